Context: an optimization exercise on an open-source flow, tuned for small area and a short achievable clock period. The choices shown serve that exercise and are no tape-out recipe.
Where RTL was checked, it was by simulation tests only, not by an equivalence proof against the original.
Order is by start time. A run may have started before the one above it ended, and the first run may already hold edits.
The series may have gaps, and a smaller design here may also do less where the tests do not look.
For runs 5 to 10, only the layout was checked, not whether the RTL still works. The flow treats the clock pin as an ideal source, which a real chip does not have.

### flow/design.v
module ecc_codec (
    input  wire        clk,
    input  wire        rst,
    input  wire        in_valid,
    input  wire        in_decode,
    input  wire [1:0]  in_code,
    input  wire [63:0] in_data,
    input  wire [14:0] in_chk,
    output reg         out_valid,
    output reg  [63:0] out_data,
    output reg  [14:0] out_chk,
    output reg  [1:0]  out_status
);
    localparam [1:0] ST_CLEAN  = 2'd0;
    localparam [1:0] ST_CORR   = 2'd1;
    localparam [1:0] ST_UNC    = 2'd2;
    localparam [1:0] ST_POISON = 2'd3;
    localparam [511:0] LCOL = {
        8'h57, 8'h4f, 8'h3e, 8'h3d, 8'h3b, 8'h37, 8'h2f, 8'h1f,
        8'he0, 8'hd0, 8'hc8, 8'hc4, 8'hc2, 8'hc1, 8'hb0, 8'ha8,
        8'ha4, 8'ha2, 8'ha1, 8'h98, 8'h94, 8'h92, 8'h91, 8'h8c,
        8'h8a, 8'h89, 8'h86, 8'h85, 8'h83, 8'h70, 8'h68, 8'h64,
        8'h62, 8'h61, 8'h58, 8'h54, 8'h52, 8'h51, 8'h4c, 8'h4a,
        8'h49, 8'h46, 8'h45, 8'h43, 8'h38, 8'h34, 8'h32, 8'h31,
        8'h2c, 8'h2a, 8'h29, 8'h26, 8'h25, 8'h23, 8'h1c, 8'h1a,
        8'h19, 8'h16, 8'h15, 8'h13, 8'h0e, 8'h0d, 8'h0b, 8'h07
    };
    localparam [14:0] GEN_S = 15'h4377;
    function [7:0] enc_l(input [63:0] d);
        integer i;
        begin
            enc_l = 8'h00;
            for (i = 0; i < 64; i = i + 1)
                if (d[i]) enc_l = enc_l ^ LCOL[8*i +: 8];
        end
    endfunction
    function [13:0] enc_s(input [63:0] d);
        integer i;
        reg fb;
        begin
            enc_s = 14'h0000;
            for (i = 63; i >= 0; i = i - 1) begin
                fb    = enc_s[13] ^ d[i];
                enc_s = {enc_s[12:0], 1'b0} ^ (fb ? GEN_S[13:0] : 14'h0000);
            end
        end
    endfunction
    function [6:0] gf_mul(input [6:0] a, input [6:0] b);
        integer i;
        reg [6:0] p, s;
        begin
            p = 7'h00;
            s = a;
            for (i = 0; i < 7; i = i + 1) begin
                if (b[i]) p = p ^ s;
                s = {s[5:0], 1'b0} ^ (s[6] ? 7'h09 : 7'h00);
            end
            gf_mul = p;
        end
    endfunction
    function [6:0] gf_alpha_pow(input integer n);
        integer i;
        begin
            gf_alpha_pow = 7'h01;
            for (i = 0; i < n; i = i + 1)
                gf_alpha_pow = gf_mul(gf_alpha_pow, 7'h02);
        end
    endfunction
    wire [7:0]  gen_l = enc_l(in_data);
    wire [13:0] gen_s = enc_s(in_data);
    wire [7:0]  syn_l   = gen_l ^ in_chk[7:0];
    wire [13:0] syn_s   = gen_s ^ in_chk[13:0];
    wire        par_s   = ^{in_data, in_chk};    
    wire        gen_par = ^{in_data, gen_s};
    reg [6:0] s1, s3;
    integer k;
    always @* begin
        s1 = 7'h00;
        s3 = 7'h00;
        for (k = 0; k < 14; k = k + 1)
            if (syn_s[k]) begin
                s1 = s1 ^ gf_alpha_pow(k);
                s3 = s3 ^ gf_alpha_pow(3 * k);
            end
    end
    wire poison_l = (in_data == 64'd0) && (in_chk[7:0] == 8'hff);
    wire poison_s = (in_data == 64'd0) && (in_chk == 15'h7fff);
    reg        r1_valid;
    reg        r1_decode;
    reg [1:0]  r1_code;
    reg [63:0] r1_data;
    reg [14:0] r1_chk;
    reg [7:0]  r1_syn_l;
    reg [6:0]  r1_s1, r1_s3;
    reg        r1_par;
    reg        r1_poison;
    always @(posedge clk) begin
        if (rst) r1_valid <= 1'b0;
        else     r1_valid <= in_valid;
        r1_decode <= in_decode;
        r1_code   <= in_code;
        r1_data   <= in_data;
        if (!in_decode)
            r1_chk <= (in_code == 2'd1) ? {7'd0, gen_l} :
                      (in_code == 2'd2) ? {gen_par, gen_s} : 15'd0;
        else
            r1_chk <= (in_code == 2'd1) ? {7'd0, in_chk[7:0]} :
                      (in_code == 2'd2) ? in_chk : 15'd0;
        r1_syn_l  <= syn_l;
        r1_s1     <= s1;
        r1_s3     <= s3;
        r1_par    <= par_s;
        r1_poison <= (in_code == 2'd1) ? poison_l :
                     (in_code == 2'd2) ? poison_s : 1'b0;
    end
    reg [71:0] flip_l;        
    integer i;
    always @* begin
        for (i = 0; i < 64; i = i + 1)
            flip_l[i] = (r1_syn_l == LCOL[8*i +: 8]);
        for (i = 0; i < 8; i = i + 1)
            flip_l[64 + i] = (r1_syn_l == (8'h01 << i));
    end
    wire [1:0] st_l = (r1_syn_l == 8'h00) ? ST_CLEAN :
                      (|flip_l)           ? ST_CORR  : ST_UNC;
    wire [6:0] s1_sq  = gf_mul(r1_s1, r1_s1);
    wire [6:0] s1_cub = gf_mul(s1_sq, r1_s1);
    wire [6:0] dterm  = r1_s3 ^ s1_cub;
    reg [77:0] root;
    integer p;
    always @* begin
        for (p = 0; p < 78; p = p + 1)
            root[p] = ((gf_mul(r1_s1, gf_alpha_pow(2 * p)) ^
                        gf_mul(s1_sq, gf_alpha_pow(p)) ^ dterm) == 7'h00);
    end
    reg [6:0] nroots;
    integer n;
    always @* begin
        nroots = 7'd0;
        for (n = 0; n < 78; n = n + 1)
            nroots = nroots + {6'd0, root[n]};
    end
    wire s1_zero = (r1_s1 == 7'h00);
    wire s3_zero = (r1_s3 == 7'h00);
    wire d_zero  = (dterm == 7'h00);
    reg [1:0]  st_s;
    reg [78:0] flip_s;        
    always @* begin
        st_s   = ST_UNC;
        flip_s = 79'd0;
        if (s1_zero && s3_zero) begin
            st_s       = r1_par ? ST_CORR : ST_CLEAN;
            flip_s[78] = r1_par;
        end else if (!s1_zero && d_zero) begin
            if (nroots == 7'd1) begin
                st_s       = ST_CORR;
                flip_s     = {~r1_par, root};
            end
        end else if (!s1_zero && !r1_par) begin
            if (nroots == 7'd2) begin
                st_s   = ST_CORR;
                flip_s = {1'b0, root};
            end
        end
    end
    reg [63:0] res_data;
    reg [14:0] res_chk;
    reg [1:0]  res_status;
    always @* begin
        res_data   = r1_data;
        res_chk    = r1_chk;
        res_status = ST_CLEAN;
        if (r1_decode) begin
            if (r1_poison) begin
                res_status = ST_POISON;
            end else if (r1_code == 2'd1) begin
                res_status = st_l;
                if (st_l == ST_CORR) begin
                    res_data = r1_data ^ flip_l[63:0];
                    res_chk  = r1_chk ^ {7'd0, flip_l[71:64]};
                end
            end else if (r1_code == 2'd2) begin
                res_status = st_s;
                if (st_s == ST_CORR) begin
                    res_data = r1_data ^ flip_s[77:14];
                    res_chk  = r1_chk ^ {flip_s[78], flip_s[13:0]};
                end
            end
        end
    end
    always @(posedge clk) begin
        if (rst) out_valid <= 1'b0;
        else     out_valid <= r1_valid;
        out_data   <= res_data;
        out_chk    <= res_chk;
        out_status <= res_status;
    end
endmodule
### flow/run.sh
#!/bin/bash
# synth_recipe.tcl (not shown) runs the flow's synth.tcl, then flattens the netlist and writes it again
# the make line also repeats each setting of config.mk as NAME=value (left out here)
make -C /OpenROAD-flow-scripts/flow DESIGN_CONFIG=/design/flow/config.mk WORK_HOME=/design/flow/orfs CLKGATE_MAP_FILE= SYNTH_SCRIPT=/design/flow/synth_recipe.tcl finish
### flow/config.mk
export PLATFORM = sky130hd
export DESIGN_NAME = ecc_codec
export DESIGN_NICKNAME = ecc_codec
export VERILOG_FILES = /design/flow/design.v
export SDC_FILE = /design/flow/constraint.sdc
export NUM_CORES = 4
export LEC_CHECK = 0
export CAP_MARGIN = 20
export CORE_MARGIN = 2
export CORE_UTILIZATION = 40
export PLACE_DENSITY = 0.6
export SLEW_MARGIN = 20
### flow/constraint.sdc
create_clock -name core_clock -period 13.0 [get_ports {clk}]
set_input_delay 2.6000 -clock core_clock [delete_from_list [all_inputs] [get_ports {clk}]]
set_output_delay 2.6000 -clock core_clock [all_outputs]
set_load 0.01 [all_outputs]
==> results.toml, run 1 <==
[route]
vias = 26200
wire_per_inst_um = 32.0
dr.pass1.iters = 6
antenna_left = 0
wl_um = 148000
avgViaCountPerCell = 5.67
remaining_drc_errors = 0
first_iter_violations = 3654

[timing]
skew_ns = 0.0279
fin_crit_sh_pct = 94.5
grt_setup_unrepaired = "no"
fin_setup_tns_ns = 0
final-setup-viol-count = 0
tightestPinTransition_ns = 1.19
final_max_slew_viol_count = 0
hold_violations = 0
clock.fmax_ghz = 0.0814
slew_headroom_pct = 20.1
period_needed_ns = 12.29

[finish]
drive_above_1_share_pct = 9.36
area_growth_pct = 16.6
nets = 3796

[synth]
synth-edff-count = 0
synth_top_cell_by_area = "xnor2_1"
synth_mux_area_share_pct = 0.261
synth_top_cell_area_share_pct = 36.7
yosys.area_share.simple_pct = 8.01
ys_seq_area_share_pct = 12.3
synth_fa_ha_area_share_pct = 7.05
async_flop_share_pct = 0
synth_comb_area_leader = "XOR/XNOR gates"
synth-main-ff-cell = "dfxtp_1"
avgSynthCellArea_um2 = 9.22
ys_ff_latch = 189
syn_inst = 3332
yosysMostFrequentCell = "xnor2_1"
ys_warn_count = 1
yosys-top-cells-count = "xnor2_1, xor2_1, dfxtp_1"
ys_types = 64
synthTopCellsByArea = "xnor2_1, xor2_1, dfxtp_1, xnor3_1, fa_1"
netlist_area_um2 = 30700
synth-compound-area-share_pct = 5.03
synth-xor-area-share_pct = 63.6
synth_nets = 3550

[clock_tree]
htree_levels = 4
numCtsBuffers = 17
clkTransAtPathRegs_ns = 0.09
root_buffer = "clkbuf_16"
cts_tree = "built"
cts_resized = 0
cts.sinks = 189
clockBufferDepth = 2
hold_buffers = 0
insertion_delay_ns = 0.50
post_cts_buffers = 0

[global_routing]
grt.overflow.total = 0
grt_max_degree = 42
grt_pass1_vias = 25200
track_usage_pct = 37.1
antenna_found_initial = 5
grt_pass1_wl_um = 203000

[floorplanning]
rows = 101
ioPinCount = 167
die_w_um = 281
die_h_um = 281
start_util_pct = 40.4
dieArea_um2 = 79000
core_area_um2 = 75900

[critical_path]
path_max_fanout = 19
path_delay_family = "adder cells"
cp_slowest_cell = "xnor2_2"
critPathKind = "register to register"
critical_path.most_common_cell = "fa_1"
critPathMaxStageDelay_ns = 0.79
end_kind = "register"
cp.required_ns = 13.42
critPathBufInv = 9
worstPathArrival_ns = 12.71
start_kind = "register"

[placement]
gp_congestion = 1.11
portBuffers = 166
dp_hpwl_um = 119000

[hold_path]
hp-class = "register to register"

[job]
max-cap-violations = 0

[outcome]
status = "no timing/DRC/antenna violations"
## per-stage QoR
stage          instance area [um2]  cells  setup WS (ns)  util (%)  hold slack (ns)
3_5_place_dp                 35100   4589          0.983      46.3            0.413
4_1_cts                      35800   4621          0.901      47.1            0.417
3_3_place_gp                 35100   4589          0.960      46.2            0.413
2_1_floorplan                30700   3332          0.320         -            0.409
5_1_grt                      35800   4622          0.215      47.2            0.428
6_report                     35800   4622          0.710      47.2            0.416
## area by class of cell
cell class	count	area, um2
Clock inverter	15	229
Timing Repair Buffer	388	3420
Fill cell	7353	40100
Sequential cell	189	3790
Multi-Input combinational cell	2846	26200
Clock buffer	17	425
Antenna cell	1	2.50
Inverter	136	510
Tap cell	1030	1290
## sequential cells by signal, summed over array words and instances, names as in the netlist
name	flops
r1_data	64
r1_s1	7
out_valid	1
r1_par	1
out_data	64
r1_decode	1
r1_code	2
out_status	2
r1_s3	7
r1_poison	1
r1_syn_l	8
out_chk	15
r1_valid	1
r1_chk	15
## cell usage in the layout, fill, tap and decap left out, drive strengths merged, types with 5 or more instances in the layout
master,synthesis,layout
inv,134,145
o211ai,6,6
and3,9,9
a22oi,27,27
nand3,40,40
mux2i,8,8
nor2b,16,16
nand4,59,59
fa,67,67
a21oi,45,45
nor3,43,43
a211oi,9,9
xnor3,130,130
nor4,58,58
o2111ai,7,7
a221oi,8,8
clkinv,2,6
o21ai,72,72
nor2,99,99
xor3,24,24
xor2,500,500
nand2,149,149
dfxtp,189,189
or4,6,6
buf,57,222
a32oi,8,8
clkdlybuf4s50,0,166
ha,66,66
nand2b,15,15
clkbuf,104,17
o22ai,18,18
a31oi,8,8
xnor2,1304,1304
or3,5,5
## layer usage
layer	up-vias	wire, um	GRT usage, %
li1	11300	-	-
met1	12900	61300	50.8
met2	1718	62300	54.9
met3	372	15400	7.44
met4	0	9020	19.2
met5	-	0	0
## worst register-to-register path, delay by kind of cell, from the launching register on
kind / cells / cell delay (ns)
AOI/OAI and AO/OA: 3 / 0.49
xor gates and xnor gates: 5 / 1.69
adders and majority gates: 11 / 5.23
buffers and inverters: 9 / 1.74
DFF: 1 / 0.32
muxes: 1 / 0.45
and+or+nand+nor: 8 / 2.32
## final timing paths
| path | slack, ns | cells past startpoint | startpoint | endpoint |
|---|---|---|---|---|
| setup / recovery | 0.71 | 37 | r1_s1[0]$_DFF_P_ | out_chk[11]$_DFF_P_ |
| hold / removal | 0.42 | 1 | r1_data[56]$_DFF_P_ | out_data[56]$_DFF_P_ |
| setup reg to reg | 0.71 | 37 | r1_s1[0]$_DFF_P_ | out_chk[11]$_DFF_P_ |
| hold reg to reg | 0.42 | 1 | r1_data[56]$_DFF_P_ | out_data[56]$_DFF_P_ |
## cell families after synthesis
kind of cell,count (synthesis)
xor gates and xnor gates,1958
and+or+nand+nor,507
DFF,189
muxes,8
adders and majority gates,133
buffers and inverters,297
AOI/OAI and AO/OA,240
Power of run 1 is left out: the tool's default activity adds up to more than one toggle a clock period on the data nets, which glitch-free logic cannot reach.
==> inputs of run 2 (changes only) <==
==> flow/design.v (replaced) <==
module ecc_codec (
    input  wire        clk,
    input  wire        rst,
    input  wire        in_valid,
    input  wire        in_decode,
    input  wire [1:0]  in_code,
    input  wire [63:0] in_data,
    input  wire [14:0] in_chk,
    output wire        out_valid,
    output wire [63:0] out_data,
    output wire [14:0] out_chk,
    output wire [1:0]  out_status
);
    function [6:0] gf_mul(input [6:0] a, input [6:0] b);
        integer i;
        reg [6:0] p, s;
        begin
            p = 7'h00;
            s = a;
            for (i = 0; i < 7; i = i + 1) begin
                p = p ^ (s & {7{b[i]}});
                s = {s[5:0], 1'b0} ^ (s[6] ? 7'h09 : 7'h00);
            end
            gf_mul = p;
        end
    endfunction
    wire [63:0] d = in_data;
    wire [7:0]  gen_l;
    wire [13:0] gen_s;
    assign gen_l[0] = d[0] ^ d[1] ^ d[2] ^ d[4] ^ d[5] ^ d[7] ^ d[10] ^ d[11] ^ d[13] ^ d[16] ^ d[20] ^ d[21] ^ d[23] ^ d[26] ^ d[30] ^ d[35] ^ d[36] ^ d[38] ^ d[41] ^ d[45] ^ d[50] ^ d[56] ^ d[57] ^ d[58] ^ d[59] ^ d[60] ^ d[62] ^ d[63];
    assign gen_l[1] = d[0] ^ d[1] ^ d[3] ^ d[4] ^ d[6] ^ d[8] ^ d[10] ^ d[12] ^ d[14] ^ d[17] ^ d[20] ^ d[22] ^ d[24] ^ d[27] ^ d[31] ^ d[35] ^ d[37] ^ d[39] ^ d[42] ^ d[46] ^ d[51] ^ d[56] ^ d[57] ^ d[58] ^ d[59] ^ d[61] ^ d[62] ^ d[63];
    assign gen_l[2] = d[0] ^ d[2] ^ d[3] ^ d[5] ^ d[6] ^ d[9] ^ d[11] ^ d[12] ^ d[15] ^ d[18] ^ d[21] ^ d[22] ^ d[25] ^ d[28] ^ d[32] ^ d[36] ^ d[37] ^ d[40] ^ d[43] ^ d[47] ^ d[52] ^ d[56] ^ d[57] ^ d[58] ^ d[60] ^ d[61] ^ d[62] ^ d[63];
    assign gen_l[3] = d[1] ^ d[2] ^ d[3] ^ d[7] ^ d[8] ^ d[9] ^ d[13] ^ d[14] ^ d[15] ^ d[19] ^ d[23] ^ d[24] ^ d[25] ^ d[29] ^ d[33] ^ d[38] ^ d[39] ^ d[40] ^ d[44] ^ d[48] ^ d[53] ^ d[56] ^ d[57] ^ d[59] ^ d[60] ^ d[61] ^ d[62];
    assign gen_l[4] = d[4] ^ d[5] ^ d[6] ^ d[7] ^ d[8] ^ d[9] ^ d[16] ^ d[17] ^ d[18] ^ d[19] ^ d[26] ^ d[27] ^ d[28] ^ d[29] ^ d[34] ^ d[41] ^ d[42] ^ d[43] ^ d[44] ^ d[49] ^ d[54] ^ d[56] ^ d[58] ^ d[59] ^ d[60] ^ d[61] ^ d[63];
    assign gen_l[5] = d[10] ^ d[11] ^ d[12] ^ d[13] ^ d[14] ^ d[15] ^ d[16] ^ d[17] ^ d[18] ^ d[19] ^ d[30] ^ d[31] ^ d[32] ^ d[33] ^ d[34] ^ d[45] ^ d[46] ^ d[47] ^ d[48] ^ d[49] ^ d[55] ^ d[57] ^ d[58] ^ d[59] ^ d[60] ^ d[61];
    assign gen_l[6] = d[20] ^ d[21] ^ d[22] ^ d[23] ^ d[24] ^ d[25] ^ d[26] ^ d[27] ^ d[28] ^ d[29] ^ d[30] ^ d[31] ^ d[32] ^ d[33] ^ d[34] ^ d[50] ^ d[51] ^ d[52] ^ d[53] ^ d[54] ^ d[55] ^ d[62] ^ d[63];
    assign gen_l[7] = d[35] ^ d[36] ^ d[37] ^ d[38] ^ d[39] ^ d[40] ^ d[41] ^ d[42] ^ d[43] ^ d[44] ^ d[45] ^ d[46] ^ d[47] ^ d[48] ^ d[49] ^ d[50] ^ d[51] ^ d[52] ^ d[53] ^ d[54] ^ d[55];
    assign gen_s[0] = d[0] ^ d[5] ^ d[6] ^ d[8] ^ d[9] ^ d[13] ^ d[14] ^ d[15] ^ d[17] ^ d[18] ^ d[19] ^ d[22] ^ d[27] ^ d[28] ^ d[29] ^ d[30] ^ d[33] ^ d[34] ^ d[37] ^ d[39] ^ d[43] ^ d[44] ^ d[45] ^ d[46] ^ d[48] ^ d[50] ^ d[51] ^ d[53] ^ d[57] ^ d[59] ^ d[61];
    assign gen_s[1] = d[0] ^ d[1] ^ d[5] ^ d[7] ^ d[8] ^ d[10] ^ d[13] ^ d[16] ^ d[17] ^ d[20] ^ d[22] ^ d[23] ^ d[27] ^ d[31] ^ d[33] ^ d[35] ^ d[37] ^ d[38] ^ d[39] ^ d[40] ^ d[43] ^ d[47] ^ d[48] ^ d[49] ^ d[50] ^ d[52] ^ d[53] ^ d[54] ^ d[57] ^ d[58] ^ d[59] ^ d[60] ^ d[61] ^ d[62];
    assign gen_s[2] = d[0] ^ d[1] ^ d[2] ^ d[5] ^ d[11] ^ d[13] ^ d[15] ^ d[19] ^ d[21] ^ d[22] ^ d[23] ^ d[24] ^ d[27] ^ d[29] ^ d[30] ^ d[32] ^ d[33] ^ d[36] ^ d[37] ^ d[38] ^ d[40] ^ d[41] ^ d[43] ^ d[45] ^ d[46] ^ d[49] ^ d[54] ^ d[55] ^ d[57] ^ d[58] ^ d[60] ^ d[62] ^ d[63];
    assign gen_s[3] = d[1] ^ d[2] ^ d[3] ^ d[6] ^ d[12] ^ d[14] ^ d[16] ^ d[20] ^ d[22] ^ d[23] ^ d[24] ^ d[25] ^ d[28] ^ d[30] ^ d[31] ^ d[33] ^ d[34] ^ d[37] ^ d[38] ^ d[39] ^ d[41] ^ d[42] ^ d[44] ^ d[46] ^ d[47] ^ d[50] ^ d[55] ^ d[56] ^ d[58] ^ d[59] ^ d[61] ^ d[63];
    assign gen_s[4] = d[0] ^ d[2] ^ d[3] ^ d[4] ^ d[5] ^ d[6] ^ d[7] ^ d[8] ^ d[9] ^ d[14] ^ d[18] ^ d[19] ^ d[21] ^ d[22] ^ d[23] ^ d[24] ^ d[25] ^ d[26] ^ d[27] ^ d[28] ^ d[30] ^ d[31] ^ d[32] ^ d[33] ^ d[35] ^ d[37] ^ d[38] ^ d[40] ^ d[42] ^ d[44] ^ d[46] ^ d[47] ^ d[50] ^ d[53] ^ d[56] ^ d[60] ^ d[61] ^ d[62];
    assign gen_s[5] = d[0] ^ d[1] ^ d[3] ^ d[4] ^ d[7] ^ d[10] ^ d[13] ^ d[14] ^ d[17] ^ d[18] ^ d[20] ^ d[23] ^ d[24] ^ d[25] ^ d[26] ^ d[30] ^ d[31] ^ d[32] ^ d[36] ^ d[37] ^ d[38] ^ d[41] ^ d[44] ^ d[46] ^ d[47] ^ d[50] ^ d[53] ^ d[54] ^ d[59] ^ d[62] ^ d[63];
    assign gen_s[6] = d[0] ^ d[1] ^ d[2] ^ d[4] ^ d[6] ^ d[9] ^ d[11] ^ d[13] ^ d[17] ^ d[21] ^ d[22] ^ d[24] ^ d[25] ^ d[26] ^ d[28] ^ d[29] ^ d[30] ^ d[31] ^ d[32] ^ d[34] ^ d[38] ^ d[42] ^ d[43] ^ d[44] ^ d[46] ^ d[47] ^ d[50] ^ d[53] ^ d[54] ^ d[55] ^ d[57] ^ d[59] ^ d[60] ^ d[61] ^ d[63];
    assign gen_s[7] = d[1] ^ d[2] ^ d[3] ^ d[5] ^ d[7] ^ d[10] ^ d[12] ^ d[14] ^ d[18] ^ d[22] ^ d[23] ^ d[25] ^ d[26] ^ d[27] ^ d[29] ^ d[30] ^ d[31] ^ d[32] ^ d[33] ^ d[35] ^ d[39] ^ d[43] ^ d[44] ^ d[45] ^ d[47] ^ d[48] ^ d[51] ^ d[54] ^ d[55] ^ d[56] ^ d[58] ^ d[60] ^ d[61] ^ d[62];
    assign gen_s[8] = d[0] ^ d[2] ^ d[3] ^ d[4] ^ d[5] ^ d[9] ^ d[11] ^ d[14] ^ d[17] ^ d[18] ^ d[22] ^ d[23] ^ d[24] ^ d[26] ^ d[29] ^ d[31] ^ d[32] ^ d[36] ^ d[37] ^ d[39] ^ d[40] ^ d[43] ^ d[49] ^ d[50] ^ d[51] ^ d[52] ^ d[53] ^ d[55] ^ d[56] ^ d[62] ^ d[63];
    assign gen_s[9] = d[0] ^ d[1] ^ d[3] ^ d[4] ^ d[8] ^ d[9] ^ d[10] ^ d[12] ^ d[13] ^ d[14] ^ d[17] ^ d[22] ^ d[23] ^ d[24] ^ d[25] ^ d[28] ^ d[29] ^ d[32] ^ d[34] ^ d[38] ^ d[39] ^ d[40] ^ d[41] ^ d[43] ^ d[45] ^ d[46] ^ d[48] ^ d[52] ^ d[54] ^ d[56] ^ d[59] ^ d[61] ^ d[63];
    assign gen_s[10] = d[1] ^ d[2] ^ d[4] ^ d[5] ^ d[9] ^ d[10] ^ d[11] ^ d[13] ^ d[14] ^ d[15] ^ d[18] ^ d[23] ^ d[24] ^ d[25] ^ d[26] ^ d[29] ^ d[30] ^ d[33] ^ d[35] ^ d[39] ^ d[40] ^ d[41] ^ d[42] ^ d[44] ^ d[46] ^ d[47] ^ d[49] ^ d[53] ^ d[55] ^ d[57] ^ d[60] ^ d[62];
    assign gen_s[11] = d[2] ^ d[3] ^ d[5] ^ d[6] ^ d[10] ^ d[11] ^ d[12] ^ d[14] ^ d[15] ^ d[16] ^ d[19] ^ d[24] ^ d[25] ^ d[26] ^ d[27] ^ d[30] ^ d[31] ^ d[34] ^ d[36] ^ d[40] ^ d[41] ^ d[42] ^ d[43] ^ d[45] ^ d[47] ^ d[48] ^ d[50] ^ d[54] ^ d[56] ^ d[58] ^ d[61] ^ d[63];
    assign gen_s[12] = d[3] ^ d[4] ^ d[6] ^ d[7] ^ d[11] ^ d[12] ^ d[13] ^ d[15] ^ d[16] ^ d[17] ^ d[20] ^ d[25] ^ d[26] ^ d[27] ^ d[28] ^ d[31] ^ d[32] ^ d[35] ^ d[37] ^ d[41] ^ d[42] ^ d[43] ^ d[44] ^ d[46] ^ d[48] ^ d[49] ^ d[51] ^ d[55] ^ d[57] ^ d[59] ^ d[62];
    assign gen_s[13] = d[4] ^ d[5] ^ d[7] ^ d[8] ^ d[12] ^ d[13] ^ d[14] ^ d[16] ^ d[17] ^ d[18] ^ d[21] ^ d[26] ^ d[27] ^ d[28] ^ d[29] ^ d[32] ^ d[33] ^ d[36] ^ d[38] ^ d[42] ^ d[43] ^ d[44] ^ d[45] ^ d[47] ^ d[49] ^ d[50] ^ d[52] ^ d[56] ^ d[58] ^ d[60] ^ d[63];
    wire par_d   = ^gen_l;
    wire gen_par = par_d ^ (^gen_s);
    wire par_s   = par_d ^ (^in_chk);
    wire is_l = (in_code == 2'd1);
    wire is_s = (in_code == 2'd2);
    wire dzero = (in_data == 64'd0);
    wire poison = dzero & (&in_chk[7:0]) & (is_l | (&in_chk[14:8]));
    wire [14:0] chk0 = in_decode ? (is_l ? {7'd0, in_chk[7:0]} : is_s ? in_chk : 15'd0)
                                 : (is_l ? {7'd0, gen_l} : is_s ? {gen_par, gen_s} : 15'd0);
    wire dec_l = in_decode & is_l & ~poison;
    wire dec_s = in_decode & is_s & ~poison;
    wire poi   = in_decode & (is_l | is_s) & poison;
    wire [7:0]  syn_l = gen_l ^ in_chk[7:0];
    wire [13:0] syn_s = gen_s ^ in_chk[13:0];
    reg v1;
    always @(posedge clk) v1 <= rst ? 1'b0 : in_valid;
    reg  [63:0] d1;
    reg  [14:0] chk1;
    reg  dl1;
    reg  ds1;
    reg  poi1;
    reg  [7:0] sl1;
    reg  [13:0] ss1;
    reg  par1;
    always @(posedge clk) begin
        d1 <= in_data;
        chk1 <= chk0;
        dl1 <= dec_l;
        ds1 <= dec_s;
        poi1 <= poi;
        sl1 <= syn_l;
        ss1 <= syn_s;
        par1 <= par_s;
    end
    wire [6:0] s1, s3;
    assign s1[0] = ss1[0] ^ ss1[7] ^ ss1[11];
    assign s3[0] = ss1[0] ^ ss1[5] ^ ss1[7] ^ ss1[9] ^ ss1[10];
    assign s1[1] = ss1[1] ^ ss1[8] ^ ss1[12];
    assign s3[1] = ss1[4] ^ ss1[5] ^ ss1[8] ^ ss1[13];
    assign s1[2] = ss1[2] ^ ss1[9] ^ ss1[13];
    assign s3[2] = ss1[3] ^ ss1[7] ^ ss1[8] ^ ss1[9] ^ ss1[10] ^ ss1[11] ^ ss1[13];
    assign s1[3] = ss1[3] ^ ss1[7] ^ ss1[10] ^ ss1[11];
    assign s3[3] = ss1[1] ^ ss1[5] ^ ss1[6] ^ ss1[7] ^ ss1[8] ^ ss1[9] ^ ss1[11];
    assign s1[4] = ss1[4] ^ ss1[8] ^ ss1[11] ^ ss1[12];
    assign s3[4] = ss1[4] ^ ss1[6] ^ ss1[8] ^ ss1[9] ^ ss1[13];
    assign s1[5] = ss1[5] ^ ss1[9] ^ ss1[12] ^ ss1[13];
    assign s3[5] = ss1[3] ^ ss1[4] ^ ss1[7] ^ ss1[12] ^ ss1[13];
    assign s1[6] = ss1[6] ^ ss1[10] ^ ss1[13];
    assign s3[6] = ss1[2] ^ ss1[6] ^ ss1[7] ^ ss1[8] ^ ss1[9] ^ ss1[10] ^ ss1[12];
    reg [6:0] f;
    always @* begin
        case (s1)
            7'd0: f = 7'd0;
            7'd1: f = 7'd1;
            7'd2: f = 7'd17;
            7'd3: f = 7'd24;
            7'd4: f = 7'd19;
            7'd5: f = 7'd82;
            7'd6: f = 7'd3;
            7'd7: f = 7'd122;
            7'd8: f = 7'd49;
            7'd9: f = 7'd56;
            7'd10: f = 7'd40;
            7'd11: f = 7'd33;
            7'd12: f = 7'd51;
            7'd13: f = 7'd4;
            7'd14: f = 7'd45;
            7'd15: f = 7'd71;
            7'd16: f = 7'd23;
            7'd17: f = 7'd36;
            7'd18: f = 7'd7;
            7'd19: f = 7'd88;
            7'd20: f = 7'd5;
            7'd21: f = 7'd44;
            7'd22: f = 7'd21;
            7'd23: f = 7'd96;
            7'd24: f = 7'd53;
            7'd25: f = 7'd30;
            7'd26: f = 7'd68;
            7'd27: f = 7'd100;
            7'd28: f = 7'd80;
            7'd29: f = 7'd46;
            7'd30: f = 7'd127;
            7'd31: f = 7'd103;
            7'd32: f = 7'd117;
            7'd33: f = 7'd18;
            7'd34: f = 7'd64;
            7'd35: f = 7'd115;
            7'd36: f = 7'd119;
            7'd37: f = 7'd38;
            7'd38: f = 7'd11;
            7'd39: f = 7'd47;
            7'd40: f = 7'd85;
            7'd41: f = 7'd124;
            7'd42: f = 7'd65;
            7'd43: f = 7'd2;
            7'd44: f = 7'd87;
            7'd45: f = 7'd58;
            7'd46: f = 7'd12;
            7'd47: f = 7'd110;
            7'd48: f = 7'd83;
            7'd49: f = 7'd93;
            7'd50: f = 7'd101;
            7'd51: f = 7'd86;
            7'd52: f = 7'd76;
            7'd53: f = 7'd62;
            7'd54: f = 7'd72;
            7'd55: f = 7'd66;
            7'd56: f = 7'd10;
            7'd57: f = 7'd90;
            7'd58: f = 7'd99;
            7'd59: f = 7'd79;
            7'd60: f = 7'd120;
            7'd61: f = 7'd81;
            7'd62: f = 7'd123;
            7'd63: f = 7'd31;
            7'd64: f = 7'd91;
            7'd65: f = 7'd26;
            7'd66: f = 7'd32;
            7'd67: f = 7'd28;
            7'd68: f = 7'd8;
            7'd69: f = 7'd73;
            7'd70: f = 7'd61;
            7'd71: f = 7'd111;
            7'd72: f = 7'd121;
            7'd73: f = 7'd22;
            7'd74: f = 7'd98;
            7'd75: f = 7'd14;
            7'd76: f = 7'd50;
            7'd77: f = 7'd109;
            7'd78: f = 7'd114;
            7'd79: f = 7'd54;
            7'd80: f = 7'd95;
            7'd81: f = 7'd16;
            7'd82: f = 7'd75;
            7'd83: f = 7'd70;
            7'd84: f = 7'd25;
            7'd85: f = 7'd39;
            7'd86: f = 7'd34;
            7'd87: f = 7'd106;
            7'd88: f = 7'd125;
            7'd89: f = 7'd92;
            7'd90: f = 7'd37;
            7'd91: f = 7'd113;
            7'd92: f = 7'd69;
            7'd93: f = 7'd29;
            7'd94: f = 7'd107;
            7'd95: f = 7'd52;
            7'd96: f = 7'd57;
            7'd97: f = 7'd112;
            7'd98: f = 7'd94;
            7'd99: f = 7'd43;
            7'd100: f = 7'd89;
            7'd101: f = 7'd105;
            7'd102: f = 7'd108;
            7'd103: f = 7'd78;
            7'd104: f = 7'd77;
            7'd105: f = 7'd55;
            7'd106: f = 7'd97;
            7'd107: f = 7'd59;
            7'd108: f = 7'd9;
            7'd109: f = 7'd20;
            7'd110: f = 7'd42;
            7'd111: f = 7'd102;
            7'd112: f = 7'd35;
            7'd113: f = 7'd67;
            7'd114: f = 7'd41;
            7'd115: f = 7'd6;
            7'd116: f = 7'd63;
            7'd117: f = 7'd74;
            7'd118: f = 7'd126;
            7'd119: f = 7'd84;
            7'd120: f = 7'd15;
            7'd121: f = 7'd118;
            7'd122: f = 7'd27;
            7'd123: f = 7'd104;
            7'd124: f = 7'd60;
            7'd125: f = 7'd48;
            7'd126: f = 7'd116;
            7'd127: f = 7'd13;
        endcase
    end
    wire [6:0] wq = gf_mul(s3, f);
    wire [6:0] z0;
    assign z0[0] = 1'b0;
    assign z0[1] = wq[2] ^ wq[3] ^ wq[4] ^ wq[6];
    assign z0[2] = wq[3] ^ wq[4] ^ wq[6];
    assign z0[3] = wq[5] ^ wq[6];
    assign z0[4] = wq[1] ^ wq[2] ^ wq[4];
    assign z0[5] = wq[3] ^ wq[5] ^ wq[6];
    assign z0[6] = wq[3] ^ wq[6];
    wire tr0 = wq[0];    
    wire [6:0] x1 = gf_mul(s1, z0);
    wire [6:0] x2 = x1 ^ s1;
    wire s1z = (s1 == 7'd0);
    wire s3z = (s3 == 7'd0);
    wire v2 = v1;
    wire [63:0] d2 = d1;
    wire [14:0] chk2 = chk1;
    wire dl2 = dl1;
    wire ds2 = ds1;
    wire poi2 = poi1;
    wire [7:0] sl2 = sl1;
    wire par2 = par1;
    wire [6:0] x1r = x1;
    wire [6:0] x2r = x2;
    wire s1z2 = s1z;
    wire s3z2 = s3z;
    wire tr02 = tr0;
    function inr(input [6:0] x);
        begin
            case (x)
                7'd1, 7'd2, 7'd3, 7'd4, 7'd5, 7'd6, 7'd8, 7'd9, 7'd10, 7'd11, 7'd12, 7'd16, 7'd18, 7'd20, 7'd22, 7'd24, 7'd25, 7'd27, 7'd29, 7'd31, 7'd32, 7'd35, 7'd36, 7'd37, 7'd39, 7'd40, 7'd41, 7'd43, 7'd44, 7'd45, 7'd47, 7'd48, 7'd50, 7'd51, 7'd53, 7'd54, 7'd55, 7'd57, 7'd58, 7'd61, 7'd62, 7'd64, 7'd65, 7'd69, 7'd70, 7'd72, 7'd73, 7'd74, 7'd75, 7'd80, 7'd81, 7'd82, 7'd83, 7'd85, 7'd86, 7'd87, 7'd88, 7'd90, 7'd93, 7'd94, 7'd95, 7'd96, 7'd97, 7'd100, 7'd102, 7'd106, 7'd107, 7'd108, 7'd109, 7'd110, 7'd111, 7'd113, 7'd114, 7'd115, 7'd116, 7'd122, 7'd124, 7'd125: inr = 1'b1;
                default: inr = 1'b0;
            endcase
        end
    endfunction
    wire inr1 = inr(x1r);
    wire inr2 = inr(x2r);
    wire x1z = (x1r == 7'd0);
    wire bch_ok = ~s1z2 & tr02 & inr2 & (x1z | (inr1 & ~par2));
    wire en_s   = ds2 & bch_ok;
    wire st_s_clean = s1z2 & s3z2 & ~par2;
    wire st_s_corr  = bch_ok | (s1z2 & s3z2 & par2);
    wire flip_p     = ds2 & ((s1z2 & s3z2 & par2) | (bch_ok & x1z & ~par2));
    wire [7:0]  h1 = (8'd1 << x1r[6:4]) & {8{en_s}};
    wire [15:0] l1 = 16'd1 << x1r[3:0];
    wire [7:0]  h2 = (8'd1 << x2r[6:4]) & {8{en_s}};
    wire [15:0] l2 = 16'd1 << x2r[3:0];
    wire [15:0] hl = (16'd1 << sl2[7:4]) & {16{dl2}};
    wire [15:0] ll = 16'd1 << sl2[3:0];
    wire [77:0] fs;
    assign fs[0] = (h1[0] & l1[1]) | (h2[0] & l2[1]);
    assign fs[1] = (h1[0] & l1[2]) | (h2[0] & l2[2]);
    assign fs[2] = (h1[0] & l1[4]) | (h2[0] & l2[4]);
    assign fs[3] = (h1[0] & l1[8]) | (h2[0] & l2[8]);
    assign fs[4] = (h1[1] & l1[0]) | (h2[1] & l2[0]);
    assign fs[5] = (h1[2] & l1[0]) | (h2[2] & l2[0]);
    assign fs[6] = (h1[4] & l1[0]) | (h2[4] & l2[0]);
    assign fs[7] = (h1[0] & l1[9]) | (h2[0] & l2[9]);
    assign fs[8] = (h1[1] & l1[2]) | (h2[1] & l2[2]);
    assign fs[9] = (h1[2] & l1[4]) | (h2[2] & l2[4]);
    assign fs[10] = (h1[4] & l1[8]) | (h2[4] & l2[8]);
    assign fs[11] = (h1[1] & l1[9]) | (h2[1] & l2[9]);
    assign fs[12] = (h1[3] & l1[2]) | (h2[3] & l2[2]);
    assign fs[13] = (h1[6] & l1[4]) | (h2[6] & l2[4]);
    assign fs[14] = (h1[4] & l1[1]) | (h2[4] & l2[1]);
    assign fs[15] = (h1[0] & l1[11]) | (h2[0] & l2[11]);
    assign fs[16] = (h1[1] & l1[6]) | (h2[1] & l2[6]);
    assign fs[17] = (h1[2] & l1[12]) | (h2[2] & l2[12]);
    assign fs[18] = (h1[5] & l1[8]) | (h2[5] & l2[8]);
    assign fs[19] = (h1[3] & l1[9]) | (h2[3] & l2[9]);
    assign fs[20] = (h1[7] & l1[2]) | (h2[7] & l2[2]);
    assign fs[21] = (h1[6] & l1[13]) | (h2[6] & l2[13]);
    assign fs[22] = (h1[5] & l1[3]) | (h2[5] & l2[3]);
    assign fs[23] = (h1[2] & l1[15]) | (h2[2] & l2[15]);
    assign fs[24] = (h1[5] & l1[14]) | (h2[5] & l2[14]);
    assign fs[25] = (h1[3] & l1[5]) | (h2[3] & l2[5]);
    assign fs[26] = (h1[6] & l1[10]) | (h2[6] & l2[10]);
    assign fs[27] = (h1[5] & l1[13]) | (h2[5] & l2[13]);
    assign fs[28] = (h1[3] & l1[3]) | (h2[3] & l2[3]);
    assign fs[29] = (h1[6] & l1[6]) | (h2[6] & l2[6]);
    assign fs[30] = (h1[4] & l1[5]) | (h2[4] & l2[5]);
    assign fs[31] = (h1[0] & l1[3]) | (h2[0] & l2[3]);
    assign fs[32] = (h1[0] & l1[6]) | (h2[0] & l2[6]);
    assign fs[33] = (h1[0] & l1[12]) | (h2[0] & l2[12]);
    assign fs[34] = (h1[1] & l1[8]) | (h2[1] & l2[8]);
    assign fs[35] = (h1[3] & l1[0]) | (h2[3] & l2[0]);
    assign fs[36] = (h1[6] & l1[0]) | (h2[6] & l2[0]);
    assign fs[37] = (h1[4] & l1[9]) | (h2[4] & l2[9]);
    assign fs[38] = (h1[1] & l1[11]) | (h2[1] & l2[11]);
    assign fs[39] = (h1[3] & l1[6]) | (h2[3] & l2[6]);
    assign fs[40] = (h1[6] & l1[12]) | (h2[6] & l2[12]);
    assign fs[41] = (h1[5] & l1[1]) | (h2[5] & l2[1]);
    assign fs[42] = (h1[2] & l1[11]) | (h2[2] & l2[11]);
    assign fs[43] = (h1[5] & l1[6]) | (h2[5] & l2[6]);
    assign fs[44] = (h1[2] & l1[5]) | (h2[2] & l2[5]);
    assign fs[45] = (h1[4] & l1[10]) | (h2[4] & l2[10]);
    assign fs[46] = (h1[1] & l1[13]) | (h2[1] & l2[13]);
    assign fs[47] = (h1[3] & l1[10]) | (h2[3] & l2[10]);
    assign fs[48] = (h1[7] & l1[4]) | (h2[7] & l2[4]);
    assign fs[49] = (h1[6] & l1[1]) | (h2[6] & l2[1]);
    assign fs[50] = (h1[4] & l1[11]) | (h2[4] & l2[11]);
    assign fs[51] = (h1[1] & l1[15]) | (h2[1] & l2[15]);
    assign fs[52] = (h1[3] & l1[14]) | (h2[3] & l2[14]);
    assign fs[53] = (h1[7] & l1[12]) | (h2[7] & l2[12]);
    assign fs[54] = (h1[7] & l1[1]) | (h2[7] & l2[1]);
    assign fs[55] = (h1[6] & l1[11]) | (h2[6] & l2[11]);
    assign fs[56] = (h1[5] & l1[15]) | (h2[5] & l2[15]);
    assign fs[57] = (h1[3] & l1[7]) | (h2[3] & l2[7]);
    assign fs[58] = (h1[6] & l1[14]) | (h2[6] & l2[14]);
    assign fs[59] = (h1[5] & l1[5]) | (h2[5] & l2[5]);
    assign fs[60] = (h1[2] & l1[3]) | (h2[2] & l2[3]);
    assign fs[61] = (h1[4] & l1[6]) | (h2[4] & l2[6]);
    assign fs[62] = (h1[0] & l1[5]) | (h2[0] & l2[5]);
    assign fs[63] = (h1[0] & l1[10]) | (h2[0] & l2[10]);
    assign fs[64] = (h1[1] & l1[4]) | (h2[1] & l2[4]);
    assign fs[65] = (h1[2] & l1[8]) | (h2[2] & l2[8]);
    assign fs[66] = (h1[5] & l1[0]) | (h2[5] & l2[0]);
    assign fs[67] = (h1[2] & l1[9]) | (h2[2] & l2[9]);
    assign fs[68] = (h1[5] & l1[2]) | (h2[5] & l2[2]);
    assign fs[69] = (h1[2] & l1[13]) | (h2[2] & l2[13]);
    assign fs[70] = (h1[5] & l1[10]) | (h2[5] & l2[10]);
    assign fs[71] = (h1[3] & l1[13]) | (h2[3] & l2[13]);
    assign fs[72] = (h1[7] & l1[10]) | (h2[7] & l2[10]);
    assign fs[73] = (h1[7] & l1[13]) | (h2[7] & l2[13]);
    assign fs[74] = (h1[7] & l1[3]) | (h2[7] & l2[3]);
    assign fs[75] = (h1[6] & l1[15]) | (h2[6] & l2[15]);
    assign fs[76] = (h1[5] & l1[7]) | (h2[5] & l2[7]);
    assign fs[77] = (h1[2] & l1[7]) | (h2[2] & l2[7]);
    wire [71:0] fl;
    assign fl[0] = hl[0] & ll[7];
    assign fl[1] = hl[0] & ll[11];
    assign fl[2] = hl[0] & ll[13];
    assign fl[3] = hl[0] & ll[14];
    assign fl[4] = hl[1] & ll[3];
    assign fl[5] = hl[1] & ll[5];
    assign fl[6] = hl[1] & ll[6];
    assign fl[7] = hl[1] & ll[9];
    assign fl[8] = hl[1] & ll[10];
    assign fl[9] = hl[1] & ll[12];
    assign fl[10] = hl[2] & ll[3];
    assign fl[11] = hl[2] & ll[5];
    assign fl[12] = hl[2] & ll[6];
    assign fl[13] = hl[2] & ll[9];
    assign fl[14] = hl[2] & ll[10];
    assign fl[15] = hl[2] & ll[12];
    assign fl[16] = hl[3] & ll[1];
    assign fl[17] = hl[3] & ll[2];
    assign fl[18] = hl[3] & ll[4];
    assign fl[19] = hl[3] & ll[8];
    assign fl[20] = hl[4] & ll[3];
    assign fl[21] = hl[4] & ll[5];
    assign fl[22] = hl[4] & ll[6];
    assign fl[23] = hl[4] & ll[9];
    assign fl[24] = hl[4] & ll[10];
    assign fl[25] = hl[4] & ll[12];
    assign fl[26] = hl[5] & ll[1];
    assign fl[27] = hl[5] & ll[2];
    assign fl[28] = hl[5] & ll[4];
    assign fl[29] = hl[5] & ll[8];
    assign fl[30] = hl[6] & ll[1];
    assign fl[31] = hl[6] & ll[2];
    assign fl[32] = hl[6] & ll[4];
    assign fl[33] = hl[6] & ll[8];
    assign fl[34] = hl[7] & ll[0];
    assign fl[35] = hl[8] & ll[3];
    assign fl[36] = hl[8] & ll[5];
    assign fl[37] = hl[8] & ll[6];
    assign fl[38] = hl[8] & ll[9];
    assign fl[39] = hl[8] & ll[10];
    assign fl[40] = hl[8] & ll[12];
    assign fl[41] = hl[9] & ll[1];
    assign fl[42] = hl[9] & ll[2];
    assign fl[43] = hl[9] & ll[4];
    assign fl[44] = hl[9] & ll[8];
    assign fl[45] = hl[10] & ll[1];
    assign fl[46] = hl[10] & ll[2];
    assign fl[47] = hl[10] & ll[4];
    assign fl[48] = hl[10] & ll[8];
    assign fl[49] = hl[11] & ll[0];
    assign fl[50] = hl[12] & ll[1];
    assign fl[51] = hl[12] & ll[2];
    assign fl[52] = hl[12] & ll[4];
    assign fl[53] = hl[12] & ll[8];
    assign fl[54] = hl[13] & ll[0];
    assign fl[55] = hl[14] & ll[0];
    assign fl[56] = hl[1] & ll[15];
    assign fl[57] = hl[2] & ll[15];
    assign fl[58] = hl[3] & ll[7];
    assign fl[59] = hl[3] & ll[11];
    assign fl[60] = hl[3] & ll[13];
    assign fl[61] = hl[3] & ll[14];
    assign fl[62] = hl[4] & ll[15];
    assign fl[63] = hl[5] & ll[7];
    assign fl[64] = hl[0] & ll[1];
    assign fl[65] = hl[0] & ll[2];
    assign fl[66] = hl[0] & ll[4];
    assign fl[67] = hl[0] & ll[8];
    assign fl[68] = hl[1] & ll[0];
    assign fl[69] = hl[2] & ll[0];
    assign fl[70] = hl[4] & ll[0];
    assign fl[71] = hl[8] & ll[0];
    function lcol(input [7:0] s);
        begin
            case (s)
                8'd1, 8'd2, 8'd4, 8'd7, 8'd8, 8'd11, 8'd13, 8'd14, 8'd16, 8'd19, 8'd21, 8'd22, 8'd25, 8'd26, 8'd28, 8'd31, 8'd32, 8'd35, 8'd37, 8'd38, 8'd41, 8'd42, 8'd44, 8'd47, 8'd49, 8'd50, 8'd52, 8'd55, 8'd56, 8'd59, 8'd61, 8'd62, 8'd64, 8'd67, 8'd69, 8'd70, 8'd73, 8'd74, 8'd76, 8'd79, 8'd81, 8'd82, 8'd84, 8'd87, 8'd88, 8'd97, 8'd98, 8'd100, 8'd104, 8'd112, 8'd128, 8'd131, 8'd133, 8'd134, 8'd137, 8'd138, 8'd140, 8'd145, 8'd146, 8'd148, 8'd152, 8'd161, 8'd162, 8'd164, 8'd168, 8'd176, 8'd193, 8'd194, 8'd196, 8'd200, 8'd208, 8'd224: lcol = 1'b1;
                default: lcol = 1'b0;
            endcase
        end
    endfunction
    wire l_zero = (sl2 == 8'd0);
    wire l_col  = lcol(sl2);
    assign out_valid = v2;
    assign out_data  = d2 ^ fs[77:14] ^ fl[63:0];
    assign out_chk   = chk2 ^ {flip_p, fs[13:0]} ^ {7'd0, fl[71:64]};
    assign out_status = poi2 ? 2'd3 :
                        dl2 ? (l_zero ? 2'd0 : l_col ? 2'd1 : 2'd2) :
                        ds2 ? (st_s_clean ? 2'd0 : st_s_corr ? 2'd1 : 2'd2) : 2'd0;
endmodule
==> run 2 against run 1 <==
  * Still clean
  * Final cell count fell by 43%
  * Critical path depth is 9 lower
  * Hold slack improved by 2.3 ns
  * Flip-flop and latch count fell by 82
  * Global-route usage decreased by 5.3 points
  * Via count fell by 38%
  * Sequential share of layout area rose by 0.61 points
  * Final area fell by 47%
  * Maximum frequency shrank 1.9%
  * Die area fell by 45%
  * Synthesized cell count shrank 39%
  * Non-clock buffer count fell by 171
  * Critical endpoint is now out_data[4]
  * Largest cell class unchanged
==> results.toml, run 2 <==
[outcome]
status = "no timing/DRC/antenna violations"

[floorplanning]
rows = 74
core_area_um2 = 40900
dieArea_um2 = 43200
ioPinCount = 167
start_util_pct = 40.6
die_h_um = 208
die_w_um = 208

[timing]
fin_crit_sh_pct = 96.4
clock.fmax_ghz = 0.0798
final_max_slew_viol_count = 0
grt_setup_unrepaired = "no"
period_needed_ns = 12.53
final-setup-viol-count = 0
fin_setup_tns_ns = 0
slew_headroom_pct = 25.8
tightestPinTransition_ns = 1.11
hold_violations = 0

[clock_tree]
htree_levels = 3
post_cts_buffers = 0
cts.sinks = 107
cts_resized = 0
root_buffer = "clkbuf_16"
clkTransAtPathRegs_ns = 0.08
clockBufferDepth = 2
cts_tree = "built"
numCtsBuffers = 9
hold_buffers = 0

[placement]
dp_hpwl_um = 56900
gp_congestion = 1.04
dp.cells = 2625
dpl_cell_area_um2 = 18700
portBuffers = 166

[critical_path]
worstPathArrival_ns = 9.93
cp_slowest_cell = "xor3_2"
cp.required_ns = 10.40
path_max_fanout = 63
critPathMaxStageDelay_ns = 0.69
start_kind = "register"
end_kind = "primary output"
critPathKind = "register to primary output"

[route]
avgViaCountPerCell = 6.12
dr.pass1.iters = 7
antenna_left = 0
wl_um = 71100
wl_met1_um = 29800
remaining_drc_errors = 0
wl_met2_um = 33000
wl_met3_um = 5280
first_iter_violations = 2162
wire_per_inst_um = 26.9
vias = 16200
top_layer = "met4"

[global_routing]
track_usage_pct = 31.8
grt.overflow.total = 0
grt_pass1_vias = 15600
antenna_found_initial = 0
grt_pass1_wl_um = 105000
grt_max_degree = 64

[synth]
yosysMostFrequentCell = "xnor2_1"
synth-main-ff-cell = "dfxtp_1"
ys_ff_latch = 107
synth-edff-count = 0
ys_types = 98
syn_inst = 2029
yosys-top-cells-count = "xnor2_1, nor2_1, nand2_1"
synth_top_cell_by_area = "xnor2_1"
avgSynthCellArea_um2 = 8.19
ys_seq_area_share_pct = 12.9
synth_top_cell_area_share_pct = 25.6
synth_nets = 2157
netlist_area_um2 = 16600
async_flop_share_pct = 0
synthTopCellsByArea = "xnor2_1, dfxtp_1, xor2_1, a221oi_2, nor2_1"
ys_warn_count = 1

[hold_path]
hp-class = "primary input to register"

[finish]
area_growth_pct = 15.2
largest_reg_flops = 64
drive_above_1_share_pct = 9.95
diodes = 0
nets = 2234
largest-register = "d1"
fin_cells = 2643
final_area_um2 = 19100
final_common_cell = "xnor2_1"
layout_common_cells = "xnor2_1, nor2_1, clkdlybuf4s50_1"
largestRegisters = "d1 (64), chk1 (15), ss1 (14)"

[job]
max-cap-violations = 0
## run 2: cell count changes in the layout (fill, tap and decap cells not counted), moves of 38 or more
cell      change
inv_1        -93
buf_4       -170
nor2_1       +86
fa_1         -67
xnor2_1     -775
xnor3_1     -110
xor2_1      -346
dfxtp_1      -79
a221oi_2     +78
nand4_1      -39
nor4_1       -38
o21ai_0      -46
## run 2: layout make-up
cell class,count,area [um2]
Multi-Input combinational cell,1727,13700
Tap cell,532,666
Fill cell,4104,21800
Sequential cell,107,2140
Clock inverter,7,81.3
Inverter,44,166
Clock buffer,9,225
Timing Repair Buffer,217,2130
## run 2: logic make-up (layout without fill, tap and decap cells)
family	after synthesis	in the layout	share of synthesized area, %
AO/OA/AOI/OAI	431	432	22.9
flip-flops	107	107	12.9
multiplexers	32	32	2.12
AND/OR/NAND/NOR	552	552	15.4
adder cells (fa/ha/maj)	43	43	3.24
XOR/XNOR	668	668	38.2
buffers and inverters	196	277	5.35
## run 2: path summary, 6_finish.rpt
check           start             to  slack (ns)  depth (start not counted)
max    ss1[7]$_DFF_P_    out_data[4]        0.47                         28
min               rst  v1$_SDFF_PP0_        2.76                          2
## run 2: per-layer routing
| metal | up-vias | global-route usage (%) |
|---|---|---|
| li1 | 7349 | - |
| met1 | 7744 | 42.0 |
| met2 | 901 | 52.6 |
| met3 | 173 | 3.96 |
| met4 | 0 | 12.1 |
| met5 | - | 0 |
## run 2: through the flow
step / hold WS, ns / setup slack (ns) / utilization, %
final: 2.76 / 0.468 / 46.8
after global routing: 2.77 / 0.00493 / 46.8
after CTS: 2.76 / 0.234 / 46.5
after detailed placement: 3.14 / 0.662 / 45.8
after global placement: 3.13 / 0.788 / 45.8
after floorplan: 2.63 / 2.81 / -
## run 2: critical path, delay by kind of cell, from the launching register on
family | cells | cell delay, ns
xor gates and xnor gates | 8 | 3.21
AOI/OAI and AO/OA | 7 | 2.60
buffers and inverters | 6 | 1.60
adders and majority gates | 2 | 0.71
and+or+nand+nor | 4 | 0.65
DFF | 1 | 0.56
muxes | 1 | 0.16
Power of run 2 is left out for the same reason.
==> inputs of run 3 (changes only) <==
--- a/flow/config.mk
+++ b/flow/config.mk
@@ -9,4 +9,5 @@
 export CORE_MARGIN = 2
 export CORE_UTILIZATION = 40
 export PLACE_DENSITY = 0.6
+export SETUP_SLACK_MARGIN = 2
 export SLEW_MARGIN = 20
==> run 3 against run 2 <==
  * First-iteration DRC count increased by 6.3%
  * Flip-flop and latch count stayed put
  * Hold slack lost 0.00095 ns
  * Routed wire length up 4.5%
  * Final cell count up 4.1%
  * Sequential share of layout area down 0.81 points
  * Synthesized area stayed put
  * Core utilization is 4.1 points higher
==> results.toml, run 3 <==
[outcome]
status = "no timing/DRC/antenna violations"

[finish]
post-route-util_pct = 50.9
largest-register = "d1"
diodes = 0
area_growth_pct = 25.4
largestRegisters = "d1 (64), chk1 (15), ss1 (14)"
final_common_cell = "xnor2_1"
drive_above_1_share_pct = 18.7
fillerInstances = 3964
largest_reg_flops = 64
layout_common_cells = "xnor2_1, nor2_1, nand2_1"
nets = 2343

[timing]
slew_headroom_pct = 27.5
grt_setup_unrepaired = "yes"
fin_crit_sh_pct = 83.8
hold_violations = 0
tightestPinTransition_ns = 1.08
final_max_slew_viol_count = 0
clock.fmax_ghz = 0.0918
period_needed_ns = 10.90
final-setup-viol-count = 0
fin_setup_tns_ns = 0

[clock_tree]
htree_levels = 3
root_buffer = "clkbuf_16"
clockBufferDepth = 2
numCtsBuffers = 9
cts_tree = "built"
cts.sinks = 107
clkTransAtPathRegs_ns = 0.08

[route]
wl_um = 74300
dr.pass1.iters = 6
wl_met3_um = 6010
wl_met1_um = 30200
wl_met2_um = 34600
wire_per_inst_um = 27.0
vias = 17000
remaining_drc_errors = 0
first_iter_violations = 2299
top_layer = "met4"
antenna_left = 0
avgViaCountPerCell = 6.17

[synth]
synth_nets = 2157
avgSynthCellArea_um2 = 8.19
yosys-top-cells-count = "xnor2_1, nor2_1, nand2_1"
ys_warn_count = 1
synth-edff-count = 0
synth_top_cell_area_share_pct = 25.6
ys_ff_latch = 107
ys_seq_area_share_pct = 12.9
synth-main-ff-cell = "dfxtp_1"
synth_top_cell_by_area = "xnor2_1"
netlist_area_um2 = 16600
yosysMostFrequentCell = "xnor2_1"
async_flop_share_pct = 0
syn_inst = 2029
synthTopCellsByArea = "xnor2_1, dfxtp_1, xor2_1, a221oi_2, nor2_1"
ys_types = 98

[global_routing]
track_usage_pct = 32.9
antenna_found_initial = 0
grt_max_degree = 41
grt.overflow.total = 0
grt_pass1_wl_um = 109000
grt_pass1_vias = 16100

[floorplanning]
core_area_um2 = 40900
die_h_um = 208
die_w_um = 208
start_util_pct = 40.6
ioPinCount = 167
dieArea_um2 = 43200
rows = 74

[critical_path]
end_kind = "primary output"
cp.required_ns = 10.40
start_kind = "register"
path_max_fanout = 31
critPathKind = "register to primary output"
worstPathArrival_ns = 8.30

[job]
max-cap-violations = 0

[placement]
portBuffers = 166
gp_congestion = 1.04
dp_hpwl_um = 56900

[hold_path]
hp-class = "primary input to register"
[run 3: changes by cell type in the layout (fill, tap and decap cells not counted), sizes merged]
cell | before | now
dlymetal6s2s | 0 | 17
xor2 | 148 | 149
dlygate4sd2 | 0 | 25
buf | 51 | 154
dlygate4sd1 | 0 | 1
clkbuf | 9 | 26
clkdlybuf4s50 | 166 | 91
xnor2 | 496 | 498
bufbuf | 0 | 2
clkdlybuf4s15 | 0 | 16
[run 3: cell families after synthesis]
logic type	Yosys count	share of synthesized area (%)
xor+xnor	668	38.2
simple gates	552	15.4
compound gates	431	22.9
buf+inv	196	5.35
flops	107	12.9
fa+ha+maj	43	3.24
mux	32	2.12
[run 3: final cells by class]
type                            instances  area [um2]  area share, %
Inverter                               44         179          0.859
Clock inverter                          7        81.3          0.390
Sequential cell                       107        2160           10.4
Clock buffer                            9         225           1.08
Timing Repair Buffer                  323        3070           14.7
Tap cell                              532         666           3.19
Multi-Input combinational cell       1730       14500           69.3
[run 3: path summary, 6_finish.rpt]
kind | start | end | slack (ns) | cells after the start
max | ss1[13]$_DFF_P_ | out_data[41] | 2.10 | 24
min | rst | v1$_SDFF_PP0_ | 2.76 | 2
[run 3: metal layers]
| metal | track usage (%) | vias to the layer above |
|---|---|---|
| met4 | 12.7 | 0 |
| met1 | 43.0 | 8148 |
| met2 | 54.6 | 1051 |
| met5 | 0 | - |
| met3 | 4.69 | 203 |
| li1 | - | 7582 |
[run 3: metrics by stage]
stage                     hold slack (ns)  instance area (um2)  setup slack (ns)  instances
after floorplan                      2.63                16600              2.81       2029
after global placement               3.13                18700             0.788       2625
after detailed placement             3.14                18700             0.662       2625
after CTS                            2.76                20000              1.88       2692
after global routing                 2.77                20800              1.84       2752
final                                2.76                20800              2.10       2752
[run 3: critical path, stage by stage, from the launching register on]
cell	delay (ns)
dfxtp_2	0.48
xnor3_2	0.66
buf_4	0.29
nor2_1	0.30
a2111oi_0	0.17
o22ai_1	0.47
or2_1	0.36
nor2_1	0.09
a221oi_2	0.27
xor3_2	0.44
xor2_4	0.27
xor2_4	0.27
mux2_2	0.41
or4_4	0.46
and3_1	0.27
or2_4	0.32
nor2b_1	0.24
buf_6	0.24
and4_1	0.29
a41oi_4	0.06
buf_12	0.22
buf_12	0.21
a222oi_1	0.36
xnor2_1	0.17
clkdlybuf4s50_1	0.55
[run 3: repair_timing]
action | in CTS | in global routing
setup buffers | 45 | 59
hold buffers | 0 | 0
pin swaps | 32 | 32
endpoints found under the setup margin | 81 | 81
resized for setup | 155 | 131
cloned | 6 | 1
Power of run 3 is left out for the same reason.
==> inputs of run 4 (changes only) <==
--- a/flow/config.mk
+++ b/flow/config.mk
@@ -9,5 +9,5 @@
 export CORE_MARGIN = 2
 export CORE_UTILIZATION = 40
 export PLACE_DENSITY = 0.6
-export SETUP_SLACK_MARGIN = 2
+export SETUP_SLACK_MARGIN = 4
 export SLEW_MARGIN = 20
==> run 4 against run 3 <==
  * Critical endpoint is now out_data[4]
  * Non-clock buffer count is 107 higher
  * Clock-buffer cell count stayed put
  * Die area unchanged
  * Global-route usage increased by 1.0 points
  * Flip-flop and latch count unchanged
  * Sequential share of layout area down 1.1 points
  * Core utilization is 5.8 points higher
  * Hold slack improved by 0.011 ns
==> results.toml, run 4 <==
[clock_tree]
root_buffer = "clkbuf_16"
htree_levels = 3
numCtsBuffers = 9
clkTransAtPathRegs_ns = 0.08
hold_buffers = 0
cts_tree = "built"
clockBufferDepth = 2
cts.sinks = 107

[timing]
slew_headroom_pct = 34.9
tightestPinTransition_ns = 0.969
grt_setup_unrepaired = "yes"
final_max_slew_viol_count = 0
timing.final.ws_setup_ns = 2.07
clock.fmax_ghz = 0.0915
fin_crit_sh_pct = 84.1
final-setup-viol-count = 0
period_needed_ns = 10.93
fin_setup_tns_ns = 0
hold_violations = 0

[synth]
ys_ff_latch = 107
netlist_area_um2 = 16600
ys_types = 98
syn_inst = 2029
synth_top_cell_area_share_pct = 25.6
yosysMostFrequentCell = "xnor2_1"
async_flop_share_pct = 0
avgSynthCellArea_um2 = 8.19
synth_top_cell_by_area = "xnor2_1"
synthTopCellsByArea = "xnor2_1, dfxtp_1, xor2_1, a221oi_2, nor2_1"
synth_nets = 2157
yosys-top-cells-count = "xnor2_1, nor2_1, nand2_1"
synth-main-ff-cell = "dfxtp_1"
synth-edff-count = 0
ys_warn_count = 1
ys_seq_area_share_pct = 12.9

[critical_path]
start_kind = "register"
path_max_fanout = 6
critPathBufInv = 8
end_kind = "primary output"
cp.required_ns = 10.40
worstPathArrival_ns = 8.33
critPathKind = "register to primary output"
cp_slowest_cell = "a222oi_1"
critPathLaunch = "ss1[1]$_DFF_P_"
path_delay_family = "XOR/XNOR gates"
critPathMaxStageDelay_ns = 0.64

[route]
wire_per_inst_um = 27.3
remaining_drc_errors = 0
first_iter_violations = 2433
dr.pass1.iters = 7
wl_um = 78200
antenna_left = 0
vias = 17900
avgViaCountPerCell = 6.26

[global_routing]
grt_max_degree = 32
grt_use_met2_pct = 55.3
grt.busiest_layer = "met2"
grt_pass1_wl_um = 112000
antenna_found_initial = 3
met3_usage_pct = 6.81
track_usage_pct = 33.9
grt_pass1_vias = 17100
grt.overflow.total = 0
use_met1_pct = 42.1

[finish]
area_growth_pct = 39.7
nets = 2453
largestRegisters = "d1 (64), chk1 (15), ss1 (14)"
largest-register = "d1"
layout_common_cells = "xnor2_1, buf_4, nor2_1"
drive_above_1_share_pct = 27.9
final_common_cell = "xnor2_1"
fin_cells = 2865
largest_reg_flops = 64

[floorplanning]
die_h_um = 208
die_w_um = 208
ioPinCount = 167
start_util_pct = 40.6
dieArea_um2 = 43200
rows = 74
core_area_um2 = 40900

[hold_path]
hp-class = "primary input to register"
holdPathEnd = "v1$_SDFF_PP0_"
min_from = "rst"
holdPathStages = 2

[outcome]
status = "no timing/DRC/antenna violations"

[job]
max-cap-violations = 0

[placement]
gp_congestion = 1.03
place_ws_ns = 0.897
dp_hpwl_um = 55000
dp.cells = 2626
portBuffers = 166
==> run 4: cell counts after synthesis <==
No cell type changed its count.
==> run 4: worst max path at each step <==
stage / slack (ns) / endpoint / cells past startpoint
3_5_place_dp: 0.90 / out_data[4] / 27
2_1_floorplan: 3.62 / out_data[41] / 30
4_1_cts: 2.29 / out_data[4] / 31
3_3_place_gp: 0.86 / out_data[4] / 27
5_1_grt: 2.01 / out_data[4] / 31
6_report: 2.07 / out_data[4] / 31
==> run 4: cells by family (layout without fill, tap and decap cells) <==
family                     count (synthesis)  count (layout)  share of synthesized area [%]
buffers and inverters                    196             490                           5.35
other                                      0               3                              0
and+or+nand+nor                          552             553                           15.4
muxes                                     32              32                           2.12
DFF                                      107             107                           12.9
adders and majority gates                 43              43                           3.24
xor gates and xnor gates                 668             672                           38.2
AOI/OAI and AO/OA                        431             433                           22.9
==> run 4: repair_timing <==
item / in CTS / in global routing
endpoints found under the setup margin: 81 / 81
cloned: 18 / 5
resized for setup: 505 / 155
endpoints found under the hold margin: 0 / 0
pin swaps: 119 / 104
setup buffers: 136 / 61
==> run 4: layer usage <==
layer  part of all wire [%]  wire length [um]
met4                    6.9              5400
met2                     46             35600
met1                     38             29300
met5                      0                 0
met3                     10              7820
==> run 4: layout make-up <==
type                            instances  area, um2
Fill cell                            3647      17700
Sequential cell                       107       2160
Multi-Input combinational cell       1733      15700
Timing Repair Buffer                  430       4150
Inverter                               44        183
Clock inverter                          7       75.1
Clock buffer                            9        225
Tap cell                              532        666
Antenna cell                            3       7.51
==> run 4: through the flow <==
stage               hold slack, ns  cell area, um2  utilization [%]
floorplan                     2.63           16900                -
CTS                           2.77           21800             53.3
global placement              3.13           18900             46.2
detailed placement            3.14           18900             46.2
finish                        2.77           23200             56.7
global route                  2.79           23200             56.7
Power of run 4 is left out for the same reason.
==> inputs of run 5 (changes only) <==
==> flow/design.v (replaced) <==
module ecc_codec (
    input  wire        clk,
    input  wire        rst,
    input  wire        in_valid,
    input  wire        in_decode,
    input  wire [1:0]  in_code,
    input  wire [63:0] in_data,
    input  wire [14:0] in_chk,
    output wire        out_valid,
    output wire [63:0] out_data,
    output wire [14:0] out_chk,
    output wire [1:0]  out_status
);
    reg v1;
    always @(posedge clk) v1 <= rst ? 1'b0 : in_valid;
    reg in_decode_q1;
    reg [1:0] in_code_q1;
    reg [63:0] in_data_q1;
    reg [14:0] in_chk_q1;
    always @(posedge clk) begin
        in_decode_q1 <= in_decode;
        in_code_q1 <= in_code;
        in_data_q1 <= in_data;
        in_chk_q1 <= in_chk;
    end
    wire x79 = in_data_q1[23] ^ in_data_q1[62];
    wire x80 = in_data_q1[14] ^ in_data_q1[61];
    wire x81 = in_data_q1[24] ^ in_data_q1[63];
    wire x82 = in_data_q1[25] ^ in_data_q1[3];
    wire x83 = in_data_q1[5] ^ in_data_q1[60];
    wire x84 = in_data_q1[13] ^ in_data_q1[57];
    wire x85 = in_data_q1[0] ^ in_data_q1[22];
    wire x86 = in_data_q1[17] ^ in_data_q1[59];
    wire x87 = in_data_q1[26] ^ in_data_q1[4];
    wire x88 = in_data_q1[29] ^ in_data_q1[43];
    wire x89 = in_data_q1[1] ^ in_data_q1[38];
    wire x90 = in_data_q1[44] ^ in_data_q1[47];
    wire x91 = in_data_q1[30] ^ in_data_q1[33];
    wire x92 = in_data_q1[2] ^ in_data_q1[56];
    wire x93 = in_data_q1[50] ^ in_data_q1[53];
    wire x94 = in_data_q1[31] ^ in_data_q1[32];
    wire x95 = in_data_q1[37] ^ in_data_q1[46];
    wire x96 = in_data_q1[27] ^ in_data_q1[58];
    wire x97 = in_data_q1[42] ^ in_data_q1[6];
    wire x98 = in_data_q1[48] ^ x80;
    wire x99 = in_data_q1[9] ^ x85;
    wire x100 = in_data_q1[40] ^ x79;
    wire x101 = in_data_q1[18] ^ x83;
    wire x102 = x82 ^ x92;
    wire x103 = in_data_q1[11] ^ x84;
    wire x104 = in_data_q1[55] ^ x94;
    wire x105 = in_data_q1[54] ^ x81;
    wire x106 = in_data_q1[28] ^ in_data_q1[34];
    wire x107 = in_data_q1[7] ^ x87;
    wire x108 = in_data_q1[45] ^ x88;
    wire x109 = in_data_q1[10] ^ in_data_q1[12];
    wire x110 = in_data_q1[16] ^ in_data_q1[49];
    wire x111 = in_data_q1[8] ^ x86;
    wire x112 = in_data_q1[36] ^ in_data_q1[41];
    wire x113 = in_data_q1[35] ^ in_data_q1[39];
    wire x114 = in_data_q1[15] ^ in_data_q1[19];
    wire x115 = x98 ^ x109;
    wire x116 = in_data_q1[20] ^ x89;
    wire x117 = in_data_q1[52] ^ x93;
    wire x118 = x95 ^ x97;
    wire x119 = in_data_q1[51] ^ x104;
    wire x120 = x90 ^ x101;
    wire x121 = x96 ^ x108;
    wire x122 = in_data_q1[21] ^ x99;
    wire x123 = x106 ^ x111;
    wire x124 = x91 ^ x120;
    wire x125 = x107 ^ x110;
    wire x126 = x105 ^ x112;
    wire x127 = in_data_q1[54] ^ x113;
    wire x128 = x80 ^ x118;
    wire x129 = in_data_q1[49] ^ x100;
    wire x130 = in_data_q1[31] ^ x96;
    wire x131 = in_data_q1[43] ^ in_data_q1[48];
    wire x132 = in_data_q1[46] ^ x103;
    wire x133 = in_data_q1[16] ^ in_data_q1[50];
    wire x134 = in_data_q1[10] ^ x116;
    wire x135 = in_data_q1[32] ^ in_data_q1[52];
    wire x136 = in_data_q1[12] ^ in_data_q1[28];
    wire x137 = x91 ^ x114;
    wire x138 = in_data_q1[39] ^ x99;
    wire x139 = in_data_q1[21] ^ in_data_q1[63];
    wire x140 = x102 ^ x114;
    wire x141 = in_data_q1[11] ^ in_data_q1[37];
    wire x142 = in_data_q1[57] ^ in_data_q1[62];
    wire x143 = in_data_q1[33] ^ in_data_q1[7];
    wire x144 = x117 ^ x119;
    wire x145 = in_data_q1[44] ^ x98;
    wire x146 = in_data_q1[18] ^ x93;
    wire x147 = in_data_q1[58] ^ x133;
    wire x148 = in_data_q1[2] ^ x89;
    wire x149 = x91 ^ x106;
    wire x150 = x117 ^ x131;
    wire x151 = in_data_q1[1] ^ x124;
    wire x152 = x125 ^ x136;
    wire x153 = in_data_q1[27] ^ in_data_q1[35];
    wire x154 = in_data_q1[61] ^ x97;
    wire x155 = x86 ^ x132;
    wire x156 = in_data_q1[14] ^ in_data_q1[42];
    wire x157 = x84 ^ x145;
    wire x158 = in_data_q1[29] ^ in_data_q1[9];
    wire x159 = in_data_q1[25] ^ x87;
    wire x160 = in_data_q1[63] ^ x101;
    wire x161 = in_data_q1[43] ^ in_data_q1[47];
    wire x162 = in_data_q1[40] ^ x115;
    wire x163 = in_data_q1[23] ^ in_data_q1[41];
    wire x164 = in_data_q1[15] ^ in_data_q1[41];
    wire x165 = in_data_q1[56] ^ x123;
    wire x166 = in_data_q1[59] ^ x147;
    wire x167 = in_data_q1[55] ^ x90;
    wire x168 = in_data_q1[0] ^ in_data_q1[30];
    wire x169 = x107 ^ x134;
    wire x170 = x108 ^ x138;
    wire x171 = in_data_q1[24] ^ x100;
    wire x172 = in_data_q1[26] ^ x79;
    wire x173 = in_data_q1[36] ^ x135;
    wire x174 = in_data_q1[51] ^ x95;
    wire x175 = x93 ^ x122;
    wire x176 = x88 ^ x154;
    wire x177 = in_data_q1[38] ^ in_data_q1[8];
    wire x178 = in_data_q1[3] ^ x81;
    wire x179 = x85 ^ x130;
    wire x180 = x127 ^ x150;
    wire x181 = x111 ^ x179;
    wire x182 = in_data_q1[47] ^ x110;
    wire x183 = in_data_q1[53] ^ x158;
    wire x184 = x79 ^ x169;
    wire x185 = in_data_q1[22] ^ x172;
    wire x186 = in_data_q1[60] ^ x104;
    wire x187 = in_data_q1[13] ^ x82;
    wire x188 = in_data_q1[34] ^ in_data_q1[45];
    wire x189 = x102 ^ x128;
    wire x190 = x83 ^ x103;
    wire x191 = x95 ^ x126;
    wire x192 = in_data_q1[55] ^ x129;
    wire x193 = x155 ^ x186;
    wire x194 = x115 ^ x121;
    wire x195 = in_data_q1[45] ^ x112;
    wire x196 = x168 ^ x184;
    wire x197 = x103 ^ x118;
    wire x198 = in_data_q1[17] ^ x139;
    wire x199 = in_data_q1[51] ^ x142;
    wire x200 = in_data_q1[19] ^ in_data_q1[9];
    wire x201 = in_data_q1[4] ^ x199;
    wire x202 = x126 ^ x140;
    wire x203 = in_data_q1[6] ^ x141;
    wire x204 = in_data_q1[28] ^ x175;
    wire x205 = in_data_q1[24] ^ in_data_q1[2];
    wire x206 = x86 ^ x164;
    wire x207 = in_data_q1[41] ^ x165;
    wire x208 = in_data_q1[12] ^ x166;
    wire x209 = in_data_q1[26] ^ x162;
    wire x210 = x163 ^ x165;
    wire x211 = in_data_q1[30] ^ x202;
    wire x212 = x143 ^ x171;
    wire x213 = in_data_q1[10] ^ x132;
    wire x214 = x136 ^ x142;
    wire x215 = in_data_q1[33] ^ x156;
    wire x216 = x183 ^ x192;
    wire x217 = x90 ^ x146;
    wire x218 = in_data_q1[58] ^ x214;
    wire x219 = x137 ^ x191;
    wire x220 = x161 ^ x173;
    wire x221 = x173 ^ x215;
    wire x222 = x167 ^ x180;
    wire x223 = x174 ^ x195;
    wire x224 = in_data_q1[14] ^ x129;
    wire x225 = x85 ^ x190;
    wire x226 = in_data_q1[40] ^ x218;
    wire x227 = in_data_q1[27] ^ in_data_q1[5];
    wire x228 = in_data_q1[13] ^ in_data_q1[50];
    wire x229 = x156 ^ x205;
    wire x230 = in_chk_q1[0] ^ x123;
    wire x231 = in_data_q1[39] ^ x140;
    wire x232 = x161 ^ x209;
    wire x233 = in_data_q1[36] ^ x141;
    wire x234 = in_data_q1[29] ^ x144;
    wire x235 = in_data_q1[40] ^ in_data_q1[42];
    wire x236 = x189 ^ x208;
    wire x237 = x121 ^ x221;
    wire x238 = x105 ^ x176;
    wire x239 = x121 ^ x219;
    wire x240 = in_data_q1[5] ^ x178;
    wire x241 = x94 ^ x189;
    wire x242 = x92 ^ x233;
    wire x243 = in_data_q1[59] ^ x212;
    wire x244 = x153 ^ x177;
    wire x245 = x119 ^ x206;
    wire x246 = x124 ^ x204;
    wire x247 = in_data_q1[6] ^ x137;
    wire x248 = x176 ^ x200;
    wire x249 = x182 ^ x188;
    wire x250 = x153 ^ x245;
    wire x251 = x148 ^ x225;
    wire x252 = in_data_q1[25] ^ x149;
    wire x253 = in_data_q1[20] ^ x152;
    wire x254 = x135 ^ x210;
    wire x255 = x197 ^ x250;
    wire x256 = x170 ^ x227;
    wire x257 = x185 ^ x194;
    wire x258 = x94 ^ x191;
    wire x259 = in_data_q1[37] ^ x134;
    wire x260 = x84 ^ x182;
    wire x261 = in_data_q1[22] ^ in_data_q1[39];
    wire x262 = in_data_q1[19] ^ x107;
    wire x263 = x89 ^ x187;
    wire x264 = x144 ^ x224;
    wire x265 = x90 ^ x159;
    wire x266 = x113 ^ x201;
    wire x267 = in_data_q1[20] ^ x181;
    wire x268 = in_data_q1[35] ^ x139;
    wire x269 = in_data_q1[62] ^ x131;
    wire x270 = x113 ^ x151;
    wire x271 = x102 ^ x220;
    wire x272 = x122 ^ x271;
    wire x273 = x162 ^ x170;
    wire x274 = x137 ^ x249;
    wire x275 = x81 ^ x167;
    wire x276 = in_data_q1[11] ^ x130;
    wire x277 = x100 ^ x260;
    wire x278 = x138 ^ x240;
    wire x279 = x88 ^ x242;
    wire x280 = x96 ^ x207;
    wire x281 = x116 ^ x163;
    wire x282 = x106 ^ x238;
    wire x283 = in_data_q1[44] ^ in_data_q1[54];
    wire x284 = in_data_q1[31] ^ x275;
    wire x285 = in_data_q1[17] ^ x278;
    wire x286 = in_data_q1[21] ^ x234;
    wire x287 = x261 ^ x281;
    wire x288 = x177 ^ x198;
    wire x289 = in_data_q1[61] ^ x203;
    wire x290 = in_data_q1[30] ^ x282;
    wire x291 = x127 ^ x151;
    wire x292 = x92 ^ x190;
    wire x293 = x187 ^ x217;
    wire x294 = x174 ^ x247;
    wire x295 = x157 ^ x294;
    wire x296 = in_data_q1[21] ^ in_data_q1[32];
    wire x297 = x160 ^ x248;
    wire x298 = x97 ^ x276;
    wire x299 = in_data_q1[5] ^ x188;
    wire x300 = in_data_q1[60] ^ x183;
    wire x301 = x171 ^ x244;
    wire x302 = x120 ^ x237;
    wire x303 = in_data_q1[8] ^ x157;
    wire x304 = x181 ^ x277;
    wire x305 = in_data_q1[27] ^ x252;
    wire x306 = x143 ^ x259;
    wire x307 = x149 ^ x236;
    wire x308 = in_data_q1[18] ^ x115;
    wire x309 = x152 ^ x228;
    wire x310 = in_data_q1[58] ^ x308;
    wire x311 = x125 ^ x283;
    wire x312 = x146 ^ x256;
    wire x313 = x279 ^ x285;
    wire x314 = x160 ^ x226;
    wire x315 = in_data_q1[4] ^ x263;
    wire x316 = in_data_q1[56] ^ x309;
    wire x317 = in_data_q1[56] ^ x128;
    wire x318 = x180 ^ x304;
    wire x319 = x300 ^ x303;
    wire x320 = in_data_q1[38] ^ in_data_q1[49];
    wire x321 = x235 ^ x320;
    wire x322 = x102 ^ x119;
    wire x323 = in_data_q1[44] ^ x269;
    wire x324 = x159 ^ x229;
    wire x325 = x266 ^ x267;
    wire x326 = x105 ^ x305;
    wire x327 = x178 ^ x317;
    wire x328 = in_data_q1[18] ^ x87;
    wire x329 = in_data_q1[1] ^ x109;
    wire x330 = x222 ^ x223;
    wire x331 = in_data_q1[14] ^ x86;
    wire x332 = in_data_q1[15] ^ x289;
    wire x333 = x82 ^ x323;
    wire x334 = x284 ^ x287;
    wire x335 = x272 ^ x314;
    wire x336 = x166 ^ x292;
    wire x337 = x193 ^ x310;
    wire x338 = x195 ^ x268;
    wire x339 = in_data_q1[61] ^ x83;
    wire x340 = in_data_q1[46] ^ x105;
    wire x341 = in_data_q1[20] ^ x185;
    wire x342 = x133 ^ x299;
    wire x343 = x338 ^ x336;
    wire x344 = x196 ^ x343;
    wire x345 = x329 ^ x327;
    wire x346 = x325 ^ x345;
    wire x347 = x332 ^ x335;
    wire x348 = x89 ^ x231;
    wire x349 = x243 ^ x348;
    wire x350 = x319 ^ x349;
    wire x351 = x311 ^ x297;
    wire x352 = x280 ^ x351;
    wire x353 = x274 ^ x337;
    wire x354 = x341 ^ x326;
    wire x355 = x286 ^ x354;
    wire x356 = x321 ^ x330;
    wire x357 = in_chk_q1[0] ^ x338;
    wire x358 = x357 ^ x336;
    wire x359 = x196 ^ x358;
    wire x360 = in_chk_q1[1] ^ x329;
    wire x361 = x360 ^ x327;
    wire x362 = x325 ^ x361;
    wire x363 = in_chk_q1[2] ^ x332;
    wire x364 = x363 ^ x335;
    wire x365 = in_chk_q1[3] ^ x89;
    wire x366 = x365 ^ x231;
    wire x367 = x243 ^ x366;
    wire x368 = x319 ^ x367;
    wire x369 = in_chk_q1[4] ^ x311;
    wire x370 = x297 ^ x369;
    wire x371 = x280 ^ x370;
    wire x372 = in_chk_q1[5] ^ x274;
    wire x373 = x372 ^ x337;
    wire x374 = in_chk_q1[6] ^ x341;
    wire x375 = x326 ^ x374;
    wire x376 = x286 ^ x375;
    wire x377 = in_chk_q1[7] ^ x321;
    wire x378 = x377 ^ x330;
    wire x379 = x123 ^ x295;
    wire x380 = x312 ^ x379;
    wire x381 = x339 ^ x306;
    wire x382 = x318 ^ x381;
    wire x383 = x296 ^ x192;
    wire x384 = x251 ^ x383;
    wire x385 = x239 ^ x384;
    wire x386 = x334 ^ x307;
    wire x387 = x262 ^ x301;
    wire x388 = x241 ^ x387;
    wire x389 = x246 ^ x388;
    wire x390 = x331 ^ x293;
    wire x391 = x258 ^ x390;
    wire x392 = x196 ^ x391;
    wire x393 = x148 ^ x265;
    wire x394 = x175 ^ x393;
    wire x395 = x193 ^ x394;
    wire x396 = x290 ^ x395;
    wire x397 = in_data_q1[7] ^ x322;
    wire x398 = x257 ^ x397;
    wire x399 = x291 ^ x398;
    wire x400 = x328 ^ x264;
    wire x401 = x313 ^ x400;
    wire x402 = x340 ^ x315;
    wire x403 = x273 ^ x402;
    wire x404 = x254 ^ x403;
    wire x405 = x164 ^ x324;
    wire x406 = x213 ^ x405;
    wire x407 = x216 ^ x406;
    wire x408 = x270 ^ x407;
    wire x409 = x342 ^ x298;
    wire x410 = x211 ^ x409;
    wire x411 = x232 ^ x410;
    wire x412 = x333 ^ x253;
    wire x413 = x255 ^ x412;
    wire x414 = x288 ^ x302;
    wire x415 = x316 ^ x414;
    wire x416 = in_data_q1[0] ^ in_data_q1[2];
    wire x417 = in_data_q1[3] ^ in_data_q1[49];
    wire x418 = in_data_q1[52] ^ x143;
    wire x419 = x200 ^ x416;
    wire x420 = x417 ^ x116;
    wire x421 = x198 ^ x203;
    wire x422 = x418 ^ x419;
    wire x423 = x201 ^ x420;
    wire x424 = x421 ^ x422;
    wire x425 = x194 ^ x423;
    wire x426 = x424 ^ x425;
    wire x427 = in_chk_q1[10] ^ in_chk_q1[11];
    wire x428 = in_chk_q1[12] ^ in_chk_q1[13];
    wire x429 = in_chk_q1[14] ^ in_chk_q1[1];
    wire x430 = in_chk_q1[2] ^ in_chk_q1[3];
    wire x431 = in_chk_q1[4] ^ in_chk_q1[5];
    wire x432 = in_chk_q1[6] ^ in_chk_q1[7];
    wire x433 = in_chk_q1[8] ^ in_chk_q1[9];
    wire x434 = x113 ^ x427;
    wire x435 = x428 ^ x429;
    wire x436 = x430 ^ x431;
    wire x437 = x432 ^ x433;
    wire x438 = x100 ^ x116;
    wire x439 = x434 ^ x435;
    wire x440 = x436 ^ x437;
    wire x441 = x122 ^ x125;
    wire x442 = x197 ^ x438;
    wire x443 = x439 ^ x440;
    wire x444 = x124 ^ x144;
    wire x445 = x194 ^ x202;
    wire x446 = x230 ^ x441;
    wire x447 = x442 ^ x443;
    wire x448 = x444 ^ x445;
    wire x449 = x446 ^ x447;
    wire x450 = x448 ^ x449;
    wire x451 = x230 ^ x295;
    wire x452 = x312 ^ x451;
    wire x453 = in_chk_q1[1] ^ x339;
    wire x454 = x453 ^ x306;
    wire x455 = x318 ^ x454;
    wire x456 = in_chk_q1[2] ^ x296;
    wire x457 = x456 ^ x192;
    wire x458 = x251 ^ x457;
    wire x459 = x239 ^ x458;
    wire x460 = in_chk_q1[3] ^ x334;
    wire x461 = x307 ^ x460;
    wire x462 = in_chk_q1[4] ^ x262;
    wire x463 = x301 ^ x462;
    wire x464 = x241 ^ x463;
    wire x465 = x246 ^ x464;
    wire x466 = in_chk_q1[5] ^ x331;
    wire x467 = x466 ^ x293;
    wire x468 = x258 ^ x467;
    wire x469 = x196 ^ x468;
    wire x470 = in_chk_q1[6] ^ x148;
    wire x471 = x265 ^ x470;
    wire x472 = x175 ^ x471;
    wire x473 = x193 ^ x472;
    wire x474 = x290 ^ x473;
    wire x475 = in_chk_q1[7] ^ in_data_q1[7];
    wire x476 = x475 ^ x322;
    wire x477 = x257 ^ x476;
    wire x478 = x291 ^ x477;
    wire x479 = in_chk_q1[8] ^ x328;
    wire x480 = x479 ^ x264;
    wire x481 = x313 ^ x480;
    wire x482 = in_chk_q1[9] ^ x340;
    wire x483 = x315 ^ x482;
    wire x484 = x273 ^ x483;
    wire x485 = x254 ^ x484;
    wire x486 = in_chk_q1[10] ^ x164;
    wire x487 = x486 ^ x324;
    wire x488 = x213 ^ x487;
    wire x489 = x216 ^ x488;
    wire x490 = x270 ^ x489;
    wire x491 = in_chk_q1[11] ^ x342;
    wire x492 = x298 ^ x491;
    wire x493 = x211 ^ x492;
    wire x494 = x232 ^ x493;
    wire x495 = in_chk_q1[12] ^ x333;
    wire x496 = x253 ^ x495;
    wire x497 = x255 ^ x496;
    wire x498 = in_chk_q1[13] ^ x288;
    wire x499 = x498 ^ x302;
    wire x500 = x316 ^ x499;
    wire [7:0] gen_l = {x356, x355, x353, x352, x350, x347, x346, x344};
    wire [7:0] syn_l = {x378, x376, x373, x371, x368, x364, x362, x359};
    wire [13:0] gen_s = {x415, x413, x411, x408, x404, x401, x399, x396, x392, x389, x386, x385, x382, x380};
    wire gen_par = x426;
    wire par_s = x450;
    wire [13:0] syn_s = {x500, x497, x494, x490, x485, x481, x478, x474, x469, x465, x461, x459, x455, x452};
    wire is_l = (in_code_q1 == 2'd1);
    wire is_s = (in_code_q1 == 2'd2);
    wire poison = (in_data_q1 == 64'd0) & (&in_chk_q1[7:0]) & (is_l | (&in_chk_q1[14:8]));
    wire [14:0] chk0 = in_decode_q1 ? (is_l ? {7'd0, in_chk_q1[7:0]} : is_s ? in_chk_q1 : 15'd0) : (is_l ? {7'd0, gen_l} : is_s ? {gen_par, gen_s} : 15'd0);
    wire dl = in_decode_q1 & is_l & ~poison;
    wire ds = in_decode_q1 & is_s & ~poison;
    wire poi = in_decode_q1 & (is_l | is_s) & poison;
    reg v2;
    always @(posedge clk) v2 <= rst ? 1'b0 : v1;
    reg [63:0] d_q2;
    reg [14:0] chk0_q2;
    reg dl_q2;
    reg ds_q2;
    reg poi_q2;
    reg [7:0] syn_l_q2;
    reg par_s_q2;
    reg [13:0] syn_s_q2;
    always @(posedge clk) begin
        d_q2 <= in_data_q1;
        chk0_q2 <= chk0;
        dl_q2 <= dl;
        ds_q2 <= ds;
        poi_q2 <= poi;
        syn_l_q2 <= syn_l;
        par_s_q2 <= par_s;
        syn_s_q2 <= syn_s;
    end
    wire [6:0] s1;
    wire [6:0] s3;
    assign s1[0] = syn_s_q2[0] ^ syn_s_q2[7] ^ syn_s_q2[11];
    assign s3[0] = syn_s_q2[0] ^ syn_s_q2[5] ^ syn_s_q2[7] ^ syn_s_q2[9] ^ syn_s_q2[10];
    assign s1[1] = syn_s_q2[1] ^ syn_s_q2[8] ^ syn_s_q2[12];
    assign s3[1] = syn_s_q2[4] ^ syn_s_q2[5] ^ syn_s_q2[8] ^ syn_s_q2[13];
    assign s1[2] = syn_s_q2[2] ^ syn_s_q2[9] ^ syn_s_q2[13];
    assign s3[2] = syn_s_q2[3] ^ syn_s_q2[7] ^ syn_s_q2[8] ^ syn_s_q2[9] ^ syn_s_q2[10] ^ syn_s_q2[11] ^ syn_s_q2[13];
    assign s1[3] = syn_s_q2[3] ^ syn_s_q2[7] ^ syn_s_q2[10] ^ syn_s_q2[11];
    assign s3[3] = syn_s_q2[1] ^ syn_s_q2[5] ^ syn_s_q2[6] ^ syn_s_q2[7] ^ syn_s_q2[8] ^ syn_s_q2[9] ^ syn_s_q2[11];
    assign s1[4] = syn_s_q2[4] ^ syn_s_q2[8] ^ syn_s_q2[11] ^ syn_s_q2[12];
    assign s3[4] = syn_s_q2[4] ^ syn_s_q2[6] ^ syn_s_q2[8] ^ syn_s_q2[9] ^ syn_s_q2[13];
    assign s1[5] = syn_s_q2[5] ^ syn_s_q2[9] ^ syn_s_q2[12] ^ syn_s_q2[13];
    assign s3[5] = syn_s_q2[3] ^ syn_s_q2[4] ^ syn_s_q2[7] ^ syn_s_q2[12] ^ syn_s_q2[13];
    assign s1[6] = syn_s_q2[6] ^ syn_s_q2[10] ^ syn_s_q2[13];
    assign s3[6] = syn_s_q2[2] ^ syn_s_q2[6] ^ syn_s_q2[7] ^ syn_s_q2[8] ^ syn_s_q2[9] ^ syn_s_q2[10] ^ syn_s_q2[12];
    wire [6:0] f;
    assign f[0] = (s1 == 7'd1) | (s1 == 7'd2) | (s1 == 7'd4) | (s1 == 7'd6) | (s1 == 7'd8) | (s1 == 7'd11) | (s1 == 7'd12) | (s1 == 7'd14) | (s1 == 7'd15) | (s1 == 7'd16) | (s1 == 7'd18) | (s1 == 7'd20) | (s1 == 7'd22) | (s1 == 7'd24) | (s1 == 7'd30) | (s1 == 7'd31) | (s1 == 7'd32) | (s1 == 7'd35) | (s1 == 7'd36) | (s1 == 7'd38) | (s1 == 7'd39) | (s1 == 7'd40) | (s1 == 7'd42) | (s1 == 7'd44) | (s1 == 7'd48) | (s1 == 7'd49) | (s1 == 7'd50) | (s1 == 7'd58) | (s1 == 7'd59) | (s1 == 7'd61) | (s1 == 7'd62) | (s1 == 7'd63) | (s1 == 7'd64) | (s1 == 7'd69) | (s1 == 7'd70) | (s1 == 7'd71) | (s1 == 7'd72) | (s1 == 7'd77) | (s1 == 7'd80) | (s1 == 7'd82) | (s1 == 7'd84) | (s1 == 7'd85) | (s1 == 7'd88) | (s1 == 7'd90) | (s1 == 7'd91) | (s1 == 7'd92) | (s1 == 7'd93) | (s1 == 7'd94) | (s1 == 7'd96) | (s1 == 7'd99) | (s1 == 7'd100) | (s1 == 7'd101) | (s1 == 7'd104) | (s1 == 7'd105) | (s1 == 7'd106) | (s1 == 7'd107) | (s1 == 7'd108) | (s1 == 7'd112) | (s1 == 7'd113) | (s1 == 7'd114) | (s1 == 7'd116) | (s1 == 7'd120) | (s1 == 7'd122) | (s1 == 7'd127);
    assign f[1] = (s1 == 7'd4) | (s1 == 7'd5) | (s1 == 7'd6) | (s1 == 7'd7) | (s1 == 7'd12) | (s1 == 7'd15) | (s1 == 7'd16) | (s1 == 7'd18) | (s1 == 7'd25) | (s1 == 7'd29) | (s1 == 7'd30) | (s1 == 7'd31) | (s1 == 7'd33) | (s1 == 7'd35) | (s1 == 7'd36) | (s1 == 7'd37) | (s1 == 7'd38) | (s1 == 7'd39) | (s1 == 7'd43) | (s1 == 7'd44) | (s1 == 7'd45) | (s1 == 7'd47) | (s1 == 7'd48) | (s1 == 7'd51) | (s1 == 7'd53) | (s1 == 7'd55) | (s1 == 7'd56) | (s1 == 7'd57) | (s1 == 7'd58) | (s1 == 7'd59) | (s1 == 7'd62) | (s1 == 7'd63) | (s1 == 7'd64) | (s1 == 7'd65) | (s1 == 7'd71) | (s1 == 7'd73) | (s1 == 7'd74) | (s1 == 7'd75) | (s1 == 7'd76) | (s1 == 7'd78) | (s1 == 7'd79) | (s1 == 7'd80) | (s1 == 7'd82) | (s1 == 7'd83) | (s1 == 7'd85) | (s1 == 7'd86) | (s1 == 7'd87) | (s1 == 7'd94) | (s1 == 7'd98) | (s1 == 7'd99) | (s1 == 7'd103) | (s1 == 7'd105) | (s1 == 7'd107) | (s1 == 7'd110) | (s1 == 7'd111) | (s1 == 7'd112) | (s1 == 7'd113) | (s1 == 7'd115) | (s1 == 7'd116) | (s1 == 7'd117) | (s1 == 7'd118) | (s1 == 7'd120) | (s1 == 7'd121) | (s1 == 7'd122);
    assign f[2] = (s1 == 7'd13) | (s1 == 7'd14) | (s1 == 7'd15) | (s1 == 7'd16) | (s1 == 7'd17) | (s1 == 7'd18) | (s1 == 7'd20) | (s1 == 7'd21) | (s1 == 7'd22) | (s1 == 7'd24) | (s1 == 7'd25) | (s1 == 7'd26) | (s1 == 7'd27) | (s1 == 7'd29) | (s1 == 7'd30) | (s1 == 7'd31) | (s1 == 7'd32) | (s1 == 7'd36) | (s1 == 7'd37) | (s1 == 7'd39) | (s1 == 7'd40) | (s1 == 7'd41) | (s1 == 7'd44) | (s1 == 7'd46) | (s1 == 7'd47) | (s1 == 7'd49) | (s1 == 7'd50) | (s1 == 7'd51) | (s1 == 7'd52) | (s1 == 7'd53) | (s1 == 7'd59) | (s1 == 7'd63) | (s1 == 7'd67) | (s1 == 7'd70) | (s1 == 7'd71) | (s1 == 7'd73) | (s1 == 7'd75) | (s1 == 7'd77) | (s1 == 7'd79) | (s1 == 7'd80) | (s1 == 7'd83) | (s1 == 7'd85) | (s1 == 7'd88) | (s1 == 7'd89) | (s1 == 7'd90) | (s1 == 7'd92) | (s1 == 7'd93) | (s1 == 7'd95) | (s1 == 7'd98) | (s1 == 7'd102) | (s1 == 7'd103) | (s1 == 7'd104) | (s1 == 7'd105) | (s1 == 7'd109) | (s1 == 7'd111) | (s1 == 7'd115) | (s1 == 7'd116) | (s1 == 7'd118) | (s1 == 7'd119) | (s1 == 7'd120) | (s1 == 7'd121) | (s1 == 7'd124) | (s1 == 7'd126) | (s1 == 7'd127);
    assign f[3] = (s1 == 7'd3) | (s1 == 7'd7) | (s1 == 7'd9) | (s1 == 7'd10) | (s1 == 7'd14) | (s1 == 7'd19) | (s1 == 7'd21) | (s1 == 7'd25) | (s1 == 7'd29) | (s1 == 7'd30) | (s1 == 7'd38) | (s1 == 7'd39) | (s1 == 7'd41) | (s1 == 7'd45) | (s1 == 7'd46) | (s1 == 7'd47) | (s1 == 7'd49) | (s1 == 7'd52) | (s1 == 7'd53) | (s1 == 7'd54) | (s1 == 7'd56) | (s1 == 7'd57) | (s1 == 7'd59) | (s1 == 7'd60) | (s1 == 7'd62) | (s1 == 7'd63) | (s1 == 7'd64) | (s1 == 7'd65) | (s1 == 7'd67) | (s1 == 7'd68) | (s1 == 7'd69) | (s1 == 7'd70) | (s1 == 7'd71) | (s1 == 7'd72) | (s1 == 7'd75) | (s1 == 7'd77) | (s1 == 7'd80) | (s1 == 7'd82) | (s1 == 7'd84) | (s1 == 7'd87) | (s1 == 7'd88) | (s1 == 7'd89) | (s1 == 7'd93) | (s1 == 7'd94) | (s1 == 7'd96) | (s1 == 7'd98) | (s1 == 7'd99) | (s1 == 7'd100) | (s1 == 7'd101) | (s1 == 7'd102) | (s1 == 7'd103) | (s1 == 7'd104) | (s1 == 7'd107) | (s1 == 7'd108) | (s1 == 7'd110) | (s1 == 7'd114) | (s1 == 7'd116) | (s1 == 7'd117) | (s1 == 7'd118) | (s1 == 7'd120) | (s1 == 7'd122) | (s1 == 7'd123) | (s1 == 7'd124) | (s1 == 7'd127);
    assign f[4] = (s1 == 7'd2) | (s1 == 7'd3) | (s1 == 7'd4) | (s1 == 7'd5) | (s1 == 7'd7) | (s1 == 7'd8) | (s1 == 7'd9) | (s1 == 7'd12) | (s1 == 7'd16) | (s1 == 7'd19) | (s1 == 7'd22) | (s1 == 7'd24) | (s1 == 7'd25) | (s1 == 7'd28) | (s1 == 7'd30) | (s1 == 7'd32) | (s1 == 7'd33) | (s1 == 7'd35) | (s1 == 7'd36) | (s1 == 7'd40) | (s1 == 7'd41) | (s1 == 7'd44) | (s1 == 7'd45) | (s1 == 7'd48) | (s1 == 7'd49) | (s1 == 7'd51) | (s1 == 7'd53) | (s1 == 7'd57) | (s1 == 7'd60) | (s1 == 7'd61) | (s1 == 7'd62) | (s1 == 7'd63) | (s1 == 7'd64) | (s1 == 7'd65) | (s1 == 7'd67) | (s1 == 7'd70) | (s1 == 7'd72) | (s1 == 7'd73) | (s1 == 7'd76) | (s1 == 7'd78) | (s1 == 7'd79) | (s1 == 7'd80) | (s1 == 7'd81) | (s1 == 7'd84) | (s1 == 7'd88) | (s1 == 7'd89) | (s1 == 7'd91) | (s1 == 7'd93) | (s1 == 7'd95) | (s1 == 7'd96) | (s1 == 7'd97) | (s1 == 7'd98) | (s1 == 7'd100) | (s1 == 7'd105) | (s1 == 7'd107) | (s1 == 7'd109) | (s1 == 7'd116) | (s1 == 7'd118) | (s1 == 7'd119) | (s1 == 7'd121) | (s1 == 7'd122) | (s1 == 7'd124) | (s1 == 7'd125) | (s1 == 7'd126);
    assign f[5] = (s1 == 7'd7) | (s1 == 7'd8) | (s1 == 7'd9) | (s1 == 7'd10) | (s1 == 7'd11) | (s1 == 7'd12) | (s1 == 7'd14) | (s1 == 7'd17) | (s1 == 7'd21) | (s1 == 7'd23) | (s1 == 7'd24) | (s1 == 7'd27) | (s1 == 7'd29) | (s1 == 7'd30) | (s1 == 7'd31) | (s1 == 7'd32) | (s1 == 7'd35) | (s1 == 7'd36) | (s1 == 7'd37) | (s1 == 7'd39) | (s1 == 7'd41) | (s1 == 7'd45) | (s1 == 7'd47) | (s1 == 7'd50) | (s1 == 7'd53) | (s1 == 7'd58) | (s1 == 7'd60) | (s1 == 7'd62) | (s1 == 7'd66) | (s1 == 7'd70) | (s1 == 7'd71) | (s1 == 7'd72) | (s1 == 7'd74) | (s1 == 7'd76) | (s1 == 7'd77) | (s1 == 7'd78) | (s1 == 7'd79) | (s1 == 7'd85) | (s1 == 7'd86) | (s1 == 7'd87) | (s1 == 7'd88) | (s1 == 7'd90) | (s1 == 7'd91) | (s1 == 7'd94) | (s1 == 7'd95) | (s1 == 7'd96) | (s1 == 7'd97) | (s1 == 7'd99) | (s1 == 7'd101) | (s1 == 7'd102) | (s1 == 7'd105) | (s1 == 7'd106) | (s1 == 7'd107) | (s1 == 7'd110) | (s1 == 7'd111) | (s1 == 7'd112) | (s1 == 7'd114) | (s1 == 7'd116) | (s1 == 7'd118) | (s1 == 7'd121) | (s1 == 7'd123) | (s1 == 7'd124) | (s1 == 7'd125) | (s1 == 7'd126);
    assign f[6] = (s1 == 7'd5) | (s1 == 7'd7) | (s1 == 7'd15) | (s1 == 7'd19) | (s1 == 7'd23) | (s1 == 7'd26) | (s1 == 7'd27) | (s1 == 7'd28) | (s1 == 7'd30) | (s1 == 7'd31) | (s1 == 7'd32) | (s1 == 7'd34) | (s1 == 7'd35) | (s1 == 7'd36) | (s1 == 7'd40) | (s1 == 7'd41) | (s1 == 7'd42) | (s1 == 7'd44) | (s1 == 7'd47) | (s1 == 7'd48) | (s1 == 7'd49) | (s1 == 7'd50) | (s1 == 7'd51) | (s1 == 7'd52) | (s1 == 7'd54) | (s1 == 7'd55) | (s1 == 7'd57) | (s1 == 7'd58) | (s1 == 7'd59) | (s1 == 7'd60) | (s1 == 7'd61) | (s1 == 7'd62) | (s1 == 7'd64) | (s1 == 7'd69) | (s1 == 7'd71) | (s1 == 7'd72) | (s1 == 7'd74) | (s1 == 7'd77) | (s1 == 7'd78) | (s1 == 7'd80) | (s1 == 7'd82) | (s1 == 7'd83) | (s1 == 7'd87) | (s1 == 7'd88) | (s1 == 7'd89) | (s1 == 7'd91) | (s1 == 7'd92) | (s1 == 7'd94) | (s1 == 7'd97) | (s1 == 7'd98) | (s1 == 7'd100) | (s1 == 7'd101) | (s1 == 7'd102) | (s1 == 7'd103) | (s1 == 7'd104) | (s1 == 7'd106) | (s1 == 7'd111) | (s1 == 7'd113) | (s1 == 7'd117) | (s1 == 7'd118) | (s1 == 7'd119) | (s1 == 7'd121) | (s1 == 7'd123) | (s1 == 7'd126);
    reg v3;
    always @(posedge clk) v3 <= rst ? 1'b0 : v2;
    reg [63:0] d_q3;
    reg [14:0] chk0_q3;
    reg dl_q3;
    reg ds_q3;
    reg poi_q3;
    reg [7:0] syn_l_q3;
    reg par_s_q3;
    reg [6:0] s1_q3;
    reg [6:0] s3_q3;
    reg [6:0] f_q3;
    always @(posedge clk) begin
        d_q3 <= d_q2;
        chk0_q3 <= chk0_q2;
        dl_q3 <= dl_q2;
        ds_q3 <= ds_q2;
        poi_q3 <= poi_q2;
        syn_l_q3 <= syn_l_q2;
        par_s_q3 <= par_s_q2;
        s1_q3 <= s1;
        s3_q3 <= s3;
        f_q3 <= f;
    end
    wire [6:0] wq;
    assign wq[0] = (s3_q3[0] & f_q3[0]) ^ (s3_q3[1] & f_q3[6]) ^ (s3_q3[2] & f_q3[5]) ^ (s3_q3[3] & f_q3[4]) ^ (s3_q3[4] & f_q3[3]) ^ (s3_q3[5] & f_q3[2]) ^ (s3_q3[5] & f_q3[6]) ^ (s3_q3[6] & f_q3[1]) ^ (s3_q3[6] & f_q3[5]);
    assign wq[1] = (s3_q3[0] & f_q3[1]) ^ (s3_q3[1] & f_q3[0]) ^ (s3_q3[2] & f_q3[6]) ^ (s3_q3[3] & f_q3[5]) ^ (s3_q3[4] & f_q3[4]) ^ (s3_q3[5] & f_q3[3]) ^ (s3_q3[6] & f_q3[2]) ^ (s3_q3[6] & f_q3[6]);
    assign wq[2] = (s3_q3[0] & f_q3[2]) ^ (s3_q3[1] & f_q3[1]) ^ (s3_q3[2] & f_q3[0]) ^ (s3_q3[3] & f_q3[6]) ^ (s3_q3[4] & f_q3[5]) ^ (s3_q3[5] & f_q3[4]) ^ (s3_q3[6] & f_q3[3]);
    assign wq[3] = (s3_q3[0] & f_q3[3]) ^ (s3_q3[1] & f_q3[2]) ^ (s3_q3[1] & f_q3[6]) ^ (s3_q3[2] & f_q3[1]) ^ (s3_q3[2] & f_q3[5]) ^ (s3_q3[3] & f_q3[0]) ^ (s3_q3[3] & f_q3[4]) ^ (s3_q3[4] & f_q3[3]) ^ (s3_q3[4] & f_q3[6]) ^ (s3_q3[5] & f_q3[2]) ^ (s3_q3[5] & f_q3[5]) ^ (s3_q3[5] & f_q3[6]) ^ (s3_q3[6] & f_q3[1]) ^ (s3_q3[6] & f_q3[4]) ^ (s3_q3[6] & f_q3[5]);
    assign wq[4] = (s3_q3[0] & f_q3[4]) ^ (s3_q3[1] & f_q3[3]) ^ (s3_q3[2] & f_q3[2]) ^ (s3_q3[2] & f_q3[6]) ^ (s3_q3[3] & f_q3[1]) ^ (s3_q3[3] & f_q3[5]) ^ (s3_q3[4] & f_q3[0]) ^ (s3_q3[4] & f_q3[4]) ^ (s3_q3[5] & f_q3[3]) ^ (s3_q3[5] & f_q3[6]) ^ (s3_q3[6] & f_q3[2]) ^ (s3_q3[6] & f_q3[5]) ^ (s3_q3[6] & f_q3[6]);
    assign wq[5] = (s3_q3[0] & f_q3[5]) ^ (s3_q3[1] & f_q3[4]) ^ (s3_q3[2] & f_q3[3]) ^ (s3_q3[3] & f_q3[2]) ^ (s3_q3[3] & f_q3[6]) ^ (s3_q3[4] & f_q3[1]) ^ (s3_q3[4] & f_q3[5]) ^ (s3_q3[5] & f_q3[0]) ^ (s3_q3[5] & f_q3[4]) ^ (s3_q3[6] & f_q3[3]) ^ (s3_q3[6] & f_q3[6]);
    assign wq[6] = (s3_q3[0] & f_q3[6]) ^ (s3_q3[1] & f_q3[5]) ^ (s3_q3[2] & f_q3[4]) ^ (s3_q3[3] & f_q3[3]) ^ (s3_q3[4] & f_q3[2]) ^ (s3_q3[4] & f_q3[6]) ^ (s3_q3[5] & f_q3[1]) ^ (s3_q3[5] & f_q3[5]) ^ (s3_q3[6] & f_q3[0]) ^ (s3_q3[6] & f_q3[4]);
    wire [6:0] z0;
    assign z0[0] = (1'b0);
    assign z0[1] = (wq[2] ^ wq[3] ^ wq[4] ^ wq[6]);
    assign z0[2] = (wq[3] ^ wq[4] ^ wq[6]);
    assign z0[3] = (wq[5] ^ wq[6]);
    assign z0[4] = (wq[1] ^ wq[2] ^ wq[4]);
    assign z0[5] = (wq[3] ^ wq[5] ^ wq[6]);
    assign z0[6] = (wq[3] ^ wq[6]);
    wire tr0 = wq[0];
    wire s1z = (s1_q3 == 7'd0);
    wire s3z = (s3_q3 == 7'd0);
    wire [6:0] x1;
    assign x1[0] = (s1_q3[0] & z0[0]) ^ (s1_q3[1] & z0[6]) ^ (s1_q3[2] & z0[5]) ^ (s1_q3[3] & z0[4]) ^ (s1_q3[4] & z0[3]) ^ (s1_q3[5] & z0[2]) ^ (s1_q3[5] & z0[6]) ^ (s1_q3[6] & z0[1]) ^ (s1_q3[6] & z0[5]);
    assign x1[1] = (s1_q3[0] & z0[1]) ^ (s1_q3[1] & z0[0]) ^ (s1_q3[2] & z0[6]) ^ (s1_q3[3] & z0[5]) ^ (s1_q3[4] & z0[4]) ^ (s1_q3[5] & z0[3]) ^ (s1_q3[6] & z0[2]) ^ (s1_q3[6] & z0[6]);
    assign x1[2] = (s1_q3[0] & z0[2]) ^ (s1_q3[1] & z0[1]) ^ (s1_q3[2] & z0[0]) ^ (s1_q3[3] & z0[6]) ^ (s1_q3[4] & z0[5]) ^ (s1_q3[5] & z0[4]) ^ (s1_q3[6] & z0[3]);
    assign x1[3] = (s1_q3[0] & z0[3]) ^ (s1_q3[1] & z0[2]) ^ (s1_q3[1] & z0[6]) ^ (s1_q3[2] & z0[1]) ^ (s1_q3[2] & z0[5]) ^ (s1_q3[3] & z0[0]) ^ (s1_q3[3] & z0[4]) ^ (s1_q3[4] & z0[3]) ^ (s1_q3[4] & z0[6]) ^ (s1_q3[5] & z0[2]) ^ (s1_q3[5] & z0[5]) ^ (s1_q3[5] & z0[6]) ^ (s1_q3[6] & z0[1]) ^ (s1_q3[6] & z0[4]) ^ (s1_q3[6] & z0[5]);
    assign x1[4] = (s1_q3[0] & z0[4]) ^ (s1_q3[1] & z0[3]) ^ (s1_q3[2] & z0[2]) ^ (s1_q3[2] & z0[6]) ^ (s1_q3[3] & z0[1]) ^ (s1_q3[3] & z0[5]) ^ (s1_q3[4] & z0[0]) ^ (s1_q3[4] & z0[4]) ^ (s1_q3[5] & z0[3]) ^ (s1_q3[5] & z0[6]) ^ (s1_q3[6] & z0[2]) ^ (s1_q3[6] & z0[5]) ^ (s1_q3[6] & z0[6]);
    assign x1[5] = (s1_q3[0] & z0[5]) ^ (s1_q3[1] & z0[4]) ^ (s1_q3[2] & z0[3]) ^ (s1_q3[3] & z0[2]) ^ (s1_q3[3] & z0[6]) ^ (s1_q3[4] & z0[1]) ^ (s1_q3[4] & z0[5]) ^ (s1_q3[5] & z0[0]) ^ (s1_q3[5] & z0[4]) ^ (s1_q3[6] & z0[3]) ^ (s1_q3[6] & z0[6]);
    assign x1[6] = (s1_q3[0] & z0[6]) ^ (s1_q3[1] & z0[5]) ^ (s1_q3[2] & z0[4]) ^ (s1_q3[3] & z0[3]) ^ (s1_q3[4] & z0[2]) ^ (s1_q3[4] & z0[6]) ^ (s1_q3[5] & z0[1]) ^ (s1_q3[5] & z0[5]) ^ (s1_q3[6] & z0[0]) ^ (s1_q3[6] & z0[4]);
    wire [6:0] x2 = x1 ^ s1_q3;
    reg v4;
    always @(posedge clk) v4 <= rst ? 1'b0 : v3;
    reg [63:0] d_q4;
    reg [14:0] chk0_q4;
    reg dl_q4;
    reg ds_q4;
    reg poi_q4;
    reg [7:0] syn_l_q4;
    reg par_s_q4;
    reg [6:0] x1_q4;
    reg [6:0] x2_q4;
    reg tr0_q4;
    reg s1z_q4;
    reg s3z_q4;
    always @(posedge clk) begin
        d_q4 <= d_q3;
        chk0_q4 <= chk0_q3;
        dl_q4 <= dl_q3;
        ds_q4 <= ds_q3;
        poi_q4 <= poi_q3;
        syn_l_q4 <= syn_l_q3;
        par_s_q4 <= par_s_q3;
        x1_q4 <= x1;
        x2_q4 <= x2;
        tr0_q4 <= tr0;
        s1z_q4 <= s1z;
        s3z_q4 <= s3z;
    end
    function inr(input [6:0] x);
        inr = (x == 7'd1) | (x == 7'd2) | (x == 7'd3) | (x == 7'd4) | (x == 7'd5) | (x == 7'd6) | (x == 7'd8) | (x == 7'd9) | (x == 7'd10) | (x == 7'd11) | (x == 7'd12) | (x == 7'd16) | (x == 7'd18) | (x == 7'd20) | (x == 7'd22) | (x == 7'd24) | (x == 7'd25) | (x == 7'd27) | (x == 7'd29) | (x == 7'd31) | (x == 7'd32) | (x == 7'd35) | (x == 7'd36) | (x == 7'd37) | (x == 7'd39) | (x == 7'd40) | (x == 7'd41) | (x == 7'd43) | (x == 7'd44) | (x == 7'd45) | (x == 7'd47) | (x == 7'd48) | (x == 7'd50) | (x == 7'd51) | (x == 7'd53) | (x == 7'd54) | (x == 7'd55) | (x == 7'd57) | (x == 7'd58) | (x == 7'd61) | (x == 7'd62) | (x == 7'd64) | (x == 7'd65) | (x == 7'd69) | (x == 7'd70) | (x == 7'd72) | (x == 7'd73) | (x == 7'd74) | (x == 7'd75) | (x == 7'd80) | (x == 7'd81) | (x == 7'd82) | (x == 7'd83) | (x == 7'd85) | (x == 7'd86) | (x == 7'd87) | (x == 7'd88) | (x == 7'd90) | (x == 7'd93) | (x == 7'd94) | (x == 7'd95) | (x == 7'd96) | (x == 7'd97) | (x == 7'd100) | (x == 7'd102) | (x == 7'd106) | (x == 7'd107) | (x == 7'd108) | (x == 7'd109) | (x == 7'd110) | (x == 7'd111) | (x == 7'd113) | (x == 7'd114) | (x == 7'd115) | (x == 7'd116) | (x == 7'd122) | (x == 7'd124) | (x == 7'd125);
    endfunction
    function lcol(input [7:0] s);
        lcol = (s == 8'd1) | (s == 8'd2) | (s == 8'd4) | (s == 8'd7) | (s == 8'd8) | (s == 8'd11) | (s == 8'd13) | (s == 8'd14) | (s == 8'd16) | (s == 8'd19) | (s == 8'd21) | (s == 8'd22) | (s == 8'd25) | (s == 8'd26) | (s == 8'd28) | (s == 8'd31) | (s == 8'd32) | (s == 8'd35) | (s == 8'd37) | (s == 8'd38) | (s == 8'd41) | (s == 8'd42) | (s == 8'd44) | (s == 8'd47) | (s == 8'd49) | (s == 8'd50) | (s == 8'd52) | (s == 8'd55) | (s == 8'd56) | (s == 8'd59) | (s == 8'd61) | (s == 8'd62) | (s == 8'd64) | (s == 8'd67) | (s == 8'd69) | (s == 8'd70) | (s == 8'd73) | (s == 8'd74) | (s == 8'd76) | (s == 8'd79) | (s == 8'd81) | (s == 8'd82) | (s == 8'd84) | (s == 8'd87) | (s == 8'd88) | (s == 8'd97) | (s == 8'd98) | (s == 8'd100) | (s == 8'd104) | (s == 8'd112) | (s == 8'd128) | (s == 8'd131) | (s == 8'd133) | (s == 8'd134) | (s == 8'd137) | (s == 8'd138) | (s == 8'd140) | (s == 8'd145) | (s == 8'd146) | (s == 8'd148) | (s == 8'd152) | (s == 8'd161) | (s == 8'd162) | (s == 8'd164) | (s == 8'd168) | (s == 8'd176) | (s == 8'd193) | (s == 8'd194) | (s == 8'd196) | (s == 8'd200) | (s == 8'd208) | (s == 8'd224);
    endfunction
    wire inr1 = inr(x1_q4);
    wire inr2 = inr(x2_q4);
    wire x1z  = (x1_q4 == 7'd0);
    wire bch_ok = ~s1z_q4 & tr0_q4 & inr2 & (x1z | (inr1 & ~par_s_q4));
    wire en_s   = ds_q4 & bch_ok;
    wire st_s_clean = s1z_q4 & s3z_q4 & ~par_s_q4;
    wire st_s_corr  = bch_ok | (s1z_q4 & s3z_q4 & par_s_q4);
    wire flip_p     = ds_q4 & ((s1z_q4 & s3z_q4 & par_s_q4) | (bch_ok & x1z & ~par_s_q4));
    wire [7:0]  h1, h2;
    wire [15:0] l1, l2, hl, ll;
    genvar g;
    generate
        for (g = 0; g < 8; g = g + 1) begin : g_h
            assign h1[g] = en_s & (x1_q4[6:4] == g);
            assign h2[g] = en_s & (x2_q4[6:4] == g);
        end
        for (g = 0; g < 16; g = g + 1) begin : g_l
            assign l1[g] = (x1_q4[3:0] == g);
            assign l2[g] = (x2_q4[3:0] == g);
            assign hl[g] = dl_q4 & (syn_l_q4[7:4] == g);
            assign ll[g] = (syn_l_q4[3:0] == g);
        end
    endgenerate
    wire [77:0] fs;
    assign fs[0] = (h1[0] & l1[1]) | (h2[0] & l2[1]);
    assign fs[1] = (h1[0] & l1[2]) | (h2[0] & l2[2]);
    assign fs[2] = (h1[0] & l1[4]) | (h2[0] & l2[4]);
    assign fs[3] = (h1[0] & l1[8]) | (h2[0] & l2[8]);
    assign fs[4] = (h1[1] & l1[0]) | (h2[1] & l2[0]);
    assign fs[5] = (h1[2] & l1[0]) | (h2[2] & l2[0]);
    assign fs[6] = (h1[4] & l1[0]) | (h2[4] & l2[0]);
    assign fs[7] = (h1[0] & l1[9]) | (h2[0] & l2[9]);
    assign fs[8] = (h1[1] & l1[2]) | (h2[1] & l2[2]);
    assign fs[9] = (h1[2] & l1[4]) | (h2[2] & l2[4]);
    assign fs[10] = (h1[4] & l1[8]) | (h2[4] & l2[8]);
    assign fs[11] = (h1[1] & l1[9]) | (h2[1] & l2[9]);
    assign fs[12] = (h1[3] & l1[2]) | (h2[3] & l2[2]);
    assign fs[13] = (h1[6] & l1[4]) | (h2[6] & l2[4]);
    assign fs[14] = (h1[4] & l1[1]) | (h2[4] & l2[1]);
    assign fs[15] = (h1[0] & l1[11]) | (h2[0] & l2[11]);
    assign fs[16] = (h1[1] & l1[6]) | (h2[1] & l2[6]);
    assign fs[17] = (h1[2] & l1[12]) | (h2[2] & l2[12]);
    assign fs[18] = (h1[5] & l1[8]) | (h2[5] & l2[8]);
    assign fs[19] = (h1[3] & l1[9]) | (h2[3] & l2[9]);
    assign fs[20] = (h1[7] & l1[2]) | (h2[7] & l2[2]);
    assign fs[21] = (h1[6] & l1[13]) | (h2[6] & l2[13]);
    assign fs[22] = (h1[5] & l1[3]) | (h2[5] & l2[3]);
    assign fs[23] = (h1[2] & l1[15]) | (h2[2] & l2[15]);
    assign fs[24] = (h1[5] & l1[14]) | (h2[5] & l2[14]);
    assign fs[25] = (h1[3] & l1[5]) | (h2[3] & l2[5]);
    assign fs[26] = (h1[6] & l1[10]) | (h2[6] & l2[10]);
    assign fs[27] = (h1[5] & l1[13]) | (h2[5] & l2[13]);
    assign fs[28] = (h1[3] & l1[3]) | (h2[3] & l2[3]);
    assign fs[29] = (h1[6] & l1[6]) | (h2[6] & l2[6]);
    assign fs[30] = (h1[4] & l1[5]) | (h2[4] & l2[5]);
    assign fs[31] = (h1[0] & l1[3]) | (h2[0] & l2[3]);
    assign fs[32] = (h1[0] & l1[6]) | (h2[0] & l2[6]);
    assign fs[33] = (h1[0] & l1[12]) | (h2[0] & l2[12]);
    assign fs[34] = (h1[1] & l1[8]) | (h2[1] & l2[8]);
    assign fs[35] = (h1[3] & l1[0]) | (h2[3] & l2[0]);
    assign fs[36] = (h1[6] & l1[0]) | (h2[6] & l2[0]);
    assign fs[37] = (h1[4] & l1[9]) | (h2[4] & l2[9]);
    assign fs[38] = (h1[1] & l1[11]) | (h2[1] & l2[11]);
    assign fs[39] = (h1[3] & l1[6]) | (h2[3] & l2[6]);
    assign fs[40] = (h1[6] & l1[12]) | (h2[6] & l2[12]);
    assign fs[41] = (h1[5] & l1[1]) | (h2[5] & l2[1]);
    assign fs[42] = (h1[2] & l1[11]) | (h2[2] & l2[11]);
    assign fs[43] = (h1[5] & l1[6]) | (h2[5] & l2[6]);
    assign fs[44] = (h1[2] & l1[5]) | (h2[2] & l2[5]);
    assign fs[45] = (h1[4] & l1[10]) | (h2[4] & l2[10]);
    assign fs[46] = (h1[1] & l1[13]) | (h2[1] & l2[13]);
    assign fs[47] = (h1[3] & l1[10]) | (h2[3] & l2[10]);
    assign fs[48] = (h1[7] & l1[4]) | (h2[7] & l2[4]);
    assign fs[49] = (h1[6] & l1[1]) | (h2[6] & l2[1]);
    assign fs[50] = (h1[4] & l1[11]) | (h2[4] & l2[11]);
    assign fs[51] = (h1[1] & l1[15]) | (h2[1] & l2[15]);
    assign fs[52] = (h1[3] & l1[14]) | (h2[3] & l2[14]);
    assign fs[53] = (h1[7] & l1[12]) | (h2[7] & l2[12]);
    assign fs[54] = (h1[7] & l1[1]) | (h2[7] & l2[1]);
    assign fs[55] = (h1[6] & l1[11]) | (h2[6] & l2[11]);
    assign fs[56] = (h1[5] & l1[15]) | (h2[5] & l2[15]);
    assign fs[57] = (h1[3] & l1[7]) | (h2[3] & l2[7]);
    assign fs[58] = (h1[6] & l1[14]) | (h2[6] & l2[14]);
    assign fs[59] = (h1[5] & l1[5]) | (h2[5] & l2[5]);
    assign fs[60] = (h1[2] & l1[3]) | (h2[2] & l2[3]);
    assign fs[61] = (h1[4] & l1[6]) | (h2[4] & l2[6]);
    assign fs[62] = (h1[0] & l1[5]) | (h2[0] & l2[5]);
    assign fs[63] = (h1[0] & l1[10]) | (h2[0] & l2[10]);
    assign fs[64] = (h1[1] & l1[4]) | (h2[1] & l2[4]);
    assign fs[65] = (h1[2] & l1[8]) | (h2[2] & l2[8]);
    assign fs[66] = (h1[5] & l1[0]) | (h2[5] & l2[0]);
    assign fs[67] = (h1[2] & l1[9]) | (h2[2] & l2[9]);
    assign fs[68] = (h1[5] & l1[2]) | (h2[5] & l2[2]);
    assign fs[69] = (h1[2] & l1[13]) | (h2[2] & l2[13]);
    assign fs[70] = (h1[5] & l1[10]) | (h2[5] & l2[10]);
    assign fs[71] = (h1[3] & l1[13]) | (h2[3] & l2[13]);
    assign fs[72] = (h1[7] & l1[10]) | (h2[7] & l2[10]);
    assign fs[73] = (h1[7] & l1[13]) | (h2[7] & l2[13]);
    assign fs[74] = (h1[7] & l1[3]) | (h2[7] & l2[3]);
    assign fs[75] = (h1[6] & l1[15]) | (h2[6] & l2[15]);
    assign fs[76] = (h1[5] & l1[7]) | (h2[5] & l2[7]);
    assign fs[77] = (h1[2] & l1[7]) | (h2[2] & l2[7]);
    wire [71:0] fl;
    assign fl[0] = hl[0] & ll[7];
    assign fl[1] = hl[0] & ll[11];
    assign fl[2] = hl[0] & ll[13];
    assign fl[3] = hl[0] & ll[14];
    assign fl[4] = hl[1] & ll[3];
    assign fl[5] = hl[1] & ll[5];
    assign fl[6] = hl[1] & ll[6];
    assign fl[7] = hl[1] & ll[9];
    assign fl[8] = hl[1] & ll[10];
    assign fl[9] = hl[1] & ll[12];
    assign fl[10] = hl[2] & ll[3];
    assign fl[11] = hl[2] & ll[5];
    assign fl[12] = hl[2] & ll[6];
    assign fl[13] = hl[2] & ll[9];
    assign fl[14] = hl[2] & ll[10];
    assign fl[15] = hl[2] & ll[12];
    assign fl[16] = hl[3] & ll[1];
    assign fl[17] = hl[3] & ll[2];
    assign fl[18] = hl[3] & ll[4];
    assign fl[19] = hl[3] & ll[8];
    assign fl[20] = hl[4] & ll[3];
    assign fl[21] = hl[4] & ll[5];
    assign fl[22] = hl[4] & ll[6];
    assign fl[23] = hl[4] & ll[9];
    assign fl[24] = hl[4] & ll[10];
    assign fl[25] = hl[4] & ll[12];
    assign fl[26] = hl[5] & ll[1];
    assign fl[27] = hl[5] & ll[2];
    assign fl[28] = hl[5] & ll[4];
    assign fl[29] = hl[5] & ll[8];
    assign fl[30] = hl[6] & ll[1];
    assign fl[31] = hl[6] & ll[2];
    assign fl[32] = hl[6] & ll[4];
    assign fl[33] = hl[6] & ll[8];
    assign fl[34] = hl[7] & ll[0];
    assign fl[35] = hl[8] & ll[3];
    assign fl[36] = hl[8] & ll[5];
    assign fl[37] = hl[8] & ll[6];
    assign fl[38] = hl[8] & ll[9];
    assign fl[39] = hl[8] & ll[10];
    assign fl[40] = hl[8] & ll[12];
    assign fl[41] = hl[9] & ll[1];
    assign fl[42] = hl[9] & ll[2];
    assign fl[43] = hl[9] & ll[4];
    assign fl[44] = hl[9] & ll[8];
    assign fl[45] = hl[10] & ll[1];
    assign fl[46] = hl[10] & ll[2];
    assign fl[47] = hl[10] & ll[4];
    assign fl[48] = hl[10] & ll[8];
    assign fl[49] = hl[11] & ll[0];
    assign fl[50] = hl[12] & ll[1];
    assign fl[51] = hl[12] & ll[2];
    assign fl[52] = hl[12] & ll[4];
    assign fl[53] = hl[12] & ll[8];
    assign fl[54] = hl[13] & ll[0];
    assign fl[55] = hl[14] & ll[0];
    assign fl[56] = hl[1] & ll[15];
    assign fl[57] = hl[2] & ll[15];
    assign fl[58] = hl[3] & ll[7];
    assign fl[59] = hl[3] & ll[11];
    assign fl[60] = hl[3] & ll[13];
    assign fl[61] = hl[3] & ll[14];
    assign fl[62] = hl[4] & ll[15];
    assign fl[63] = hl[5] & ll[7];
    assign fl[64] = hl[0] & ll[1];
    assign fl[65] = hl[0] & ll[2];
    assign fl[66] = hl[0] & ll[4];
    assign fl[67] = hl[0] & ll[8];
    assign fl[68] = hl[1] & ll[0];
    assign fl[69] = hl[2] & ll[0];
    assign fl[70] = hl[4] & ll[0];
    assign fl[71] = hl[8] & ll[0];
    wire l_zero = (syn_l_q4 == 8'd0);
    wire l_col  = lcol(syn_l_q4);
    wire [63:0] res_data = d_q4 ^ fs[77:14] ^ fl[63:0];
    wire [14:0] res_chk = chk0_q4 ^ {flip_p, fs[13:0]} ^ {7'd0, fl[71:64]};
    wire [1:0] res_st = poi_q4 ? 2'd3 : dl_q4 ? (l_zero ? 2'd0 : l_col ? 2'd1 : 2'd2) : ds_q4 ? (st_s_clean ? 2'd0 : st_s_corr ? 2'd1 : 2'd2) : 2'd0;
    reg v5;
    always @(posedge clk) v5 <= rst ? 1'b0 : v4;
    reg [63:0] res_data_q5;
    reg [14:0] res_chk_q5;
    reg [1:0] res_st_q5;
    always @(posedge clk) begin
        res_data_q5 <= res_data;
        res_chk_q5 <= res_chk;
        res_st_q5 <= res_st;
    end
    assign out_valid  = v5;
    assign out_data   = res_data_q5;
    assign out_chk    = res_chk_q5;
    assign out_status = res_st_q5;
endmodule
--- a/flow/config.mk
+++ b/flow/config.mk
@@ -9,5 +9,4 @@
 export CORE_MARGIN = 2
 export CORE_UTILIZATION = 40
 export PLACE_DENSITY = 0.6
-export SETUP_SLACK_MARGIN = 4
 export SLEW_MARGIN = 20
==> run 5 against run 4 <==
  * Still clean
  * Maximum frequency grew to 2.6 times the previous value
  * Final area up 9.7%
  * Final cell count is 8.0% higher
  * Routed wire length down 5.0%
==> results.toml, run 5 <==
[outcome]
status = "no timing/DRC/antenna violations"

[global_routing]
grt_pass1_vias = 16100
track_usage_pct = 25.9
grt_max_degree = 51
grt_pass1_wl_um = 108000
grt.overflow.total = 0
antenna_found_initial = 1

[clock_tree]
numCtsBuffers = 49
clockBufferDepth = 3
post_cts_buffers = 0
hold_buffers = 0
insertion_delay_ns = 0.62
clkTransAtPathRegs_ns = 0.06
root_buffer = "clkbuf_16"
htree_levels = 2
cts_tree = "built"
cts.sinks = 493
cts_resized = 0

[timing]
slew_headroom_pct = 27.6
clock.fmax_ghz = 0.237
period_needed_ns = 4.22
timing.hold.ws_ns = 0.317
grt_setup_unrepaired = "no"
final_max_slew_viol_count = 0
skew_ns = 0.0441
fin_setup_tns_ns = 0
final-setup-viol-count = 0
hold_violations = 0
timing.final.ws_setup_ns = 8.78
tightestPinTransition_ns = 1.06
fin_crit_sh_pct = 32.4

[synth]
synth-main-ff-cell = "dfxtp_1"
ys_types = 69
synth_top_cell_by_area = "dfxtp_1"
netlist_area_um2 = 21600
yosys-top-cells-count = "dfxtp_1, xnor2_1, nand2_1"
syn_inst = 2260
ys_ff_latch = 493
synth_nets = 2353
synth_top_cell_area_share_pct = 45.8
ys_warn_count = 1
avgSynthCellArea_um2 = 9.54
ys_seq_area_share_pct = 45.8
synth-edff-count = 0
async_flop_share_pct = 0
synthTopCellsByArea = "dfxtp_1, xnor2_1, xor2_1, nand2_1, o22ai_1"
yosysMostFrequentCell = "dfxtp_1"

[critical_path]
crit_path_cell_trace = "clkdlybuf4s50_1"
path_max_fanout = 1
critPathBufInv = 1
worstPathArrival_ns = 1.62
cp_slowest_cell = "clkdlybuf4s50_1"
critPathMaxStageDelay_ns = 0.59
critPathKind = "register to primary output"
cp.required_ns = 10.40
start_kind = "register"
end_kind = "primary output"
path_delay_family = "buffers and inverters"

[route]
wl_met2_um = 32900
wl_met1_um = 34400
top_layer = "met4"
antenna_left = 0
dr.pass1.iters = 8
wl_um = 74300
avgViaCountPerCell = 5.36
wl_met3_um = 5140
remaining_drc_errors = 0
vias = 16600
wire_per_inst_um = 24.0
first_iter_violations = 2008

[finish]
regArea_um2 = 9870
final_common_cell = "dfxtp_1"
fillerInstances = 5009
layout_common_cells = "dfxtp_1, xnor2_1, nand2_1"
area_growth_pct = 18.2
multi_input_area_um2 = 11200
drive_above_1_share_pct = 5.13
diodes = 0
nets = 2450

[floorplanning]
core_area_um2 = 53500
die_h_um = 236
dieArea_um2 = 55800
rows = 85
start_util_pct = 40.3
die_w_um = 236
ioPinCount = 167

[placement]
gp_congestion = 0.955
portBuffers = 166
place_ws_ns = 9.16
dp_hpwl_um = 56600

[job]
max-cap-violations = 0

[hold_path]
hp-class = "register to register"
-- run 5: cell types whose count changed in the layout (fill, tap and decap cells not counted), moves of 44 or more --
cell             change
a221oi_4            -65
clkdlybuf4s50_1     +81
o22ai_1             +94
nand2_1            +147
buf_2               -79
buf_4              -163
a22oi_1             -44
dfxtp_1            +394
-- run 5: path summary, 6_finish.rpt --
kind	endpoint	cells past startpoint	start	slack, ns
hold reg to reg	d_q4[57]$_DFF_P_	0	d_q3[57]$_DFF_P_	0.32
setup reg to reg	f_q3[3]$_DFF_P_	11	syn_s_q2[12]$_DFF_P_	9.02
hold / removal	d_q4[57]$_DFF_P_	0	d_q3[57]$_DFF_P_	0.32
setup / recovery	out_chk[9]	1	res_chk_q5[9]$_DFF_P_	8.78
-- run 5: worst reg2reg max path, cell delays in order (launching register included) --
cell	delay (ns)
dfxtp_1	0.48
xor2_1	0.26
xnor2_2	0.13
buf_4	0.36
inv_1	0.27
buf_4	0.29
nand2_1	0.44
o22ai_1	0.18
a2111oi_1	0.85
nand4_1	0.20
nor2_1	0.17
nand4_1	0.15
-- run 5: routing by layer --
layer / global-route usage (%) / up-vias
li1: - / 7713
met1: 37.4 / 7957
met2: 40.6 / 781
met3: 3.48 / 113
met4: 7.23 / 0
met5: 0 / -
-- run 5: cells by family after synthesis --
group                    share of synthesized area (%)
AND/OR/NAND/NOR                                   12.8
adder cells (fa/ha/maj)                          0.464
flip-flops                                        45.8
buffers and inverters                             2.80
multiplexers                                     0.900
AO/OA/AOI/OAI                                     9.25
XOR/XNOR                                          28.0
-- run 5: layout make-up --
| type | instances | share of cell area (%) |
|---|---|---|
| Tap cell | 696 | 3.42 |
| Clock inverter | 30 | 1.56 |
| Multi-Input combinational cell | 1615 | 43.8 |
| Sequential cell | 493 | 38.7 |
| Timing Repair Buffer | 179 | 6.91 |
| Inverter | 19 | 0.280 |
| Clock buffer | 61 | 5.30 |
-- run 5: metrics by stage --
stage	cells	util, %	instance area, um2
6_report	3093	47.6	25500
5_1_grt	3093	47.6	25500
4_1_cts	3093	47.6	25500
3_5_place_dp	3002	44.3	23700
3_3_place_gp	3002	44.3	23700
2_1_floorplan	2260	-	21600
Power of run 5 is left out for the same reason.
==> inputs of run 6 (changes only) <==
==> flow/design.v (replaced) <==
module ecc_codec (
    input  wire        clk,
    input  wire        rst,
    input  wire        in_valid,
    input  wire        in_decode,
    input  wire [1:0]  in_code,
    input  wire [63:0] in_data,
    input  wire [14:0] in_chk,
    output wire        out_valid,
    output wire [63:0] out_data,
    output wire [14:0] out_chk,
    output wire [1:0]  out_status
);
    wire x79 = in_data[23] ^ in_data[62];
    wire x80 = in_data[14] ^ in_data[61];
    wire x81 = in_data[24] ^ in_data[63];
    wire x82 = in_data[25] ^ in_data[3];
    wire x83 = in_data[5] ^ in_data[60];
    wire x84 = in_data[13] ^ in_data[57];
    wire x85 = in_data[0] ^ in_data[22];
    wire x86 = in_data[17] ^ in_data[59];
    wire x87 = in_data[26] ^ in_data[4];
    wire x88 = in_data[29] ^ in_data[43];
    wire x89 = in_data[1] ^ in_data[38];
    wire x90 = in_data[44] ^ in_data[47];
    wire x91 = in_data[30] ^ in_data[33];
    wire x92 = in_data[2] ^ in_data[56];
    wire x93 = in_data[50] ^ in_data[53];
    wire x94 = in_data[31] ^ in_data[32];
    wire x95 = in_data[37] ^ in_data[46];
    wire x96 = in_data[27] ^ in_data[58];
    wire x97 = in_data[42] ^ in_data[6];
    wire x98 = in_data[48] ^ x80;
    wire x99 = in_data[9] ^ x85;
    wire x100 = in_data[40] ^ x79;
    wire x101 = in_data[18] ^ x83;
    wire x102 = x82 ^ x92;
    wire x103 = in_data[11] ^ x84;
    wire x104 = in_data[55] ^ x94;
    wire x105 = in_data[54] ^ x81;
    wire x106 = in_data[28] ^ in_data[34];
    wire x107 = in_data[7] ^ x87;
    wire x108 = in_data[45] ^ x88;
    wire x109 = in_data[10] ^ in_data[12];
    wire x110 = in_data[16] ^ in_data[49];
    wire x111 = in_data[8] ^ x86;
    wire x112 = in_data[36] ^ in_data[41];
    wire x113 = in_data[35] ^ in_data[39];
    wire x114 = in_data[15] ^ in_data[19];
    wire x115 = x98 ^ x109;
    wire x116 = in_data[20] ^ x89;
    wire x117 = in_data[52] ^ x93;
    wire x118 = x95 ^ x97;
    wire x119 = in_data[51] ^ x104;
    wire x120 = x90 ^ x101;
    wire x121 = x96 ^ x108;
    wire x122 = in_data[21] ^ x99;
    wire x123 = x106 ^ x111;
    wire x124 = x91 ^ x120;
    wire x125 = x107 ^ x110;
    wire x126 = x105 ^ x112;
    wire x127 = in_data[54] ^ x113;
    wire x128 = x80 ^ x118;
    wire x129 = in_data[49] ^ x100;
    wire x130 = in_data[31] ^ x96;
    wire x131 = in_data[43] ^ in_data[48];
    wire x132 = in_data[46] ^ x103;
    wire x133 = in_data[16] ^ in_data[50];
    wire x134 = in_data[10] ^ x116;
    wire x135 = in_data[32] ^ in_data[52];
    wire x136 = in_data[12] ^ in_data[28];
    wire x137 = x91 ^ x114;
    wire x138 = in_data[39] ^ x99;
    wire x139 = in_data[21] ^ in_data[63];
    wire x140 = x102 ^ x114;
    wire x141 = in_data[11] ^ in_data[37];
    wire x142 = in_data[57] ^ in_data[62];
    wire x143 = in_data[33] ^ in_data[7];
    wire x144 = x117 ^ x119;
    wire x145 = in_data[44] ^ x98;
    wire x146 = in_data[18] ^ x93;
    wire x147 = in_data[58] ^ x133;
    wire x148 = in_data[2] ^ x89;
    wire x149 = x91 ^ x106;
    wire x150 = x117 ^ x131;
    wire x151 = in_data[1] ^ x124;
    wire x152 = x125 ^ x136;
    wire x153 = in_data[27] ^ in_data[35];
    wire x154 = in_data[61] ^ x97;
    wire x155 = x86 ^ x132;
    wire x156 = in_data[14] ^ in_data[42];
    wire x157 = x84 ^ x145;
    wire x158 = in_data[29] ^ in_data[9];
    wire x159 = in_data[25] ^ x87;
    wire x160 = in_data[63] ^ x101;
    wire x161 = in_data[43] ^ in_data[47];
    wire x162 = in_data[40] ^ x115;
    wire x163 = in_data[23] ^ in_data[41];
    wire x164 = in_data[15] ^ in_data[41];
    wire x165 = in_data[56] ^ x123;
    wire x166 = in_data[59] ^ x147;
    wire x167 = in_data[55] ^ x90;
    wire x168 = in_data[0] ^ in_data[30];
    wire x169 = x107 ^ x134;
    wire x170 = x108 ^ x138;
    wire x171 = in_data[24] ^ x100;
    wire x172 = in_data[26] ^ x79;
    wire x173 = in_data[36] ^ x135;
    wire x174 = in_data[51] ^ x95;
    wire x175 = x93 ^ x122;
    wire x176 = x88 ^ x154;
    wire x177 = in_data[38] ^ in_data[8];
    wire x178 = in_data[3] ^ x81;
    wire x179 = x85 ^ x130;
    wire x180 = x127 ^ x150;
    wire x181 = x111 ^ x179;
    wire x182 = in_data[47] ^ x110;
    wire x183 = in_data[53] ^ x158;
    wire x184 = x79 ^ x169;
    wire x185 = in_data[22] ^ x172;
    wire x186 = in_data[60] ^ x104;
    wire x187 = in_data[13] ^ x82;
    wire x188 = in_data[34] ^ in_data[45];
    wire x189 = x102 ^ x128;
    wire x190 = x83 ^ x103;
    wire x191 = x95 ^ x126;
    wire x192 = in_data[55] ^ x129;
    wire x193 = x155 ^ x186;
    wire x194 = x115 ^ x121;
    wire x195 = in_data[45] ^ x112;
    wire x196 = x168 ^ x184;
    wire x197 = x103 ^ x118;
    wire x198 = in_data[17] ^ x139;
    wire x199 = in_data[51] ^ x142;
    wire x200 = in_data[19] ^ in_data[9];
    wire x201 = in_data[4] ^ x199;
    wire x202 = x126 ^ x140;
    wire x203 = in_data[6] ^ x141;
    wire x204 = in_data[28] ^ x175;
    wire x205 = in_data[24] ^ in_data[2];
    wire x206 = x86 ^ x164;
    wire x207 = in_data[41] ^ x165;
    wire x208 = in_data[12] ^ x166;
    wire x209 = in_data[26] ^ x162;
    wire x210 = x163 ^ x165;
    wire x211 = in_data[30] ^ x202;
    wire x212 = x143 ^ x171;
    wire x213 = in_data[10] ^ x132;
    wire x214 = x136 ^ x142;
    wire x215 = in_data[33] ^ x156;
    wire x216 = x183 ^ x192;
    wire x217 = x90 ^ x146;
    wire x218 = in_data[58] ^ x214;
    wire x219 = x137 ^ x191;
    wire x220 = x161 ^ x173;
    wire x221 = x173 ^ x215;
    wire x222 = x167 ^ x180;
    wire x223 = x174 ^ x195;
    wire x224 = in_data[14] ^ x129;
    wire x225 = x85 ^ x190;
    wire x226 = in_data[40] ^ x218;
    wire x227 = in_data[27] ^ in_data[5];
    wire x228 = in_data[13] ^ in_data[50];
    wire x229 = x156 ^ x205;
    wire x230 = in_chk[0] ^ x123;
    wire x231 = in_data[39] ^ x140;
    wire x232 = x161 ^ x209;
    wire x233 = in_data[36] ^ x141;
    wire x234 = in_data[29] ^ x144;
    wire x235 = in_data[40] ^ in_data[42];
    wire x236 = x189 ^ x208;
    wire x237 = x121 ^ x221;
    wire x238 = x105 ^ x176;
    wire x239 = x121 ^ x219;
    wire x240 = in_data[5] ^ x178;
    wire x241 = x94 ^ x189;
    wire x242 = x92 ^ x233;
    wire x243 = in_data[59] ^ x212;
    wire x244 = x153 ^ x177;
    wire x245 = x119 ^ x206;
    wire x246 = x124 ^ x204;
    wire x247 = in_data[6] ^ x137;
    wire x248 = x176 ^ x200;
    wire x249 = x182 ^ x188;
    wire x250 = x153 ^ x245;
    wire x251 = x148 ^ x225;
    wire x252 = in_data[25] ^ x149;
    wire x253 = in_data[20] ^ x152;
    wire x254 = x135 ^ x210;
    wire x255 = x197 ^ x250;
    wire x256 = x170 ^ x227;
    wire x257 = x185 ^ x194;
    wire x258 = x94 ^ x191;
    wire x259 = in_data[37] ^ x134;
    wire x260 = x84 ^ x182;
    wire x261 = in_data[22] ^ in_data[39];
    wire x262 = in_data[19] ^ x107;
    wire x263 = x89 ^ x187;
    wire x264 = x144 ^ x224;
    wire x265 = x90 ^ x159;
    wire x266 = x113 ^ x201;
    wire x267 = in_data[20] ^ x181;
    wire x268 = in_data[35] ^ x139;
    wire x269 = in_data[62] ^ x131;
    wire x270 = x113 ^ x151;
    wire x271 = x102 ^ x220;
    wire x272 = x122 ^ x271;
    wire x273 = x162 ^ x170;
    wire x274 = x137 ^ x249;
    wire x275 = x81 ^ x167;
    wire x276 = in_data[11] ^ x130;
    wire x277 = x100 ^ x260;
    wire x278 = x138 ^ x240;
    wire x279 = x88 ^ x242;
    wire x280 = x96 ^ x207;
    wire x281 = x116 ^ x163;
    wire x282 = x106 ^ x238;
    wire x283 = in_data[44] ^ in_data[54];
    wire x284 = in_data[31] ^ x275;
    wire x285 = in_data[17] ^ x278;
    wire x286 = in_data[21] ^ x234;
    wire x287 = x261 ^ x281;
    wire x288 = x177 ^ x198;
    wire x289 = in_data[61] ^ x203;
    wire x290 = in_data[30] ^ x282;
    wire x291 = x127 ^ x151;
    wire x292 = x92 ^ x190;
    wire x293 = x187 ^ x217;
    wire x294 = x174 ^ x247;
    wire x295 = x157 ^ x294;
    wire x296 = in_data[21] ^ in_data[32];
    wire x297 = x160 ^ x248;
    wire x298 = x97 ^ x276;
    wire x299 = in_data[5] ^ x188;
    wire x300 = in_data[60] ^ x183;
    wire x301 = x171 ^ x244;
    wire x302 = x120 ^ x237;
    wire x303 = in_data[8] ^ x157;
    wire x304 = x181 ^ x277;
    wire x305 = in_data[27] ^ x252;
    wire x306 = x143 ^ x259;
    wire x307 = x149 ^ x236;
    wire x308 = in_data[18] ^ x115;
    wire x309 = x152 ^ x228;
    wire x310 = in_data[58] ^ x308;
    wire x311 = x125 ^ x283;
    wire x312 = x146 ^ x256;
    wire x313 = x279 ^ x285;
    wire x314 = x160 ^ x226;
    wire x315 = in_data[4] ^ x263;
    wire x316 = in_data[56] ^ x309;
    wire x317 = in_data[56] ^ x128;
    wire x318 = x180 ^ x304;
    wire x319 = x300 ^ x303;
    wire x320 = in_data[38] ^ in_data[49];
    wire x321 = x235 ^ x320;
    wire x322 = x102 ^ x119;
    wire x323 = in_data[44] ^ x269;
    wire x324 = x159 ^ x229;
    wire x325 = x266 ^ x267;
    wire x326 = x105 ^ x305;
    wire x327 = x178 ^ x317;
    wire x328 = in_data[18] ^ x87;
    wire x329 = in_data[1] ^ x109;
    wire x330 = x222 ^ x223;
    wire x331 = in_data[14] ^ x86;
    wire x332 = in_data[15] ^ x289;
    wire x333 = x82 ^ x323;
    wire x334 = x284 ^ x287;
    wire x335 = x272 ^ x314;
    wire x336 = x166 ^ x292;
    wire x337 = x193 ^ x310;
    wire x338 = x195 ^ x268;
    wire x339 = in_data[61] ^ x83;
    wire x340 = in_data[46] ^ x105;
    wire x341 = in_data[20] ^ x185;
    wire x342 = x133 ^ x299;
    wire x343 = x338 ^ x336;
    wire x344 = x196 ^ x343;
    wire x345 = x329 ^ x327;
    wire x346 = x325 ^ x345;
    wire x347 = x332 ^ x335;
    wire x348 = x89 ^ x231;
    wire x349 = x243 ^ x348;
    wire x350 = x319 ^ x349;
    wire x351 = x311 ^ x297;
    wire x352 = x280 ^ x351;
    wire x353 = x274 ^ x337;
    wire x354 = x341 ^ x326;
    wire x355 = x286 ^ x354;
    wire x356 = x321 ^ x330;
    wire x357 = in_chk[0] ^ x338;
    wire x358 = x357 ^ x336;
    wire x359 = x196 ^ x358;
    wire x360 = in_chk[1] ^ x329;
    wire x361 = x360 ^ x327;
    wire x362 = x325 ^ x361;
    wire x363 = in_chk[2] ^ x332;
    wire x364 = x363 ^ x335;
    wire x365 = in_chk[3] ^ x89;
    wire x366 = x365 ^ x231;
    wire x367 = x243 ^ x366;
    wire x368 = x319 ^ x367;
    wire x369 = in_chk[4] ^ x311;
    wire x370 = x297 ^ x369;
    wire x371 = x280 ^ x370;
    wire x372 = in_chk[5] ^ x274;
    wire x373 = x372 ^ x337;
    wire x374 = in_chk[6] ^ x341;
    wire x375 = x326 ^ x374;
    wire x376 = x286 ^ x375;
    wire x377 = in_chk[7] ^ x321;
    wire x378 = x377 ^ x330;
    wire x379 = x123 ^ x295;
    wire x380 = x312 ^ x379;
    wire x381 = x339 ^ x306;
    wire x382 = x318 ^ x381;
    wire x383 = x296 ^ x192;
    wire x384 = x251 ^ x383;
    wire x385 = x239 ^ x384;
    wire x386 = x334 ^ x307;
    wire x387 = x262 ^ x301;
    wire x388 = x241 ^ x387;
    wire x389 = x246 ^ x388;
    wire x390 = x331 ^ x293;
    wire x391 = x258 ^ x390;
    wire x392 = x196 ^ x391;
    wire x393 = x148 ^ x265;
    wire x394 = x175 ^ x393;
    wire x395 = x193 ^ x394;
    wire x396 = x290 ^ x395;
    wire x397 = in_data[7] ^ x322;
    wire x398 = x257 ^ x397;
    wire x399 = x291 ^ x398;
    wire x400 = x328 ^ x264;
    wire x401 = x313 ^ x400;
    wire x402 = x340 ^ x315;
    wire x403 = x273 ^ x402;
    wire x404 = x254 ^ x403;
    wire x405 = x164 ^ x324;
    wire x406 = x213 ^ x405;
    wire x407 = x216 ^ x406;
    wire x408 = x270 ^ x407;
    wire x409 = x342 ^ x298;
    wire x410 = x211 ^ x409;
    wire x411 = x232 ^ x410;
    wire x412 = x333 ^ x253;
    wire x413 = x255 ^ x412;
    wire x414 = x288 ^ x302;
    wire x415 = x316 ^ x414;
    wire x416 = in_data[0] ^ in_data[2];
    wire x417 = in_data[3] ^ in_data[49];
    wire x418 = in_data[52] ^ x143;
    wire x419 = x200 ^ x416;
    wire x420 = x417 ^ x116;
    wire x421 = x198 ^ x203;
    wire x422 = x418 ^ x419;
    wire x423 = x201 ^ x420;
    wire x424 = x421 ^ x422;
    wire x425 = x194 ^ x423;
    wire x426 = x424 ^ x425;
    wire x427 = in_chk[10] ^ in_chk[11];
    wire x428 = in_chk[12] ^ in_chk[13];
    wire x429 = in_chk[14] ^ in_chk[1];
    wire x430 = in_chk[2] ^ in_chk[3];
    wire x431 = in_chk[4] ^ in_chk[5];
    wire x432 = in_chk[6] ^ in_chk[7];
    wire x433 = in_chk[8] ^ in_chk[9];
    wire x434 = x113 ^ x427;
    wire x435 = x428 ^ x429;
    wire x436 = x430 ^ x431;
    wire x437 = x432 ^ x433;
    wire x438 = x100 ^ x116;
    wire x439 = x434 ^ x435;
    wire x440 = x436 ^ x437;
    wire x441 = x122 ^ x125;
    wire x442 = x197 ^ x438;
    wire x443 = x439 ^ x440;
    wire x444 = x124 ^ x144;
    wire x445 = x194 ^ x202;
    wire x446 = x230 ^ x441;
    wire x447 = x442 ^ x443;
    wire x448 = x444 ^ x445;
    wire x449 = x446 ^ x447;
    wire x450 = x448 ^ x449;
    wire x451 = x230 ^ x295;
    wire x452 = x312 ^ x451;
    wire x453 = in_chk[1] ^ x339;
    wire x454 = x453 ^ x306;
    wire x455 = x318 ^ x454;
    wire x456 = in_chk[2] ^ x296;
    wire x457 = x456 ^ x192;
    wire x458 = x251 ^ x457;
    wire x459 = x239 ^ x458;
    wire x460 = in_chk[3] ^ x334;
    wire x461 = x307 ^ x460;
    wire x462 = in_chk[4] ^ x262;
    wire x463 = x301 ^ x462;
    wire x464 = x241 ^ x463;
    wire x465 = x246 ^ x464;
    wire x466 = in_chk[5] ^ x331;
    wire x467 = x466 ^ x293;
    wire x468 = x258 ^ x467;
    wire x469 = x196 ^ x468;
    wire x470 = in_chk[6] ^ x148;
    wire x471 = x265 ^ x470;
    wire x472 = x175 ^ x471;
    wire x473 = x193 ^ x472;
    wire x474 = x290 ^ x473;
    wire x475 = in_chk[7] ^ in_data[7];
    wire x476 = x475 ^ x322;
    wire x477 = x257 ^ x476;
    wire x478 = x291 ^ x477;
    wire x479 = in_chk[8] ^ x328;
    wire x480 = x479 ^ x264;
    wire x481 = x313 ^ x480;
    wire x482 = in_chk[9] ^ x340;
    wire x483 = x315 ^ x482;
    wire x484 = x273 ^ x483;
    wire x485 = x254 ^ x484;
    wire x486 = in_chk[10] ^ x164;
    wire x487 = x486 ^ x324;
    wire x488 = x213 ^ x487;
    wire x489 = x216 ^ x488;
    wire x490 = x270 ^ x489;
    wire x491 = in_chk[11] ^ x342;
    wire x492 = x298 ^ x491;
    wire x493 = x211 ^ x492;
    wire x494 = x232 ^ x493;
    wire x495 = in_chk[12] ^ x333;
    wire x496 = x253 ^ x495;
    wire x497 = x255 ^ x496;
    wire x498 = in_chk[13] ^ x288;
    wire x499 = x498 ^ x302;
    wire x500 = x316 ^ x499;
    wire [7:0] gen_l = {x356, x355, x353, x352, x350, x347, x346, x344};
    wire [7:0] syn_l = {x378, x376, x373, x371, x368, x364, x362, x359};
    wire [13:0] gen_s = {x415, x413, x411, x408, x404, x401, x399, x396, x392, x389, x386, x385, x382, x380};
    wire gen_par = x426;
    wire par_s = x450;
    wire [13:0] syn_s = {x500, x497, x494, x490, x485, x481, x478, x474, x469, x465, x461, x459, x455, x452};
    wire is_l = (in_code == 2'd1);
    wire is_s = (in_code == 2'd2);
    wire poison = (in_data == 64'd0) & (&in_chk[7:0]) & (is_l | (&in_chk[14:8]));
    wire [14:0] chk0 = in_decode ? (is_l ? {7'd0, in_chk[7:0]} : is_s ? in_chk : 15'd0) : (is_l ? {7'd0, gen_l} : is_s ? {gen_par, gen_s} : 15'd0);
    wire dl = in_decode & is_l & ~poison;
    wire ds = in_decode & is_s & ~poison;
    wire poi = in_decode & (is_l | is_s) & poison;
    reg v1;
    always @(posedge clk) v1 <= rst ? 1'b0 : in_valid;
    reg [63:0] d_q1;
    reg [14:0] chk0_q1;
    reg dl_q1;
    reg ds_q1;
    reg poi_q1;
    reg [7:0] syn_l_q1;
    reg par_s_q1;
    reg [13:0] syn_s_q1;
    always @(posedge clk) begin
        d_q1 <= in_data;
        chk0_q1 <= chk0;
        dl_q1 <= dl;
        ds_q1 <= ds;
        poi_q1 <= poi;
        syn_l_q1 <= syn_l;
        par_s_q1 <= par_s;
        syn_s_q1 <= syn_s;
    end
    wire [6:0] s1;
    wire [6:0] s3;
    assign s1[0] = syn_s_q1[0] ^ syn_s_q1[7] ^ syn_s_q1[11];
    assign s3[0] = syn_s_q1[0] ^ syn_s_q1[5] ^ syn_s_q1[7] ^ syn_s_q1[9] ^ syn_s_q1[10];
    assign s1[1] = syn_s_q1[1] ^ syn_s_q1[8] ^ syn_s_q1[12];
    assign s3[1] = syn_s_q1[4] ^ syn_s_q1[5] ^ syn_s_q1[8] ^ syn_s_q1[13];
    assign s1[2] = syn_s_q1[2] ^ syn_s_q1[9] ^ syn_s_q1[13];
    assign s3[2] = syn_s_q1[3] ^ syn_s_q1[7] ^ syn_s_q1[8] ^ syn_s_q1[9] ^ syn_s_q1[10] ^ syn_s_q1[11] ^ syn_s_q1[13];
    assign s1[3] = syn_s_q1[3] ^ syn_s_q1[7] ^ syn_s_q1[10] ^ syn_s_q1[11];
    assign s3[3] = syn_s_q1[1] ^ syn_s_q1[5] ^ syn_s_q1[6] ^ syn_s_q1[7] ^ syn_s_q1[8] ^ syn_s_q1[9] ^ syn_s_q1[11];
    assign s1[4] = syn_s_q1[4] ^ syn_s_q1[8] ^ syn_s_q1[11] ^ syn_s_q1[12];
    assign s3[4] = syn_s_q1[4] ^ syn_s_q1[6] ^ syn_s_q1[8] ^ syn_s_q1[9] ^ syn_s_q1[13];
    assign s1[5] = syn_s_q1[5] ^ syn_s_q1[9] ^ syn_s_q1[12] ^ syn_s_q1[13];
    assign s3[5] = syn_s_q1[3] ^ syn_s_q1[4] ^ syn_s_q1[7] ^ syn_s_q1[12] ^ syn_s_q1[13];
    assign s1[6] = syn_s_q1[6] ^ syn_s_q1[10] ^ syn_s_q1[13];
    assign s3[6] = syn_s_q1[2] ^ syn_s_q1[6] ^ syn_s_q1[7] ^ syn_s_q1[8] ^ syn_s_q1[9] ^ syn_s_q1[10] ^ syn_s_q1[12];
    wire [6:0] f;
    assign f[0] = (s1 == 7'd1) | (s1 == 7'd2) | (s1 == 7'd4) | (s1 == 7'd6) | (s1 == 7'd8) | (s1 == 7'd11) | (s1 == 7'd12) | (s1 == 7'd14) | (s1 == 7'd15) | (s1 == 7'd16) | (s1 == 7'd18) | (s1 == 7'd20) | (s1 == 7'd22) | (s1 == 7'd24) | (s1 == 7'd30) | (s1 == 7'd31) | (s1 == 7'd32) | (s1 == 7'd35) | (s1 == 7'd36) | (s1 == 7'd38) | (s1 == 7'd39) | (s1 == 7'd40) | (s1 == 7'd42) | (s1 == 7'd44) | (s1 == 7'd48) | (s1 == 7'd49) | (s1 == 7'd50) | (s1 == 7'd58) | (s1 == 7'd59) | (s1 == 7'd61) | (s1 == 7'd62) | (s1 == 7'd63) | (s1 == 7'd64) | (s1 == 7'd69) | (s1 == 7'd70) | (s1 == 7'd71) | (s1 == 7'd72) | (s1 == 7'd77) | (s1 == 7'd80) | (s1 == 7'd82) | (s1 == 7'd84) | (s1 == 7'd85) | (s1 == 7'd88) | (s1 == 7'd90) | (s1 == 7'd91) | (s1 == 7'd92) | (s1 == 7'd93) | (s1 == 7'd94) | (s1 == 7'd96) | (s1 == 7'd99) | (s1 == 7'd100) | (s1 == 7'd101) | (s1 == 7'd104) | (s1 == 7'd105) | (s1 == 7'd106) | (s1 == 7'd107) | (s1 == 7'd108) | (s1 == 7'd112) | (s1 == 7'd113) | (s1 == 7'd114) | (s1 == 7'd116) | (s1 == 7'd120) | (s1 == 7'd122) | (s1 == 7'd127);
    assign f[1] = (s1 == 7'd4) | (s1 == 7'd5) | (s1 == 7'd6) | (s1 == 7'd7) | (s1 == 7'd12) | (s1 == 7'd15) | (s1 == 7'd16) | (s1 == 7'd18) | (s1 == 7'd25) | (s1 == 7'd29) | (s1 == 7'd30) | (s1 == 7'd31) | (s1 == 7'd33) | (s1 == 7'd35) | (s1 == 7'd36) | (s1 == 7'd37) | (s1 == 7'd38) | (s1 == 7'd39) | (s1 == 7'd43) | (s1 == 7'd44) | (s1 == 7'd45) | (s1 == 7'd47) | (s1 == 7'd48) | (s1 == 7'd51) | (s1 == 7'd53) | (s1 == 7'd55) | (s1 == 7'd56) | (s1 == 7'd57) | (s1 == 7'd58) | (s1 == 7'd59) | (s1 == 7'd62) | (s1 == 7'd63) | (s1 == 7'd64) | (s1 == 7'd65) | (s1 == 7'd71) | (s1 == 7'd73) | (s1 == 7'd74) | (s1 == 7'd75) | (s1 == 7'd76) | (s1 == 7'd78) | (s1 == 7'd79) | (s1 == 7'd80) | (s1 == 7'd82) | (s1 == 7'd83) | (s1 == 7'd85) | (s1 == 7'd86) | (s1 == 7'd87) | (s1 == 7'd94) | (s1 == 7'd98) | (s1 == 7'd99) | (s1 == 7'd103) | (s1 == 7'd105) | (s1 == 7'd107) | (s1 == 7'd110) | (s1 == 7'd111) | (s1 == 7'd112) | (s1 == 7'd113) | (s1 == 7'd115) | (s1 == 7'd116) | (s1 == 7'd117) | (s1 == 7'd118) | (s1 == 7'd120) | (s1 == 7'd121) | (s1 == 7'd122);
    assign f[2] = (s1 == 7'd13) | (s1 == 7'd14) | (s1 == 7'd15) | (s1 == 7'd16) | (s1 == 7'd17) | (s1 == 7'd18) | (s1 == 7'd20) | (s1 == 7'd21) | (s1 == 7'd22) | (s1 == 7'd24) | (s1 == 7'd25) | (s1 == 7'd26) | (s1 == 7'd27) | (s1 == 7'd29) | (s1 == 7'd30) | (s1 == 7'd31) | (s1 == 7'd32) | (s1 == 7'd36) | (s1 == 7'd37) | (s1 == 7'd39) | (s1 == 7'd40) | (s1 == 7'd41) | (s1 == 7'd44) | (s1 == 7'd46) | (s1 == 7'd47) | (s1 == 7'd49) | (s1 == 7'd50) | (s1 == 7'd51) | (s1 == 7'd52) | (s1 == 7'd53) | (s1 == 7'd59) | (s1 == 7'd63) | (s1 == 7'd67) | (s1 == 7'd70) | (s1 == 7'd71) | (s1 == 7'd73) | (s1 == 7'd75) | (s1 == 7'd77) | (s1 == 7'd79) | (s1 == 7'd80) | (s1 == 7'd83) | (s1 == 7'd85) | (s1 == 7'd88) | (s1 == 7'd89) | (s1 == 7'd90) | (s1 == 7'd92) | (s1 == 7'd93) | (s1 == 7'd95) | (s1 == 7'd98) | (s1 == 7'd102) | (s1 == 7'd103) | (s1 == 7'd104) | (s1 == 7'd105) | (s1 == 7'd109) | (s1 == 7'd111) | (s1 == 7'd115) | (s1 == 7'd116) | (s1 == 7'd118) | (s1 == 7'd119) | (s1 == 7'd120) | (s1 == 7'd121) | (s1 == 7'd124) | (s1 == 7'd126) | (s1 == 7'd127);
    assign f[3] = (s1 == 7'd3) | (s1 == 7'd7) | (s1 == 7'd9) | (s1 == 7'd10) | (s1 == 7'd14) | (s1 == 7'd19) | (s1 == 7'd21) | (s1 == 7'd25) | (s1 == 7'd29) | (s1 == 7'd30) | (s1 == 7'd38) | (s1 == 7'd39) | (s1 == 7'd41) | (s1 == 7'd45) | (s1 == 7'd46) | (s1 == 7'd47) | (s1 == 7'd49) | (s1 == 7'd52) | (s1 == 7'd53) | (s1 == 7'd54) | (s1 == 7'd56) | (s1 == 7'd57) | (s1 == 7'd59) | (s1 == 7'd60) | (s1 == 7'd62) | (s1 == 7'd63) | (s1 == 7'd64) | (s1 == 7'd65) | (s1 == 7'd67) | (s1 == 7'd68) | (s1 == 7'd69) | (s1 == 7'd70) | (s1 == 7'd71) | (s1 == 7'd72) | (s1 == 7'd75) | (s1 == 7'd77) | (s1 == 7'd80) | (s1 == 7'd82) | (s1 == 7'd84) | (s1 == 7'd87) | (s1 == 7'd88) | (s1 == 7'd89) | (s1 == 7'd93) | (s1 == 7'd94) | (s1 == 7'd96) | (s1 == 7'd98) | (s1 == 7'd99) | (s1 == 7'd100) | (s1 == 7'd101) | (s1 == 7'd102) | (s1 == 7'd103) | (s1 == 7'd104) | (s1 == 7'd107) | (s1 == 7'd108) | (s1 == 7'd110) | (s1 == 7'd114) | (s1 == 7'd116) | (s1 == 7'd117) | (s1 == 7'd118) | (s1 == 7'd120) | (s1 == 7'd122) | (s1 == 7'd123) | (s1 == 7'd124) | (s1 == 7'd127);
    assign f[4] = (s1 == 7'd2) | (s1 == 7'd3) | (s1 == 7'd4) | (s1 == 7'd5) | (s1 == 7'd7) | (s1 == 7'd8) | (s1 == 7'd9) | (s1 == 7'd12) | (s1 == 7'd16) | (s1 == 7'd19) | (s1 == 7'd22) | (s1 == 7'd24) | (s1 == 7'd25) | (s1 == 7'd28) | (s1 == 7'd30) | (s1 == 7'd32) | (s1 == 7'd33) | (s1 == 7'd35) | (s1 == 7'd36) | (s1 == 7'd40) | (s1 == 7'd41) | (s1 == 7'd44) | (s1 == 7'd45) | (s1 == 7'd48) | (s1 == 7'd49) | (s1 == 7'd51) | (s1 == 7'd53) | (s1 == 7'd57) | (s1 == 7'd60) | (s1 == 7'd61) | (s1 == 7'd62) | (s1 == 7'd63) | (s1 == 7'd64) | (s1 == 7'd65) | (s1 == 7'd67) | (s1 == 7'd70) | (s1 == 7'd72) | (s1 == 7'd73) | (s1 == 7'd76) | (s1 == 7'd78) | (s1 == 7'd79) | (s1 == 7'd80) | (s1 == 7'd81) | (s1 == 7'd84) | (s1 == 7'd88) | (s1 == 7'd89) | (s1 == 7'd91) | (s1 == 7'd93) | (s1 == 7'd95) | (s1 == 7'd96) | (s1 == 7'd97) | (s1 == 7'd98) | (s1 == 7'd100) | (s1 == 7'd105) | (s1 == 7'd107) | (s1 == 7'd109) | (s1 == 7'd116) | (s1 == 7'd118) | (s1 == 7'd119) | (s1 == 7'd121) | (s1 == 7'd122) | (s1 == 7'd124) | (s1 == 7'd125) | (s1 == 7'd126);
    assign f[5] = (s1 == 7'd7) | (s1 == 7'd8) | (s1 == 7'd9) | (s1 == 7'd10) | (s1 == 7'd11) | (s1 == 7'd12) | (s1 == 7'd14) | (s1 == 7'd17) | (s1 == 7'd21) | (s1 == 7'd23) | (s1 == 7'd24) | (s1 == 7'd27) | (s1 == 7'd29) | (s1 == 7'd30) | (s1 == 7'd31) | (s1 == 7'd32) | (s1 == 7'd35) | (s1 == 7'd36) | (s1 == 7'd37) | (s1 == 7'd39) | (s1 == 7'd41) | (s1 == 7'd45) | (s1 == 7'd47) | (s1 == 7'd50) | (s1 == 7'd53) | (s1 == 7'd58) | (s1 == 7'd60) | (s1 == 7'd62) | (s1 == 7'd66) | (s1 == 7'd70) | (s1 == 7'd71) | (s1 == 7'd72) | (s1 == 7'd74) | (s1 == 7'd76) | (s1 == 7'd77) | (s1 == 7'd78) | (s1 == 7'd79) | (s1 == 7'd85) | (s1 == 7'd86) | (s1 == 7'd87) | (s1 == 7'd88) | (s1 == 7'd90) | (s1 == 7'd91) | (s1 == 7'd94) | (s1 == 7'd95) | (s1 == 7'd96) | (s1 == 7'd97) | (s1 == 7'd99) | (s1 == 7'd101) | (s1 == 7'd102) | (s1 == 7'd105) | (s1 == 7'd106) | (s1 == 7'd107) | (s1 == 7'd110) | (s1 == 7'd111) | (s1 == 7'd112) | (s1 == 7'd114) | (s1 == 7'd116) | (s1 == 7'd118) | (s1 == 7'd121) | (s1 == 7'd123) | (s1 == 7'd124) | (s1 == 7'd125) | (s1 == 7'd126);
    assign f[6] = (s1 == 7'd5) | (s1 == 7'd7) | (s1 == 7'd15) | (s1 == 7'd19) | (s1 == 7'd23) | (s1 == 7'd26) | (s1 == 7'd27) | (s1 == 7'd28) | (s1 == 7'd30) | (s1 == 7'd31) | (s1 == 7'd32) | (s1 == 7'd34) | (s1 == 7'd35) | (s1 == 7'd36) | (s1 == 7'd40) | (s1 == 7'd41) | (s1 == 7'd42) | (s1 == 7'd44) | (s1 == 7'd47) | (s1 == 7'd48) | (s1 == 7'd49) | (s1 == 7'd50) | (s1 == 7'd51) | (s1 == 7'd52) | (s1 == 7'd54) | (s1 == 7'd55) | (s1 == 7'd57) | (s1 == 7'd58) | (s1 == 7'd59) | (s1 == 7'd60) | (s1 == 7'd61) | (s1 == 7'd62) | (s1 == 7'd64) | (s1 == 7'd69) | (s1 == 7'd71) | (s1 == 7'd72) | (s1 == 7'd74) | (s1 == 7'd77) | (s1 == 7'd78) | (s1 == 7'd80) | (s1 == 7'd82) | (s1 == 7'd83) | (s1 == 7'd87) | (s1 == 7'd88) | (s1 == 7'd89) | (s1 == 7'd91) | (s1 == 7'd92) | (s1 == 7'd94) | (s1 == 7'd97) | (s1 == 7'd98) | (s1 == 7'd100) | (s1 == 7'd101) | (s1 == 7'd102) | (s1 == 7'd103) | (s1 == 7'd104) | (s1 == 7'd106) | (s1 == 7'd111) | (s1 == 7'd113) | (s1 == 7'd117) | (s1 == 7'd118) | (s1 == 7'd119) | (s1 == 7'd121) | (s1 == 7'd123) | (s1 == 7'd126);
    wire [6:0] wq;
    assign wq[0] = (s3[0] & f[0]) ^ (s3[1] & f[6]) ^ (s3[2] & f[5]) ^ (s3[3] & f[4]) ^ (s3[4] & f[3]) ^ (s3[5] & f[2]) ^ (s3[5] & f[6]) ^ (s3[6] & f[1]) ^ (s3[6] & f[5]);
    assign wq[1] = (s3[0] & f[1]) ^ (s3[1] & f[0]) ^ (s3[2] & f[6]) ^ (s3[3] & f[5]) ^ (s3[4] & f[4]) ^ (s3[5] & f[3]) ^ (s3[6] & f[2]) ^ (s3[6] & f[6]);
    assign wq[2] = (s3[0] & f[2]) ^ (s3[1] & f[1]) ^ (s3[2] & f[0]) ^ (s3[3] & f[6]) ^ (s3[4] & f[5]) ^ (s3[5] & f[4]) ^ (s3[6] & f[3]);
    assign wq[3] = (s3[0] & f[3]) ^ (s3[1] & f[2]) ^ (s3[1] & f[6]) ^ (s3[2] & f[1]) ^ (s3[2] & f[5]) ^ (s3[3] & f[0]) ^ (s3[3] & f[4]) ^ (s3[4] & f[3]) ^ (s3[4] & f[6]) ^ (s3[5] & f[2]) ^ (s3[5] & f[5]) ^ (s3[5] & f[6]) ^ (s3[6] & f[1]) ^ (s3[6] & f[4]) ^ (s3[6] & f[5]);
    assign wq[4] = (s3[0] & f[4]) ^ (s3[1] & f[3]) ^ (s3[2] & f[2]) ^ (s3[2] & f[6]) ^ (s3[3] & f[1]) ^ (s3[3] & f[5]) ^ (s3[4] & f[0]) ^ (s3[4] & f[4]) ^ (s3[5] & f[3]) ^ (s3[5] & f[6]) ^ (s3[6] & f[2]) ^ (s3[6] & f[5]) ^ (s3[6] & f[6]);
    assign wq[5] = (s3[0] & f[5]) ^ (s3[1] & f[4]) ^ (s3[2] & f[3]) ^ (s3[3] & f[2]) ^ (s3[3] & f[6]) ^ (s3[4] & f[1]) ^ (s3[4] & f[5]) ^ (s3[5] & f[0]) ^ (s3[5] & f[4]) ^ (s3[6] & f[3]) ^ (s3[6] & f[6]);
    assign wq[6] = (s3[0] & f[6]) ^ (s3[1] & f[5]) ^ (s3[2] & f[4]) ^ (s3[3] & f[3]) ^ (s3[4] & f[2]) ^ (s3[4] & f[6]) ^ (s3[5] & f[1]) ^ (s3[5] & f[5]) ^ (s3[6] & f[0]) ^ (s3[6] & f[4]);
    wire [6:0] z0;
    assign z0[0] = (1'b0);
    assign z0[1] = (wq[2] ^ wq[3] ^ wq[4] ^ wq[6]);
    assign z0[2] = (wq[3] ^ wq[4] ^ wq[6]);
    assign z0[3] = (wq[5] ^ wq[6]);
    assign z0[4] = (wq[1] ^ wq[2] ^ wq[4]);
    assign z0[5] = (wq[3] ^ wq[5] ^ wq[6]);
    assign z0[6] = (wq[3] ^ wq[6]);
    wire tr0 = wq[0];
    wire s1z = (s1 == 7'd0);
    wire s3z = (s3 == 7'd0);
    reg v2;
    always @(posedge clk) v2 <= rst ? 1'b0 : v1;
    reg [63:0] d_q2;
    reg [14:0] chk0_q2;
    reg dl_q2;
    reg ds_q2;
    reg poi_q2;
    reg [7:0] syn_l_q2;
    reg par_s_q2;
    reg [6:0] s1_q2;
    reg [6:0] z0_q2;
    reg tr0_q2;
    reg s1z_q2;
    reg s3z_q2;
    always @(posedge clk) begin
        d_q2 <= d_q1;
        chk0_q2 <= chk0_q1;
        dl_q2 <= dl_q1;
        ds_q2 <= ds_q1;
        poi_q2 <= poi_q1;
        syn_l_q2 <= syn_l_q1;
        par_s_q2 <= par_s_q1;
        s1_q2 <= s1;
        z0_q2 <= z0;
        tr0_q2 <= tr0;
        s1z_q2 <= s1z;
        s3z_q2 <= s3z;
    end
    wire [6:0] x1;
    assign x1[0] = (s1_q2[0] & z0_q2[0]) ^ (s1_q2[1] & z0_q2[6]) ^ (s1_q2[2] & z0_q2[5]) ^ (s1_q2[3] & z0_q2[4]) ^ (s1_q2[4] & z0_q2[3]) ^ (s1_q2[5] & z0_q2[2]) ^ (s1_q2[5] & z0_q2[6]) ^ (s1_q2[6] & z0_q2[1]) ^ (s1_q2[6] & z0_q2[5]);
    assign x1[1] = (s1_q2[0] & z0_q2[1]) ^ (s1_q2[1] & z0_q2[0]) ^ (s1_q2[2] & z0_q2[6]) ^ (s1_q2[3] & z0_q2[5]) ^ (s1_q2[4] & z0_q2[4]) ^ (s1_q2[5] & z0_q2[3]) ^ (s1_q2[6] & z0_q2[2]) ^ (s1_q2[6] & z0_q2[6]);
    assign x1[2] = (s1_q2[0] & z0_q2[2]) ^ (s1_q2[1] & z0_q2[1]) ^ (s1_q2[2] & z0_q2[0]) ^ (s1_q2[3] & z0_q2[6]) ^ (s1_q2[4] & z0_q2[5]) ^ (s1_q2[5] & z0_q2[4]) ^ (s1_q2[6] & z0_q2[3]);
    assign x1[3] = (s1_q2[0] & z0_q2[3]) ^ (s1_q2[1] & z0_q2[2]) ^ (s1_q2[1] & z0_q2[6]) ^ (s1_q2[2] & z0_q2[1]) ^ (s1_q2[2] & z0_q2[5]) ^ (s1_q2[3] & z0_q2[0]) ^ (s1_q2[3] & z0_q2[4]) ^ (s1_q2[4] & z0_q2[3]) ^ (s1_q2[4] & z0_q2[6]) ^ (s1_q2[5] & z0_q2[2]) ^ (s1_q2[5] & z0_q2[5]) ^ (s1_q2[5] & z0_q2[6]) ^ (s1_q2[6] & z0_q2[1]) ^ (s1_q2[6] & z0_q2[4]) ^ (s1_q2[6] & z0_q2[5]);
    assign x1[4] = (s1_q2[0] & z0_q2[4]) ^ (s1_q2[1] & z0_q2[3]) ^ (s1_q2[2] & z0_q2[2]) ^ (s1_q2[2] & z0_q2[6]) ^ (s1_q2[3] & z0_q2[1]) ^ (s1_q2[3] & z0_q2[5]) ^ (s1_q2[4] & z0_q2[0]) ^ (s1_q2[4] & z0_q2[4]) ^ (s1_q2[5] & z0_q2[3]) ^ (s1_q2[5] & z0_q2[6]) ^ (s1_q2[6] & z0_q2[2]) ^ (s1_q2[6] & z0_q2[5]) ^ (s1_q2[6] & z0_q2[6]);
    assign x1[5] = (s1_q2[0] & z0_q2[5]) ^ (s1_q2[1] & z0_q2[4]) ^ (s1_q2[2] & z0_q2[3]) ^ (s1_q2[3] & z0_q2[2]) ^ (s1_q2[3] & z0_q2[6]) ^ (s1_q2[4] & z0_q2[1]) ^ (s1_q2[4] & z0_q2[5]) ^ (s1_q2[5] & z0_q2[0]) ^ (s1_q2[5] & z0_q2[4]) ^ (s1_q2[6] & z0_q2[3]) ^ (s1_q2[6] & z0_q2[6]);
    assign x1[6] = (s1_q2[0] & z0_q2[6]) ^ (s1_q2[1] & z0_q2[5]) ^ (s1_q2[2] & z0_q2[4]) ^ (s1_q2[3] & z0_q2[3]) ^ (s1_q2[4] & z0_q2[2]) ^ (s1_q2[4] & z0_q2[6]) ^ (s1_q2[5] & z0_q2[1]) ^ (s1_q2[5] & z0_q2[5]) ^ (s1_q2[6] & z0_q2[0]) ^ (s1_q2[6] & z0_q2[4]);
    wire [6:0] x2 = x1 ^ s1_q2;
    function inr(input [6:0] x);
        inr = (x == 7'd1) | (x == 7'd2) | (x == 7'd3) | (x == 7'd4) | (x == 7'd5) | (x == 7'd6) | (x == 7'd8) | (x == 7'd9) | (x == 7'd10) | (x == 7'd11) | (x == 7'd12) | (x == 7'd16) | (x == 7'd18) | (x == 7'd20) | (x == 7'd22) | (x == 7'd24) | (x == 7'd25) | (x == 7'd27) | (x == 7'd29) | (x == 7'd31) | (x == 7'd32) | (x == 7'd35) | (x == 7'd36) | (x == 7'd37) | (x == 7'd39) | (x == 7'd40) | (x == 7'd41) | (x == 7'd43) | (x == 7'd44) | (x == 7'd45) | (x == 7'd47) | (x == 7'd48) | (x == 7'd50) | (x == 7'd51) | (x == 7'd53) | (x == 7'd54) | (x == 7'd55) | (x == 7'd57) | (x == 7'd58) | (x == 7'd61) | (x == 7'd62) | (x == 7'd64) | (x == 7'd65) | (x == 7'd69) | (x == 7'd70) | (x == 7'd72) | (x == 7'd73) | (x == 7'd74) | (x == 7'd75) | (x == 7'd80) | (x == 7'd81) | (x == 7'd82) | (x == 7'd83) | (x == 7'd85) | (x == 7'd86) | (x == 7'd87) | (x == 7'd88) | (x == 7'd90) | (x == 7'd93) | (x == 7'd94) | (x == 7'd95) | (x == 7'd96) | (x == 7'd97) | (x == 7'd100) | (x == 7'd102) | (x == 7'd106) | (x == 7'd107) | (x == 7'd108) | (x == 7'd109) | (x == 7'd110) | (x == 7'd111) | (x == 7'd113) | (x == 7'd114) | (x == 7'd115) | (x == 7'd116) | (x == 7'd122) | (x == 7'd124) | (x == 7'd125);
    endfunction
    function lcol(input [7:0] s);
        lcol = (s == 8'd1) | (s == 8'd2) | (s == 8'd4) | (s == 8'd7) | (s == 8'd8) | (s == 8'd11) | (s == 8'd13) | (s == 8'd14) | (s == 8'd16) | (s == 8'd19) | (s == 8'd21) | (s == 8'd22) | (s == 8'd25) | (s == 8'd26) | (s == 8'd28) | (s == 8'd31) | (s == 8'd32) | (s == 8'd35) | (s == 8'd37) | (s == 8'd38) | (s == 8'd41) | (s == 8'd42) | (s == 8'd44) | (s == 8'd47) | (s == 8'd49) | (s == 8'd50) | (s == 8'd52) | (s == 8'd55) | (s == 8'd56) | (s == 8'd59) | (s == 8'd61) | (s == 8'd62) | (s == 8'd64) | (s == 8'd67) | (s == 8'd69) | (s == 8'd70) | (s == 8'd73) | (s == 8'd74) | (s == 8'd76) | (s == 8'd79) | (s == 8'd81) | (s == 8'd82) | (s == 8'd84) | (s == 8'd87) | (s == 8'd88) | (s == 8'd97) | (s == 8'd98) | (s == 8'd100) | (s == 8'd104) | (s == 8'd112) | (s == 8'd128) | (s == 8'd131) | (s == 8'd133) | (s == 8'd134) | (s == 8'd137) | (s == 8'd138) | (s == 8'd140) | (s == 8'd145) | (s == 8'd146) | (s == 8'd148) | (s == 8'd152) | (s == 8'd161) | (s == 8'd162) | (s == 8'd164) | (s == 8'd168) | (s == 8'd176) | (s == 8'd193) | (s == 8'd194) | (s == 8'd196) | (s == 8'd200) | (s == 8'd208) | (s == 8'd224);
    endfunction
    wire inr1 = inr(x1);
    wire inr2 = inr(x2);
    wire x1z  = (x1 == 7'd0);
    wire bch_ok = ~s1z_q2 & tr0_q2 & inr2 & (x1z | (inr1 & ~par_s_q2));
    wire en_s   = ds_q2 & bch_ok;
    wire st_s_clean = s1z_q2 & s3z_q2 & ~par_s_q2;
    wire st_s_corr  = bch_ok | (s1z_q2 & s3z_q2 & par_s_q2);
    wire flip_p     = ds_q2 & ((s1z_q2 & s3z_q2 & par_s_q2) | (bch_ok & x1z & ~par_s_q2));
    wire [7:0]  h1, h2;
    wire [15:0] l1, l2, hl, ll;
    genvar g;
    generate
        for (g = 0; g < 8; g = g + 1) begin : g_h
            assign h1[g] = en_s & (x1[6:4] == g);
            assign h2[g] = en_s & (x2[6:4] == g);
        end
        for (g = 0; g < 16; g = g + 1) begin : g_l
            assign l1[g] = (x1[3:0] == g);
            assign l2[g] = (x2[3:0] == g);
            assign hl[g] = dl_q2 & (syn_l_q2[7:4] == g);
            assign ll[g] = (syn_l_q2[3:0] == g);
        end
    endgenerate
    wire [77:0] fs;
    assign fs[0] = (h1[0] & l1[1]) | (h2[0] & l2[1]);
    assign fs[1] = (h1[0] & l1[2]) | (h2[0] & l2[2]);
    assign fs[2] = (h1[0] & l1[4]) | (h2[0] & l2[4]);
    assign fs[3] = (h1[0] & l1[8]) | (h2[0] & l2[8]);
    assign fs[4] = (h1[1] & l1[0]) | (h2[1] & l2[0]);
    assign fs[5] = (h1[2] & l1[0]) | (h2[2] & l2[0]);
    assign fs[6] = (h1[4] & l1[0]) | (h2[4] & l2[0]);
    assign fs[7] = (h1[0] & l1[9]) | (h2[0] & l2[9]);
    assign fs[8] = (h1[1] & l1[2]) | (h2[1] & l2[2]);
    assign fs[9] = (h1[2] & l1[4]) | (h2[2] & l2[4]);
    assign fs[10] = (h1[4] & l1[8]) | (h2[4] & l2[8]);
    assign fs[11] = (h1[1] & l1[9]) | (h2[1] & l2[9]);
    assign fs[12] = (h1[3] & l1[2]) | (h2[3] & l2[2]);
    assign fs[13] = (h1[6] & l1[4]) | (h2[6] & l2[4]);
    assign fs[14] = (h1[4] & l1[1]) | (h2[4] & l2[1]);
    assign fs[15] = (h1[0] & l1[11]) | (h2[0] & l2[11]);
    assign fs[16] = (h1[1] & l1[6]) | (h2[1] & l2[6]);
    assign fs[17] = (h1[2] & l1[12]) | (h2[2] & l2[12]);
    assign fs[18] = (h1[5] & l1[8]) | (h2[5] & l2[8]);
    assign fs[19] = (h1[3] & l1[9]) | (h2[3] & l2[9]);
    assign fs[20] = (h1[7] & l1[2]) | (h2[7] & l2[2]);
    assign fs[21] = (h1[6] & l1[13]) | (h2[6] & l2[13]);
    assign fs[22] = (h1[5] & l1[3]) | (h2[5] & l2[3]);
    assign fs[23] = (h1[2] & l1[15]) | (h2[2] & l2[15]);
    assign fs[24] = (h1[5] & l1[14]) | (h2[5] & l2[14]);
    assign fs[25] = (h1[3] & l1[5]) | (h2[3] & l2[5]);
    assign fs[26] = (h1[6] & l1[10]) | (h2[6] & l2[10]);
    assign fs[27] = (h1[5] & l1[13]) | (h2[5] & l2[13]);
    assign fs[28] = (h1[3] & l1[3]) | (h2[3] & l2[3]);
    assign fs[29] = (h1[6] & l1[6]) | (h2[6] & l2[6]);
    assign fs[30] = (h1[4] & l1[5]) | (h2[4] & l2[5]);
    assign fs[31] = (h1[0] & l1[3]) | (h2[0] & l2[3]);
    assign fs[32] = (h1[0] & l1[6]) | (h2[0] & l2[6]);
    assign fs[33] = (h1[0] & l1[12]) | (h2[0] & l2[12]);
    assign fs[34] = (h1[1] & l1[8]) | (h2[1] & l2[8]);
    assign fs[35] = (h1[3] & l1[0]) | (h2[3] & l2[0]);
    assign fs[36] = (h1[6] & l1[0]) | (h2[6] & l2[0]);
    assign fs[37] = (h1[4] & l1[9]) | (h2[4] & l2[9]);
    assign fs[38] = (h1[1] & l1[11]) | (h2[1] & l2[11]);
    assign fs[39] = (h1[3] & l1[6]) | (h2[3] & l2[6]);
    assign fs[40] = (h1[6] & l1[12]) | (h2[6] & l2[12]);
    assign fs[41] = (h1[5] & l1[1]) | (h2[5] & l2[1]);
    assign fs[42] = (h1[2] & l1[11]) | (h2[2] & l2[11]);
    assign fs[43] = (h1[5] & l1[6]) | (h2[5] & l2[6]);
    assign fs[44] = (h1[2] & l1[5]) | (h2[2] & l2[5]);
    assign fs[45] = (h1[4] & l1[10]) | (h2[4] & l2[10]);
    assign fs[46] = (h1[1] & l1[13]) | (h2[1] & l2[13]);
    assign fs[47] = (h1[3] & l1[10]) | (h2[3] & l2[10]);
    assign fs[48] = (h1[7] & l1[4]) | (h2[7] & l2[4]);
    assign fs[49] = (h1[6] & l1[1]) | (h2[6] & l2[1]);
    assign fs[50] = (h1[4] & l1[11]) | (h2[4] & l2[11]);
    assign fs[51] = (h1[1] & l1[15]) | (h2[1] & l2[15]);
    assign fs[52] = (h1[3] & l1[14]) | (h2[3] & l2[14]);
    assign fs[53] = (h1[7] & l1[12]) | (h2[7] & l2[12]);
    assign fs[54] = (h1[7] & l1[1]) | (h2[7] & l2[1]);
    assign fs[55] = (h1[6] & l1[11]) | (h2[6] & l2[11]);
    assign fs[56] = (h1[5] & l1[15]) | (h2[5] & l2[15]);
    assign fs[57] = (h1[3] & l1[7]) | (h2[3] & l2[7]);
    assign fs[58] = (h1[6] & l1[14]) | (h2[6] & l2[14]);
    assign fs[59] = (h1[5] & l1[5]) | (h2[5] & l2[5]);
    assign fs[60] = (h1[2] & l1[3]) | (h2[2] & l2[3]);
    assign fs[61] = (h1[4] & l1[6]) | (h2[4] & l2[6]);
    assign fs[62] = (h1[0] & l1[5]) | (h2[0] & l2[5]);
    assign fs[63] = (h1[0] & l1[10]) | (h2[0] & l2[10]);
    assign fs[64] = (h1[1] & l1[4]) | (h2[1] & l2[4]);
    assign fs[65] = (h1[2] & l1[8]) | (h2[2] & l2[8]);
    assign fs[66] = (h1[5] & l1[0]) | (h2[5] & l2[0]);
    assign fs[67] = (h1[2] & l1[9]) | (h2[2] & l2[9]);
    assign fs[68] = (h1[5] & l1[2]) | (h2[5] & l2[2]);
    assign fs[69] = (h1[2] & l1[13]) | (h2[2] & l2[13]);
    assign fs[70] = (h1[5] & l1[10]) | (h2[5] & l2[10]);
    assign fs[71] = (h1[3] & l1[13]) | (h2[3] & l2[13]);
    assign fs[72] = (h1[7] & l1[10]) | (h2[7] & l2[10]);
    assign fs[73] = (h1[7] & l1[13]) | (h2[7] & l2[13]);
    assign fs[74] = (h1[7] & l1[3]) | (h2[7] & l2[3]);
    assign fs[75] = (h1[6] & l1[15]) | (h2[6] & l2[15]);
    assign fs[76] = (h1[5] & l1[7]) | (h2[5] & l2[7]);
    assign fs[77] = (h1[2] & l1[7]) | (h2[2] & l2[7]);
    wire [71:0] fl;
    assign fl[0] = hl[0] & ll[7];
    assign fl[1] = hl[0] & ll[11];
    assign fl[2] = hl[0] & ll[13];
    assign fl[3] = hl[0] & ll[14];
    assign fl[4] = hl[1] & ll[3];
    assign fl[5] = hl[1] & ll[5];
    assign fl[6] = hl[1] & ll[6];
    assign fl[7] = hl[1] & ll[9];
    assign fl[8] = hl[1] & ll[10];
    assign fl[9] = hl[1] & ll[12];
    assign fl[10] = hl[2] & ll[3];
    assign fl[11] = hl[2] & ll[5];
    assign fl[12] = hl[2] & ll[6];
    assign fl[13] = hl[2] & ll[9];
    assign fl[14] = hl[2] & ll[10];
    assign fl[15] = hl[2] & ll[12];
    assign fl[16] = hl[3] & ll[1];
    assign fl[17] = hl[3] & ll[2];
    assign fl[18] = hl[3] & ll[4];
    assign fl[19] = hl[3] & ll[8];
    assign fl[20] = hl[4] & ll[3];
    assign fl[21] = hl[4] & ll[5];
    assign fl[22] = hl[4] & ll[6];
    assign fl[23] = hl[4] & ll[9];
    assign fl[24] = hl[4] & ll[10];
    assign fl[25] = hl[4] & ll[12];
    assign fl[26] = hl[5] & ll[1];
    assign fl[27] = hl[5] & ll[2];
    assign fl[28] = hl[5] & ll[4];
    assign fl[29] = hl[5] & ll[8];
    assign fl[30] = hl[6] & ll[1];
    assign fl[31] = hl[6] & ll[2];
    assign fl[32] = hl[6] & ll[4];
    assign fl[33] = hl[6] & ll[8];
    assign fl[34] = hl[7] & ll[0];
    assign fl[35] = hl[8] & ll[3];
    assign fl[36] = hl[8] & ll[5];
    assign fl[37] = hl[8] & ll[6];
    assign fl[38] = hl[8] & ll[9];
    assign fl[39] = hl[8] & ll[10];
    assign fl[40] = hl[8] & ll[12];
    assign fl[41] = hl[9] & ll[1];
    assign fl[42] = hl[9] & ll[2];
    assign fl[43] = hl[9] & ll[4];
    assign fl[44] = hl[9] & ll[8];
    assign fl[45] = hl[10] & ll[1];
    assign fl[46] = hl[10] & ll[2];
    assign fl[47] = hl[10] & ll[4];
    assign fl[48] = hl[10] & ll[8];
    assign fl[49] = hl[11] & ll[0];
    assign fl[50] = hl[12] & ll[1];
    assign fl[51] = hl[12] & ll[2];
    assign fl[52] = hl[12] & ll[4];
    assign fl[53] = hl[12] & ll[8];
    assign fl[54] = hl[13] & ll[0];
    assign fl[55] = hl[14] & ll[0];
    assign fl[56] = hl[1] & ll[15];
    assign fl[57] = hl[2] & ll[15];
    assign fl[58] = hl[3] & ll[7];
    assign fl[59] = hl[3] & ll[11];
    assign fl[60] = hl[3] & ll[13];
    assign fl[61] = hl[3] & ll[14];
    assign fl[62] = hl[4] & ll[15];
    assign fl[63] = hl[5] & ll[7];
    assign fl[64] = hl[0] & ll[1];
    assign fl[65] = hl[0] & ll[2];
    assign fl[66] = hl[0] & ll[4];
    assign fl[67] = hl[0] & ll[8];
    assign fl[68] = hl[1] & ll[0];
    assign fl[69] = hl[2] & ll[0];
    assign fl[70] = hl[4] & ll[0];
    assign fl[71] = hl[8] & ll[0];
    wire l_zero = (syn_l_q2 == 8'd0);
    wire l_col  = lcol(syn_l_q2);
    wire [63:0] res_data = d_q2 ^ fs[77:14] ^ fl[63:0];
    wire [14:0] res_chk = chk0_q2 ^ {flip_p, fs[13:0]} ^ {7'd0, fl[71:64]};
    wire [1:0] res_st = poi_q2 ? 2'd3 : dl_q2 ? (l_zero ? 2'd0 : l_col ? 2'd1 : 2'd2) : ds_q2 ? (st_s_clean ? 2'd0 : st_s_corr ? 2'd1 : 2'd2) : 2'd0;
    reg v3;
    always @(posedge clk) v3 <= rst ? 1'b0 : v2;
    reg [63:0] res_data_q3;
    reg [14:0] res_chk_q3;
    reg [1:0] res_st_q3;
    always @(posedge clk) begin
        res_data_q3 <= res_data;
        res_chk_q3 <= res_chk;
        res_st_q3 <= res_st;
    end
    assign out_valid  = v3;
    assign out_data   = res_data_q3;
    assign out_chk    = res_chk_q3;
    assign out_status = res_st_q3;
endmodule
==> run 6 against run 5 <==
  * Sequential share of layout area fell by 11 points
  * First-iteration DRC count rose by 3.9%
  * Maximum frequency decreased by 29%
  * Clock skew decreased by 0.0067 ns
  * Still clean
  * Register-to-register slack got worse by 1.9 ns
  * Synthesized cell count down 6.7%
  * Non-clock buffer count is 4 lower
  * Hold slack got worse by 0.0083 ns
  * Highest routed layer is now met5
  * Die area is 15% lower
  * Critical path type is now register to register
==> results.toml, run 6 <==
[synth]
netlist_area_um2 = 18300
ys_types = 87
synth_top_cell_area_share_pct = 32.3
async_flop_share_pct = 0
synth-main-ff-cell = "dfxtp_1"
avgSynthCellArea_um2 = 8.69
ys_warn_count = 1
syn_inst = 2109
ys_seq_area_share_pct = 32.3
synth-edff-count = 0
yosysMostFrequentCell = "xnor2_1"
yosys-top-cells-count = "xnor2_1, dfxtp_1, nand2_1"
synthTopCellsByArea = "dfxtp_1, xnor2_1, xor2_1, nand2_1, nor2_1"
synth_nets = 2202
synth_top_cell_by_area = "dfxtp_1"
ys_ff_latch = 296

[route]
first_iter_violations = 2086
dr.pass1.iters = 6
wl_um = 70500
avgViaCountPerCell = 5.67
antenna_left = 0
wire_per_inst_um = 25.0
remaining_drc_errors = 0
vias = 16000

[finish]
final_common_cell = "xnor2_1"
layout_common_cells = "xnor2_1, dfxtp_1, nand2_1"
fillerInstances = 4389
drive_above_1_share_pct = 4.91
diodes = 0
fin_cells = 2820
area_growth_pct = 16.9
largestRegisters = "d_q1 (64), d_q2 (64), res_data_q3 (64)"
nets = 2290

[global_routing]
track_usage_pct = 28.7
grt_pass1_wl_um = 101000
antenna_found_initial = 4
grt.overflow.total = 0
grt_max_degree = 60
grt_pass1_vias = 15200

[critical_path]
r2r_start = "syn_s_q1[13]$_DFF_P_"
worstPathArrival_ns = 6.38
endpoint = "z0_q2[1]$_DFF_P_"
ff2ff_setup_slack_ns = 7.08
cp.required_ns = 13.46
path_max_fanout = 36
end_kind = "register"
start_kind = "register"
rr_endpoint = "z0_q2[1]$_DFF_P_"
critPathKind = "register to register"
reg2reg_depth = 15
critPathLaunch = "syn_s_q1[13]$_DFF_P_"

[timing]
timing.hold.ws_ns = 0.309
grt_setup_unrepaired = "no"
fin_crit_sh_pct = 45.5
tightestPinTransition_ns = 1.06
fin_setup_tns_ns = 0
final-setup-viol-count = 0
skew_ns = 0.0374
hold_violations = 0
clock.fmax_ghz = 0.169
final_max_slew_viol_count = 0
period_needed_ns = 5.92
slew_headroom_pct = 28.8
timing.final.ws_setup_ns = 7.08

[floorplanning]
dieArea_um2 = 47600
core_area_um2 = 45300
ioPinCount = 167
die_w_um = 218
die_h_um = 218
rows = 78
start_util_pct = 40.5

[clock_tree]
hold_buffers = 0
htree_levels = 1
root_buffer = "clkbuf_16"
post_cts_buffers = 0
insertion_delay_ns = 0.60
cts_resized = 0
clkTransAtPathRegs_ns = 0.07
cts.sinks = 296
cts_tree = "built"
clockBufferDepth = 3
numCtsBuffers = 30

[hold_path]
hp-class = "register to register"

[placement]
place_ws_ns = 7.14
portBuffers = 166
dp.cells = 2765
gp_congestion = 0.995
dp_hpwl_um = 55400

[job]
max-cap-violations = 0

[outcome]
status = "no timing/DRC/antenna violations"
run 6: cells by family after synthesis:
family / share of synthesized area (%)
XOR/XNOR: 34.0
AO/OA/AOI/OAI: 11.5
adder cells (fa/ha/maj): 0.601
buffers and inverters: 3.49
multiplexers: 0.553
AND/OR/NAND/NOR: 17.5
flip-flops: 32.3
run 6: layout make-up:
| cell class | count | area, um2 | area share [%] |
|---|---|---|---|
| Inverter | 18 | 67.6 | 0.315 |
| Multi-Input combinational cell | 1676 | 11800 | 55.1 |
| Tap cell | 600 | 751 | 3.50 |
| Sequential cell | 296 | 5930 | 27.6 |
| Timing Repair Buffer | 175 | 1720 | 8.04 |
| Clock buffer | 33 | 792 | 3.69 |
| Clock inverter | 22 | 360 | 1.68 |
run 6: stage by stage:
stage / instance area (um2) / util (%)
3_5_place_dp: 20300 / 44.8
5_1_grt: 21400 / 47.3
3_3_place_gp: 20300 / 44.8
6_report: 21400 / 47.3
2_1_floorplan: 18300 / -
4_1_cts: 21400 / 47.3
run 6: critical path: stages (launching register included):
cell	delay, ns
dfxtp_1	0.80
xnor3_1	0.43
buf_4	0.29
inv_2	0.55
nor2_1	0.22
a21oi_1	0.20
nor3_1	0.06
a311oi_1	0.62
nand2_1	0.13
or4_1	0.72
nand2b_1	0.24
a21oi_1	0.18
xnor3_1	0.44
xnor3_2	0.41
xnor3_2	0.30
xor2_1	0.18
run 6: how the worst min path moves through the flow:
stage	to	depth (start not counted)	slack (ns)	start
after floorplan	chk0_q2[0]$_DFF_P_	0	0.31	chk0_q1[0]$_DFF_P_
after global placement	d_q2[58]$_DFF_P_	0	0.31	d_q1[58]$_DFF_P_
final	chk0_q2[5]$_DFF_P_	0	0.31	chk0_q1[5]$_DFF_P_
after global routing	chk0_q2[5]$_DFF_P_	0	0.31	chk0_q1[5]$_DFF_P_
after detailed placement	d_q2[11]$_DFF_P_	0	0.31	d_q1[11]$_DFF_P_
after CTS	chk0_q2[5]$_DFF_P_	0	0.31	chk0_q1[5]$_DFF_P_
run 6: layer usage:
| layer | vias up | GRT usage (%) | part of all wire [%] |
|---|---|---|---|
| met5 | - | 0 | 0.018 |
| met4 | 2 | 7.17 | 2.8 |
| met1 | 7674 | 42.5 | 46 |
| met2 | 831 | 42.8 | 42 |
| met3 | 127 | 4.89 | 8.7 |
| li1 | 7360 | - | - |
Power of run 6 is left out for the same reason.
==> inputs of run 7 (changes only) <==
==> flow/design.v: back to that of run 5 <==
==> flow/flow/run.sh (new file) <==
#!/bin/bash
# Own layout flow: the standard layout (standard.sh, unchanged synthesis and
# steps), with the port buffers that global placement inserts on every input and
# output made from sky130_fd_sc_hd__buf_1 cells instead of ORFS's default choice.
# Each tool's full output is kept: ORFS writes its per-step logs under
# orfs/logs/, and this script keeps the make output in standard.log.
set -euo pipefail
cd "$(dirname "$0")/.."
export BUFFER_PORTS_ARGS="-buffer_cell sky130_fd_sc_hd__buf_1"
bash standard.sh > standard.log 2>&1
==> flow/standard.sh (new file) <==
#!/bin/bash
# synth_recipe.tcl (not shown) runs the flow's synth.tcl, then flattens the netlist and writes it again
# the make line also repeats each setting of config.mk as NAME=value (left out here)
make -C /OpenROAD-flow-scripts/flow DESIGN_CONFIG=/design/flow/config.mk WORK_HOME=/design/flow/orfs CLKGATE_MAP_FILE= SYNTH_SCRIPT=/design/flow/synth_recipe.tcl "${@:-finish}"
--- a/flow/config.mk
+++ b/flow/config.mk
@@ -8,5 +8,7 @@
 export CAP_MARGIN = 20
 export CORE_MARGIN = 2
 export CORE_UTILIZATION = 40
+export CTS_BUF_LIST = sky130_fd_sc_hd__clkbuf_4 sky130_fd_sc_hd__clkbuf_8
+export CTS_CLUSTER_SIZE = 30
 export PLACE_DENSITY = 0.6
 export SLEW_MARGIN = 20
removed: flow/run.sh
==> run 7 against run 6 <==
  * First-iteration DRC count is 18% lower
  * Critical endpoint is now f_q3[4]$_DFF_P_
  * Sequential share of layout area is 13 points higher
  * Largest cell class unchanged
  * Still clean on timing, DRC and antenna
  * Die area is 17% higher
==> results.toml, run 7 <==
[finish]
final_common_cell = "dfxtp_1"
area_growth_pct = 13.4
drive_above_1_share_pct = 6.97
nets = 2477
regArea_um2 = 9870
fillerInstances = 5117
layout_common_cells = "dfxtp_1, xnor2_1, nand2_1"
multi_input_area_um2 = 11200
diodes = 0

[clock_tree]
insertion_delay_ns = 0.68
cts_resized = 0
post_cts_buffers = 0
hold_buffers = 0
clkTransAtPathRegs_ns = 0.07
root_buffer = "clkbuf_8"
clockBufferDepth = 3
cts_tree = "built"
numCtsBuffers = 76
cts.sinks = 493
htree_levels = 3

[critical_path]
worstPathArrival_ns = 4.80
end_kind = "register"
critPathKind = "register to register"
cp.required_ns = 13.53
critPathLaunch = "syn_s_q2[7]$_DFF_P_"
r2r_start = "syn_s_q2[7]$_DFF_P_"
path_max_fanout = 34
start_kind = "register"

[route]
dr.pass1.iters = 6
avgViaCountPerCell = 5.33
vias = 16700
first_iter_violations = 1720
wire_per_inst_um = 23.2
antenna_left = 0
wl_um = 72900
remaining_drc_errors = 0

[job]
max-cap-violations = 0

[timing]
grt_setup_unrepaired = "no"
period_needed_ns = 4.27
fin_setup_tns_ns = 0
timing.final.ws_setup_ns = 8.73
final_max_slew_viol_count = 0
skew_ns = 0.0452
fin_crit_sh_pct = 32.8
clock.fmax_ghz = 0.234
final-setup-viol-count = 0
tightestPinTransition_ns = 1.05
hold_violations = 0
slew_headroom_pct = 29.6

[outcome]
status = "no timing/DRC/antenna violations"

[global_routing]
grt_pass1_wl_um = 106000
grt_pass1_vias = 16500
grt_max_degree = 58
track_usage_pct = 25.5
antenna_found_initial = 0
grt.overflow.total = 0

[synth]
synthTopCellsByArea = "dfxtp_1, xnor2_1, xor2_1, nand2_1, o22ai_1"
ys_ff_latch = 493
synth-main-ff-cell = "dfxtp_1"
synth_top_cell_by_area = "dfxtp_1"
netlist_area_um2 = 21600
yosysMostFrequentCell = "dfxtp_1"
ys_warn_count = 1
ys_types = 69
syn_inst = 2260
synth_nets = 2353
synth-edff-count = 0
async_flop_share_pct = 0
yosys-top-cells-count = "dfxtp_1, xnor2_1, nand2_1"
avgSynthCellArea_um2 = 9.54
ys_seq_area_share_pct = 45.8
synth_top_cell_area_share_pct = 45.8

[placement]
gp_congestion = 0.997
dp_hpwl_um = 55300
place_ws_ns = 8.90
portBuffers = 166

[floorplanning]
dieArea_um2 = 55800
ioPinCount = 167
start_util_pct = 40.3
die_h_um = 236
core_area_um2 = 53500
die_w_um = 236
rows = 85

[hold_path]
min_from = "d_q3[1]$_DFF_P_"
hp-class = "register to register"
## run 7: changes by cell type after synthesis, moves of 11 or more
cell / before / now
dfxtp_1: 296 / 493
o21ai_0: 30 / 53
nor3_1: 48 / 32
nor2_1: 169 / 145
buf_2: 31 / 13
nand2_1: 257 / 299
buf_1: 4 / 16
clkbuf_1: 68 / 100
a31oi_1: 6 / 17
nand4_1: 27 / 15
o22ai_1: 87 / 100
nand3_1: 44 / 27
xnor2_1: 497 / 475
## run 7: final timing paths
kind / end / slack [ns] / cells past startpoint
worst max-delay path: f_q3[4]$_DFF_P_ / 8.73 / 11
worst min-delay path: d_q4[1]$_DFF_P_ / 0.30 / 0
worst max register to register: f_q3[4]$_DFF_P_ / 8.73 / 11
worst min register to register: d_q4[1]$_DFF_P_ / 0.30 / 0
## run 7: worst max-delay path, stage by stage, from the launching register on
cell      delay (ns)
dfxtp_1         0.35
xnor2_1         0.46
xnor2_4         0.16
buf_4           0.40
clkinv_1        0.42
buf_4           0.35
nand2_1         0.22
a211oi_1        0.08
o21ai_0         0.54
o211ai_1        0.27
nor4_1          0.40
or4b_1          0.47
## run 7: metrics by stage
step,hold WS (ns),utilization (%),area (um2),std cells
global placement,0.312,42.4,22700,3002
floorplan,0.310,-,21600,2260
detailed placement,0.312,42.4,22700,3002
CTS,0.296,45.7,24400,3136
finish,0.303,45.7,24400,3136
global route,0.305,45.7,24400,3136
## run 7: area by class of cell
class / instances / area share, %
Multi-Input combinational cell: 1615 / 45.6
Sequential cell: 493 / 40.4
Clock buffer: 107 / 5.54
Tap cell: 696 / 3.56
Timing Repair Buffer: 179 / 2.95
Clock inverter: 27 / 1.62
Inverter: 19 / 0.292
## run 7: kinds of logic after synthesis
kind of cell | Yosys count | synth area share (%)
AO/OA/AOI/OAI | 311 | 9.25
XOR/XNOR | 651 | 28.0
adder cells (fa/ha/maj) | 8 | 0.464
buffers and inverters | 152 | 2.80
flip-flops | 493 | 45.8
multiplexers | 19 | 0.900
AND/OR/NAND/NOR | 626 | 12.8
## run 7: layer usage
| metal | track usage, % | routed length (um) | up-vias |
|---|---|---|---|
| met1 | 36.1 | 33100 | 8019 |
| met3 | 4.73 | 5360 | 137 |
| met4 | 8.44 | 2160 | 0 |
| met5 | 0 | 0 | - |
| met2 | 39.3 | 32200 | 784 |
| li1 | - | - | 7760 |
Power of run 7 is left out for the same reason.
==> run 8: too many edits to list; what changed since run 7 <==
flow/design.v: 785 -> 728 lines; modules unchanged: 0
  ecc_codec: edited, 785 -> 728 lines, shown in part
==> module ecc_codec, changes in run 8, first 44 of 904 lines <==
@@ -11,453 +11,410 @@
     output wire [14:0] out_chk,
     output wire [1:0]  out_status
 );
+    wire [14:0] chk_m = in_chk & {15{in_decode}};
     reg v1;
     always @(posedge clk) v1 <= rst ? 1'b0 : in_valid;
     reg in_decode_q1;
     reg [1:0] in_code_q1;
     reg [63:0] in_data_q1;
-    reg [14:0] in_chk_q1;
+    reg [14:0] chk_m_q1;
     always @(posedge clk) begin
         in_decode_q1 <= in_decode;
         in_code_q1 <= in_code;
         in_data_q1 <= in_data;
-        in_chk_q1 <= in_chk;
+        chk_m_q1 <= chk_m;
     end
-    wire x79 = in_data_q1[23] ^ in_data_q1[62];
-    wire x80 = in_data_q1[14] ^ in_data_q1[61];
-    wire x81 = in_data_q1[24] ^ in_data_q1[63];
-    wire x82 = in_data_q1[25] ^ in_data_q1[3];
-    wire x83 = in_data_q1[5] ^ in_data_q1[60];
-    wire x84 = in_data_q1[13] ^ in_data_q1[57];
-    wire x85 = in_data_q1[0] ^ in_data_q1[22];
+    wire x79 = in_data_q1[14] ^ in_data_q1[61];
+    wire x80 = in_data_q1[23] ^ in_data_q1[62];
+    wire x81 = in_data_q1[5] ^ in_data_q1[60];
+    wire x82 = in_data_q1[43] ^ in_data_q1[63];
+    wire x83 = in_data_q1[24] ^ in_data_q1[25];
+    wire x84 = in_data_q1[26] ^ in_data_q1[4];
+    wire x85 = in_data_q1[3] ^ in_data_q1[56];
     wire x86 = in_data_q1[17] ^ in_data_q1[59];
-    wire x87 = in_data_q1[26] ^ in_data_q1[4];
-    wire x88 = in_data_q1[29] ^ in_data_q1[43];
+    wire x87 = in_data_q1[0] ^ in_data_q1[22];
+    wire x88 = in_data_q1[13] ^ in_data_q1[57];
     wire x89 = in_data_q1[1] ^ in_data_q1[38];
-    wire x90 = in_data_q1[44] ^ in_data_q1[47];
-    wire x91 = in_data_q1[30] ^ in_data_q1[33];
-    wire x92 = in_data_q1[2] ^ in_data_q1[56];
-    wire x93 = in_data_q1[50] ^ in_data_q1[53];
-    wire x94 = in_data_q1[31] ^ in_data_q1[32];
--- a/flow/config.mk
+++ b/flow/config.mk
@@ -8,7 +8,5 @@
 export CAP_MARGIN = 20
 export CORE_MARGIN = 2
 export CORE_UTILIZATION = 40
-export CTS_BUF_LIST = sky130_fd_sc_hd__clkbuf_4 sky130_fd_sc_hd__clkbuf_8
-export CTS_CLUSTER_SIZE = 30
 export PLACE_DENSITY = 0.6
 export SLEW_MARGIN = 20
==> run 8 against run 7 <==
  * Still clean on timing, DRC and antenna
  * Core utilization hardly changed
  * Hold slack gained 0.017 ns
  * Register-to-register slack better by 0.44 ns
  * Clock skew rose by 0.0052 ns
  * Critical path depth is 1 lower
  * Die area grew 2.1%
  * Synthesized cell count rose by 2.1%
  * Clock-buffer cell count is 37 lower
  * Routed wire length is 0.61% lower
  * Via count rose by 1.3%
  * Non-clock buffer count is 1 lower
  * Critical path type unchanged
  * Critical endpoint is now x2_q4[2]$_DFF_P_
  * Highest routed layer unchanged
==> results.toml, run 8 <==
[outcome]
status = "no timing/DRC/antenna violations"

[route]
antenna_left = 0
vias = 16900
wl_um = 72500
top_layer = "met4"
first_iter_violations = 1934
wl_met1_um = 33600
wire_per_inst_um = 23.1
remaining_drc_errors = 0
dr.pass1.iters = 6
avgViaCountPerCell = 5.39
wl_met2_um = 31600
wl_met3_um = 5190

[critical_path]
cp_slowest_cell = "dfxtp_1"
critical_path.most_common_cell = "xnor3_1"
critPathMaxStageDelay_ns = 0.59
start_kind = "register"
path_max_fanout = 12
critPathKind = "register to register"
crit_path_cell_trace = "nand2_1 -> xnor3_1 -> xnor3_2 -> xnor2_4 -> xnor3_1 -> mux2i_1 -> a221oi_1 -> xor3_1 -> xnor2_2 -> xor2_1"
worstPathArrival_ns = 4.30
end_kind = "register"
cp.required_ns = 13.47

[synth]
yosysMostFrequentCell = "dfxtp_1"
synth-main-ff-cell = "dfxtp_1"
synth-edff-count = 0
ys_types = 75
ys_warn_count = 1
ys_ff_latch = 493
synth_top_cell_area_share_pct = 44.8
async_flop_share_pct = 0
synth_top_cell_by_area = "dfxtp_1"
ys_seq_area_share_pct = 44.8
synth_nets = 2397
syn_inst = 2308
avgSynthCellArea_um2 = 9.54
netlist_area_um2 = 22000
synthTopCellsByArea = "dfxtp_1, xnor2_1, xor2_1, nor2_1, nand2_1"
yosys-top-cells-count = "dfxtp_1, xnor2_1, nor2_1"

[finish]
diodes = 0
final_common_cell = "dfxtp_1"
final_area_um2 = 24700
layout_common_cells = "dfxtp_1, xnor2_1, nor2_1"
area_growth_pct = 12.3
nets = 2493
drive_above_1_share_pct = 4.83

[clock_tree]
post_cts_buffers = 0
numCtsBuffers = 48
htree_levels = 2
root_buffer = "clkbuf_16"
clkTransAtPathRegs_ns = 0.07
insertion_delay_ns = 0.60
cts.sinks = 493
clockBufferDepth = 3
hold_buffers = 0
cts_resized = 0
cts_tree = "built"

[placement]
portBuffers = 166
dpl_cell_area_um2 = 23100
dp_hpwl_um = 55300
gp_congestion = 1.02

[timing]
slew_headroom_pct = 22.8
hold_violations = 0
timing.hold.ws_ns = 0.320
grt_setup_unrepaired = "no"
clock.fmax_ghz = 0.261
skew_ns = 0.0504
fin_crit_sh_pct = 29.4
final-setup-viol-count = 0
tightestPinTransition_ns = 1.15
fin_setup_tns_ns = 0
final_max_slew_viol_count = 0
period_needed_ns = 3.83

[floorplanning]
rows = 85
die_w_um = 239
dieArea_um2 = 56900
die_h_um = 239
core_area_um2 = 54100
ioPinCount = 167
start_util_pct = 40.7

[global_routing]
track_usage_pct = 24.7
grt_pass1_wl_um = 105000
antenna_found_initial = 2
grt_pass1_vias = 16100
grt.overflow.total = 0
grt_max_degree = 58

[job]
max-cap-violations = 0

[hold_path]
hp-class = "register to register"
==> run 8: kinds of logic (layout without fill, tap and decap cells) <==
kind of cell	count (synthesis)	after routing	synth area share, %
DFF	493	493	44.8
adders and majority gates	4	4	0.227
xor gates and xnor gates	640	640	27.0
buffers and inverters	156	290	2.87
muxes	26	26	1.19
AOI/OAI and AO/OA	324	324	9.85
and+or+nand+nor	665	665	14.1
==> run 8: final cells by class <==
type,instances,area [um2]
clock buffers,70,1390
flip-flops and latches,493,9870
inverters,24,90.1
clock inverters,18,260
multi-input cells,1659,11500
fillers,5138,29400
well taps,696,871
repair buffers,178,713
==> run 8: path summary, 6_finish.rpt <==
path / startpoint / endpoint / slack, ns / cells after the start
max: f_q3[5]$_DFF_P_ / x2_q4[2]$_DFF_P_ / 9.17 / 10
min reg2reg: d_q2[63]$_DFF_P_ / d_q3[63]$_DFF_P_ / 0.32 / 0
max reg2reg: f_q3[5]$_DFF_P_ / x2_q4[2]$_DFF_P_ / 9.17 / 10
min: d_q2[63]$_DFF_P_ / d_q3[63]$_DFF_P_ / 0.32 / 0
==> run 8: critical path: cells and delay by family (launching register included) <==
family,cells,cell delay (ns)
AOI/OAI and AO/OA,1,0.42
muxes,1,0.14
DFF,1,0.59
xor gates and xnor gates,7,2.39
and+or+nand+nor,1,0.14
==> run 8: metrics by stage <==
stage | utilization [%] | std cells | setup WS [ns]
after floorplan | - | 2308 | 9.80
after global placement | 42.6 | 3050 | 9.28
after detailed placement | 42.6 | 3050 | 9.19
after CTS | 45.7 | 3138 | 9.13
after global routing | 45.7 | 3138 | 8.92
final | 45.7 | 3138 | 9.17
==> run 8: layer usage <==
layer | track usage, % | up-vias
li1 | - | 7917
met1 | 35.8 | 8031
met2 | 37.9 | 829
met3 | 3.73 | 135
met4 | 7.69 | 0
met5 | 0 | -
Power of run 8 is left out for the same reason.
==> inputs of run 9 (changes only) <==
--- a/flow/design.v
+++ b/flow/design.v
@@ -415,6 +415,9 @@
     assign s3[5] = syn_s[3] ^ syn_s[4] ^ syn_s[7] ^ syn_s[12] ^ syn_s[13];
     assign s1[6] = syn_s[6] ^ syn_s[10] ^ syn_s[13];
     assign s3[6] = syn_s[2] ^ syn_s[6] ^ syn_s[7] ^ syn_s[8] ^ syn_s[9] ^ syn_s[10] ^ syn_s[12];
+    wire lsel = in_decode_q1 & is_l;
+    wire [6:0] s1m = lsel ? syn_l[6:0] : s1;
+    wire [6:0] s3m = {s3[6:1], lsel ? syn_l[7] : s3[0]};
     reg v2;
     always @(posedge clk) v2 <= rst ? 1'b0 : v1;
     reg [63:0] d_q2;
@@ -422,7 +425,6 @@
     reg dl_q2;
     reg ds_q2;
     reg poi_q2;
-    reg [7:0] syn_l_q2;
     reg par_s_q2;
     reg [6:0] s1_q2;
     reg [6:0] s3_q2;
@@ -432,19 +434,19 @@
         dl_q2 <= dl;
         ds_q2 <= ds;
         poi_q2 <= poi;
-        syn_l_q2 <= syn_l;
         par_s_q2 <= par_s;
-        s1_q2 <= s1;
-        s3_q2 <= s3;
+        s1_q2 <= s1m;
+        s3_q2 <= s3m;
     end
-    wire [6:0] f;
-    assign f[0] = (s1_q2 == 7'd1) | (s1_q2 == 7'd2) | (s1_q2 == 7'd4) | (s1_q2 == 7'd6) | (s1_q2 == 7'd8) | (s1_q2 == 7'd11) | (s1_q2 == 7'd12) | (s1_q2 == 7'd14) | (s1_q2 == 7'd15) | (s1_q2 == 7'd16) | (s1_q2 == 7'd18) | (s1_q2 == 7'd20) | (s1_q2 == 7'd22) | (s1_q2 == 7'd24) | (s1_q2 == 7'd30) | (s1_q2 == 7'd31) | (s1_q2 == 7'd32) | (s1_q2 == 7'd35) | (s1_q2 == 7'd36) | (s1_q2 == 7'd38) | (s1_q2 == 7'd39) | (s1_q2 == 7'd40) | (s1_q2 == 7'd42) | (s1_q2 == 7'd44) | (s1_q2 == 7'd48) | (s1_q2 == 7'd49) | (s1_q2 == 7'd50) | (s1_q2 == 7'd58) | (s1_q2 == 7'd59) | (s1_q2 == 7'd61) | (s1_q2 == 7'd62) | (s1_q2 == 7'd63) | (s1_q2 == 7'd64) | (s1_q2 == 7'd69) | (s1_q2 == 7'd70) | (s1_q2 == 7'd71) | (s1_q2 == 7'd72) | (s1_q2 == 7'd77) | (s1_q2 == 7'd80) | (s1_q2 == 7'd82) | (s1_q2 == 7'd84) | (s1_q2 == 7'd85) | (s1_q2 == 7'd88) | (s1_q2 == 7'd90) | (s1_q2 == 7'd91) | (s1_q2 == 7'd92) | (s1_q2 == 7'd93) | (s1_q2 == 7'd94) | (s1_q2 == 7'd96) | (s1_q2 == 7'd99) | (s1_q2 == 7'd100) | (s1_q2 == 7'd101) | (s1_q2 == 7'd104) | (s1_q2 == 7'd105) | (s1_q2 == 7'd106) | (s1_q2 == 7'd107) | (s1_q2 == 7'd108) | (s1_q2 == 7'd112) | (s1_q2 == 7'd113) | (s1_q2 == 7'd114) | (s1_q2 == 7'd116) | (s1_q2 == 7'd120) | (s1_q2 == 7'd122) | (s1_q2 == 7'd127);
-    assign f[1] = (s1_q2 == 7'd4) | (s1_q2 == 7'd5) | (s1_q2 == 7'd6) | (s1_q2 == 7'd7) | (s1_q2 == 7'd12) | (s1_q2 == 7'd15) | (s1_q2 == 7'd16) | (s1_q2 == 7'd18) | (s1_q2 == 7'd25) | (s1_q2 == 7'd29) | (s1_q2 == 7'd30) | (s1_q2 == 7'd31) | (s1_q2 == 7'd33) | (s1_q2 == 7'd35) | (s1_q2 == 7'd36) | (s1_q2 == 7'd37) | (s1_q2 == 7'd38) | (s1_q2 == 7'd39) | (s1_q2 == 7'd43) | (s1_q2 == 7'd44) | (s1_q2 == 7'd45) | (s1_q2 == 7'd47) | (s1_q2 == 7'd48) | (s1_q2 == 7'd51) | (s1_q2 == 7'd53) | (s1_q2 == 7'd55) | (s1_q2 == 7'd56) | (s1_q2 == 7'd57) | (s1_q2 == 7'd58) | (s1_q2 == 7'd59) | (s1_q2 == 7'd62) | (s1_q2 == 7'd63) | (s1_q2 == 7'd64) | (s1_q2 == 7'd65) | (s1_q2 == 7'd71) | (s1_q2 == 7'd73) | (s1_q2 == 7'd74) | (s1_q2 == 7'd75) | (s1_q2 == 7'd76) | (s1_q2 == 7'd78) | (s1_q2 == 7'd79) | (s1_q2 == 7'd80) | (s1_q2 == 7'd82) | (s1_q2 == 7'd83) | (s1_q2 == 7'd85) | (s1_q2 == 7'd86) | (s1_q2 == 7'd87) | (s1_q2 == 7'd94) | (s1_q2 == 7'd98) | (s1_q2 == 7'd99) | (s1_q2 == 7'd103) | (s1_q2 == 7'd105) | (s1_q2 == 7'd107) | (s1_q2 == 7'd110) | (s1_q2 == 7'd111) | (s1_q2 == 7'd112) | (s1_q2 == 7'd113) | (s1_q2 == 7'd115) | (s1_q2 == 7'd116) | (s1_q2 == 7'd117) | (s1_q2 == 7'd118) | (s1_q2 == 7'd120) | (s1_q2 == 7'd121) | (s1_q2 == 7'd122);
-    assign f[2] = (s1_q2 == 7'd13) | (s1_q2 == 7'd14) | (s1_q2 == 7'd15) | (s1_q2 == 7'd16) | (s1_q2 == 7'd17) | (s1_q2 == 7'd18) | (s1_q2 == 7'd20) | (s1_q2 == 7'd21) | (s1_q2 == 7'd22) | (s1_q2 == 7'd24) | (s1_q2 == 7'd25) | (s1_q2 == 7'd26) | (s1_q2 == 7'd27) | (s1_q2 == 7'd29) | (s1_q2 == 7'd30) | (s1_q2 == 7'd31) | (s1_q2 == 7'd32) | (s1_q2 == 7'd36) | (s1_q2 == 7'd37) | (s1_q2 == 7'd39) | (s1_q2 == 7'd40) | (s1_q2 == 7'd41) | (s1_q2 == 7'd44) | (s1_q2 == 7'd46) | (s1_q2 == 7'd47) | (s1_q2 == 7'd49) | (s1_q2 == 7'd50) | (s1_q2 == 7'd51) | (s1_q2 == 7'd52) | (s1_q2 == 7'd53) | (s1_q2 == 7'd59) | (s1_q2 == 7'd63) | (s1_q2 == 7'd67) | (s1_q2 == 7'd70) | (s1_q2 == 7'd71) | (s1_q2 == 7'd73) | (s1_q2 == 7'd75) | (s1_q2 == 7'd77) | (s1_q2 == 7'd79) | (s1_q2 == 7'd80) | (s1_q2 == 7'd83) | (s1_q2 == 7'd85) | (s1_q2 == 7'd88) | (s1_q2 == 7'd89) | (s1_q2 == 7'd90) | (s1_q2 == 7'd92) | (s1_q2 == 7'd93) | (s1_q2 == 7'd95) | (s1_q2 == 7'd98) | (s1_q2 == 7'd102) | (s1_q2 == 7'd103) | (s1_q2 == 7'd104) | (s1_q2 == 7'd105) | (s1_q2 == 7'd109) | (s1_q2 == 7'd111) | (s1_q2 == 7'd115) | (s1_q2 == 7'd116) | (s1_q2 == 7'd118) | (s1_q2 == 7'd119) | (s1_q2 == 7'd120) | (s1_q2 == 7'd121) | (s1_q2 == 7'd124) | (s1_q2 == 7'd126) | (s1_q2 == 7'd127);
-    assign f[3] = (s1_q2 == 7'd3) | (s1_q2 == 7'd7) | (s1_q2 == 7'd9) | (s1_q2 == 7'd10) | (s1_q2 == 7'd14) | (s1_q2 == 7'd19) | (s1_q2 == 7'd21) | (s1_q2 == 7'd25) | (s1_q2 == 7'd29) | (s1_q2 == 7'd30) | (s1_q2 == 7'd38) | (s1_q2 == 7'd39) | (s1_q2 == 7'd41) | (s1_q2 == 7'd45) | (s1_q2 == 7'd46) | (s1_q2 == 7'd47) | (s1_q2 == 7'd49) | (s1_q2 == 7'd52) | (s1_q2 == 7'd53) | (s1_q2 == 7'd54) | (s1_q2 == 7'd56) | (s1_q2 == 7'd57) | (s1_q2 == 7'd59) | (s1_q2 == 7'd60) | (s1_q2 == 7'd62) | (s1_q2 == 7'd63) | (s1_q2 == 7'd64) | (s1_q2 == 7'd65) | (s1_q2 == 7'd67) | (s1_q2 == 7'd68) | (s1_q2 == 7'd69) | (s1_q2 == 7'd70) | (s1_q2 == 7'd71) | (s1_q2 == 7'd72) | (s1_q2 == 7'd75) | (s1_q2 == 7'd77) | (s1_q2 == 7'd80) | (s1_q2 == 7'd82) | (s1_q2 == 7'd84) | (s1_q2 == 7'd87) | (s1_q2 == 7'd88) | (s1_q2 == 7'd89) | (s1_q2 == 7'd93) | (s1_q2 == 7'd94) | (s1_q2 == 7'd96) | (s1_q2 == 7'd98) | (s1_q2 == 7'd99) | (s1_q2 == 7'd100) | (s1_q2 == 7'd101) | (s1_q2 == 7'd102) | (s1_q2 == 7'd103) | (s1_q2 == 7'd104) | (s1_q2 == 7'd107) | (s1_q2 == 7'd108) | (s1_q2 == 7'd110) | (s1_q2 == 7'd114) | (s1_q2 == 7'd116) | (s1_q2 == 7'd117) | (s1_q2 == 7'd118) | (s1_q2 == 7'd120) | (s1_q2 == 7'd122) | (s1_q2 == 7'd123) | (s1_q2 == 7'd124) | (s1_q2 == 7'd127);
-    assign f[4] = (s1_q2 == 7'd2) | (s1_q2 == 7'd3) | (s1_q2 == 7'd4) | (s1_q2 == 7'd5) | (s1_q2 == 7'd7) | (s1_q2 == 7'd8) | (s1_q2 == 7'd9) | (s1_q2 == 7'd12) | (s1_q2 == 7'd16) | (s1_q2 == 7'd19) | (s1_q2 == 7'd22) | (s1_q2 == 7'd24) | (s1_q2 == 7'd25) | (s1_q2 == 7'd28) | (s1_q2 == 7'd30) | (s1_q2 == 7'd32) | (s1_q2 == 7'd33) | (s1_q2 == 7'd35) | (s1_q2 == 7'd36) | (s1_q2 == 7'd40) | (s1_q2 == 7'd41) | (s1_q2 == 7'd44) | (s1_q2 == 7'd45) | (s1_q2 == 7'd48) | (s1_q2 == 7'd49) | (s1_q2 == 7'd51) | (s1_q2 == 7'd53) | (s1_q2 == 7'd57) | (s1_q2 == 7'd60) | (s1_q2 == 7'd61) | (s1_q2 == 7'd62) | (s1_q2 == 7'd63) | (s1_q2 == 7'd64) | (s1_q2 == 7'd65) | (s1_q2 == 7'd67) | (s1_q2 == 7'd70) | (s1_q2 == 7'd72) | (s1_q2 == 7'd73) | (s1_q2 == 7'd76) | (s1_q2 == 7'd78) | (s1_q2 == 7'd79) | (s1_q2 == 7'd80) | (s1_q2 == 7'd81) | (s1_q2 == 7'd84) | (s1_q2 == 7'd88) | (s1_q2 == 7'd89) | (s1_q2 == 7'd91) | (s1_q2 == 7'd93) | (s1_q2 == 7'd95) | (s1_q2 == 7'd96) | (s1_q2 == 7'd97) | (s1_q2 == 7'd98) | (s1_q2 == 7'd100) | (s1_q2 == 7'd105) | (s1_q2 == 7'd107) | (s1_q2 == 7'd109) | (s1_q2 == 7'd116) | (s1_q2 == 7'd118) | (s1_q2 == 7'd119) | (s1_q2 == 7'd121) | (s1_q2 == 7'd122) | (s1_q2 == 7'd124) | (s1_q2 == 7'd125) | (s1_q2 == 7'd126);
-    assign f[5] = (s1_q2 == 7'd7) | (s1_q2 == 7'd8) | (s1_q2 == 7'd9) | (s1_q2 == 7'd10) | (s1_q2 == 7'd11) | (s1_q2 == 7'd12) | (s1_q2 == 7'd14) | (s1_q2 == 7'd17) | (s1_q2 == 7'd21) | (s1_q2 == 7'd23) | (s1_q2 == 7'd24) | (s1_q2 == 7'd27) | (s1_q2 == 7'd29) | (s1_q2 == 7'd30) | (s1_q2 == 7'd31) | (s1_q2 == 7'd32) | (s1_q2 == 7'd35) | (s1_q2 == 7'd36) | (s1_q2 == 7'd37) | (s1_q2 == 7'd39) | (s1_q2 == 7'd41) | (s1_q2 == 7'd45) | (s1_q2 == 7'd47) | (s1_q2 == 7'd50) | (s1_q2 == 7'd53) | (s1_q2 == 7'd58) | (s1_q2 == 7'd60) | (s1_q2 == 7'd62) | (s1_q2 == 7'd66) | (s1_q2 == 7'd70) | (s1_q2 == 7'd71) | (s1_q2 == 7'd72) | (s1_q2 == 7'd74) | (s1_q2 == 7'd76) | (s1_q2 == 7'd77) | (s1_q2 == 7'd78) | (s1_q2 == 7'd79) | (s1_q2 == 7'd85) | (s1_q2 == 7'd86) | (s1_q2 == 7'd87) | (s1_q2 == 7'd88) | (s1_q2 == 7'd90) | (s1_q2 == 7'd91) | (s1_q2 == 7'd94) | (s1_q2 == 7'd95) | (s1_q2 == 7'd96) | (s1_q2 == 7'd97) | (s1_q2 == 7'd99) | (s1_q2 == 7'd101) | (s1_q2 == 7'd102) | (s1_q2 == 7'd105) | (s1_q2 == 7'd106) | (s1_q2 == 7'd107) | (s1_q2 == 7'd110) | (s1_q2 == 7'd111) | (s1_q2 == 7'd112) | (s1_q2 == 7'd114) | (s1_q2 == 7'd116) | (s1_q2 == 7'd118) | (s1_q2 == 7'd121) | (s1_q2 == 7'd123) | (s1_q2 == 7'd124) | (s1_q2 == 7'd125) | (s1_q2 == 7'd126);
-    assign f[6] = (s1_q2 == 7'd5) | (s1_q2 == 7'd7) | (s1_q2 == 7'd15) | (s1_q2 == 7'd19) | (s1_q2 == 7'd23) | (s1_q2 == 7'd26) | (s1_q2 == 7'd27) | (s1_q2 == 7'd28) | (s1_q2 == 7'd30) | (s1_q2 == 7'd31) | (s1_q2 == 7'd32) | (s1_q2 == 7'd34) | (s1_q2 == 7'd35) | (s1_q2 == 7'd36) | (s1_q2 == 7'd40) | (s1_q2 == 7'd41) | (s1_q2 == 7'd42) | (s1_q2 == 7'd44) | (s1_q2 == 7'd47) | (s1_q2 == 7'd48) | (s1_q2 == 7'd49) | (s1_q2 == 7'd50) | (s1_q2 == 7'd51) | (s1_q2 == 7'd52) | (s1_q2 == 7'd54) | (s1_q2 == 7'd55) | (s1_q2 == 7'd57) | (s1_q2 == 7'd58) | (s1_q2 == 7'd59) | (s1_q2 == 7'd60) | (s1_q2 == 7'd61) | (s1_q2 == 7'd62) | (s1_q2 == 7'd64) | (s1_q2 == 7'd69) | (s1_q2 == 7'd71) | (s1_q2 == 7'd72) | (s1_q2 == 7'd74) | (s1_q2 == 7'd77) | (s1_q2 == 7'd78) | (s1_q2 == 7'd80) | (s1_q2 == 7'd82) | (s1_q2 == 7'd83) | (s1_q2 == 7'd87) | (s1_q2 == 7'd88) | (s1_q2 == 7'd89) | (s1_q2 == 7'd91) | (s1_q2 == 7'd92) | (s1_q2 == 7'd94) | (s1_q2 == 7'd97) | (s1_q2 == 7'd98) | (s1_q2 == 7'd100) | (s1_q2 == 7'd101) | (s1_q2 == 7'd102) | (s1_q2 == 7'd103) | (s1_q2 == 7'd104) | (s1_q2 == 7'd106) | (s1_q2 == 7'd111) | (s1_q2 == 7'd113) | (s1_q2 == 7'd117) | (s1_q2 == 7'd118) | (s1_q2 == 7'd119) | (s1_q2 == 7'd121) | (s1_q2 == 7'd123) | (s1_q2 == 7'd126);
+    wire [6:0] ft;
+    assign ft[0] = (s1_q2 == 7'd1) | (s1_q2 == 7'd2) | (s1_q2 == 7'd4) | (s1_q2 == 7'd6) | (s1_q2 == 7'd8) | (s1_q2 == 7'd11) | (s1_q2 == 7'd12) | (s1_q2 == 7'd14) | (s1_q2 == 7'd15) | (s1_q2 == 7'd16) | (s1_q2 == 7'd18) | (s1_q2 == 7'd20) | (s1_q2 == 7'd22) | (s1_q2 == 7'd24) | (s1_q2 == 7'd30) | (s1_q2 == 7'd31) | (s1_q2 == 7'd32) | (s1_q2 == 7'd35) | (s1_q2 == 7'd36) | (s1_q2 == 7'd38) | (s1_q2 == 7'd39) | (s1_q2 == 7'd40) | (s1_q2 == 7'd42) | (s1_q2 == 7'd44) | (s1_q2 == 7'd48) | (s1_q2 == 7'd49) | (s1_q2 == 7'd50) | (s1_q2 == 7'd58) | (s1_q2 == 7'd59) | (s1_q2 == 7'd61) | (s1_q2 == 7'd62) | (s1_q2 == 7'd63) | (s1_q2 == 7'd64) | (s1_q2 == 7'd69) | (s1_q2 == 7'd70) | (s1_q2 == 7'd71) | (s1_q2 == 7'd72) | (s1_q2 == 7'd77) | (s1_q2 == 7'd80) | (s1_q2 == 7'd82) | (s1_q2 == 7'd84) | (s1_q2 == 7'd85) | (s1_q2 == 7'd88) | (s1_q2 == 7'd90) | (s1_q2 == 7'd91) | (s1_q2 == 7'd92) | (s1_q2 == 7'd93) | (s1_q2 == 7'd94) | (s1_q2 == 7'd96) | (s1_q2 == 7'd99) | (s1_q2 == 7'd100) | (s1_q2 == 7'd101) | (s1_q2 == 7'd104) | (s1_q2 == 7'd105) | (s1_q2 == 7'd106) | (s1_q2 == 7'd107) | (s1_q2 == 7'd108) | (s1_q2 == 7'd112) | (s1_q2 == 7'd113) | (s1_q2 == 7'd114) | (s1_q2 == 7'd116) | (s1_q2 == 7'd120) | (s1_q2 == 7'd122) | (s1_q2 == 7'd127);
+    assign ft[1] = (s1_q2 == 7'd4) | (s1_q2 == 7'd5) | (s1_q2 == 7'd6) | (s1_q2 == 7'd7) | (s1_q2 == 7'd12) | (s1_q2 == 7'd15) | (s1_q2 == 7'd16) | (s1_q2 == 7'd18) | (s1_q2 == 7'd25) | (s1_q2 == 7'd29) | (s1_q2 == 7'd30) | (s1_q2 == 7'd31) | (s1_q2 == 7'd33) | (s1_q2 == 7'd35) | (s1_q2 == 7'd36) | (s1_q2 == 7'd37) | (s1_q2 == 7'd38) | (s1_q2 == 7'd39) | (s1_q2 == 7'd43) | (s1_q2 == 7'd44) | (s1_q2 == 7'd45) | (s1_q2 == 7'd47) | (s1_q2 == 7'd48) | (s1_q2 == 7'd51) | (s1_q2 == 7'd53) | (s1_q2 == 7'd55) | (s1_q2 == 7'd56) | (s1_q2 == 7'd57) | (s1_q2 == 7'd58) | (s1_q2 == 7'd59) | (s1_q2 == 7'd62) | (s1_q2 == 7'd63) | (s1_q2 == 7'd64) | (s1_q2 == 7'd65) | (s1_q2 == 7'd71) | (s1_q2 == 7'd73) | (s1_q2 == 7'd74) | (s1_q2 == 7'd75) | (s1_q2 == 7'd76) | (s1_q2 == 7'd78) | (s1_q2 == 7'd79) | (s1_q2 == 7'd80) | (s1_q2 == 7'd82) | (s1_q2 == 7'd83) | (s1_q2 == 7'd85) | (s1_q2 == 7'd86) | (s1_q2 == 7'd87) | (s1_q2 == 7'd94) | (s1_q2 == 7'd98) | (s1_q2 == 7'd99) | (s1_q2 == 7'd103) | (s1_q2 == 7'd105) | (s1_q2 == 7'd107) | (s1_q2 == 7'd110) | (s1_q2 == 7'd111) | (s1_q2 == 7'd112) | (s1_q2 == 7'd113) | (s1_q2 == 7'd115) | (s1_q2 == 7'd116) | (s1_q2 == 7'd117) | (s1_q2 == 7'd118) | (s1_q2 == 7'd120) | (s1_q2 == 7'd121) | (s1_q2 == 7'd122);
+    assign ft[2] = (s1_q2 == 7'd13) | (s1_q2 == 7'd14) | (s1_q2 == 7'd15) | (s1_q2 == 7'd16) | (s1_q2 == 7'd17) | (s1_q2 == 7'd18) | (s1_q2 == 7'd20) | (s1_q2 == 7'd21) | (s1_q2 == 7'd22) | (s1_q2 == 7'd24) | (s1_q2 == 7'd25) | (s1_q2 == 7'd26) | (s1_q2 == 7'd27) | (s1_q2 == 7'd29) | (s1_q2 == 7'd30) | (s1_q2 == 7'd31) | (s1_q2 == 7'd32) | (s1_q2 == 7'd36) | (s1_q2 == 7'd37) | (s1_q2 == 7'd39) | (s1_q2 == 7'd40) | (s1_q2 == 7'd41) | (s1_q2 == 7'd44) | (s1_q2 == 7'd46) | (s1_q2 == 7'd47) | (s1_q2 == 7'd49) | (s1_q2 == 7'd50) | (s1_q2 == 7'd51) | (s1_q2 == 7'd52) | (s1_q2 == 7'd53) | (s1_q2 == 7'd59) | (s1_q2 == 7'd63) | (s1_q2 == 7'd67) | (s1_q2 == 7'd70) | (s1_q2 == 7'd71) | (s1_q2 == 7'd73) | (s1_q2 == 7'd75) | (s1_q2 == 7'd77) | (s1_q2 == 7'd79) | (s1_q2 == 7'd80) | (s1_q2 == 7'd83) | (s1_q2 == 7'd85) | (s1_q2 == 7'd88) | (s1_q2 == 7'd89) | (s1_q2 == 7'd90) | (s1_q2 == 7'd92) | (s1_q2 == 7'd93) | (s1_q2 == 7'd95) | (s1_q2 == 7'd98) | (s1_q2 == 7'd102) | (s1_q2 == 7'd103) | (s1_q2 == 7'd104) | (s1_q2 == 7'd105) | (s1_q2 == 7'd109) | (s1_q2 == 7'd111) | (s1_q2 == 7'd115) | (s1_q2 == 7'd116) | (s1_q2 == 7'd118) | (s1_q2 == 7'd119) | (s1_q2 == 7'd120) | (s1_q2 == 7'd121) | (s1_q2 == 7'd124) | (s1_q2 == 7'd126) | (s1_q2 == 7'd127);
+    assign ft[3] = (s1_q2 == 7'd3) | (s1_q2 == 7'd7) | (s1_q2 == 7'd9) | (s1_q2 == 7'd10) | (s1_q2 == 7'd14) | (s1_q2 == 7'd19) | (s1_q2 == 7'd21) | (s1_q2 == 7'd25) | (s1_q2 == 7'd29) | (s1_q2 == 7'd30) | (s1_q2 == 7'd38) | (s1_q2 == 7'd39) | (s1_q2 == 7'd41) | (s1_q2 == 7'd45) | (s1_q2 == 7'd46) | (s1_q2 == 7'd47) | (s1_q2 == 7'd49) | (s1_q2 == 7'd52) | (s1_q2 == 7'd53) | (s1_q2 == 7'd54) | (s1_q2 == 7'd56) | (s1_q2 == 7'd57) | (s1_q2 == 7'd59) | (s1_q2 == 7'd60) | (s1_q2 == 7'd62) | (s1_q2 == 7'd63) | (s1_q2 == 7'd64) | (s1_q2 == 7'd65) | (s1_q2 == 7'd67) | (s1_q2 == 7'd68) | (s1_q2 == 7'd69) | (s1_q2 == 7'd70) | (s1_q2 == 7'd71) | (s1_q2 == 7'd72) | (s1_q2 == 7'd75) | (s1_q2 == 7'd77) | (s1_q2 == 7'd80) | (s1_q2 == 7'd82) | (s1_q2 == 7'd84) | (s1_q2 == 7'd87) | (s1_q2 == 7'd88) | (s1_q2 == 7'd89) | (s1_q2 == 7'd93) | (s1_q2 == 7'd94) | (s1_q2 == 7'd96) | (s1_q2 == 7'd98) | (s1_q2 == 7'd99) | (s1_q2 == 7'd100) | (s1_q2 == 7'd101) | (s1_q2 == 7'd102) | (s1_q2 == 7'd103) | (s1_q2 == 7'd104) | (s1_q2 == 7'd107) | (s1_q2 == 7'd108) | (s1_q2 == 7'd110) | (s1_q2 == 7'd114) | (s1_q2 == 7'd116) | (s1_q2 == 7'd117) | (s1_q2 == 7'd118) | (s1_q2 == 7'd120) | (s1_q2 == 7'd122) | (s1_q2 == 7'd123) | (s1_q2 == 7'd124) | (s1_q2 == 7'd127);
+    assign ft[4] = (s1_q2 == 7'd2) | (s1_q2 == 7'd3) | (s1_q2 == 7'd4) | (s1_q2 == 7'd5) | (s1_q2 == 7'd7) | (s1_q2 == 7'd8) | (s1_q2 == 7'd9) | (s1_q2 == 7'd12) | (s1_q2 == 7'd16) | (s1_q2 == 7'd19) | (s1_q2 == 7'd22) | (s1_q2 == 7'd24) | (s1_q2 == 7'd25) | (s1_q2 == 7'd28) | (s1_q2 == 7'd30) | (s1_q2 == 7'd32) | (s1_q2 == 7'd33) | (s1_q2 == 7'd35) | (s1_q2 == 7'd36) | (s1_q2 == 7'd40) | (s1_q2 == 7'd41) | (s1_q2 == 7'd44) | (s1_q2 == 7'd45) | (s1_q2 == 7'd48) | (s1_q2 == 7'd49) | (s1_q2 == 7'd51) | (s1_q2 == 7'd53) | (s1_q2 == 7'd57) | (s1_q2 == 7'd60) | (s1_q2 == 7'd61) | (s1_q2 == 7'd62) | (s1_q2 == 7'd63) | (s1_q2 == 7'd64) | (s1_q2 == 7'd65) | (s1_q2 == 7'd67) | (s1_q2 == 7'd70) | (s1_q2 == 7'd72) | (s1_q2 == 7'd73) | (s1_q2 == 7'd76) | (s1_q2 == 7'd78) | (s1_q2 == 7'd79) | (s1_q2 == 7'd80) | (s1_q2 == 7'd81) | (s1_q2 == 7'd84) | (s1_q2 == 7'd88) | (s1_q2 == 7'd89) | (s1_q2 == 7'd91) | (s1_q2 == 7'd93) | (s1_q2 == 7'd95) | (s1_q2 == 7'd96) | (s1_q2 == 7'd97) | (s1_q2 == 7'd98) | (s1_q2 == 7'd100) | (s1_q2 == 7'd105) | (s1_q2 == 7'd107) | (s1_q2 == 7'd109) | (s1_q2 == 7'd116) | (s1_q2 == 7'd118) | (s1_q2 == 7'd119) | (s1_q2 == 7'd121) | (s1_q2 == 7'd122) | (s1_q2 == 7'd124) | (s1_q2 == 7'd125) | (s1_q2 == 7'd126);
+    assign ft[5] = (s1_q2 == 7'd7) | (s1_q2 == 7'd8) | (s1_q2 == 7'd9) | (s1_q2 == 7'd10) | (s1_q2 == 7'd11) | (s1_q2 == 7'd12) | (s1_q2 == 7'd14) | (s1_q2 == 7'd17) | (s1_q2 == 7'd21) | (s1_q2 == 7'd23) | (s1_q2 == 7'd24) | (s1_q2 == 7'd27) | (s1_q2 == 7'd29) | (s1_q2 == 7'd30) | (s1_q2 == 7'd31) | (s1_q2 == 7'd32) | (s1_q2 == 7'd35) | (s1_q2 == 7'd36) | (s1_q2 == 7'd37) | (s1_q2 == 7'd39) | (s1_q2 == 7'd41) | (s1_q2 == 7'd45) | (s1_q2 == 7'd47) | (s1_q2 == 7'd50) | (s1_q2 == 7'd53) | (s1_q2 == 7'd58) | (s1_q2 == 7'd60) | (s1_q2 == 7'd62) | (s1_q2 == 7'd66) | (s1_q2 == 7'd70) | (s1_q2 == 7'd71) | (s1_q2 == 7'd72) | (s1_q2 == 7'd74) | (s1_q2 == 7'd76) | (s1_q2 == 7'd77) | (s1_q2 == 7'd78) | (s1_q2 == 7'd79) | (s1_q2 == 7'd85) | (s1_q2 == 7'd86) | (s1_q2 == 7'd87) | (s1_q2 == 7'd88) | (s1_q2 == 7'd90) | (s1_q2 == 7'd91) | (s1_q2 == 7'd94) | (s1_q2 == 7'd95) | (s1_q2 == 7'd96) | (s1_q2 == 7'd97) | (s1_q2 == 7'd99) | (s1_q2 == 7'd101) | (s1_q2 == 7'd102) | (s1_q2 == 7'd105) | (s1_q2 == 7'd106) | (s1_q2 == 7'd107) | (s1_q2 == 7'd110) | (s1_q2 == 7'd111) | (s1_q2 == 7'd112) | (s1_q2 == 7'd114) | (s1_q2 == 7'd116) | (s1_q2 == 7'd118) | (s1_q2 == 7'd121) | (s1_q2 == 7'd123) | (s1_q2 == 7'd124) | (s1_q2 == 7'd125) | (s1_q2 == 7'd126);
+    assign ft[6] = (s1_q2 == 7'd5) | (s1_q2 == 7'd7) | (s1_q2 == 7'd15) | (s1_q2 == 7'd19) | (s1_q2 == 7'd23) | (s1_q2 == 7'd26) | (s1_q2 == 7'd27) | (s1_q2 == 7'd28) | (s1_q2 == 7'd30) | (s1_q2 == 7'd31) | (s1_q2 == 7'd32) | (s1_q2 == 7'd34) | (s1_q2 == 7'd35) | (s1_q2 == 7'd36) | (s1_q2 == 7'd40) | (s1_q2 == 7'd41) | (s1_q2 == 7'd42) | (s1_q2 == 7'd44) | (s1_q2 == 7'd47) | (s1_q2 == 7'd48) | (s1_q2 == 7'd49) | (s1_q2 == 7'd50) | (s1_q2 == 7'd51) | (s1_q2 == 7'd52) | (s1_q2 == 7'd54) | (s1_q2 == 7'd55) | (s1_q2 == 7'd57) | (s1_q2 == 7'd58) | (s1_q2 == 7'd59) | (s1_q2 == 7'd60) | (s1_q2 == 7'd61) | (s1_q2 == 7'd62) | (s1_q2 == 7'd64) | (s1_q2 == 7'd69) | (s1_q2 == 7'd71) | (s1_q2 == 7'd72) | (s1_q2 == 7'd74) | (s1_q2 == 7'd77) | (s1_q2 == 7'd78) | (s1_q2 == 7'd80) | (s1_q2 == 7'd82) | (s1_q2 == 7'd83) | (s1_q2 == 7'd87) | (s1_q2 == 7'd88) | (s1_q2 == 7'd89) | (s1_q2 == 7'd91) | (s1_q2 == 7'd92) | (s1_q2 == 7'd94) | (s1_q2 == 7'd97) | (s1_q2 == 7'd98) | (s1_q2 == 7'd100) | (s1_q2 == 7'd101) | (s1_q2 == 7'd102) | (s1_q2 == 7'd103) | (s1_q2 == 7'd104) | (s1_q2 == 7'd106) | (s1_q2 == 7'd111) | (s1_q2 == 7'd113) | (s1_q2 == 7'd117) | (s1_q2 == 7'd118) | (s1_q2 == 7'd119) | (s1_q2 == 7'd121) | (s1_q2 == 7'd123) | (s1_q2 == 7'd126);
+    wire [6:0] f = ft & {7{~dl_q2}};
     reg v3;
     always @(posedge clk) v3 <= rst ? 1'b0 : v2;
     reg [63:0] d_q3;
@@ -452,7 +454,6 @@
     reg dl_q3;
     reg ds_q3;
     reg poi_q3;
-    reg [7:0] syn_l_q3;
     reg par_s_q3;
     reg [6:0] s1_q3;
     reg [6:0] s3_q3;
@@ -463,7 +464,6 @@
         dl_q3 <= dl_q2;
         ds_q3 <= ds_q2;
         poi_q3 <= poi_q2;
-        syn_l_q3 <= syn_l_q2;
         par_s_q3 <= par_s_q2;
         s1_q3 <= s1_q2;
         s3_q3 <= s3_q2;
@@ -487,7 +487,7 @@
     assign z0[6] = (wq[3] ^ wq[6]);
     wire tr0 = wq[0];
     wire s1z = (s1_q3 == 7'd0);
-    wire s3z = (s3_q3 == 7'd0);
+    wire s3z = dl_q3 ? s3_q3[0] : (s3_q3 == 7'd0);
     wire [6:0] x1;
     assign x1[0] = (s1_q3[0] & z0[0]) ^ (s1_q3[1] & z0[6]) ^ (s1_q3[2] & z0[5]) ^ (s1_q3[3] & z0[4]) ^ (s1_q3[4] & z0[3]) ^ (s1_q3[5] & z0[2]) ^ (s1_q3[5] & z0[6]) ^ (s1_q3[6] & z0[1]) ^ (s1_q3[6] & z0[5]);
     assign x1[1] = (s1_q3[0] & z0[1]) ^ (s1_q3[1] & z0[0]) ^ (s1_q3[2] & z0[6]) ^ (s1_q3[3] & z0[5]) ^ (s1_q3[4] & z0[4]) ^ (s1_q3[5] & z0[3]) ^ (s1_q3[6] & z0[2]) ^ (s1_q3[6] & z0[6]);
@@ -504,7 +504,6 @@
     reg dl_q4;
     reg ds_q4;
     reg poi_q4;
-    reg [7:0] syn_l_q4;
     reg par_s_q4;
     reg [6:0] x1_q4;
     reg [6:0] x2_q4;
@@ -517,7 +516,6 @@
         dl_q4 <= dl_q3;
         ds_q4 <= ds_q3;
         poi_q4 <= poi_q3;
-        syn_l_q4 <= syn_l_q3;
         par_s_q4 <= par_s_q3;
         x1_q4 <= x1;
         x2_q4 <= x2;
@@ -525,6 +523,7 @@
         s1z_q4 <= s1z;
         s3z_q4 <= s3z;
     end
+    wire [7:0] sl_x = {s3z_q4, x2_q4};    
     function inr(input [6:0] x);
         inr = (x == 7'd1) | (x == 7'd2) | (x == 7'd3) | (x == 7'd4) | (x == 7'd5) | (x == 7'd6) | (x == 7'd8) | (x == 7'd9) | (x == 7'd10) | (x == 7'd11) | (x == 7'd12) | (x == 7'd16) | (x == 7'd18) | (x == 7'd20) | (x == 7'd22) | (x == 7'd24) | (x == 7'd25) | (x == 7'd27) | (x == 7'd29) | (x == 7'd31) | (x == 7'd32) | (x == 7'd35) | (x == 7'd36) | (x == 7'd37) | (x == 7'd39) | (x == 7'd40) | (x == 7'd41) | (x == 7'd43) | (x == 7'd44) | (x == 7'd45) | (x == 7'd47) | (x == 7'd48) | (x == 7'd50) | (x == 7'd51) | (x == 7'd53) | (x == 7'd54) | (x == 7'd55) | (x == 7'd57) | (x == 7'd58) | (x == 7'd61) | (x == 7'd62) | (x == 7'd64) | (x == 7'd65) | (x == 7'd69) | (x == 7'd70) | (x == 7'd72) | (x == 7'd73) | (x == 7'd74) | (x == 7'd75) | (x == 7'd80) | (x == 7'd81) | (x == 7'd82) | (x == 7'd83) | (x == 7'd85) | (x == 7'd86) | (x == 7'd87) | (x == 7'd88) | (x == 7'd90) | (x == 7'd93) | (x == 7'd94) | (x == 7'd95) | (x == 7'd96) | (x == 7'd97) | (x == 7'd100) | (x == 7'd102) | (x == 7'd106) | (x == 7'd107) | (x == 7'd108) | (x == 7'd109) | (x == 7'd110) | (x == 7'd111) | (x == 7'd113) | (x == 7'd114) | (x == 7'd115) | (x == 7'd116) | (x == 7'd122) | (x == 7'd124) | (x == 7'd125);
     endfunction
@@ -550,8 +549,8 @@
         for (g = 0; g < 16; g = g + 1) begin : g_l
             assign l1[g] = (x1_q4[3:0] == g);
             assign l2[g] = (x2_q4[3:0] == g);
-            assign hl[g] = dl_q4 & (syn_l_q4[7:4] == g);
-            assign ll[g] = (syn_l_q4[3:0] == g);
+            assign hl[g] = dl_q4 & (sl_x[7:4] == g);
+            assign ll[g] = (sl_x[3:0] == g);
         end
     endgenerate
     wire [77:0] fs;
@@ -706,8 +705,8 @@
     assign fl[69] = hl[2] & ll[0];
     assign fl[70] = hl[4] & ll[0];
     assign fl[71] = hl[8] & ll[0];
-    wire l_zero = (syn_l_q4 == 8'd0);
-    wire l_col  = lcol(syn_l_q4);
+    wire l_zero = (sl_x == 8'd0);
+    wire l_col  = lcol(sl_x);
     wire [63:0] res_data = d_q4 ^ fs[77:14] ^ fl[63:0];
     wire [14:0] res_chk = chk0_q4 ^ {flip_p, fs[13:0]} ^ {7'd0, fl[71:64]};
     wire [1:0] res_st = poi_q4 ? 2'd3 : dl_q4 ? (l_zero ? 2'd0 : l_col ? 2'd1 : 2'd2) : ds_q4 ? (st_s_clean ? 2'd0 : st_s_corr ? 2'd1 : 2'd2) : 2'd0;
==> flow/flow/run.sh (replaced) <==
#!/bin/bash
# Own layout flow: the standard layout (standard.sh, unchanged synthesis and
# steps) with two changes:
#  - the port buffers that global placement puts on every input and output are
#    sky130_fd_sc_hd__buf_1 cells instead of ORFS's default choice;
#  - clock tree synthesis clusters up to 24 flip-flops under each leaf buffer
#    (clkbuf_16) and inserts no dummy loads.
# Each tool's full output is kept: ORFS writes its per-step logs under
# orfs/logs/, and this script keeps the make output in standard.log.
set -euo pipefail
cd "$(dirname "$0")/.."
export BUFFER_PORTS_ARGS="-buffer_cell sky130_fd_sc_hd__buf_1"
export CTS_ARGS="-sink_clustering_enable -repair_clock_nets -sink_clustering_size 24 -sink_clustering_max_diameter 100 -buf_list sky130_fd_sc_hd__clkbuf_16 -dont_use_dummy_load"
bash standard.sh > standard.log 2>&1
==> run 9 against run 8 <==
  * Still clean on timing, DRC and antenna
  * Critical path depth unchanged
  * Worst setup slack got worse by 0.45 ns
  * Hold slack got worse by 0.012 ns
  * Register-to-register slack got worse by 0.45 ns
  * Non-clock buffer count increased by 2
  * Clock skew decreased by 0.0029 ns
  * Die area decreased by 2.5%
  * Clock-buffer cell count decreased by 46
  * Core utilization decreased by 2.0 points
  * Synthesized cell count increased by 1.2%
  * Maximum frequency decreased by 10%
  * Largest cell class unchanged
==> results.toml, run 9 <==
[outcome]
status = "no timing/DRC/antenna violations"

[synth]
yosys-top-cells-count = "dfxtp_1, xnor2_1, nand2_1"
yosysMostFrequentCell = "dfxtp_1"
synth_top_cell_by_area = "dfxtp_1"
synth-main-ff-cell = "dfxtp_1"
ys_seq_area_share_pct = 43.8
syn_inst = 2336
avgSynthCellArea_um2 = 9.18
async_flop_share_pct = 0
netlist_area_um2 = 21500
ys_warn_count = 1
synthTopCellsByArea = "dfxtp_1, xnor2_1, xor2_1, nand2_1, nor2_1"
ys_ff_latch = 469
synth_top_cell_area_share_pct = 43.8
synth_nets = 2425
ys_types = 70
synth-edff-count = 0

[hold_path]
min_from = "d_q3[63]$_DFF_P_"
hp-class = "register to register"

[global_routing]
grt_max_degree = 89
grt_pass1_wl_um = 104000
grt.overflow.total = 0
grt_pass1_vias = 16000
track_usage_pct = 24.6
antenna_found_initial = 1

[route]
vias = 16900
dr.pass1.iters = 6
remaining_drc_errors = 0
wl_um = 71200
first_iter_violations = 1900
wl_met3_um = 6140
top_layer = "met4"
wire_per_inst_um = 23.1
avgViaCountPerCell = 5.49
wl_met1_um = 32000
wl_met2_um = 31100
antenna_left = 0

[floorplanning]
rows = 84
dieArea_um2 = 55500
die_h_um = 236
start_util_pct = 40.7
ioPinCount = 167
core_area_um2 = 52800
die_w_um = 236

[critical_path]
critPathLaunch = "x2_q4[6]$_DFF_P_"
end_kind = "register"
path_max_fanout = 88
start_kind = "register"
worstPathArrival_ns = 4.77
critPathKind = "register to register"
cp.required_ns = 13.50
r2r_start = "x2_q4[6]$_DFF_P_"

[timing]
slew_headroom_pct = 32.5
fin_crit_sh_pct = 32.9
period_needed_ns = 4.27
final_max_slew_viol_count = 0
skew_ns = 0.0475
hold_violations = 0
grt_setup_unrepaired = "no"
clock.fmax_ghz = 0.234
tightestPinTransition_ns = 1.00
final-setup-viol-count = 0
fin_setup_tns_ns = 0

[clock_tree]
root_buffer = "clkbuf_16"
cts.sinks = 469
clkTransAtPathRegs_ns = 0.09
numCtsBuffers = 24
post_cts_buffers = 0
clockBufferDepth = 3
htree_levels = 1
hold_buffers = 0
cts_resized = 0
cts_tree = "built"
insertion_delay_ns = 0.57

[placement]
dp.cells = 3053
dp_hpwl_um = 53300
portBuffers = 166
gp_congestion = 0.988

[finish]
final_common_cell = "dfxtp_1"
nets = 2480
drive_above_1_share_pct = 2.68
diodes = 0
fin_cells = 3077
layout_common_cells = "dfxtp_1, xnor2_1, nand2_1"
area_growth_pct = 7.49

[job]
max-cap-violations = 0
run 9: cell types whose count changed in the layout (fill, tap and decap cells not counted), sizes merged, moves of 10 or more:
cell	delta
a21oi	+23
nor2	-24
a22oi	-73
xor2	+27
nand2b	-15
nand3	+22
dfxtp	-24
xnor2	-19
o211ai	+10
o22ai	+59
nand2	+42
clkbuf	-46
mux2i	-13
run 9: layout make-up:
class,count,area (um2)
Fill cell,5209,29700
Multi-Input combinational cell,1689,11400
Sequential cell,469,9390
Tap cell,688,861
Timing Repair Buffer,180,728
Clock buffer,24,601
Inverter,27,101
run 9: worst paths after layout:
check | endpoint | slack (ns) | depth (start not counted)
setup / recovery | res_chk_q5[6]$_DFF_P_ | 8.73 | 10
hold / removal | d_q4[63]$_DFF_P_ | 0.31 | 0
setup reg to reg | res_chk_q5[6]$_DFF_P_ | 8.73 | 10
hold reg to reg | d_q4[63]$_DFF_P_ | 0.31 | 0
run 9: per-layer routing:
layer | track usage (%) | up-vias
li1 | - | 7866
met1 | 35.3 | 7999
met2 | 38.0 | 889
met3 | 4.07 | 145
met4 | 6.99 | 0
met5 | 0 | -
run 9: cells by family after synthesis:
family,after synthesis,synth area share [%]
and+or+nand+nor,668,14.1
adders and majority gates,4,0.233
AOI/OAI and AO/OA,361,10.8
xor gates and xnor gates,638,26.9
DFF,469,43.8
buffers and inverters,178,3.29
muxes,18,0.875
run 9: through the flow:
step	setup slack, ns	utilization, %	cell area (um2)	hold slack (ns)
floorplan	9.62	-	21500	0.310
global placement	8.89	42.6	22500	0.311
detailed placement	8.85	42.6	22500	0.312
CTS	8.84	43.7	23100	0.306
global route	8.44	43.7	23100	0.312
finish	8.73	43.7	23100	0.309
run 9: worst max-delay path: stages (launching register included):
cell and delay, ns:
dfxtp_1 0.83, nand3_1 0.82, nand3_1 0.30, nand3_1 0.10, a311oi_1 0.21, o311ai_0 0.33
a211oi_4 0.29, buf_4 0.69, xnor2_1 0.18, o21ai_0 0.24, xor2_1 0.20
Power of run 9 is left out for the same reason.
==> inputs of run 10 (changes only) <==
==> flow/flow/run.sh (replaced) <==
#!/bin/bash
# Own layout flow: the standard layout (standard.sh, unchanged synthesis and
# steps) with two changes:
#  - the port buffers that global placement puts on every input and output are
#    sky130_fd_sc_hd__buf_1 cells instead of ORFS's default choice;
#  - clock tree synthesis clusters up to 24 flip-flops under each leaf buffer
#    (clkbuf_16) and inserts no dummy loads;
#  - timing repair aims for 9.3 ns of setup slack (a 3.7 ns period) instead of 0.
# Each tool's full output is kept: ORFS writes its per-step logs under
# orfs/logs/, and this script keeps the make output in standard.log.
set -euo pipefail
cd "$(dirname "$0")/.."
export BUFFER_PORTS_ARGS="-buffer_cell sky130_fd_sc_hd__buf_1"
export CTS_ARGS="-sink_clustering_enable -repair_clock_nets -sink_clustering_size 24 -sink_clustering_max_diameter 100 -buf_list sky130_fd_sc_hd__clkbuf_16 -dont_use_dummy_load"
export SETUP_SLACK_MARGIN=9.3
bash standard.sh > standard.log 2>&1
==> run 10 against run 9 <==
  * Still clean
  * Worst setup slack improved by 0.60 ns
  * Die area unchanged
  * Global-route usage up 0.055 points
  * Maximum frequency is 16% higher
  * Via count is 0.25% higher
  * Final area rose by 1.4%
  * Clock skew barely moved
==> results.toml, run 10 <==
[synth]
ys_types = 70
synth-main-ff-cell = "dfxtp_1"
ys_warn_count = 1
synth-edff-count = 0
avgSynthCellArea_um2 = 9.18
synthTopCellsByArea = "dfxtp_1, xnor2_1, xor2_1, nand2_1, nor2_1"
netlist_area_um2 = 21500
yosysMostFrequentCell = "dfxtp_1"
ys_ff_latch = 469
synth_top_cell_area_share_pct = 43.8
synth_top_cell_by_area = "dfxtp_1"
synth_nets = 2425
yosys-top-cells-count = "dfxtp_1, xnor2_1, nand2_1"
async_flop_share_pct = 0
syn_inst = 2336
ys_seq_area_share_pct = 43.8

[floorplanning]
die_h_um = 236
rows = 84
dieArea_um2 = 55500
die_w_um = 236
ioPinCount = 167
start_util_pct = 40.7
core_area_um2 = 52800

[placement]
dp_hpwl_um = 53300
gp_congestion = 0.988
portBuffers = 166
place_ws_ns = 8.85

[clock_tree]
clkTransAtPathRegs_ns = 0.09
cts_tree = "built"
insertion_delay_ns = 0.57
cts.sinks = 469
numCtsBuffers = 24
clockBufferDepth = 3
hold_buffers = 0
htree_levels = 1
root_buffer = "clkbuf_16"

[critical_path]
critPathMaxStageDelay_ns = 0.35
end_kind = "primary output"
critPathKind = "register to primary output"
cp.required_ns = 10.40
start_kind = "register"
path_max_fanout = 1
critPathBufInv = 1
worstPathArrival_ns = 1.08
path_delay_family = "flip-flops"
cp_slowest_cell = "dfxtp_1"
crit_path_cell_trace = "buf_2"

[route]
top_layer = "met4"
wl_met3_um = 6610
wl_met1_um = 31500
first_iter_violations = 1853
wl_met2_um = 31200
dr.pass1.iters = 5
avgViaCountPerCell = 5.48
antenna_left = 0
wl_um = 71400
wire_per_inst_um = 23.1
remaining_drc_errors = 0
vias = 16900

[global_routing]
antenna_found_initial = 1
grt.overflow.total = 0
grt_pass1_vias = 16000
track_usage_pct = 24.7
grt_pass1_wl_um = 105000
grt_max_degree = 89

[hold_path]
hp-class = "register to register"

[timing]
hold_violations = 0
final_max_slew_viol_count = 0
period_needed_ns = 3.68
grt_setup_unrepaired = "no"
final-setup-viol-count = 0
slew_headroom_pct = 34.6
tightestPinTransition_ns = 0.979
fin_crit_sh_pct = 28.3
skew_ns = 0.0477
clock.fmax_ghz = 0.272
fin_setup_tns_ns = 0
timing.final.ws_setup_ns = 9.32

[outcome]
status = "no timing/DRC/antenna violations"

[finish]
layout_common_cells = "xnor2_1, dfxtp_1, nand2_1"
drive_above_1_share_pct = 6.83
final_common_cell = "xnor2_1"
area_growth_pct = 8.97
nets = 2492
diodes = 0

[job]
max-cap-violations = 0
==> run 10: cell type report <==
cell class	instances	area, um2
sequential	469	9430
clock buffer	24	601
multi-input combinational	1689	11500
timing repair buffer	192	912
fill	5190	29400
inverter	27	101
tap	688	861
==> run 10: timing repair <==
item | CTS | global route
setup endpoints to repair | 116 | 78
pin swaps | 2 | 4
setup buffers | 0 | 12
resized for setup | 53 | 48
endpoints found under the hold margin | 0 | 0
==> run 10: through the flow <==
stage / utilization [%] / instance area (um2) / std cells / hold slack [ns]
after floorplan: - / 21500 / 2336 / 0.310
after global placement: 42.6 / 22500 / 3053 / 0.311
after detailed placement: 42.6 / 22500 / 3053 / 0.312
after CTS: 43.9 / 23200 / 3077 / 0.306
after global routing: 44.3 / 23400 / 3089 / 0.311
final: 44.3 / 23400 / 3089 / 0.307
==> run 10: path summary, 6_finish.rpt <==
check | slack, ns | from | endpoint | depth (start not counted)
setup / recovery | 9.32 | res_data_q5[40]$_DFF_P_ | out_data[40] | 1
hold / removal | 0.31 | d_q3[63]$_DFF_P_ | d_q4[63]$_DFF_P_ | 0
setup reg to reg | 9.50 | in_data_q1[25]$_DFF_P_ | s3_q2[4]$_DFF_P_ | 11
hold reg to reg | 0.31 | d_q3[63]$_DFF_P_ | d_q4[63]$_DFF_P_ | 0
==> run 10: kinds of logic (layout without fill, tap and decap cells) <==
kind of cell    count (synthesis)  count (layout)  share of synthesized area [%]
compound gates                361             361                           10.8
simple gates                  668             668                           14.1
mux                            18              18                          0.875
buf+inv                       178             243                           3.29
flops                         469             469                           43.8
fa+ha+maj                       4               4                          0.233
xor+xnor                      638             638                           26.9
==> run 10: metal layers <==
metal / vias up / GRT usage [%]
li1: 7907 / -
met1: 7951 / 35.4
met2: 932 / 38.1
met3: 152 / 4.13
met4: 0 / 6.89
met5: - / 0
Power of run 10 is left out for the same reason.
==> inputs of run 11 (changes only) <==
--- a/flow/design.v
+++ b/flow/design.v
@@ -439,13 +439,315 @@
         s3_q2 <= s3m;
     end
     wire [6:0] ft;
-    assign ft[0] = (s1_q2 == 7'd1) | (s1_q2 == 7'd2) | (s1_q2 == 7'd4) | (s1_q2 == 7'd6) | (s1_q2 == 7'd8) | (s1_q2 == 7'd11) | (s1_q2 == 7'd12) | (s1_q2 == 7'd14) | (s1_q2 == 7'd15) | (s1_q2 == 7'd16) | (s1_q2 == 7'd18) | (s1_q2 == 7'd20) | (s1_q2 == 7'd22) | (s1_q2 == 7'd24) | (s1_q2 == 7'd30) | (s1_q2 == 7'd31) | (s1_q2 == 7'd32) | (s1_q2 == 7'd35) | (s1_q2 == 7'd36) | (s1_q2 == 7'd38) | (s1_q2 == 7'd39) | (s1_q2 == 7'd40) | (s1_q2 == 7'd42) | (s1_q2 == 7'd44) | (s1_q2 == 7'd48) | (s1_q2 == 7'd49) | (s1_q2 == 7'd50) | (s1_q2 == 7'd58) | (s1_q2 == 7'd59) | (s1_q2 == 7'd61) | (s1_q2 == 7'd62) | (s1_q2 == 7'd63) | (s1_q2 == 7'd64) | (s1_q2 == 7'd69) | (s1_q2 == 7'd70) | (s1_q2 == 7'd71) | (s1_q2 == 7'd72) | (s1_q2 == 7'd77) | (s1_q2 == 7'd80) | (s1_q2 == 7'd82) | (s1_q2 == 7'd84) | (s1_q2 == 7'd85) | (s1_q2 == 7'd88) | (s1_q2 == 7'd90) | (s1_q2 == 7'd91) | (s1_q2 == 7'd92) | (s1_q2 == 7'd93) | (s1_q2 == 7'd94) | (s1_q2 == 7'd96) | (s1_q2 == 7'd99) | (s1_q2 == 7'd100) | (s1_q2 == 7'd101) | (s1_q2 == 7'd104) | (s1_q2 == 7'd105) | (s1_q2 == 7'd106) | (s1_q2 == 7'd107) | (s1_q2 == 7'd108) | (s1_q2 == 7'd112) | (s1_q2 == 7'd113) | (s1_q2 == 7'd114) | (s1_q2 == 7'd116) | (s1_q2 == 7'd120) | (s1_q2 == 7'd122) | (s1_q2 == 7'd127);
-    assign ft[1] = (s1_q2 == 7'd4) | (s1_q2 == 7'd5) | (s1_q2 == 7'd6) | (s1_q2 == 7'd7) | (s1_q2 == 7'd12) | (s1_q2 == 7'd15) | (s1_q2 == 7'd16) | (s1_q2 == 7'd18) | (s1_q2 == 7'd25) | (s1_q2 == 7'd29) | (s1_q2 == 7'd30) | (s1_q2 == 7'd31) | (s1_q2 == 7'd33) | (s1_q2 == 7'd35) | (s1_q2 == 7'd36) | (s1_q2 == 7'd37) | (s1_q2 == 7'd38) | (s1_q2 == 7'd39) | (s1_q2 == 7'd43) | (s1_q2 == 7'd44) | (s1_q2 == 7'd45) | (s1_q2 == 7'd47) | (s1_q2 == 7'd48) | (s1_q2 == 7'd51) | (s1_q2 == 7'd53) | (s1_q2 == 7'd55) | (s1_q2 == 7'd56) | (s1_q2 == 7'd57) | (s1_q2 == 7'd58) | (s1_q2 == 7'd59) | (s1_q2 == 7'd62) | (s1_q2 == 7'd63) | (s1_q2 == 7'd64) | (s1_q2 == 7'd65) | (s1_q2 == 7'd71) | (s1_q2 == 7'd73) | (s1_q2 == 7'd74) | (s1_q2 == 7'd75) | (s1_q2 == 7'd76) | (s1_q2 == 7'd78) | (s1_q2 == 7'd79) | (s1_q2 == 7'd80) | (s1_q2 == 7'd82) | (s1_q2 == 7'd83) | (s1_q2 == 7'd85) | (s1_q2 == 7'd86) | (s1_q2 == 7'd87) | (s1_q2 == 7'd94) | (s1_q2 == 7'd98) | (s1_q2 == 7'd99) | (s1_q2 == 7'd103) | (s1_q2 == 7'd105) | (s1_q2 == 7'd107) | (s1_q2 == 7'd110) | (s1_q2 == 7'd111) | (s1_q2 == 7'd112) | (s1_q2 == 7'd113) | (s1_q2 == 7'd115) | (s1_q2 == 7'd116) | (s1_q2 == 7'd117) | (s1_q2 == 7'd118) | (s1_q2 == 7'd120) | (s1_q2 == 7'd121) | (s1_q2 == 7'd122);
-    assign ft[2] = (s1_q2 == 7'd13) | (s1_q2 == 7'd14) | (s1_q2 == 7'd15) | (s1_q2 == 7'd16) | (s1_q2 == 7'd17) | (s1_q2 == 7'd18) | (s1_q2 == 7'd20) | (s1_q2 == 7'd21) | (s1_q2 == 7'd22) | (s1_q2 == 7'd24) | (s1_q2 == 7'd25) | (s1_q2 == 7'd26) | (s1_q2 == 7'd27) | (s1_q2 == 7'd29) | (s1_q2 == 7'd30) | (s1_q2 == 7'd31) | (s1_q2 == 7'd32) | (s1_q2 == 7'd36) | (s1_q2 == 7'd37) | (s1_q2 == 7'd39) | (s1_q2 == 7'd40) | (s1_q2 == 7'd41) | (s1_q2 == 7'd44) | (s1_q2 == 7'd46) | (s1_q2 == 7'd47) | (s1_q2 == 7'd49) | (s1_q2 == 7'd50) | (s1_q2 == 7'd51) | (s1_q2 == 7'd52) | (s1_q2 == 7'd53) | (s1_q2 == 7'd59) | (s1_q2 == 7'd63) | (s1_q2 == 7'd67) | (s1_q2 == 7'd70) | (s1_q2 == 7'd71) | (s1_q2 == 7'd73) | (s1_q2 == 7'd75) | (s1_q2 == 7'd77) | (s1_q2 == 7'd79) | (s1_q2 == 7'd80) | (s1_q2 == 7'd83) | (s1_q2 == 7'd85) | (s1_q2 == 7'd88) | (s1_q2 == 7'd89) | (s1_q2 == 7'd90) | (s1_q2 == 7'd92) | (s1_q2 == 7'd93) | (s1_q2 == 7'd95) | (s1_q2 == 7'd98) | (s1_q2 == 7'd102) | (s1_q2 == 7'd103) | (s1_q2 == 7'd104) | (s1_q2 == 7'd105) | (s1_q2 == 7'd109) | (s1_q2 == 7'd111) | (s1_q2 == 7'd115) | (s1_q2 == 7'd116) | (s1_q2 == 7'd118) | (s1_q2 == 7'd119) | (s1_q2 == 7'd120) | (s1_q2 == 7'd121) | (s1_q2 == 7'd124) | (s1_q2 == 7'd126) | (s1_q2 == 7'd127);
-    assign ft[3] = (s1_q2 == 7'd3) | (s1_q2 == 7'd7) | (s1_q2 == 7'd9) | (s1_q2 == 7'd10) | (s1_q2 == 7'd14) | (s1_q2 == 7'd19) | (s1_q2 == 7'd21) | (s1_q2 == 7'd25) | (s1_q2 == 7'd29) | (s1_q2 == 7'd30) | (s1_q2 == 7'd38) | (s1_q2 == 7'd39) | (s1_q2 == 7'd41) | (s1_q2 == 7'd45) | (s1_q2 == 7'd46) | (s1_q2 == 7'd47) | (s1_q2 == 7'd49) | (s1_q2 == 7'd52) | (s1_q2 == 7'd53) | (s1_q2 == 7'd54) | (s1_q2 == 7'd56) | (s1_q2 == 7'd57) | (s1_q2 == 7'd59) | (s1_q2 == 7'd60) | (s1_q2 == 7'd62) | (s1_q2 == 7'd63) | (s1_q2 == 7'd64) | (s1_q2 == 7'd65) | (s1_q2 == 7'd67) | (s1_q2 == 7'd68) | (s1_q2 == 7'd69) | (s1_q2 == 7'd70) | (s1_q2 == 7'd71) | (s1_q2 == 7'd72) | (s1_q2 == 7'd75) | (s1_q2 == 7'd77) | (s1_q2 == 7'd80) | (s1_q2 == 7'd82) | (s1_q2 == 7'd84) | (s1_q2 == 7'd87) | (s1_q2 == 7'd88) | (s1_q2 == 7'd89) | (s1_q2 == 7'd93) | (s1_q2 == 7'd94) | (s1_q2 == 7'd96) | (s1_q2 == 7'd98) | (s1_q2 == 7'd99) | (s1_q2 == 7'd100) | (s1_q2 == 7'd101) | (s1_q2 == 7'd102) | (s1_q2 == 7'd103) | (s1_q2 == 7'd104) | (s1_q2 == 7'd107) | (s1_q2 == 7'd108) | (s1_q2 == 7'd110) | (s1_q2 == 7'd114) | (s1_q2 == 7'd116) | (s1_q2 == 7'd117) | (s1_q2 == 7'd118) | (s1_q2 == 7'd120) | (s1_q2 == 7'd122) | (s1_q2 == 7'd123) | (s1_q2 == 7'd124) | (s1_q2 == 7'd127);
-    assign ft[4] = (s1_q2 == 7'd2) | (s1_q2 == 7'd3) | (s1_q2 == 7'd4) | (s1_q2 == 7'd5) | (s1_q2 == 7'd7) | (s1_q2 == 7'd8) | (s1_q2 == 7'd9) | (s1_q2 == 7'd12) | (s1_q2 == 7'd16) | (s1_q2 == 7'd19) | (s1_q2 == 7'd22) | (s1_q2 == 7'd24) | (s1_q2 == 7'd25) | (s1_q2 == 7'd28) | (s1_q2 == 7'd30) | (s1_q2 == 7'd32) | (s1_q2 == 7'd33) | (s1_q2 == 7'd35) | (s1_q2 == 7'd36) | (s1_q2 == 7'd40) | (s1_q2 == 7'd41) | (s1_q2 == 7'd44) | (s1_q2 == 7'd45) | (s1_q2 == 7'd48) | (s1_q2 == 7'd49) | (s1_q2 == 7'd51) | (s1_q2 == 7'd53) | (s1_q2 == 7'd57) | (s1_q2 == 7'd60) | (s1_q2 == 7'd61) | (s1_q2 == 7'd62) | (s1_q2 == 7'd63) | (s1_q2 == 7'd64) | (s1_q2 == 7'd65) | (s1_q2 == 7'd67) | (s1_q2 == 7'd70) | (s1_q2 == 7'd72) | (s1_q2 == 7'd73) | (s1_q2 == 7'd76) | (s1_q2 == 7'd78) | (s1_q2 == 7'd79) | (s1_q2 == 7'd80) | (s1_q2 == 7'd81) | (s1_q2 == 7'd84) | (s1_q2 == 7'd88) | (s1_q2 == 7'd89) | (s1_q2 == 7'd91) | (s1_q2 == 7'd93) | (s1_q2 == 7'd95) | (s1_q2 == 7'd96) | (s1_q2 == 7'd97) | (s1_q2 == 7'd98) | (s1_q2 == 7'd100) | (s1_q2 == 7'd105) | (s1_q2 == 7'd107) | (s1_q2 == 7'd109) | (s1_q2 == 7'd116) | (s1_q2 == 7'd118) | (s1_q2 == 7'd119) | (s1_q2 == 7'd121) | (s1_q2 == 7'd122) | (s1_q2 == 7'd124) | (s1_q2 == 7'd125) | (s1_q2 == 7'd126);
-    assign ft[5] = (s1_q2 == 7'd7) | (s1_q2 == 7'd8) | (s1_q2 == 7'd9) | (s1_q2 == 7'd10) | (s1_q2 == 7'd11) | (s1_q2 == 7'd12) | (s1_q2 == 7'd14) | (s1_q2 == 7'd17) | (s1_q2 == 7'd21) | (s1_q2 == 7'd23) | (s1_q2 == 7'd24) | (s1_q2 == 7'd27) | (s1_q2 == 7'd29) | (s1_q2 == 7'd30) | (s1_q2 == 7'd31) | (s1_q2 == 7'd32) | (s1_q2 == 7'd35) | (s1_q2 == 7'd36) | (s1_q2 == 7'd37) | (s1_q2 == 7'd39) | (s1_q2 == 7'd41) | (s1_q2 == 7'd45) | (s1_q2 == 7'd47) | (s1_q2 == 7'd50) | (s1_q2 == 7'd53) | (s1_q2 == 7'd58) | (s1_q2 == 7'd60) | (s1_q2 == 7'd62) | (s1_q2 == 7'd66) | (s1_q2 == 7'd70) | (s1_q2 == 7'd71) | (s1_q2 == 7'd72) | (s1_q2 == 7'd74) | (s1_q2 == 7'd76) | (s1_q2 == 7'd77) | (s1_q2 == 7'd78) | (s1_q2 == 7'd79) | (s1_q2 == 7'd85) | (s1_q2 == 7'd86) | (s1_q2 == 7'd87) | (s1_q2 == 7'd88) | (s1_q2 == 7'd90) | (s1_q2 == 7'd91) | (s1_q2 == 7'd94) | (s1_q2 == 7'd95) | (s1_q2 == 7'd96) | (s1_q2 == 7'd97) | (s1_q2 == 7'd99) | (s1_q2 == 7'd101) | (s1_q2 == 7'd102) | (s1_q2 == 7'd105) | (s1_q2 == 7'd106) | (s1_q2 == 7'd107) | (s1_q2 == 7'd110) | (s1_q2 == 7'd111) | (s1_q2 == 7'd112) | (s1_q2 == 7'd114) | (s1_q2 == 7'd116) | (s1_q2 == 7'd118) | (s1_q2 == 7'd121) | (s1_q2 == 7'd123) | (s1_q2 == 7'd124) | (s1_q2 == 7'd125) | (s1_q2 == 7'd126);
-    assign ft[6] = (s1_q2 == 7'd5) | (s1_q2 == 7'd7) | (s1_q2 == 7'd15) | (s1_q2 == 7'd19) | (s1_q2 == 7'd23) | (s1_q2 == 7'd26) | (s1_q2 == 7'd27) | (s1_q2 == 7'd28) | (s1_q2 == 7'd30) | (s1_q2 == 7'd31) | (s1_q2 == 7'd32) | (s1_q2 == 7'd34) | (s1_q2 == 7'd35) | (s1_q2 == 7'd36) | (s1_q2 == 7'd40) | (s1_q2 == 7'd41) | (s1_q2 == 7'd42) | (s1_q2 == 7'd44) | (s1_q2 == 7'd47) | (s1_q2 == 7'd48) | (s1_q2 == 7'd49) | (s1_q2 == 7'd50) | (s1_q2 == 7'd51) | (s1_q2 == 7'd52) | (s1_q2 == 7'd54) | (s1_q2 == 7'd55) | (s1_q2 == 7'd57) | (s1_q2 == 7'd58) | (s1_q2 == 7'd59) | (s1_q2 == 7'd60) | (s1_q2 == 7'd61) | (s1_q2 == 7'd62) | (s1_q2 == 7'd64) | (s1_q2 == 7'd69) | (s1_q2 == 7'd71) | (s1_q2 == 7'd72) | (s1_q2 == 7'd74) | (s1_q2 == 7'd77) | (s1_q2 == 7'd78) | (s1_q2 == 7'd80) | (s1_q2 == 7'd82) | (s1_q2 == 7'd83) | (s1_q2 == 7'd87) | (s1_q2 == 7'd88) | (s1_q2 == 7'd89) | (s1_q2 == 7'd91) | (s1_q2 == 7'd92) | (s1_q2 == 7'd94) | (s1_q2 == 7'd97) | (s1_q2 == 7'd98) | (s1_q2 == 7'd100) | (s1_q2 == 7'd101) | (s1_q2 == 7'd102) | (s1_q2 == 7'd103) | (s1_q2 == 7'd104) | (s1_q2 == 7'd106) | (s1_q2 == 7'd111) | (s1_q2 == 7'd113) | (s1_q2 == 7'd117) | (s1_q2 == 7'd118) | (s1_q2 == 7'd119) | (s1_q2 == 7'd121) | (s1_q2 == 7'd123) | (s1_q2 == 7'd126);
+    wire ftn_15 = s1_q2[4] & s1_q2[2];
+    wire ftn_16 = s1_q2[1] & ftn_15;
+    wire ftn_17 = ~s1_q2[4] & ~s1_q2[2];
+    wire ftn_18 = s1_q2[3] & ~s1_q2[2];
+    wire ftn_19 = ~s1_q2[5] & ~ftn_18;
+    wire ftn_20 = ~ftn_17 & ftn_19;
+    wire ftn_21 = ~ftn_16 & ~ftn_20;
+    wire ftn_22 = s1_q2[1] & ~s1_q2[0];
+    wire ftn_23 = ~s1_q2[3] & s1_q2[0];
+    wire ftn_24 = s1_q2[4] & ftn_23;
+    wire ftn_25 = ~s1_q2[3] & s1_q2[1];
+    wire ftn_26 = ~s1_q2[4] & ~s1_q2[0];
+    wire ftn_27 = ~s1_q2[2] & ~ftn_26;
+    wire ftn_28 = ftn_25 & ~ftn_27;
+    wire ftn_29 = ~ftn_24 & ~ftn_28;
+    wire ftn_30 = s1_q2[4] & ~s1_q2[0];
+    wire ftn_31 = s1_q2[3] & ftn_30;
+    wire ftn_32 = s1_q2[6] & ~ftn_31;
+    wire ftn_33 = ftn_29 & ftn_32;
+    wire ftn_34 = ftn_22 & ftn_33;
+    wire ftn_35 = s1_q2[4] & ~s1_q2[1];
+    wire ftn_36 = ftn_23 & ~ftn_35;
+    wire ftn_37 = s1_q2[5] & ~s1_q2[3];
+    wire ftn_38 = ~ftn_31 & ~ftn_37;
+    wire ftn_39 = ~ftn_36 & ftn_38;
+    wire ftn_40 = ~ftn_34 & ftn_39;
+    wire ftn_41 = ~ftn_21 & ~ftn_40;
+    wire ftn_42 = ~s1_q2[4] & s1_q2[0];
+    wire ftn_43 = s1_q2[1] & ftn_18;
+    wire ftn_44 = ~s1_q2[1] & ~ftn_18;
+    wire ftn_45 = ~ftn_43 & ~ftn_44;
+    wire ftn_46 = ftn_42 & ~ftn_45;
+    wire ftn_47 = s1_q2[3] & s1_q2[1];
+    wire ftn_48 = ~ftn_26 & ftn_47;
+    wire ftn_49 = ~s1_q2[5] & ~ftn_48;
+    wire ftn_50 = ~s1_q2[4] & s1_q2[2];
+    wire ftn_51 = ftn_22 & ftn_50;
+    wire ftn_52 = s1_q2[2] & ftn_23;
+    wire ftn_53 = ~ftn_51 & ~ftn_52;
+    wire ftn_54 = ~ftn_49 & ftn_53;
+    wire ftn_55 = ~ftn_46 & ftn_54;
+    wire ftn_56 = ~s1_q2[6] & ~ftn_55;
+    wire ftn_57 = s1_q2[5] & s1_q2[3];
+    wire ftn_58 = s1_q2[2] & s1_q2[0];
+    wire ftn_59 = ~s1_q2[2] & ~s1_q2[0];
+    wire ftn_60 = ~ftn_58 & ~ftn_59;
+    wire ftn_61 = s1_q2[5] & s1_q2[0];
+    wire ftn_62 = ~s1_q2[1] & ~ftn_61;
+    wire ftn_63 = ~ftn_60 & ftn_62;
+    wire ftn_64 = ftn_57 & ftn_63;
+    wire ftn_65 = s1_q2[4] & s1_q2[0];
+    wire ftn_66 = s1_q2[5] & ftn_47;
+    wire ftn_67 = ftn_65 & ftn_66;
+    wire ftn_68 = ~s1_q2[3] & ~s1_q2[1];
+    wire ftn_69 = ftn_58 & ftn_68;
+    wire ftn_70 = ~ftn_67 & ~ftn_69;
+    wire ftn_71 = s1_q2[5] & s1_q2[1];
+    wire ftn_72 = ftn_50 & ftn_71;
+    wire ftn_73 = ~s1_q2[5] & s1_q2[3];
+    wire ftn_74 = ~s1_q2[2] & s1_q2[1];
+    wire ftn_75 = ~s1_q2[4] & ftn_74;
+    wire ftn_76 = ftn_73 & ftn_75;
+    wire ftn_77 = ~ftn_72 & ~ftn_76;
+    wire ftn_78 = ftn_70 & ftn_77;
+    wire ftn_79 = ~ftn_64 & ftn_78;
+    wire ftn_80 = ~s1_q2[6] & ftn_79;
+    wire ftn_81 = s1_q2[2] & ftn_37;
+    wire ftn_82 = ~ftn_60 & ftn_71;
+    wire ftn_83 = ~ftn_81 & ~ftn_82;
+    wire ftn_84 = ~s1_q2[4] & ~ftn_83;
+    wire ftn_85 = ~s1_q2[5] & ~ftn_65;
+    wire ftn_86 = ftn_63 & ftn_85;
+    wire ftn_87 = ftn_61 & ftn_68;
+    wire ftn_88 = s1_q2[3] & ~s1_q2[0];
+    wire ftn_89 = ~s1_q2[4] & ~ftn_88;
+    wire ftn_90 = ~ftn_31 & ~ftn_89;
+    wire ftn_91 = ftn_18 & ftn_90;
+    wire ftn_92 = ~ftn_87 & ~ftn_91;
+    wire ftn_93 = ~ftn_86 & ftn_92;
+    wire ftn_94 = ~ftn_84 & ftn_93;
+    wire ftn_95 = ~ftn_80 & ftn_94;
+    wire ftn_96 = ~ftn_56 & ~ftn_95;
+    assign ft[6] = ftn_41 | ftn_96;
+    wire ftn_98 = ~s1_q2[5] & s1_q2[2];
+    wire ftn_99 = ftn_65 & ftn_98;
+    wire ftn_100 = ~ftn_33 & ftn_99;
+    wire ftn_101 = ftn_50 & ftn_79;
+    wire ftn_102 = ~ftn_15 & ~ftn_17;
+    wire ftn_103 = ~ftn_79 & ~ftn_102;
+    wire ftn_104 = s1_q2[5] & ftn_33;
+    wire ftn_105 = ~ftn_103 & ftn_104;
+    wire ftn_106 = ~ftn_101 & ftn_105;
+    wire ftn_107 = ~ftn_100 & ~ftn_106;
+    wire ftn_108 = s1_q2[5] & ~s1_q2[2];
+    wire ftn_109 = s1_q2[4] & ftn_108;
+    wire ftn_110 = ~s1_q2[3] & ~ftn_109;
+    wire ftn_111 = ~s1_q2[1] & ftn_65;
+    wire ftn_112 = s1_q2[5] & ftn_26;
+    wire ftn_113 = ~s1_q2[1] & ftn_112;
+    wire ftn_114 = ~ftn_111 & ~ftn_113;
+    wire ftn_115 = ftn_110 & ~ftn_114;
+    wire ftn_116 = ftn_30 & ftn_74;
+    wire ftn_117 = s1_q2[5] & ftn_116;
+    wire ftn_118 = ~s1_q2[5] & ~ftn_25;
+    wire ftn_119 = ftn_42 & ~ftn_118;
+    wire ftn_120 = s1_q2[5] & ftn_25;
+    wire ftn_121 = ~s1_q2[2] & ~ftn_120;
+    wire ftn_122 = ftn_119 & ~ftn_121;
+    wire ftn_123 = ~ftn_117 & ~ftn_122;
+    wire ftn_124 = ~ftn_115 & ftn_123;
+    wire ftn_125 = ~s1_q2[6] & ~ftn_124;
+    wire ftn_126 = ~ftn_58 & ~ftn_116;
+    wire ftn_127 = ~s1_q2[6] & ~ftn_126;
+    wire ftn_128 = s1_q2[4] & ~s1_q2[2];
+    wire ftn_129 = s1_q2[6] & s1_q2[0];
+    wire ftn_130 = ~ftn_98 & ftn_129;
+    wire ftn_131 = ~ftn_128 & ftn_130;
+    wire ftn_132 = ~ftn_127 & ~ftn_131;
+    wire ftn_133 = s1_q2[3] & ~ftn_112;
+    wire ftn_134 = s1_q2[6] & s1_q2[1];
+    wire ftn_135 = ~ftn_133 & ~ftn_134;
+    wire ftn_136 = ~ftn_98 & ~ftn_108;
+    wire ftn_137 = ftn_30 & ftn_136;
+    wire ftn_138 = ftn_35 & ~ftn_137;
+    wire ftn_139 = s1_q2[1] & ftn_108;
+    wire ftn_140 = ~ftn_73 & ftn_128;
+    wire ftn_141 = ~ftn_139 & ~ftn_140;
+    wire ftn_142 = ~ftn_138 & ftn_141;
+    wire ftn_143 = ~ftn_135 & ftn_142;
+    wire ftn_144 = ftn_132 & ftn_143;
+    wire ftn_145 = ~ftn_125 & ~ftn_144;
+    assign ft[5] = ~ftn_107 | ~ftn_145;
+    wire ftn_147 = ~s1_q2[3] & ftn_41;
+    wire ftn_148 = s1_q2[3] & ~ftn_60;
+    wire ftn_149 = s1_q2[6] & ~ftn_148;
+    wire ftn_150 = s1_q2[3] & s1_q2[2];
+    wire ftn_151 = ~s1_q2[5] & ~s1_q2[4];
+    wire ftn_152 = ~ftn_150 & ftn_151;
+    wire ftn_153 = ~ftn_149 & ~ftn_152;
+    wire ftn_154 = s1_q2[1] & s1_q2[0];
+    wire ftn_155 = ~ftn_26 & ~ftn_154;
+    wire ftn_156 = ~ftn_17 & ftn_57;
+    wire ftn_157 = ftn_155 & ftn_156;
+    wire ftn_158 = ~s1_q2[1] & ftn_98;
+    wire ftn_159 = ftn_88 & ftn_158;
+    wire ftn_160 = ~ftn_157 & ~ftn_159;
+    wire ftn_161 = ftn_153 & ftn_160;
+    wire ftn_162 = ~ftn_147 & ftn_161;
+    wire ftn_163 = s1_q2[5] & s1_q2[4];
+    wire ftn_164 = ~ftn_132 & ~ftn_163;
+    wire ftn_165 = ftn_162 & ftn_164;
+    wire ftn_166 = ftn_31 & ftn_108;
+    wire ftn_167 = ~s1_q2[6] & ~ftn_43;
+    wire ftn_168 = ~ftn_51 & ftn_167;
+    wire ftn_169 = ~ftn_166 & ftn_168;
+    wire ftn_170 = s1_q2[0] & ~ftn_15;
+    wire ftn_171 = ~s1_q2[5] & ftn_22;
+    wire ftn_172 = ftn_25 & ~ftn_171;
+    wire ftn_173 = ~ftn_170 & ftn_172;
+    wire ftn_174 = ~s1_q2[5] & ~s1_q2[2];
+    wire ftn_175 = ~ftn_30 & ftn_174;
+    wire ftn_176 = ~s1_q2[0] & ftn_15;
+    wire ftn_177 = ~ftn_175 & ~ftn_176;
+    wire ftn_178 = ftn_68 & ~ftn_177;
+    wire ftn_179 = ~ftn_173 & ~ftn_178;
+    wire ftn_180 = ftn_169 & ftn_179;
+    wire ftn_181 = ~ftn_165 & ftn_180;
+    wire ftn_182 = ~ftn_136 & ftn_154;
+    wire ftn_183 = ftn_110 & ~ftn_182;
+    wire ftn_184 = ~ftn_133 & ~ftn_183;
+    wire ftn_185 = ~ftn_90 & ftn_158;
+    wire ftn_186 = ~ftn_50 & ftn_171;
+    wire ftn_187 = s1_q2[6] & ~ftn_186;
+    wire ftn_188 = ftn_24 & ftn_74;
+    wire ftn_189 = ftn_187 & ~ftn_188;
+    wire ftn_190 = ~ftn_185 & ftn_189;
+    wire ftn_191 = ~ftn_184 & ftn_190;
+    wire ftn_192 = ftn_79 & ftn_191;
+    assign ft[4] = ftn_181 | ftn_192;
+    wire ftn_194 = ftn_35 & ftn_108;
+    wire ftn_195 = s1_q2[6] & ~ftn_194;
+    wire ftn_196 = s1_q2[1] & ~ftn_30;
+    wire ftn_197 = s1_q2[2] & ~ftn_196;
+    wire ftn_198 = ~ftn_29 & ftn_197;
+    wire ftn_199 = ftn_195 & ~ftn_198;
+    wire ftn_200 = ftn_31 & ftn_174;
+    wire ftn_201 = s1_q2[4] & ftn_18;
+    wire ftn_202 = ~ftn_171 & ~ftn_201;
+    wire ftn_203 = ~ftn_196 & ~ftn_202;
+    wire ftn_204 = ~ftn_200 & ftn_203;
+    wire ftn_205 = s1_q2[5] & ftn_50;
+    wire ftn_206 = s1_q2[3] & ~ftn_205;
+    wire ftn_207 = ~ftn_61 & ~ftn_174;
+    wire ftn_208 = ~ftn_206 & ftn_207;
+    wire ftn_209 = ~s1_q2[5] & ~s1_q2[3];
+    wire ftn_210 = ~ftn_74 & ~ftn_209;
+    wire ftn_211 = ftn_42 & ~ftn_210;
+    wire ftn_212 = ~s1_q2[3] & ftn_50;
+    wire ftn_213 = ~ftn_63 & ~ftn_212;
+    wire ftn_214 = ~ftn_211 & ftn_213;
+    wire ftn_215 = ~ftn_208 & ftn_214;
+    wire ftn_216 = ~ftn_204 & ftn_215;
+    wire ftn_217 = ftn_199 & ~ftn_216;
+    wire ftn_218 = s1_q2[1] & ftn_73;
+    wire ftn_219 = ftn_68 & ftn_174;
+    wire ftn_220 = ~ftn_218 & ~ftn_219;
+    wire ftn_221 = s1_q2[0] & ~ftn_220;
+    wire ftn_222 = ~s1_q2[0] & ~ftn_47;
+    wire ftn_223 = ~s1_q2[6] & ~ftn_222;
+    wire ftn_224 = ~ftn_221 & ftn_223;
+    wire ftn_225 = ~ftn_81 & ~ftn_224;
+    wire ftn_226 = ~ftn_108 & ~ftn_201;
+    wire ftn_227 = s1_q2[0] & ftn_15;
+    wire ftn_228 = ftn_226 & ~ftn_227;
+    wire ftn_229 = s1_q2[1] & ~ftn_228;
+    wire ftn_230 = ~s1_q2[1] & ftn_57;
+    wire ftn_231 = ftn_15 & ftn_230;
+    wire ftn_232 = ~s1_q2[4] & ftn_68;
+    wire ftn_233 = ~ftn_231 & ~ftn_232;
+    wire ftn_234 = ~ftn_86 & ftn_233;
+    wire ftn_235 = ~ftn_229 & ftn_234;
+    wire ftn_236 = ~ftn_225 & ftn_235;
+    wire ftn_237 = ~ftn_217 & ~ftn_236;
+    wire ftn_238 = ftn_30 & ftn_230;
+    wire ftn_239 = ~ftn_67 & ~ftn_238;
+    assign ft[3] = ~ftn_237 | ~ftn_239;
+    wire ftn_241 = ~s1_q2[0] & ftn_194;
+    wire ftn_242 = ftn_25 & ftn_26;
+    wire ftn_243 = ftn_17 & ftn_23;
+    wire ftn_244 = ~ftn_75 & ~ftn_243;
+    wire ftn_245 = ~ftn_242 & ftn_244;
+    wire ftn_246 = ~ftn_241 & ftn_245;
+    wire ftn_247 = ftn_162 & ftn_246;
+    wire ftn_248 = ~s1_q2[1] & ~ftn_153;
+    wire ftn_249 = ~ftn_107 & ~ftn_248;
+    wire ftn_250 = ~ftn_35 & ~ftn_42;
+    wire ftn_251 = ~ftn_68 & ~ftn_250;
+    wire ftn_252 = ~ftn_25 & ~ftn_99;
+    wire ftn_253 = ~ftn_137 & ftn_252;
+    wire ftn_254 = ~ftn_251 & ftn_253;
+    wire ftn_255 = ftn_187 & ~ftn_254;
+    wire ftn_256 = ~ftn_249 & ftn_255;
+    assign ft[2] = ftn_247 | ftn_256;
+    wire ftn_258 = ftn_37 & ~ft[4];
+    wire ftn_259 = ftn_50 & ftn_237;
+    wire ftn_260 = ~ftn_140 & ~ftn_259;
+    wire ftn_261 = ~s1_q2[0] & ~ftn_260;
+    wire ftn_262 = ~s1_q2[1] & ~ftn_163;
+    wire ftn_263 = ~ftn_151 & ~ftn_262;
+    wire ftn_264 = ~ftn_237 & ftn_263;
+    wire ftn_265 = ft[5] & ftn_264;
+    wire ftn_266 = ~ftn_261 & ~ftn_265;
+    wire ftn_267 = ~ftn_258 & ~ftn_266;
+    wire ftn_268 = ftn_50 & ftn_154;
+    wire ftn_269 = ~ftn_154 & ~ftn_201;
+    wire ftn_270 = ~ftn_46 & ftn_269;
+    wire ftn_271 = s1_q2[5] & ~ftn_270;
+    wire ftn_272 = ftn_73 & ftn_111;
+    wire ftn_273 = ftn_15 & ftn_47;
+    wire ftn_274 = ~ftn_212 & ~ftn_273;
+    wire ftn_275 = ~s1_q2[6] & ftn_274;
+    wire ftn_276 = ~ftn_272 & ftn_275;
+    wire ftn_277 = ~ftn_271 & ftn_276;
+    wire ftn_278 = s1_q2[0] & ftn_18;
+    wire ftn_279 = ftn_220 & ~ftn_278;
+    wire ftn_280 = ~s1_q2[4] & ~ftn_279;
+    wire ftn_281 = ftn_37 & ftn_75;
+    wire ftn_282 = ~ftn_188 & ~ftn_281;
+    wire ftn_283 = ~ftn_280 & ftn_282;
+    wire ftn_284 = ftn_199 & ftn_283;
+    wire ftn_285 = ~ftn_277 & ~ftn_284;
+    wire ftn_286 = ~ftn_268 & ~ftn_285;
+    assign ft[1] = ftn_267 | ~ftn_286;
+    wire ftn_288 = ~ftn_42 & ftn_108;
+    wire ftn_289 = ~ftn_226 & ~ftn_288;
+    wire ftn_290 = ~s1_q2[5] & ftn_212;
+    wire ftn_291 = ~ftn_289 & ~ftn_290;
+    wire ftn_292 = s1_q2[1] & ~ftn_291;
+    wire ftn_293 = ~ftn_70 & ~ftn_274;
+    wire ftn_294 = s1_q2[2] & ~ftn_68;
+    wire ftn_295 = ~ftn_73 & ftn_294;
+    wire ftn_296 = ftn_30 & ~ftn_295;
+    wire ftn_297 = ftn_17 & ftn_57;
+    wire ftn_298 = ~ftn_63 & ~ftn_297;
+    wire ftn_299 = ~ftn_113 & ftn_298;
+    wire ftn_300 = ~ftn_296 & ftn_299;
+    wire ftn_301 = ~ftn_293 & ftn_300;
+    wire ftn_302 = ~ftn_292 & ftn_301;
+    wire ftn_303 = s1_q2[6] & ~ftn_302;
+    wire ftn_304 = ~ftn_72 & ~ftn_81;
+    wire ftn_305 = ~ftn_212 & ~ftn_304;
+    wire ftn_306 = ftn_119 & ~ftn_120;
+    wire ftn_307 = ftn_26 & ftn_219;
+    wire ftn_308 = ~ftn_195 & ~ftn_307;
+    wire ftn_309 = ~ftn_306 & ftn_308;
+    wire ftn_310 = ~ftn_305 & ftn_309;
+    wire ftn_311 = ~ftn_25 & ~ftn_174;
+    wire ftn_312 = s1_q2[4] & ~ftn_311;
+    wire ftn_313 = ~ftn_158 & ~ftn_312;
+    wire ftn_314 = s1_q2[0] & ~ftn_313;
+    wire ftn_315 = ~ftn_218 & ~ftn_281;
+    wire ftn_316 = ftn_59 & ~ftn_315;
+    wire ftn_317 = ~ftn_60 & ~ftn_108;
+    wire ftn_318 = ftn_155 & ftn_251;
+    wire ftn_319 = ~ftn_317 & ftn_318;
+    wire ftn_320 = ~ftn_316 & ~ftn_319;
+    wire ftn_321 = ~ftn_314 & ftn_320;
+    wire ftn_322 = ftn_310 & ftn_321;
+    assign ft[0] = ftn_303 | ftn_322;
     wire [6:0] f = ft & {7{~dl_q2}};
     reg v3;
     always @(posedge clk) v3 <= rst ? 1'b0 : v2;
--- a/flow/flow/run.sh
+++ b/flow/flow/run.sh
@@ -5,12 +5,12 @@
 #    sky130_fd_sc_hd__buf_1 cells instead of ORFS's default choice;
 #  - clock tree synthesis clusters up to 24 flip-flops under each leaf buffer
 #    (clkbuf_16) and inserts no dummy loads;
-#  - timing repair aims for 9.3 ns of setup slack (a 3.7 ns period) instead of 0.
+#  - timing repair aims for 9.6 ns of setup slack (a 3.4 ns period) instead of 0.
 # Each tool's full output is kept: ORFS writes its per-step logs under
 # orfs/logs/, and this script keeps the make output in standard.log.
 set -euo pipefail
 cd "$(dirname "$0")/.."
 export BUFFER_PORTS_ARGS="-buffer_cell sky130_fd_sc_hd__buf_1"
 export CTS_ARGS="-sink_clustering_enable -repair_clock_nets -sink_clustering_size 24 -sink_clustering_max_diameter 100 -buf_list sky130_fd_sc_hd__clkbuf_16 -dont_use_dummy_load"
-export SETUP_SLACK_MARGIN=9.3
+export SETUP_SLACK_MARGIN=9.6
 bash standard.sh > standard.log 2>&1
==> run 11 against run 10 <==
  * Non-clock buffer count grew 17
  * Register-to-register slack gained 0.19 ns
  * Still clean on timing, DRC and antenna
  * Maximum frequency grew 1.5%
  * Synthesized area shrank 3.6%
  * Die area shrank 3.5%
  * Flip-flop and latch count is the same
  * Routed wire length shrank 8.3%
  * Final cell count shrank 3.9%
  * Sequential share of layout area shrank 0.098 points
  * Final area grew 1.2%
==> results.toml, run 11 <==
[timing]
period_needed_ns = 3.62
skew_ns = 0.0519
tightestPinTransition_ns = 0.980
clock.fmax_ghz = 0.276
final-setup-viol-count = 0
hold_violations = 0
fin_crit_sh_pct = 27.9
fin_setup_tns_ns = 0
slew_headroom_pct = 34.6
grt_setup_unrepaired = "yes"
timing.final.ws_setup_ns = 9.38
final_max_slew_viol_count = 0

[critical_path]
cp.required_ns = 10.40
critPathBufInv = 1
worstPathArrival_ns = 1.02
start_kind = "register"
critPathKind = "register to primary output"
critPathLaunch = "v5$_SDFF_PP0_"
path_max_fanout = 1
cp_slowest_cell = "dfxtp_2"
end_kind = "primary output"
critPathMaxStageDelay_ns = 0.33
r2r_start = "x1_q4[4]$_DFF_P_"
path_delay_family = "flip-flops"
crit_path_cell_trace = "buf_6"

[route]
vias = 15800
remaining_drc_errors = 0
wl_um = 65500
dr.pass1.iters = 8
avgViaCountPerCell = 5.33
wire_per_inst_um = 22.1
antenna_left = 0
first_iter_violations = 2102

[global_routing]
grt_pass1_vias = 14700
track_usage_pct = 23.3
grt.overflow.total = 0
grt_pass1_wl_um = 94400
grt_max_degree = 44
antenna_found_initial = 0

[finish]
area_growth_pct = 14.4
fin_cells = 2967
diodes = 0
drive_above_1_share_pct = 13.8
nets = 2388
final_common_cell = "xnor2_1"
layout_common_cells = "xnor2_1, dfxtp_1, nand2_1"

[synth]
ys_seq_area_share_pct = 45.4
synth_nets = 2279
synth-main-ff-cell = "dfxtp_1"
avgSynthCellArea_um2 = 9.49
ys_warn_count = 1
synth_top_cell_area_share_pct = 45.4
ys_types = 77
synthTopCellsByArea = "dfxtp_1, xnor2_1, xor2_1, nand2_1, nor2_1"
yosys-top-cells-count = "dfxtp_1, xnor2_1, nand2_1"
async_flop_share_pct = 0
synth_top_cell_by_area = "dfxtp_1"
netlist_area_um2 = 20700
synth-edff-count = 0
yosysMostFrequentCell = "dfxtp_1"
ys_ff_latch = 469
syn_inst = 2180

[clock_tree]
numCtsBuffers = 25
clkTransAtPathRegs_ns = 0.09
cts.sinks = 469
root_buffer = "clkbuf_16"
clockBufferDepth = 3
hold_buffers = 0
htree_levels = 1
insertion_delay_ns = 0.59
cts_tree = "built"

[outcome]
status = "no timing/DRC/antenna violations"

[floorplanning]
core_area_um2 = 51200
ioPinCount = 167
die_w_um = 231
die_h_um = 231
dieArea_um2 = 53500
start_util_pct = 40.4
rows = 83

[placement]
portBuffers = 166
dp.cells = 2904
dp_hpwl_um = 48500
gp_congestion = 1.02
place_ws_ns = 8.40

[hold_path]
min_from = "chk0_q2[14]$_DFF_P_"
hp-class = "register to register"

[job]
max-cap-violations = 0
run 11: cell types whose count changed after synthesis, sizes merged, moves of 10 or more:
cell / previous run / this run
nand2: 242 / 221
nor2: 178 / 157
o21ai: 66 / 48
nor3: 58 / 47
clkbuf: 120 / 103
ha: 4 / 14
a21oi: 80 / 90
xor2: 165 / 154
nand3: 55 / 29
run 11: what timing repair did:
action,4_1_cts,5_1_grt
endpoints found under the setup margin,185,131
pin swaps,11,21
gates cloned,1,1
setup buffers,11,25
resized for setup,201,112
run 11: area by class of cell:
class / count / area, um2
multi-input cells: 1561 / 11200
flip-flops and latches: 469 / 9530
fillers: 4858 / 27500
inverters: 23 / 91.3
clock buffers: 25 / 626
repair buffers: 209 / 1410
well taps: 680 / 851
run 11: cells by family after synthesis:
kind of cell | count (synthesis) | synth area share (%)
compound gates | 321 | 9.91
xor+xnor | 619 | 27.0
fa+ha+maj | 14 | 0.847
buf+inv | 152 | 2.88
flops | 469 | 45.4
mux | 19 | 1.01
simple gates | 586 | 13.0
run 11: path summary, 6_finish.rpt:
kind	endpoint	slack, ns	cells past startpoint
worst min register to register	chk0_q3[14]$_DFF_P_	0.29	0
worst max register to register	res_chk_q5[3]$_DFF_P_	9.69	12
worst min-delay path	chk0_q3[14]$_DFF_P_	0.29	0
worst max-delay path	out_valid	9.38	1
run 11: through the flow:
step / hold slack [ns] / area [um2] / util, %
2_1_floorplan: 0.310 / 20700 / -
3_3_place_gp: 0.311 / 21700 / 42.4
3_5_place_dp: 0.312 / 21700 / 42.4
4_1_cts: 0.274 / 23000 / 44.8
5_1_grt: 0.290 / 23700 / 46.2
6_report: 0.289 / 23700 / 46.2
run 11: per-layer routing:
metal,global-route usage [%],wire [um]
met5,0,0
met1,33.6,29200
met3,3.73,5630
met4,6.94,2290
met2,35.7,28400
Power of run 11 is left out for the same reason.
==> inputs of run 12 (changes only) <==
--- a/flow/flow/run.sh
+++ b/flow/flow/run.sh
@@ -5,12 +5,12 @@
 #    sky130_fd_sc_hd__buf_1 cells instead of ORFS's default choice;
 #  - clock tree synthesis clusters up to 24 flip-flops under each leaf buffer
 #    (clkbuf_16) and inserts no dummy loads;
-#  - timing repair aims for 9.6 ns of setup slack (a 3.4 ns period) instead of 0.
+#  - timing repair aims for 9.3 ns of setup slack (a 3.7 ns period) instead of 0.
 # Each tool's full output is kept: ORFS writes its per-step logs under
 # orfs/logs/, and this script keeps the make output in standard.log.
 set -euo pipefail
 cd "$(dirname "$0")/.."
 export BUFFER_PORTS_ARGS="-buffer_cell sky130_fd_sc_hd__buf_1"
 export CTS_ARGS="-sink_clustering_enable -repair_clock_nets -sink_clustering_size 24 -sink_clustering_max_diameter 100 -buf_list sky130_fd_sc_hd__clkbuf_16 -dont_use_dummy_load"
-export SETUP_SLACK_MARGIN=9.6
+export SETUP_SLACK_MARGIN=9.3
 bash standard.sh > standard.log 2>&1
==> run 12 against run 11 <==
  * Still clean on timing, DRC and antenna
  * Synthesized cell count unchanged
  * Maximum frequency shrank 1.6%
  * Core utilization fell by 2.1 points
  * Flip-flop and latch count unchanged
  * Synthesized area did not move
  * Final area shrank 4.6%
  * Clock-buffer cell count is the same
  * Critical path depth stayed put
  * Global-route usage decreased by 0.16 points
  * Die area stayed put
  * Via count shrank 1.0%
  * Critical path type unchanged
  * Critical endpoint is now out_chk[5]
==> results.toml, run 12 <==
[clock_tree]
numCtsBuffers = 25
hold_buffers = 0
root_buffer = "clkbuf_16"
cts.sinks = 469
htree_levels = 1
clkTransAtPathRegs_ns = 0.09
insertion_delay_ns = 0.59
cts_tree = "built"
clockBufferDepth = 3

[finish]
final_common_cell = "dfxtp_1"
nets = 2362
layout_common_cells = "dfxtp_1, xnor2_1, nand2_1"
drive_above_1_share_pct = 5.17
final_area_um2 = 22600
diodes = 0
area_growth_pct = 9.21
multi_input_area_um2 = 10800
regArea_um2 = 9420
fillerInstances = 4992

[critical_path]
worstPathArrival_ns = 1.08
critPathBufInv = 1
start_kind = "register"
path_delay_family = "flip-flops"
critPathMaxStageDelay_ns = 0.38
crit_path_cell_trace = "buf_1"
path_max_fanout = 1
cp_slowest_cell = "dfxtp_1"
critPathKind = "register to primary output"
cp.required_ns = 10.40
end_kind = "primary output"

[route]
antenna_left = 0
remaining_drc_errors = 0
dr.pass1.iters = 9
vias = 15700
avgViaCountPerCell = 5.32
wl_um = 64400
first_iter_violations = 2151
wire_per_inst_um = 21.9

[timing]
grt_setup_unrepaired = "yes"
fin_crit_sh_pct = 28.3
final_max_slew_viol_count = 0
hold_violations = 0
final-setup-viol-count = 0
clock.fmax_ghz = 0.272
skew_ns = 0.0492
period_needed_ns = 3.68
slew_headroom_pct = 26.9
tightestPinTransition_ns = 1.09
fin_setup_tns_ns = 0

[floorplanning]
die_h_um = 231
dieArea_um2 = 53500
rows = 83
core_area_um2 = 51200
ioPinCount = 167
die_w_um = 231
start_util_pct = 40.4

[placement]
dp_hpwl_um = 48500
gp_congestion = 1.02
portBuffers = 166
dpl_cell_area_um2 = 21700

[global_routing]
track_usage_pct = 23.1
grt_pass1_vias = 14600
grt.overflow.total = 0
grt_pass1_wl_um = 93700
antenna_found_initial = 0
grt_max_degree = 44

[synth]
ys_warn_count = 1
yosysMostFrequentCell = "dfxtp_1"
synth_top_cell_area_share_pct = 45.4
netlist_area_um2 = 20700
synth-edff-count = 0
async_flop_share_pct = 0
synth_top_cell_by_area = "dfxtp_1"
synth_nets = 2279
yosys-top-cells-count = "dfxtp_1, xnor2_1, nand2_1"
syn_inst = 2180
ys_types = 77
ys_seq_area_share_pct = 45.4
avgSynthCellArea_um2 = 9.49
synthTopCellsByArea = "dfxtp_1, xnor2_1, xor2_1, nand2_1, nor2_1"
ys_ff_latch = 469
synth-main-ff-cell = "dfxtp_1"

[hold_path]
hp-class = "register to register"

[job]
max-cap-violations = 0

[outcome]
status = "no timing/DRC/antenna violations"
==> run 12: changes by cell type in the layout (fill, tap and decap cells not counted), moves of 4 or more <==
cell      delta
buf_1       +74
dfxtp_1     +61
buf_6       -55
dfxtp_2     -49
buf_2       -29
xnor2_1     +23
buf_4       -21
xnor2_2     -21
dfxtp_4     -12
clkbuf_2     +7
nor2b_4      -4
xor2_1       +4
==> run 12: timing repair <==
item | 4_1_cts | 5_1_grt
cloned | 1 | 0
setup buffers | 2 | 9
pin swaps | 2 | 6
endpoints found under the setup margin | 77 | 29
resized for setup | 25 | 32
hold endpoints to repair | 0 | 0
==> run 12: worst paths after layout <==
path                                              from                   to  cells past startpoint  slack (ns)
worst max register to register  in_data_q1[27]$_DFF_P_     s1_q2[3]$_DFF_P_                     10        9.39
worst max-delay path             res_chk_q5[5]$_DFF_P_           out_chk[5]                      1        9.32
worst min-delay path               chk0_q2[14]$_DFF_P_  chk0_q3[14]$_DFF_P_                      0        0.29
worst min register to register     chk0_q2[14]$_DFF_P_  chk0_q3[14]$_DFF_P_                      0        0.29
==> run 12: layout make-up <==
type	instances	area share (%)
repair buffers	184	3.43
inverters	23	0.399
flip-flops and latches	469	41.7
clock buffers	25	2.77
multi-input cells	1560	47.9
well taps	680	3.77
==> run 12: per-stage QoR <==
stage / util [%] / cells / setup slack, ns / hold WS, ns
after detailed placement: 42.4 / 2904 / 8.40 / 0.312
final: 44.1 / 2941 / 9.32 / 0.291
after global placement: 42.4 / 2904 / 8.50 / 0.311
after CTS: 43.8 / 2932 / 9.30 / 0.274
after global routing: 44.1 / 2941 / 9.28 / 0.292
after floorplan: - / 2180 / 9.63 / 0.310
==> run 12: kinds of logic after synthesis <==
| kind of cell | share of synthesized area [%] |
|---|---|
| adders and majority gates | 0.847 |
| muxes | 1.01 |
| buffers and inverters | 2.88 |
| and+or+nand+nor | 13.0 |
| AOI/OAI and AO/OA | 9.91 |
| xor gates and xnor gates | 27.0 |
| DFF | 45.4 |
==> run 12: metal layers <==
layer  track usage, %  up-vias  share of wire [%]
li1                 -     7378                  -
met1             33.3     7233                 44
met2             35.4      871                 43
met3             3.80      172                9.0
met4             6.81        0                3.4
met5                0        -                  0
Power of run 12 is left out for the same reason.
==> inputs of run 13 (changes only) <==
--- a/flow/config.mk
+++ b/flow/config.mk
@@ -7,6 +7,6 @@
 export LEC_CHECK = 0
 export CAP_MARGIN = 20
 export CORE_MARGIN = 2
-export CORE_UTILIZATION = 40
-export PLACE_DENSITY = 0.6
+export CORE_UTILIZATION = 55
+export PLACE_DENSITY = 0.7
 export SLEW_MARGIN = 20
==> run 13 against run 12 <==
  * Register-to-register slack gained 0.03 ns
  * First-iteration DRC count is 17% lower
  * Sequential share of layout area grew 0.58 points
  * Final cell count is 7.2% lower
  * Via count is 0.30% lower
  * Global-route usage grew 8.5 points
  * Synthesized area unchanged
  * Core utilization grew 16 points
  * Die area decreased by 27%
  * Clock-buffer cell count shrank 1
==> results.toml, run 13 <==
[placement]
portBuffers = 166
dp_hpwl_um = 47900
gp_congestion = 1.01

[timing]
final-setup-viol-count = 0
fin_setup_tns_ns = 0
period_needed_ns = 3.67
grt_setup_unrepaired = "yes"
final_max_slew_viol_count = 0
fin_crit_sh_pct = 28.2
hold_violations = 0
tightestPinTransition_ns = 0.986
skew_ns = 0.0633
clock.fmax_ghz = 0.273
slew_headroom_pct = 34.2

[floorplanning]
die_w_um = 198
start_util_pct = 55.4
dieArea_um2 = 39200
rows = 71
ioPinCount = 167
core_area_um2 = 37300
die_h_um = 198

[critical_path]
end_kind = "primary output"
cp_slowest_cell = "dfxtp_1"
critPathBufInv = 1
crit_path_cell_trace = "buf_2"
worstPathArrival_ns = 1.07
cp.required_ns = 10.40
start_kind = "register"
crit_cells = 1
critPathKind = "register to primary output"
reg2reg_depth = 10
critPathMaxStageDelay_ns = 0.37
path_delay_family = "flip-flops"
path_max_fanout = 1

[job]
max-cap-violations = 0

[outcome]
status = "no timing/DRC/antenna violations"

[route]
wl_um = 62800
remaining_drc_errors = 0
dr.pass1.iters = 8
wire_per_inst_um = 23.0
avgViaCountPerCell = 5.72
antenna_left = 0
vias = 15600
first_iter_violations = 1792

[synth]
yosysMostFrequentCell = "dfxtp_1"
synth_top_cell_area_share_pct = 45.4
synth_nets = 2279
synth_fa_ha_area_share_pct = 0.847
ys_warn_count = 1
synthTopCellsByArea = "dfxtp_1, xnor2_1, xor2_1, nand2_1, nor2_1"
netlist_area_um2 = 20700
synth-xor-area-share_pct = 27.0
synth-edff-count = 0
ys_types = 77
yosys.area_share.simple_pct = 13.0
yosys-top-cells-count = "dfxtp_1, xnor2_1, nand2_1"
async_flop_share_pct = 0
synth_comb_area_leader = "XOR/XNOR gates"
ys_seq_area_share_pct = 45.4
synth-main-ff-cell = "dfxtp_1"
avgSynthCellArea_um2 = 9.49
ys_ff_latch = 469
syn_inst = 2180
synth_mux_area_share_pct = 1.01
synth_top_cell_by_area = "dfxtp_1"
synth-compound-area-share_pct = 9.91

[clock_tree]
clkTransAtPathRegs_ns = 0.09
root_buffer = "clkbuf_16"
cts.sinks = 469
insertion_delay_ns = 0.57
clockBufferDepth = 3
htree_levels = 1
cts_tree = "built"
hold_buffers = 0
numCtsBuffers = 24

[global_routing]
grt_pass1_vias = 14500
grt.overflow.total = 0
grt_pass1_wl_um = 92400
track_usage_pct = 31.7
antenna_found_initial = 1
grt_max_degree = 74

[finish]
final_common_cell = "xnor2_1"
area_growth_pct = 7.77
layout_common_cells = "xnor2_1, dfxtp_1, nand2_1"
diodes = 0
fillerInstances = 3328
drive_above_1_share_pct = 5.50
nets = 2357

[hold_path]
holdPathStages = 0
hp-class = "register to register"
## run 13: cells by family after synthesis
kind of cell / count (synthesis)
xor gates and xnor gates: 619
and+or+nand+nor: 586
DFF: 469
AOI/OAI and AO/OA: 321
buffers and inverters: 152
muxes: 19
adders and majority gates: 14
## run 13: cell type report
class	instances	area, um2	area share, %
Tap cell	474	593	2.66
Clock buffer	24	601	2.69
Multi-Input combinational cell	1559	10800	48.5
Inverter	23	90.1	0.404
Sequential cell	469	9430	42.3
Timing Repair Buffer	181	772	3.46
## run 13: final timing paths
check	end	startpoint	slack, ns
worst max-delay path	out_data[4]	res_data_q5[4]$_DFF_P_	9.33
worst min-delay path	d_q3[63]$_DFF_P_	d_q2[63]$_DFF_P_	0.31
worst max register to register	s1_q2[3]$_DFF_P_	in_data_q1[61]$_DFF_P_	9.42
worst min register to register	d_q3[63]$_DFF_P_	d_q2[63]$_DFF_P_	0.31
## run 13: what timing repair did
action / 4_1_cts / 5_1_grt
setup endpoints to repair: 103 / 37
pin swaps: 3 / 3
setup buffers: 2 / 4
gates resized for setup: 35 / 36
## run 13: metal layers
metal  wire length (um)  track usage, %
met5                  0               0
met4               2980            12.2
met3               4910            3.49
met2              27600            50.0
met1              27300            44.6
## run 13: per-stage QoR
stage	hold WS [ns]	util, %	setup slack [ns]	std cells	cell area, um2
floorplan	0.310	-	9.63	2180	20700
global placement	0.310	57.5	8.66	2700	21500
detailed placement	0.312	57.5	8.56	2700	21500
CTS	0.314	59.4	9.30	2726	22200
global route	0.326	59.7	9.25	2730	22300
finish	0.312	59.7	9.33	2730	22300
Power of run 13 is left out for the same reason.
==> inputs of run 14 (changes only) <==
==> flow/flow/run.sh (replaced) <==
#!/bin/bash
# Own layout flow: the standard layout (standard.sh, unchanged synthesis and
# steps) with these changes:
#  - the port buffers that global placement puts on every input and output are
#    sky130_fd_sc_hd__buf_1 cells instead of ORFS's default choice;
#  - clock tree synthesis clusters up to 32 flip-flops under each leaf buffer
#    (clkbuf_16) and inserts no dummy loads;
#  - timing repair aims for 9.45 ns of setup slack (a 3.55 ns period) instead of 0.
# Each tool's full output is kept: ORFS writes its per-step logs under
# orfs/logs/, and this script keeps the make output in standard.log.
set -euo pipefail
cd "$(dirname "$0")/.."
export BUFFER_PORTS_ARGS="-buffer_cell sky130_fd_sc_hd__buf_1"
export CTS_ARGS="-sink_clustering_enable -repair_clock_nets -sink_clustering_size 32 -sink_clustering_max_diameter 80 -buf_list sky130_fd_sc_hd__clkbuf_16 -dont_use_dummy_load"
export SETUP_SLACK_MARGIN=9.45
bash standard.sh > standard.log 2>&1
==> run 14 against run 13 <==
  * Largest cell class unchanged
  * Hold slack got worse by 0.038 ns
  * Worst setup slack improved by 0.013 ns
  * Via count rose by 0.49%
  * Synthesized cell count did not move
  * First-iteration DRC count rose by 2.0%
  * Still clean
  * Maximum frequency rose by 0.35%
  * Flip-flop and latch count did not move
  * Critical endpoint is now out_data[50]
==> results.toml, run 14 <==
[placement]
place_ws_ns = 8.56
gp_congestion = 1.01
dp_hpwl_um = 47900
dpl_cell_area_um2 = 21500
portBuffers = 166

[route]
wl_um = 63300
wl_met2_um = 28300
remaining_drc_errors = 0
antenna_left = 0
dr.pass1.iters = 6
avgViaCountPerCell = 5.73
first_iter_violations = 1828
top_layer = "met4"
wire_per_inst_um = 23.2
wl_met1_um = 27500
wl_met3_um = 4640
vias = 15700

[timing]
fin_setup_tns_ns = 0
period_needed_ns = 3.66
clock.fmax_ghz = 0.273
hold_violations = 0
fin_crit_sh_pct = 28.1
timing.hold.ws_ns = 0.274
slew_headroom_pct = 34.7
tightestPinTransition_ns = 0.979
grt_setup_unrepaired = "yes"
final-setup-viol-count = 0
final_max_slew_viol_count = 0
timing.final.ws_setup_ns = 9.34
skew_ns = 0.0723

[critical_path]
critPathBufInv = 1
ff2ff_setup_slack_ns = 9.47
path_max_fanout = 1
worstPathArrival_ns = 1.06
reg2reg_depth = 12
rr_endpoint = "res_chk_q5[1]$_DFF_P_"
path_delay_family = "flip-flops"
cp.required_ns = 10.40
critPathMaxStageDelay_ns = 0.37
cp_slowest_cell = "dfxtp_2"
start_kind = "register"
r2r_start = "x2_q4[4]$_DFF_P_"
end_kind = "primary output"
crit_path_cell_trace = "buf_6"
critPathKind = "register to primary output"

[floorplanning]
start_util_pct = 55.4
dieArea_um2 = 39200
ioPinCount = 167
rows = 71
core_area_um2 = 37300
die_w_um = 198
die_h_um = 198

[hold_path]
holdPathEnd = "d_q3[21]$_DFF_P_"
hp-class = "register to register"
min_from = "d_q2[21]$_DFF_P_"
holdPathStages = 0

[synth]
yosysMostFrequentCell = "dfxtp_1"
synth-main-ff-cell = "dfxtp_1"
synthTopCellsByArea = "dfxtp_1, xnor2_1, xor2_1, nand2_1, nor2_1"
synth_top_cell_area_share_pct = 45.4
netlist_area_um2 = 20700
ys_ff_latch = 469
synth_nets = 2279
yosys-top-cells-count = "dfxtp_1, xnor2_1, nand2_1"
synth-edff-count = 0
async_flop_share_pct = 0
ys_seq_area_share_pct = 45.4
synth_top_cell_by_area = "dfxtp_1"
ys_warn_count = 1
avgSynthCellArea_um2 = 9.49
ys_types = 77
syn_inst = 2180

[finish]
layout_common_cells = "xnor2_1, dfxtp_1, nand2_1"
fillerInstances = 3254
final_area_um2 = 22800
drive_above_1_share_pct = 10.8
area_growth_pct = 10.3
final_common_cell = "xnor2_1"
diodes = 0
nets = 2362

[global_routing]
track_usage_pct = 31.8
grt_pass1_vias = 14500
grt_max_degree = 74
grt_pass1_wl_um = 92700
grt.overflow.total = 0
antenna_found_initial = 0

[outcome]
status = "no timing/DRC/antenna violations"

[clock_tree]
numCtsBuffers = 22
cts.sinks = 469
clockBufferDepth = 3
cts_tree = "built"
insertion_delay_ns = 0.58
hold_buffers = 0
htree_levels = 1
root_buffer = "clkbuf_16"
clkTransAtPathRegs_ns = 0.11

[job]
max-cap-violations = 0
==> run 14: area by class of cell <==
cell class                 instances  area, um2  area share [%]
clock buffer                      22        551            2.41
inverter                          23       87.6           0.384
multi-input combinational       1560      10900            47.9
sequential                       469       9480            41.6
tap                              474        593            2.60
timing repair buffer             187       1170            5.13
==> run 14: kinds of logic after synthesis <==
logic type                 count (synthesis)  synth area share (%)
buffers and inverters                    152                  2.88
and+or+nand+nor                          586                  13.0
AOI/OAI and AO/OA                        321                  9.91
xor gates and xnor gates                 619                  27.0
adders and majority gates                 14                 0.847
DFF                                      469                  45.4
muxes                                     19                  1.01
==> run 14: repair_timing <==
| item | in CTS | in global routing |
|---|---|---|
| setup buffers | 5 | 7 |
| pin swaps | 6 | 7 |
| setup endpoints to repair | 178 | 115 |
| cloned | 0 | 1 |
| gates resized for setup | 172 | 66 |
==> run 14: worst register-to-register path, cell delays in order (launching register included) <==
cell and delay (ns):
dfxtp_1 0.49, nor2b_1 0.50, nand2_2 0.38, o31ai_1 0.17, o211ai_1 0.12, a311o_1 0.40, a21o_1 0.24, nor2_4 0.12
buf_12 0.30, xnor2_2 0.26, nor3_1 0.18, a21oi_1 0.08, xnor2_1 0.21
==> run 14: stage by stage <==
step | utilization, % | instances
after floorplan | - | 2180
after global placement | 57.5 | 2700
after detailed placement | 57.5 | 2700
after CTS | 60.2 | 2727
after global routing | 61.1 | 2735
final | 61.1 | 2735
==> run 14: metal layers <==
layer	vias up	track usage (%)
met5	-	0
met4	0	12.3
met3	148	3.36
met2	847	50.5
met1	7306	44.6
li1	7382	-
==> run 14: worst max path at each step <==
stage	to	cells after the start	from	slack (ns)
floorplan	x2_q4[3]$_DFF_P_	13	f_q3[1]$_DFF_P_	9.63
global placement	res_chk_q5[3]$_DFF_P_	11	x2_q4[6]$_DFF_P_	8.66
detailed placement	res_data_q5[23]$_DFF_P_	11	x2_q4[6]$_DFF_P_	8.56
CTS	out_data[15]	1	res_data_q5[15]$_DFF_P_	9.32
global route	res_chk_q5[6]$_DFF_P_	12	x2_q4[1]$_DFF_P_	9.29
finish	out_data[50]	1	res_data_q5[50]$_DFF_P_	9.34
Power of run 14 is left out for the same reason.
==> inputs of run 15 (changes only) <==
--- a/flow/design.v
+++ b/flow/design.v
@@ -832,8 +832,97 @@
     function lcol(input [7:0] s);
         lcol = (s == 8'd1) | (s == 8'd2) | (s == 8'd4) | (s == 8'd7) | (s == 8'd8) | (s == 8'd11) | (s == 8'd13) | (s == 8'd14) | (s == 8'd16) | (s == 8'd19) | (s == 8'd21) | (s == 8'd22) | (s == 8'd25) | (s == 8'd26) | (s == 8'd28) | (s == 8'd31) | (s == 8'd32) | (s == 8'd35) | (s == 8'd37) | (s == 8'd38) | (s == 8'd41) | (s == 8'd42) | (s == 8'd44) | (s == 8'd47) | (s == 8'd49) | (s == 8'd50) | (s == 8'd52) | (s == 8'd55) | (s == 8'd56) | (s == 8'd59) | (s == 8'd61) | (s == 8'd62) | (s == 8'd64) | (s == 8'd67) | (s == 8'd69) | (s == 8'd70) | (s == 8'd73) | (s == 8'd74) | (s == 8'd76) | (s == 8'd79) | (s == 8'd81) | (s == 8'd82) | (s == 8'd84) | (s == 8'd87) | (s == 8'd88) | (s == 8'd97) | (s == 8'd98) | (s == 8'd100) | (s == 8'd104) | (s == 8'd112) | (s == 8'd128) | (s == 8'd131) | (s == 8'd133) | (s == 8'd134) | (s == 8'd137) | (s == 8'd138) | (s == 8'd140) | (s == 8'd145) | (s == 8'd146) | (s == 8'd148) | (s == 8'd152) | (s == 8'd161) | (s == 8'd162) | (s == 8'd164) | (s == 8'd168) | (s == 8'd176) | (s == 8'd193) | (s == 8'd194) | (s == 8'd196) | (s == 8'd200) | (s == 8'd208) | (s == 8'd224);
     endfunction
-    wire inr1 = inr(x1_q4);
-    wire inr2 = inr(x2_q4);
+    wire inr1, inr2, l_col;
+    wire inr1n_9 = ~x1_q4[2] & ~x1_q4[1];
+    wire inr1n_10 = x1_q4[3] & inr1n_9;
+    wire inr1n_11 = ~x1_q4[6] & ~inr1n_10;
+    wire inr1n_12 = ~x1_q4[3] & x1_q4[0];
+    wire inr1n_13 = ~x1_q4[5] & ~x1_q4[1];
+    wire inr1n_14 = ~inr1n_12 & ~inr1n_13;
+    wire inr1n_15 = ~x1_q4[4] & ~x1_q4[3];
+    wire inr1n_16 = ~x1_q4[1] & ~inr1n_15;
+    wire inr1n_17 = inr1n_14 & inr1n_16;
+    wire inr1n_18 = x1_q4[1] & inr1n_15;
+    wire inr1n_19 = x1_q4[3] & x1_q4[0];
+    wire inr1n_20 = x1_q4[4] & inr1n_19;
+    wire inr1n_21 = ~x1_q4[2] & ~inr1n_20;
+    wire inr1n_22 = ~inr1n_18 & inr1n_21;
+    wire inr1n_23 = ~inr1n_17 & inr1n_22;
+    wire inr1n_24 = ~x1_q4[5] & x1_q4[0];
+    wire inr1n_25 = ~inr1n_14 & ~inr1n_24;
+    wire inr1n_26 = x1_q4[5] & x1_q4[1];
+    wire inr1n_27 = x1_q4[4] & inr1n_26;
+    wire inr1n_28 = x1_q4[2] & ~inr1n_27;
+    wire inr1n_29 = ~inr1n_25 & inr1n_28;
+    wire inr1n_30 = ~inr1n_23 & ~inr1n_29;
+    wire inr1n_31 = ~inr1n_11 & ~inr1n_30;
+    wire inr1n_32 = x1_q4[5] & ~inr1n_9;
+    wire inr1n_33 = ~x1_q4[3] & ~inr1n_32;
+    wire inr1n_34 = x1_q4[4] & ~inr1n_33;
+    wire inr1n_35 = ~x1_q4[5] & ~x1_q4[4];
+    wire inr1n_36 = inr1n_9 & inr1n_35;
+    wire inr1n_37 = ~inr1n_26 & ~inr1n_36;
+    wire inr1n_38 = ~inr1n_34 & inr1n_37;
+    wire inr1n_39 = ~x1_q4[0] & ~inr1n_27;
+    wire inr1n_40 = ~inr1n_38 & inr1n_39;
+    wire inr1n_41 = x1_q4[0] & ~inr1n_35;
+    wire inr1n_42 = inr1n_33 & inr1n_41;
+    wire inr1n_43 = inr1n_19 & inr1n_27;
+    wire inr1n_44 = ~x1_q4[6] & ~inr1n_43;
+    wire inr1n_45 = ~inr1n_42 & inr1n_44;
+    wire inr1n_46 = ~inr1n_40 & inr1n_45;
+    wire inr1n_47 = ~inr1n_31 & ~inr1n_46;
+    wire inr1n_48 = ~x1_q4[1] & ~inr1n_19;
+    wire inr1n_49 = ~x1_q4[3] & ~x1_q4[0];
+    wire inr1n_50 = x1_q4[2] & inr1n_35;
+    wire inr1n_51 = ~inr1n_49 & inr1n_50;
+    wire inr1n_52 = ~inr1n_48 & inr1n_51;
+    assign inr1 = ~inr1n_47 & ~inr1n_52;
+    wire inr2n_9 = ~x2_q4[2] & ~x2_q4[1];
+    wire inr2n_10 = x2_q4[3] & inr2n_9;
+    wire inr2n_11 = ~x2_q4[6] & ~inr2n_10;
+    wire inr2n_12 = ~x2_q4[3] & x2_q4[0];
+    wire inr2n_13 = ~x2_q4[5] & ~x2_q4[1];
+    wire inr2n_14 = ~inr2n_12 & ~inr2n_13;
+    wire inr2n_15 = ~x2_q4[4] & ~x2_q4[3];
+    wire inr2n_16 = ~x2_q4[1] & ~inr2n_15;
+    wire inr2n_17 = inr2n_14 & inr2n_16;
+    wire inr2n_18 = x2_q4[1] & inr2n_15;
+    wire inr2n_19 = x2_q4[3] & x2_q4[0];
+    wire inr2n_20 = x2_q4[4] & inr2n_19;
+    wire inr2n_21 = ~x2_q4[2] & ~inr2n_20;
+    wire inr2n_22 = ~inr2n_18 & inr2n_21;
+    wire inr2n_23 = ~inr2n_17 & inr2n_22;
+    wire inr2n_24 = ~x2_q4[5] & x2_q4[0];
+    wire inr2n_25 = ~inr2n_14 & ~inr2n_24;
+    wire inr2n_26 = x2_q4[5] & x2_q4[1];
+    wire inr2n_27 = x2_q4[4] & inr2n_26;
+    wire inr2n_28 = x2_q4[2] & ~inr2n_27;
+    wire inr2n_29 = ~inr2n_25 & inr2n_28;
+    wire inr2n_30 = ~inr2n_23 & ~inr2n_29;
+    wire inr2n_31 = ~inr2n_11 & ~inr2n_30;
+    wire inr2n_32 = x2_q4[5] & ~inr2n_9;
+    wire inr2n_33 = ~x2_q4[3] & ~inr2n_32;
+    wire inr2n_34 = x2_q4[4] & ~inr2n_33;
+    wire inr2n_35 = ~x2_q4[5] & ~x2_q4[4];
+    wire inr2n_36 = inr2n_9 & inr2n_35;
+    wire inr2n_37 = ~inr2n_26 & ~inr2n_36;
+    wire inr2n_38 = ~inr2n_34 & inr2n_37;
+    wire inr2n_39 = ~x2_q4[0] & ~inr2n_27;
+    wire inr2n_40 = ~inr2n_38 & inr2n_39;
+    wire inr2n_41 = x2_q4[0] & ~inr2n_35;
+    wire inr2n_42 = inr2n_33 & inr2n_41;
+    wire inr2n_43 = inr2n_19 & inr2n_27;
+    wire inr2n_44 = ~x2_q4[6] & ~inr2n_43;
+    wire inr2n_45 = ~inr2n_42 & inr2n_44;
+    wire inr2n_46 = ~inr2n_40 & inr2n_45;
+    wire inr2n_47 = ~inr2n_31 & ~inr2n_46;
+    wire inr2n_48 = ~x2_q4[1] & ~inr2n_19;
+    wire inr2n_49 = ~x2_q4[3] & ~x2_q4[0];
+    wire inr2n_50 = x2_q4[2] & inr2n_35;
+    wire inr2n_51 = ~inr2n_49 & inr2n_50;
+    wire inr2n_52 = ~inr2n_48 & inr2n_51;
+    assign inr2 = ~inr2n_47 & ~inr2n_52;
     wire x1z  = (x1_q4 == 7'd0);
     wire bch_ok = ~s1z_q4 & tr0_q4 & inr2 & (x1z | (inr1 & ~par_s_q4));
     wire en_s   = ds_q4 & bch_ok;
@@ -1008,7 +1097,41 @@
     assign fl[70] = hl[4] & ll[0];
     assign fl[71] = hl[8] & ll[0];
     wire l_zero = (sl_x == 8'd0);
-    wire l_col  = lcol(sl_x);
+    wire lcoln_10 = ~sl_x[5] & ~sl_x[2];
+    wire lcoln_11 = sl_x[5] & sl_x[2];
+    wire lcoln_12 = ~lcoln_10 & ~lcoln_11;
+    wire lcoln_13 = ~sl_x[4] & ~sl_x[3];
+    wire lcoln_14 = sl_x[4] & sl_x[3];
+    wire lcoln_15 = ~lcoln_13 & ~lcoln_14;
+    wire lcoln_16 = ~lcoln_12 & ~lcoln_15;
+    wire lcoln_17 = ~lcoln_10 & ~lcoln_13;
+    wire lcoln_18 = ~lcoln_11 & ~lcoln_14;
+    wire lcoln_19 = ~sl_x[6] & ~lcoln_18;
+    wire lcoln_20 = lcoln_17 & ~lcoln_19;
+    wire lcoln_21 = ~lcoln_16 & ~lcoln_20;
+    wire lcoln_22 = sl_x[5] & sl_x[0];
+    wire lcoln_23 = lcoln_18 & ~lcoln_22;
+    wire lcoln_24 = ~sl_x[0] & ~lcoln_17;
+    wire lcoln_25 = ~lcoln_23 & ~lcoln_24;
+    wire lcoln_26 = ~sl_x[7] & ~sl_x[6];
+    wire lcoln_27 = sl_x[7] & sl_x[6];
+    wire lcoln_28 = ~lcoln_26 & ~lcoln_27;
+    wire lcoln_29 = ~lcoln_25 & lcoln_28;
+    wire lcoln_30 = ~lcoln_21 & ~lcoln_29;
+    wire lcoln_31 = lcoln_21 & lcoln_28;
+    wire lcoln_32 = ~lcoln_30 & ~lcoln_31;
+    wire lcoln_33 = sl_x[7] & sl_x[1];
+    wire lcoln_34 = ~lcoln_16 & lcoln_33;
+    wire lcoln_35 = sl_x[1] & ~sl_x[0];
+    wire lcoln_36 = ~sl_x[1] & sl_x[0];
+    wire lcoln_37 = ~lcoln_35 & ~lcoln_36;
+    wire lcoln_38 = ~lcoln_34 & lcoln_37;
+    wire lcoln_39 = lcoln_32 & lcoln_38;
+    wire lcoln_40 = ~lcoln_17 & lcoln_18;
+    wire lcoln_41 = ~lcoln_26 & ~lcoln_40;
+    wire lcoln_42 = ~lcoln_37 & ~lcoln_41;
+    wire lcoln_43 = ~lcoln_32 & lcoln_42;
+    assign l_col = lcoln_39 | lcoln_43;
     wire [63:0] res_data = d_q4 ^ fs[77:14] ^ fl[63:0];
     wire [14:0] res_chk = chk0_q4 ^ {flip_p, fs[13:0]} ^ {7'd0, fl[71:64]};
     wire [1:0] res_st = poi_q4 ? 2'd3 : dl_q4 ? (l_zero ? 2'd0 : l_col ? 2'd1 : 2'd2) : ds_q4 ? (st_s_clean ? 2'd0 : st_s_corr ? 2'd1 : 2'd2) : 2'd0;
==> flow/flow/run.sh (replaced) <==
#!/bin/bash
# Own layout flow: the standard layout (standard.sh, unchanged synthesis and
# steps) with these changes:
#  - the port buffers that global placement puts on every input and output are
#    sky130_fd_sc_hd__buf_1 cells instead of ORFS's default choice;
#  - clock tree synthesis clusters up to 24 flip-flops under each leaf buffer
#    (clkbuf_16) and inserts no dummy loads;
#  - timing repair aims for 9.3 ns of setup slack (a 3.7 ns period) instead of 0.
# Each tool's full output is kept: ORFS writes its per-step logs under
# orfs/logs/, and this script keeps the make output in standard.log.
set -euo pipefail
cd "$(dirname "$0")/.."
export BUFFER_PORTS_ARGS="-buffer_cell sky130_fd_sc_hd__buf_1"
export CTS_ARGS="-sink_clustering_enable -repair_clock_nets -sink_clustering_size 24 -sink_clustering_max_diameter 100 -buf_list sky130_fd_sc_hd__clkbuf_16 -dont_use_dummy_load"
export SETUP_SLACK_MARGIN=9.3
bash standard.sh > standard.log 2>&1
--- a/flow/config.mk
+++ b/flow/config.mk
@@ -7,6 +7,6 @@
 export LEC_CHECK = 0
 export CAP_MARGIN = 20
 export CORE_MARGIN = 2
-export CORE_UTILIZATION = 55
-export PLACE_DENSITY = 0.7
+export CORE_UTILIZATION = 65
+export PLACE_DENSITY = 0.8
 export SLEW_MARGIN = 20
==> run 15 against run 14 <==
  * Still clean
  * Die area down 16%
  * Routed wire length is 8.9% lower
  * Synthesized cell count fell by 5.3%
  * Global-route usage increased by 2.4 points
  * Hold slack better by 0.033 ns
  * Via count down 3.0%
  * First-iteration DRC count increased by 11%
  * Clock skew shrank 0.029 ns
  * Synthesized area shrank 1.3%
  * Final area down 4.2%
  * Worst setup slack got worse by 0.022 ns
  * Largest cell class unchanged
==> results.toml, run 15 <==
[critical_path]
path_delay_family = "flip-flops"
r2r_start = "s3_q3[4]$_DFF_P_"
reg2reg_depth = 11
ff2ff_setup_slack_ns = 9.32
cp.required_ns = 10.40
path_max_fanout = 1
critPathMaxStageDelay_ns = 0.37
rr_endpoint = "x2_q4[4]$_DFF_P_"
end_kind = "primary output"
cp_slowest_cell = "dfxtp_1"
critPathBufInv = 1
worstPathArrival_ns = 1.08
critPathKind = "register to primary output"
start_kind = "register"
crit_path_cell_trace = "buf_1"
critPathLaunch = "res_chk_q5[2]$_DFF_P_"

[hold_path]
holdPathEnd = "chk0_q4[1]$_DFF_P_"
min_from = "chk0_q3[1]$_DFF_P_"
holdPathStages = 0
hp-class = "register to register"

[synth]
ys_ff_latch = 469
yosysMostFrequentCell = "dfxtp_1"
synthTopCellsByArea = "dfxtp_1, xnor2_1, xor2_1, nor2_1, nand2_1"
synth-compound-area-share_pct = 9.87
synth_nets = 2175
yosys.area_share.simple_pct = 10.9
ys_types = 75
ys_warn_count = 1
synth-main-ff-cell = "dfxtp_1"
syn_inst = 2064
synth-edff-count = 0
synth_mux_area_share_pct = 1.09
async_flop_share_pct = 0
netlist_area_um2 = 20400
ys_seq_area_share_pct = 46.0
yosys-top-cells-count = "dfxtp_1, xnor2_1, nor2_1"
synth_top_cell_area_share_pct = 46.0
synth-xor-area-share_pct = 27.7
synth_fa_ha_area_share_pct = 1.64
avgSynthCellArea_um2 = 9.89
synth_comb_area_leader = "XOR/XNOR gates"
synth_top_cell_by_area = "dfxtp_1"

[floorplanning]
die_h_um = 181
ioPinCount = 167
dieArea_um2 = 32800
start_util_pct = 66.4
core_area_um2 = 30700
rows = 64
die_w_um = 181

[timing]
final-setup-viol-count = 0
skew_ns = 0.0430
period_needed_ns = 3.68
fin_crit_sh_pct = 28.3
hold_violations = 0
clock.fmax_ghz = 0.272
tightestPinTransition_ns = 0.984
final_max_slew_viol_count = 0
slew_headroom_pct = 34.3
grt_setup_unrepaired = "yes"
fin_setup_tns_ns = 0

[global_routing]
antenna_found_initial = 0
grt_pass1_vias = 14400
track_usage_pct = 34.2
grt_max_degree = 40
grt.overflow.total = 0
grt_pass1_wl_um = 86200

[clock_tree]
htree_levels = 1
clkTransAtPathRegs_ns = 0.09
insertion_delay_ns = 0.55
numCtsBuffers = 23
hold_buffers = 0
clockBufferDepth = 3
cts_tree = "built"
root_buffer = "clkbuf_16"
cts.sinks = 469

[job]
max-cap-violations = 0

[route]
remaining_drc_errors = 0
dr.pass1.iters = 6
wire_per_inst_um = 22.7
antenna_left = 0
avgViaCountPerCell = 5.98
wl_um = 57700
vias = 15200
first_iter_violations = 2029

[finish]
nets = 2262
area_growth_pct = 7.12
drive_above_1_share_pct = 4.05
diodes = 0
fin_cells = 2545
final_common_cell = "dfxtp_1"
layout_common_cells = "dfxtp_1, xnor2_1, buf_1"

[outcome]
status = "no timing/DRC/antenna violations"

[placement]
portBuffers = 166
dp.cells = 2522
gp_congestion = 1.07
dp_hpwl_um = 43400
-- run 15: cell count changes in the layout (fill, tap and decap cells not counted), moves of 22 or more --
cell | before | now
a21oi_1 | 90 | 68
xor2_1 | 152 | 124
nand2_1 | 217 | 137
nor3_1 | 46 | 14
dfxtp_2 | 58 | 12
buf_2 | 38 | 4
dfxtp_1 | 405 | 457
buf_6 | 44 | 0
buf_1 | 84 | 161
-- run 15: worst max path at each step --
stage / end / slack [ns] / cells after the start
after floorplan: x2_q4[4]$_DFF_P_ / 9.83 / 12
after detailed placement: x2_q4[4]$_DFF_P_ / 8.59 / 11
after CTS: x2_q4[4]$_DFF_P_ / 9.21 / 11
final: out_chk[2] / 9.32 / 1
after global routing: x2_q4[4]$_DFF_P_ / 9.13 / 11
after global placement: x2_q4[4]$_DFF_P_ / 8.74 / 11
-- run 15: area by class of cell --
cell class                 instances  area (um2)
timing repair buffer             171         667
inverter                          29         113
multi-input combinational       1457       10600
tap                              396         495
fill                            2298        8890
clock buffer                      23         576
sequential                       469        9400
-- run 15: per-stage QoR --
step / instance area [um2] / setup WS [ns] / hold slack [ns] / utilization [%]
finish: 21900 / 9.32 / 0.307 / 71.1
global route: 21900 / 9.13 / 0.314 / 71.1
CTS: 21700 / 9.21 / 0.306 / 70.7
detailed placement: 21100 / 8.59 / 0.312 / 68.6
global placement: 21100 / 8.74 / 0.311 / 68.6
floorplan: 20400 / 9.83 / 0.310 / -
-- run 15: layer usage --
layer / up-vias / part of all wire (%) / GRT usage, % / wire [um]
li1: 7027 / - / - / -
met1: 7023 / 41 / 46.3 / 23700
met2: 984 / 45 / 55.0 / 25900
met3: 182 / 9.0 / 4.72 / 5160
met4: 0 / 5.0 / 14.7 / 2900
met5: - / 0 / 0 / 0
-- run 15: logic make-up (layout without fill, tap and decap cells) --
family	count (synthesis)	in the layout
flip-flops	469	469
multiplexers	21	21
XOR/XNOR	615	615
adder cells (fa/ha/maj)	27	27
AO/OA/AOI/OAI	317	317
AND/OR/NAND/NOR	477	477
buffers and inverters	138	223
-- run 15: repair_timing --
action | CTS | global route
setup buffers | 0 | 0
setup endpoints to repair | 22 | 39
gates resized for setup | 13 | 27
Power of run 15 is left out for the same reason.
==> inputs of run 16 (changes only) <==
--- a/flow/config.mk
+++ b/flow/config.mk
@@ -7,6 +7,6 @@
 export LEC_CHECK = 0
 export CAP_MARGIN = 20
 export CORE_MARGIN = 2
-export CORE_UTILIZATION = 65
-export PLACE_DENSITY = 0.8
+export CORE_UTILIZATION = 55
+export PLACE_DENSITY = 0.7
 export SLEW_MARGIN = 20
==> run 16 against run 15 <==
  * Still clean on timing, DRC and antenna
  * Final area rose by 1.5%
  * Synthesized area did not move
  * Core utilization fell by 10 points
  * Hold slack got worse by 0.026 ns
  * Via count fell by 1.9%
  * Synthesized cell count did not move
  * Flip-flop and latch count did not move
  * Critical path depth did not move
  * Worst setup slack improved by 0.021 ns
  * Highest routed layer unchanged
==> results.toml, run 16 <==
[outcome]
status = "no timing/DRC/antenna violations"

[clock_tree]
cts_tree = "built"
htree_levels = 1
insertion_delay_ns = 0.56
hold_buffers = 0
clkTransAtPathRegs_ns = 0.09
numCtsBuffers = 24
cts.sinks = 469
clockBufferDepth = 3
root_buffer = "clkbuf_16"

[floorplanning]
rows = 70
die_h_um = 197
die_w_um = 197
ioPinCount = 167
start_util_pct = 55.7
dieArea_um2 = 38700
core_area_um2 = 36600

[timing]
skew_ns = 0.0678
final_max_slew_viol_count = 0
hold_violations = 0
slew_headroom_pct = 33.5
final-setup-viol-count = 0
tightestPinTransition_ns = 0.996
fin_crit_sh_pct = 28.1
clock.fmax_ghz = 0.273
fin_setup_tns_ns = 0
grt_setup_unrepaired = "no"
period_needed_ns = 3.66

[route]
wire_per_inst_um = 22.2
remaining_drc_errors = 0
dr.pass1.iters = 6
vias = 14900
first_iter_violations = 1751
antenna_left = 0
wl_um = 58500
avgViaCountPerCell = 5.66

[finish]
nets = 2282
area_growth_pct = 8.71
drive_above_1_share_pct = 5.44
diodes = 0
final_common_cell = "dfxtp_1"
layout_common_cells = "dfxtp_1, xnor2_1, buf_1"
final_area_um2 = 22200

[hold_path]
hp-class = "register to register"

[synth]
yosysMostFrequentCell = "dfxtp_1"
yosys-top-cells-count = "dfxtp_1, xnor2_1, nor2_1"
ys_ff_latch = 469
ys_types = 75
synthTopCellsByArea = "dfxtp_1, xnor2_1, xor2_1, nor2_1, nand2_1"
ys_warn_count = 1
async_flop_share_pct = 0
synth-main-ff-cell = "dfxtp_1"
synth_top_cell_by_area = "dfxtp_1"
synth_top_cell_area_share_pct = 46.0
ys_seq_area_share_pct = 46.0
synth-edff-count = 0
synth_nets = 2175
netlist_area_um2 = 20400
avgSynthCellArea_um2 = 9.89
syn_inst = 2064

[placement]
dp_hpwl_um = 44400
portBuffers = 166
dpl_cell_area_um2 = 21200
gp_congestion = 1.00

[critical_path]
critPathKind = "register to primary output"
cp_slowest_cell = "dfxtp_1"
cp.required_ns = 10.40
path_max_fanout = 1
start_kind = "register"
path_delay_family = "flip-flops"
critPathMaxStageDelay_ns = 0.35
crit_path_cell_trace = "buf_2"
end_kind = "primary output"
critPathBufInv = 1
worstPathArrival_ns = 1.06

[global_routing]
grt.overflow.total = 0
antenna_found_initial = 0
track_usage_pct = 29.4
grt_pass1_vias = 13600
grt_pass1_wl_um = 86000
grt_max_degree = 40

[job]
max-cap-violations = 0
[run 16: logic make-up after synthesis]
logic type	count (synthesis)	synth area share [%]
DFF	469	46.0
and+or+nand+nor	477	10.9
buffers and inverters	138	2.86
muxes	21	1.09
adders and majority gates	27	1.64
AOI/OAI and AO/OA	317	9.87
xor gates and xnor gates	615	27.7
[run 16: worst paths after layout]
check,depth (start not counted),startpoint,endpoint,slack [ns]
max reg2reg,11,s3_q3[6]$_DFF_P_,x2_q4[4]$_DFF_P_,9.40
max,1,res_data_q5[23]$_DFF_P_,out_data[23],9.34
min,0,d_q2[52]$_DFF_P_,d_q3[52]$_DFF_P_,0.28
min reg2reg,0,d_q2[52]$_DFF_P_,d_q3[52]$_DFF_P_,0.28
[run 16: final cells by class]
cell class / count / area (um2)
fillers: 3209 / 14400
multi-input cells: 1458 / 10700
flip-flops and latches: 469 / 9410
inverters: 29 / 113
well taps: 468 / 586
repair buffers: 189 / 808
clock buffers: 24 / 601
[run 16: timing repair]
action / 4_1_cts / 5_1_grt
pin swaps: 0 / 5
gates cloned: 0 / 1
gates resized for setup: 18 / 36
setup buffers: 0 / 17
setup endpoints to repair: 23 / 31
[run 16: per-stage QoR]
step	setup WS [ns]	hold WS [ns]	util, %	std cells
finish	9.34	0.281	60.6	2637
global route	9.29	0.283	60.6	2637
CTS	9.24	0.271	59.8	2619
detailed placement	8.57	0.312	57.9	2595
global placement	8.69	0.311	57.9	2595
floorplan	9.83	0.310	-	2064
[run 16: layer usage]
layer	global-route usage (%)	wire, um
met2	46.5	26200
met4	7.74	1530
met5	0	0
met3	3.11	4130
met1	43.0	26700
Power of run 16 is left out for the same reason.
==> inputs of run 17 (changes only) <==
==> flow/flow/run.sh (replaced) <==
#!/bin/bash
# Own layout flow: the standard layout (standard.sh, unchanged synthesis and
# steps) with these changes:
#  - the port buffers that global placement puts on every input and output are
#    sky130_fd_sc_hd__buf_1 cells instead of ORFS's default choice;
#  - clock tree synthesis clusters up to 36 flip-flops under each leaf buffer
#    (clkbuf_16) and inserts no dummy loads;
#  - timing repair aims for 9.3 ns of setup slack (a 3.7 ns period) instead of 0.
# Each tool's full output is kept: ORFS writes its per-step logs under
# orfs/logs/, and this script keeps the make output in standard.log.
set -euo pipefail
cd "$(dirname "$0")/.."
export BUFFER_PORTS_ARGS="-buffer_cell sky130_fd_sc_hd__buf_1"
export CTS_ARGS="-sink_clustering_enable -repair_clock_nets -sink_clustering_size 36 -sink_clustering_max_diameter 100 -buf_list sky130_fd_sc_hd__clkbuf_16 -dont_use_dummy_load"
export SETUP_SLACK_MARGIN=9.3
bash standard.sh > standard.log 2>&1
==> run 17 against run 16 <==
  * Still clean on timing, DRC and antenna
  * Clock skew rose by 0.011 ns
  * Core utilization fell by 0.62 points
  * Sequential share of layout area rose by 0.48 points
  * Worst setup slack improved by 0.0089 ns
  * Largest cell class unchanged
  * Highest routed layer unchanged
==> results.toml, run 17 <==
[synth]
synth_fa_ha_area_share_pct = 1.64
synth_mux_area_share_pct = 1.09
async_flop_share_pct = 0
synth_comb_area_leader = "XOR/XNOR gates"
yosys.area_share.simple_pct = 10.9
synth-compound-area-share_pct = 9.87
synth-xor-area-share_pct = 27.7
synthTopCellsByArea = "dfxtp_1, xnor2_1, xor2_1, nor2_1, nand2_1"
netlist_area_um2 = 20400
yosysMostFrequentCell = "dfxtp_1"
yosys-top-cells-count = "dfxtp_1, xnor2_1, nor2_1"
syn_inst = 2064
ys_types = 75
synth_top_cell_area_share_pct = 46.0
synth_top_cell_by_area = "dfxtp_1"
avgSynthCellArea_um2 = 9.89
synth-edff-count = 0
synth-main-ff-cell = "dfxtp_1"
ys_seq_area_share_pct = 46.0
synth_nets = 2175
ys_warn_count = 1
ys_ff_latch = 469

[timing]
hold_violations = 0
final_max_slew_viol_count = 0
clock.fmax_ghz = 0.274
tightestPinTransition_ns = 0.978
period_needed_ns = 3.65
fin_crit_sh_pct = 28.1
slew_headroom_pct = 34.7
final-setup-viol-count = 0
fin_setup_tns_ns = 0
skew_ns = 0.0789
grt_setup_unrepaired = "yes"

[hold_path]
holdPathStages = 0
min_from = "d_q3[21]$_DFF_P_"
hp-class = "register to register"
holdPathEnd = "d_q4[21]$_DFF_P_"

[critical_path]
cp_slowest_cell = "dfxtp_2"
reg2reg_depth = 9
path_max_fanout = 1
critPathKind = "register to primary output"
critPathBufInv = 1
crit_path_cell_trace = "buf_2"
r2r_start = "in_data_q1[47]$_DFF_P_"
critPathMaxStageDelay_ns = 0.36
path_delay_family = "flip-flops"
worstPathArrival_ns = 1.05
cp.required_ns = 10.40
start_kind = "register"
rr_endpoint = "s3_q2[3]$_DFF_P_"
end_kind = "primary output"
ff2ff_setup_slack_ns = 9.37

[outcome]
status = "no timing/DRC/antenna violations"

[clock_tree]
clkTransAtPathRegs_ns = 0.12
clockBufferDepth = 3
insertion_delay_ns = 0.56
numCtsBuffers = 18
cts_tree = "built"
htree_levels = 1
root_buffer = "clkbuf_16"
cts.sinks = 469

[global_routing]
track_usage_pct = 29.3
antenna_found_initial = 0
grt.overflow.total = 0
grt_pass1_vias = 13500
grt_max_degree = 40
grt_pass1_wl_um = 85400

[placement]
gp_congestion = 1.00
dp_hpwl_um = 44400
portBuffers = 166

[floorplanning]
die_w_um = 197
rows = 70
core_area_um2 = 36600
dieArea_um2 = 38700
die_h_um = 197
ioPinCount = 167
start_util_pct = 55.7

[route]
wire_per_inst_um = 22.1
antenna_left = 0
dr.pass1.iters = 6
vias = 14700
first_iter_violations = 1866
avgViaCountPerCell = 5.60
wl_um = 58000
remaining_drc_errors = 0

[job]
max-cap-violations = 0

[finish]
area_growth_pct = 7.61
drive_above_1_share_pct = 5.10
diodes = 0
layout_common_cells = "xnor2_1, dfxtp_1, nor2_1"
final_common_cell = "xnor2_1"
nets = 2269
run 17: what timing repair did:
action,in CTS,in global routing
endpoints found under the setup margin,26,36
cloned,0,1
setup buffers,0,10
gates resized for setup,22,38
hold buffers,0,0
pin swaps,0,4
run 17: kinds of logic after synthesis:
group | after synthesis
adder cells (fa/ha/maj) | 27
AND/OR/NAND/NOR | 477
buffers and inverters | 138
AO/OA/AOI/OAI | 317
multiplexers | 21
flip-flops | 469
XOR/XNOR | 615
run 17: area by class of cell:
cell class	instances	area [um2]
fillers	3228	14600
inverters	29	113
clock buffers	18	450
flip-flops and latches	469	9420
well taps	468	586
repair buffers	182	763
multi-input cells	1458	10600
run 17: worst max-delay path by stage:
stage	startpoint	endpoint	slack (ns)	cells past startpoint
after CTS	f_q3[5]$_DFF_P_	x2_q4[4]$_DFF_P_	9.23	11
after floorplan	s3_q3[3]$_DFF_P_	x2_q4[4]$_DFF_P_	9.83	12
after global placement	s3_q3[6]$_DFF_P_	x2_q4[4]$_DFF_P_	8.69	11
final	res_data_q5[1]$_DFF_P_	out_data[1]	9.35	1
after detailed placement	s3_q3[6]$_DFF_P_	x2_q4[4]$_DFF_P_	8.57	11
after global routing	s3_q3[5]$_DFF_P_	x2_q4[5]$_DFF_P_	9.23	11
run 17: per-stage QoR:
step                      area, um2  hold slack (ns)  utilization [%]  worst slack, ns  cells
final                         22000            0.292             60.0             9.35   2624
after global routing          22000            0.300             60.0             9.23   2624
after CTS                     21700            0.283             59.4             9.23   2613
after detailed placement      21200            0.312             57.9             8.57   2595
after global placement        21200            0.311             57.9             8.69   2595
after floorplan               20400            0.310                -             9.83   2064
run 17: per-layer routing:
layer	global-route usage, %	wire length [um]	vias up
li1	-	-	7043
met1	43.1	26600	6879
met2	45.9	25700	680
met3	3.08	4050	99
met4	7.80	1590	0
met5	0	0	-
Power of run 17 is left out for the same reason.
==> inputs of run 18 (changes only) <==
==> flow/flow/run.sh (replaced) <==
#!/bin/bash
# Own layout flow: the standard layout (standard.sh, unchanged synthesis and
# steps) with these changes:
#  - the port buffers that global placement puts on every input and output are
#    sky130_fd_sc_hd__buf_1 cells instead of ORFS's default choice;
#  - clock tree synthesis clusters up to 24 flip-flops under each leaf buffer
#    (clkbuf_16) and inserts no dummy loads;
#  - timing repair aims for 9.4 ns of setup slack (a 3.6 ns period) instead of 0.
# Each tool's full output is kept: ORFS writes its per-step logs under
# orfs/logs/, and this script keeps the make output in standard.log.
set -euo pipefail
cd "$(dirname "$0")/.."
export BUFFER_PORTS_ARGS="-buffer_cell sky130_fd_sc_hd__buf_1"
export CTS_ARGS="-sink_clustering_enable -repair_clock_nets -sink_clustering_size 24 -sink_clustering_max_diameter 100 -buf_list sky130_fd_sc_hd__clkbuf_16 -dont_use_dummy_load"
export SETUP_SLACK_MARGIN=9.4
bash standard.sh > standard.log 2>&1
==> run 18 against run 17 <==
  * Via count increased by 1.4%
  * Final area increased by 2.4%
  * Final cell count increased by 0.42%
  * Maximum frequency increased by 0.21%
  * Critical endpoint unchanged
  * Largest cell class unchanged
==> results.toml, run 18 <==
[outcome]
status = "no timing/DRC/antenna violations"

[route]
first_iter_violations = 1692
vias = 14900
wl_um = 58600
antenna_left = 0
dr.pass1.iters = 6
remaining_drc_errors = 0
avgViaCountPerCell = 5.65
wire_per_inst_um = 22.3

[global_routing]
grt_max_degree = 40
grt_pass1_vias = 13600
grt_pass1_wl_um = 86000
grt.overflow.total = 0
antenna_found_initial = 0
track_usage_pct = 29.4

[critical_path]
start_kind = "register"
cp.required_ns = 10.40
ff2ff_setup_slack_ns = 9.51
reg2reg_depth = 12
worstPathArrival_ns = 1.04
r2r_start = "s3_q3[6]$_DFF_P_"
path_delay_family = "flip-flops"
critPathMaxStageDelay_ns = 0.37
end_kind = "primary output"
path_max_fanout = 1
crit_path_cell_trace = "buf_6"
cp_slowest_cell = "dfxtp_2"
rr_endpoint = "x2_q4[0]$_DFF_P_"
critPathKind = "register to primary output"
critPathBufInv = 1

[finish]
area_growth_pct = 10.2
drive_above_1_share_pct = 10.2
layout_common_cells = "xnor2_1, dfxtp_1, nor2_1"
final_common_cell = "xnor2_1"
fillerInstances = 3151
nets = 2280
diodes = 0
final_area_um2 = 22500

[timing]
skew_ns = 0.0686
fin_setup_tns_ns = 0
hold_violations = 0
slew_headroom_pct = 33.1
fin_crit_sh_pct = 28.0
clock.fmax_ghz = 0.275
period_needed_ns = 3.64
tightestPinTransition_ns = 1.00
final_max_slew_viol_count = 0
grt_setup_unrepaired = "yes"
timing.hold.ws_ns = 0.280
final-setup-viol-count = 0

[synth]
synth_top_cell_area_share_pct = 46.0
synth_nets = 2175
netlist_area_um2 = 20400
synth-edff-count = 0
synth_top_cell_by_area = "dfxtp_1"
syn_inst = 2064
yosys-top-cells-count = "dfxtp_1, xnor2_1, nor2_1"
ys_seq_area_share_pct = 46.0
async_flop_share_pct = 0
ys_warn_count = 1
synth-main-ff-cell = "dfxtp_1"
ys_ff_latch = 469
avgSynthCellArea_um2 = 9.89
ys_types = 75
synthTopCellsByArea = "dfxtp_1, xnor2_1, xor2_1, nor2_1, nand2_1"
yosysMostFrequentCell = "dfxtp_1"

[clock_tree]
cts_tree = "built"
clockBufferDepth = 3
root_buffer = "clkbuf_16"
clkTransAtPathRegs_ns = 0.09
insertion_delay_ns = 0.57
htree_levels = 1
numCtsBuffers = 24
cts.sinks = 469

[hold_path]
hp-class = "register to register"
min_from = "d_q2[52]$_DFF_P_"
holdPathEnd = "d_q3[52]$_DFF_P_"
holdPathStages = 0

[floorplanning]
die_h_um = 197
core_area_um2 = 36600
dieArea_um2 = 38700
rows = 70
ioPinCount = 167
start_util_pct = 55.7
die_w_um = 197

[placement]
dpl_cell_area_um2 = 21200
portBuffers = 166
dp_hpwl_um = 44400
gp_congestion = 1.00

[job]
max-cap-violations = 0
-- run 18: final cells by class --
class	count	area, um2	area share [%]
Multi-Input combinational cell	1458	10700	47.6
Timing Repair Buffer	187	1040	4.62
Sequential cell	469	9440	42.0
Inverter	29	114	0.506
Tap cell	468	586	2.60
Clock buffer	24	601	2.67
-- run 18: per-layer routing --
layer	share of wire, %	track usage (%)	vias to the layer above
li1	-	-	7072
met1	46	43.1	6994
met2	44	46.5	718
met3	6.9	3.27	116
met4	3.0	7.46	0
met5	0	0	-
-- run 18: timing repair --
item                       4_1_cts  5_1_grt
setup endpoints to repair      111      113
hold buffers                     0        0
gates cloned                     0        1
resized for setup              135       48
pin swaps                        0        9
setup buffers                    0       15
-- run 18: worst max path at each step --
stage	start	endpoint	slack, ns	cells after the start
2_1_floorplan	s3_q3[3]$_DFF_P_	x2_q4[4]$_DFF_P_	9.83	12
3_3_place_gp	s3_q3[6]$_DFF_P_	x2_q4[4]$_DFF_P_	8.69	11
3_5_place_dp	s3_q3[6]$_DFF_P_	x2_q4[4]$_DFF_P_	8.57	11
4_1_cts	res_data_q5[1]$_DFF_P_	out_data[1]	9.34	1
5_1_grt	res_data_q5[1]$_DFF_P_	out_data[1]	9.33	1
6_report	res_data_q5[1]$_DFF_P_	out_data[1]	9.36	1
-- run 18: kinds of logic after synthesis --
logic type / synth area share, %
AOI/OAI and AO/OA: 9.87
xor gates and xnor gates: 27.7
adders and majority gates: 1.64
buffers and inverters: 2.86
DFF: 46.0
muxes: 1.09
and+or+nand+nor: 10.9
-- run 18: stage by stage --
| step | setup WS, ns | cells | util [%] |
|---|---|---|---|
| 2_1_floorplan | 9.83 | 2064 | - |
| 3_3_place_gp | 8.69 | 2595 | 57.9 |
| 3_5_place_dp | 8.57 | 2595 | 57.9 |
| 4_1_cts | 9.34 | 2619 | 60.5 |
| 5_1_grt | 9.33 | 2635 | 61.4 |
| 6_report | 9.36 | 2635 | 61.4 |
Power of run 18 is left out for the same reason.

-- what the ideal ports hide --
In the flow no input, the clock included, has a driving cell. The finished layouts below were timed again as built, in two steps.
Step 1: set_driving_cell puts a clkbuf_16 on clk and a buf_2 on each other input, an assumption about the parent block.
Step 2 times the ports against the registers' clock, not the clock port: input delays grow and output delays shrink by t, the midpoint of the rising clock arrivals with the driver on.
Slacks: ideal ports / drivers / drivers and shift; pairs: ideal ports / drivers.
run | shift t [ns] | setup slack, ns | worst register clock-pin slew, ns | worst data-port slew with drivers (ns)
run 1 | 0.544 | 0.710 / 0.710 / 0.710 | 0.11 / 0.11 | 0.05
run 2 | 0.413 | 0.468 / 0.418 / 0.831 | 0.09 / 0.09 | 0.05
run 3 | 0.412 | 2.104 / 2.055 / 2.467 | 0.09 / 0.09 | 0.05
run 4 | 0.396 | 2.072 / 2.024 / 2.420 | 0.08 / 0.08 | 0.05
run 5 | 0.658 | 8.784 / 8.728 / 9.022 | 0.07 / 0.07 | 0.06
run 6 | 0.630 | 7.079 / 7.079 / 7.079 | 0.08 / 0.08 | 0.04
run 7 | 0.706 | 8.731 / 8.731 / 8.731 | 0.07 / 0.07 | 0.05
run 8 | 0.637 | 9.173 / 9.173 / 9.173 | 0.07 / 0.07 | 0.05
run 9 | 0.611 | 8.726 / 8.726 / 8.726 | 0.10 / 0.10 | 0.04
run 10 | 0.609 | 9.322 / 9.263 / 9.498 | 0.09 / 0.09 | 0.04
run 11 | 0.619 | 9.378 / 9.321 / 9.688 | 0.10 / 0.10 | 0.05
run 12 | 0.613 | 9.319 / 9.266 / 9.394 | 0.10 / 0.10 | 0.05
run 13 | 0.588 | 9.330 / 9.277 / 9.421 | 0.09 / 0.09 | 0.04
run 14 | 0.589 | 9.343 / 9.293 / 9.473 | 0.11 / 0.11 | 0.04
run 15 | 0.577 | 9.321 / 9.275 / 9.324 | 0.10 / 0.10 | 0.04
run 16 | 0.584 | 9.342 / 9.291 / 9.402 | 0.09 / 0.09 | 0.04
run 17 | 0.579 | 9.351 / 9.295 / 9.366 | 0.12 / 0.12 | 0.04
run 18 | 0.590 | 9.358 / 9.302 / 9.510 | 0.10 / 0.10 | 0.04
After both steps every run listed still meets setup and hold.
